Source: an optimization exercise on an open RTL-to-GDS flow (aim: small area and few clock cycles per item). Production flows keep margins and buffers that such runs may drop.
Where RTL was checked, it was by simulation tests only, not by an equivalence proof against the original.
Order is by start time. A run may have started before the one above it ended, and the first run may already hold edits.
Some runs may be left out. An edit can pass the tests and still lose a function that they never use.
The RTL of runs 11 and 15 was laid out without a check of its function.

[flow/design.v]
module aes_sbox (
  input  wire [7:0] in,
  output reg  [7:0] out
);
  always @* begin
    case (in)
      8'h00: out = 8'h63;  8'h01: out = 8'h7c;  8'h02: out = 8'h77;  8'h03: out = 8'h7b;
      8'h04: out = 8'hf2;  8'h05: out = 8'h6b;  8'h06: out = 8'h6f;  8'h07: out = 8'hc5;
      8'h08: out = 8'h30;  8'h09: out = 8'h01;  8'h0a: out = 8'h67;  8'h0b: out = 8'h2b;
      8'h0c: out = 8'hfe;  8'h0d: out = 8'hd7;  8'h0e: out = 8'hab;  8'h0f: out = 8'h76;
      8'h10: out = 8'hca;  8'h11: out = 8'h82;  8'h12: out = 8'hc9;  8'h13: out = 8'h7d;
      8'h14: out = 8'hfa;  8'h15: out = 8'h59;  8'h16: out = 8'h47;  8'h17: out = 8'hf0;
      8'h18: out = 8'had;  8'h19: out = 8'hd4;  8'h1a: out = 8'ha2;  8'h1b: out = 8'haf;
      8'h1c: out = 8'h9c;  8'h1d: out = 8'ha4;  8'h1e: out = 8'h72;  8'h1f: out = 8'hc0;
      8'h20: out = 8'hb7;  8'h21: out = 8'hfd;  8'h22: out = 8'h93;  8'h23: out = 8'h26;
      8'h24: out = 8'h36;  8'h25: out = 8'h3f;  8'h26: out = 8'hf7;  8'h27: out = 8'hcc;
      8'h28: out = 8'h34;  8'h29: out = 8'ha5;  8'h2a: out = 8'he5;  8'h2b: out = 8'hf1;
      8'h2c: out = 8'h71;  8'h2d: out = 8'hd8;  8'h2e: out = 8'h31;  8'h2f: out = 8'h15;
      8'h30: out = 8'h04;  8'h31: out = 8'hc7;  8'h32: out = 8'h23;  8'h33: out = 8'hc3;
      8'h34: out = 8'h18;  8'h35: out = 8'h96;  8'h36: out = 8'h05;  8'h37: out = 8'h9a;
      8'h38: out = 8'h07;  8'h39: out = 8'h12;  8'h3a: out = 8'h80;  8'h3b: out = 8'he2;
      8'h3c: out = 8'heb;  8'h3d: out = 8'h27;  8'h3e: out = 8'hb2;  8'h3f: out = 8'h75;
      8'h40: out = 8'h09;  8'h41: out = 8'h83;  8'h42: out = 8'h2c;  8'h43: out = 8'h1a;
      8'h44: out = 8'h1b;  8'h45: out = 8'h6e;  8'h46: out = 8'h5a;  8'h47: out = 8'ha0;
      8'h48: out = 8'h52;  8'h49: out = 8'h3b;  8'h4a: out = 8'hd6;  8'h4b: out = 8'hb3;
      8'h4c: out = 8'h29;  8'h4d: out = 8'he3;  8'h4e: out = 8'h2f;  8'h4f: out = 8'h84;
      8'h50: out = 8'h53;  8'h51: out = 8'hd1;  8'h52: out = 8'h00;  8'h53: out = 8'hed;
      8'h54: out = 8'h20;  8'h55: out = 8'hfc;  8'h56: out = 8'hb1;  8'h57: out = 8'h5b;
      8'h58: out = 8'h6a;  8'h59: out = 8'hcb;  8'h5a: out = 8'hbe;  8'h5b: out = 8'h39;
      8'h5c: out = 8'h4a;  8'h5d: out = 8'h4c;  8'h5e: out = 8'h58;  8'h5f: out = 8'hcf;
      8'h60: out = 8'hd0;  8'h61: out = 8'hef;  8'h62: out = 8'haa;  8'h63: out = 8'hfb;
      8'h64: out = 8'h43;  8'h65: out = 8'h4d;  8'h66: out = 8'h33;  8'h67: out = 8'h85;
      8'h68: out = 8'h45;  8'h69: out = 8'hf9;  8'h6a: out = 8'h02;  8'h6b: out = 8'h7f;
      8'h6c: out = 8'h50;  8'h6d: out = 8'h3c;  8'h6e: out = 8'h9f;  8'h6f: out = 8'ha8;
      8'h70: out = 8'h51;  8'h71: out = 8'ha3;  8'h72: out = 8'h40;  8'h73: out = 8'h8f;
      8'h74: out = 8'h92;  8'h75: out = 8'h9d;  8'h76: out = 8'h38;  8'h77: out = 8'hf5;
      8'h78: out = 8'hbc;  8'h79: out = 8'hb6;  8'h7a: out = 8'hda;  8'h7b: out = 8'h21;
      8'h7c: out = 8'h10;  8'h7d: out = 8'hff;  8'h7e: out = 8'hf3;  8'h7f: out = 8'hd2;
      8'h80: out = 8'hcd;  8'h81: out = 8'h0c;  8'h82: out = 8'h13;  8'h83: out = 8'hec;
      8'h84: out = 8'h5f;  8'h85: out = 8'h97;  8'h86: out = 8'h44;  8'h87: out = 8'h17;
      8'h88: out = 8'hc4;  8'h89: out = 8'ha7;  8'h8a: out = 8'h7e;  8'h8b: out = 8'h3d;
      8'h8c: out = 8'h64;  8'h8d: out = 8'h5d;  8'h8e: out = 8'h19;  8'h8f: out = 8'h73;
      8'h90: out = 8'h60;  8'h91: out = 8'h81;  8'h92: out = 8'h4f;  8'h93: out = 8'hdc;
      8'h94: out = 8'h22;  8'h95: out = 8'h2a;  8'h96: out = 8'h90;  8'h97: out = 8'h88;
      8'h98: out = 8'h46;  8'h99: out = 8'hee;  8'h9a: out = 8'hb8;  8'h9b: out = 8'h14;
      8'h9c: out = 8'hde;  8'h9d: out = 8'h5e;  8'h9e: out = 8'h0b;  8'h9f: out = 8'hdb;
      8'ha0: out = 8'he0;  8'ha1: out = 8'h32;  8'ha2: out = 8'h3a;  8'ha3: out = 8'h0a;
      8'ha4: out = 8'h49;  8'ha5: out = 8'h06;  8'ha6: out = 8'h24;  8'ha7: out = 8'h5c;
      8'ha8: out = 8'hc2;  8'ha9: out = 8'hd3;  8'haa: out = 8'hac;  8'hab: out = 8'h62;
      8'hac: out = 8'h91;  8'had: out = 8'h95;  8'hae: out = 8'he4;  8'haf: out = 8'h79;
      8'hb0: out = 8'he7;  8'hb1: out = 8'hc8;  8'hb2: out = 8'h37;  8'hb3: out = 8'h6d;
      8'hb4: out = 8'h8d;  8'hb5: out = 8'hd5;  8'hb6: out = 8'h4e;  8'hb7: out = 8'ha9;
      8'hb8: out = 8'h6c;  8'hb9: out = 8'h56;  8'hba: out = 8'hf4;  8'hbb: out = 8'hea;
      8'hbc: out = 8'h65;  8'hbd: out = 8'h7a;  8'hbe: out = 8'hae;  8'hbf: out = 8'h08;
      8'hc0: out = 8'hba;  8'hc1: out = 8'h78;  8'hc2: out = 8'h25;  8'hc3: out = 8'h2e;
      8'hc4: out = 8'h1c;  8'hc5: out = 8'ha6;  8'hc6: out = 8'hb4;  8'hc7: out = 8'hc6;
      8'hc8: out = 8'he8;  8'hc9: out = 8'hdd;  8'hca: out = 8'h74;  8'hcb: out = 8'h1f;
      8'hcc: out = 8'h4b;  8'hcd: out = 8'hbd;  8'hce: out = 8'h8b;  8'hcf: out = 8'h8a;
      8'hd0: out = 8'h70;  8'hd1: out = 8'h3e;  8'hd2: out = 8'hb5;  8'hd3: out = 8'h66;
      8'hd4: out = 8'h48;  8'hd5: out = 8'h03;  8'hd6: out = 8'hf6;  8'hd7: out = 8'h0e;
      8'hd8: out = 8'h61;  8'hd9: out = 8'h35;  8'hda: out = 8'h57;  8'hdb: out = 8'hb9;
      8'hdc: out = 8'h86;  8'hdd: out = 8'hc1;  8'hde: out = 8'h1d;  8'hdf: out = 8'h9e;
      8'he0: out = 8'he1;  8'he1: out = 8'hf8;  8'he2: out = 8'h98;  8'he3: out = 8'h11;
      8'he4: out = 8'h69;  8'he5: out = 8'hd9;  8'he6: out = 8'h8e;  8'he7: out = 8'h94;
      8'he8: out = 8'h9b;  8'he9: out = 8'h1e;  8'hea: out = 8'h87;  8'heb: out = 8'he9;
      8'hec: out = 8'hce;  8'hed: out = 8'h55;  8'hee: out = 8'h28;  8'hef: out = 8'hdf;
      8'hf0: out = 8'h8c;  8'hf1: out = 8'ha1;  8'hf2: out = 8'h89;  8'hf3: out = 8'h0d;
      8'hf4: out = 8'hbf;  8'hf5: out = 8'he6;  8'hf6: out = 8'h42;  8'hf7: out = 8'h68;
      8'hf8: out = 8'h41;  8'hf9: out = 8'h99;  8'hfa: out = 8'h2d;  8'hfb: out = 8'h0f;
      8'hfc: out = 8'hb0;  8'hfd: out = 8'h54;  8'hfe: out = 8'hbb;  8'hff: out = 8'h16;
      default: out = 8'h00;
    endcase
  end
endmodule
module aes128_core (
  input  wire         clk,
  input  wire         rst,         
  input  wire         in_valid,
  output wire         in_ready,
  input  wire [127:0] in_key,
  input  wire [127:0] in_block,
  output reg          out_valid,
  input  wire         out_ready,
  output wire [127:0] out_block
);
  reg         busy;
  reg  [3:0]  round;       
  reg [127:0] state;
  reg [127:0] rkey;        
  assign in_ready  = !busy && (!out_valid || out_ready);
  assign out_block = state;
  reg [7:0] rcon;
  always @* begin
    case (round)
      4'd1:    rcon = 8'h01;
      4'd2:    rcon = 8'h02;
      4'd3:    rcon = 8'h04;
      4'd4:    rcon = 8'h08;
      4'd5:    rcon = 8'h10;
      4'd6:    rcon = 8'h20;
      4'd7:    rcon = 8'h40;
      4'd8:    rcon = 8'h80;
      4'd9:    rcon = 8'h1b;
      4'd10:   rcon = 8'h36;
      default: rcon = 8'h00;
    endcase
  end
  wire [31:0] kw0 = rkey[127:96];
  wire [31:0] kw1 = rkey[95:64];
  wire [31:0] kw2 = rkey[63:32];
  wire [31:0] kw3 = rkey[31:0];
  wire [31:0] sub_rot;     
  aes_sbox ks0 (.in(kw3[23:16]), .out(sub_rot[31:24]));
  aes_sbox ks1 (.in(kw3[15:8]),  .out(sub_rot[23:16]));
  aes_sbox ks2 (.in(kw3[7:0]),   .out(sub_rot[15:8]));
  aes_sbox ks3 (.in(kw3[31:24]), .out(sub_rot[7:0]));
  wire [31:0] nw0 = kw0 ^ sub_rot ^ {rcon, 24'h0};
  wire [31:0] nw1 = kw1 ^ nw0;
  wire [31:0] nw2 = kw2 ^ nw1;
  wire [31:0] nw3 = kw3 ^ nw2;
  wire [127:0] next_rkey = {nw0, nw1, nw2, nw3};
  wire [127:0] sb;
  genvar i;
  generate
    for (i = 0; i < 16; i = i + 1) begin : g_sub
      aes_sbox sbox (.in(state[127-8*i -: 8]), .out(sb[127-8*i -: 8]));
    end
  endgenerate
  wire [127:0] sr;
  generate
    for (i = 0; i < 16; i = i + 1) begin : g_shift
      localparam integer R = i % 4;
      localparam integer C = i / 4;
      localparam integer SRC = 4 * ((C + R) % 4) + R;
      assign sr[127-8*i -: 8] = sb[127-8*SRC -: 8];
    end
  endgenerate
  function [7:0] xtime;
    input [7:0] b;
    begin
      xtime = {b[6:0], 1'b0} ^ (b[7] ? 8'h1b : 8'h00);
    end
  endfunction
  wire [127:0] mc;
  generate
    for (i = 0; i < 4; i = i + 1) begin : g_mix
      wire [7:0] a0 = sr[127-32*i -: 8];
      wire [7:0] a1 = sr[119-32*i -: 8];
      wire [7:0] a2 = sr[111-32*i -: 8];
      wire [7:0] a3 = sr[103-32*i -: 8];
      assign mc[127-32*i -: 8] = xtime(a0) ^ xtime(a1) ^ a1 ^ a2 ^ a3;
      assign mc[119-32*i -: 8] = a0 ^ xtime(a1) ^ xtime(a2) ^ a2 ^ a3;
      assign mc[111-32*i -: 8] = a0 ^ a1 ^ xtime(a2) ^ xtime(a3) ^ a3;
      assign mc[103-32*i -: 8] = xtime(a0) ^ a0 ^ a1 ^ a2 ^ xtime(a3);
    end
  endgenerate
  wire [127:0] round_out = ((round == 4'd10) ? sr : mc) ^ next_rkey;
  always @(posedge clk) begin
    if (rst) begin
      busy      <= 1'b0;
      round     <= 4'd0;
      out_valid <= 1'b0;
    end else begin
      if (out_valid && out_ready)
        out_valid <= 1'b0;
      if (in_valid && in_ready) begin
        busy  <= 1'b1;
        round <= 4'd1;
      end else if (busy) begin
        round <= round + 4'd1;
        if (round == 4'd10) begin
          busy      <= 1'b0;
          out_valid <= 1'b1;
        end
      end
    end
  end
  always @(posedge clk) begin
    if (!rst && in_valid && in_ready) begin
      state <= in_block ^ in_key;
      rkey  <= in_key;
    end else if (busy) begin
      state <= round_out;
      rkey  <= next_rkey;
    end
  end
endmodule
[flow/run.sh]
#!/bin/bash
# synth_recipe.tcl (not shown) runs the flow's synth.tcl, then flattens the netlist and writes it again
# the make line also repeats each setting of config.mk as NAME=value (left out here)
make -C /OpenROAD-flow-scripts/flow DESIGN_CONFIG=/design/flow/config.mk WORK_HOME=/design/flow/orfs CLKGATE_MAP_FILE= SYNTH_SCRIPT=/design/flow/synth_recipe.tcl finish
[flow/config.mk]
export PLATFORM = sky130hd
export DESIGN_NAME = aes128_core
export DESIGN_NICKNAME = aes128_core
export VERILOG_FILES = /design/flow/design.v
export SDC_FILE = /design/flow/constraint.sdc
export NUM_CORES = 8
export LEC_CHECK = 0
export CAP_MARGIN = 20
export CORE_MARGIN = 2
export CORE_UTILIZATION = 30
export PLACE_DENSITY = 0.35
export SLEW_MARGIN = 20
[flow/constraint.sdc]
create_clock -name core_clock -period 8.0 [get_ports {clk}]
set_input_delay 1.6000 -clock core_clock [delete_from_list [all_inputs] [get_ports {clk}]]
set_output_delay 1.6000 -clock core_clock [all_outputs]
set_load 0.01 [all_outputs]
==> impl_metrics.prom, run 1 <==
# TYPE chip_impl_metric gauge
chip_impl_info{name="status",value="timing/DRC/antenna clean"} 1
chip_impl_metric{name="timing.setup.tns",unit="ps"} 0
chip_impl_metric{name="post_drt_wl_per_cell",unit="um"} 37.9
chip_impl_metric{name="syn_inst",unit=""} 13700
chip_impl_metric{name="hold_slack",unit="ps"} 609
chip_impl_metric{name="final_net_count",unit=""} 13900
chip_impl_metric{name="yosysUniqueCellTypes",unit=""} 141
chip_impl_metric{name="grt_use_total",unit="%"} 40.6
chip_impl_metric{name="global_route.usage.met3",unit="%"} 11.9
chip_impl_metric{name="grt.overflow.total",unit=""} 0
chip_impl_metric{name="vias",unit=""} 126000
chip_impl_metric{name="synth_sequential_area_ratio",unit="%"} 12.0
chip_impl_metric{name="ctsLongestPathBuffers",unit=""} 4
chip_impl_info{name="yosys-top-cells-area",value="edfxtp_1, a21oi_1, nand2_1"} 1
chip_impl_metric{name="yosys_warn_count",unit=""} 2
chip_impl_metric{name="first_pass_iters",unit=""} 12
chip_impl_metric{name="pin_count_of_the_biggest_net_entering_global_routing",unit=""} 116
chip_impl_metric{name="floorplan.die.width",unit="um"} 558
chip_impl_metric{name="initial_utilization",unit="%"} 30.1
chip_impl_metric{name="gpl.final_weighted_congestion",unit=""} 1.08
chip_impl_metric{name="max_cap_viol_count",unit=""} 0
chip_impl_info{name="regToRegStartpoint",value="round[0]"} 1
chip_impl_info{name="critical_path.endpoint_type",value="register"} 1
chip_impl_metric{name="detailedPlacementHpwl",unit="um"} 490000
chip_impl_metric{name="arrival",unit="ps"} 7190
chip_impl_metric{name="drt-total-wl",unit="um"} 667000
chip_impl_metric{name="timing_worst_slew_pin_value",unit="ps"} 1240
chip_impl_metric{name="cts.repair_timing.setup_buffer_count",unit=""} 0
chip_impl_metric{name="clk_transition_reported_paths",unit="ps"} 50
chip_impl_metric{name="timing_max_transition_violations_final",unit=""} 0
chip_impl_info{name="grt_setup_unrepaired",value="false"} 1
chip_impl_metric{name="io_pins",unit=""} 390
chip_impl_metric{name="clock_sink_count",unit=""} 422
chip_impl_metric{name="maximum_clock_frequency",unit="MHz"} 153
chip_impl_metric{name="floorplan.rows",unit=""} 203
chip_impl_info{name="tritoncts",value="done"} 1
chip_impl_metric{name="count_of_final_setup_violators",unit=""} 0
chip_impl_metric{name="ctsHoldBuffers",unit=""} 0
chip_impl_info{name="critical_path.startpoint_type",value="input pin"} 1
chip_impl_metric{name="layout-drive-gt1-share",unit="%"} 8.88
chip_impl_metric{name="layout_min_cycle_time",unit="ps"} 6550
chip_impl_metric{name="worstSkewPairLatency",unit="ps"} 830
chip_impl_metric{name="post_cts_resized",unit=""} 0
chip_impl_metric{name="critPathRequiredTime",unit="ps"} 8640
chip_impl_metric{name="groute.layer.met2.usage",unit="%"} 60.5
chip_impl_metric{name="synthesis.area_per_instance",unit="um2"} 6.69
chip_impl_metric{name="routed_via_density",unit=""} 7.17
chip_impl_metric{name="ant_nets",unit=""} 0
chip_impl_info{name="top_usage_layer",value="met2"} 1
chip_impl_info{name="postSynth.topFlopCell",value="edfxtp_1"} 1
chip_impl_metric{name="max-slew-margin-rel",unit="%"} 16.6
chip_impl_info{name="min-delay-start",value="round[1]"} 1
chip_impl_info{name="timing.hold.worst.class",value="register to register"} 1
chip_impl_metric{name="htree_num_levels",unit=""} 3
chip_impl_metric{name="synthArstFlopShare",unit="%"} 0
chip_impl_metric{name="core_area",unit="mm2"} 0.305
chip_impl_metric{name="timing_hold_violations_final",unit=""} 0
chip_impl_metric{name="die-area",unit="mm2"} 0.311
chip_impl_metric{name="synth.ff_latch_count",unit=""} 422
chip_impl_metric{name="first_global_vias",unit=""} 116000
chip_impl_metric{name="tritoncts.num_buffers",unit=""} 78
chip_impl_metric{name="fin_crit_share",unit="%"} 81.9
chip_impl_info{name="crit_start",value="out_ready"} 1
chip_impl_metric{name="grt_antenna_before_repair",unit=""} 27
chip_impl_info{name="crit_type",value="input pin to register"} 1
chip_impl_metric{name="io_buffer_count",unit=""} 389
chip_impl_metric{name="post-route-drc-count",unit=""} 0
chip_impl_metric{name="layout-area-overhead-vs-synth",unit="%"} 12.2
chip_impl_metric{name="grt_pass1_wl",unit="um"} 927000
chip_impl_metric{name="synth_top_area_share",unit="%"} 8.36
chip_impl_metric{name="synthesis.area",unit="mm2"} 0.0919
chip_impl_info{name="yosys.area.top_type",value="edfxtp_1"} 1
chip_impl_metric{name="floorplan.die.height",unit="um"} 558
chip_impl_metric{name="path_max_fanout",unit=""} 27
chip_impl_metric{name="synth_enable_flop_cells",unit=""} 256
chip_impl_info{name="cts.root.buffer_cell",value="clkbuf_16"} 1
chip_impl_metric{name="first_iter_violations",unit=""} 24600
chip_impl_metric{name="clock_skew",unit="ps"} 41.4
chip_impl_metric{name="globalRouteMet1Util",unit="%"} 52.1
chip_impl_metric{name="postSynthNetCount",unit=""} 14200
[layout make-up]
type                       instances  area, um2
fill                           33500     202000
tap                             4100       5130
clock inverter                    38        319
multi-input combinational      11700      74600
antenna                           15       37.5
timing repair buffer            1097       9560
sequential                       422      11000
inverter                         101        402
clock buffer                      99       2080
[flip-flops by register name, summed over array words and instances, names as in the netlist]
name	count
ks1.out	8
busy	1
ks0.out	8
g_mix.a1	32
ks2.out	8
g_mix.a3	32
g_mix.a0	32
round	4
g_mix.a2	32
state	128
rkey	128
ks3.out	8
out_valid	1
[per-layer routing]
layer  routed length, um  share of wire, %
met3               85700                13
met1              255000                38
met5                 109             0.016
met2              278000                42
met4               48200               7.2
[final timing paths]
path	end	slack [ps]	depth (start not counted)
worst max register to register	g_mix[3].a2[2]	1580	17
worst min-delay path	round[1]	610	2
worst max-delay path	g_mix[1].a0[6]	1450	15
worst min register to register	round[1]	610	2
[critical path: stages]
cell and delay [ps]:
clkdlybuf4s50_1 560, nor2b_4 390, buf_4 580, nor2_1 90, buf_4 200, a311oi_1 840
a21o_1 400, inv_2 300, ha_1 520, nor2_1 430, nor2_1 70, o311ai_0 520
o2111ai_1 260, o21ai_0 220, o22ai_1 180
[cells by family (layout without fill, tap and decap cells)]
logic type	after synthesis	in the layout	synth area share, %
buffers and inverters	1604	1335	7.72
AO/OA/AOI/OAI	5659	5659	40.8
AND/OR/NAND/NOR	4828	4828	23.4
multiplexers	182	182	2.11
flip-flops	422	422	12.0
adder cells (fa/ha/maj)	252	252	3.43
other	0	15	0
XOR/XNOR	787	787	10.5
[metrics by stage]
step / cells / utilization (%) / setup WS (ps) / area, um2
2_1_floorplan: 13700 / - / 624 / 91900
3_3_place_gp: 17400 / 33.0 / 509 / 101000
3_5_place_dp: 17400 / 33.0 / 640 / 101000
4_1_cts: 17600 / 33.8 / 1500 / 103000
5_1_grt: 17600 / 33.8 / 1410 / 103000
6_report: 17600 / 33.8 / 1450 / 103000
[cells in the final DEF (no fill, tap or decap), types with 182 or more instances in the layout]
master              n
a221oi_1          182
ha_1              252
edfxtp_1          256
o21ai_0          1229
buf_4             679
nand2_1          1687
nor3_1            473
nand3_1           454
xor2_1            184
o211ai_1          354
xnor2_1           387
a211oi_1          322
clkdlybuf4s50_1   387
nor2_1           1459
a21oi_1          1336
a311oi_1          188
a31oi_1           355
[synth_stat cells, types with 83 or more instances]
master / count
dfxtp_1: 166
o2111ai_1: 115
o311ai_0: 167
buf_2: 608
o21ai_0: 1236
nand3_1: 456
o211ai_1: 354
nor3_1: 476
a211oi_1: 322
mux2i_1: 120
a221oi_1: 182
or3_1: 83
edfxtp_1: 256
a31oi_1: 359
nor4_1: 105
buf_1: 135
clkbuf_1: 692
nor2_1: 1462
a21oi_1: 1350
o221ai_1: 140
xor2_1: 186
nand2_1: 1691
o22ai_1: 162
o31ai_1: 104
nand4_1: 100
xnor3_1: 150
xnor2_1: 394
a311oi_1: 188
ha_1: 252
a2111oi_0: 84
Testbench counts, summed over its fixed seeds: cycles 21,128, items 1,920.
Power of run 1 is left out: the tool's default activity adds up to more than one toggle a clock period on the data nets, which glitch-free logic cannot reach.
==> inputs of run 2 (changes only) <==
==> flow/design.v (replaced) <==
module aes_sbox (
  input  wire [7:0] in,
  output wire [7:0] out
);
  wire U0 = in[7], U1 = in[6], U2 = in[5], U3 = in[4], U4 = in[3], U5 = in[2], U6 = in[1], U7 = in[0];
  wire T1, T2, T3, T4, T5, T6, T7, T8, T9, T10, T11, T12, T13, T14, T15, T16;
  wire T17, T18, T19, T20, T21, T22, T23, T24, T25, T26, T27, M1, M2, M3, M4, M5;
  wire M6, M7, M8, M9, M10, M11, M12, M13, M14, M15, M16, M17, M18, M19, M20, M21;
  wire M22, M23, M24, M25, M26, M27, M28, M29, M30, M31, M32, M33, M34, M35, M36, M37;
  wire M38, M39, M40, M41, M42, M43, M44, M45, M46, M47, M48, M49, M50, M51, M52, M53;
  wire M54, M55, M56, M57, M58, M59, M60, M61, M62, M63, L0, L1, L2, L3, L4, L5;
  wire L6, L7, L8, L9, L10, L11, L12, L13, L14, L15, L16, L17, L18, L19, L20, L21;
  wire L22, L23, L24, L25, L26, L27, L28, L29;
  g_xor2 u_t1 (.a(U0), .b(U3), .y(T1));
  g_xor2 u_t2 (.a(U0), .b(U5), .y(T2));
  g_xor2 u_t3 (.a(U0), .b(U6), .y(T3));
  g_xor2 u_t4 (.a(U3), .b(U5), .y(T4));
  g_xor2 u_t5 (.a(U4), .b(U6), .y(T5));
  g_xor2 u_t6 (.a(T1), .b(T5), .y(T6));
  g_xor2 u_t7 (.a(U1), .b(U2), .y(T7));
  g_xor2 u_t8 (.a(U7), .b(T6), .y(T8));
  g_xor2 u_t9 (.a(U7), .b(T7), .y(T9));
  g_xor2 u_t10 (.a(T6), .b(T7), .y(T10));
  g_xor2 u_t11 (.a(U1), .b(U5), .y(T11));
  g_xor2 u_t12 (.a(U2), .b(U5), .y(T12));
  g_xor2 u_t13 (.a(T3), .b(T4), .y(T13));
  g_xor2 u_t14 (.a(T6), .b(T11), .y(T14));
  g_xor2 u_t15 (.a(T5), .b(T11), .y(T15));
  g_xor2 u_t16 (.a(T5), .b(T12), .y(T16));
  g_xor2 u_t17 (.a(T9), .b(T16), .y(T17));
  g_xor2 u_t18 (.a(U3), .b(U7), .y(T18));
  g_xor2 u_t19 (.a(T7), .b(T18), .y(T19));
  g_xor2 u_t20 (.a(T1), .b(T19), .y(T20));
  g_xor2 u_t21 (.a(U6), .b(U7), .y(T21));
  g_xor2 u_t22 (.a(T7), .b(T21), .y(T22));
  g_xor2 u_t23 (.a(T2), .b(T22), .y(T23));
  g_xor2 u_t24 (.a(T2), .b(T10), .y(T24));
  g_xor2 u_t25 (.a(T20), .b(T17), .y(T25));
  g_xor2 u_t26 (.a(T3), .b(T16), .y(T26));
  g_xor2 u_t27 (.a(T1), .b(T12), .y(T27));
  g_nand2 u_m1 (.a(T13), .b(T6), .y(M1));
  g_nand2 u_m2 (.a(T23), .b(T8), .y(M2));
  g_xnor2 u_m3 (.a(T14), .b(M1), .y(M3));
  g_nand2 u_m4 (.a(T19), .b(U7), .y(M4));
  g_xor2 u_m5 (.a(M4), .b(M1), .y(M5));
  g_nand2 u_m6 (.a(T3), .b(T16), .y(M6));
  g_nand2 u_m7 (.a(T22), .b(T9), .y(M7));
  g_xnor2 u_m8 (.a(T26), .b(M6), .y(M8));
  g_nand2 u_m9 (.a(T20), .b(T17), .y(M9));
  g_xor2 u_m10 (.a(M9), .b(M6), .y(M10));
  g_nand2 u_m11 (.a(T1), .b(T15), .y(M11));
  g_nand2 u_m12 (.a(T4), .b(T27), .y(M12));
  g_xor2 u_m13 (.a(M12), .b(M11), .y(M13));
  g_nand2 u_m14 (.a(T2), .b(T10), .y(M14));
  g_xor2 u_m15 (.a(M14), .b(M11), .y(M15));
  g_xnor2 u_m16 (.a(M3), .b(M2), .y(M16));
  g_xor2 u_m17 (.a(M5), .b(T24), .y(M17));
  g_xnor2 u_m18 (.a(M8), .b(M7), .y(M18));
  g_xor2 u_m19 (.a(M10), .b(M15), .y(M19));
  g_xor2 u_m20 (.a(M16), .b(M13), .y(M20));
  g_xor2 u_m21 (.a(M17), .b(M15), .y(M21));
  g_xor2 u_m22 (.a(M18), .b(M13), .y(M22));
  g_xor2 u_m23 (.a(M19), .b(T25), .y(M23));
  g_xnor2 u_m24 (.a(M22), .b(M23), .y(M24));
  g_nand2 u_m25 (.a(M22), .b(M20), .y(M25));
  g_xor2 u_m26 (.a(M21), .b(M25), .y(M26));
  g_xnor2 u_m27 (.a(M20), .b(M21), .y(M27));
  g_xor2 u_m28 (.a(M23), .b(M25), .y(M28));
  g_nor2 u_m29 (.a(M28), .b(M27), .y(M29));
  g_nor2 u_m30 (.a(M26), .b(M24), .y(M30));
  g_nand2 u_m31 (.a(M20), .b(M23), .y(M31));
  g_nor2 u_m32 (.a(M27), .b(M31), .y(M32));
  g_xor2 u_m33 (.a(M27), .b(M25), .y(M33));
  g_nand2 u_m34 (.a(M21), .b(M22), .y(M34));
  g_nor2 u_m35 (.a(M24), .b(M34), .y(M35));
  g_xor2 u_m36 (.a(M24), .b(M25), .y(M36));
  g_xor2 u_m37 (.a(M21), .b(M29), .y(M37));
  g_xor2 u_m38 (.a(M32), .b(M33), .y(M38));
  g_xor2 u_m39 (.a(M23), .b(M30), .y(M39));
  g_xor2 u_m40 (.a(M35), .b(M36), .y(M40));
  g_xor2 u_m41 (.a(M38), .b(M40), .y(M41));
  g_xor2 u_m42 (.a(M37), .b(M39), .y(M42));
  g_xor2 u_m43 (.a(M37), .b(M38), .y(M43));
  g_xor2 u_m44 (.a(M39), .b(M40), .y(M44));
  g_xor2 u_m45 (.a(M42), .b(M41), .y(M45));
  g_nand2 u_m46 (.a(M44), .b(T6), .y(M46));
  g_nand2 u_m47 (.a(M40), .b(T8), .y(M47));
  g_nand2 u_m48 (.a(M39), .b(U7), .y(M48));
  g_nand2 u_m49 (.a(M43), .b(T16), .y(M49));
  g_nand2 u_m50 (.a(M38), .b(T9), .y(M50));
  g_nand2 u_m51 (.a(M37), .b(T17), .y(M51));
  g_nand2 u_m52 (.a(M42), .b(T15), .y(M52));
  g_nand2 u_m53 (.a(M45), .b(T27), .y(M53));
  g_nand2 u_m54 (.a(M41), .b(T10), .y(M54));
  g_nand2 u_m55 (.a(M44), .b(T13), .y(M55));
  g_nand2 u_m56 (.a(M40), .b(T23), .y(M56));
  g_nand2 u_m57 (.a(M39), .b(T19), .y(M57));
  g_nand2 u_m58 (.a(M43), .b(T3), .y(M58));
  g_nand2 u_m59 (.a(M38), .b(T22), .y(M59));
  g_nand2 u_m60 (.a(M37), .b(T20), .y(M60));
  g_nand2 u_m61 (.a(M42), .b(T1), .y(M61));
  g_nand2 u_m62 (.a(M45), .b(T4), .y(M62));
  g_nand2 u_m63 (.a(M41), .b(T2), .y(M63));
  g_xor2 u_l0 (.a(M61), .b(M62), .y(L0));
  g_xor2 u_l1 (.a(M50), .b(M56), .y(L1));
  g_xor2 u_l2 (.a(M46), .b(M48), .y(L2));
  g_xor2 u_l3 (.a(M47), .b(M55), .y(L3));
  g_xor2 u_l4 (.a(M54), .b(M58), .y(L4));
  g_xor2 u_l5 (.a(M49), .b(M61), .y(L5));
  g_xnor2 u_l6 (.a(M62), .b(L5), .y(L6));
  g_xnor2 u_l7 (.a(M46), .b(L3), .y(L7));
  g_xor2 u_l8 (.a(M51), .b(M59), .y(L8));
  g_xor2 u_l9 (.a(M52), .b(M53), .y(L9));
  g_xnor2 u_l10 (.a(M53), .b(L4), .y(L10));
  g_xnor2 u_l11 (.a(M60), .b(L2), .y(L11));
  g_xor2 u_l12 (.a(M48), .b(M51), .y(L12));
  g_xnor2 u_l13 (.a(M50), .b(L0), .y(L13));
  g_xor2 u_l14 (.a(M52), .b(M61), .y(L14));
  g_xnor2 u_l15 (.a(M55), .b(L1), .y(L15));
  g_xnor2 u_l16 (.a(M56), .b(L0), .y(L16));
  g_xnor2 u_l17 (.a(M57), .b(L1), .y(L17));
  g_xnor2 u_l18 (.a(M58), .b(L8), .y(L18));
  g_xnor2 u_l19 (.a(M63), .b(L4), .y(L19));
  g_xor2 u_l20 (.a(L0), .b(L1), .y(L20));
  g_xor2 u_l21 (.a(L1), .b(L7), .y(L21));
  g_xor2 u_l22 (.a(L3), .b(L12), .y(L22));
  g_xor2 u_l23 (.a(L18), .b(L2), .y(L23));
  g_xor2 u_l24 (.a(L15), .b(L9), .y(L24));
  g_xor2 u_l25 (.a(L6), .b(L10), .y(L25));
  g_xor2 u_l26 (.a(L7), .b(L9), .y(L26));
  g_xor2 u_l27 (.a(L8), .b(L10), .y(L27));
  g_xor2 u_l28 (.a(L11), .b(L14), .y(L28));
  g_xor2 u_l29 (.a(L11), .b(L17), .y(L29));
  g_xor2 u_s0 (.a(L6), .b(L24), .y(out[7]));
  g_xnor2 u_s1 (.a(L16), .b(L26), .y(out[6]));
  g_xnor2 u_s2 (.a(L19), .b(L28), .y(out[5]));
  g_xor2 u_s3 (.a(L6), .b(L21), .y(out[4]));
  g_xor2 u_s4 (.a(L20), .b(L22), .y(out[3]));
  g_xor2 u_s5 (.a(L25), .b(L29), .y(out[2]));
  g_xnor2 u_s6 (.a(L13), .b(L27), .y(out[1]));
  g_xnor2 u_s7 (.a(L6), .b(L23), .y(out[0]));
endmodule
module g_xor2  (input wire a, input wire b, output wire y); assign y = a ^ b;    endmodule
module g_xnor2 (input wire a, input wire b, output wire y); assign y = ~(a ^ b); endmodule
module g_nand2 (input wire a, input wire b, output wire y); assign y = ~(a & b); endmodule
module g_nor2  (input wire a, input wire b, output wire y); assign y = ~(a | b); endmodule
module aes128_core (
  input  wire         clk,
  input  wire         rst,         
  input  wire         in_valid,
  output wire         in_ready,
  input  wire [127:0] in_key,
  input  wire [127:0] in_block,
  output reg          out_valid,
  input  wire         out_ready,
  output wire [127:0] out_block
);
  localparam integer K     = 1;           
  localparam integer STEPS = 10 / K;      
  reg         busy;
  reg  [3:0]  step;        
  reg [127:0] state;
  reg [127:0] rkey;        
  wire accept = in_valid && in_ready;
  assign in_ready  = !busy && (!out_valid || out_ready);
  assign out_block = state;
  wire [127:0] s_in = busy ? state : (in_block ^ in_key);
  wire [127:0] k_in = busy ? rkey  : in_key;
  function [7:0] rcon_of;
    input integer r;
    begin
      case (r)
        1: rcon_of = 8'h01;  2: rcon_of = 8'h02;  3: rcon_of = 8'h04;
        4: rcon_of = 8'h08;  5: rcon_of = 8'h10;  6: rcon_of = 8'h20;
        7: rcon_of = 8'h40;  8: rcon_of = 8'h80;  9: rcon_of = 8'h1b;
        default: rcon_of = 8'h36;
      endcase
    end
  endfunction
  wire [127:0] s_mid [0:K];
  wire [127:0] k_mid [0:K];
  assign s_mid[0] = s_in;
  assign k_mid[0] = k_in;
  genvar j;
  generate
    for (j = 0; j < K; j = j + 1) begin : g_round
      reg [7:0] rcon;
      integer s;
      always @* begin
        rcon = 8'h00;
        for (s = 0; s < STEPS; s = s + 1)
          if (step == s) rcon = rcon_of(s * K + j + 1);
      end
      wire mix = (j != K - 1) || (step != STEPS - 1);
      aes_round u_round (
        .s_in(s_mid[j]), .k_in(k_mid[j]), .rcon(rcon), .mix(mix),
        .s_out(s_mid[j+1]), .k_out(k_mid[j+1])
      );
    end
  endgenerate
  always @(posedge clk) begin
    if (rst) begin
      busy      <= 1'b0;
      step      <= 4'd0;
      out_valid <= 1'b0;
    end else begin
      if (out_valid && out_ready)
        out_valid <= 1'b0;
      if (accept) begin
        busy <= (STEPS > 1);
        step <= (STEPS > 1) ? 4'd1 : 4'd0;
        if (STEPS == 1) out_valid <= 1'b1;
      end else if (busy) begin
        if (step == STEPS - 1) begin
          busy      <= 1'b0;
          step      <= 4'd0;
          out_valid <= 1'b1;
        end else begin
          step <= step + 4'd1;
        end
      end
    end
  end
  always @(posedge clk) begin
    if (accept || busy)
      state <= s_mid[K];
    rkey <= k_mid[K];
  end
endmodule
module aes_round (
  input  wire [127:0] s_in,
  input  wire [127:0] k_in,
  input  wire [7:0]   rcon,
  input  wire         mix,
  output wire [127:0] s_out,
  output wire [127:0] k_out
);
  genvar i, b;
  wire [31:0] kw0 = k_in[127:96];
  wire [31:0] kw1 = k_in[95:64];
  wire [31:0] kw2 = k_in[63:32];
  wire [31:0] kw3 = k_in[31:0];
  wire [31:0] rot = {kw3[23:0], kw3[31:24]};
  wire [31:0] sub;
  wire [31:0] nw0, nw1, nw2, nw3, t0;
  generate
    for (i = 0; i < 4; i = i + 1) begin : g_ks
      aes_sbox u_sbox (.in(rot[31-8*i -: 8]), .out(sub[31-8*i -: 8]));
    end
    for (b = 0; b < 32; b = b + 1) begin : g_kx
      if (b >= 24) begin : g_rc
        g_xor2 u_rc (.a(kw0[b]), .b(rcon[b-24]), .y(t0[b]));
      end else begin : g_norc
        assign t0[b] = kw0[b];
      end
      g_xor2 u_w0 (.a(t0[b]),  .b(sub[b]), .y(nw0[b]));
      g_xor2 u_w1 (.a(kw1[b]), .b(nw0[b]), .y(nw1[b]));
      g_xor2 u_w2 (.a(kw2[b]), .b(nw1[b]), .y(nw2[b]));
      g_xor2 u_w3 (.a(kw3[b]), .b(nw2[b]), .y(nw3[b]));
    end
  endgenerate
  assign k_out = {nw0, nw1, nw2, nw3};
  wire [127:0] sb;
  generate
    for (i = 0; i < 16; i = i + 1) begin : g_sub
      aes_sbox u_sbox (.in(s_in[127-8*i -: 8]), .out(sb[127-8*i -: 8]));
    end
  endgenerate
  wire [127:0] sr;
  generate
    for (i = 0; i < 16; i = i + 1) begin : g_shift
      localparam integer R = i % 4;
      localparam integer C = i / 4;
      localparam integer SRC = 4 * ((C + R) % 4) + R;
      assign sr[127-8*i -: 8] = sb[127-8*SRC -: 8];
    end
  endgenerate
  generate
    for (i = 0; i < 4; i = i + 1) begin : g_mix
      wire [31:0] a = sr[127-32*i -: 32];
      wire [31:0] k = k_out[127-32*i -: 32];
      wire [31:0] u;        
      wire [31:0] x;        
      wire [7:0]  t;
      wire [31:0] f, g, h;
      for (b = 0; b < 4; b = b + 1) begin : g_byte
        localparam integer HI = 31 - 8*b;             
        localparam integer NX = 31 - 8*((b + 1) % 4);  
        wire [7:0] ub = u[HI -: 8];
        genvar n;
        for (n = 0; n < 8; n = n + 1) begin : g_u
          g_xor2 u_u (.a(a[HI-7+n]), .b(a[NX-7+n]), .y(u[HI-7+n]));
        end
        assign x[HI-7]   = ub[7];
        g_xor2 u_x1 (.a(ub[0]), .b(ub[7]), .y(x[HI-6]));
        assign x[HI-5]   = ub[1];
        g_xor2 u_x3 (.a(ub[2]), .b(ub[7]), .y(x[HI-4]));
        g_xor2 u_x4 (.a(ub[3]), .b(ub[7]), .y(x[HI-3]));
        assign x[HI:HI-2] = ub[6:4];
        for (n = 0; n < 8; n = n + 1) begin : g_o
          g_xor2  u_f (.a(t[n]), .b(x[HI-7+n]), .y(f[HI-7+n]));
          g_nand2 u_g (.a(f[HI-7+n]), .b(mix), .y(g[HI-7+n]));
          g_xor2  u_h (.a(a[HI-7+n]), .b(k[HI-7+n]), .y(h[HI-7+n]));
          g_xnor2 u_o (.a(g[HI-7+n]), .b(h[HI-7+n]), .y(s_out[127-32*i-(31-HI)-7+n]));
        end
      end
      for (b = 0; b < 8; b = b + 1) begin : g_t
        g_xor2 u_t (.a(u[24+b]), .b(u[8+b]), .y(t[b]));
      end
    end
  endgenerate
endmodule
--- a/flow/config.mk
+++ b/flow/config.mk
@@ -8,5 +8,7 @@
 export CAP_MARGIN = 20
 export CORE_MARGIN = 2
-export CORE_UTILIZATION = 30
-export PLACE_DENSITY = 0.35
+export CORE_UTILIZATION = 45
+export PLACE_DENSITY = 0.55
 export SLEW_MARGIN = 20
+export SYNTH_HIERARCHICAL = 1
+export SYNTH_MINIMUM_KEEP_SIZE = 0
==> run 2 against run 1 <==
Against the previous run:
- count of clock-buffer cells in the layout down 56
- utilization is 30 points higher
- first-iteration DRC count shrank 93%
- global-route usage shrank 10 points
- die area decreased by 73%
- flip-flop and latch count decreased by 160
- final cell count down 61%
- fmax fell by 14%
- hold slack worse by 41 ps
- area after synthesis down 60%
==> impl_metrics.prom, run 2 <==
# TYPE chip_impl_metric gauge
chip_impl_info{name="status",value="timing/DRC/antenna clean"} 1
chip_impl_info{name="hold_path_end",value="rkey[96]"} 1
chip_impl_metric{name="layout_min_cycle_time",unit="ps"} 7600
chip_impl_info{name="worst_path_max_delay_cell",value="clkdlybuf4s50_1"} 1
chip_impl_info{name="cts.root.buffer_cell",value="clkbuf_16"} 1
chip_impl_metric{name="rr_worst_depth",unit=""} 24
chip_impl_metric{name="post_drt_wl_per_cell",unit="um"} 18.9
chip_impl_metric{name="ant_nets",unit=""} 0
chip_impl_metric{name="path_max_fanout",unit=""} 5
chip_impl_metric{name="io_buffer_count",unit=""} 389
chip_impl_info{name="critical_path.endpoint_type",value="register"} 1
chip_impl_metric{name="core_area",unit="mm2"} 0.0805
chip_impl_metric{name="die-area",unit="mm2"} 0.0837
chip_impl_metric{name="synth_sequential_area_ratio",unit="%"} 17.8
chip_impl_metric{name="drt-total-wl",unit="um"} 130000
chip_impl_info{name="topRoutingLayerUsed",value="met4"} 1
chip_impl_info{name="postSynth.topFlopCell",value="dfxtp_1"} 1
chip_impl_info{name="yosys-top-cells-area",value="xor2_1, xnor2_1, edfxtp_1"} 1
chip_impl_metric{name="timing_hold_violations_final",unit=""} 0
chip_impl_metric{name="initial_utilization",unit="%"} 45.5
chip_impl_metric{name="clock_skew",unit="ps"} 22.7
chip_impl_metric{name="hold_depth",unit=""} 2
chip_impl_metric{name="timing_worst_slew_pin_value",unit="ps"} 1030
chip_impl_metric{name="grt_antenna_before_repair",unit=""} 3
chip_impl_metric{name="vias",unit=""} 31900
chip_impl_metric{name="synth.ff_latch_count",unit=""} 262
chip_impl_info{name="layout_top_registers",value="rkey: 128 flops, state: 128 flops, step: 4 flops"} 1
chip_impl_info{name="worst_r2r_endpoint",value="state[27]"} 1
chip_impl_metric{name="place_ws",unit="ps"} -820
chip_impl_metric{name="max_cap_viol_count",unit=""} 0
chip_impl_metric{name="timing_max_transition_violations_final",unit=""} 0
chip_impl_metric{name="met1_length",unit="um"} 59600
chip_impl_metric{name="postSynthNetCount",unit=""} 4540
chip_impl_metric{name="detailedPlacementHpwl",unit="um"} 111000
chip_impl_metric{name="post-route-worst-setup-slack",unit="ps"} 400
chip_impl_info{name="layout_common_cells",value="xor2_1, buf_4, nand2_1"} 1
chip_impl_info{name="layout_commonest_cell",value="xor2_1"} 1
chip_impl_metric{name="floorplan.die.height",unit="um"} 289
chip_impl_metric{name="gpl.final_weighted_congestion",unit=""} 0.963
chip_impl_info{name="timing.hold.worst.class",value="register to register"} 1
chip_impl_info{name="critical_path.startpoint_type",value="input pin"} 1
chip_impl_info{name="cell_with_the_most_instances_after_synthesis",value="xor2_1"} 1
chip_impl_metric{name="arrival",unit="ps"} 7900
chip_impl_metric{name="floorplan.rows",unit=""} 104
chip_impl_metric{name="final_net_count",unit=""} 6024
chip_impl_metric{name="ctsHoldBuffers",unit=""} 0
chip_impl_metric{name="grt.overflow.total",unit=""} 0
chip_impl_metric{name="count_of_final_setup_violators",unit=""} 0
chip_impl_metric{name="post-route-drc-count",unit=""} 0
chip_impl_metric{name="synthesis.area_per_instance",unit="um2"} 8.56
chip_impl_metric{name="first_iter_violations",unit=""} 1768
chip_impl_metric{name="routed-wl-met2",unit="um"} 60600
chip_impl_metric{name="max-slew-margin-rel",unit="%"} 31.5
chip_impl_metric{name="cpPeakStageDelay",unit="ps"} 470
chip_impl_metric{name="first_global_vias",unit=""} 32300
chip_impl_metric{name="synthArstFlopShare",unit="%"} 0
chip_impl_info{name="min-delay-start",value="rkey[96]"} 1
chip_impl_metric{name="yosysUniqueCellTypes",unit=""} 29
chip_impl_info{name="synth.cells.most_frequent",value="xor2_1, nand2_1, xnor2_1, dfxtp_1, o21ai_0"} 1
chip_impl_metric{name="first_pass_iters",unit=""} 6
chip_impl_metric{name="floorplan.die.width",unit="um"} 289
chip_impl_metric{name="pin_count_of_the_biggest_net_entering_global_routing",unit=""} 81
chip_impl_metric{name="synthesis.area",unit="mm2"} 0.0366
chip_impl_metric{name="routed_via_density",unit=""} 4.66
chip_impl_metric{name="htree_num_levels",unit=""} 2
chip_impl_info{name="yosys.area.top_type",value="xor2_1"} 1
chip_impl_metric{name="maximum_clock_frequency",unit="MHz"} 132
chip_impl_metric{name="clock_sink_count",unit=""} 262
chip_impl_metric{name="fin_crit_share",unit="%"} 95.0
chip_impl_metric{name="reg_area",unit="mm2"} 0.00653
chip_impl_metric{name="multiInputGateArea",unit="mm2"} 0.0301
chip_impl_info{name="worst_path_top_cell_family_by_delay",value="XOR/XNOR gates"} 1
chip_impl_metric{name="tritoncts.num_buffers",unit=""} 35
chip_impl_metric{name="layout-drive-gt1-share",unit="%"} 22.7
chip_impl_info{name="crit_type",value="input pin to register"} 1
chip_impl_metric{name="synth_enable_flop_cells",unit=""} 128
chip_impl_metric{name="worstSkewPairLatency",unit="ps"} 560
chip_impl_metric{name="layout-area-overhead-vs-synth",unit="%"} 40.1
chip_impl_metric{name="clk_transition_reported_paths",unit="ps"} 60
chip_impl_metric{name="grt_use_total",unit="%"} 30.4
chip_impl_metric{name="cp.buffers_inverters",unit=""} 2
chip_impl_metric{name="n_fill_cell",unit=""} 7284
chip_impl_info{name="crit_path_frequent_cell",value="xor2_1"} 1
chip_impl_info{name="tritoncts",value="done"} 1
chip_impl_metric{name="io_pins",unit=""} 390
chip_impl_metric{name="reg2reg_setup_slack",unit="ps"} 670
chip_impl_metric{name="syn_inst",unit=""} 4280
chip_impl_metric{name="synth_top_area_share",unit="%"} 49.8
chip_impl_info{name="cell_by_cell_listing_of_the_critical_path",value="clkdlybuf4s50_1 > mux2_2 > xor2_1 > xor2_1 > nand2_1 > xor2_1 > xor2_1 > xor2_1 > xnor2_1 > xor2_1 > xor2_1 > xor2_1 > xor2_1 > nand2_1 > xor2_1 > buf_4 > xor2_1 > xor2_2 > xor2_2 > xor2_4 > xor2_4 > xor2_1 > xor2_1 > xnor2_1"} 1
chip_impl_metric{name="yosys_warn_count",unit=""} 7
chip_impl_metric{name="critPathRequiredTime",unit="ps"} 8300
chip_impl_metric{name="grt_pass1_wl",unit="um"} 192000
chip_impl_metric{name="ctsLongestPathBuffers",unit=""} 3
chip_impl_info{name="regToRegStartpoint",value="busy"} 1
chip_impl_metric{name="wl_met3",unit="um"} 6020
run 2: cell types whose count changed after synthesis, sizes merged, moves of 251 or more:
cell / change
nor3: -486
xnor2: +251
buf: -777
a21oi: -1356
o211ai: -356
a211oi: -323
xor2: +1891
clkbuf: -678
nand2: -846
nor2: -1404
nand3: -457
o21ai: -1189
ha: -252
a31oi: -361
run 2: cell type report:
cell class,count,share of cell area [%]
clock inverter,19,0.337
timing repair buffer,1495,23.9
clock buffer,43,1.83
sequential,262,12.7
tap,1060,2.59
multi-input combinational,3970,58.6
antenna,2,0.00976
run 2: layer usage:
metal | track usage, % | up-vias
li1 | - | 16300
met2 | 51.5 | 700
met5 | 0 | -
met4 | 7.85 | 0
met3 | 3.08 | 126
met1 | 41.1 | 14800
run 2: cell families after synthesis:
group,Yosys count,share of synthesized area [%]
AND/OR/NAND/NOR,965,10.1
multiplexers,128,3.94
flip-flops,262,17.8
buffers and inverters,48,0.724
XOR/XNOR,2739,65.5
AO/OA/AOI/OAI,138,1.95
run 2: what timing repair did:
item	in CTS	in global routing
pin swaps	0	5
setup buffers	0	3
endpoints found under the setup margin	5	37
cloned	0	0
resized for setup	4	26
run 2: worst reg2reg max path, delay by kind of cell (launching register included):
kind	cells	cell delay [ps]
xor+xnor	19	5020
flops	1	840
buf+inv	2	530
mux	1	420
simple gates	2	270
run 2: metrics by stage:
step / utilization [%] / instances / cell area [um2] / setup TNS [ps] / hold WS (ps)
6_report: 63.7 / 6851 / 51300 / 0 / 568
5_1_grt: 63.7 / 6849 / 51300 / -15.9 / 591
4_1_cts: 63.4 / 6846 / 51100 / 0 / 565
3_5_place_dp: 62.0 / 6784 / 49900 / -8280 / 557
3_3_place_gp: 62.0 / 6784 / 49900 / -7400 / 547
2_1_floorplan: - / 4280 / 36600 / 0 / 578
run 2: worst max path at each step:
| stage | start | endpoint | slack [ps] | cells after the start |
|---|---|---|---|---|
| after floorplan | in_block[4] | state[111] | 470 | 23 |
| after global placement | in_key[17] | state[27] | -700 | 26 |
| after detailed placement | in_key[17] | state[27] | -820 | 25 |
| after CTS | in_key[17] | state[28] | 40 | 25 |
| after global routing | in_key[17] | state[27] | -20 | 25 |
| final | in_key[18] | state[27] | 400 | 24 |
run 2: Yosys stat by module (local to each module, per instance), a selection:
module	cells	flops+latches	cell area, um2
aes128_core	864	262	10700
g_xnor2	1	0	8.76
g_xor2	1	0	8.76
g_nand2	1	0	3.75
g_nor2	1	0	3.75
Testbench counts for the RTL of run 2, summed over its fixed seeds: cycles 19,208, items 1,920.
Power of run 2 is left out for the same reason.
==> inputs of run 3 (changes only) <==
--- a/flow/design.v
+++ b/flow/design.v
@@ -156,51 +156,35 @@
   output wire [127:0] out_block
 );
-  localparam integer K     = 1;           
-  localparam integer STEPS = 10 / K;      
   reg         busy;
-  reg  [3:0]  step;        
-  reg [127:0] state;
+  reg  [3:0]  round;       
+  reg [127:0] state;       
   reg [127:0] rkey;        
   wire accept = in_valid && in_ready;
-  assign in_ready  = !busy && (!out_valid || out_ready);
-  assign out_block = state;
-  wire [127:0] s_in = busy ? state : (in_block ^ in_key);
-  wire [127:0] k_in = busy ? rkey  : in_key;
-  function [7:0] rcon_of;
-    input integer r;
-    begin
-      case (r)
-        1: rcon_of = 8'h01;  2: rcon_of = 8'h02;  3: rcon_of = 8'h04;
-        4: rcon_of = 8'h08;  5: rcon_of = 8'h10;  6: rcon_of = 8'h20;
-        7: rcon_of = 8'h40;  8: rcon_of = 8'h80;  9: rcon_of = 8'h1b;
-        default: rcon_of = 8'h36;
-      endcase
-    end
-  endfunction
-  wire [127:0] s_mid [0:K];
-  wire [127:0] k_mid [0:K];
-  assign s_mid[0] = s_in;
-  assign k_mid[0] = k_in;
-  genvar j;
-  generate
-    for (j = 0; j < K; j = j + 1) begin : g_round
-      reg [7:0] rcon;
-      integer s;
-      always @* begin
-        rcon = 8'h00;
-        for (s = 0; s < STEPS; s = s + 1)
-          if (step == s) rcon = rcon_of(s * K + j + 1);
-      end
-      wire mix = (j != K - 1) || (step != STEPS - 1);
-      aes_round u_round (
-        .s_in(s_mid[j]), .k_in(k_mid[j]), .rcon(rcon), .mix(mix),
-        .s_out(s_mid[j+1]), .k_out(k_mid[j+1])
-      );
-    end
-  endgenerate
+  assign in_ready = !busy && (!out_valid || out_ready);
+  reg [7:0] rcon;
+  always @* begin
+    case (round)
+      4'd1:    rcon = 8'h01;
+      4'd2:    rcon = 8'h02;
+      4'd3:    rcon = 8'h04;
+      4'd4:    rcon = 8'h08;
+      4'd5:    rcon = 8'h10;
+      4'd6:    rcon = 8'h20;
+      4'd7:    rcon = 8'h40;
+      4'd8:    rcon = 8'h80;
+      4'd9:    rcon = 8'h1b;
+      default: rcon = 8'h36;
+    endcase
+  end
+  wire [127:0] s_next;     
+  wire [127:0] k_next;     
+  aes_round u_round (
+    .s_in(state), .k_in(rkey), .rcon(rcon),
+    .s_out(s_next), .s_last(out_block), .k_out(k_next)
+  );
   always @(posedge clk) begin
     if (rst) begin
       busy      <= 1'b0;
-      step      <= 4'd0;
+      round     <= 4'd0;
       out_valid <= 1'b0;
     end else begin
@@ -208,14 +192,13 @@
         out_valid <= 1'b0;
       if (accept) begin
-        busy <= (STEPS > 1);
-        step <= (STEPS > 1) ? 4'd1 : 4'd0;
-        if (STEPS == 1) out_valid <= 1'b1;
+        busy  <= 1'b1;
+        round <= 4'd1;
       end else if (busy) begin
-        if (step == STEPS - 1) begin
+        if (round == 4'd9) begin
           busy      <= 1'b0;
-          step      <= 4'd0;
+          round     <= 4'd0;
           out_valid <= 1'b1;
         end else begin
-          step <= step + 4'd1;
+          round <= round + 4'd1;
         end
       end
@@ -223,7 +206,11 @@
   end
   always @(posedge clk) begin
-    if (accept || busy)
-      state <= s_mid[K];
-    rkey <= k_mid[K];
+    if (accept) begin
+      state <= in_block ^ in_key;
+      rkey  <= in_key;
+    end else if (busy) begin
+      state <= s_next;
+      rkey  <= k_next;
+    end
   end
 endmodule
@@ -232,9 +219,9 @@
   input  wire [127:0] k_in,
   input  wire [7:0]   rcon,
-  input  wire         mix,
   output wire [127:0] s_out,
+  output wire [127:0] s_last,
   output wire [127:0] k_out
 );
-  genvar i, b;
+  genvar i, b, n;
   wire [31:0] kw0 = k_in[127:96];
   wire [31:0] kw1 = k_in[95:64];
@@ -277,30 +264,32 @@
   endgenerate
   generate
+    for (b = 0; b < 128; b = b + 1) begin : g_ark
+      g_xor2 u_h (.a(sr[b]), .b(k_out[b]), .y(s_last[b]));
+    end
+  endgenerate
+  generate
     for (i = 0; i < 4; i = i + 1) begin : g_mix
       wire [31:0] a = sr[127-32*i -: 32];
-      wire [31:0] k = k_out[127-32*i -: 32];
+      wire [31:0] h = s_last[127-32*i -: 32];
       wire [31:0] u;        
       wire [31:0] x;        
       wire [7:0]  t;
-      wire [31:0] f, g, h;
+      wire [31:0] f;
       for (b = 0; b < 4; b = b + 1) begin : g_byte
-        localparam integer HI = 31 - 8*b;             
+        localparam integer HI = 31 - 8*b;              
         localparam integer NX = 31 - 8*((b + 1) % 4);  
         wire [7:0] ub = u[HI -: 8];
-        genvar n;
         for (n = 0; n < 8; n = n + 1) begin : g_u
           g_xor2 u_u (.a(a[HI-7+n]), .b(a[NX-7+n]), .y(u[HI-7+n]));
         end
-        assign x[HI-7]   = ub[7];
+        assign x[HI-7] = ub[7];
         g_xor2 u_x1 (.a(ub[0]), .b(ub[7]), .y(x[HI-6]));
-        assign x[HI-5]   = ub[1];
+        assign x[HI-5] = ub[1];
         g_xor2 u_x3 (.a(ub[2]), .b(ub[7]), .y(x[HI-4]));
         g_xor2 u_x4 (.a(ub[3]), .b(ub[7]), .y(x[HI-3]));
         assign x[HI:HI-2] = ub[6:4];
         for (n = 0; n < 8; n = n + 1) begin : g_o
-          g_xor2  u_f (.a(t[n]), .b(x[HI-7+n]), .y(f[HI-7+n]));
-          g_nand2 u_g (.a(f[HI-7+n]), .b(mix), .y(g[HI-7+n]));
-          g_xor2  u_h (.a(a[HI-7+n]), .b(k[HI-7+n]), .y(h[HI-7+n]));
-          g_xnor2 u_o (.a(g[HI-7+n]), .b(h[HI-7+n]), .y(s_out[127-32*i-(31-HI)-7+n]));
+          g_xor2 u_f (.a(t[n]), .b(x[HI-7+n]), .y(f[HI-7+n]));
+          g_xor2 u_o (.a(f[HI-7+n]), .b(h[HI-7+n]), .y(s_out[127-32*i-8*b-7+n]));
         end
       end
==> run 3 against run 2 <==
Against the previous run:
- clock skew rose by 16 ps
- via count down 3.8%
- synthesized cell count fell by 6.3%
- utilization increased by 3.6 points
- the layout now fails its checks (negative setup slack)
- count of clock-buffer cells in the layout up 4
- wire length increased by 8.2%
- largest cell class unchanged
- worst setup slack worse by 810 ps
- critical path depth unchanged
==> impl_metrics.prom, run 3 <==
# TYPE chip_impl_metric gauge
chip_impl_info{name="status",value="failed layout checks"} 1
chip_impl_info{name="checkFailReasons",value="negative setup slack"} 1
chip_impl_info{name="yosys.area.top_type",value="xor2_1"} 1
chip_impl_metric{name="grt.overflow.total",unit=""} 0
chip_impl_info{name="worst_path_max_delay_cell",value="edfxtp_1"} 1
chip_impl_metric{name="timing_max_transition_violations_final",unit=""} 0
chip_impl_info{name="tritoncts",value="done"} 1
chip_impl_metric{name="floorplan.die.width",unit="um"} 295
chip_impl_metric{name="synth.ff_latch_count",unit=""} 262
chip_impl_metric{name="maximum_clock_frequency",unit="MHz"} 119
chip_impl_metric{name="core_area",unit="mm2"} 0.0837
chip_impl_metric{name="synth_top_area_share",unit="%"} 53.7
chip_impl_info{name="cell_with_the_most_instances_after_synthesis",value="xor2_1"} 1
chip_impl_metric{name="layout-drive-gt1-share",unit="%"} 32.3
chip_impl_info{name="synth.cells.most_frequent",value="xor2_1, nand2_1, xnor2_1, edfxtp_1, mux2_2"} 1
chip_impl_metric{name="n_fill_cell",unit=""} 6718
chip_impl_metric{name="vias",unit=""} 30700
chip_impl_metric{name="fin_crit_share",unit="%"} 105
chip_impl_info{name="layout_top_registers",value="rkey: 128 flops, state: 128 flops, round: 4 flops"} 1
chip_impl_metric{name="layout-area-overhead-vs-synth",unit="%"} 47.9
chip_impl_metric{name="initial_utilization",unit="%"} 45.5
chip_impl_info{name="critical_path.endpoint_type",value="output port"} 1
chip_impl_metric{name="clk_transition_reported_paths",unit="ps"} 60
chip_impl_metric{name="final_net_count",unit=""} 5425
chip_impl_metric{name="synthesis.area",unit="mm2"} 0.0381
chip_impl_metric{name="ctsHoldBuffers",unit=""} 0
chip_impl_metric{name="pin_count_of_the_biggest_net_entering_global_routing",unit=""} 132
chip_impl_metric{name="utilization",unit="%"} 67.3
chip_impl_metric{name="layout_min_cycle_time",unit="ps"} 8410
chip_impl_metric{name="first_iter_violations",unit=""} 2264
chip_impl_metric{name="cpPeakStageDelay",unit="ps"} 440
chip_impl_metric{name="synth_enable_flop_cells",unit=""} 256
chip_impl_metric{name="dpl.cell_count",unit=""} 5957
chip_impl_info{name="layout_common_cells",value="xor2_1, buf_4, nand2_1"} 1
chip_impl_metric{name="io_buffer_count",unit=""} 389
chip_impl_metric{name="floorplan.rows",unit=""} 106
chip_impl_metric{name="grt_pass1_wl",unit="um"} 192000
chip_impl_metric{name="count_of_final_setup_violators",unit=""} 30
chip_impl_metric{name="grt_antenna_before_repair",unit=""} 5
chip_impl_metric{name="synthArstFlopShare",unit="%"} 0
chip_impl_metric{name="post-route-drc-count",unit=""} 0
chip_impl_info{name="crit_type",value="register to output port"} 1
chip_impl_metric{name="timing_hold_violations_final",unit=""} 0
chip_impl_metric{name="die-area",unit="mm2"} 0.0870
chip_impl_metric{name="clock_skew",unit="ps"} 39.0
chip_impl_metric{name="num_antenna_cells",unit=""} 0
chip_impl_info{name="cts.root.buffer_cell",value="clkbuf_16"} 1
chip_impl_info{name="layout_commonest_cell",value="xor2_1"} 1
chip_impl_metric{name="synth_sequential_area_ratio",unit="%"} 20.5
chip_impl_metric{name="worstSkewPairLatency",unit="ps"} 610
chip_impl_metric{name="arrival",unit="ps"} 6810
chip_impl_metric{name="gpl.final_weighted_congestion",unit=""} 0.962
chip_impl_info{name="crit_path_frequent_cell",value="xor2_1"} 1
chip_impl_metric{name="post-route-worst-setup-slack",unit="ps"} -408
chip_impl_metric{name="tritoncts.num_buffers",unit=""} 42
chip_impl_metric{name="detailedPlacementHpwl",unit="um"} 110000
chip_impl_metric{name="stdcell_count",unit=""} 6327
chip_impl_info{name="critical_path.startpoint_type",value="register"} 1
chip_impl_metric{name="drt-total-wl",unit="um"} 140000
chip_impl_metric{name="yosysUniqueCellTypes",unit=""} 33
chip_impl_metric{name="grt_use_total",unit="%"} 30.1
chip_impl_metric{name="timing_worst_slew_pin_value",unit="ps"} 1090
chip_impl_metric{name="critPathRequiredTime",unit="ps"} 6400
chip_impl_metric{name="path_max_fanout",unit=""} 4
chip_impl_info{name="postSynth.topFlopCell",value="edfxtp_1"} 1
chip_impl_metric{name="post_drt_wl_per_cell",unit="um"} 22.2
chip_impl_metric{name="max_cap_viol_count",unit=""} 0
chip_impl_info{name="grt_setup_unrepaired",value="true"} 1
chip_impl_metric{name="clock_sink_count",unit=""} 262
chip_impl_metric{name="first_pass_iters",unit=""} 5
chip_impl_metric{name="ctsLongestPathBuffers",unit=""} 3
chip_impl_metric{name="ant_nets",unit=""} 0
chip_impl_metric{name="io_pins",unit=""} 390
chip_impl_info{name="timing.hold.worst.class",value="register to register"} 1
chip_impl_metric{name="max-slew-margin-rel",unit="%"} 27.5
chip_impl_metric{name="syn_inst",unit=""} 4012
chip_impl_metric{name="floorplan.die.height",unit="um"} 295
chip_impl_metric{name="synthesis.area_per_instance",unit="um2"} 9.49
chip_impl_metric{name="htree_num_levels",unit=""} 2
chip_impl_metric{name="first_global_vias",unit=""} 30400
chip_impl_metric{name="postSynthNetCount",unit=""} 4277
chip_impl_metric{name="yosys_warn_count",unit=""} 7
chip_impl_info{name="yosys-top-cells-area",value="xor2_1, edfxtp_1, xnor2_1"} 1
chip_impl_info{name="cell_by_cell_listing_of_the_critical_path",value="xor2_2 > buf_6 > xor2_4 > xor2_1 > xnor2_1 > xnor2_1 > xor2_2 > nand2_2 > xor2_1 > nor2_1 > xor2_1 > buf_4 > xor2_4 > xor2_2 > nand2_2 > xor2_4 > xor2_1 > xor2_1 > xor2_1 > xor2_2 > xor2_1 > xor2_1 > xor2_1 > buf_2"} 1
chip_impl_metric{name="routed_via_density",unit=""} 4.86
[run 3: cell types whose count changed after synthesis, sizes merged, moves of 11 or more]
| cell | change |
|---|---|
| xnor2 | -257 |
| nand2 | -256 |
| xor2 | +254 |
| dfxtp | -128 |
| edfxtp | +128 |
| mux2 | +128 |
| o21ai | -125 |
| clkbuf | -11 |
[run 3: final cells by class]
type                            instances  area, um2  area share (%)
Clock buffer                           47       1070            1.90
Multi-Input combinational cell       3715      35700            63.4
Tap cell                             1134       1420            2.52
Clock inverter                         30        420           0.747
Sequential cell                       262       7810            13.9
Inverter                                3       11.3          0.0200
Timing Repair Buffer                 1136       9890            17.6
[run 3: critical path: cells and delay by family (launching register included)]
family	cells	cell delay, ps
xor+xnor	18	4680
buf+inv	3	580
flops	1	440
simple gates	3	490
[run 3: cells by family after synthesis]
logic type               count (synthesis)  share of synthesized area (%)
XOR/XNOR                              2736                           62.9
AND/OR/NAND/NOR                        699                           7.03
flip-flops                             262                           20.5
multiplexers                           258                           8.48
buffers and inverters                   35                          0.614
AO/OA/AOI/OAI                           17                          0.273
adder cells (fa/ha/maj)                  5                          0.164
[run 3: repair_timing]
item	4_1_cts	5_1_grt
endpoints found under the setup margin	97	128
pin swaps	178	281
resized for setup	336	706
setup buffers	148	163
hold endpoints to repair	0	0
[run 3: path summary, 6_finish.rpt]
kind / slack, ps / start / depth (start not counted) / endpoint
min reg2reg: 580 / round[1] / 2 / round[1]
min: 580 / round[1] / 2 / round[1]
max: -410 / rkey[3] / 24 / out_block[11]
max reg2reg: 760 / state[73] / 22 / state[11]
[run 3: metal layers]
metal | vias up | part of all wire [%] | GRT usage, %
met5 | - | 0.019 | 0
met4 | 4 | 4.5 | 10.8
met3 | 220 | 6.1 | 4.71
met2 | 986 | 47 | 49.4
met1 | 15000 | 42 | 40.1
li1 | 14600 | - | -
[run 3: modules after synthesis (local to each module, per instance), a selection]
module | area, um2 | copies in the design | cells inside | flip-flops and latches
g_nor2 | 3.75 | 80 | 1 | 0
g_nand2 | 3.75 | 600 | 1 | 0
aes128_core | 12700 | 1 | 724 | 262
g_xor2 | 8.76 | 2208 | 1 | 0
g_xnor2 | 8.76 | 400 | 1 | 0
[run 3: metrics by stage]
step           hold WS (ps)  instance area [um2]  setup slack (ps)  setup TNS [ps]
3_3_place_gp            562                46600              -351           -1470
4_1_cts                 583                51200             -41.6           -94.9
5_1_grt                 632                56300              -560          -18890
6_report                583                56300              -408           -3810
2_1_floorplan           507                38100               663               0
3_5_place_dp            574                46600              -413           -1830
Testbench counts for the RTL of run 3, summed over its fixed seeds: cycles 19,208, items 1,920.
Power of run 3 is left out for the same reason.
==> inputs of run 4 (changes only) <==
--- a/flow/config.mk
+++ b/flow/config.mk
@@ -9,4 +9,5 @@
 export CORE_MARGIN = 2
 export CORE_UTILIZATION = 45
+export GPL_TIMING_DRIVEN = 0
 export PLACE_DENSITY = 0.55
 export SLEW_MARGIN = 20
==> run 4 against run 3 <==
Against the previous run:
- still fails the layout checks on negative setup slack
- clock skew is 3.1 ps lower
- flip-flop and latch count stayed put
- final cell count is 2.2% lower
- fmax is 4.3% lower
- register-to-register slack worse by 260 ps
- critical path type unchanged
==> impl_metrics.prom, run 4 <==
# TYPE chip_impl_metric gauge
chip_impl_metric{name="first_pass_iters",unit=""} 5
chip_impl_metric{name="synth_top_area_share",unit="%"} 53.7
chip_impl_info{name="cts.root.buffer_cell",value="clkbuf_16"} 1
chip_impl_metric{name="grt_antenna_before_repair",unit=""} 2
chip_impl_metric{name="clk_transition_reported_paths",unit="ps"} 50
chip_impl_metric{name="first_global_vias",unit=""} 31100
chip_impl_metric{name="final_net_count",unit=""} 5290
chip_impl_metric{name="post-route-drc-count",unit=""} 0
chip_impl_metric{name="initial_utilization",unit="%"} 45.5
chip_impl_metric{name="max_cap_viol_count",unit=""} 0
chip_impl_info{name="crit_path_frequent_cell",value="xor2_4"} 1
chip_impl_metric{name="layout-drive-gt1-share",unit="%"} 35.4
chip_impl_metric{name="post-route-worst-setup-slack",unit="ps"} -789
chip_impl_metric{name="first_iter_violations",unit=""} 2253
chip_impl_metric{name="ant_nets",unit=""} 0
chip_impl_metric{name="yosys_warn_count",unit=""} 7
chip_impl_metric{name="synthesis.area_per_instance",unit="um2"} 9.49
chip_impl_metric{name="met1_length",unit="um"} 60500
chip_impl_info{name="timing.hold.worst.class",value="register to register"} 1
chip_impl_metric{name="drt-total-wl",unit="um"} 151000
chip_impl_info{name="worst_path_max_delay_cell",value="edfxtp_1"} 1
chip_impl_metric{name="grt_pass1_wl",unit="um"} 199000
chip_impl_metric{name="path_max_fanout",unit=""} 3
chip_impl_metric{name="grt_use_total",unit="%"} 31.2
chip_impl_info{name="critical_path.endpoint_type",value="output port"} 1
chip_impl_metric{name="io_buffer_count",unit=""} 389
chip_impl_metric{name="tritoncts.num_buffers",unit=""} 38
chip_impl_info{name="layout_top_registers",value="rkey: 128 flops, state: 128 flops, round: 4 flops"} 1
chip_impl_info{name="min-delay-start",value="round[1]"} 1
chip_impl_info{name="grt_setup_unrepaired",value="true"} 1
chip_impl_metric{name="wl_met3",unit="um"} 8470
chip_impl_info{name="tritoncts",value="done"} 1
chip_impl_metric{name="clock_skew",unit="ps"} 35.9
chip_impl_metric{name="layout_min_cycle_time",unit="ps"} 8790
chip_impl_metric{name="floorplan.rows",unit=""} 106
chip_impl_metric{name="maximum_clock_frequency",unit="MHz"} 114
chip_impl_metric{name="stdcell_count",unit=""} 6187
chip_impl_info{name="checkFailReasons",value="negative setup slack"} 1
chip_impl_metric{name="grt.overflow.total",unit=""} 0
chip_impl_metric{name="synthesis.area",unit="mm2"} 0.0381
chip_impl_info{name="synth.cells.most_frequent",value="xor2_1, nand2_1, xnor2_1, edfxtp_1, mux2_2"} 1
chip_impl_info{name="regToRegStartpoint",value="state[76]"} 1
chip_impl_metric{name="routed_via_density",unit=""} 5.06
chip_impl_metric{name="timing_max_transition_violations_final",unit=""} 0
chip_impl_metric{name="synth_sequential_area_ratio",unit="%"} 20.5
chip_impl_metric{name="arrival",unit="ps"} 7190
chip_impl_metric{name="pin_count_of_the_biggest_net_entering_global_routing",unit=""} 52
chip_impl_metric{name="clock_sink_count",unit=""} 262
chip_impl_metric{name="htree_num_levels",unit=""} 2
chip_impl_info{name="postSynth.topFlopCell",value="edfxtp_1"} 1
chip_impl_metric{name="dpl.cell_count",unit=""} 5541
chip_impl_metric{name="reg2reg_setup_slack",unit="ps"} 500
chip_impl_metric{name="critPathRequiredTime",unit="ps"} 6400
chip_impl_metric{name="synthArstFlopShare",unit="%"} 0
chip_impl_info{name="crit_start",value="rkey[27]"} 1
chip_impl_metric{name="count_of_final_setup_violators",unit=""} 89
chip_impl_metric{name="layout-area-overhead-vs-synth",unit="%"} 56.4
chip_impl_metric{name="post-route-cell-area",unit="mm2"} 0.0595
chip_impl_metric{name="worstSkewPairLatency",unit="ps"} 580
chip_impl_info{name="status",value="failed layout checks"} 1
chip_impl_metric{name="max-slew-margin-rel",unit="%"} 40.9
chip_impl_metric{name="post_drt_wl_per_cell",unit="um"} 24.3
chip_impl_metric{name="routed-wl-met2",unit="um"} 71600
chip_impl_metric{name="hold_slack",unit="ps"} 581
chip_impl_metric{name="ctsLongestPathBuffers",unit=""} 3
chip_impl_metric{name="synth.ff_latch_count",unit=""} 262
chip_impl_metric{name="yosysUniqueCellTypes",unit=""} 33
chip_impl_metric{name="syn_inst",unit=""} 4012
chip_impl_metric{name="io_pins",unit=""} 390
chip_impl_metric{name="postSynthNetCount",unit=""} 4277
chip_impl_info{name="topRoutingLayerUsed",value="met4"} 1
chip_impl_info{name="layout_common_cells",value="xor2_1, nand2_1, buf_4"} 1
chip_impl_metric{name="vias",unit=""} 31300
chip_impl_metric{name="floorplan.die.height",unit="um"} 295
chip_impl_metric{name="timing_hold_violations_final",unit=""} 0
chip_impl_metric{name="fin_crit_share",unit="%"} 110
chip_impl_metric{name="core_area",unit="mm2"} 0.0837
chip_impl_info{name="cell_with_the_most_instances_after_synthesis",value="xor2_1"} 1
chip_impl_metric{name="synth_enable_flop_cells",unit=""} 256
chip_impl_metric{name="placed_cell_area",unit="mm2"} 0.0435
chip_impl_info{name="critical_path.startpoint_type",value="register"} 1
chip_impl_metric{name="detailedPlacementHpwl",unit="um"} 107000
chip_impl_metric{name="cp.buffers_inverters",unit=""} 9
chip_impl_metric{name="cpPeakStageDelay",unit="ps"} 540
chip_impl_info{name="yosys.area.top_type",value="xor2_1"} 1
chip_impl_metric{name="die-area",unit="mm2"} 0.0870
chip_impl_info{name="worst_path_top_cell_family_by_delay",value="XOR/XNOR gates"} 1
chip_impl_info{name="layout_commonest_cell",value="xor2_1"} 1
chip_impl_metric{name="floorplan.die.width",unit="um"} 295
chip_impl_info{name="yosys-top-cells-area",value="xor2_1, edfxtp_1, xnor2_1"} 1
chip_impl_metric{name="gpl.final_weighted_congestion",unit=""} 0.951
chip_impl_metric{name="num_antenna_cells",unit=""} 0
chip_impl_metric{name="timing_worst_slew_pin_value",unit="ps"} 883
chip_impl_info{name="crit_type",value="register to output port"} 1
run 4: cell types whose count changed in the layout (fill, tap and decap cells not counted), moves of 11 or more:
cell     change
buf_12      +64
buf_2       +26
buf_4      -227
nand2_2     +12
xnor2_1     -62
xnor2_2     +51
xnor2_4     +11
xor2_1     -193
xor2_2      +55
xor2_4     +138
run 4: layout make-up:
cell class | count | area [um2]
multi-input cells | 3715 | 39300
fillers | 5947 | 24100
repair buffers | 973 | 9470
flip-flops and latches | 262 | 7810
well taps | 1134 | 1420
clock buffers | 43 | 991
clock inverters | 25 | 355
plain buffers | 32 | 223
inverters | 3 | 11.3
run 4: cell families (layout without fill, tap and decap cells):
family | count (synthesis) | in the layout | synth area share [%]
AOI/OAI and AO/OA | 17 | 17 | 0.273
xor gates and xnor gates | 2736 | 2736 | 62.9
adders and majority gates | 5 | 5 | 0.164
buffers and inverters | 35 | 1076 | 0.614
DFF | 262 | 262 | 20.5
muxes | 258 | 258 | 8.48
and+or+nand+nor | 699 | 699 | 7.03
run 4: path summary, 6_finish.rpt:
kind | cells after the start | endpoint
min | 2 | round[1]
max | 30 | out_block[3]
min reg2reg | 2 | round[1]
max reg2reg | 21 | state[11]
run 4: metal layers:
| metal | track usage, % | vias up |
|---|---|---|
| li1 | - | 14200 |
| met3 | 3.18 | 363 |
| met4 | 12.5 | 0 |
| met2 | 51.6 | 1152 |
| met1 | 41.8 | 15600 |
| met5 | 0 | - |
run 4: per-module statistics from Yosys, one instance, submodules excluded, a selection:
module       copies in the design  area, um2  flops+latches
aes128_core                     1      12700            262
g_nand2                       600       3.75              0
g_nor2                         80       3.75              0
g_xnor2                       400       8.76              0
g_xor2                       2208       8.76              0
run 4: through the flow:
stage	setup slack (ps)	utilization (%)	TNS, ps
after global placement	-2470	51.9	-340910
after global routing	-822	71.1	-36320
final	-789	71.1	-23120
after floorplan	663	-	0
after detailed placement	-2470	52.0	-168930
after CTS	-189	64.9	-649
run 4: worst min-delay path, delay by kind of cell (launching register included):
family | cells | cell delay [ps]
AND/OR/NAND/NOR | 1 | 100
AO/OA/AOI/OAI | 1 | 60
flip-flops | 1 | 370
run 4: timing repair:
action	4_1_cts	5_1_grt
endpoints found under the hold margin	0	0
setup buffers	388	196
resized for setup	827	601
endpoints found under the setup margin	190	128
pin swaps	265	255
hold buffers	0	0
Power of run 4 is left out for the same reason.
==> inputs of run 5 (changes only) <==
--- a/flow/design.v
+++ b/flow/design.v
@@ -162,24 +162,24 @@
   wire accept = in_valid && in_ready;
   assign in_ready = !busy && (!out_valid || out_ready);
-  reg [7:0] rcon;
+  reg [7:0] rcon;          
   always @* begin
     case (round)
-      4'd1:    rcon = 8'h01;
-      4'd2:    rcon = 8'h02;
-      4'd3:    rcon = 8'h04;
-      4'd4:    rcon = 8'h08;
-      4'd5:    rcon = 8'h10;
-      4'd6:    rcon = 8'h20;
-      4'd7:    rcon = 8'h40;
-      4'd8:    rcon = 8'h80;
-      4'd9:    rcon = 8'h1b;
+      4'd0:    rcon = 8'h01;
+      4'd1:    rcon = 8'h02;
+      4'd2:    rcon = 8'h04;
+      4'd3:    rcon = 8'h08;
+      4'd4:    rcon = 8'h10;
+      4'd5:    rcon = 8'h20;
+      4'd6:    rcon = 8'h40;
+      4'd7:    rcon = 8'h80;
+      4'd8:    rcon = 8'h1b;
       default: rcon = 8'h36;
     endcase
   end
+  wire [127:0] k_next;
+  aes_key_step u_key (.k_in(busy ? rkey : in_key), .rcon(rcon), .k_out(k_next));
   wire [127:0] s_next;     
-  wire [127:0] k_next;     
   aes_round u_round (
-    .s_in(state), .k_in(rkey), .rcon(rcon),
-    .s_out(s_next), .s_last(out_block), .k_out(k_next)
+    .s_in(state), .k_in(rkey), .s_out(s_next), .s_last(out_block)
   );
   always @(posedge clk) begin
@@ -208,5 +208,5 @@
     if (accept) begin
       state <= in_block ^ in_key;
-      rkey  <= in_key;
+      rkey  <= k_next;
     end else if (busy) begin
       state <= s_next;
@@ -215,13 +215,10 @@
   end
 endmodule
-module aes_round (
-  input  wire [127:0] s_in,
+module aes_key_step (
   input  wire [127:0] k_in,
   input  wire [7:0]   rcon,
-  output wire [127:0] s_out,
-  output wire [127:0] s_last,
   output wire [127:0] k_out
 );
-  genvar i, b, n;
+  genvar i, b;
   wire [31:0] kw0 = k_in[127:96];
   wire [31:0] kw1 = k_in[95:64];
@@ -248,4 +245,12 @@
   endgenerate
   assign k_out = {nw0, nw1, nw2, nw3};
+endmodule
+module aes_round (
+  input  wire [127:0] s_in,
+  input  wire [127:0] k_in,
+  output wire [127:0] s_out,
+  output wire [127:0] s_last
+);
+  genvar i, b, n;
   wire [127:0] sb;
   generate
@@ -265,5 +270,5 @@
   generate
     for (b = 0; b < 128; b = b + 1) begin : g_ark
-      g_xor2 u_h (.a(sr[b]), .b(k_out[b]), .y(s_last[b]));
+      g_xor2 u_h (.a(sr[b]), .b(k_in[b]), .y(s_last[b]));
     end
   endgenerate
--- a/flow/config.mk
+++ b/flow/config.mk
@@ -9,5 +9,4 @@
 export CORE_MARGIN = 2
 export CORE_UTILIZATION = 45
-export GPL_TIMING_DRIVEN = 0
 export PLACE_DENSITY = 0.55
 export SLEW_MARGIN = 20
==> run 5 against run 4 <==
Against the previous run:
- the run now finishes clean
- first-iteration DRC count shrank 5.9%
- critical path depth fell by 13
- clock skew is 1.3 ps lower
==> impl_metrics.prom, run 5 <==
# TYPE chip_impl_metric gauge
chip_impl_metric{name="max_cap_viol_count",unit=""} 0
chip_impl_metric{name="yosysUniqueCellTypes",unit=""} 30
chip_impl_metric{name="post-route-cell-area",unit="mm2"} 0.0482
chip_impl_metric{name="grt.overflow.total",unit=""} 0
chip_impl_metric{name="path_max_fanout",unit=""} 4
chip_impl_metric{name="tritoncts.num_buffers",unit=""} 37
chip_impl_metric{name="hold_slack",unit="ps"} 622
chip_impl_metric{name="arrival",unit="ps"} 6170
chip_impl_metric{name="clock_sink_count",unit=""} 262
chip_impl_metric{name="max-slew-margin-rel",unit="%"} 35.3
chip_impl_info{name="tritoncts",value="done"} 1
chip_impl_metric{name="ctsLongestPathBuffers",unit=""} 3
chip_impl_metric{name="grt_antenna_before_repair",unit=""} 2
chip_impl_metric{name="ant_nets",unit=""} 0
chip_impl_metric{name="gpl.final_weighted_congestion",unit=""} 0.958
chip_impl_metric{name="fin_crit_share",unit="%"} 97.2
chip_impl_metric{name="syn_inst",unit=""} 4168
chip_impl_info{name="layout_commonest_cell",value="xor2_1"} 1
chip_impl_metric{name="n_fill_cell",unit=""} 7563
chip_impl_info{name="layout_top_registers",value="rkey: 128 flops, state: 128 flops, round: 4 flops"} 1
chip_impl_metric{name="htree_num_levels",unit=""} 2
chip_impl_info{name="synth.cells.most_frequent",value="xor2_1, nand2_1, xnor2_1, a21oi_1, edfxtp_1"} 1
chip_impl_metric{name="critPathRequiredTime",unit="ps"} 6400
chip_impl_metric{name="layout-area-overhead-vs-synth",unit="%"} 28.0
chip_impl_info{name="layout_common_cells",value="xor2_1, nand2_1, xnor2_1"} 1
chip_impl_metric{name="core_area",unit="mm2"} 0.0833
chip_impl_metric{name="initial_utilization",unit="%"} 45.2
chip_impl_info{name="critical_path.startpoint_type",value="register"} 1
chip_impl_metric{name="count_of_final_setup_violators",unit=""} 0
chip_impl_info{name="postSynth.topFlopCell",value="edfxtp_1"} 1
chip_impl_metric{name="timing_hold_violations_final",unit=""} 0
chip_impl_metric{name="ctsHoldBuffers",unit=""} 0
chip_impl_metric{name="synth_enable_flop_cells",unit=""} 256
chip_impl_metric{name="timing.setup.tns",unit="ps"} 0
chip_impl_metric{name="io_pins",unit=""} 390
chip_impl_info{name="min-delay-start",value="round[1]"} 1
chip_impl_metric{name="first_pass_iters",unit=""} 5
chip_impl_metric{name="postSynthNetCount",unit=""} 4430
chip_impl_metric{name="timing_max_transition_violations_final",unit=""} 0
chip_impl_metric{name="grt_pass1_wl",unit="um"} 196000
chip_impl_metric{name="vias",unit=""} 29900
chip_impl_metric{name="floorplan.die.height",unit="um"} 293
chip_impl_info{name="worst_r2r_endpoint",value="rkey[26]"} 1
chip_impl_metric{name="rr_worst_depth",unit=""} 24
chip_impl_metric{name="layout_min_cycle_time",unit="ps"} 7770
chip_impl_info{name="yosys-top-cells-area",value="xor2_1, edfxtp_1, xnor2_1"} 1
chip_impl_info{name="hold_path_end",value="round[1]"} 1
chip_impl_metric{name="utilization",unit="%"} 57.9
chip_impl_metric{name="grt_use_total",unit="%"} 30.6
chip_impl_info{name="regToRegStartpoint",value="busy"} 1
chip_impl_metric{name="post-route-drc-count",unit=""} 0
chip_impl_metric{name="floorplan.die.width",unit="um"} 293
chip_impl_metric{name="drt-total-wl",unit="um"} 136000
chip_impl_metric{name="reg_area",unit="mm2"} 0.00781
chip_impl_metric{name="synthesis.area",unit="mm2"} 0.0376
chip_impl_metric{name="first_global_vias",unit=""} 30200
chip_impl_metric{name="final_net_count",unit=""} 5098
chip_impl_metric{name="synth.ff_latch_count",unit=""} 262
chip_impl_metric{name="floorplan.rows",unit=""} 106
chip_impl_metric{name="clock_skew",unit="ps"} 34.5
chip_impl_metric{name="synth_sequential_area_ratio",unit="%"} 20.7
chip_impl_metric{name="pin_count_of_the_biggest_net_entering_global_routing",unit=""} 105
chip_impl_metric{name="clk_transition_reported_paths",unit="ps"} 50
chip_impl_metric{name="synthArstFlopShare",unit="%"} 0
chip_impl_metric{name="reg2reg_setup_slack",unit="ps"} 980
chip_impl_info{name="timing.hold.worst.class",value="register to register"} 1
chip_impl_metric{name="die-area",unit="mm2"} 0.0860
chip_impl_info{name="grt_setup_unrepaired",value="true"} 1
chip_impl_metric{name="yosys_warn_count",unit=""} 7
chip_impl_info{name="cts.root.buffer_cell",value="clkbuf_16"} 1
chip_impl_metric{name="detailedPlacementHpwl",unit="um"} 113000
chip_impl_metric{name="hold_depth",unit=""} 2
chip_impl_metric{name="routed_via_density",unit=""} 5.04
chip_impl_info{name="status",value="timing/DRC/antenna clean"} 1
chip_impl_metric{name="maximum_clock_frequency",unit="MHz"} 129
chip_impl_metric{name="worstSkewPairLatency",unit="ps"} 580
chip_impl_metric{name="timing_worst_slew_pin_value",unit="ps"} 971
chip_impl_metric{name="placed_cell_area",unit="mm2"} 0.0447
chip_impl_metric{name="synthesis.area_per_instance",unit="um2"} 9.03
chip_impl_info{name="yosys.area.top_type",value="xor2_1"} 1
chip_impl_metric{name="post_drt_wl_per_cell",unit="um"} 22.9
chip_impl_info{name="crit_type",value="register to output port"} 1
chip_impl_info{name="critical_path.endpoint_type",value="output port"} 1
chip_impl_metric{name="synth_top_area_share",unit="%"} 51.4
chip_impl_metric{name="io_buffer_count",unit=""} 389
chip_impl_info{name="cell_with_the_most_instances_after_synthesis",value="xor2_1"} 1
chip_impl_metric{name="layout-drive-gt1-share",unit="%"} 15.1
chip_impl_metric{name="first_iter_violations",unit=""} 2121
chip_impl_metric{name="multiInputGateArea",unit="mm2"} 0.0316
run 5: changes by cell type after synthesis, sizes merged, moves of 3 or more:
cell,change
mux2,-126
a31oi,-3
xnor2,+129
ha,-3
buf,+6
a21oi,+256
clkbuf,+24
xor2,-128
run 5: worst max-delay path by stage:
stage	start	slack [ps]	to
6_report	state[113]	230	out_block[23]
5_1_grt	state[97]	-90	out_block[71]
4_1_cts	state[1]	8	out_block[99]
3_5_place_dp	in_key[11]	-140	rkey[23]
3_3_place_gp	in_key[25]	-80	rkey[3]
2_1_floorplan	in_key[4]	1250	rkey[10]
run 5: modules after synthesis, one instance, submodules excluded, excerpt:
module / copies in the design / cell area [um2] / cells
g_xor2: 2208 / 8.76 / 1
g_xnor2: 400 / 8.76 / 1
aes128_core: 1 / 12300 / 880
g_nand2: 600 / 3.75 / 1
g_nor2: 80 / 3.75 / 1
run 5: worst max-delay path, stage by stage (launching register included):
cell	delay, ps
edfxtp_1	500
xor2_2	340
xor2_1	250
xor2_1	330
xor2_1	210
xor2_1	230
xor2_1	430
xnor2_1	240
xor2_1	210
xor2_1	350
xor2_1	320
xor2_1	210
nand2_1	120
xor2_1	340
xor2_1	280
xor2_2	290
xor2_1	330
clkdlybuf4s50_1	620
run 5: cell families (layout without fill, tap and decap cells):
logic type      count (synthesis)  count (layout)  share of synthesized area [%]
compound gates                269             269                           3.63
xor+xnor                     2737            2737                           63.7
fa+ha+maj                       2               2                         0.0665
buf+inv                        63             758                          0.834
flops                         262             262                           20.7
mux                           130             130                           3.89
other cells                     0               1                              0
simple gates                  705             705                           7.17
run 5: metrics by stage:
step,setup WS [ps],instances
after global routing,-85.3,5943
after CTS,7.71,5921
final,228,5944
after floorplan,1250,4168
after detailed placement,-138,5855
after global placement,-75.7,5855
run 5: repair_timing:
action / 4_1_cts / 5_1_grt
resized for setup: 13 / 249
setup endpoints to repair: 24 / 126
pin swaps: 0 / 31
setup buffers: 0 / 22
run 5: routing by layer:
layer	wire length, um	global-route usage, %	vias to the layer above
met5	0	0	-
met4	4190	7.98	0
met3	6830	2.52	158
met2	63600	51.0	877
met1	61400	42.5	14600
li1	-	-	14400
run 5: cell type report:
| type | instances | area share [%] |
|---|---|---|
| repair buffers | 691 | 12.9 |
| clock inverters | 24 | 0.535 |
| multi-input cells | 3843 | 65.5 |
| flip-flops and latches | 262 | 16.2 |
| well taps | 1080 | 2.80 |
| inverters | 1 | 0.00779 |
| clock buffers | 42 | 2.02 |
| diodes | 1 | 0.00519 |
Testbench counts for the RTL of run 5, summed over its fixed seeds: cycles 19,208, items 1,920.
Power of run 5 is left out for the same reason.
==> inputs of run 6 (changes only) <==
--- a/flow/config.mk
+++ b/flow/config.mk
@@ -9,4 +9,5 @@
 export CORE_MARGIN = 2
 export CORE_UTILIZATION = 45
+export GPL_TIMING_DRIVEN = 0
 export PLACE_DENSITY = 0.55
 export SLEW_MARGIN = 20
==> run 6 against run 5 <==
Against the previous run:
- non-clock buffer count is 68 lower
- critical endpoint is now out_block[1]
- hold slack better by 45 ps
- count of clock-buffer cells in the layout is 8 higher
- still clean
- final area is 5.8% higher
- first-iteration DRC count is 8.8% lower
- final cell count is 1.1% lower
==> impl_metrics.prom, run 6 <==
# TYPE chip_impl_metric gauge
chip_impl_metric{name="timing_max_transition_violations_final",unit=""} 0
chip_impl_info{name="critical_path.startpoint_type",value="register"} 1
chip_impl_metric{name="count_of_final_setup_violators",unit=""} 0
chip_impl_metric{name="clock_skew",unit="ps"} 26.3
chip_impl_metric{name="synth.ff_latch_count",unit=""} 262
chip_impl_info{name="cts.root.buffer_cell",value="clkbuf_16"} 1
chip_impl_info{name="regToRegStartpoint",value="busy"} 1
chip_impl_metric{name="final_net_count",unit=""} 5031
chip_impl_info{name="min-delay-start",value="busy"} 1
chip_impl_metric{name="gpl.final_weighted_congestion",unit=""} 0.964
chip_impl_metric{name="yosys_warn_count",unit=""} 7
chip_impl_info{name="status",value="timing/DRC/antenna clean"} 1
chip_impl_metric{name="post_synth_fa_ha_maj_area_fraction",unit="%"} 0.0665
chip_impl_metric{name="syn_inst",unit=""} 4168
chip_impl_metric{name="num_antenna_cells",unit=""} 0
chip_impl_metric{name="floorplan.rows",unit=""} 106
chip_impl_metric{name="layout-drive-gt1-share",unit="%"} 19.7
chip_impl_metric{name="die-area",unit="mm2"} 0.0860
chip_impl_metric{name="first_iter_violations",unit=""} 1935
chip_impl_metric{name="grt_antenna_before_repair",unit=""} 1
chip_impl_metric{name="arrival",unit="ps"} 6300
chip_impl_metric{name="placed_cell_area",unit="mm2"} 0.0431
chip_impl_metric{name="io_pins",unit=""} 390
chip_impl_metric{name="post-route-cell-area",unit="mm2"} 0.0510
chip_impl_info{name="worst_r2r_endpoint",value="rkey[6]"} 1
chip_impl_metric{name="htree_num_levels",unit=""} 2
chip_impl_metric{name="timing_worst_slew_pin_value",unit="ps"} 749
chip_impl_info{name="yosys.area.top_type",value="xor2_1"} 1
chip_impl_metric{name="synth_simple_gate_area_share",unit="%"} 7.17
chip_impl_metric{name="routed_via_density",unit=""} 5.06
chip_impl_metric{name="detailedPlacementHpwl",unit="um"} 110000
chip_impl_metric{name="layout-area-overhead-vs-synth",unit="%"} 35.4
chip_impl_metric{name="utilization",unit="%"} 61.2
chip_impl_metric{name="hold_depth",unit=""} 3
chip_impl_metric{name="clock_sink_count",unit=""} 262
chip_impl_metric{name="critPathRequiredTime",unit="ps"} 6400
chip_impl_metric{name="grt.overflow.total",unit=""} 0
chip_impl_metric{name="dpl.cell_count",unit=""} 5643
chip_impl_metric{name="first_global_vias",unit=""} 29300
chip_impl_metric{name="worstSkewPairLatency",unit="ps"} 570
chip_impl_info{name="layout_commonest_cell",value="xor2_1"} 1
chip_impl_metric{name="post_synth_xor_area_fraction",unit="%"} 63.7
chip_impl_metric{name="vias",unit=""} 29800
chip_impl_info{name="synth_comb_area_leader",value="XOR/XNOR gates"} 1
chip_impl_info{name="tritoncts",value="done"} 1
chip_impl_metric{name="rr_worst_depth",unit=""} 23
chip_impl_metric{name="timing_hold_violations_final",unit=""} 0
chip_impl_info{name="timing.hold.worst.class",value="register to register"} 1
chip_impl_metric{name="synthArstFlopShare",unit="%"} 0
chip_impl_metric{name="fin_crit_share",unit="%"} 98.7
chip_impl_info{name="grt_setup_unrepaired",value="true"} 1
chip_impl_metric{name="floorplan.die.width",unit="um"} 293
chip_impl_metric{name="post-route-drc-count",unit=""} 0
chip_impl_metric{name="post_synth_mux_area_share",unit="%"} 3.89
chip_impl_metric{name="pin_count_of_the_biggest_net_entering_global_routing",unit=""} 54
chip_impl_info{name="critical_path.endpoint_type",value="output port"} 1
chip_impl_metric{name="post_drt_wl_per_cell",unit="um"} 22.8
chip_impl_metric{name="reg2reg_setup_slack",unit="ps"} 450
chip_impl_metric{name="postSynthNetCount",unit=""} 4430
chip_impl_metric{name="max-slew-margin-rel",unit="%"} 50.1
chip_impl_metric{name="synth_top_area_share",unit="%"} 51.4
chip_impl_metric{name="layout_min_cycle_time",unit="ps"} 7900
chip_impl_info{name="synth.cells.most_frequent",value="xor2_1, nand2_1, xnor2_1, a21oi_1, edfxtp_1"} 1
chip_impl_metric{name="tritoncts.num_buffers",unit=""} 38
chip_impl_info{name="yosys-top-cells-area",value="xor2_1, edfxtp_1, xnor2_1"} 1
chip_impl_metric{name="drt-total-wl",unit="um"} 134000
chip_impl_metric{name="io_buffer_count",unit=""} 389
chip_impl_metric{name="synthesis.area",unit="mm2"} 0.0376
chip_impl_metric{name="yosysUniqueCellTypes",unit=""} 30
chip_impl_info{name="postSynth.topFlopCell",value="edfxtp_1"} 1
chip_impl_info{name="hold_path_end",value="round[1]"} 1
chip_impl_metric{name="maximum_clock_frequency",unit="MHz"} 127
chip_impl_metric{name="complex_gate_fraction_of_the_synthesized_area",unit="%"} 3.63
chip_impl_metric{name="initial_utilization",unit="%"} 45.2
chip_impl_info{name="layout_common_cells",value="xor2_1, nand2_1, xnor2_1"} 1
chip_impl_info{name="crit_type",value="register to output port"} 1
chip_impl_info{name="cell_with_the_most_instances_after_synthesis",value="xor2_1"} 1
chip_impl_metric{name="core_area",unit="mm2"} 0.0833
chip_impl_metric{name="multiInputGateArea",unit="mm2"} 0.0349
chip_impl_metric{name="reg_area",unit="mm2"} 0.00781
chip_impl_metric{name="path_max_fanout",unit=""} 5
chip_impl_info{name="layout_top_registers",value="rkey: 128 flops, state: 128 flops, round: 4 flops"} 1
chip_impl_metric{name="synth_sequential_area_ratio",unit="%"} 20.7
chip_impl_metric{name="ctsLongestPathBuffers",unit=""} 3
chip_impl_metric{name="n_fill_cell",unit=""} 7287
chip_impl_metric{name="clk_transition_reported_paths",unit="ps"} 60
chip_impl_metric{name="grt_pass1_wl",unit="um"} 190000
chip_impl_metric{name="synth_enable_flop_cells",unit=""} 256
chip_impl_metric{name="floorplan.die.height",unit="um"} 293
chip_impl_metric{name="grt_use_total",unit="%"} 29.9
chip_impl_metric{name="max_cap_viol_count",unit=""} 0
chip_impl_metric{name="stdcell_count",unit=""} 5878
chip_impl_metric{name="ant_nets",unit=""} 0
chip_impl_metric{name="synthesis.area_per_instance",unit="um2"} 9.03
chip_impl_metric{name="first_pass_iters",unit=""} 5
[run 6: changes by cell type in the layout (fill, tap and decap cells not counted), moves of 33 or more]
cell | before | now
buf_4 | 298 | 170
xor2_4 | 17 | 88
xnor2_2 | 14 | 60
clkbuf_1 | 3 | 36
xnor2_1 | 513 | 453
xor2_2 | 210 | 390
xor2_1 | 1981 | 1730
[run 6: repair_timing]
item                                    4_1_cts  5_1_grt
setup buffers                                28      138
pin swaps                                    10       99
gates resized for setup                     285      373
gates cloned                                  0        0
hold buffers                                  0        0
endpoints found under the setup margin      190      193
[run 6: metal layers]
layer  track usage [%]  vias to the layer above  part of all wire (%)
li1                  -                    14000                     -
met1              41.0                    14700                    44
met2              50.4                      907                    48
met3              2.81                      159                   5.1
met4              7.73                        0                   3.0
met5                 0                        -                     0
[run 6: per-stage QoR]
step	setup TNS [ps]	setup slack (ps)	hold slack, ps
6_report	0	105	666
5_1_grt	-3300	-156	727
4_1_cts	-194	-109	681
3_5_place_dp	-68030	-1320	677
3_3_place_gp	-126980	-1420	657
2_1_floorplan	0	1250	584
[run 6: layout make-up]
| cell class | count | area share (%) |
|---|---|---|
| inverters | 1 | 0.00736 |
| repair buffers | 561 | 10.5 |
| multi-input cells | 3843 | 68.4 |
| well taps | 1080 | 2.65 |
| clock inverters | 19 | 0.393 |
| plain buffers | 62 | 0.609 |
| clock buffers | 50 | 2.08 |
| flip-flops and latches | 262 | 15.3 |
[run 6: worst max-delay path: stages (launching register included)]
cell,delay [ps]
edfxtp_1,520
xor2_4,330
xor2_4,270
xor2_1,320
nand2_1,140
xor2_2,250
xor2_1,280
xor2_2,100
buf_4,170
xnor2_1,290
xor2_1,270
xor2_2,300
xor2_2,240
xor2_1,220
nand2_1,210
xor2_2,240
buf_4,170
xnor2_1,250
xnor2_2,150
buf_4,170
xor2_2,230
clkdlybuf4s50_1,580
[run 6: logic make-up after synthesis]
logic type / after synthesis
xor gates and xnor gates: 2737
and+or+nand+nor: 705
AOI/OAI and AO/OA: 269
DFF: 262
muxes: 130
buffers and inverters: 63
adders and majority gates: 2
[run 6: how the worst max path moves through the flow]
stage,from,end,slack (ps)
after floorplan,in_key[4],rkey[10],1250
after global placement,in_key[20],rkey[26],-1420
after detailed placement,in_key[20],rkey[26],-1320
after CTS,state[73],out_block[10],-110
after global routing,state[37],out_block[1],-160
final,state[39],out_block[1],100
[run 6: modules after synthesis, one instance, submodules excluded, excerpt]
module | cell area (um2) | times used | cells inside
g_xnor2 | 8.76 | 400 | 1
g_xor2 | 8.76 | 2208 | 1
aes128_core | 12300 | 1 | 880
g_nor2 | 3.75 | 80 | 1
g_nand2 | 3.75 | 600 | 1
Power of run 6 is left out for the same reason.
==> inputs of run 7 (changes only) <==
==> flow/flow/run.sh (new file) <==
#!/bin/bash
# The standard layout, with the port buffers made of buf_2 cells rather than
# the delay-buffer cells that buffer_ports picks on its own.
set -euo pipefail
bash standard.sh BUFFER_PORTS_ARGS="-buffer_cell sky130_fd_sc_hd__buf_2" finish > flow_make.log 2>&1
==> flow/standard.sh (new file) <==
#!/bin/bash
# synth_recipe.tcl (not shown) runs the flow's synth.tcl, then flattens the netlist and writes it again
# the make line also repeats each setting of config.mk as NAME=value (left out here)
make -C /OpenROAD-flow-scripts/flow DESIGN_CONFIG=/design/flow/config.mk WORK_HOME=/design/flow/orfs CLKGATE_MAP_FILE= SYNTH_SCRIPT=/design/flow/synth_recipe.tcl "${@:-finish}"
--- a/flow/config.mk
+++ b/flow/config.mk
@@ -9,5 +9,4 @@
 export CORE_MARGIN = 2
 export CORE_UTILIZATION = 45
-export GPL_TIMING_DRIVEN = 0
 export PLACE_DENSITY = 0.55
 export SLEW_MARGIN = 20
removed: flow/run.sh
==> run 7 against run 6 <==
Against the previous run:
- final area is 14% lower
- register-to-register slack better by 350 ps
- largest cell class unchanged
- critical endpoint is now out_block[107]
- count of clock-buffer cells in the layout decreased by 1
==> impl_metrics.prom, run 7 <==
# TYPE chip_impl_metric gauge
chip_impl_metric{name="io_buffer_count",unit=""} 389
chip_impl_metric{name="vias",unit=""} 29800
chip_impl_metric{name="synth.ff_latch_count",unit=""} 262
chip_impl_metric{name="grt_use_total",unit="%"} 30.0
chip_impl_metric{name="maximum_clock_frequency",unit="MHz"} 129
chip_impl_metric{name="clk_transition_reported_paths",unit="ps"} 60
chip_impl_metric{name="layout-drive-gt1-share",unit="%"} 17.7
chip_impl_metric{name="grt_antenna_before_repair",unit=""} 2
chip_impl_metric{name="layout-area-overhead-vs-synth",unit="%"} 16.7
chip_impl_metric{name="core_area",unit="mm2"} 0.0833
chip_impl_info{name="layout_top_registers",value="rkey: 128 flops, state: 128 flops, round: 4 flops"} 1
chip_impl_metric{name="synth_sequential_area_ratio",unit="%"} 20.7
chip_impl_metric{name="tritoncts.num_buffers",unit=""} 37
chip_impl_info{name="layout_commonest_cell",value="xor2_1"} 1
chip_impl_metric{name="first_pass_iters",unit=""} 6
chip_impl_metric{name="synth_enable_flop_cells",unit=""} 256
chip_impl_metric{name="fin_crit_share",unit="%"} 96.8
chip_impl_metric{name="clock_skew",unit="ps"} 25.8
chip_impl_info{name="critical_path.startpoint_type",value="register"} 1
chip_impl_metric{name="max_cap_viol_count",unit=""} 0
chip_impl_metric{name="htree_num_levels",unit=""} 2
chip_impl_metric{name="floorplan.die.width",unit="um"} 293
chip_impl_info{name="layout_common_cells",value="xor2_1, nand2_1, xnor2_1"} 1
chip_impl_metric{name="floorplan.rows",unit=""} 106
chip_impl_info{name="tritoncts",value="done"} 1
chip_impl_metric{name="synthesis.area_per_instance",unit="um2"} 9.03
chip_impl_info{name="postSynth.topFlopCell",value="edfxtp_1"} 1
chip_impl_info{name="yosys-top-cells-area",value="xor2_1, edfxtp_1, xnor2_1"} 1
chip_impl_info{name="critical_path.endpoint_type",value="output port"} 1
chip_impl_metric{name="yosysUniqueCellTypes",unit=""} 30
chip_impl_metric{name="die-area",unit="mm2"} 0.0860
chip_impl_metric{name="drt-total-wl",unit="um"} 134000
chip_impl_metric{name="clock_sink_count",unit=""} 262
chip_impl_metric{name="initial_utilization",unit="%"} 45.2
chip_impl_metric{name="floorplan.die.height",unit="um"} 293
chip_impl_metric{name="grt.overflow.total",unit=""} 0
chip_impl_metric{name="final_net_count",unit=""} 4949
chip_impl_metric{name="io_pins",unit=""} 390
chip_impl_metric{name="ctsLongestPathBuffers",unit=""} 3
chip_impl_metric{name="hold_slack",unit="ps"} 618
chip_impl_metric{name="gpl.final_weighted_congestion",unit=""} 0.989
chip_impl_metric{name="layout_min_cycle_time",unit="ps"} 7740
chip_impl_metric{name="detailedPlacementHpwl",unit="um"} 111000
chip_impl_info{name="cell_with_the_most_instances_after_synthesis",value="xor2_1"} 1
chip_impl_info{name="crit_type",value="register to output port"} 1
chip_impl_info{name="cts.root.buffer_cell",value="clkbuf_16"} 1
chip_impl_metric{name="count_of_final_setup_violators",unit=""} 0
chip_impl_metric{name="timing_hold_violations_final",unit=""} 0
chip_impl_metric{name="timing_worst_slew_pin_value",unit="ps"} 1080
chip_impl_metric{name="post-route-drc-count",unit=""} 0
chip_impl_metric{name="postSynthNetCount",unit=""} 4430
chip_impl_metric{name="timing_max_transition_violations_final",unit=""} 0
chip_impl_metric{name="path_max_fanout",unit=""} 5
chip_impl_metric{name="syn_inst",unit=""} 4168
chip_impl_metric{name="hold_depth",unit=""} 2
chip_impl_info{name="yosys.area.top_type",value="xor2_1"} 1
chip_impl_info{name="synth.cells.most_frequent",value="xor2_1, nand2_1, xnor2_1, a21oi_1, edfxtp_1"} 1
chip_impl_metric{name="critPathRequiredTime",unit="ps"} 6400
chip_impl_metric{name="num_antenna_cells",unit=""} 0
chip_impl_metric{name="pin_count_of_the_biggest_net_entering_global_routing",unit=""} 159
chip_impl_metric{name="post_drt_wl_per_cell",unit="um"} 23.0
chip_impl_metric{name="rr_worst_depth",unit=""} 21
chip_impl_metric{name="synthesis.area",unit="mm2"} 0.0376
chip_impl_metric{name="grt_pass1_wl",unit="um"} 191000
chip_impl_metric{name="synthArstFlopShare",unit="%"} 0
chip_impl_metric{name="first_global_vias",unit=""} 29300
chip_impl_metric{name="ant_nets",unit=""} 0
chip_impl_metric{name="yosys_warn_count",unit=""} 7
chip_impl_info{name="timing.hold.worst.class",value="register to register"} 1
chip_impl_metric{name="worstSkewPairLatency",unit="ps"} 580
chip_impl_metric{name="ctsHoldBuffers",unit=""} 0
chip_impl_info{name="status",value="timing/DRC/antenna clean"} 1
chip_impl_metric{name="routed_via_density",unit=""} 5.14
chip_impl_metric{name="synth_top_area_share",unit="%"} 51.4
chip_impl_metric{name="first_iter_violations",unit=""} 2502
chip_impl_metric{name="max-slew-margin-rel",unit="%"} 28.0
chip_impl_metric{name="arrival",unit="ps"} 6140
run 7: per-stage QoR:
step | setup TNS [ps] | cells | setup slack [ps] | area, um2 | util [%]
2_1_floorplan | 0 | 4168 | 1250 | 37600 | -
3_3_place_gp | 0 | 5727 | 181 | 41800 | 50.2
3_5_place_dp | 0 | 5727 | 92.9 | 41800 | 50.2
4_1_cts | 0 | 5793 | 11.9 | 43100 | 51.7
5_1_grt | -262 | 5794 | -57.0 | 43900 | 52.7
6_report | 0 | 5794 | 255 | 43900 | 52.7
run 7: cells by family (layout without fill, tap and decap cells):
logic type | after synthesis | count (layout) | share of synthesized area [%]
flops | 262 | 262 | 20.7
fa+ha+maj | 2 | 2 | 0.0665
compound gates | 269 | 269 | 3.63
buf+inv | 63 | 609 | 0.834
xor+xnor | 2737 | 2737 | 63.7
simple gates | 705 | 705 | 7.17
mux | 130 | 130 | 3.89
run 7: worst paths after layout:
check / startpoint / end / slack (ps)
setup / recovery: state[41] / out_block[107] / 260
setup reg to reg: busy / rkey[27] / 800
hold / removal: round[1] / round[1] / 620
hold reg to reg: round[1] / round[1] / 620
run 7: area by class of cell:
cell class | count | area, um2
inverter | 1 | 3.75
sequential | 262 | 7810
multi-input combinational | 3843 | 30400
clock inverter | 17 | 218
fill | 7992 | 39400
tap | 1080 | 1350
timing repair buffer | 542 | 3110
clock buffer | 49 | 1030
run 7: critical path, stage by stage (launching register included):
cell and delay (ps):
edfxtp_1 500, xor2_2 310, xor2_1 200, buf_4 180
xor2_1 310, nand2_1 110, xor2_1 270, xor2_1 260
xor2_2 300, xnor2_1 220, xor2_1 270, xor2_2 270
xor2_1 320, xor2_1 220, nand2_1 190, xor2_1 450
xor2_1 270, xor2_2 330, xor2_1 380, buf_2 210
run 7: per-module statistics from Yosys (local to each module, per instance), excerpt:
module       flops+latches  times used  cells inside
g_nor2                   0          80             1
aes128_core            262           1           880
g_xor2                   0        2208             1
g_xnor2                  0         400             1
g_nand2                  0         600             1
run 7: repair_timing:
| action | in CTS | in global routing |
|---|---|---|
| endpoints found under the setup margin | 1 | 113 |
| setup buffers | 0 | 1 |
| gates resized for setup | 1 | 111 |
| cloned | 0 | 0 |
run 7: metal layers:
metal	routed length [um]	track usage, %	vias to the layer above
li1	-	-	14200
met1	59800	41.2	14400
met2	61400	49.0	984
met3	7240	3.18	181
met4	5030	9.97	2
met5	11	0	-
Power of run 7 is left out for the same reason.
==> inputs of run 8 (changes only) <==
==> flow/flow/run.sh (replaced) <==
#!/bin/bash
# The standard layout, with the port buffers made of buf_1 cells rather than
# the delay-buffer cells that buffer_ports picks on its own.
set -euo pipefail
bash standard.sh BUFFER_PORTS_ARGS="-buffer_cell sky130_fd_sc_hd__buf_1" finish > flow_make.log 2>&1
==> run 8 against run 7 <==
Against the previous run:
- final cell count shrank 0.45%
- final area shrank 1.6%
- flip-flop and latch count is the same
- utilization shrank 0.86 points
- synthesized cell count is the same
- wire length shrank 0.97%
- hold slack gained 19 ps
- register-to-register slack is essentially flat
- first-iteration DRC count shrank 10%
- critical endpoint is now out_block[2]
- largest cell class unchanged
==> impl_metrics.prom, run 8 <==
# TYPE chip_impl_metric gauge
chip_impl_info{name="crit_type",value="register to output port"} 1
chip_impl_info{name="critical_path.startpoint_type",value="register"} 1
chip_impl_metric{name="pin_count_of_the_biggest_net_entering_global_routing",unit=""} 102
chip_impl_metric{name="routed_via_density",unit=""} 5.11
chip_impl_metric{name="first_iter_violations",unit=""} 2241
chip_impl_info{name="timing.hold.worst.class",value="register to register"} 1
chip_impl_metric{name="gpl.final_weighted_congestion",unit=""} 1.00
chip_impl_metric{name="layout-area-overhead-vs-synth",unit="%"} 14.8
chip_impl_metric{name="post_drt_wl_per_cell",unit="um"} 22.9
chip_impl_metric{name="yosys_warn_count",unit=""} 7
chip_impl_metric{name="synthesis.area",unit="mm2"} 0.0376
chip_impl_metric{name="utilization",unit="%"} 51.9
chip_impl_metric{name="tritoncts.num_buffers",unit=""} 36
chip_impl_metric{name="synth_sequential_area_ratio",unit="%"} 20.7
chip_impl_metric{name="first_global_vias",unit=""} 29000
chip_impl_metric{name="syn_inst",unit=""} 4168
chip_impl_metric{name="synth_enable_flop_cells",unit=""} 256
chip_impl_metric{name="n_fill_cell",unit=""} 8039
chip_impl_info{name="cts.root.buffer_cell",value="clkbuf_16"} 1
chip_impl_metric{name="post-route-drc-count",unit=""} 0
chip_impl_metric{name="layout_min_cycle_time",unit="ps"} 7740
chip_impl_metric{name="final_net_count",unit=""} 4925
chip_impl_info{name="yosys-top-cells-area",value="xor2_1, edfxtp_1, xnor2_1"} 1
chip_impl_metric{name="count_of_final_setup_violators",unit=""} 0
chip_impl_metric{name="stdcell_count",unit=""} 5768
chip_impl_metric{name="synth_top_area_share",unit="%"} 51.4
chip_impl_info{name="critical_path.endpoint_type",value="output port"} 1
chip_impl_metric{name="timing_worst_slew_pin_value",unit="ps"} 928
chip_impl_metric{name="max-slew-margin-rel",unit="%"} 38.1
chip_impl_metric{name="core_area",unit="mm2"} 0.0833
chip_impl_info{name="synth.cells.most_frequent",value="xor2_1, nand2_1, xnor2_1, a21oi_1, edfxtp_1"} 1
chip_impl_metric{name="grt_use_total",unit="%"} 29.8
chip_impl_info{name="status",value="timing/DRC/antenna clean"} 1
chip_impl_metric{name="detailedPlacementHpwl",unit="um"} 110000
chip_impl_metric{name="vias",unit=""} 29500
chip_impl_metric{name="placed_cell_area",unit="mm2"} 0.0412
chip_impl_info{name="layout_common_cells",value="xor2_1, nand2_1, xnor2_1"} 1
chip_impl_metric{name="path_max_fanout",unit=""} 5
chip_impl_metric{name="ctsHoldBuffers",unit=""} 0
chip_impl_metric{name="post-route-cell-area",unit="mm2"} 0.0432
chip_impl_info{name="yosys.area.top_type",value="xor2_1"} 1
chip_impl_metric{name="max_cap_viol_count",unit=""} 0
chip_impl_metric{name="synthesis.area_per_instance",unit="um2"} 9.03
chip_impl_info{name="layout_top_registers",value="rkey: 128 flops, state: 128 flops, round: 4 flops"} 1
chip_impl_metric{name="layout-drive-gt1-share",unit="%"} 9.03
chip_impl_metric{name="clk_transition_reported_paths",unit="ps"} 60
chip_impl_metric{name="io_pins",unit=""} 390
chip_impl_metric{name="fin_crit_share",unit="%"} 96.7
chip_impl_metric{name="timing_max_transition_violations_final",unit=""} 0
chip_impl_metric{name="ctsLongestPathBuffers",unit=""} 3
chip_impl_metric{name="critPathRequiredTime",unit="ps"} 6400
chip_impl_metric{name="grt_pass1_wl",unit="um"} 191000
chip_impl_metric{name="synth.ff_latch_count",unit=""} 262
chip_impl_metric{name="floorplan.die.height",unit="um"} 293
chip_impl_metric{name="floorplan.die.width",unit="um"} 293
chip_impl_metric{name="grt_antenna_before_repair",unit=""} 4
chip_impl_metric{name="multiInputGateArea",unit="mm2"} 0.0304
chip_impl_info{name="cell_with_the_most_instances_after_synthesis",value="xor2_1"} 1
chip_impl_metric{name="io_buffer_count",unit=""} 389
chip_impl_metric{name="synthArstFlopShare",unit="%"} 0
chip_impl_metric{name="postSynthNetCount",unit=""} 4430
chip_impl_metric{name="reg_area",unit="mm2"} 0.00781
chip_impl_metric{name="hold_slack",unit="ps"} 637
chip_impl_metric{name="htree_num_levels",unit=""} 2
chip_impl_info{name="layout_commonest_cell",value="xor2_1"} 1
chip_impl_metric{name="arrival",unit="ps"} 6140
chip_impl_metric{name="ant_nets",unit=""} 0
chip_impl_metric{name="floorplan.rows",unit=""} 106
chip_impl_metric{name="initial_utilization",unit="%"} 45.2
chip_impl_metric{name="grt.overflow.total",unit=""} 0
chip_impl_metric{name="clock_sink_count",unit=""} 262
chip_impl_metric{name="maximum_clock_frequency",unit="MHz"} 129
chip_impl_metric{name="drt-total-wl",unit="um"} 132000
chip_impl_metric{name="timing_hold_violations_final",unit=""} 0
chip_impl_metric{name="die-area",unit="mm2"} 0.0860
chip_impl_info{name="postSynth.topFlopCell",value="edfxtp_1"} 1
chip_impl_info{name="tritoncts",value="done"} 1
chip_impl_metric{name="clock_skew",unit="ps"} 27.6
chip_impl_metric{name="yosysUniqueCellTypes",unit=""} 30
chip_impl_metric{name="first_pass_iters",unit=""} 5
chip_impl_metric{name="worstSkewPairLatency",unit="ps"} 570
chip_impl_metric{name="dpl.cell_count",unit=""} 5704
run 8: cell counts after synthesis:
Identical to the previous run, type by type.
run 8: timing repair:
action	CTS	global route
pin swaps	0	1
endpoints found under the hold margin	0	0
setup endpoints to repair	2	109
gates resized for setup	1	111
setup buffers	0	1
run 8: metrics by stage:
| step | worst slack [ps] | TNS, ps |
|---|---|---|
| 2_1_floorplan | 1250 | 0 |
| 3_3_place_gp | 126 | 0 |
| 3_5_place_dp | 231 | 0 |
| 4_1_cts | -11.8 | -11.8 |
| 5_1_grt | -65.0 | -144 |
| 6_report | 261 | 0 |
run 8: per-module statistics from Yosys, one instance, submodules excluded, a selection:
module,cells inside,flip-flops and latches
aes128_core,880,262
g_nand2,1,0
g_nor2,1,0
g_xnor2,1,0
g_xor2,1,0
run 8: metal layers:
metal	up-vias	GRT usage, %	share of wire, %
met4	4	9.64	3.6
met5	-	0	0.020
li1	14200	-	-
met3	171	3.12	5.3
met2	908	48.6	46
met1	14200	41.3	45
run 8: final cells by class:
| type | instances | area share, % |
|---|---|---|
| tap | 1080 | 3.13 |
| inverter | 1 | 0.00869 |
| antenna | 3 | 0.0174 |
| multi-input combinational | 3843 | 70.4 |
| clock inverter | 21 | 0.533 |
| timing repair buffer | 519 | 5.72 |
| clock buffer | 39 | 2.16 |
| sequential | 262 | 18.1 |
run 8: cells by family after synthesis:
kind of cell | after synthesis | share of synthesized area, %
DFF | 262 | 20.7
AOI/OAI and AO/OA | 269 | 3.63
and+or+nand+nor | 705 | 7.17
muxes | 130 | 3.89
buffers and inverters | 63 | 0.834
xor gates and xnor gates | 2737 | 63.7
adders and majority gates | 2 | 0.0665
run 8: path summary, 6_finish.rpt:
kind | start | end | slack, ps | depth (start not counted)
min reg2reg | round[1] | round[1] | 640 | 2
max reg2reg | busy | rkey[8] | 810 | 21
min | round[1] | round[1] | 640 | 2
max | state[36] | out_block[2] | 260 | 20
run 8: worst max-delay path, cell delays in order (launching register included):
cell and delay (ps):
edfxtp_1 510, xor2_2 390, xor2_1 180, buf_4 170, xor2_1 290, nand2_1 110, xor2_1 280, xor2_1 210
xor2_1 400, xnor2_1 240, xor2_1 220, xor2_1 390, xor2_1 300, xor2_1 210, nand2_1 170, xnor2_2 380
xor2_1 230, xor2_1 180, buf_4 190, xor2_1 330, buf_1 200
Power of run 8 is left out for the same reason.
==> inputs of run 9 (changes only) <==
--- a/flow/design.v
+++ b/flow/design.v
@@ -165,22 +165,24 @@
   always @* begin
     case (round)
-      4'd0:    rcon = 8'h01;
-      4'd1:    rcon = 8'h02;
-      4'd2:    rcon = 8'h04;
-      4'd3:    rcon = 8'h08;
-      4'd4:    rcon = 8'h10;
-      4'd5:    rcon = 8'h20;
-      4'd6:    rcon = 8'h40;
-      4'd7:    rcon = 8'h80;
-      4'd8:    rcon = 8'h1b;
-      default: rcon = 8'h36;
+      4'd2:    rcon = 8'h02;
+      4'd3:    rcon = 8'h04;
+      4'd4:    rcon = 8'h08;
+      4'd5:    rcon = 8'h10;
+      4'd6:    rcon = 8'h20;
+      4'd7:    rcon = 8'h40;
+      4'd8:    rcon = 8'h80;
+      4'd9:    rcon = 8'h1b;
+      4'd10:   rcon = 8'h36;
+      default: rcon = 8'h01;
     endcase
   end
   wire [127:0] k_next;
   aes_key_step u_key (.k_in(busy ? rkey : in_key), .rcon(rcon), .k_out(k_next));
-  wire [127:0] s_next;     
-  aes_round u_round (
-    .s_in(state), .k_in(rkey), .s_out(s_next), .s_last(out_block)
+  wire [127:0] s_mixed;
+  aes_mix_ark u_mix (
+    .a(state), .k(rkey), .s_out(s_mixed), .s_last(out_block)
   );
+  wire [127:0] s_next;
+  aes_sub_shift u_sub (.s_in(busy ? s_mixed : (in_block ^ in_key)), .s_out(s_next));
   always @(posedge clk) begin
     if (rst) begin
@@ -193,7 +195,7 @@
       if (accept) begin
         busy  <= 1'b1;
-        round <= 4'd1;
+        round <= 4'd2;
       end else if (busy) begin
-        if (round == 4'd9) begin
+        if (round == 4'd10) begin
           busy      <= 1'b0;
           round     <= 4'd0;
@@ -206,8 +208,5 @@
   end
   always @(posedge clk) begin
-    if (accept) begin
-      state <= in_block ^ in_key;
-      rkey  <= k_next;
-    end else if (busy) begin
+    if (accept || busy) begin
       state <= s_next;
       rkey  <= k_next;
@@ -246,11 +245,9 @@
   assign k_out = {nw0, nw1, nw2, nw3};
 endmodule
-module aes_round (
+module aes_sub_shift (
   input  wire [127:0] s_in,
-  input  wire [127:0] k_in,
-  output wire [127:0] s_out,
-  output wire [127:0] s_last
+  output wire [127:0] s_out
 );
-  genvar i, b, n;
+  genvar i;
   wire [127:0] sb;
   generate
@@ -258,22 +255,27 @@
       aes_sbox u_sbox (.in(s_in[127-8*i -: 8]), .out(sb[127-8*i -: 8]));
     end
-  endgenerate
-  wire [127:0] sr;
-  generate
     for (i = 0; i < 16; i = i + 1) begin : g_shift
       localparam integer R = i % 4;
       localparam integer C = i / 4;
       localparam integer SRC = 4 * ((C + R) % 4) + R;
-      assign sr[127-8*i -: 8] = sb[127-8*SRC -: 8];
+      assign s_out[127-8*i -: 8] = sb[127-8*SRC -: 8];
     end
   endgenerate
+endmodule
+module aes_mix_ark (
+  input  wire [127:0] a,
+  input  wire [127:0] k,
+  output wire [127:0] s_out,
+  output wire [127:0] s_last
+);
+  genvar i, b, n;
   generate
     for (b = 0; b < 128; b = b + 1) begin : g_ark
-      g_xor2 u_h (.a(sr[b]), .b(k_in[b]), .y(s_last[b]));
+      g_xor2 u_h (.a(a[b]), .b(k[b]), .y(s_last[b]));
     end
   endgenerate
   generate
     for (i = 0; i < 4; i = i + 1) begin : g_mix
-      wire [31:0] a = sr[127-32*i -: 32];
+      wire [31:0] ac = a[127-32*i -: 32];
       wire [31:0] h = s_last[127-32*i -: 32];
       wire [31:0] u;        
@@ -286,5 +288,5 @@
         wire [7:0] ub = u[HI -: 8];
         for (n = 0; n < 8; n = n + 1) begin : g_u
-          g_xor2 u_u (.a(a[HI-7+n]), .b(a[NX-7+n]), .y(u[HI-7+n]));
+          g_xor2 u_u (.a(ac[HI-7+n]), .b(ac[NX-7+n]), .y(u[HI-7+n]));
         end
         assign x[HI-7] = ub[7];
--- a/flow/config.mk
+++ b/flow/config.mk
@@ -8,6 +8,6 @@
 export CAP_MARGIN = 20
 export CORE_MARGIN = 2
-export CORE_UTILIZATION = 45
-export PLACE_DENSITY = 0.55
+export CORE_UTILIZATION = 60
+export PLACE_DENSITY = 0.7
 export SLEW_MARGIN = 20
 export SYNTH_HIERARCHICAL = 1
==> run 9 against run 8 <==
Against the previous run:
- critical path type is now input pin to register
- sequential share of layout area increased by 0.63 points
- clock skew fell by 6.3 ps
- highest routed layer unchanged
- utilization increased by 16 points
- final area down 3.3%
- wire length down 9.2%
- worst setup slack gained 360 ps
- non-clock buffer count down 9
- synthesized cell count fell by 0.29%
- final cell count decreased by 4.3%
- die area down 25%
==> impl_metrics.prom, run 9 <==
# TYPE chip_impl_metric gauge
chip_impl_info{name="cell_by_cell_listing_of_the_critical_path",value="buf_1 > mux2_2 > xor2_1 > xor2_1 > xor2_1 > xor2_1 > xor2_1 > xor2_1 > xnor2_1 > xor2_1 > xor2_1 > xor2_1 > xor2_1 > nand2_1 > xor2_1 > xnor2_1 > xnor2_1 > xor2_1 > xor2_1 > xor2_1 > xor2_1"} 1
chip_impl_metric{name="count_of_final_setup_violators",unit=""} 0
chip_impl_metric{name="yosysUniqueCellTypes",unit=""} 34
chip_impl_metric{name="final_net_count",unit=""} 4923
chip_impl_metric{name="clk_transition_reported_paths",unit="ps"} 60
chip_impl_info{name="layout_common_cells",value="xor2_1, nand2_1, xnor2_1"} 1
chip_impl_metric{name="worstSkewPairLatency",unit="ps"} 550
chip_impl_metric{name="rr_worst_depth",unit=""} 22
chip_impl_metric{name="max_cap_viol_count",unit=""} 0
chip_impl_metric{name="syn_inst",unit=""} 4156
chip_impl_info{name="regToRegStartpoint",value="state[103]"} 1
chip_impl_metric{name="ctsHoldBuffers",unit=""} 0
chip_impl_metric{name="n_fill_cell",unit=""} 5407
chip_impl_metric{name="core_area",unit="mm2"} 0.0618
chip_impl_metric{name="drt-total-wl",unit="um"} 120000
chip_impl_metric{name="initial_utilization",unit="%"} 60.8
chip_impl_metric{name="grt_pass1_wl",unit="um"} 173000
chip_impl_metric{name="clock_skew",unit="ps"} 21.3
chip_impl_metric{name="detailedPlacementHpwl",unit="um"} 102000
chip_impl_metric{name="synth_enable_flop_cells",unit=""} 256
chip_impl_metric{name="critPathRequiredTime",unit="ps"} 8280
chip_impl_metric{name="floorplan.die.width",unit="um"} 254
chip_impl_info{name="crit_type",value="input pin to register"} 1
chip_impl_metric{name="vias",unit=""} 29200
chip_impl_info{name="status",value="timing/DRC/antenna clean"} 1
chip_impl_metric{name="first_pass_iters",unit=""} 6
chip_impl_info{name="yosys.area.top_type",value="xor2_1"} 1
chip_impl_info{name="timing.hold.worst.class",value="register to register"} 1
chip_impl_metric{name="die-area",unit="mm2"} 0.0646
chip_impl_info{name="tritoncts",value="done"} 1
chip_impl_metric{name="grt.overflow.total",unit=""} 0
chip_impl_metric{name="synth_sequential_area_ratio",unit="%"} 20.8
chip_impl_metric{name="grt_antenna_before_repair",unit=""} 7
chip_impl_metric{name="floorplan.die.height",unit="um"} 254
chip_impl_metric{name="arrival",unit="ps"} 7650
chip_impl_info{name="cts.root.buffer_cell",value="clkbuf_16"} 1
chip_impl_info{name="critical_path.endpoint_type",value="register"} 1
chip_impl_metric{name="timing.setup.tns",unit="ps"} 0
chip_impl_metric{name="cp_num_cells",unit=""} 21
chip_impl_metric{name="placed_cell_area",unit="mm2"} 0.0407
chip_impl_metric{name="first_iter_violations",unit=""} 2083
chip_impl_metric{name="timing_worst_slew_pin_value",unit="ps"} 1070
chip_impl_metric{name="post-route-cell-area",unit="mm2"} 0.0418
chip_impl_metric{name="fin_crit_share",unit="%"} 92.2
chip_impl_info{name="layout_commonest_cell",value="xor2_1"} 1
chip_impl_info{name="yosys-top-cells-area",value="xor2_1, edfxtp_1, xnor2_1"} 1
chip_impl_metric{name="gpl.final_weighted_congestion",unit=""} 1.04
chip_impl_metric{name="maximum_clock_frequency",unit="MHz"} 136
chip_impl_metric{name="max-slew-margin-rel",unit="%"} 27.7
chip_impl_info{name="critical_path.startpoint_type",value="input pin"} 1
chip_impl_metric{name="routed_via_density",unit=""} 5.29
chip_impl_metric{name="reg2reg_setup_slack",unit="ps"} 680
chip_impl_metric{name="ctsLongestPathBuffers",unit=""} 3
chip_impl_metric{name="post_cts_resized",unit=""} 0
chip_impl_metric{name="cpPeakStageDelay",unit="ps"} 500
chip_impl_info{name="synth.cells.most_frequent",value="xor2_1, nand2_1, xnor2_1, edfxtp_1, mux2_2"} 1
chip_impl_metric{name="synth.ff_latch_count",unit=""} 262
chip_impl_metric{name="global_route.usage.met3",unit="%"} 4.98
chip_impl_metric{name="timing_hold_violations_final",unit=""} 0
chip_impl_metric{name="postSynthNetCount",unit=""} 4422
chip_impl_metric{name="pin_count_of_the_biggest_net_entering_global_routing",unit=""} 128
chip_impl_info{name="postSynth.topFlopCell",value="edfxtp_1"} 1
chip_impl_metric{name="grt_use_total",unit="%"} 36.0
chip_impl_metric{name="layout_min_cycle_time",unit="ps"} 7380
chip_impl_metric{name="synthesis.area_per_instance",unit="um2"} 9.04
chip_impl_metric{name="layout-drive-gt1-share",unit="%"} 6.52
chip_impl_info{name="top_usage_layer",value="met2"} 1
chip_impl_info{name="worst_r2r_endpoint",value="state[20]"} 1
chip_impl_metric{name="groute.layer.met2.usage",unit="%"} 59.9
chip_impl_metric{name="floorplan.rows",unit=""} 91
chip_impl_metric{name="first_global_vias",unit=""} 28400
chip_impl_info{name="layout_top_registers",value="rkey: 128 flops, state: 128 flops, round: 4 flops"} 1
chip_impl_metric{name="cp.buffers_inverters",unit=""} 1
chip_impl_metric{name="post-route-drc-count",unit=""} 0
chip_impl_metric{name="yosys_warn_count",unit=""} 7
chip_impl_metric{name="timing_max_transition_violations_final",unit=""} 0
chip_impl_metric{name="io_buffer_count",unit=""} 389
chip_impl_info{name="worst_path_max_delay_cell",value="xor2_1"} 1
chip_impl_metric{name="synthArstFlopShare",unit="%"} 0
chip_impl_info{name="hold_path_end",value="round[1]"} 1
chip_impl_info{name="cell_with_the_most_instances_after_synthesis",value="xor2_1"} 1
chip_impl_info{name="worst_path_top_cell_family_by_delay",value="XOR/XNOR gates"} 1
chip_impl_info{name="grt_setup_unrepaired",value="false"} 1
chip_impl_metric{name="tritoncts.num_buffers",unit=""} 34
chip_impl_metric{name="htree_num_levels",unit=""} 2
chip_impl_metric{name="multiInputGateArea",unit="mm2"} 0.0294
chip_impl_metric{name="synthesis.area",unit="mm2"} 0.0376
chip_impl_metric{name="globalRouteMet1Util",unit="%"} 46.4
chip_impl_metric{name="reg_area",unit="mm2"} 0.00781
chip_impl_metric{name="ant_nets",unit=""} 0
chip_impl_metric{name="cts.repair_timing.setup_buffer_count",unit=""} 0
chip_impl_metric{name="io_pins",unit=""} 390
chip_impl_metric{name="hold_depth",unit=""} 2
chip_impl_metric{name="post_drt_wl_per_cell",unit="um"} 21.8
chip_impl_info{name="crit_path_frequent_cell",value="xor2_1"} 1
chip_impl_metric{name="synth_top_area_share",unit="%"} 51.5
chip_impl_info{name="min-delay-start",value="round[1]"} 1
chip_impl_metric{name="path_max_fanout",unit=""} 5
chip_impl_metric{name="clock_sink_count",unit=""} 262
chip_impl_metric{name="layout-area-overhead-vs-synth",unit="%"} 11.2
## run 9: cell types whose count changed in the layout (fill, tap and decap cells not counted), sizes merged, moves of 2 or more
cell / previous run / this run
a21oi: 259 / 1
a22o: 0 / 2
a31oi: 0 / 2
buf: 519 / 510
bufinv: 4 / 2
clkinv: 8 / 16
clkinvlp: 5 / 2
ha: 2 / 6
mux2: 130 / 128
nand2: 605 / 731
nand3: 0 / 2
o21ai: 5 / 132
## run 9: kinds of logic (layout without fill, tap and decap cells)
logic type | count (synthesis) | count (layout) | synth area share, %
AO/OA/AOI/OAI | 143 | 143 | 1.99
XOR/XNOR | 2736 | 2736 | 63.8
adder cells (fa/ha/maj) | 6 | 6 | 0.200
buffers and inverters | 49 | 574 | 0.936
flip-flops | 262 | 262 | 20.8
multiplexers | 129 | 129 | 3.87
other | 0 | 3 | 0
AND/OR/NAND/NOR | 831 | 831 | 8.43
## run 9: Yosys stat by module (local to each module, per instance), a selection
| module | area, um2 | cells | times used | flops+latches |
|---|---|---|---|---|
| aes128_core | 12200 | 868 | 1 | 262 |
| g_nand2 | 3.75 | 1 | 600 | 0 |
| g_nor2 | 3.75 | 1 | 80 | 0 |
| g_xnor2 | 8.76 | 1 | 400 | 0 |
| g_xor2 | 8.76 | 1 | 2208 | 0 |
## run 9: worst max path at each step
stage / startpoint / to / slack, ps
finish: in_key[9] / rkey[22] / 620
global route: state[103] / state[19] / 170
CTS: in_key[9] / rkey[23] / 730
detailed placement: in_key[9] / rkey[23] / 170
global placement: in_key[9] / rkey[23] / 210
floorplan: in_key[4] / rkey[10] / 1250
## run 9: layout make-up
type                            instances  area share (%)
Sequential cell                       262            18.7
Inverter                                4          0.0360
Clock buffer                           38            2.12
Multi-Input combinational cell       3845            70.4
Antenna cell                            3          0.0180
Tap cell                              837            2.51
Clock inverter                         22           0.416
Timing Repair Buffer                  510            5.76
## run 9: worst register-to-register path: cells and delay by family, from the launching register on
kind	cells	cell delay, ps
xor+xnor	17	5820
buf+inv	1	170
flops	1	480
simple gates	3	290
compound gates	1	270
## run 9: metal layers
layer,vias to the layer above,wire (um)
met1,13900,50600
li1,14100,-
met2,1019,55800
met4,2,5890
met3,221,7720
met5,-,11
## run 9: metrics by stage
stage | cells | setup WS, ps | util [%] | hold WS (ps)
after CTS | 5518 | 732 | 67.5 | 593
after floorplan | 4156 | 1250 | - | 522
final | 5521 | 625 | 67.5 | 596
after detailed placement | 5458 | 172 | 65.8 | 578
after global placement | 5458 | 207 | 65.8 | 567
after global routing | 5518 | 175 | 67.5 | 627
Testbench counts for the RTL of run 9, summed over its fixed seeds: cycles 19,208, items 1,920.
Power of run 9 is left out for the same reason.
==> inputs of run 10 (changes only) <==
--- a/flow/config.mk
+++ b/flow/config.mk
@@ -8,6 +8,6 @@
 export CAP_MARGIN = 20
 export CORE_MARGIN = 2
-export CORE_UTILIZATION = 60
-export PLACE_DENSITY = 0.7
+export CORE_UTILIZATION = 45
+export PLACE_DENSITY = 0.55
 export SLEW_MARGIN = 20
 export SYNTH_HIERARCHICAL = 1
==> run 10 against run 9 <==
Against the previous run:
- critical path type unchanged
- non-clock buffer count up 26
- highest routed layer is now met4
- global-route usage fell by 7.4 points
- utilization fell by 16 points
- critical endpoint is now rkey[6]
==> impl_metrics.prom, run 10 <==
# TYPE chip_impl_metric gauge
chip_impl_info{name="regToRegStartpoint",value="state[39]"} 1
chip_impl_metric{name="io_pins",unit=""} 390
chip_impl_metric{name="timing.setup.tns",unit="ps"} 0
chip_impl_metric{name="floorplan.rows",unit=""} 105
chip_impl_metric{name="grt_antenna_before_repair",unit=""} 2
chip_impl_info{name="layout_top_registers",value="rkey: 128 flops, state: 128 flops, round: 4 flops"} 1
chip_impl_metric{name="cts.repair_timing.setup_buffer_count",unit=""} 0
chip_impl_metric{name="floorplan.die.height",unit="um"} 293
chip_impl_metric{name="post-route-worst-setup-slack",unit="ps"} 678
chip_impl_metric{name="ctsHoldBuffers",unit=""} 0
chip_impl_info{name="cts.root.buffer_cell",value="clkbuf_16"} 1
chip_impl_metric{name="routed_via_density",unit=""} 4.97
chip_impl_metric{name="synthesis.area_per_instance",unit="um2"} 9.04
chip_impl_info{name="timing.hold.worst.class",value="register to register"} 1
chip_impl_metric{name="yosysUniqueCellTypes",unit=""} 34
chip_impl_metric{name="ctsLongestPathBuffers",unit=""} 3
chip_impl_info{name="tritoncts",value="done"} 1
chip_impl_info{name="grt_setup_unrepaired",value="false"} 1
chip_impl_metric{name="count_of_final_setup_violators",unit=""} 0
chip_impl_info{name="layout_common_cells",value="xor2_1, nand2_1, xnor2_1"} 1
chip_impl_info{name="worst_r2r_endpoint",value="state[82]"} 1
chip_impl_metric{name="clock_sink_count",unit=""} 262
chip_impl_metric{name="worstSkewPairLatency",unit="ps"} 570
chip_impl_metric{name="clock_skew",unit="ps"} 28.1
chip_impl_metric{name="core_area",unit="mm2"} 0.0824
chip_impl_info{name="critical_path.endpoint_type",value="register"} 1
chip_impl_metric{name="die-area",unit="mm2"} 0.0858
chip_impl_metric{name="place_ws",unit="ps"} 214
chip_impl_metric{name="layout-drive-gt1-share",unit="%"} 7.17
chip_impl_metric{name="path_max_fanout",unit=""} 4
chip_impl_metric{name="timing_max_transition_violations_final",unit=""} 0
chip_impl_metric{name="layout-area-overhead-vs-synth",unit="%"} 13.0
chip_impl_metric{name="layout_min_cycle_time",unit="ps"} 7320
chip_impl_metric{name="htree_num_levels",unit=""} 2
chip_impl_metric{name="ant_nets",unit=""} 0
chip_impl_metric{name="post_drt_wl_per_cell",unit="um"} 21.9
chip_impl_info{name="synth.cells.most_frequent",value="xor2_1, nand2_1, xnor2_1, edfxtp_1, mux2_2"} 1
chip_impl_info{name="yosys-top-cells-area",value="xor2_1, edfxtp_1, xnor2_1"} 1
chip_impl_metric{name="grt_pass1_wl",unit="um"} 183000
chip_impl_metric{name="initial_utilization",unit="%"} 45.6
chip_impl_metric{name="synth_enable_flop_cells",unit=""} 256
chip_impl_metric{name="reg2reg_setup_slack",unit="ps"} 810
chip_impl_info{name="min-delay-start",value="round[0]"} 1
chip_impl_metric{name="maximum_clock_frequency",unit="MHz"} 137
chip_impl_metric{name="postSynthNetCount",unit=""} 4422
chip_impl_metric{name="detailedPlacementHpwl",unit="um"} 108000
chip_impl_info{name="layout_commonest_cell",value="xor2_1"} 1
chip_impl_info{name="crit_type",value="input pin to register"} 1
chip_impl_metric{name="tritoncts.num_buffers",unit=""} 37
chip_impl_metric{name="cpPeakStageDelay",unit="ps"} 660
chip_impl_metric{name="timing_hold_violations_final",unit=""} 0
chip_impl_metric{name="synth_sequential_area_ratio",unit="%"} 20.8
chip_impl_metric{name="post-route-drc-count",unit=""} 0
chip_impl_metric{name="hold_depth",unit=""} 2
chip_impl_info{name="status",value="timing/DRC/antenna clean"} 1
chip_impl_metric{name="rr_worst_depth",unit=""} 22
chip_impl_metric{name="vias",unit=""} 28700
chip_impl_metric{name="yosys_warn_count",unit=""} 7
chip_impl_info{name="cell_with_the_most_instances_after_synthesis",value="xor2_1"} 1
chip_impl_metric{name="synthesis.area",unit="mm2"} 0.0376
chip_impl_metric{name="clk_transition_reported_paths",unit="ps"} 60
chip_impl_info{name="postSynth.topFlopCell",value="edfxtp_1"} 1
chip_impl_metric{name="arrival",unit="ps"} 7600
chip_impl_metric{name="post_cts_resized",unit=""} 0
chip_impl_metric{name="fin_crit_share",unit="%"} 91.5
chip_impl_metric{name="syn_inst",unit=""} 4156
chip_impl_metric{name="first_global_vias",unit=""} 28600
chip_impl_metric{name="max-slew-margin-rel",unit="%"} 26.9
chip_impl_metric{name="floorplan.die.width",unit="um"} 293
chip_impl_metric{name="gpl.final_weighted_congestion",unit=""} 0.984
chip_impl_info{name="crit_path_frequent_cell",value="xor2_1"} 1
chip_impl_metric{name="synthArstFlopShare",unit="%"} 0
chip_impl_metric{name="first_iter_violations",unit=""} 1842
chip_impl_metric{name="max_cap_viol_count",unit=""} 0
chip_impl_metric{name="final_net_count",unit=""} 4952
chip_impl_metric{name="grt.overflow.total",unit=""} 0
chip_impl_metric{name="grt_use_total",unit="%"} 28.6
chip_impl_metric{name="io_buffer_count",unit=""} 389
chip_impl_metric{name="drt-total-wl",unit="um"} 127000
chip_impl_metric{name="synth.ff_latch_count",unit=""} 262
chip_impl_metric{name="critPathRequiredTime",unit="ps"} 8270
chip_impl_info{name="critical_path.startpoint_type",value="input pin"} 1
chip_impl_metric{name="synth_top_area_share",unit="%"} 51.5
chip_impl_info{name="worst_path_max_delay_cell",value="xor2_1"} 1
chip_impl_metric{name="first_pass_iters",unit=""} 6
chip_impl_metric{name="n_fill_cell",unit=""} 8128
chip_impl_info{name="hold_path_end",value="round[0]"} 1
chip_impl_metric{name="pin_count_of_the_biggest_net_entering_global_routing",unit=""} 155
chip_impl_metric{name="timing_worst_slew_pin_value",unit="ps"} 1080
chip_impl_info{name="yosys.area.top_type",value="xor2_1"} 1
run 10: cell counts after synthesis:
No cell type changed its count.
run 10: per-layer routing:
metal / global-route usage, % / share of wire (%)
met1: 37.7 / 44
met2: 49.4 / 48
met3: 2.83 / 4.9
met4: 8.66 / 3.2
met5: 0 / 0
run 10: modules after synthesis, one instance, submodules excluded, a selection:
module       area, um2  copies in the design
g_xor2            8.76                  2208
g_nand2           3.75                   600
g_nor2            3.75                    80
g_xnor2           8.76                   400
aes128_core      12200                     1
run 10: kinds of logic after synthesis:
kind of cell / Yosys count / share of synthesized area [%]
simple gates: 831 / 8.43
buf+inv: 49 / 0.936
mux: 129 / 3.87
flops: 262 / 20.8
xor+xnor: 2736 / 63.8
fa+ha+maj: 6 / 0.200
compound gates: 143 / 1.99
run 10: how the worst max path moves through the flow:
| stage | from | endpoint | slack [ps] | cells past startpoint |
|---|---|---|---|---|
| floorplan | in_key[4] | rkey[10] | 1250 | 21 |
| finish | in_key[25] | rkey[6] | 680 | 25 |
| CTS | in_key[13] | rkey[19] | 770 | 22 |
| global route | busy | rkey[19] | 270 | 22 |
| detailed placement | in_key[13] | rkey[19] | 210 | 22 |
| global placement | in_key[9] | rkey[19] | 260 | 22 |
run 10: layout make-up:
cell class	instances	area, um2	share of cell area, %
multi-input cells	3845	29400	69.3
flip-flops and latches	262	7810	18.4
clock buffers	44	995	2.34
repair buffers	536	2610	6.16
well taps	1070	1340	3.15
diodes	2	5.00	0.0118
clock inverters	23	263	0.619
inverters	4	15.0	0.0354
run 10: metrics by stage:
step	util (%)	area, um2	cells	hold slack, ps
global placement	50.0	41200	5717	583
detailed placement	50.0	41200	5717	589
CTS	51.5	42400	5784	596
floorplan	-	37600	4156	522
global route	51.5	42400	5784	632
finish	51.5	42500	5786	597
run 10: critical path: cells and delay by family:
family                    cells  cell delay [ps]
buffers and inverters         4              680
muxes                         1              330
and+or+nand+nor               4              550
xor gates and xnor gates     16             4450
Power of run 10 is left out for the same reason.
==> inputs of run 11 (changes only) <==
--- a/flow/design.v
+++ b/flow/design.v
@@ -4,39 +4,36 @@
 );
   wire U0 = in[7], U1 = in[6], U2 = in[5], U3 = in[4], U4 = in[3], U5 = in[2], U6 = in[1], U7 = in[0];
-  wire T1, T2, T3, T4, T5, T6, T7, T8, T9, T10, T11, T12, T13, T14, T15, T16;
-  wire T17, T18, T19, T20, T21, T22, T23, T24, T25, T26, T27, M1, M2, M3, M4, M5;
-  wire M6, M7, M8, M9, M10, M11, M12, M13, M14, M15, M16, M17, M18, M19, M20, M21;
-  wire M22, M23, M24, M25, M26, M27, M28, M29, M30, M31, M32, M33, M34, M35, M36, M37;
-  wire M38, M39, M40, M41, M42, M43, M44, M45, M46, M47, M48, M49, M50, M51, M52, M53;
-  wire M54, M55, M56, M57, M58, M59, M60, M61, M62, M63, L0, L1, L2, L3, L4, L5;
-  wire L6, L7, L8, L9, L10, L11, L12, L13, L14, L15, L16, L17, L18, L19, L20, L21;
-  wire L22, L23, L24, L25, L26, L27, L28, L29;
-  g_xor2 u_t1 (.a(U0), .b(U3), .y(T1));
-  g_xor2 u_t2 (.a(U0), .b(U5), .y(T2));
-  g_xor2 u_t3 (.a(U0), .b(U6), .y(T3));
+  wire T4, T2, T1, T3, T13, X5, T6, T8, X8, T9, T19, T20, T10, T22, T24, T23;
+  wire X16, T27, T16, T15, T26, T25, T17, T14, M1, M2, M3, M4, M5, M6, M7, M8;
+  wire M9, M10, M11, M12, M13, M14, M15, M16, M17, M18, M19, M20, M21, M22, M23, M24;
+  wire M25, M26, M27, M28, M29, M30, M31, M32, M33, M34, M35, M36, M37, M38, M39, M40;
+  wire M41, M42, M43, M44, M45, M46, M47, M48, M49, M50, M51, M52, M53, M54, M55, M56;
+  wire M57, M58, M59, M60, M61, M62, M63, Y0, Y1, Y2, Y3, Y4, Y5, Y6, Y7, Y8;
+  wire Y9, Y10, Y11, S7, Y13, Y14, Y15, S3, Y17, S1, Y19, S0, Y21, Y22, S6, Y24;
+  wire S5, Y26, Y27, S4, Y29, Y30, S2;
   g_xor2 u_t4 (.a(U3), .b(U5), .y(T4));
-  g_xor2 u_t5 (.a(U4), .b(U6), .y(T5));
-  g_xor2 u_t6 (.a(T1), .b(T5), .y(T6));
-  g_xor2 u_t7 (.a(U1), .b(U2), .y(T7));
-  g_xor2 u_t8 (.a(U7), .b(T6), .y(T8));
-  g_xor2 u_t9 (.a(U7), .b(T7), .y(T9));
-  g_xor2 u_t10 (.a(T6), .b(T7), .y(T10));
-  g_xor2 u_t11 (.a(U1), .b(U5), .y(T11));
-  g_xor2 u_t12 (.a(U2), .b(U5), .y(T12));
+  g_xor2 u_t2 (.a(U5), .b(U0), .y(T2));
+  g_xor2 u_t1 (.a(U0), .b(U3), .y(T1));
+  g_xor2 u_t3 (.a(U6), .b(U0), .y(T3));
   g_xor2 u_t13 (.a(T3), .b(T4), .y(T13));
-  g_xor2 u_t14 (.a(T6), .b(T11), .y(T14));
-  g_xor2 u_t15 (.a(T5), .b(T11), .y(T15));
-  g_xor2 u_t16 (.a(T5), .b(T12), .y(T16));
-  g_xor2 u_t17 (.a(T9), .b(T16), .y(T17));
-  g_xor2 u_t18 (.a(U3), .b(U7), .y(T18));
-  g_xor2 u_t19 (.a(T7), .b(T18), .y(T19));
-  g_xor2 u_t20 (.a(T1), .b(T19), .y(T20));
-  g_xor2 u_t21 (.a(U6), .b(U7), .y(T21));
-  g_xor2 u_t22 (.a(T7), .b(T21), .y(T22));
-  g_xor2 u_t23 (.a(T2), .b(T22), .y(T23));
+  g_xor2 u_x5 (.a(U4), .b(U6), .y(X5));
+  g_xor2 u_t6 (.a(X5), .b(T1), .y(T6));
+  g_xor2 u_t8 (.a(T6), .b(U7), .y(T8));
+  g_xor2 u_x8 (.a(U1), .b(U2), .y(X8));
+  g_xor2 u_t9 (.a(U7), .b(X8), .y(T9));
+  g_xor2 u_t19 (.a(U3), .b(T9), .y(T19));
+  g_xor2 u_t20 (.a(U0), .b(T9), .y(T20));
+  g_xor2 u_t10 (.a(X8), .b(T6), .y(T10));
+  g_xor2 u_t22 (.a(U6), .b(T9), .y(T22));
   g_xor2 u_t24 (.a(T2), .b(T10), .y(T24));
-  g_xor2 u_t25 (.a(T20), .b(T17), .y(T25));
-  g_xor2 u_t26 (.a(T3), .b(T16), .y(T26));
-  g_xor2 u_t27 (.a(T1), .b(T12), .y(T27));
+  g_xor2 u_t23 (.a(T19), .b(T13), .y(T23));
+  g_xor2 u_x16 (.a(U2), .b(U5), .y(X16));
+  g_xor2 u_t27 (.a(T1), .b(X16), .y(T27));
+  g_xor2 u_t16 (.a(X5), .b(X16), .y(T16));
+  g_xor2 u_t15 (.a(T16), .b(X8), .y(T15));
+  g_xor2 u_t26 (.a(T16), .b(T3), .y(T26));
+  g_xor2 u_t25 (.a(U0), .b(T16), .y(T25));
+  g_xor2 u_t17 (.a(T16), .b(T9), .y(T17));
+  g_xor2 u_t14 (.a(T1), .b(T15), .y(T14));
   g_nand2 u_m1 (.a(T13), .b(T6), .y(M1));
   g_nand2 u_m2 (.a(T23), .b(T8), .y(M2));
@@ -102,42 +99,44 @@
   g_nand2 u_m62 (.a(M45), .b(T4), .y(M62));
   g_nand2 u_m63 (.a(M41), .b(T2), .y(M63));
-  g_xor2 u_l0 (.a(M61), .b(M62), .y(L0));
-  g_xor2 u_l1 (.a(M50), .b(M56), .y(L1));
-  g_xor2 u_l2 (.a(M46), .b(M48), .y(L2));
-  g_xor2 u_l3 (.a(M47), .b(M55), .y(L3));
-  g_xor2 u_l4 (.a(M54), .b(M58), .y(L4));
-  g_xor2 u_l5 (.a(M49), .b(M61), .y(L5));
-  g_xnor2 u_l6 (.a(M62), .b(L5), .y(L6));
-  g_xnor2 u_l7 (.a(M46), .b(L3), .y(L7));
-  g_xor2 u_l8 (.a(M51), .b(M59), .y(L8));
-  g_xor2 u_l9 (.a(M52), .b(M53), .y(L9));
-  g_xnor2 u_l10 (.a(M53), .b(L4), .y(L10));
-  g_xnor2 u_l11 (.a(M60), .b(L2), .y(L11));
-  g_xor2 u_l12 (.a(M48), .b(M51), .y(L12));
-  g_xnor2 u_l13 (.a(M50), .b(L0), .y(L13));
-  g_xor2 u_l14 (.a(M52), .b(M61), .y(L14));
-  g_xnor2 u_l15 (.a(M55), .b(L1), .y(L15));
-  g_xnor2 u_l16 (.a(M56), .b(L0), .y(L16));
-  g_xnor2 u_l17 (.a(M57), .b(L1), .y(L17));
-  g_xnor2 u_l18 (.a(M58), .b(L8), .y(L18));
-  g_xnor2 u_l19 (.a(M63), .b(L4), .y(L19));
-  g_xor2 u_l20 (.a(L0), .b(L1), .y(L20));
-  g_xor2 u_l21 (.a(L1), .b(L7), .y(L21));
-  g_xor2 u_l22 (.a(L3), .b(L12), .y(L22));
-  g_xor2 u_l23 (.a(L18), .b(L2), .y(L23));
-  g_xor2 u_l24 (.a(L15), .b(L9), .y(L24));
-  g_xor2 u_l25 (.a(L6), .b(L10), .y(L25));
-  g_xor2 u_l26 (.a(L7), .b(L9), .y(L26));
-  g_xor2 u_l27 (.a(L8), .b(L10), .y(L27));
-  g_xor2 u_l28 (.a(L11), .b(L14), .y(L28));
-  g_xor2 u_l29 (.a(L11), .b(L17), .y(L29));
-  g_xor2 u_s0 (.a(L6), .b(L24), .y(out[7]));
-  g_xnor2 u_s1 (.a(L16), .b(L26), .y(out[6]));
-  g_xnor2 u_s2 (.a(L19), .b(L28), .y(out[5]));
-  g_xor2 u_s3 (.a(L6), .b(L21), .y(out[4]));
-  g_xor2 u_s4 (.a(L20), .b(L22), .y(out[3]));
-  g_xor2 u_s5 (.a(L25), .b(L29), .y(out[2]));
-  g_xnor2 u_s6 (.a(L13), .b(L27), .y(out[1]));
-  g_xnor2 u_s7 (.a(L6), .b(L23), .y(out[0]));
+  g_xor2 u_y0 (.a(M61), .b(M62), .y(Y0));
+  g_xnor2 u_y1 (.a(M56), .b(Y0), .y(Y1));
+  g_xnor2 u_y2 (.a(M55), .b(Y1), .y(Y2));
+  g_xor2 u_y3 (.a(M49), .b(M50), .y(Y3));
+  g_xor2 u_y4 (.a(M46), .b(M58), .y(Y4));
+  g_xnor2 u_y5 (.a(M48), .b(Y4), .y(Y5));
+  g_xor2 u_y6 (.a(M46), .b(M47), .y(Y6));
+  g_xor2 u_y7 (.a(M52), .b(M53), .y(Y7));
+  g_xor2 u_y8 (.a(M50), .b(M51), .y(Y8));
+  g_xnor2 u_y9 (.a(M59), .b(Y8), .y(Y9));
+  g_xor2 u_y10 (.a(Y0), .b(Y9), .y(Y10));
+  g_xor2 u_y11 (.a(Y3), .b(Y5), .y(Y11));
+  g_xnor2 u_s7 (.a(Y11), .b(Y10), .y(S7));
+  g_xor2 u_y13 (.a(M53), .b(M54), .y(Y13));
+  g_xnor2 u_y14 (.a(M60), .b(Y13), .y(Y14));
+  g_xor2 u_y15 (.a(Y3), .b(Y6), .y(Y15));
+  g_xor2 u_s3 (.a(Y15), .b(Y2), .y(S3));
+  g_xor2 u_y17 (.a(Y6), .b(Y7), .y(Y17));
+  g_xnor2 u_s1 (.a(Y2), .b(Y17), .y(S1));
+  g_xor2 u_y19 (.a(Y3), .b(Y7), .y(Y19));
+  g_xor2 u_s0 (.a(Y2), .b(Y19), .y(S0));
+  g_xor2 u_y21 (.a(Y11), .b(Y14), .y(Y21));
+  g_xnor2 u_y22 (.a(M58), .b(Y13), .y(Y22));
+  g_xnor2 u_s6 (.a(Y10), .b(Y22), .y(S6));
+  g_xnor2 u_y24 (.a(M57), .b(Y1), .y(Y24));
+  g_xor2 u_s5 (.a(Y24), .b(Y21), .y(S5));
+  g_xor2 u_y26 (.a(M47), .b(M48), .y(Y26));
+  g_xor2 u_y27 (.a(Y8), .b(Y26), .y(Y27));
+  g_xor2 u_s4 (.a(Y2), .b(Y27), .y(S4));
+  g_xor2 u_y29 (.a(M61), .b(M63), .y(Y29));
+  g_xor2 u_y30 (.a(Y19), .b(Y29), .y(Y30));
+  g_xnor2 u_s2 (.a(Y21), .b(Y30), .y(S2));
+  assign out[7] = S0;
+  assign out[6] = S1;
+  assign out[5] = S2;
+  assign out[4] = S3;
+  assign out[3] = S4;
+  assign out[2] = S5;
+  assign out[1] = S6;
+  assign out[0] = S7;
 endmodule
 module g_xor2  (input wire a, input wire b, output wire y); assign y = a ^ b;    endmodule
--- a/flow/config.mk
+++ b/flow/config.mk
@@ -8,6 +8,6 @@
 export CAP_MARGIN = 20
 export CORE_MARGIN = 2
-export CORE_UTILIZATION = 45
-export PLACE_DENSITY = 0.55
+export CORE_UTILIZATION = 60
+export PLACE_DENSITY = 0.7
 export SLEW_MARGIN = 20
 export SYNTH_HIERARCHICAL = 1
==> run 11 against run 10 <==
Against the previous run:
- still clean on timing, DRC and antenna
- first-iteration DRC count up 34%
- sequential share of layout area increased by 0.82 points
- worst setup slack got worse by 190 ps
- area after synthesis is 1.0% lower
- final area decreased by 4.3%
==> impl_metrics.prom, run 11 <==
# TYPE chip_impl_metric gauge
chip_impl_metric{name="floorplan.die.height",unit="um"} 253
chip_impl_metric{name="routed-wl-met2",unit="um"} 51800
chip_impl_metric{name="critPathRequiredTime",unit="ps"} 8290
chip_impl_info{name="timing.hold.worst.class",value="register to register"} 1
chip_impl_metric{name="first_pass_iters",unit=""} 5
chip_impl_metric{name="pin_count_of_the_biggest_net_entering_global_routing",unit=""} 105
chip_impl_info{name="crit_type",value="input pin to register"} 1
chip_impl_metric{name="layout_min_cycle_time",unit="ps"} 7510
chip_impl_metric{name="core_area",unit="mm2"} 0.0615
chip_impl_metric{name="postSynthNetCount",unit=""} 4402
chip_impl_metric{name="post-route-drc-count",unit=""} 0
chip_impl_metric{name="yosysUniqueCellTypes",unit=""} 34
chip_impl_metric{name="post-route-cell-area",unit="mm2"} 0.0406
chip_impl_metric{name="timing_hold_violations_final",unit=""} 0
chip_impl_metric{name="clk_transition_reported_paths",unit="ps"} 60
chip_impl_metric{name="arrival",unit="ps"} 7800
chip_impl_metric{name="floorplan.die.width",unit="um"} 253
chip_impl_metric{name="timing.setup.tns",unit="ps"} 0
chip_impl_metric{name="clock_skew",unit="ps"} 16.8
chip_impl_info{name="cell_with_the_most_instances_after_synthesis",value="xor2_1"} 1
chip_impl_info{name="status",value="timing/DRC/antenna clean"} 1
chip_impl_info{name="critical_path.startpoint_type",value="input pin"} 1
chip_impl_metric{name="routed_via_density",unit=""} 5.33
chip_impl_metric{name="synth_sequential_area_ratio",unit="%"} 21.0
chip_impl_metric{name="cpPeakStageDelay",unit="ps"} 730
chip_impl_info{name="layout_top_registers",value="rkey: 128 flops, state: 128 flops, round: 4 flops"} 1
chip_impl_info{name="critical_path.endpoint_type",value="register"} 1
chip_impl_metric{name="ctsHoldBuffers",unit=""} 0
chip_impl_metric{name="utilization",unit="%"} 66.1
chip_impl_metric{name="synthesis.area_per_instance",unit="um2"} 8.99
chip_impl_metric{name="hold_slack",unit="ps"} 577
chip_impl_metric{name="syn_inst",unit=""} 4136
chip_impl_metric{name="vias",unit=""} 28500
chip_impl_metric{name="gpl.final_weighted_congestion",unit=""} 1.01
chip_impl_metric{name="timing_max_transition_violations_final",unit=""} 0
chip_impl_metric{name="n_fill_cell",unit=""} 5332
chip_impl_metric{name="placed_cell_area",unit="mm2"} 0.0394
chip_impl_metric{name="met1_length",unit="um"} 48400
chip_impl_info{name="grt_setup_unrepaired",value="false"} 1
chip_impl_metric{name="final_net_count",unit=""} 4790
chip_impl_info{name="crit_path_frequent_cell",value="xor2_1"} 1
chip_impl_metric{name="synthesis.area",unit="mm2"} 0.0372
chip_impl_info{name="yosys-top-cells-area",value="xor2_1, edfxtp_1, xnor2_1"} 1
chip_impl_info{name="layout_common_cells",value="xor2_1, nand2_1, xnor2_1"} 1
chip_impl_metric{name="timing_worst_slew_pin_value",unit="ps"} 1120
chip_impl_metric{name="grt.overflow.total",unit=""} 0
chip_impl_metric{name="clock_sink_count",unit=""} 262
chip_impl_metric{name="ctsLongestPathBuffers",unit=""} 3
chip_impl_metric{name="fin_crit_share",unit="%"} 93.9
chip_impl_metric{name="layout-area-overhead-vs-synth",unit="%"} 9.30
chip_impl_metric{name="layout-drive-gt1-share",unit="%"} 7.76
chip_impl_metric{name="io_pins",unit=""} 390
chip_impl_metric{name="wl_met3",unit="um"} 8040
chip_impl_metric{name="initial_utilization",unit="%"} 60.5
chip_impl_metric{name="synthArstFlopShare",unit="%"} 0
chip_impl_metric{name="tritoncts.num_buffers",unit=""} 34
chip_impl_metric{name="num_antenna_cells",unit=""} 0
chip_impl_metric{name="first_iter_violations",unit=""} 2465
chip_impl_info{name="cell_by_cell_listing_of_the_critical_path",value="buf_1 > mux2_2 > xor2_1 > xor2_1 > xor2_1 > xor2_1 > nand2_1 > xnor2_1 > xor2_1 > nand2_1 > xor2_1 > xor2_1 > xor2_1 > xor2_1 > nand2_1 > xor2_1 > xor2_1 > xnor2_1 > xor2_1 > buf_4 > xor2_1 > xor2_1 > buf_4 > xor2_1"} 1
chip_impl_metric{name="post_drt_wl_per_cell",unit="um"} 21.6
chip_impl_metric{name="synth.ff_latch_count",unit=""} 262
chip_impl_metric{name="floorplan.rows",unit=""} 91
chip_impl_info{name="synth.cells.most_frequent",value="xor2_1, nand2_1, xnor2_1, edfxtp_1, buf_4"} 1
chip_impl_metric{name="io_buffer_count",unit=""} 389
chip_impl_info{name="yosys.area.top_type",value="xor2_1"} 1
chip_impl_metric{name="htree_num_levels",unit=""} 2
chip_impl_metric{name="ant_nets",unit=""} 0
chip_impl_metric{name="synth_top_area_share",unit="%"} 49.2
chip_impl_metric{name="max_cap_viol_count",unit=""} 0
chip_impl_info{name="topRoutingLayerUsed",value="met4"} 1
chip_impl_metric{name="grt_pass1_wl",unit="um"} 166000
chip_impl_info{name="layout_commonest_cell",value="xor2_1"} 1
chip_impl_metric{name="max-slew-margin-rel",unit="%"} 25.4
chip_impl_info{name="worst_path_max_delay_cell",value="xor2_1"} 1
chip_impl_info{name="postSynth.topFlopCell",value="edfxtp_1"} 1
chip_impl_metric{name="maximum_clock_frequency",unit="MHz"} 133
chip_impl_metric{name="die-area",unit="mm2"} 0.0640
chip_impl_metric{name="count_of_final_setup_violators",unit=""} 0
chip_impl_metric{name="yosys_warn_count",unit=""} 7
chip_impl_metric{name="first_global_vias",unit=""} 27300
chip_impl_metric{name="grt_use_total",unit="%"} 35.0
chip_impl_info{name="cts.root.buffer_cell",value="clkbuf_16"} 1
chip_impl_metric{name="detailedPlacementHpwl",unit="um"} 97100
chip_impl_info{name="tritoncts",value="done"} 1
chip_impl_metric{name="drt-total-wl",unit="um"} 115000
chip_impl_metric{name="worstSkewPairLatency",unit="ps"} 550
chip_impl_metric{name="synth_enable_flop_cells",unit=""} 256
chip_impl_metric{name="grt_antenna_before_repair",unit=""} 2
chip_impl_metric{name="path_max_fanout",unit=""} 4
-- run 11: cell types whose count changed after synthesis --
cell,delta
buf_4,+160
xor2_1,-120
xnor2_1,-60
-- run 11: cell families (layout without fill, tap and decap cells) --
family	count (synthesis)	in the layout	synth area share [%]
xor+xnor	2556	2556	60.2
simple gates	831	831	8.51
flops	262	262	21.0
buf+inv	209	623	4.18
compound gates	143	143	2.01
mux	129	129	3.91
fa+ha+maj	6	6	0.202
-- run 11: layout make-up --
class	instances	area, um2	area share (%)
clock inverters	19	255	0.628
well taps	790	988	2.43
clock buffers	43	948	2.33
repair buffers	557	2780	6.85
inverters	4	15.0	0.0369
multi-input cells	3665	27800	68.5
flip-flops and latches	262	7810	19.2
-- run 11: worst paths after layout --
kind / start / end / slack (ps) / cells after the start
worst min register to register: round[0] / round[0] / 580 / 2
worst max-delay path: in_key[21] / rkey[25] / 490 / 24
worst min-delay path: round[0] / round[0] / 580 / 2
worst max register to register: state[7] / state[99] / 560 / 24
-- run 11: per-layer routing --
| layer | track usage [%] | vias up |
|---|---|---|
| met3 | 4.14 | 216 |
| met5 | 0 | - |
| li1 | - | 13600 |
| met1 | 46.0 | 13500 |
| met2 | 55.9 | 1131 |
| met4 | 19.3 | 0 |
-- run 11: worst max-delay path, delay by kind of cell --
family | cells | cell delay [ps]
xor gates and xnor gates | 17 | 4900
buffers and inverters | 3 | 540
and+or+nand+nor | 3 | 410
muxes | 1 | 340
-- run 11: stage by stage --
| stage | cells | worst slack [ps] |
|---|---|---|
| 6_report | 5340 | 488 |
| 5_1_grt | 5340 | 88.6 |
| 4_1_cts | 5339 | 482 |
| 3_5_place_dp | 5277 | 109 |
| 3_3_place_gp | 5277 | 153 |
| 2_1_floorplan | 4136 | 988 |
-- run 11: timing repair --
action / CTS / global route
setup buffers: 0 / 1
gates resized for setup: 0 / 1
setup endpoints to repair: 0 / 4
-- run 11: modules after synthesis (local to each module, per instance), excerpt --
module       copies in the design  flops+latches  cells
aes128_core                     1            262    868
g_nand2                       600              0      1
g_xor2                       2088              0      1
aes_sbox                       20              0      8
g_nor2                         80              0      1
g_xnor2                       340              0      1
Power of run 11 is left out for the same reason.
==> inputs of run 12 (changes only) <==
--- a/flow/design.v
+++ b/flow/design.v
@@ -10,6 +10,5 @@
   wire M41, M42, M43, M44, M45, M46, M47, M48, M49, M50, M51, M52, M53, M54, M55, M56;
   wire M57, M58, M59, M60, M61, M62, M63, Y0, Y1, Y2, Y3, Y4, Y5, Y6, Y7, Y8;
-  wire Y9, Y10, Y11, S7, Y13, Y14, Y15, S3, Y17, S1, Y19, S0, Y21, Y22, S6, Y24;
-  wire S5, Y26, Y27, S4, Y29, Y30, S2;
+  wire Y9, Y10, Y11, Y13, Y14, Y15, Y17, Y19, Y21, Y22, Y24, Y26, Y27, Y29, Y30;
   g_xor2 u_t4 (.a(U3), .b(U5), .y(T4));
   g_xor2 u_t2 (.a(U5), .b(U0), .y(T2));
@@ -111,32 +110,24 @@
   g_xor2 u_y10 (.a(Y0), .b(Y9), .y(Y10));
   g_xor2 u_y11 (.a(Y3), .b(Y5), .y(Y11));
-  g_xnor2 u_s7 (.a(Y11), .b(Y10), .y(S7));
+  g_xnor2 u_s7 (.a(Y11), .b(Y10), .y(out[0]));
   g_xor2 u_y13 (.a(M53), .b(M54), .y(Y13));
   g_xnor2 u_y14 (.a(M60), .b(Y13), .y(Y14));
   g_xor2 u_y15 (.a(Y3), .b(Y6), .y(Y15));
-  g_xor2 u_s3 (.a(Y15), .b(Y2), .y(S3));
+  g_xor2 u_s3 (.a(Y15), .b(Y2), .y(out[4]));
   g_xor2 u_y17 (.a(Y6), .b(Y7), .y(Y17));
-  g_xnor2 u_s1 (.a(Y2), .b(Y17), .y(S1));
+  g_xnor2 u_s1 (.a(Y2), .b(Y17), .y(out[6]));
   g_xor2 u_y19 (.a(Y3), .b(Y7), .y(Y19));
-  g_xor2 u_s0 (.a(Y2), .b(Y19), .y(S0));
+  g_xor2 u_s0 (.a(Y2), .b(Y19), .y(out[7]));
   g_xor2 u_y21 (.a(Y11), .b(Y14), .y(Y21));
   g_xnor2 u_y22 (.a(M58), .b(Y13), .y(Y22));
-  g_xnor2 u_s6 (.a(Y10), .b(Y22), .y(S6));
+  g_xnor2 u_s6 (.a(Y10), .b(Y22), .y(out[1]));
   g_xnor2 u_y24 (.a(M57), .b(Y1), .y(Y24));
-  g_xor2 u_s5 (.a(Y24), .b(Y21), .y(S5));
+  g_xor2 u_s5 (.a(Y24), .b(Y21), .y(out[2]));
   g_xor2 u_y26 (.a(M47), .b(M48), .y(Y26));
   g_xor2 u_y27 (.a(Y8), .b(Y26), .y(Y27));
-  g_xor2 u_s4 (.a(Y2), .b(Y27), .y(S4));
+  g_xor2 u_s4 (.a(Y2), .b(Y27), .y(out[3]));
   g_xor2 u_y29 (.a(M61), .b(M63), .y(Y29));
   g_xor2 u_y30 (.a(Y19), .b(Y29), .y(Y30));
-  g_xnor2 u_s2 (.a(Y21), .b(Y30), .y(S2));
-  assign out[7] = S0;
-  assign out[6] = S1;
-  assign out[5] = S2;
-  assign out[4] = S3;
-  assign out[3] = S4;
-  assign out[2] = S5;
-  assign out[1] = S6;
-  assign out[0] = S7;
+  g_xnor2 u_s2 (.a(Y21), .b(Y30), .y(out[5]));
 endmodule
 module g_xor2  (input wire a, input wire b, output wire y); assign y = a ^ b;    endmodule
--- a/flow/config.mk
+++ b/flow/config.mk
@@ -9,4 +9,5 @@
 export CORE_MARGIN = 2
 export CORE_UTILIZATION = 60
+export CTS_BUF_LIST = sky130_fd_sc_hd__clkbuf_4 sky130_fd_sc_hd__clkbuf_8
 export PLACE_DENSITY = 0.7
 export SLEW_MARGIN = 20
==> run 12 against run 11 <==
Against the previous run:
- critical path depth decreased by 1
- first-iteration DRC count decreased by 7.8%
- global-route usage increased by 1.2 points
- synthesized cell count decreased by 3.9%
- area after synthesis decreased by 3.2%
- highest routed layer is now met5
- count of clock-buffer cells in the layout increased by 17
- die area decreased by 3.2%
- critical path type is now register to register
- non-clock buffer count increased by 22
- register-to-register slack got worse by 80 ps
- via count increased by 0.96%
- final area decreased by 0.22%
- utilization increased by 2.5 points
==> impl_metrics.prom, run 12 <==
# TYPE chip_impl_metric gauge
chip_impl_metric{name="drt-total-wl",unit="um"} 116000
chip_impl_metric{name="gpl.final_weighted_congestion",unit=""} 1.03
chip_impl_metric{name="clock_skew",unit="ps"} 47.8
chip_impl_info{name="layout_common_cells",value="xor2_1, nand2_1, xnor2_1"} 1
chip_impl_metric{name="io_pins",unit=""} 390
chip_impl_info{name="layout_top_registers",value="rkey: 128 flops, state: 128 flops, round: 4 flops"} 1
chip_impl_metric{name="layout-drive-gt1-share",unit="%"} 8.67
chip_impl_info{name="yosys-top-cells-area",value="xor2_1, edfxtp_1, xnor2_1"} 1
chip_impl_info{name="grt_setup_unrepaired",value="false"} 1
chip_impl_metric{name="synthArstFlopShare",unit="%"} 0
chip_impl_metric{name="arrival",unit="ps"} 7910
chip_impl_metric{name="first_iter_violations",unit=""} 2272
chip_impl_info{name="status",value="timing/DRC/antenna clean"} 1
chip_impl_metric{name="postSynthNetCount",unit=""} 4242
chip_impl_metric{name="first_pass_iters",unit=""} 5
chip_impl_metric{name="grt_pass1_wl",unit="um"} 170000
chip_impl_metric{name="synth_top_area_share",unit="%"} 50.8
chip_impl_metric{name="timing_max_transition_violations_final",unit=""} 0
chip_impl_metric{name="post-route-drc-count",unit=""} 0
chip_impl_info{name="tritoncts",value="done"} 1
chip_impl_metric{name="synth_enable_flop_cells",unit=""} 256
chip_impl_metric{name="detailedPlacementHpwl",unit="um"} 97600
chip_impl_metric{name="max_cap_viol_count",unit=""} 0
chip_impl_info{name="crit_type",value="register to register"} 1
chip_impl_info{name="postSynth.topFlopCell",value="edfxtp_1"} 1
chip_impl_metric{name="yosysUniqueCellTypes",unit=""} 34
chip_impl_metric{name="die-area",unit="mm2"} 0.0620
chip_impl_metric{name="post_cts_resized",unit=""} 0
chip_impl_metric{name="synth_sequential_area_ratio",unit="%"} 21.7
chip_impl_metric{name="first_global_vias",unit=""} 28100
chip_impl_metric{name="timing_worst_slew_pin_value",unit="ps"} 995
chip_impl_info{name="critical_path.startpoint_type",value="register"} 1
chip_impl_metric{name="n_fill_cell",unit=""} 5104
chip_impl_metric{name="clk_transition_reported_paths",unit="ps"} 60
chip_impl_metric{name="initial_utilization",unit="%"} 60.9
chip_impl_metric{name="ant_nets",unit=""} 0
chip_impl_metric{name="ctsHoldBuffers",unit=""} 0
chip_impl_metric{name="yosys_warn_count",unit=""} 7
chip_impl_metric{name="count_of_final_setup_violators",unit=""} 0
chip_impl_metric{name="tritoncts.num_buffers",unit=""} 49
chip_impl_metric{name="grt.overflow.total",unit=""} 0
chip_impl_metric{name="layout_min_cycle_time",unit="ps"} 7520
chip_impl_metric{name="path_max_fanout",unit=""} 68
chip_impl_metric{name="worstSkewPairLatency",unit="ps"} 670
chip_impl_metric{name="grt_use_total",unit="%"} 36.2
chip_impl_info{name="yosys.area.top_type",value="xor2_1"} 1
chip_impl_metric{name="timing_hold_violations_final",unit=""} 0
chip_impl_metric{name="syn_inst",unit=""} 3976
chip_impl_info{name="critical_path.endpoint_type",value="register"} 1
chip_impl_metric{name="floorplan.rows",unit=""} 89
chip_impl_info{name="cts.root.buffer_cell",value="clkbuf_8"} 1
chip_impl_metric{name="core_area",unit="mm2"} 0.0591
chip_impl_metric{name="grt_antenna_before_repair",unit=""} 7
chip_impl_metric{name="vias",unit=""} 28700
chip_impl_metric{name="post_drt_wl_per_cell",unit="um"} 21.6
chip_impl_info{name="layout_commonest_cell",value="xor2_1"} 1
chip_impl_metric{name="layout-area-overhead-vs-synth",unit="%"} 12.7
chip_impl_metric{name="final_net_count",unit=""} 4827
chip_impl_metric{name="floorplan.die.width",unit="um"} 249
chip_impl_info{name="synth.cells.most_frequent",value="xor2_1, nand2_1, xnor2_1, edfxtp_1, mux2_2"} 1
chip_impl_metric{name="critPathRequiredTime",unit="ps"} 8390
chip_impl_metric{name="floorplan.die.height",unit="um"} 249
chip_impl_metric{name="synthesis.area_per_instance",unit="um2"} 9.05
chip_impl_metric{name="cts.repair_timing.setup_buffer_count",unit=""} 0
chip_impl_metric{name="synth.ff_latch_count",unit=""} 262
chip_impl_metric{name="routed_via_density",unit=""} 5.36
chip_impl_metric{name="io_buffer_count",unit=""} 389
chip_impl_metric{name="pin_count_of_the_biggest_net_entering_global_routing",unit=""} 144
chip_impl_metric{name="synthesis.area",unit="mm2"} 0.0360
chip_impl_info{name="timing.hold.worst.class",value="register to register"} 1
chip_impl_info{name="cell_with_the_most_instances_after_synthesis",value="xor2_1"} 1
chip_impl_metric{name="timing.setup.tns",unit="ps"} 0
chip_impl_metric{name="fin_crit_share",unit="%"} 94.0
chip_impl_metric{name="max-slew-margin-rel",unit="%"} 33.7
chip_impl_metric{name="htree_num_levels",unit=""} 2
chip_impl_metric{name="clock_sink_count",unit=""} 262
chip_impl_metric{name="maximum_clock_frequency",unit="MHz"} 133
chip_impl_metric{name="ctsLongestPathBuffers",unit=""} 3
run 12: cell count changes in the layout (fill, tap and decap cells not counted), sizes merged:
cell,change
diode,+1
buf,+22
clkinvlp,-2
bufinv,-1
clkinv,+7
clkbuf,+17
run 12: cell families after synthesis:
family | Yosys count | share of synthesized area [%]
mux | 129 | 4.04
compound gates | 143 | 2.08
xor+xnor | 2556 | 62.2
fa+ha+maj | 6 | 0.209
simple gates | 831 | 8.80
buf+inv | 49 | 0.977
flops | 262 | 21.7
run 12: worst max-delay path, stage by stage, from the launching register on:
cell and delay (ps):
dfxtp_4 880, mux2_2 460, xor2_1 350, xor2_1 250
xor2_1 320, xor2_1 240, nand2_1 90, xnor2_1 200
xor2_1 280, nand2_1 210, xor2_1 200, nor2_1 120
xor2_1 230, xor2_1 300, xor2_1 210, nand2_1 90
xor2_1 270, xnor2_1 160, xnor2_1 530, xor2_1 230
xor2_1 350, xor2_1 420, xor2_1 590, xor2_1 150
run 12: final cells by class:
type	instances	area, um2	area share (%)
Clock buffer	60	757	1.87
Antenna cell	1	2.50	0.00617
Sequential cell	262	7810	19.3
Inverter	4	15.0	0.0370
Clock inverter	23	241	0.595
Multi-Input combinational cell	3665	27800	68.6
Timing Repair Buffer	579	2920	7.21
Tap cell	773	967	2.38
run 12: modules after synthesis, one instance, submodules excluded, a selection:
module       cells  flip-flops and latches
g_xnor2          1                       0
aes128_core    868                     262
g_nor2           1                       0
g_nand2          1                       0
g_xor2           1                       0
run 12: stage by stage:
stage	hold slack (ps)	util (%)	cell area, um2	instances	setup WS (ps)
after global placement	567	66.9	39600	5283	182
after CTS	586	68.6	40600	5366	624
after floorplan	522	-	36000	3976	1050
after detailed placement	576	66.9	39600	5283	55.3
final	591	68.6	40600	5367	481
after global routing	617	68.6	40600	5367	71.4
run 12: path summary, 6_finish.rpt:
kind | endpoint | slack [ps] | cells after the start | start
worst max-delay path | rkey[3] | 480 | 23 | busy
worst min-delay path | round[1] | 590 | 2 | round[1]
worst max register to register | rkey[3] | 480 | 23 | busy
worst min register to register | round[1] | 590 | 2 | round[1]
run 12: routing by layer:
metal / part of all wire [%] / up-vias / track usage [%]
met4: 5.0 / 2 / 17.3
met1: 42 / 13600 / 48.3
li1: - / 13700 / -
met2: 45 / 1233 / 58.2
met3: 7.7 / 209 / 4.37
met5: 0.010 / - / 0
Testbench counts for the RTL of run 12, summed over its fixed seeds: cycles 19,208, items 1,920.
Power of run 12 is left out for the same reason.
==> inputs of run 13 (changes only) <==
--- a/flow/config.mk
+++ b/flow/config.mk
@@ -8,7 +8,6 @@
 export CAP_MARGIN = 20
 export CORE_MARGIN = 2
-export CORE_UTILIZATION = 60
-export CTS_BUF_LIST = sky130_fd_sc_hd__clkbuf_4 sky130_fd_sc_hd__clkbuf_8
-export PLACE_DENSITY = 0.7
+export CORE_UTILIZATION = 70
+export PLACE_DENSITY = 0.8
 export SLEW_MARGIN = 20
 export SYNTH_HIERARCHICAL = 1
==> run 13 against run 12 <==
Against the previous run:
- final area hardly changed
- worst setup slack lost 160 ps
- die area fell by 14%
- critical path type is now input pin to register
- synthesized cell count unchanged
==> impl_metrics.prom, run 13 <==
# TYPE chip_impl_metric gauge
chip_impl_info{name="status",value="timing/DRC/antenna clean"} 1
chip_impl_metric{name="io_pins",unit=""} 390
chip_impl_metric{name="post_drt_wl_per_cell",unit="um"} 22.0
chip_impl_metric{name="floorplan.die.height",unit="um"} 231
chip_impl_metric{name="core_area",unit="mm2"} 0.0511
chip_impl_info{name="worst_r2r_endpoint",value="state[63]"} 1
chip_impl_info{name="regToRegStartpoint",value="state[44]"} 1
chip_impl_metric{name="grt.overflow.total",unit=""} 0
chip_impl_metric{name="first_pass_iters",unit=""} 5
chip_impl_info{name="layout_commonest_cell",value="xor2_1"} 1
chip_impl_info{name="crit_type",value="input pin to register"} 1
chip_impl_metric{name="pin_count_of_the_biggest_net_entering_global_routing",unit=""} 186
chip_impl_info{name="layout_common_cells",value="xor2_1, nand2_1, xnor2_1"} 1
chip_impl_metric{name="critPathRequiredTime",unit="ps"} 8270
chip_impl_info{name="timing.hold.worst.class",value="register to register"} 1
chip_impl_metric{name="initial_utilization",unit="%"} 70.4
chip_impl_metric{name="arrival",unit="ps"} 7950
chip_impl_info{name="critical_path.startpoint_type",value="input pin"} 1
chip_impl_metric{name="layout-area-overhead-vs-synth",unit="%"} 12.6
chip_impl_metric{name="max_cap_viol_count",unit=""} 0
chip_impl_metric{name="synth_sequential_area_ratio",unit="%"} 21.7
chip_impl_metric{name="max-slew-margin-rel",unit="%"} 35.6
chip_impl_metric{name="final_net_count",unit=""} 4803
chip_impl_info{name="crit_start",value="in_key[18]"} 1
chip_impl_metric{name="grt_use_total",unit="%"} 41.8
chip_impl_metric{name="yosys_warn_count",unit=""} 7
chip_impl_info{name="yosys.area.top_type",value="xor2_1"} 1
chip_impl_metric{name="timing_hold_violations_final",unit=""} 0
chip_impl_metric{name="vias",unit=""} 29600
chip_impl_metric{name="post-route-worst-setup-slack",unit="ps"} 321
chip_impl_metric{name="die-area",unit="mm2"} 0.0532
chip_impl_metric{name="synth_simple_gate_area_share",unit="%"} 8.80
chip_impl_info{name="endpoint_of_the_most_critical_setup_path",value="rkey[26]"} 1
chip_impl_metric{name="postSynthNetCount",unit=""} 4242
chip_impl_metric{name="layout-drive-gt1-share",unit="%"} 7.91
chip_impl_metric{name="grt_pass1_wl",unit="um"} 167000
chip_impl_metric{name="gpl.final_weighted_congestion",unit=""} 1.07
chip_impl_metric{name="ctsLongestPathBuffers",unit=""} 3
chip_impl_metric{name="worstSkewPairLatency",unit="ps"} 560
chip_impl_metric{name="cts.repair_timing.setup_buffer_count",unit=""} 0
chip_impl_metric{name="complex_gate_fraction_of_the_synthesized_area",unit="%"} 2.08
chip_impl_metric{name="clk_transition_reported_paths",unit="ps"} 50
chip_impl_metric{name="post_synth_fa_ha_maj_area_fraction",unit="%"} 0.209
chip_impl_info{name="synth.cells.most_frequent",value="xor2_1, nand2_1, xnor2_1, edfxtp_1, mux2_2"} 1
chip_impl_metric{name="place_ws",unit="ps"} 37.9
chip_impl_metric{name="ant_nets",unit=""} 0
chip_impl_metric{name="grt_antenna_before_repair",unit=""} 2
chip_impl_metric{name="first_global_vias",unit=""} 27800
chip_impl_metric{name="rr_worst_depth",unit=""} 23
chip_impl_metric{name="synth.ff_latch_count",unit=""} 262
chip_impl_metric{name="tritoncts.num_buffers",unit=""} 35
chip_impl_info{name="cts.root.buffer_cell",value="clkbuf_16"} 1
chip_impl_metric{name="synthesis.area",unit="mm2"} 0.0360
chip_impl_metric{name="detailedPlacementHpwl",unit="um"} 95200
chip_impl_metric{name="post_synth_mux_area_share",unit="%"} 4.04
chip_impl_metric{name="timing_worst_slew_pin_value",unit="ps"} 956
chip_impl_info{name="tritoncts",value="done"} 1
chip_impl_metric{name="maximum_clock_frequency",unit="MHz"} 130
chip_impl_metric{name="synth_enable_flop_cells",unit=""} 256
chip_impl_metric{name="layout_min_cycle_time",unit="ps"} 7680
chip_impl_metric{name="path_max_fanout",unit=""} 4
chip_impl_metric{name="yosysUniqueCellTypes",unit=""} 34
chip_impl_metric{name="syn_inst",unit=""} 3976
chip_impl_metric{name="ctsHoldBuffers",unit=""} 0
chip_impl_info{name="yosys-top-cells-area",value="xor2_1, edfxtp_1, xnor2_1"} 1
chip_impl_metric{name="post-route-drc-count",unit=""} 0
chip_impl_metric{name="n_fill_cell",unit=""} 3696
chip_impl_metric{name="count_of_final_setup_violators",unit=""} 0
chip_impl_info{name="layout_top_registers",value="rkey: 128 flops, state: 128 flops, round: 4 flops"} 1
chip_impl_info{name="critical_path.endpoint_type",value="register"} 1
chip_impl_metric{name="timing_max_transition_violations_final",unit=""} 0
chip_impl_info{name="synth_comb_area_leader",value="XOR/XNOR gates"} 1
chip_impl_info{name="cell_with_the_most_instances_after_synthesis",value="xor2_1"} 1
chip_impl_metric{name="synthesis.area_per_instance",unit="um2"} 9.05
chip_impl_metric{name="post_cts_resized",unit=""} 0
chip_impl_metric{name="io_buffer_count",unit=""} 389
chip_impl_metric{name="drt-total-wl",unit="um"} 115000
chip_impl_metric{name="routed_via_density",unit=""} 5.64
chip_impl_metric{name="floorplan.die.width",unit="um"} 231
chip_impl_info{name="min-delay-start",value="round[0]"} 1
chip_impl_metric{name="floorplan.rows",unit=""} 83
chip_impl_metric{name="clock_skew",unit="ps"} 27.2
chip_impl_metric{name="fin_crit_share",unit="%"} 96.0
chip_impl_metric{name="htree_num_levels",unit=""} 2
chip_impl_info{name="postSynth.topFlopCell",value="edfxtp_1"} 1
chip_impl_metric{name="first_iter_violations",unit=""} 2897
chip_impl_metric{name="synthArstFlopShare",unit="%"} 0
chip_impl_metric{name="post_synth_xor_area_fraction",unit="%"} 62.2
chip_impl_metric{name="clock_sink_count",unit=""} 262
chip_impl_info{name="grt_setup_unrepaired",value="false"} 1
chip_impl_metric{name="reg2reg_setup_slack",unit="ps"} 460
chip_impl_metric{name="hold_slack",unit="ps"} 609
chip_impl_metric{name="timing.setup.tns",unit="ps"} 0
chip_impl_metric{name="synth_top_area_share",unit="%"} 50.8
-- run 13: per-layer routing --
metal  wire length (um)  GRT usage (%)  vias to the layer above  share of wire [%]
met5                  8              0                        -             0.0069
met4               7750           24.5                        2                6.7
met3              10400           5.89                      303                9.0
met2              50700           65.8                     1558                 44
met1              46200           54.9                    14100                 40
li1                   -              -                    13700                  -
-- run 13: final cells by class --
cell class,count,area [um2],share of cell area [%]
Inverter,4,15.0,0.0370
Tap cell,680,851,2.10
Multi-Input combinational cell,3665,27800,68.7
Timing Repair Buffer,569,2840,7.00
Clock inverter,17,267,0.658
Antenna cell,1,2.50,0.00617
Clock buffer,44,910,2.24
Sequential cell,262,7810,19.3
-- run 13: through the flow --
step | utilization (%) | instances | cell area, um2
6_report | 79.3 | 5242 | 40500
5_1_grt | 79.3 | 5241 | 40500
3_3_place_gp | 77.0 | 5180 | 39400
4_1_cts | 79.3 | 5241 | 40500
3_5_place_dp | 77.0 | 5180 | 39400
2_1_floorplan | - | 3976 | 36000
-- run 13: modules after synthesis, one instance, submodules excluded, excerpt --
module       cell area (um2)  cells  flip-flops and latches  times used
g_nand2                 3.75      1                       0         600
aes128_core            12200    868                     262           1
g_xnor2                 8.76      1                       0         340
g_xor2                  8.76      1                       0        2088
g_nor2                  3.75      1                       0          80
-- run 13: worst min-delay path by stage --
stage	endpoint	slack (ps)	cells after the start
final	round[0]	610	2
after global routing	round[1]	640	2
after CTS	round[0]	600	2
after detailed placement	round[1]	580	2
after global placement	round[0]	570	2
after floorplan	round[1]	520	2
-- run 13: cell families (layout without fill, tap and decap cells) --
group           count (synthesis)  count (layout)
compound gates                143             143
xor+xnor                     2556            2556
fa+ha+maj                       6               6
buf+inv                        49             634
flops                         262             262
mux                           129             129
other cells                     0               1
simple gates                  831             831
-- run 13: critical path, stage by stage --
cell and delay (ps):
buf_1 140, mux2_2 340, xor2_1 300, xor2_1 260
xor2_1 330, xor2_1 220, xnor2_1 150, xnor2_1 180
xor2_1 310, nand2_1 210, xor2_1 210, nor2_1 120
xor2_1 220, buf_4 170, xor2_1 200, nand2_1 140
xor2_1 190, xnor2_1 190, xor2_1 220, xor2_1 300
xor2_1 240, buf_4 150, xor2_1 150, buf_4 180
xor2_1 190, buf_4 200, xor2_1 640, xor2_1 170
Power of run 13 is left out for the same reason.
==> inputs of run 14 (changes only) <==
--- a/flow/config.mk
+++ b/flow/config.mk
@@ -8,6 +8,6 @@
 export CAP_MARGIN = 20
 export CORE_MARGIN = 2
-export CORE_UTILIZATION = 70
-export PLACE_DENSITY = 0.8
+export CORE_UTILIZATION = 60
+export PLACE_DENSITY = 0.7
 export SLEW_MARGIN = 20
 export SYNTH_HIERARCHICAL = 1
==> run 14 against run 13 <==
Against the previous run:
- worst setup slack better by 110 ps
- global-route usage decreased by 5.9 points
- still clean
- final cell count up 1.9%
- wire length grew 0.35%
- critical endpoint is now rkey[3]
- non-clock buffer count rose by 10
- register-to-register slack got worse by 30 ps
- utilization shrank 11 points
- critical path depth is 5 lower
- synthesized cell count did not move
==> impl_metrics.prom, run 14 <==
# TYPE chip_impl_metric gauge
chip_impl_metric{name="ctsLongestPathBuffers",unit=""} 3
chip_impl_metric{name="layout_min_cycle_time",unit="ps"} 7570
chip_impl_info{name="crit_type",value="register to register"} 1
chip_impl_info{name="status",value="timing/DRC/antenna clean"} 1
chip_impl_info{name="layout_top_registers",value="rkey: 128 flops, state: 128 flops, round: 4 flops"} 1
chip_impl_metric{name="routed_via_density",unit=""} 5.39
chip_impl_info{name="regToRegStartpoint",value="busy"} 1
chip_impl_metric{name="critPathRequiredTime",unit="ps"} 8330
chip_impl_metric{name="placed_cell_area",unit="mm2"} 0.0396
chip_impl_metric{name="ctsHoldBuffers",unit=""} 0
chip_impl_metric{name="post_synth_fa_ha_maj_area_fraction",unit="%"} 0.209
chip_impl_info{name="critical_path.endpoint_type",value="register"} 1
chip_impl_metric{name="pin_count_of_the_biggest_net_entering_global_routing",unit=""} 144
chip_impl_metric{name="floorplan.die.height",unit="um"} 249
chip_impl_metric{name="synth_top_area_share",unit="%"} 50.8
chip_impl_metric{name="fin_crit_share",unit="%"} 94.6
chip_impl_info{name="cell_with_the_most_instances_after_synthesis",value="xor2_1"} 1
chip_impl_metric{name="final_net_count",unit=""} 4809
chip_impl_info{name="timing.hold.worst.class",value="register to register"} 1
chip_impl_metric{name="first_iter_violations",unit=""} 2478
chip_impl_info{name="min-delay-start",value="round[1]"} 1
chip_impl_metric{name="timing_max_transition_violations_final",unit=""} 0
chip_impl_metric{name="grt_use_total",unit="%"} 35.9
chip_impl_metric{name="synth_sequential_area_ratio",unit="%"} 21.7
chip_impl_metric{name="synth_simple_gate_area_share",unit="%"} 8.80
chip_impl_metric{name="initial_utilization",unit="%"} 60.9
chip_impl_metric{name="first_pass_iters",unit=""} 5
chip_impl_metric{name="arrival",unit="ps"} 7900
chip_impl_metric{name="io_buffer_count",unit=""} 389
chip_impl_info{name="grt_setup_unrepaired",value="false"} 1
chip_impl_metric{name="clk_transition_reported_paths",unit="ps"} 70
chip_impl_info{name="synth.cells.most_frequent",value="xor2_1, nand2_1, xnor2_1, edfxtp_1, mux2_2"} 1
chip_impl_info{name="yosys-top-cells-area",value="xor2_1, edfxtp_1, xnor2_1"} 1
chip_impl_metric{name="post_synth_mux_area_share",unit="%"} 4.04
chip_impl_metric{name="layout-area-overhead-vs-synth",unit="%"} 12.9
chip_impl_metric{name="post-route-cell-area",unit="mm2"} 0.0406
chip_impl_info{name="critical_path.startpoint_type",value="register"} 1
chip_impl_info{name="yosys.area.top_type",value="xor2_1"} 1
chip_impl_metric{name="ant_nets",unit=""} 0
chip_impl_metric{name="post_synth_xor_area_fraction",unit="%"} 62.2
chip_impl_metric{name="syn_inst",unit=""} 3976
chip_impl_metric{name="synthArstFlopShare",unit="%"} 0
chip_impl_info{name="postSynth.topFlopCell",value="edfxtp_1"} 1
chip_impl_metric{name="layout-drive-gt1-share",unit="%"} 8.12
chip_impl_info{name="layout_commonest_cell",value="xor2_1"} 1
chip_impl_metric{name="timing.setup.tns",unit="ps"} 0
chip_impl_metric{name="path_max_fanout",unit=""} 68
chip_impl_metric{name="clock_skew",unit="ps"} 14.8
chip_impl_metric{name="maximum_clock_frequency",unit="MHz"} 132
chip_impl_metric{name="timing_worst_slew_pin_value",unit="ps"} 1020
chip_impl_metric{name="post_drt_wl_per_cell",unit="um"} 21.6
chip_impl_metric{name="complex_gate_fraction_of_the_synthesized_area",unit="%"} 2.08
chip_impl_metric{name="vias",unit=""} 28800
chip_impl_metric{name="detailedPlacementHpwl",unit="um"} 97600
chip_impl_metric{name="core_area",unit="mm2"} 0.0591
chip_impl_metric{name="first_global_vias",unit=""} 27900
chip_impl_metric{name="grt_pass1_wl",unit="um"} 170000
chip_impl_metric{name="synthesis.area",unit="mm2"} 0.0360
chip_impl_metric{name="clock_sink_count",unit=""} 262
chip_impl_metric{name="grt.overflow.total",unit=""} 0
chip_impl_metric{name="die-area",unit="mm2"} 0.0620
chip_impl_info{name="tritoncts",value="done"} 1
chip_impl_metric{name="floorplan.die.width",unit="um"} 249
chip_impl_metric{name="reg2reg_setup_slack",unit="ps"} 430
chip_impl_metric{name="worstSkewPairLatency",unit="ps"} 610
chip_impl_metric{name="synthesis.area_per_instance",unit="um2"} 9.05
chip_impl_info{name="layout_common_cells",value="xor2_1, nand2_1, xnor2_1"} 1
chip_impl_metric{name="synth_enable_flop_cells",unit=""} 256
chip_impl_metric{name="io_pins",unit=""} 390
chip_impl_metric{name="post-route-drc-count",unit=""} 0
chip_impl_metric{name="cts.repair_timing.setup_buffer_count",unit=""} 0
chip_impl_info{name="cts.root.buffer_cell",value="clkbuf_16"} 1
chip_impl_metric{name="htree_num_levels",unit=""} 1
chip_impl_metric{name="max-slew-margin-rel",unit="%"} 31.8
chip_impl_metric{name="yosysUniqueCellTypes",unit=""} 34
chip_impl_metric{name="post_cts_resized",unit=""} 0
chip_impl_metric{name="count_of_final_setup_violators",unit=""} 0
chip_impl_metric{name="yosys_warn_count",unit=""} 7
chip_impl_metric{name="gpl.final_weighted_congestion",unit=""} 1.03
chip_impl_info{name="synth_comb_area_leader",value="XOR/XNOR gates"} 1
chip_impl_metric{name="drt-total-wl",unit="um"} 116000
chip_impl_metric{name="postSynthNetCount",unit=""} 4242
chip_impl_metric{name="tritoncts.num_buffers",unit=""} 31
chip_impl_metric{name="timing_hold_violations_final",unit=""} 0
chip_impl_metric{name="floorplan.rows",unit=""} 89
chip_impl_metric{name="grt_antenna_before_repair",unit=""} 4
chip_impl_metric{name="max_cap_viol_count",unit=""} 0
chip_impl_info{name="crit_start",value="busy"} 1
chip_impl_metric{name="synth.ff_latch_count",unit=""} 262
chip_impl_metric{name="utilization",unit="%"} 68.7
run 14: cell counts after synthesis:
No cell type changed its count.
run 14: final timing paths:
check	endpoint	cells past startpoint
worst max-delay path	rkey[3]	23
worst min-delay path	round[1]	2
worst max register to register	rkey[3]	23
worst min register to register	round[1]	2
run 14: per-module statistics from Yosys (local to each module, per instance), a selection:
module / cells / copies in the design
g_nor2: 1 / 80
g_xor2: 1 / 2088
aes128_core: 868 / 1
g_xnor2: 1 / 340
g_nand2: 1 / 600
run 14: layer usage:
metal / track usage [%] / wire length (um)
met1: 48.3 / 48400
met2: 58.7 / 52500
met3: 3.77 / 8840
met4: 15.5 / 5710
met5: 0 / 0
run 14: through the flow:
| step | cells | hold WS (ps) | setup WS (ps) |
|---|---|---|---|
| after floorplan | 3976 | 522 | 1050 |
| after global placement | 5283 | 567 | 182 |
| after detailed placement | 5283 | 576 | 55.3 |
| after CTS | 5340 | 585 | 584 |
| after global routing | 5341 | 621 | 60.5 |
| final | 5343 | 590 | 431 |
run 14: layout make-up:
cell class,instances,area [um2]
Antenna cell,3,7.51
Clock buffer,34,787
Clock inverter,23,284
Fill cell,5066,18500
Inverter,4,15.0
Multi-Input combinational cell,3665,27800
Sequential cell,262,7810
Tap cell,773,967
Timing Repair Buffer,579,2920
run 14: logic make-up after synthesis:
| logic type | after synthesis |
|---|---|
| xor gates and xnor gates | 2556 |
| and+or+nand+nor | 831 |
| DFF | 262 |
| AOI/OAI and AO/OA | 143 |
| muxes | 129 |
| buffers and inverters | 49 |
| adders and majority gates | 6 |
run 14: critical path, cell delays in order (launching register included):
cell     delay [ps]
dfxtp_4         870
mux2_2          460
xor2_1          350
xor2_1          250
xor2_1          310
xor2_1          240
nand2_1          90
xnor2_1         200
xor2_1          280
nand2_1         210
xor2_1          210
nor2_1          120
xor2_1          240
xor2_1          290
xor2_1          210
nand2_1          80
xor2_1          270
xnor2_1         160
xnor2_1         530
xor2_1          270
xor2_1          350
xor2_1          450
xor2_1          580
xor2_1          150
Power of run 14 is left out for the same reason.
==> inputs of run 15 (changes only) <==
--- a/flow/design.v
+++ b/flow/design.v
@@ -222,4 +222,5 @@
     end
     for (b = 0; b < 32; b = b + 1) begin : g_kx
+      wire q12, q23;
       if (b >= 24) begin : g_rc
         g_xor2 u_rc (.a(kw0[b]), .b(rcon[b-24]), .y(t0[b]));
@@ -227,8 +228,10 @@
         assign t0[b] = kw0[b];
       end
+      g_xor2 u_q12 (.a(kw1[b]), .b(kw2[b]), .y(q12));
+      g_xor2 u_q23 (.a(kw2[b]), .b(kw3[b]), .y(q23));
       g_xor2 u_w0 (.a(t0[b]),  .b(sub[b]), .y(nw0[b]));
       g_xor2 u_w1 (.a(kw1[b]), .b(nw0[b]), .y(nw1[b]));
-      g_xor2 u_w2 (.a(kw2[b]), .b(nw1[b]), .y(nw2[b]));
-      g_xor2 u_w3 (.a(kw3[b]), .b(nw2[b]), .y(nw3[b]));
+      g_xor2 u_w2 (.a(q12),    .b(nw0[b]), .y(nw2[b]));
+      g_xor2 u_w3 (.a(q23),    .b(nw1[b]), .y(nw3[b]));
     end
   endgenerate
@@ -287,6 +290,11 @@
         assign x[HI:HI-2] = ub[6:4];
         for (n = 0; n < 8; n = n + 1) begin : g_o
-          g_xor2 u_f (.a(t[n]), .b(x[HI-7+n]), .y(f[HI-7+n]));
-          g_xor2 u_o (.a(f[HI-7+n]), .b(h[HI-7+n]), .y(s_out[127-32*i-8*b-7+n]));
+          if (n == 1 || n == 3 || n == 4) begin : g_late
+            g_xor2 u_f (.a(t[n]), .b(x[HI-7+n]), .y(f[HI-7+n]));
+            g_xor2 u_o (.a(f[HI-7+n]), .b(h[HI-7+n]), .y(s_out[127-32*i-8*b-7+n]));
+          end else begin : g_early
+            g_xor2 u_f (.a(h[HI-7+n]), .b(x[HI-7+n]), .y(f[HI-7+n]));
+            g_xor2 u_o (.a(f[HI-7+n]), .b(t[n]), .y(s_out[127-32*i-8*b-7+n]));
+          end
         end
       end
==> run 15 against run 14 <==
Against the previous run:
- still clean
- die area grew 1.5%
- global-route usage increased by 0.30 points
- final cell count rose by 0.67%
- count of clock-buffer cells in the layout shrank 1
- largest cell class unchanged
==> impl_metrics.prom, run 15 <==
# TYPE chip_impl_metric gauge
chip_impl_metric{name="layout_min_cycle_time",unit="ps"} 7510
chip_impl_info{name="crit_path_frequent_cell",value="xor2_1"} 1
chip_impl_metric{name="count_of_final_setup_violators",unit=""} 0
chip_impl_metric{name="ctsLongestPathBuffers",unit=""} 3
chip_impl_info{name="grt_setup_unrepaired",value="false"} 1
chip_impl_metric{name="placed_cell_area",unit="mm2"} 0.0399
chip_impl_metric{name="clock_skew",unit="ps"} 29.8
chip_impl_metric{name="yosys_warn_count",unit=""} 7
chip_impl_metric{name="floorplan.die.height",unit="um"} 251
chip_impl_metric{name="post-route-drc-count",unit=""} 0
chip_impl_metric{name="clk_transition_reported_paths",unit="ps"} 70
chip_impl_metric{name="first_pass_iters",unit=""} 5
chip_impl_info{name="crit_type",value="register to register"} 1
chip_impl_info{name="cell_by_cell_listing_of_the_critical_path",value="xor2_1 > xor2_2 > xor2_1 > xor2_1 > nand2_1 > o21ai_0 > xor2_1 > buf_4 > xor2_1 > xor2_1 > nand2_1 > xor2_1 > xor2_1 > xor2_1 > xnor2_1 > xor2_1 > xor2_1 > xor2_1 > xor2_1 > nand2_1 > xor2_1 > xnor2_1 > xnor2_1 > xnor2_1"} 1
chip_impl_info{name="cts.root.buffer_cell",value="clkbuf_16"} 1
chip_impl_metric{name="grt_use_total",unit="%"} 36.2
chip_impl_info{name="worst_path_max_delay_cell",value="edfxtp_1"} 1
chip_impl_metric{name="synth.ff_latch_count",unit=""} 262
chip_impl_metric{name="first_global_vias",unit=""} 27900
chip_impl_metric{name="die-area",unit="mm2"} 0.0629
chip_impl_metric{name="synth_top_area_share",unit="%"} 51.6
chip_impl_metric{name="syn_inst",unit=""} 4040
chip_impl_metric{name="final_net_count",unit=""} 4839
chip_impl_info{name="layout_commonest_cell",value="xor2_1"} 1
chip_impl_metric{name="grt_pass1_wl",unit="um"} 171000
chip_impl_metric{name="grt.overflow.total",unit=""} 0
chip_impl_metric{name="floorplan.rows",unit=""} 90
chip_impl_metric{name="gpl.final_weighted_congestion",unit=""} 1.03
chip_impl_metric{name="floorplan.die.width",unit="um"} 251
chip_impl_info{name="synth.cells.most_frequent",value="xor2_1, nand2_1, xnor2_1, edfxtp_1, mux2_2"} 1
chip_impl_info{name="postSynth.topFlopCell",value="edfxtp_1"} 1
chip_impl_metric{name="timing_hold_violations_final",unit=""} 0
chip_impl_info{name="layout_top_registers",value="rkey: 128 flops, state: 128 flops, round: 4 flops"} 1
chip_impl_metric{name="synth_enable_flop_cells",unit=""} 256
chip_impl_metric{name="first_iter_violations",unit=""} 2494
chip_impl_info{name="critical_path.startpoint_type",value="register"} 1
chip_impl_info{name="yosys.area.top_type",value="xor2_1"} 1
chip_impl_metric{name="post-route-cell-area",unit="mm2"} 0.0409
chip_impl_metric{name="critPathRequiredTime",unit="ps"} 8310
chip_impl_metric{name="htree_num_levels",unit=""} 1
chip_impl_metric{name="pin_count_of_the_biggest_net_entering_global_routing",unit=""} 137
chip_impl_metric{name="timing_max_transition_violations_final",unit=""} 0
chip_impl_metric{name="post_drt_wl_per_cell",unit="um"} 21.9
chip_impl_metric{name="yosysUniqueCellTypes",unit=""} 34
chip_impl_metric{name="cts.repair_timing.setup_buffer_count",unit=""} 0
chip_impl_metric{name="timing_worst_slew_pin_value",unit="ps"} 966
chip_impl_metric{name="ant_nets",unit=""} 0
chip_impl_metric{name="synthesis.area",unit="mm2"} 0.0365
chip_impl_metric{name="timing.setup.tns",unit="ps"} 0
chip_impl_metric{name="io_pins",unit=""} 390
chip_impl_metric{name="worstSkewPairLatency",unit="ps"} 600
chip_impl_metric{name="synthArstFlopShare",unit="%"} 0
chip_impl_metric{name="core_area",unit="mm2"} 0.0602
chip_impl_metric{name="synthesis.area_per_instance",unit="um2"} 9.05
chip_impl_metric{name="vias",unit=""} 29000
chip_impl_metric{name="max-slew-margin-rel",unit="%"} 35.6
chip_impl_metric{name="drt-total-wl",unit="um"} 118000
chip_impl_metric{name="fin_crit_share",unit="%"} 93.9
chip_impl_metric{name="detailedPlacementHpwl",unit="um"} 99000
chip_impl_metric{name="path_max_fanout",unit=""} 5
chip_impl_info{name="critical_path.endpoint_type",value="register"} 1
chip_impl_metric{name="initial_utilization",unit="%"} 60.7
chip_impl_metric{name="tritoncts.num_buffers",unit=""} 29
chip_impl_metric{name="io_buffer_count",unit=""} 389
chip_impl_info{name="status",value="timing/DRC/antenna clean"} 1
chip_impl_info{name="layout_common_cells",value="xor2_1, nand2_1, xnor2_1"} 1
chip_impl_info{name="yosys-top-cells-area",value="xor2_1, edfxtp_1, xnor2_1"} 1
chip_impl_metric{name="layout-area-overhead-vs-synth",unit="%"} 11.9
chip_impl_metric{name="post_cts_resized",unit=""} 0
chip_impl_metric{name="max_cap_viol_count",unit=""} 0
chip_impl_metric{name="postSynthNetCount",unit=""} 4306
chip_impl_metric{name="synth_sequential_area_ratio",unit="%"} 21.4
chip_impl_metric{name="cpPeakStageDelay",unit="ps"} 530
chip_impl_metric{name="ctsHoldBuffers",unit=""} 0
chip_impl_metric{name="layout-drive-gt1-share",unit="%"} 7.31
chip_impl_metric{name="grt_antenna_before_repair",unit=""} 2
chip_impl_metric{name="maximum_clock_frequency",unit="MHz"} 133
chip_impl_metric{name="hold_slack",unit="ps"} 599
chip_impl_metric{name="routed_via_density",unit=""} 5.39
chip_impl_info{name="worst_path_top_cell_family_by_delay",value="XOR/XNOR gates"} 1
chip_impl_info{name="timing.hold.worst.class",value="register to register"} 1
chip_impl_metric{name="arrival",unit="ps"} 7820
chip_impl_metric{name="clock_sink_count",unit=""} 262
chip_impl_info{name="tritoncts",value="done"} 1
chip_impl_metric{name="cp.buffers_inverters",unit=""} 1
chip_impl_info{name="cell_with_the_most_instances_after_synthesis",value="xor2_1"} 1
## run 15: cell types whose count changed after synthesis
cell	change
xor2_1	+64
## run 15: cell families (layout without fill, tap and decap cells)
group                    count (synthesis)  in the layout  share of synthesized area (%)
buffers and inverters                   49            605                          0.962
flip-flops                             262            262                           21.4
adder cells (fa/ha/maj)                  6              6                          0.205
multiplexers                           129            129                           3.98
XOR/XNOR                              2620           2620                           62.8
other                                    0              1                              0
AND/OR/NAND/NOR                        831            831                           8.66
AO/OA/AOI/OAI                          143            143                           2.04
## run 15: path summary, 6_finish.rpt
check,from,slack [ps],cells after the start,to
worst min register to register,round[0],600,2,round[0]
worst max-delay path,state[12],490,24,state[54]
worst max register to register,state[12],490,24,state[54]
worst min-delay path,round[0],600,2,round[0]
## run 15: metrics by stage
| stage | worst slack (ps) | util [%] | instances |
|---|---|---|---|
| after global placement | 347 | 66.2 | 5324 |
| final | 489 | 67.9 | 5379 |
| after floorplan | 1180 | - | 4040 |
| after global routing | 67.2 | 67.9 | 5378 |
| after CTS | 597 | 67.9 | 5378 |
| after detailed placement | 264 | 66.2 | 5324 |
## run 15: layout make-up
type | instances | area [um2]
Antenna cell | 1 | 2.50
Clock buffer | 33 | 741
Clock inverter | 21 | 267
Fill cell | 5102 | 19300
Inverter | 4 | 15.0
Multi-Input combinational cell | 3729 | 28400
Sequential cell | 262 | 7810
Tap cell | 782 | 978
Timing Repair Buffer | 547 | 2680
## run 15: modules after synthesis (local to each module, per instance), a selection
module       copies in the design  area (um2)
g_nor2                         80        3.75
g_nand2                       600        3.75
aes128_core                     1       12200
g_xor2                       2152        8.76
g_xnor2                       340        8.76
## run 15: per-layer routing
layer | routed length [um] | share of wire, % | GRT usage (%)
met1 | 50900 | 43 | 49.6
met5 | 0 | 0 | 0
met2 | 51600 | 44 | 56.9
met3 | 9290 | 7.9 | 5.18
met4 | 6120 | 5.2 | 16.1
## run 15: tightest hold or removal path: stages, from the launching register on
cell,delay (ps)
dfxtp_1,380
nand2b_1,110
a211oi_2,60
Power of run 15 is left out for the same reason.
==> inputs of run 16 (changes only) <==
--- a/flow/design.v
+++ b/flow/design.v
@@ -222,5 +222,4 @@
     end
     for (b = 0; b < 32; b = b + 1) begin : g_kx
-      wire q12, q23;
       if (b >= 24) begin : g_rc
         g_xor2 u_rc (.a(kw0[b]), .b(rcon[b-24]), .y(t0[b]));
@@ -228,10 +227,8 @@
         assign t0[b] = kw0[b];
       end
-      g_xor2 u_q12 (.a(kw1[b]), .b(kw2[b]), .y(q12));
-      g_xor2 u_q23 (.a(kw2[b]), .b(kw3[b]), .y(q23));
       g_xor2 u_w0 (.a(t0[b]),  .b(sub[b]), .y(nw0[b]));
       g_xor2 u_w1 (.a(kw1[b]), .b(nw0[b]), .y(nw1[b]));
-      g_xor2 u_w2 (.a(q12),    .b(nw0[b]), .y(nw2[b]));
-      g_xor2 u_w3 (.a(q23),    .b(nw1[b]), .y(nw3[b]));
+      g_xor2 u_w2 (.a(kw2[b]), .b(nw1[b]), .y(nw2[b]));
+      g_xor2 u_w3 (.a(kw3[b]), .b(nw2[b]), .y(nw3[b]));
     end
   endgenerate
@@ -290,11 +287,6 @@
         assign x[HI:HI-2] = ub[6:4];
         for (n = 0; n < 8; n = n + 1) begin : g_o
-          if (n == 1 || n == 3 || n == 4) begin : g_late
-            g_xor2 u_f (.a(t[n]), .b(x[HI-7+n]), .y(f[HI-7+n]));
-            g_xor2 u_o (.a(f[HI-7+n]), .b(h[HI-7+n]), .y(s_out[127-32*i-8*b-7+n]));
-          end else begin : g_early
-            g_xor2 u_f (.a(h[HI-7+n]), .b(x[HI-7+n]), .y(f[HI-7+n]));
-            g_xor2 u_o (.a(f[HI-7+n]), .b(t[n]), .y(s_out[127-32*i-8*b-7+n]));
-          end
+          g_xor2 u_f (.a(t[n]), .b(x[HI-7+n]), .y(f[HI-7+n]));
+          g_xor2 u_o (.a(f[HI-7+n]), .b(h[HI-7+n]), .y(s_out[127-32*i-8*b-7+n]));
         end
       end
==> flow/flow/run.sh (replaced) <==
#!/bin/bash
# The standard layout, with two changes: the port buffers are buf_1 cells
# rather than the delay-buffer cells that buffer_ports picks on its own, and
# after global routing the resizer gives back area on paths with slack
# (ORFS's RECOVER_POWER step).
set -euo pipefail
bash standard.sh BUFFER_PORTS_ARGS="-buffer_cell sky130_fd_sc_hd__buf_1" RECOVER_POWER=100 finish > flow_make.log 2>&1
==> run 16 against run 15 <==
Against the previous run:
- the layout now fails its checks (max-capacitance violations, max-slew violations)
- worst setup slack worse by 130 ps
- synthesized cell count is 1.6% lower
- final area fell by 1.2%
- sequential share of layout area rose by 0.22 points
- clock skew fell by 15 ps
- flip-flop and latch count is the same
- global-route usage decreased by 0.30 points
- first-iteration DRC count rose by 2.7%
- area after synthesis is 1.5% lower
- hold slack lost 8.5 ps
- count of clock-buffer cells in the layout is 1 higher
- highest routed layer unchanged
==> impl_metrics.prom, run 16 <==
# TYPE chip_impl_metric gauge
chip_impl_metric{name="max_cap_viol_count",unit=""} 3
chip_impl_info{name="top_usage_layer",value="met2"} 1
chip_impl_metric{name="ctsLongestPathBuffers",unit=""} 3
chip_impl_info{name="yosys-top-cells-area",value="xor2_1, edfxtp_1, xnor2_1"} 1
chip_impl_metric{name="post_cts_resized",unit=""} 0
chip_impl_metric{name="gpl.final_weighted_congestion",unit=""} 1.03
chip_impl_metric{name="floorplan.die.height",unit="um"} 249
chip_impl_metric{name="yosysUniqueCellTypes",unit=""} 34
chip_impl_metric{name="timing.setup.tns",unit="ps"} 0
chip_impl_metric{name="final_net_count",unit=""} 4809
chip_impl_info{name="cell_with_the_most_instances_after_synthesis",value="xor2_1"} 1
chip_impl_metric{name="clock_skew",unit="ps"} 14.5
chip_impl_metric{name="layout_min_cycle_time",unit="ps"} 7640
chip_impl_info{name="yosys.area.top_type",value="xor2_1"} 1
chip_impl_info{name="tritoncts",value="done"} 1
chip_impl_metric{name="layout-area-overhead-vs-synth",unit="%"} 12.3
chip_impl_info{name="synth.cells.most_frequent",value="xor2_1, nand2_1, xnor2_1, edfxtp_1, mux2_2"} 1
chip_impl_metric{name="global_route.usage.met3",unit="%"} 3.77
chip_impl_info{name="critical_path.startpoint_type",value="register"} 1
chip_impl_metric{name="path_max_fanout",unit=""} 5
chip_impl_info{name="status",value="failed layout checks"} 1
chip_impl_metric{name="synth_enable_flop_cells",unit=""} 256
chip_impl_metric{name="globalRouteMet1Util",unit="%"} 48.3
chip_impl_metric{name="critPathRequiredTime",unit="ps"} 8400
chip_impl_metric{name="post-route-drc-count",unit=""} 0
chip_impl_info{name="layout_common_cells",value="xor2_1, nand2_1, xnor2_1"} 1
chip_impl_metric{name="first_iter_violations",unit=""} 2561
chip_impl_metric{name="postSynthNetCount",unit=""} 4242
chip_impl_metric{name="cts.repair_timing.setup_buffer_count",unit=""} 0
chip_impl_metric{name="grt_antenna_before_repair",unit=""} 4
chip_impl_info{name="critical_path.endpoint_type",value="register"} 1
chip_impl_metric{name="maximum_clock_frequency",unit="MHz"} 131
chip_impl_metric{name="synth_top_area_share",unit="%"} 50.8
chip_impl_metric{name="detailedPlacementHpwl",unit="um"} 97600
chip_impl_metric{name="synth_sequential_area_ratio",unit="%"} 21.7
chip_impl_metric{name="fin_crit_share",unit="%"} 95.5
chip_impl_metric{name="groute.layer.met2.usage",unit="%"} 58.7
chip_impl_metric{name="post_drt_wl_per_cell",unit="um"} 21.6
chip_impl_metric{name="vias",unit=""} 28700
chip_impl_metric{name="clk_transition_reported_paths",unit="ps"} 70
chip_impl_metric{name="pin_count_of_the_biggest_net_entering_global_routing",unit=""} 144
chip_impl_info{name="layout_commonest_cell",value="xor2_1"} 1
chip_impl_metric{name="layout-drive-gt1-share",unit="%"} 7.01
chip_impl_metric{name="first_global_vias",unit=""} 27900
chip_impl_metric{name="floorplan.die.width",unit="um"} 249
chip_impl_info{name="cts.root.buffer_cell",value="clkbuf_16"} 1
chip_impl_metric{name="utilization",unit="%"} 68.4
chip_impl_metric{name="n_fill_cell",unit=""} 5117
chip_impl_metric{name="initial_utilization",unit="%"} 60.9
chip_impl_metric{name="worstSkewPairLatency",unit="ps"} 610
chip_impl_metric{name="clock_sink_count",unit=""} 262
chip_impl_metric{name="yosys_warn_count",unit=""} 7
chip_impl_metric{name="grt_pass1_wl",unit="um"} 170000
chip_impl_metric{name="timing_hold_violations_final",unit=""} 0
chip_impl_metric{name="syn_inst",unit=""} 3976
chip_impl_metric{name="timing_worst_slew_pin_value",unit="ps"} 4180
chip_impl_info{name="grt_setup_unrepaired",value="false"} 1
chip_impl_metric{name="io_pins",unit=""} 390
chip_impl_metric{name="count_of_final_setup_violators",unit=""} 0
chip_impl_metric{name="drt-total-wl",unit="um"} 116000
chip_impl_metric{name="grt_use_total",unit="%"} 35.9
chip_impl_metric{name="max-slew-margin-rel",unit="%"} -179
chip_impl_metric{name="ctsHoldBuffers",unit=""} 0
chip_impl_info{name="layout_top_registers",value="rkey: 128 flops, state: 128 flops, round: 4 flops"} 1
chip_impl_info{name="postSynth.topFlopCell",value="edfxtp_1"} 1
chip_impl_metric{name="htree_num_levels",unit=""} 1
chip_impl_metric{name="timing_max_transition_violations_final",unit=""} 261
chip_impl_info{name="crit_type",value="register to register"} 1
chip_impl_metric{name="first_pass_iters",unit=""} 7
chip_impl_info{name="timing.hold.worst.class",value="register to register"} 1
chip_impl_metric{name="arrival",unit="ps"} 8040
chip_impl_metric{name="tritoncts.num_buffers",unit=""} 31
chip_impl_metric{name="io_buffer_count",unit=""} 389
chip_impl_metric{name="synth.ff_latch_count",unit=""} 262
chip_impl_info{name="checkFailReasons",value="max-capacitance violations, max-slew violations"} 1
chip_impl_metric{name="die-area",unit="mm2"} 0.0620
chip_impl_metric{name="grt.overflow.total",unit=""} 0
chip_impl_metric{name="synthArstFlopShare",unit="%"} 0
chip_impl_metric{name="core_area",unit="mm2"} 0.0591
chip_impl_metric{name="synthesis.area_per_instance",unit="um2"} 9.05
chip_impl_metric{name="floorplan.rows",unit=""} 89
chip_impl_metric{name="synthesis.area",unit="mm2"} 0.0360
chip_impl_metric{name="ant_nets",unit=""} 0
chip_impl_metric{name="routed_via_density",unit=""} 5.37
-- run 16: final timing paths --
path	startpoint	end	slack (ps)	depth (start not counted)
hold / removal	round[1]	round[1]	590	2
hold reg to reg	round[1]	round[1]	590	2
setup reg to reg	state[119]	state[43]	360	25
setup / recovery	state[119]	state[43]	360	25
-- run 16: per-layer routing --
| metal | routed length (um) | vias up |
|---|---|---|
| met4 | 5640 | 0 |
| met3 | 8360 | 191 |
| li1 | - | 13700 |
| met5 | 0 | - |
| met1 | 48900 | 13700 |
| met2 | 52700 | 1161 |
-- run 16: logic make-up (layout without fill, tap and decap cells) --
family | Yosys count | in the layout | synth area share (%)
and+or+nand+nor | 831 | 831 | 8.80
AOI/OAI and AO/OA | 143 | 143 | 2.08
adders and majority gates | 6 | 6 | 0.209
other | 0 | 2 | 0
muxes | 129 | 129 | 4.04
buffers and inverters | 49 | 640 | 0.977
xor gates and xnor gates | 2556 | 2556 | 62.2
DFF | 262 | 262 | 21.7
-- run 16: layout make-up --
type | count | area [um2] | share of cell area (%)
antenna | 2 | 5.00 | 0.0124
clock buffer | 34 | 787 | 1.95
clock inverter | 23 | 284 | 0.702
inverter | 4 | 15.0 | 0.0371
multi-input combinational | 3665 | 27800 | 68.8
sequential | 262 | 7810 | 19.3
tap | 773 | 967 | 2.39
timing repair buffer | 579 | 2730 | 6.76
-- run 16: modules after synthesis, one instance, submodules excluded, excerpt --
module | times used | cells | cell area (um2) | flip-flops and latches
aes128_core | 1 | 868 | 12200 | 262
g_nor2 | 80 | 1 | 3.75 | 0
g_nand2 | 600 | 1 | 3.75 | 0
g_xnor2 | 340 | 1 | 8.76 | 0
g_xor2 | 2088 | 1 | 8.76 | 0
-- run 16: worst max-delay path, cell delays in order, from the launching register on --
cell and delay, ps:
edfxtp_1 500, xor2_1 550, xor2_1 570, xor2_1 220, xor2_1 180, nand2_1 70, o21ai_0 100, clkbuf_1 360
xor2_1 200, buf_4 170, xor2_1 400, xor2_1 330, nand2_1 110, xor2_1 260, xor2_1 200, xor2_1 390
xnor2_1 250, xor2_1 210, xor2_1 420, xor2_1 300, xor2_1 220, nand2_1 90, xor2_1 290, xnor2_1 190
xnor2_1 500, xor2_1 350
-- run 16: per-stage QoR --
step | hold slack, ps | instances | setup slack, ps | area (um2)
3_3_place_gp | 567 | 5283 | 182 | 39600
3_5_place_dp | 576 | 5283 | 55.3 | 39600
5_1_grt | 621 | 5341 | 30.9 | 40400
6_report | 590 | 5342 | 361 | 40400
4_1_cts | 585 | 5340 | 584 | 40600
2_1_floorplan | 522 | 3976 | 1050 | 36000
Testbench counts for the RTL of run 16, summed over its fixed seeds: cycles 19,208, items 1,920.
Power of run 16 is left out for the same reason.
==> inputs of run 17 (changes only) <==
==> flow/flow/run.sh (replaced) <==
#!/bin/bash
# The standard layout, with the port buffers made of buf_1 cells rather than
# the delay-buffer cells that buffer_ports picks on its own, and a clock tree
# of clkbuf_4/clkbuf_8 cells without dummy loads.
set -euo pipefail
bash standard.sh BUFFER_PORTS_ARGS="-buffer_cell sky130_fd_sc_hd__buf_1" \
  CTS_ARGS="-sink_clustering_enable -repair_clock_nets -dont_use_dummy_load -buf_list {sky130_fd_sc_hd__clkbuf_4 sky130_fd_sc_hd__clkbuf_8} -sink_clustering_size 16 -sink_clustering_max_diameter 60" \
  finish > flow_make.log 2>&1
==> run 17 against run 16 <==
Against the previous run:
- now clean on timing, DRC and antenna
- sequential share of layout area is 0.18 points higher
- die area did not move
- worst setup slack improved by 180 ps
- final cell count shrank 0.37%
- synthesized cell count did not move
- global-route usage barely moved
- utilization fell by 0.63 points
- count of clock-buffer cells in the layout increased by 2
- critical path type unchanged
- highest routed layer unchanged
==> impl_metrics.prom, run 17 <==
# TYPE chip_impl_metric gauge
chip_impl_info{name="status",value="timing/DRC/antenna clean"} 1
chip_impl_metric{name="placed_cell_area",unit="mm2"} 0.0396
chip_impl_metric{name="layout_min_cycle_time",unit="ps"} 7460
chip_impl_metric{name="clk_transition_reported_paths",unit="ps"} 80
chip_impl_info{name="cts.root.buffer_cell",value="clkbuf_8"} 1
chip_impl_metric{name="ant_nets",unit=""} 0
chip_impl_metric{name="grt_pass1_wl",unit="um"} 169000
chip_impl_metric{name="drt-total-wl",unit="um"} 115000
chip_impl_info{name="grt_setup_unrepaired",value="false"} 1
chip_impl_info{name="cell_with_the_most_instances_after_synthesis",value="xor2_1"} 1
chip_impl_metric{name="post_drt_wl_per_cell",unit="um"} 21.7
chip_impl_metric{name="timing_hold_violations_final",unit=""} 0
chip_impl_metric{name="n_fill_cell",unit=""} 5148
chip_impl_metric{name="arrival",unit="ps"} 7800
chip_impl_metric{name="grt_antenna_before_repair",unit=""} 4
chip_impl_metric{name="maximum_clock_frequency",unit="MHz"} 134
chip_impl_metric{name="reg2reg_setup_slack",unit="ps"} 540
chip_impl_info{name="worst_path_top_cell_family_by_delay",value="XOR/XNOR gates"} 1
chip_impl_info{name="crit_type",value="register to register"} 1
chip_impl_metric{name="synth_enable_flop_cells",unit=""} 256
chip_impl_metric{name="timing_max_transition_violations_final",unit=""} 0
chip_impl_metric{name="synth.ff_latch_count",unit=""} 262
chip_impl_metric{name="synthesis.area_per_instance",unit="um2"} 9.05
chip_impl_info{name="crit_path_frequent_cell",value="xor2_1"} 1
chip_impl_metric{name="grt_use_total",unit="%"} 35.9
chip_impl_metric{name="count_of_final_setup_violators",unit=""} 0
chip_impl_metric{name="synthArstFlopShare",unit="%"} 0
chip_impl_metric{name="postSynthNetCount",unit=""} 4242
chip_impl_metric{name="io_pins",unit=""} 390
chip_impl_info{name="layout_commonest_cell",value="xor2_1"} 1
chip_impl_metric{name="ctsHoldBuffers",unit=""} 0
chip_impl_info{name="worst_path_max_delay_cell",value="dfxtp_4"} 1
chip_impl_metric{name="synth_top_area_share",unit="%"} 50.8
chip_impl_metric{name="floorplan.die.width",unit="um"} 249
chip_impl_metric{name="pin_count_of_the_biggest_net_entering_global_routing",unit=""} 144
chip_impl_metric{name="tritoncts.num_buffers",unit=""} 36
chip_impl_metric{name="initial_utilization",unit="%"} 60.9
chip_impl_metric{name="hold_depth",unit=""} 2
chip_impl_info{name="regToRegStartpoint",value="busy"} 1
chip_impl_info{name="synth.cells.most_frequent",value="xor2_1, nand2_1, xnor2_1, edfxtp_1, mux2_2"} 1
chip_impl_metric{name="timing.setup.tns",unit="ps"} 0
chip_impl_metric{name="floorplan.die.height",unit="um"} 249
chip_impl_metric{name="clock_skew",unit="ps"} 72.6
chip_impl_metric{name="die-area",unit="mm2"} 0.0620
chip_impl_metric{name="routed_via_density",unit=""} 5.36
chip_impl_info{name="critical_path.endpoint_type",value="register"} 1
chip_impl_metric{name="rr_worst_depth",unit=""} 23
chip_impl_metric{name="vias",unit=""} 28500
chip_impl_info{name="cell_by_cell_listing_of_the_critical_path",value="mux2_2 > xor2_1 > xor2_1 > xor2_1 > xor2_1 > nand2_1 > xnor2_1 > xor2_1 > nand2_1 > xor2_1 > nor2_1 > xor2_1 > xor2_1 > xor2_1 > nand2_1 > xor2_1 > xnor2_1 > xnor2_1 > xor2_1 > xor2_1 > xor2_1 > xor2_1 > xor2_1"} 1
chip_impl_metric{name="layout-area-overhead-vs-synth",unit="%"} 11.3
chip_impl_metric{name="yosys_warn_count",unit=""} 7
chip_impl_metric{name="post_cts_resized",unit=""} 0
chip_impl_metric{name="max-slew-margin-rel",unit="%"} 32.6
chip_impl_info{name="postSynth.topFlopCell",value="edfxtp_1"} 1
chip_impl_metric{name="timing_worst_slew_pin_value",unit="ps"} 1010
chip_impl_metric{name="first_global_vias",unit=""} 27900
chip_impl_metric{name="synthesis.area",unit="mm2"} 0.0360
chip_impl_metric{name="first_iter_violations",unit=""} 2467
chip_impl_metric{name="post-route-drc-count",unit=""} 0
chip_impl_metric{name="io_buffer_count",unit=""} 389
chip_impl_metric{name="path_max_fanout",unit=""} 68
chip_impl_info{name="worst_r2r_endpoint",value="rkey[3]"} 1
chip_impl_metric{name="syn_inst",unit=""} 3976
chip_impl_metric{name="core_area",unit="mm2"} 0.0591
chip_impl_info{name="tritoncts",value="done"} 1
chip_impl_metric{name="worstSkewPairLatency",unit="ps"} 640
chip_impl_info{name="min-delay-start",value="round[1]"} 1
chip_impl_metric{name="post-route-cell-area",unit="mm2"} 0.0401
chip_impl_metric{name="yosysUniqueCellTypes",unit=""} 34
chip_impl_metric{name="fin_crit_share",unit="%"} 93.2
chip_impl_metric{name="cp.buffers_inverters",unit=""} 0
chip_impl_info{name="hold_path_end",value="round[1]"} 1
chip_impl_metric{name="ctsLongestPathBuffers",unit=""} 3
chip_impl_info{name="yosys.area.top_type",value="xor2_1"} 1
chip_impl_metric{name="cts.repair_timing.setup_buffer_count",unit=""} 0
chip_impl_info{name="layout_common_cells",value="xor2_1, nand2_1, xnor2_1"} 1
chip_impl_info{name="critical_path.startpoint_type",value="register"} 1
chip_impl_metric{name="first_pass_iters",unit=""} 5
chip_impl_metric{name="htree_num_levels",unit=""} 2
chip_impl_info{name="timing.hold.worst.class",value="register to register"} 1
chip_impl_metric{name="floorplan.rows",unit=""} 89
chip_impl_info{name="layout_top_registers",value="rkey: 128 flops, state: 128 flops, round: 4 flops"} 1
chip_impl_metric{name="clock_sink_count",unit=""} 262
chip_impl_metric{name="final_net_count",unit=""} 4814
chip_impl_metric{name="layout-drive-gt1-share",unit="%"} 7.88
chip_impl_metric{name="max_cap_viol_count",unit=""} 0
chip_impl_metric{name="grt.overflow.total",unit=""} 0
chip_impl_metric{name="critPathRequiredTime",unit="ps"} 8350
chip_impl_info{name="yosys-top-cells-area",value="xor2_1, edfxtp_1, xnor2_1"} 1
chip_impl_metric{name="gpl.final_weighted_congestion",unit=""} 1.03
chip_impl_metric{name="hold_slack",unit="ps"} 589
chip_impl_metric{name="cpPeakStageDelay",unit="ps"} 890
chip_impl_metric{name="synth_sequential_area_ratio",unit="%"} 21.7
chip_impl_metric{name="detailedPlacementHpwl",unit="um"} 97600
[run 17: cell counts after synthesis]
No cell type changed its count.
[run 17: cell families (layout without fill, tap and decap cells)]
family | after synthesis | in the layout | share of synthesized area [%]
xor+xnor | 2556 | 2556 | 62.2
simple gates | 831 | 831 | 8.80
fa+ha+maj | 6 | 6 | 0.209
flops | 262 | 262 | 21.7
buf+inv | 49 | 619 | 0.977
compound gates | 143 | 143 | 2.08
mux | 129 | 129 | 4.04
other cells | 0 | 3 | 0
[run 17: area by class of cell]
type / count / area [um2] / share of cell area (%)
repair buffers: 579 / 2920 / 7.30
multi-input cells: 3665 / 27800 / 69.5
well taps: 773 / 967 / 2.41
clock buffers: 36 / 495 / 1.24
flip-flops and latches: 262 / 7810 / 19.5
diodes: 3 / 7.51 / 0.0187
inverters: 4 / 15.0 / 0.0375
[run 17: worst max-delay path by stage]
stage / startpoint / to / slack [ps] / cells past startpoint
global route: state[119] / state[127] / 70 / 24
floorplan: in_key[2] / rkey[12] / 1050 / 22
global placement: in_key[29] / rkey[3] / 180 / 24
CTS: state[119] / state[123] / 630 / 24
finish: busy / rkey[3] / 540 / 23
detailed placement: in_key[29] / rkey[3] / 60 / 24
[run 17: worst min-delay path: stages, from the launching register on]
cell and delay [ps]:
dfxtp_1 380, nand2b_1 90, a31oi_1 70
[run 17: routing by layer]
layer,track usage [%],vias to the layer above,part of all wire (%)
met2,58.1,1178,45
li1,-,13600,-
met5,0,-,0
met4,17.0,0,5.0
met1,47.9,13500,42
met3,4.41,196,7.7
[run 17: stage by stage]
step                worst slack (ps)  instances  utilization [%]
detailed placement              55.3       5283             66.9
global route                    68.5       5320             67.7
floorplan                       1050       3976                -
CTS                              627       5319             67.7
finish                           544       5322             67.7
global placement                 182       5283             66.9
[run 17: Yosys stat by module, one instance, submodules excluded, excerpt]
| module | cells inside | cell area [um2] | flops+latches | times used |
|---|---|---|---|---|
| g_xor2 | 1 | 8.76 | 0 | 2088 |
| g_nand2 | 1 | 3.75 | 0 | 600 |
| g_nor2 | 1 | 3.75 | 0 | 80 |
| aes128_core | 868 | 12200 | 262 | 1 |
| g_xnor2 | 1 | 8.76 | 0 | 340 |
Power of run 17 is left out for the same reason.
==> inputs of run 18 (changes only) <==
==> flow/flow/run.sh (replaced) <==
#!/bin/bash
# The standard layout, with the port buffers made of buf_1 cells rather than
# the delay-buffer cells that buffer_ports picks on its own, and a clock tree
# without dummy loads.
set -euo pipefail
bash standard.sh BUFFER_PORTS_ARGS="-buffer_cell sky130_fd_sc_hd__buf_1" \
  CTS_ARGS="-sink_clustering_enable -repair_clock_nets -dont_use_dummy_load" \
  finish > flow_make.log 2>&1
==> run 18 against run 17 <==
Against the previous run:
- still clean
- sequential share of layout area is 0.14 points lower
- final cell count hardly changed
- worst setup slack worse by 62 ps
- non-clock buffer count stayed put
- clock skew is 50 ps lower
- fmax is 0.82% lower
- final area is 0.71% higher
- highest routed layer unchanged
==> impl_metrics.prom, run 18 <==
# TYPE chip_impl_metric gauge
chip_impl_info{name="layout_common_cells",value="xor2_1, nand2_1, xnor2_1"} 1
chip_impl_metric{name="drt-total-wl",unit="um"} 116000
chip_impl_metric{name="routed_via_density",unit=""} 5.38
chip_impl_info{name="cell_with_the_most_instances_after_synthesis",value="xor2_1"} 1
chip_impl_metric{name="post_drt_wl_per_cell",unit="um"} 21.7
chip_impl_info{name="worst_path_top_cell_family_by_delay",value="XOR/XNOR gates"} 1
chip_impl_info{name="yosys.area.top_type",value="xor2_1"} 1
chip_impl_info{name="regToRegStartpoint",value="busy"} 1
chip_impl_metric{name="layout_min_cycle_time",unit="ps"} 7520
chip_impl_metric{name="ant_nets",unit=""} 0
chip_impl_metric{name="final_net_count",unit=""} 4809
chip_impl_metric{name="floorplan.rows",unit=""} 89
chip_impl_metric{name="critPathRequiredTime",unit="ps"} 8320
chip_impl_metric{name="floorplan.die.height",unit="um"} 249
chip_impl_info{name="synth.cells.most_frequent",value="xor2_1, nand2_1, xnor2_1, edfxtp_1, mux2_2"} 1
chip_impl_metric{name="first_iter_violations",unit=""} 2539
chip_impl_info{name="status",value="timing/DRC/antenna clean"} 1
chip_impl_metric{name="synth.ff_latch_count",unit=""} 262
chip_impl_metric{name="synthesis.area",unit="mm2"} 0.0360
chip_impl_metric{name="tritoncts.num_buffers",unit=""} 31
chip_impl_info{name="worst_r2r_endpoint",value="rkey[3]"} 1
chip_impl_metric{name="hold_depth",unit=""} 2
chip_impl_info{name="hold_path_end",value="round[1]"} 1
chip_impl_metric{name="vias",unit=""} 28600
chip_impl_metric{name="grt_antenna_before_repair",unit=""} 5
chip_impl_metric{name="clock_skew",unit="ps"} 22.5
chip_impl_metric{name="clock_sink_count",unit=""} 262
chip_impl_metric{name="detailedPlacementHpwl",unit="um"} 97600
chip_impl_metric{name="synthArstFlopShare",unit="%"} 0
chip_impl_metric{name="yosys_warn_count",unit=""} 7
chip_impl_info{name="cell_by_cell_listing_of_the_critical_path",value="mux2_2 > xor2_1 > xor2_1 > xor2_1 > xor2_1 > nand2_1 > xnor2_1 > xor2_1 > nand2_1 > xor2_1 > nor2_1 > xor2_1 > xor2_1 > xor2_1 > nand2_1 > xor2_1 > xnor2_1 > xnor2_1 > xor2_1 > xor2_1 > xor2_1 > xor2_1 > xor2_1"} 1
chip_impl_metric{name="syn_inst",unit=""} 3976
chip_impl_metric{name="synth_enable_flop_cells",unit=""} 256
chip_impl_metric{name="worstSkewPairLatency",unit="ps"} 610
chip_impl_info{name="cts.root.buffer_cell",value="clkbuf_16"} 1
chip_impl_metric{name="fin_crit_share",unit="%"} 94.0
chip_impl_metric{name="rr_worst_depth",unit=""} 23
chip_impl_metric{name="ctsHoldBuffers",unit=""} 0
chip_impl_metric{name="first_global_vias",unit=""} 27800
chip_impl_metric{name="layout-drive-gt1-share",unit="%"} 7.77
chip_impl_metric{name="timing_max_transition_violations_final",unit=""} 0
chip_impl_metric{name="post-route-cell-area",unit="mm2"} 0.0403
chip_impl_metric{name="arrival",unit="ps"} 7840
chip_impl_info{name="postSynth.topFlopCell",value="edfxtp_1"} 1
chip_impl_info{name="worst_path_max_delay_cell",value="dfxtp_4"} 1
chip_impl_metric{name="post_cts_resized",unit=""} 0
chip_impl_metric{name="grt_pass1_wl",unit="um"} 169000
chip_impl_metric{name="max_cap_viol_count",unit=""} 0
chip_impl_metric{name="cpPeakStageDelay",unit="ps"} 870
chip_impl_metric{name="grt_use_total",unit="%"} 35.9
chip_impl_info{name="yosys-top-cells-area",value="xor2_1, edfxtp_1, xnor2_1"} 1
chip_impl_metric{name="floorplan.die.width",unit="um"} 249
chip_impl_metric{name="cts.repair_timing.setup_buffer_count",unit=""} 0
chip_impl_metric{name="layout-area-overhead-vs-synth",unit="%"} 12.1
chip_impl_metric{name="post-route-drc-count",unit=""} 0
chip_impl_metric{name="grt.overflow.total",unit=""} 0
chip_impl_info{name="layout_commonest_cell",value="xor2_1"} 1
chip_impl_info{name="critical_path.endpoint_type",value="register"} 1
chip_impl_metric{name="first_pass_iters",unit=""} 5
chip_impl_info{name="crit_path_frequent_cell",value="xor2_1"} 1
chip_impl_metric{name="timing_hold_violations_final",unit=""} 0
chip_impl_metric{name="die-area",unit="mm2"} 0.0620
chip_impl_metric{name="core_area",unit="mm2"} 0.0591
chip_impl_metric{name="placed_cell_area",unit="mm2"} 0.0396
chip_impl_metric{name="ctsLongestPathBuffers",unit=""} 3
chip_impl_metric{name="max-slew-margin-rel",unit="%"} 31.5
chip_impl_metric{name="synth_top_area_share",unit="%"} 50.8
chip_impl_metric{name="pin_count_of_the_biggest_net_entering_global_routing",unit=""} 144
chip_impl_metric{name="io_pins",unit=""} 390
chip_impl_info{name="crit_type",value="register to register"} 1
chip_impl_metric{name="timing_worst_slew_pin_value",unit="ps"} 1030
chip_impl_metric{name="timing.setup.tns",unit="ps"} 0
chip_impl_info{name="tritoncts",value="done"} 1
chip_impl_info{name="grt_setup_unrepaired",value="false"} 1
chip_impl_metric{name="path_max_fanout",unit=""} 68
chip_impl_metric{name="io_buffer_count",unit=""} 389
chip_impl_metric{name="cp.buffers_inverters",unit=""} 0
chip_impl_metric{name="gpl.final_weighted_congestion",unit=""} 1.03
chip_impl_info{name="min-delay-start",value="round[1]"} 1
chip_impl_info{name="critical_path.startpoint_type",value="register"} 1
chip_impl_metric{name="maximum_clock_frequency",unit="MHz"} 133
chip_impl_metric{name="count_of_final_setup_violators",unit=""} 0
chip_impl_metric{name="yosysUniqueCellTypes",unit=""} 34
chip_impl_metric{name="reg2reg_setup_slack",unit="ps"} 480
chip_impl_metric{name="htree_num_levels",unit=""} 1
chip_impl_metric{name="synthesis.area_per_instance",unit="um2"} 9.05
chip_impl_metric{name="initial_utilization",unit="%"} 60.9
chip_impl_metric{name="synth_sequential_area_ratio",unit="%"} 21.7
chip_impl_info{name="layout_top_registers",value="rkey: 128 flops, state: 128 flops, round: 4 flops"} 1
chip_impl_metric{name="postSynthNetCount",unit=""} 4242
chip_impl_info{name="timing.hold.worst.class",value="register to register"} 1
chip_impl_metric{name="clk_transition_reported_paths",unit="ps"} 60
[run 18: cell counts after synthesis]
No cell type changed its count.
[run 18: worst register-to-register path, cell delays in order (launching register included)]
cell and delay (ps):
dfxtp_4 870, mux2_2 560, xor2_1 350, xor2_1 250, xor2_1 320, xor2_1 240, nand2_1 90, xnor2_1 200
xor2_1 290, nand2_1 210, xor2_1 210, nor2_1 120, xor2_1 240, xor2_1 300, xor2_1 210, nand2_1 90
xor2_1 270, xnor2_1 160, xnor2_1 540, xor2_1 230, xor2_1 350, xor2_1 420, xor2_1 580, xor2_1 150
[run 18: metrics by stage]
stage | hold slack [ps] | util, % | instances | setup slack, ps
final | 590 | 68.2 | 5318 | 482
after global routing | 615 | 68.2 | 5315 | 51.8
after CTS | 579 | 68.2 | 5314 | 618
after detailed placement | 576 | 66.9 | 5283 | 55.3
after global placement | 567 | 66.9 | 5283 | 182
after floorplan | 522 | - | 3976 | 1050
[run 18: routing by layer]
metal | wire, um | up-vias | track usage, %
li1 | - | 13600 | -
met3 | 8900 | 187 | 4.19
met5 | 0 | - | 0
met4 | 5700 | 0 | 15.8
met1 | 48600 | 13600 | 48.1
met2 | 52300 | 1222 | 58.5
[run 18: how the worst max path moves through the flow]
| stage | startpoint | to | slack (ps) | cells past startpoint |
|---|---|---|---|---|
| 2_1_floorplan | in_key[2] | rkey[12] | 1050 | 22 |
| 6_report | busy | rkey[3] | 480 | 23 |
| 5_1_grt | state[119] | state[127] | 50 | 24 |
| 3_3_place_gp | in_key[29] | rkey[3] | 180 | 24 |
| 3_5_place_dp | in_key[29] | rkey[3] | 60 | 24 |
| 4_1_cts | state[119] | state[123] | 620 | 24 |
[run 18: cells by family (layout without fill, tap and decap cells)]
family	Yosys count	after routing	share of synthesized area, %
AO/OA/AOI/OAI	143	143	2.08
XOR/XNOR	2556	2556	62.2
adder cells (fa/ha/maj)	6	6	0.209
buffers and inverters	49	614	0.977
flip-flops	262	262	21.7
multiplexers	129	129	4.04
other	0	4	0
AND/OR/NAND/NOR	831	831	8.80
[run 18: final cells by class]
type                       count  area (um2)
multi-input combinational   3665       27800
fill                        5112       18800
sequential                   262        7810
timing repair buffer         579        2920
tap                          773         967
clock buffer                  31         776
inverter                       4        15.0
antenna                        4        10.0
[run 18: per-module statistics from Yosys, one instance, submodules excluded, excerpt]
module       area, um2  cells  copies in the design  flops+latches
aes128_core      12200    868                     1            262
g_xnor2           8.76      1                   340              0
g_xor2            8.76      1                  2088              0
g_nand2           3.75      1                   600              0
g_nor2            3.75      1                    80              0
Power of run 18 is left out for the same reason.
==> inputs of run 19 (changes only) <==
--- a/flow/design.v
+++ b/flow/design.v
@@ -25,5 +25,5 @@
   g_xor2 u_t10 (.a(X8), .b(T6), .y(T10));
   g_xor2 u_t22 (.a(U6), .b(T9), .y(T22));
-  g_xor2 u_t24 (.a(T2), .b(T10), .y(T24));
+  g_oai21 u_t24 (.a(T2), .b(T10), .n(M14), .y(T24));
   g_xor2 u_t23 (.a(T19), .b(T13), .y(T23));
   g_xor2 u_x16 (.a(U2), .b(U5), .y(X16));
@@ -31,5 +31,5 @@
   g_xor2 u_t16 (.a(X5), .b(X16), .y(T16));
   g_xor2 u_t15 (.a(T16), .b(X8), .y(T15));
-  g_xor2 u_t26 (.a(T16), .b(T3), .y(T26));
+  g_oai21 u_t26 (.a(T16), .b(T3), .n(M6), .y(T26));
   g_xor2 u_t25 (.a(U0), .b(T16), .y(T25));
   g_xor2 u_t17 (.a(T16), .b(T9), .y(T17));
@@ -42,5 +42,5 @@
   g_nand2 u_m6 (.a(T3), .b(T16), .y(M6));
   g_nand2 u_m7 (.a(T22), .b(T9), .y(M7));
-  g_xnor2 u_m8 (.a(T26), .b(M6), .y(M8));
+  g_xor2 u_m8 (.a(T26), .b(M6), .y(M8));
   g_nand2 u_m9 (.a(T20), .b(T17), .y(M9));
   g_xor2 u_m10 (.a(M9), .b(M6), .y(M10));
@@ -51,5 +51,5 @@
   g_xor2 u_m15 (.a(M14), .b(M11), .y(M15));
   g_xnor2 u_m16 (.a(M3), .b(M2), .y(M16));
-  g_xor2 u_m17 (.a(M5), .b(T24), .y(M17));
+  g_xnor2 u_m17 (.a(M5), .b(T24), .y(M17));
   g_xnor2 u_m18 (.a(M8), .b(M7), .y(M18));
   g_xor2 u_m19 (.a(M10), .b(M15), .y(M19));
@@ -131,8 +131,143 @@
   g_xnor2 u_s2 (.a(Y21), .b(Y30), .y(out[5]));
 endmodule
+module aes_sbox_n (
+  input  wire [7:0] in,
+  output wire [7:0] out
+);
+  wire U0 = in[7], U1 = in[6], U2 = in[5], U3 = in[4], U4 = in[3], U5 = in[2], U6 = in[1], U7 = in[0];
+  wire T4, T2, T1, T3, T13, X5, T6, T8, X8, T9, T19, T20, T10, T22, T24, T23;
+  wire X16, T27, T16, T15, T26, T25, T17, T14, M1, M2, M3, M4, M5, M6, M7, M8;
+  wire M9, M10, M11, M12, M13, M14, M15, M16, M17, M18, M19, M20, M21, M22, M23, M24;
+  wire M25, M26, M27, M28, M29, M30, M31, M32, M33, M34, M35, M36, M37, M38, M39, M40;
+  wire M41, M42, M43, M44, M45, M46, M47, M48, M49, M50, M51, M52, M53, M54, M55, M56;
+  wire M57, M58, M59, M60, M61, M62, M63, Y0, Y1, Y2, Y3, Y4, Y5, Y6, Y7, Y8;
+  wire Y9, Y10, Y11, Y13, Y14, Y15, Y17, Y19, Y21, Y22, Y24, Y26, Y27, Y29, Y30;
+  g_xor2 u_t4 (.a(U3), .b(U5), .y(T4));
+  g_xor2 u_t2 (.a(U5), .b(U0), .y(T2));
+  g_xor2 u_t1 (.a(U0), .b(U3), .y(T1));
+  g_xor2 u_t3 (.a(U6), .b(U0), .y(T3));
+  g_xor2 u_t13 (.a(T3), .b(T4), .y(T13));
+  g_xor2 u_x5 (.a(U4), .b(U6), .y(X5));
+  g_xor2 u_t6 (.a(X5), .b(T1), .y(T6));
+  g_xnor2 u_t8 (.a(T6), .b(U7), .y(T8));
+  g_xor2 u_x8 (.a(U1), .b(U2), .y(X8));
+  g_xnor2 u_t9 (.a(U7), .b(X8), .y(T9));
+  g_xor2 u_t19 (.a(U3), .b(T9), .y(T19));
+  g_xnor2 u_t20 (.a(U0), .b(T9), .y(T20));
+  g_xor2 u_t10 (.a(X8), .b(T6), .y(T10));
+  g_xnor2 u_t22 (.a(U6), .b(T9), .y(T22));
+  g_oai21 u_t24 (.a(T2), .b(T10), .n(M14), .y(T24));
+  g_xnor2 u_t23 (.a(T19), .b(T13), .y(T23));
+  g_xor2 u_x16 (.a(U2), .b(U5), .y(X16));
+  g_xor2 u_t27 (.a(T1), .b(X16), .y(T27));
+  g_xor2 u_t16 (.a(X5), .b(X16), .y(T16));
+  g_xor2 u_t15 (.a(T16), .b(X8), .y(T15));
+  g_oai21 u_t26 (.a(T16), .b(T3), .n(M6), .y(T26));
+  g_xnor2 u_t25 (.a(U0), .b(T16), .y(T25));
+  g_xor2 u_t17 (.a(T16), .b(T9), .y(T17));
+  g_xor2 u_t14 (.a(T1), .b(T15), .y(T14));
+  g_nand2 u_m1 (.a(T13), .b(T6), .y(M1));
+  g_nand2 u_m2 (.a(T23), .b(T8), .y(M2));
+  g_xnor2 u_m3 (.a(T14), .b(M1), .y(M3));
+  g_nor2 u_m4 (.a(T19), .b(U7), .y(M4));
+  g_xnor2 u_m5 (.a(M4), .b(M1), .y(M5));
+  g_nand2 u_m6 (.a(T3), .b(T16), .y(M6));
+  g_nand2 u_m7 (.a(T22), .b(T9), .y(M7));
+  g_xor2 u_m8 (.a(T26), .b(M6), .y(M8));
+  g_nand2 u_m9 (.a(T20), .b(T17), .y(M9));
+  g_xor2 u_m10 (.a(M9), .b(M6), .y(M10));
+  g_nand2 u_m11 (.a(T1), .b(T15), .y(M11));
+  g_nand2 u_m12 (.a(T4), .b(T27), .y(M12));
+  g_xor2 u_m13 (.a(M12), .b(M11), .y(M13));
+  g_nand2 u_m14 (.a(T2), .b(T10), .y(M14));
+  g_xor2 u_m15 (.a(M14), .b(M11), .y(M15));
+  g_xnor2 u_m16 (.a(M3), .b(M2), .y(M16));
+  g_xnor2 u_m17 (.a(M5), .b(T24), .y(M17));
+  g_xnor2 u_m18 (.a(M8), .b(M7), .y(M18));
+  g_xor2 u_m19 (.a(M10), .b(M15), .y(M19));
+  g_xor2 u_m20 (.a(M16), .b(M13), .y(M20));
+  g_xor2 u_m21 (.a(M17), .b(M15), .y(M21));
+  g_xor2 u_m22 (.a(M18), .b(M13), .y(M22));
+  g_xor2 u_m23 (.a(M19), .b(T25), .y(M23));
+  g_xnor2 u_m24 (.a(M22), .b(M23), .y(M24));
+  g_nand2 u_m25 (.a(M22), .b(M20), .y(M25));
+  g_xor2 u_m26 (.a(M21), .b(M25), .y(M26));
+  g_xnor2 u_m27 (.a(M20), .b(M21), .y(M27));
+  g_xor2 u_m28 (.a(M23), .b(M25), .y(M28));
+  g_nor2 u_m29 (.a(M28), .b(M27), .y(M29));
+  g_nor2 u_m30 (.a(M26), .b(M24), .y(M30));
+  g_nand2 u_m31 (.a(M20), .b(M23), .y(M31));
+  g_nor2 u_m32 (.a(M27), .b(M31), .y(M32));
+  g_xor2 u_m33 (.a(M27), .b(M25), .y(M33));
+  g_nand2 u_m34 (.a(M21), .b(M22), .y(M34));
+  g_nor2 u_m35 (.a(M24), .b(M34), .y(M35));
+  g_xor2 u_m36 (.a(M24), .b(M25), .y(M36));
+  g_xor2 u_m37 (.a(M21), .b(M29), .y(M37));
+  g_xor2 u_m38 (.a(M32), .b(M33), .y(M38));
+  g_xnor2 u_m39 (.a(M23), .b(M30), .y(M39));
+  g_xor2 u_m40 (.a(M35), .b(M36), .y(M40));
+  g_xor2 u_m41 (.a(M38), .b(M40), .y(M41));
+  g_xnor2 u_m42 (.a(M37), .b(M39), .y(M42));
+  g_xor2 u_m43 (.a(M37), .b(M38), .y(M43));
+  g_xnor2 u_m44 (.a(M39), .b(M40), .y(M44));
+  g_xor2 u_m45 (.a(M42), .b(M41), .y(M45));
+  g_nand2 u_m46 (.a(M44), .b(T6), .y(M46));
+  g_nand2 u_m47 (.a(M40), .b(T8), .y(M47));
+  g_nor2 u_m48 (.a(M39), .b(U7), .y(M48));
+  g_nand2 u_m49 (.a(M43), .b(T16), .y(M49));
+  g_nand2 u_m50 (.a(M38), .b(T9), .y(M50));
+  g_nand2 u_m51 (.a(M37), .b(T17), .y(M51));
+  g_nand2 u_m52 (.a(M42), .b(T15), .y(M52));
+  g_nand2 u_m53 (.a(M45), .b(T27), .y(M53));
+  g_nand2 u_m54 (.a(M41), .b(T10), .y(M54));
+  g_nand2 u_m55 (.a(M44), .b(T13), .y(M55));
+  g_nand2 u_m56 (.a(M40), .b(T23), .y(M56));
+  g_nor2 u_m57 (.a(M39), .b(T19), .y(M57));
+  g_nand2 u_m58 (.a(M43), .b(T3), .y(M58));
+  g_nand2 u_m59 (.a(M38), .b(T22), .y(M59));
+  g_nand2 u_m60 (.a(M37), .b(T20), .y(M60));
+  g_nand2 u_m61 (.a(M42), .b(T1), .y(M61));
+  g_nand2 u_m62 (.a(M45), .b(T4), .y(M62));
+  g_nand2 u_m63 (.a(M41), .b(T2), .y(M63));
+  g_xor2 u_y0 (.a(M61), .b(M62), .y(Y0));
+  g_xnor2 u_y1 (.a(M56), .b(Y0), .y(Y1));
+  g_xnor2 u_y2 (.a(M55), .b(Y1), .y(Y2));
+  g_xor2 u_y3 (.a(M49), .b(M50), .y(Y3));
+  g_xor2 u_y4 (.a(M46), .b(M58), .y(Y4));
+  g_xor2 u_y5 (.a(M48), .b(Y4), .y(Y5));
+  g_xor2 u_y6 (.a(M46), .b(M47), .y(Y6));
+  g_xor2 u_y7 (.a(M52), .b(M53), .y(Y7));
+  g_xor2 u_y8 (.a(M50), .b(M51), .y(Y8));
+  g_xnor2 u_y9 (.a(M59), .b(Y8), .y(Y9));
+  g_xor2 u_y10 (.a(Y0), .b(Y9), .y(Y10));
+  g_xor2 u_y11 (.a(Y3), .b(Y5), .y(Y11));
+  g_xnor2 u_s7 (.a(Y11), .b(Y10), .y(out[0]));
+  g_xor2 u_y13 (.a(M53), .b(M54), .y(Y13));
+  g_xnor2 u_y14 (.a(M60), .b(Y13), .y(Y14));
+  g_xor2 u_y15 (.a(Y3), .b(Y6), .y(Y15));
+  g_xor2 u_s3 (.a(Y15), .b(Y2), .y(out[4]));
+  g_xor2 u_y17 (.a(Y6), .b(Y7), .y(Y17));
+  g_xnor2 u_s1 (.a(Y2), .b(Y17), .y(out[6]));
+  g_xor2 u_y19 (.a(Y3), .b(Y7), .y(Y19));
+  g_xor2 u_s0 (.a(Y2), .b(Y19), .y(out[7]));
+  g_xor2 u_y21 (.a(Y11), .b(Y14), .y(Y21));
+  g_xnor2 u_y22 (.a(M58), .b(Y13), .y(Y22));
+  g_xnor2 u_s6 (.a(Y10), .b(Y22), .y(out[1]));
+  g_xor2 u_y24 (.a(M57), .b(Y1), .y(Y24));
+  g_xor2 u_s5 (.a(Y24), .b(Y21), .y(out[2]));
+  g_xnor2 u_y26 (.a(M47), .b(M48), .y(Y26));
+  g_xor2 u_y27 (.a(Y8), .b(Y26), .y(Y27));
+  g_xor2 u_s4 (.a(Y2), .b(Y27), .y(out[3]));
+  g_xor2 u_y29 (.a(M61), .b(M63), .y(Y29));
+  g_xor2 u_y30 (.a(Y19), .b(Y29), .y(Y30));
+  g_xnor2 u_s2 (.a(Y21), .b(Y30), .y(out[5]));
+endmodule
 module g_xor2  (input wire a, input wire b, output wire y); assign y = a ^ b;    endmodule
 module g_xnor2 (input wire a, input wire b, output wire y); assign y = ~(a ^ b); endmodule
 module g_nand2 (input wire a, input wire b, output wire y); assign y = ~(a & b); endmodule
 module g_nor2  (input wire a, input wire b, output wire y); assign y = ~(a | b); endmodule
+module g_mux2i (input wire s, input wire a0, input wire a1, output wire y); assign y = ~(s ? a1 : a0); endmodule
+module g_oai21 (input wire a, input wire b, input wire n, output wire y); assign y = ~((a | b) & n); endmodule
+module g_aoi21 (input wire a, input wire b, input wire n, output wire y); assign y = ~((a & b) | n); endmodule
 module aes128_core (
   input  wire         clk,
@@ -167,6 +302,13 @@
     endcase
   end
+  wire [127:0] k_in_n;
+  genvar b;
+  generate
+    for (b = 0; b < 128; b = b + 1) begin : g_kmux
+      g_mux2i u_kmux (.s(busy), .a0(in_key[b]), .a1(rkey[b]), .y(k_in_n[b]));
+    end
+  endgenerate
   wire [127:0] k_next;
-  aes_key_step u_key (.k_in(busy ? rkey : in_key), .rcon(rcon), .k_out(k_next));
+  aes_key_step u_key (.k_in_n(k_in_n), .rcon(rcon), .k_out(k_next));
   wire [127:0] s_mixed;
   aes_mix_ark u_mix (
@@ -205,30 +347,30 @@
 endmodule
 module aes_key_step (
-  input  wire [127:0] k_in,
+  input  wire [127:0] k_in_n,
   input  wire [7:0]   rcon,
   output wire [127:0] k_out
 );
   genvar i, b;
-  wire [31:0] kw0 = k_in[127:96];
-  wire [31:0] kw1 = k_in[95:64];
-  wire [31:0] kw2 = k_in[63:32];
-  wire [31:0] kw3 = k_in[31:0];
-  wire [31:0] rot = {kw3[23:0], kw3[31:24]};
+  wire [31:0] kw0_n = k_in_n[127:96];
+  wire [31:0] kw1_n = k_in_n[95:64];
+  wire [31:0] kw2_n = k_in_n[63:32];
+  wire [31:0] kw3_n = k_in_n[31:0];
+  wire [31:0] rot_n = {kw3_n[23:0], kw3_n[31:24]};
   wire [31:0] sub;
-  wire [31:0] nw0, nw1, nw2, nw3, t0;
+  wire [31:0] nw0, nw1, nw2, nw3, t0_n;
   generate
     for (i = 0; i < 4; i = i + 1) begin : g_ks
-      aes_sbox u_sbox (.in(rot[31-8*i -: 8]), .out(sub[31-8*i -: 8]));
+      aes_sbox_n u_sbox (.in(rot_n[31-8*i -: 8]), .out(sub[31-8*i -: 8]));
     end
     for (b = 0; b < 32; b = b + 1) begin : g_kx
       if (b >= 24) begin : g_rc
-        g_xor2 u_rc (.a(kw0[b]), .b(rcon[b-24]), .y(t0[b]));
+        g_xor2 u_rc (.a(kw0_n[b]), .b(rcon[b-24]), .y(t0_n[b]));
       end else begin : g_norc
-        assign t0[b] = kw0[b];
+        assign t0_n[b] = kw0_n[b];
       end
-      g_xor2 u_w0 (.a(t0[b]),  .b(sub[b]), .y(nw0[b]));
-      g_xor2 u_w1 (.a(kw1[b]), .b(nw0[b]), .y(nw1[b]));
-      g_xor2 u_w2 (.a(kw2[b]), .b(nw1[b]), .y(nw2[b]));
-      g_xor2 u_w3 (.a(kw3[b]), .b(nw2[b]), .y(nw3[b]));
+      g_xnor2 u_w0 (.a(t0_n[b]),  .b(sub[b]), .y(nw0[b]));
+      g_xnor2 u_w1 (.a(kw1_n[b]), .b(nw0[b]), .y(nw1[b]));
+      g_xnor2 u_w2 (.a(kw2_n[b]), .b(nw1[b]), .y(nw2[b]));
+      g_xnor2 u_w3 (.a(kw3_n[b]), .b(nw2[b]), .y(nw3[b]));
     end
   endgenerate
@@ -272,5 +414,5 @@
       wire [31:0] x;        
       wire [7:0]  t;
-      wire [31:0] f;
+      wire [31:0] f;        
       for (b = 0; b < 4; b = b + 1) begin : g_byte
         localparam integer HI = 31 - 8*b;              
@@ -287,6 +429,11 @@
         assign x[HI:HI-2] = ub[6:4];
         for (n = 0; n < 8; n = n + 1) begin : g_o
-          g_xor2 u_f (.a(t[n]), .b(x[HI-7+n]), .y(f[HI-7+n]));
-          g_xor2 u_o (.a(f[HI-7+n]), .b(h[HI-7+n]), .y(s_out[127-32*i-8*b-7+n]));
+          if (n == 1 || n == 3 || n == 4) begin : g_late
+            g_xor2 u_f (.a(t[n]), .b(x[HI-7+n]), .y(f[HI-7+n]));
+            g_xor2 u_o (.a(f[HI-7+n]), .b(h[HI-7+n]), .y(s_out[127-32*i-8*b-7+n]));
+          end else begin : g_early
+            g_xor2 u_f (.a(h[HI-7+n]), .b(x[HI-7+n]), .y(f[HI-7+n]));
+            g_xor2 u_o (.a(f[HI-7+n]), .b(t[n]), .y(s_out[127-32*i-8*b-7+n]));
+          end
         end
       end
==> flow/flow/run.sh (replaced) <==
#!/bin/bash
# The standard layout, with the port buffers made of buf_1 cells rather than
# the delay-buffer cells that buffer_ports picks on its own.
set -euo pipefail
bash standard.sh BUFFER_PORTS_ARGS="-buffer_cell sky130_fd_sc_hd__buf_1" finish > flow_make.log 2>&1
==> run 19 against run 18 <==
Against the previous run:
- highest routed layer unchanged
- largest cell class unchanged
- wire length is 0.45% lower
- critical path depth is 1 higher
- clock skew is 8.3 ps lower
- first-iteration DRC count is 3.4% lower
- utilization is 0.90 points higher
- sequential share of layout area is 0.14 points lower
==> impl_metrics.prom, run 19 <==
# TYPE chip_impl_metric gauge
chip_impl_metric{name="detailedPlacementHpwl",unit="um"} 96500
chip_impl_metric{name="pin_count_of_the_biggest_net_entering_global_routing",unit=""} 159
chip_impl_metric{name="clock_skew",unit="ps"} 14.2
chip_impl_metric{name="timing_hold_violations_final",unit=""} 0
chip_impl_info{name="yosys-top-cells-area",value="xor2_1, edfxtp_1, xnor2_1"} 1
chip_impl_info{name="status",value="timing/DRC/antenna clean"} 1
chip_impl_info{name="layout_top_registers",value="rkey: 128 flops, state: 128 flops, round: 4 flops"} 1
chip_impl_metric{name="postSynthNetCount",unit=""} 4228
chip_impl_metric{name="routed-wl-met2",unit="um"} 53300
chip_impl_metric{name="synth_enable_flop_cells",unit=""} 256
chip_impl_metric{name="core_area",unit="mm2"} 0.0588
chip_impl_metric{name="first_iter_violations",unit=""} 2453
chip_impl_metric{name="floorplan.die.height",unit="um"} 247
chip_impl_metric{name="max-slew-margin-rel",unit="%"} 30.6
chip_impl_info{name="worst_r2r_endpoint",value="state[2]"} 1
chip_impl_metric{name="grt_pass1_wl",unit="um"} 167000
chip_impl_info{name="cell_with_the_most_instances_after_synthesis",value="xor2_1"} 1
chip_impl_metric{name="post-route-drc-count",unit=""} 0
chip_impl_metric{name="maximum_clock_frequency",unit="MHz"} 132
chip_impl_metric{name="critPathRequiredTime",unit="ps"} 8290
chip_impl_metric{name="max_cap_viol_count",unit=""} 0
chip_impl_info{name="grt_setup_unrepaired",value="false"} 1
chip_impl_metric{name="grt_antenna_before_repair",unit=""} 0
chip_impl_metric{name="layout-drive-gt1-share",unit="%"} 5.83
chip_impl_metric{name="floorplan.rows",unit=""} 89
chip_impl_info{name="regToRegStartpoint",value="state[44]"} 1
chip_impl_metric{name="synth_sequential_area_ratio",unit="%"} 22.0
chip_impl_metric{name="ant_nets",unit=""} 0
chip_impl_metric{name="post_cts_resized",unit=""} 0
chip_impl_metric{name="synth_top_area_share",unit="%"} 46.5
chip_impl_metric{name="yosysUniqueCellTypes",unit=""} 31
chip_impl_metric{name="final_net_count",unit=""} 4835
chip_impl_metric{name="cts.repair_timing.setup_buffer_count",unit=""} 0
chip_impl_metric{name="layout_min_cycle_time",unit="ps"} 7580
chip_impl_metric{name="floorplan.die.width",unit="um"} 247
chip_impl_info{name="layout_common_cells",value="xor2_1, nand2_1, xnor2_1"} 1
chip_impl_metric{name="synthesis.area",unit="mm2"} 0.0355
chip_impl_info{name="topRoutingLayerUsed",value="met4"} 1
chip_impl_metric{name="reg_area",unit="mm2"} 0.00781
chip_impl_metric{name="rr_worst_depth",unit=""} 24
chip_impl_metric{name="gpl.final_weighted_congestion",unit=""} 1.01
chip_impl_metric{name="multiInputGateArea",unit="mm2"} 0.0275
chip_impl_metric{name="worstSkewPairLatency",unit="ps"} 560
chip_impl_metric{name="layout-area-overhead-vs-synth",unit="%"} 14.5
chip_impl_metric{name="clock_sink_count",unit=""} 262
chip_impl_metric{name="synthesis.area_per_instance",unit="um2"} 8.96
chip_impl_metric{name="htree_num_levels",unit=""} 2
chip_impl_info{name="yosys.area.top_type",value="xor2_1"} 1
chip_impl_metric{name="path_max_fanout",unit=""} 4
chip_impl_metric{name="die-area",unit="mm2"} 0.0611
chip_impl_metric{name="ctsLongestPathBuffers",unit=""} 3
chip_impl_metric{name="io_pins",unit=""} 390
chip_impl_info{name="timing.hold.worst.class",value="register to register"} 1
chip_impl_info{name="endpoint_of_the_most_critical_setup_path",value="rkey[5]"} 1
chip_impl_metric{name="first_global_vias",unit=""} 27800
chip_impl_info{name="synth.cells.most_frequent",value="xor2_1, nand2_1, xnor2_1, edfxtp_1, o21ai_0"} 1
chip_impl_info{name="cts.root.buffer_cell",value="clkbuf_16"} 1
chip_impl_metric{name="vias",unit=""} 28900
chip_impl_metric{name="reg2reg_setup_slack",unit="ps"} 500
chip_impl_metric{name="hold_slack",unit="ps"} 608
chip_impl_metric{name="routed_via_density",unit=""} 5.39
chip_impl_metric{name="ctsHoldBuffers",unit=""} 0
chip_impl_metric{name="grt_use_total",unit="%"} 36.6
chip_impl_metric{name="post_drt_wl_per_cell",unit="um"} 21.4
chip_impl_metric{name="initial_utilization",unit="%"} 60.4
chip_impl_metric{name="grt.overflow.total",unit=""} 0
chip_impl_info{name="crit_type",value="input pin to register"} 1
chip_impl_info{name="tritoncts",value="done"} 1
chip_impl_info{name="postSynth.topFlopCell",value="edfxtp_1"} 1
chip_impl_metric{name="timing_max_transition_violations_final",unit=""} 0
chip_impl_metric{name="yosys_warn_count",unit=""} 7
chip_impl_info{name="critical_path.startpoint_type",value="input pin"} 1
chip_impl_metric{name="n_fill_cell",unit=""} 5018
chip_impl_metric{name="met1_length",unit="um"} 47800
chip_impl_info{name="crit_start",value="in_key[29]"} 1
chip_impl_metric{name="tritoncts.num_buffers",unit=""} 34
chip_impl_metric{name="arrival",unit="ps"} 7870
chip_impl_metric{name="clk_transition_reported_paths",unit="ps"} 60
chip_impl_metric{name="count_of_final_setup_violators",unit=""} 0
chip_impl_metric{name="wl_met3",unit="um"} 7590
chip_impl_metric{name="fin_crit_share",unit="%"} 94.7
chip_impl_metric{name="syn_inst",unit=""} 3962
chip_impl_metric{name="first_pass_iters",unit=""} 5
chip_impl_metric{name="timing.setup.tns",unit="ps"} 0
chip_impl_metric{name="synth.ff_latch_count",unit=""} 262
chip_impl_metric{name="io_buffer_count",unit=""} 389
chip_impl_info{name="critical_path.endpoint_type",value="register"} 1
chip_impl_metric{name="synthArstFlopShare",unit="%"} 0
chip_impl_metric{name="drt-total-wl",unit="um"} 115000
chip_impl_info{name="layout_commonest_cell",value="xor2_1"} 1
chip_impl_metric{name="timing_worst_slew_pin_value",unit="ps"} 1040
==> run 19: cell count changes in the layout (fill, tap and decap cells not counted), moves of 22 or more <==
cell     delta
xor2_1    -204
buf_4      +22
mux2i_1   +128
xnor2_1   +164
o21ai_1    +33
mux2_2    -127
==> run 19: Yosys stat by module, one instance, submodules excluded, a selection <==
module | cells | copies in the design | cell area, um2 | flip-flops and latches
g_xor2 | 1 | 1884 | 8.76 | 0
g_xnor2 | 1 | 504 | 8.76 | 0
g_nor2 | 1 | 92 | 3.75 | 0
g_oai21 | 1 | 40 | 5.00 | 0
g_nand2 | 1 | 588 | 3.75 | 0
aes128_core | 726 | 1 | 10600 | 262
g_mux2i | 1 | 128 | 10.0 | 0
==> run 19: cell families (layout without fill, tap and decap cells) <==
logic type / Yosys count / count (layout) / share of synthesized area (%)
xor gates and xnor gates: 2516 / 2516 / 62.1
and+or+nand+nor: 831 / 831 / 8.92
DFF: 262 / 262 / 22.0
AOI/OAI and AO/OA: 183 / 183 / 2.68
muxes: 129 / 129 / 3.64
buffers and inverters: 35 / 666 / 0.493
adders and majority gates: 6 / 6 / 0.211
other: 0 / 1 / 0
==> run 19: layout make-up <==
type / count / share of cell area [%]
multi-input combinational: 3665 / 67.7
sequential: 262 / 19.2
timing repair buffer: 602 / 7.65
tap: 773 / 2.38
clock buffer: 44 / 2.34
clock inverter: 16 / 0.637
inverter: 4 / 0.0369
antenna: 1 / 0.00616
==> run 19: per-stage QoR <==
step           setup slack, ps  utilization [%]  instances  area (um2)
6_report                   423             69.1       5367       40600
3_5_place_dp               128             67.1       5306       39400
3_3_place_gp               243             67.1       5306       39400
2_1_floorplan              913                -       3962       35500
4_1_cts                    684             69.1       5366       40600
5_1_grt                   26.7             69.1       5366       40600
==> run 19: metal layers <==
| metal | track usage (%) | vias to the layer above |
|---|---|---|
| met5 | 0 | - |
| met4 | 18.0 | 0 |
| met3 | 3.35 | 231 |
| met2 | 60.5 | 1153 |
| met1 | 47.9 | 13800 |
| li1 | - | 13800 |
==> run 19: critical path: stages <==
cell     delay, ps
buf_1          130
mux2i_1        340
xor2_1         410
xnor2_1        240
xor2_1         370
xnor2_1        200
nand2_1        110
xnor2_1        200
xor2_1         280
nand2_1        210
xor2_1         200
nor2_1         120
xor2_1         380
xnor2_1        230
xor2_1         220
nand2_1        130
xor2_1         310
xor2_1         290
xor2_1         120
xnor2_1        380
xnor2_1        190
xnor2_1        660
xnor2_1        330
xnor2_1        210
==> run 19: how the worst min path moves through the flow <==
| stage | cells past startpoint | slack (ps) | to | start |
|---|---|---|---|---|
| after floorplan | 2 | 520 | round[1] | round[1] |
| after global placement | 2 | 580 | round[0] | round[0] |
| after detailed placement | 2 | 590 | round[0] | round[0] |
| after CTS | 2 | 600 | round[0] | round[0] |
| after global routing | 2 | 650 | round[0] | round[0] |
| final | 2 | 610 | round[0] | round[0] |
Testbench counts for the RTL of run 19, summed over its fixed seeds: cycles 19,208, items 1,920.
Power of run 19 is left out for the same reason.
==> inputs of run 20 (changes only) <==
==> flow/flow/run.sh (replaced) <==
#!/bin/bash
# The standard layout, with the port buffers made of buf_1 cells rather than
# the delay-buffer cells that buffer_ports picks on its own, timing-driven
# global placement that does not keep the resizer's trial changes, and a
# clock tree of clkbuf_8 cells without dummy loads.
set -euo pipefail
bash standard.sh BUFFER_PORTS_ARGS="-buffer_cell sky130_fd_sc_hd__buf_1" \
  GPL_KEEP_OVERFLOW=0 \
  CTS_ARGS="-sink_clustering_enable -repair_clock_nets -dont_use_dummy_load -buf_list {sky130_fd_sc_hd__clkbuf_8} -sink_clustering_size 16 -sink_clustering_max_diameter 60" \
  finish > flow_make.log 2>&1
==> run 20 against run 19 <==
Against the previous run:
- still clean
- non-clock buffer count decreased by 170
- final area is 1.6% lower
- hold slack got worse by 19 ps
- first-iteration DRC count decreased by 4.2%
- fmax shrank 1.0%
- final cell count fell by 3.6%
- synthesized cell count unchanged
- clock skew rose by 52 ps
- sequential share of layout area is 0.31 points higher
- global-route usage shrank 0.24 points
- utilization shrank 1.1 points
- count of clock-buffer cells in the layout shrank 8
==> impl_metrics.prom, run 20 <==
# TYPE chip_impl_metric gauge
chip_impl_metric{name="reg2reg_setup_slack",unit="ps"} 340
chip_impl_metric{name="cpPeakStageDelay",unit="ps"} 610
chip_impl_metric{name="final_net_count",unit=""} 4667
chip_impl_metric{name="layout-area-overhead-vs-synth",unit="%"} 12.7
chip_impl_metric{name="routed-wl-met2",unit="um"} 53100
chip_impl_info{name="cell_with_the_most_instances_after_synthesis",value="xor2_1"} 1
chip_impl_info{name="status",value="timing/DRC/antenna clean"} 1
chip_impl_metric{name="post-route-drc-count",unit=""} 0
chip_impl_metric{name="met1_length",unit="um"} 47600
chip_impl_info{name="min-delay-start",value="round[0]"} 1
chip_impl_metric{name="hold_depth",unit=""} 2
chip_impl_metric{name="synth_top_area_share",unit="%"} 46.5
chip_impl_metric{name="io_buffer_count",unit=""} 389
chip_impl_info{name="synth.cells.most_frequent",value="xor2_1, nand2_1, xnor2_1, edfxtp_1, o21ai_0"} 1
chip_impl_metric{name="synthesis.area_per_instance",unit="um2"} 8.96
chip_impl_metric{name="htree_num_levels",unit=""} 2
chip_impl_info{name="grt_setup_unrepaired",value="false"} 1
chip_impl_metric{name="synth.ff_latch_count",unit=""} 262
chip_impl_metric{name="ctsLongestPathBuffers",unit=""} 3
chip_impl_info{name="crit_path_frequent_cell",value="xor2_1"} 1
chip_impl_metric{name="synth_enable_flop_cells",unit=""} 256
chip_impl_metric{name="yosys_warn_count",unit=""} 7
chip_impl_metric{name="rr_worst_depth",unit=""} 23
chip_impl_metric{name="synth_sequential_area_ratio",unit="%"} 22.0
chip_impl_metric{name="count_of_final_setup_violators",unit=""} 0
chip_impl_metric{name="drt-total-wl",unit="um"} 115000
chip_impl_metric{name="first_pass_iters",unit=""} 5
chip_impl_metric{name="grt_use_total",unit="%"} 36.4
chip_impl_metric{name="max-slew-margin-rel",unit="%"} 13.0
chip_impl_metric{name="grt_pass1_wl",unit="um"} 164000
chip_impl_metric{name="ant_nets",unit=""} 0
chip_impl_info{name="cell_by_cell_listing_of_the_critical_path",value="xor2_1 > xor2_1 > xor2_1 > xor2_1 > nand2_1 > o21ai_1 > xor2_1 > xor2_1 > xor2_1 > nand2_1 > xor2_1 > xor2_1 > xor2_1 > xnor2_1 > xor2_1 > xor2_1 > xor2_1 > xor2_1 > nand2_1 > xor2_1 > xnor2_1 > xnor2_1 > xnor2_1"} 1
chip_impl_metric{name="clock_sink_count",unit=""} 262
chip_impl_metric{name="ctsHoldBuffers",unit=""} 0
chip_impl_metric{name="die-area",unit="mm2"} 0.0611
chip_impl_info{name="timing.hold.worst.class",value="register to register"} 1
chip_impl_info{name="layout_commonest_cell",value="xor2_1"} 1
chip_impl_metric{name="arrival",unit="ps"} 7990
chip_impl_metric{name="syn_inst",unit=""} 3962
chip_impl_metric{name="timing_hold_violations_final",unit=""} 0
chip_impl_metric{name="clk_transition_reported_paths",unit="ps"} 90
chip_impl_metric{name="timing_max_transition_violations_final",unit=""} 0
chip_impl_metric{name="worstSkewPairLatency",unit="ps"} 630
chip_impl_metric{name="yosysUniqueCellTypes",unit=""} 31
chip_impl_info{name="worst_r2r_endpoint",value="state[54]"} 1
chip_impl_metric{name="path_max_fanout",unit=""} 6
chip_impl_info{name="layout_common_cells",value="xor2_1, nand2_1, xnor2_1"} 1
chip_impl_info{name="cts.root.buffer_cell",value="clkbuf_8"} 1
chip_impl_metric{name="grt.overflow.total",unit=""} 0
chip_impl_metric{name="detailedPlacementHpwl",unit="um"} 96400
chip_impl_info{name="hold_path_end",value="round[0]"} 1
chip_impl_info{name="tritoncts",value="done"} 1
chip_impl_info{name="critical_path.endpoint_type",value="register"} 1
chip_impl_metric{name="clock_skew",unit="ps"} 66.2
chip_impl_metric{name="wl_met3",unit="um"} 8160
chip_impl_info{name="yosys-top-cells-area",value="xor2_1, edfxtp_1, xnor2_1"} 1
chip_impl_metric{name="floorplan.rows",unit=""} 89
chip_impl_info{name="topRoutingLayerUsed",value="met4"} 1
chip_impl_metric{name="layout_min_cycle_time",unit="ps"} 7660
chip_impl_metric{name="vias",unit=""} 28200
chip_impl_metric{name="postSynthNetCount",unit=""} 4228
chip_impl_info{name="postSynth.topFlopCell",value="edfxtp_1"} 1
chip_impl_metric{name="fin_crit_share",unit="%"} 95.7
chip_impl_metric{name="placed_cell_area",unit="mm2"} 0.0381
chip_impl_metric{name="timing_worst_slew_pin_value",unit="ps"} 1290
chip_impl_metric{name="dpl.cell_count",unit=""} 5105
chip_impl_info{name="crit_type",value="register to register"} 1
chip_impl_metric{name="first_global_vias",unit=""} 26800
chip_impl_metric{name="stdcell_count",unit=""} 5174
chip_impl_metric{name="gpl.final_weighted_congestion",unit=""} 1.02
chip_impl_metric{name="critPathRequiredTime",unit="ps"} 8330
chip_impl_metric{name="initial_utilization",unit="%"} 60.4
chip_impl_metric{name="core_area",unit="mm2"} 0.0588
chip_impl_metric{name="floorplan.die.width",unit="um"} 247
chip_impl_metric{name="pin_count_of_the_biggest_net_entering_global_routing",unit=""} 80
chip_impl_metric{name="grt_antenna_before_repair",unit=""} 3
chip_impl_metric{name="io_pins",unit=""} 390
chip_impl_metric{name="post_drt_wl_per_cell",unit="um"} 22.3
chip_impl_info{name="worst_path_max_delay_cell",value="xor2_1"} 1
chip_impl_metric{name="layout-drive-gt1-share",unit="%"} 4.84
chip_impl_metric{name="post-route-cell-area",unit="mm2"} 0.0400
chip_impl_metric{name="maximum_clock_frequency",unit="MHz"} 131
chip_impl_info{name="yosys.area.top_type",value="xor2_1"} 1
chip_impl_metric{name="max_cap_viol_count",unit=""} 0
chip_impl_metric{name="first_iter_violations",unit=""} 2349
chip_impl_metric{name="synthesis.area",unit="mm2"} 0.0355
chip_impl_metric{name="tritoncts.num_buffers",unit=""} 36
chip_impl_info{name="regToRegStartpoint",value="state[9]"} 1
chip_impl_metric{name="routed_via_density",unit=""} 5.45
chip_impl_metric{name="synthArstFlopShare",unit="%"} 0
chip_impl_info{name="critical_path.startpoint_type",value="register"} 1
chip_impl_info{name="layout_top_registers",value="rkey: 128 flops, state: 128 flops, round: 4 flops"} 1
chip_impl_metric{name="floorplan.die.height",unit="um"} 247
## run 20: cell counts after synthesis
No cell type changed its count.
## run 20: cell families (layout without fill, tap and decap cells)
family,after synthesis,count (layout),synth area share [%]
AO/OA/AOI/OAI,183,183,2.68
XOR/XNOR,2516,2516,62.1
adder cells (fa/ha/maj),6,6,0.211
buffers and inverters,35,472,0.493
flip-flops,262,262,22.0
multiplexers,129,129,3.64
other,0,2,0
AND/OR/NAND/NOR,831,831,8.92
## run 20: critical path, delay by kind of cell, from the launching register on
| kind | cells | cell delay [ps] |
|---|---|---|
| AO/OA/AOI/OAI | 1 | 490 |
| XOR/XNOR | 19 | 6040 |
| flip-flops | 1 | 500 |
| AND/OR/NAND/NOR | 3 | 310 |
## run 20: worst max path at each step
stage,end,from,cells after the start
detailed placement,rkey[0],busy,26
CTS,rkey[24],busy,26
global placement,rkey[24],busy,21
global route,state[54],state[17],23
floorplan,rkey[15],busy,22
finish,state[54],state[9],23
## run 20: Yosys stat by module (local to each module, per instance), excerpt
module       flip-flops and latches  copies in the design  cells inside  cell area, um2
g_xnor2                           0                   504             1            8.76
g_oai21                           0                    40             1            5.00
g_xor2                            0                  1884             1            8.76
g_mux2i                           0                   128             1            10.0
aes128_core                     262                     1           726           10600
g_nand2                           0                   588             1            3.75
g_nor2                            0                    92             1            3.75
## run 20: layout make-up
| type | count | area (um2) |
|---|---|---|
| antenna | 2 | 5.00 |
| timing repair buffer | 432 | 2070 |
| clock buffer | 36 | 495 |
| sequential | 262 | 7810 |
| inverter | 4 | 15.0 |
| fill | 5043 | 18800 |
| multi-input combinational | 3665 | 28600 |
| tap | 773 | 967 |
## run 20: through the flow
| step | util [%] | TNS [ps] | hold WS, ps | worst slack (ps) |
|---|---|---|---|---|
| after floorplan | - | 0 | 521 | 913 |
| after global placement | 64.2 | -907720 | 573 | -3610 |
| after detailed placement | 64.8 | -66280 | 575 | -1470 |
| after CTS | 66.8 | -108 | 584 | -97.6 |
| after global routing | 68.0 | 0 | 622 | 12.2 |
| final | 68.0 | 0 | 589 | 343 |
## run 20: routing by layer
layer | GRT usage, % | vias up
met3 | 3.43 | 228
met1 | 47.7 | 13500
met2 | 59.4 | 1149
li1 | - | 13400
met5 | 0 | -
met4 | 19.2 | 0
## run 20: what timing repair did
| item | CTS | global route |
|---|---|---|
| setup buffers | 10 | 17 |
| endpoints found under the setup margin | 110 | 124 |
| pin swaps | 9 | 4 |
| gates resized for setup | 89 | 62 |
| cloned | 0 | 4 |
Power of run 20 is left out for the same reason.
==> inputs of run 21 (changes only) <==
==> flow/flow/run.sh (replaced) <==
#!/bin/bash
# The standard layout, with the port buffers made of buf_1 cells rather than
# the delay-buffer cells that buffer_ports picks on its own, and a clock tree
# of clkbuf_4 cells without dummy loads.
set -euo pipefail
bash standard.sh BUFFER_PORTS_ARGS="-buffer_cell sky130_fd_sc_hd__buf_1" \
  CTS_ARGS="-sink_clustering_enable -repair_clock_nets -dont_use_dummy_load -buf_list {sky130_fd_sc_hd__clkbuf_4} -sink_clustering_size 9 -sink_clustering_max_diameter 40" \
  finish > flow_make.log 2>&1
==> run 21 against run 20 <==
Against the previous run:
- still clean
- global-route usage about the same
- wire length decreased by 1.4%
- flip-flop and latch count unchanged
- die area unchanged
- worst setup slack improved by 190 ps
- critical path depth increased by 1
- sequential share of layout area increased by 0.067 points
- synthesized cell count unchanged
- area after synthesis unchanged
- fmax increased by 2.6%
- non-clock buffer count increased by 170
- highest routed layer unchanged
==> impl_metrics.prom, run 21 <==
# TYPE chip_impl_metric gauge
chip_impl_metric{name="post_synth_xor_area_fraction",unit="%"} 62.1
chip_impl_metric{name="max-slew-margin-rel",unit="%"} 31.1
chip_impl_metric{name="timing_worst_slew_pin_value",unit="ps"} 1030
chip_impl_metric{name="io_buffer_count",unit=""} 389
chip_impl_metric{name="yosys_warn_count",unit=""} 7
chip_impl_metric{name="ant_nets",unit=""} 0
chip_impl_info{name="yosys.area.top_type",value="xor2_1"} 1
chip_impl_metric{name="synthesis.area",unit="mm2"} 0.0355
chip_impl_metric{name="floorplan.die.height",unit="um"} 247
chip_impl_metric{name="postSynthNetCount",unit=""} 4228
chip_impl_info{name="grt_setup_unrepaired",value="false"} 1
chip_impl_metric{name="synth_top_area_share",unit="%"} 46.5
chip_impl_metric{name="post_synth_mux_area_share",unit="%"} 3.64
chip_impl_metric{name="post_drt_wl_per_cell",unit="um"} 21.2
chip_impl_metric{name="n_fill_cell",unit=""} 5147
chip_impl_metric{name="maximum_clock_frequency",unit="MHz"} 134
chip_impl_metric{name="clock_sink_count",unit=""} 262
chip_impl_metric{name="clk_transition_reported_paths",unit="ps"} 90
chip_impl_info{name="crit_path_frequent_cell",value="xor2_1"} 1
chip_impl_info{name="status",value="timing/DRC/antenna clean"} 1
chip_impl_metric{name="synth.ff_latch_count",unit=""} 262
chip_impl_metric{name="synth_sequential_area_ratio",unit="%"} 22.0
chip_impl_metric{name="critPathRequiredTime",unit="ps"} 8550
chip_impl_metric{name="ctsLongestPathBuffers",unit=""} 3
chip_impl_info{name="timing.hold.worst.class",value="register to register"} 1
chip_impl_metric{name="timing_max_transition_violations_final",unit=""} 0
chip_impl_metric{name="clock_skew",unit="ps"} 107
chip_impl_metric{name="htree_num_levels",unit=""} 2
chip_impl_metric{name="worstSkewPairLatency",unit="ps"} 870
chip_impl_metric{name="synth_simple_gate_area_share",unit="%"} 8.92
chip_impl_metric{name="timing_hold_violations_final",unit=""} 0
chip_impl_metric{name="cts.repair_timing.setup_buffer_count",unit=""} 0
chip_impl_info{name="postSynth.topFlopCell",value="edfxtp_1"} 1
chip_impl_metric{name="post_synth_fa_ha_maj_area_fraction",unit="%"} 0.211
chip_impl_metric{name="io_pins",unit=""} 390
chip_impl_metric{name="grt.overflow.total",unit=""} 0
chip_impl_metric{name="gpl.final_weighted_congestion",unit=""} 1.01
chip_impl_metric{name="syn_inst",unit=""} 3962
chip_impl_info{name="layout_common_cells",value="xor2_1, nand2_1, xnor2_1"} 1
chip_impl_info{name="critical_path.startpoint_type",value="register"} 1
chip_impl_metric{name="first_iter_violations",unit=""} 2297
chip_impl_info{name="cell_by_cell_listing_of_the_critical_path",value="xor2_1 > xor2_1 > xor2_1 > xor2_1 > nand2_1 > o21ai_0 > buf_4 > xor2_1 > xor2_1 > xor2_1 > nand2_1 > xor2_1 > xor2_1 > xor2_1 > xnor2_1 > xor2_1 > xor2_1 > xor2_1 > xor2_1 > nand2_1 > xor2_1 > xnor2_1 > xor2_1 > xor2_1"} 1
chip_impl_info{name="synth.cells.most_frequent",value="xor2_1, nand2_1, xnor2_1, edfxtp_1, o21ai_0"} 1
chip_impl_metric{name="first_pass_iters",unit=""} 5
chip_impl_metric{name="tritoncts.num_buffers",unit=""} 56
chip_impl_metric{name="layout-drive-gt1-share",unit="%"} 5.99
chip_impl_metric{name="post-route-drc-count",unit=""} 0
chip_impl_metric{name="vias",unit=""} 28800
chip_impl_info{name="tritoncts",value="done"} 1
chip_impl_metric{name="synth_enable_flop_cells",unit=""} 256
chip_impl_metric{name="layout-area-overhead-vs-synth",unit="%"} 12.3
chip_impl_metric{name="fin_crit_share",unit="%"} 93.3
chip_impl_metric{name="synthesis.area_per_instance",unit="um2"} 8.96
chip_impl_metric{name="max_cap_viol_count",unit=""} 0
chip_impl_info{name="cts.root.buffer_cell",value="clkbuf_4"} 1
chip_impl_metric{name="cpPeakStageDelay",unit="ps"} 510
chip_impl_metric{name="grt_use_total",unit="%"} 36.4
chip_impl_metric{name="first_global_vias",unit=""} 27800
chip_impl_metric{name="core_area",unit="mm2"} 0.0588
chip_impl_metric{name="detailedPlacementHpwl",unit="um"} 96500
chip_impl_info{name="critical_path.endpoint_type",value="register"} 1
chip_impl_metric{name="floorplan.die.width",unit="um"} 247
chip_impl_info{name="cell_with_the_most_instances_after_synthesis",value="xor2_1"} 1
chip_impl_info{name="yosys-top-cells-area",value="xor2_1, edfxtp_1, xnor2_1"} 1
chip_impl_metric{name="arrival",unit="ps"} 8010
chip_impl_metric{name="yosysUniqueCellTypes",unit=""} 31
chip_impl_metric{name="die-area",unit="mm2"} 0.0611
chip_impl_metric{name="layout_min_cycle_time",unit="ps"} 7470
chip_impl_metric{name="path_max_fanout",unit=""} 5
chip_impl_metric{name="synthArstFlopShare",unit="%"} 0
chip_impl_metric{name="floorplan.rows",unit=""} 89
chip_impl_metric{name="drt-total-wl",unit="um"} 114000
chip_impl_metric{name="count_of_final_setup_violators",unit=""} 0
chip_impl_info{name="worst_path_max_delay_cell",value="edfxtp_1"} 1
chip_impl_metric{name="final_net_count",unit=""} 4857
chip_impl_metric{name="pin_count_of_the_biggest_net_entering_global_routing",unit=""} 159
chip_impl_info{name="layout_top_registers",value="rkey: 128 flops, state: 128 flops, round: 4 flops"} 1
chip_impl_info{name="synth_comb_area_leader",value="XOR/XNOR gates"} 1
chip_impl_metric{name="timing.setup.tns",unit="ps"} 0
chip_impl_metric{name="complex_gate_fraction_of_the_synthesized_area",unit="%"} 2.68
chip_impl_metric{name="initial_utilization",unit="%"} 60.4
chip_impl_metric{name="grt_pass1_wl",unit="um"} 166000
chip_impl_metric{name="grt_antenna_before_repair",unit=""} 2
chip_impl_metric{name="routed_via_density",unit=""} 5.37
chip_impl_info{name="crit_type",value="register to register"} 1
chip_impl_info{name="layout_commonest_cell",value="xor2_1"} 1
## run 21: modules after synthesis, one instance, submodules excluded, excerpt
module       cells inside  flops+latches  copies in the design  cell area (um2)
g_xnor2                 1              0                   504             8.76
g_nand2                 1              0                   588             3.75
g_nor2                  1              0                    92             3.75
g_xor2                  1              0                  1884             8.76
g_mux2i                 1              0                   128             10.0
g_oai21                 1              0                    40             5.00
aes128_core           726            262                     1            10600
## run 21: kinds of logic after synthesis
kind of cell / Yosys count
AO/OA/AOI/OAI: 183
XOR/XNOR: 2516
adder cells (fa/ha/maj): 6
buffers and inverters: 35
flip-flops: 262
multiplexers: 129
AND/OR/NAND/NOR: 831
## run 21: stage by stage
step | hold WS [ps] | util, % | setup WS [ps] | cells | instance area, um2
global placement | 577 | 67.1 | 243 | 5306 | 39400
CTS | 597 | 67.8 | 655 | 5362 | 39900
global route | 652 | 67.8 | 26.9 | 5363 | 39900
detailed placement | 588 | 67.1 | 128 | 5306 | 39400
floorplan | 521 | - | 913 | 3962 | 35500
finish | 599 | 67.8 | 534 | 5363 | 39900
## run 21: metal layers
metal	track usage (%)	up-vias	share of wire [%]
met1	47.1	13700	42
li1	-	13800	-
met5	0	-	0
met4	17.0	0	4.9
met2	60.3	1132	47
met3	4.40	213	6.7
## run 21: critical path, delay by kind of cell, from the launching register on
| kind | cells | cell delay [ps] |
|---|---|---|
| buffers and inverters | 1 | 200 |
| AO/OA/AOI/OAI | 1 | 150 |
| AND/OR/NAND/NOR | 3 | 300 |
| flip-flops | 1 | 510 |
| XOR/XNOR | 19 | 5990 |
## run 21: worst paths after layout
path	slack, ps	end	start	cells past startpoint
setup / recovery	530	state[42]	state[100]	24
hold / removal	600	round[0]	round[0]	2
setup reg to reg	530	state[42]	state[100]	24
hold reg to reg	600	round[0]	round[0]	2
## run 21: repair_timing
item,in CTS,in global routing
setup endpoints to repair,0,1
hold buffers,0,0
gates resized for setup,0,1
## run 21: area by class of cell
class,count,area [um2],area share [%]
tap,773,967,2.43
clock buffer,56,420,1.05
antenna,1,2.50,0.00628
sequential,262,7810,19.6
inverter,4,15.0,0.0377
timing repair buffer,602,3110,7.80
multi-input combinational,3665,27500,69.1
Power of run 21 is left out for the same reason.
==> inputs of run 22 (changes only) <==
--- a/flow/flow/run.sh
+++ b/flow/flow/run.sh
@@ -5,4 +5,5 @@
 set -euo pipefail
 bash standard.sh BUFFER_PORTS_ARGS="-buffer_cell sky130_fd_sc_hd__buf_1" \
+  GLOBAL_PLACEMENT_ARGS="-timing_driven_repair_tns_end_percent 0" \
   CTS_ARGS="-sink_clustering_enable -repair_clock_nets -dont_use_dummy_load -buf_list {sky130_fd_sc_hd__clkbuf_4} -sink_clustering_size 9 -sink_clustering_max_diameter 40" \
   finish > flow_make.log 2>&1
==> run 22 against run 21 <==
Against the previous run:
- still clean
- fmax unchanged
- sequential share of layout area unchanged
- flip-flop and latch count unchanged
- via count unchanged
- synthesized cell count unchanged
- non-clock buffer count did not move
- hold slack did not move
- die area unchanged
- largest cell class unchanged
==> impl_metrics.prom, run 22 <==
# TYPE chip_impl_metric gauge
chip_impl_info{name="crit_start",value="state[100]"} 1
chip_impl_metric{name="synth_enable_flop_cells",unit=""} 256
chip_impl_metric{name="fin_crit_share",unit="%"} 93.3
chip_impl_metric{name="post_drt_wl_per_cell",unit="um"} 21.2
chip_impl_metric{name="io_pins",unit=""} 390
chip_impl_metric{name="floorplan.rows",unit=""} 89
chip_impl_info{name="synth.cells.most_frequent",value="xor2_1, nand2_1, xnor2_1, edfxtp_1, o21ai_0"} 1
chip_impl_metric{name="cts.repair_timing.setup_buffer_count",unit=""} 0
chip_impl_metric{name="layout-drive-gt1-share",unit="%"} 5.99
chip_impl_info{name="critical_path.endpoint_type",value="register"} 1
chip_impl_info{name="cts.root.buffer_cell",value="clkbuf_4"} 1
chip_impl_metric{name="synth_top_area_share",unit="%"} 46.5
chip_impl_metric{name="layout-area-overhead-vs-synth",unit="%"} 12.3
chip_impl_metric{name="grt.overflow.total",unit=""} 0
chip_impl_metric{name="dpl.cell_count",unit=""} 5306
chip_impl_metric{name="yosys_warn_count",unit=""} 7
chip_impl_metric{name="grt_use_total",unit="%"} 36.4
chip_impl_metric{name="utilization",unit="%"} 67.8
chip_impl_metric{name="ctsLongestPathBuffers",unit=""} 3
chip_impl_metric{name="clk_transition_reported_paths",unit="ps"} 90
chip_impl_info{name="layout_common_cells",value="xor2_1, nand2_1, xnor2_1"} 1
chip_impl_metric{name="synthArstFlopShare",unit="%"} 0
chip_impl_metric{name="post-route-drc-count",unit=""} 0
chip_impl_metric{name="max_cap_viol_count",unit=""} 0
chip_impl_metric{name="ctsHoldBuffers",unit=""} 0
chip_impl_info{name="cell_by_cell_listing_of_the_critical_path",value="xor2_1 > xor2_1 > xor2_1 > xor2_1 > nand2_1 > o21ai_0 > buf_4 > xor2_1 > xor2_1 > xor2_1 > nand2_1 > xor2_1 > xor2_1 > xor2_1 > xnor2_1 > xor2_1 > xor2_1 > xor2_1 > xor2_1 > nand2_1 > xor2_1 > xnor2_1 > xor2_1 > xor2_1"} 1
chip_impl_metric{name="initial_utilization",unit="%"} 60.4
chip_impl_metric{name="maximum_clock_frequency",unit="MHz"} 134
chip_impl_metric{name="post-route-cell-area",unit="mm2"} 0.0399
chip_impl_metric{name="post_cts_resized",unit=""} 0
chip_impl_metric{name="yosysUniqueCellTypes",unit=""} 31
chip_impl_info{name="crit_path_frequent_cell",value="xor2_1"} 1
chip_impl_info{name="status",value="timing/DRC/antenna clean"} 1
chip_impl_metric{name="timing_hold_violations_final",unit=""} 0
chip_impl_metric{name="io_buffer_count",unit=""} 389
chip_impl_metric{name="cp.buffers_inverters",unit=""} 1
chip_impl_metric{name="layout_min_cycle_time",unit="ps"} 7470
chip_impl_metric{name="path_max_fanout",unit=""} 5
chip_impl_info{name="layout_commonest_cell",value="xor2_1"} 1
chip_impl_metric{name="first_pass_iters",unit=""} 5
chip_impl_metric{name="arrival",unit="ps"} 8010
chip_impl_metric{name="syn_inst",unit=""} 3962
chip_impl_metric{name="gpl.final_weighted_congestion",unit=""} 1.01
chip_impl_metric{name="final_net_count",unit=""} 4857
chip_impl_metric{name="clock_sink_count",unit=""} 262
chip_impl_info{name="layout_top_registers",value="rkey: 128 flops, state: 128 flops, round: 4 flops"} 1
chip_impl_metric{name="synth.ff_latch_count",unit=""} 262
chip_impl_metric{name="clock_skew",unit="ps"} 107
chip_impl_metric{name="timing_worst_slew_pin_value",unit="ps"} 1030
chip_impl_metric{name="die-area",unit="mm2"} 0.0611
chip_impl_metric{name="placed_cell_area",unit="mm2"} 0.0394
chip_impl_metric{name="grt_pass1_wl",unit="um"} 166000
chip_impl_metric{name="synthesis.area",unit="mm2"} 0.0355
chip_impl_metric{name="grt_antenna_before_repair",unit=""} 2
chip_impl_info{name="postSynth.topFlopCell",value="edfxtp_1"} 1
chip_impl_info{name="yosys-top-cells-area",value="xor2_1, edfxtp_1, xnor2_1"} 1
chip_impl_info{name="min-delay-start",value="round[0]"} 1
chip_impl_metric{name="postSynthNetCount",unit=""} 4228
chip_impl_info{name="yosys.area.top_type",value="xor2_1"} 1
chip_impl_metric{name="core_area",unit="mm2"} 0.0588
chip_impl_info{name="crit_type",value="register to register"} 1
chip_impl_info{name="worst_path_top_cell_family_by_delay",value="XOR/XNOR gates"} 1
chip_impl_metric{name="drt-total-wl",unit="um"} 114000
chip_impl_metric{name="synth_sequential_area_ratio",unit="%"} 22.0
chip_impl_metric{name="floorplan.die.width",unit="um"} 247
chip_impl_metric{name="timing.setup.tns",unit="ps"} 0
chip_impl_metric{name="synthesis.area_per_instance",unit="um2"} 8.96
chip_impl_info{name="timing.hold.worst.class",value="register to register"} 1
chip_impl_metric{name="floorplan.die.height",unit="um"} 247
chip_impl_metric{name="first_iter_violations",unit=""} 2297
chip_impl_info{name="critical_path.startpoint_type",value="register"} 1
chip_impl_info{name="regToRegStartpoint",value="state[100]"} 1
chip_impl_metric{name="cpPeakStageDelay",unit="ps"} 510
chip_impl_metric{name="worstSkewPairLatency",unit="ps"} 870
chip_impl_metric{name="critPathRequiredTime",unit="ps"} 8550
chip_impl_metric{name="detailedPlacementHpwl",unit="um"} 96500
chip_impl_metric{name="tritoncts.num_buffers",unit=""} 56
chip_impl_metric{name="first_global_vias",unit=""} 27800
chip_impl_info{name="grt_setup_unrepaired",value="false"} 1
chip_impl_metric{name="routed_via_density",unit=""} 5.37
chip_impl_metric{name="pin_count_of_the_biggest_net_entering_global_routing",unit=""} 159
chip_impl_info{name="cell_with_the_most_instances_after_synthesis",value="xor2_1"} 1
chip_impl_metric{name="count_of_final_setup_violators",unit=""} 0
chip_impl_metric{name="ant_nets",unit=""} 0
chip_impl_metric{name="max-slew-margin-rel",unit="%"} 31.1
chip_impl_info{name="tritoncts",value="done"} 1
chip_impl_metric{name="stdcell_count",unit=""} 5363
chip_impl_metric{name="vias",unit=""} 28800
chip_impl_metric{name="timing_max_transition_violations_final",unit=""} 0
chip_impl_info{name="worst_path_max_delay_cell",value="edfxtp_1"} 1
chip_impl_metric{name="htree_num_levels",unit=""} 2
## run 22: cell counts after synthesis
No cell type changed its count.
## run 22: kinds of logic after synthesis
group / share of synthesized area (%)
fa+ha+maj: 0.211
flops: 22.0
compound gates: 2.68
xor+xnor: 62.1
mux: 3.64
simple gates: 8.92
buf+inv: 0.493
## run 22: cell type report
type / instances / area, um2
timing repair buffer: 602 / 3110
clock buffer: 56 / 420
sequential: 262 / 7810
multi-input combinational: 3665 / 27500
tap: 773 / 967
antenna: 1 / 2.50
inverter: 4 / 15.0
fill: 5147 / 18900
## run 22: per-stage QoR
step	hold WS, ps	worst slack [ps]
global placement	577	243
finish	599	534
global route	652	26.9
detailed placement	588	128
floorplan	521	913
CTS	597	655
## run 22: Yosys stat by module, one instance, submodules excluded, a selection
module | cells inside | flip-flops and latches | times used
g_mux2i | 1 | 0 | 128
g_xor2 | 1 | 0 | 1884
g_nor2 | 1 | 0 | 92
g_oai21 | 1 | 0 | 40
aes128_core | 726 | 262 | 1
g_xnor2 | 1 | 0 | 504
g_nand2 | 1 | 0 | 588
## run 22: path summary, 6_finish.rpt
path	endpoint	slack (ps)	depth (start not counted)
worst max-delay path	state[42]	530	24
worst max register to register	state[42]	530	24
worst min register to register	round[0]	600	2
worst min-delay path	round[0]	600	2
## run 22: routing by layer
metal,part of all wire (%),vias up,global-route usage (%)
met1,42,13700,47.1
met5,0,-,0
li1,-,13800,-
met2,47,1132,60.3
met4,4.9,0,17.0
met3,6.7,213,4.40
## run 22: worst register-to-register path: stages (launching register included)
cell and delay [ps]:
edfxtp_1 510, xor2_1 330, xor2_1 510, xor2_1 270
xor2_1 160, nand2_1 60, o21ai_0 150, buf_4 200
xor2_1 430, xor2_1 460, xor2_1 300, nand2_1 120
xor2_1 240, xor2_1 230, xor2_1 400, xnor2_1 230
xor2_1 210, xor2_1 450, xor2_1 340, xor2_1 230
nand2_1 120, xor2_1 290, xnor2_1 180, xor2_1 310
xor2_1 430
Power of run 22 is left out for the same reason.
==> inputs of run 23 (changes only) <==
==> flow/flow/run.sh (replaced) <==
#!/bin/bash
# The standard layout, with the port buffers made of buf_1 cells rather than
# the delay-buffer cells that buffer_ports picks on its own, and a clock tree
# of clkbuf_4 cells without dummy loads.
set -euo pipefail
bash standard.sh BUFFER_PORTS_ARGS="-buffer_cell sky130_fd_sc_hd__buf_1" \
  CTS_ARGS="-sink_clustering_enable -repair_clock_nets -dont_use_dummy_load -buf_list {sky130_fd_sc_hd__clkbuf_4} -sink_clustering_size 10 -sink_clustering_max_diameter 45" \
  finish > flow_make.log 2>&1
==> run 23 against run 22 <==
Against the previous run:
- critical path type unchanged
- first-iteration DRC count shrank 3.6%
- wire length up 0.12%
- register-to-register slack got worse by 30 ps
- critical path depth shrank 1
- fmax is 0.37% lower
- utilization decreased by 0.072 points
- final cell count about the same
- worst setup slack lost 28 ps
- final area fell by 0.11%
- via count is 0.16% higher
- hold slack better by 4.5 ps
==> impl_metrics.prom, run 23 <==
# TYPE chip_impl_metric gauge
chip_impl_metric{name="pin_count_of_the_biggest_net_entering_global_routing",unit=""} 159
chip_impl_metric{name="synth.ff_latch_count",unit=""} 262
chip_impl_metric{name="routed_via_density",unit=""} 5.38
chip_impl_metric{name="drt-total-wl",unit="um"} 114000
chip_impl_metric{name="timing.setup.tns",unit="ps"} 0
chip_impl_metric{name="floorplan.rows",unit=""} 89
chip_impl_metric{name="grt_use_total",unit="%"} 36.4
chip_impl_metric{name="layout-drive-gt1-share",unit="%"} 5.85
chip_impl_metric{name="maximum_clock_frequency",unit="MHz"} 133
chip_impl_metric{name="complex_gate_fraction_of_the_synthesized_area",unit="%"} 2.68
chip_impl_metric{name="fin_crit_share",unit="%"} 93.7
chip_impl_info{name="grt_setup_unrepaired",value="false"} 1
chip_impl_metric{name="timing_max_transition_violations_final",unit=""} 0
chip_impl_metric{name="layout-area-overhead-vs-synth",unit="%"} 12.2
chip_impl_info{name="crit_path_frequent_cell",value="xor2_1"} 1
chip_impl_metric{name="detailedPlacementHpwl",unit="um"} 96500
chip_impl_metric{name="gpl.final_weighted_congestion",unit=""} 1.01
chip_impl_metric{name="first_iter_violations",unit=""} 2215
chip_impl_info{name="critical_path.endpoint_type",value="register"} 1
chip_impl_info{name="synth.cells.most_frequent",value="xor2_1, nand2_1, xnor2_1, edfxtp_1, o21ai_0"} 1
chip_impl_info{name="tritoncts",value="done"} 1
chip_impl_metric{name="synthesis.area",unit="mm2"} 0.0355
chip_impl_metric{name="ctsHoldBuffers",unit=""} 0
chip_impl_metric{name="ctsLongestPathBuffers",unit=""} 3
chip_impl_metric{name="worstSkewPairLatency",unit="ps"} 870
chip_impl_metric{name="layout_min_cycle_time",unit="ps"} 7490
chip_impl_metric{name="post-route-drc-count",unit=""} 0
chip_impl_metric{name="reg2reg_setup_slack",unit="ps"} 510
chip_impl_metric{name="initial_utilization",unit="%"} 60.4
chip_impl_info{name="postSynth.topFlopCell",value="edfxtp_1"} 1
chip_impl_info{name="cell_with_the_most_instances_after_synthesis",value="xor2_1"} 1
chip_impl_metric{name="arrival",unit="ps"} 8050
chip_impl_metric{name="post_cts_resized",unit=""} 0
chip_impl_metric{name="max_cap_viol_count",unit=""} 0
chip_impl_metric{name="count_of_final_setup_violators",unit=""} 0
chip_impl_info{name="crit_start",value="state[103]"} 1
chip_impl_metric{name="yosysUniqueCellTypes",unit=""} 31
chip_impl_info{name="timing.hold.worst.class",value="register to register"} 1
chip_impl_metric{name="post_drt_wl_per_cell",unit="um"} 21.3
chip_impl_metric{name="first_global_vias",unit=""} 27700
chip_impl_metric{name="synthArstFlopShare",unit="%"} 0
chip_impl_metric{name="clock_sink_count",unit=""} 262
chip_impl_metric{name="io_buffer_count",unit=""} 389
chip_impl_info{name="regToRegStartpoint",value="state[103]"} 1
chip_impl_metric{name="synthesis.area_per_instance",unit="um2"} 8.96
chip_impl_metric{name="postSynthNetCount",unit=""} 4228
chip_impl_metric{name="vias",unit=""} 28800
chip_impl_info{name="min-delay-start",value="round[0]"} 1
chip_impl_metric{name="n_fill_cell",unit=""} 5136
chip_impl_info{name="layout_top_registers",value="rkey: 128 flops, state: 128 flops, round: 4 flops"} 1
chip_impl_metric{name="cpPeakStageDelay",unit="ps"} 620
chip_impl_metric{name="max-slew-margin-rel",unit="%"} 30.0
chip_impl_metric{name="clock_skew",unit="ps"} 113
chip_impl_metric{name="floorplan.die.height",unit="um"} 247
chip_impl_metric{name="die-area",unit="mm2"} 0.0611
chip_impl_info{name="worst_path_max_delay_cell",value="xor2_1"} 1
chip_impl_metric{name="htree_num_levels",unit=""} 2
chip_impl_metric{name="grt_antenna_before_repair",unit=""} 3
chip_impl_metric{name="ant_nets",unit=""} 0
chip_impl_metric{name="first_pass_iters",unit=""} 5
chip_impl_info{name="cts.root.buffer_cell",value="clkbuf_4"} 1
chip_impl_metric{name="cp.buffers_inverters",unit=""} 1
chip_impl_metric{name="final_net_count",unit=""} 4850
chip_impl_metric{name="grt.overflow.total",unit=""} 0
chip_impl_metric{name="core_area",unit="mm2"} 0.0588
chip_impl_metric{name="syn_inst",unit=""} 3962
chip_impl_metric{name="tritoncts.num_buffers",unit=""} 49
chip_impl_metric{name="grt_pass1_wl",unit="um"} 166000
chip_impl_metric{name="synth_top_area_share",unit="%"} 46.5
chip_impl_metric{name="cts.repair_timing.setup_buffer_count",unit=""} 0
chip_impl_metric{name="reg_area",unit="mm2"} 0.00781
chip_impl_info{name="layout_common_cells",value="xor2_1, nand2_1, xnor2_1"} 1
chip_impl_metric{name="post_synth_xor_area_fraction",unit="%"} 62.1
chip_impl_metric{name="post_synth_fa_ha_maj_area_fraction",unit="%"} 0.211
chip_impl_metric{name="timing_hold_violations_final",unit=""} 0
chip_impl_metric{name="timing_worst_slew_pin_value",unit="ps"} 1050
chip_impl_info{name="status",value="timing/DRC/antenna clean"} 1
chip_impl_info{name="synth_comb_area_leader",value="XOR/XNOR gates"} 1
chip_impl_metric{name="synth_simple_gate_area_share",unit="%"} 8.92
chip_impl_metric{name="multiInputGateArea",unit="mm2"} 0.0275
chip_impl_metric{name="io_pins",unit=""} 390
chip_impl_info{name="critical_path.startpoint_type",value="register"} 1
chip_impl_metric{name="yosys_warn_count",unit=""} 7
chip_impl_info{name="yosys-top-cells-area",value="xor2_1, edfxtp_1, xnor2_1"} 1
chip_impl_info{name="layout_commonest_cell",value="xor2_1"} 1
chip_impl_metric{name="synth_sequential_area_ratio",unit="%"} 22.0
chip_impl_metric{name="floorplan.die.width",unit="um"} 247
chip_impl_info{name="crit_type",value="register to register"} 1
chip_impl_info{name="cell_by_cell_listing_of_the_critical_path",value="xor2_1 > xor2_1 > xor2_1 > nand2_1 > o21ai_0 > buf_4 > xor2_1 > xor2_1 > xor2_1 > nand2_1 > xor2_1 > xor2_1 > xor2_1 > xnor2_1 > xor2_1 > xor2_1 > xor2_1 > xor2_1 > nand2_1 > xor2_1 > xnor2_1 > xor2_1 > xor2_1"} 1
chip_impl_metric{name="clk_transition_reported_paths",unit="ps"} 100
chip_impl_info{name="yosys.area.top_type",value="xor2_1"} 1
chip_impl_metric{name="path_max_fanout",unit=""} 5
chip_impl_metric{name="synth_enable_flop_cells",unit=""} 256
chip_impl_metric{name="critPathRequiredTime",unit="ps"} 8560
chip_impl_metric{name="post_synth_mux_area_share",unit="%"} 3.64
chip_impl_info{name="worst_path_top_cell_family_by_delay",value="XOR/XNOR gates"} 1
==> run 23: final timing paths <==
path	endpoint	cells after the start
max	state[42]	23
min	round[0]	2
max reg2reg	state[42]	23
min reg2reg	round[0]	2
==> run 23: cell type report <==
| type | count | area share, % |
|---|---|---|
| Antenna cell | 5 | 0.0314 |
| Clock buffer | 49 | 0.924 |
| Inverter | 4 | 0.0377 |
| Multi-Input combinational cell | 3665 | 69.2 |
| Sequential cell | 262 | 19.6 |
| Tap cell | 773 | 2.43 |
| Timing Repair Buffer | 602 | 7.81 |
==> run 23: worst reg2reg max path, delay by kind of cell, from the launching register on <==
| family | cells | cell delay [ps] |
|---|---|---|
| AND/OR/NAND/NOR | 3 | 310 |
| flip-flops | 1 | 500 |
| AO/OA/AOI/OAI | 1 | 110 |
| buffers and inverters | 1 | 230 |
| XOR/XNOR | 18 | 6120 |
==> run 23: modules after synthesis, one instance, submodules excluded, excerpt <==
module	cells inside	times used	cell area [um2]	flip-flops and latches
aes128_core	726	1	10600	262
g_mux2i	1	128	10.0	0
g_xnor2	1	504	8.76	0
g_xor2	1	1884	8.76	0
g_oai21	1	40	5.00	0
g_nand2	1	588	3.75	0
g_nor2	1	92	3.75	0
==> run 23: metal layers <==
metal  part of all wire (%)  track usage (%)  wire, um
met5                      0                0         0
met3                    7.4             4.76      8470
met1                     41             47.3     46900
met2                     46             60.1     52900
met4                    5.0             16.6      5750
==> run 23: through the flow <==
step | cells | utilization (%) | instance area, um2 | hold slack, ps | setup slack, ps
after global placement | 5306 | 67.1 | 39400 | 577 | 243
after floorplan | 3962 | - | 35500 | 521 | 913
after global routing | 5358 | 67.7 | 39800 | 651 | 3.73
after CTS | 5355 | 67.7 | 39800 | 597 | 705
final | 5360 | 67.7 | 39800 | 603 | 506
after detailed placement | 5306 | 67.1 | 39400 | 588 | 128
==> run 23: kinds of logic (layout without fill, tap and decap cells) <==
logic type,count (synthesis),in the layout
other,0,5
adder cells (fa/ha/maj),6,6
XOR/XNOR,2516,2516
flip-flops,262,262
AO/OA/AOI/OAI,183,183
AND/OR/NAND/NOR,831,831
multiplexers,129,129
buffers and inverters,35,655
Power of run 23 is left out for the same reason.
==> inputs of run 24 (changes only) <==
--- a/flow/config.mk
+++ b/flow/config.mk
@@ -8,6 +8,6 @@
 export CAP_MARGIN = 20
 export CORE_MARGIN = 2
-export CORE_UTILIZATION = 60
-export PLACE_DENSITY = 0.7
+export CORE_UTILIZATION = 70
+export PLACE_DENSITY = 0.8
 export SLEW_MARGIN = 20
 export SYNTH_HIERARCHICAL = 1
==> run 24 against run 23 <==
Against the previous run:
- still clean on timing, DRC and antenna
- register-to-register slack worse by 60 ps
- hold slack better by 7.8 ps
- global-route usage is 5.5 points higher
- final area is 0.93% lower
- area after synthesis stayed put
- utilization is 11 points higher
==> impl_metrics.prom, run 24 <==
# TYPE chip_impl_metric gauge
chip_impl_metric{name="grt_pass1_wl",unit="um"} 167000
chip_impl_info{name="crit_path_frequent_cell",value="xor2_1"} 1
chip_impl_info{name="worst_r2r_endpoint",value="state[10]"} 1
chip_impl_metric{name="synth.ff_latch_count",unit=""} 262
chip_impl_info{name="synth.cells.most_frequent",value="xor2_1, nand2_1, xnor2_1, edfxtp_1, o21ai_0"} 1
chip_impl_metric{name="synth_sequential_area_ratio",unit="%"} 22.0
chip_impl_metric{name="synthesis.area_per_instance",unit="um2"} 8.96
chip_impl_info{name="yosys.area.top_type",value="xor2_1"} 1
chip_impl_metric{name="cp_num_cells",unit=""} 22
chip_impl_info{name="layout_top_registers",value="rkey: 128 flops, state: 128 flops, round: 4 flops"} 1
chip_impl_metric{name="synth_enable_flop_cells",unit=""} 256
chip_impl_metric{name="first_iter_violations",unit=""} 2832
chip_impl_info{name="crit_type",value="register to register"} 1
chip_impl_metric{name="grt_use_total",unit="%"} 41.9
chip_impl_metric{name="io_pins",unit=""} 390
chip_impl_metric{name="yosys_warn_count",unit=""} 7
chip_impl_metric{name="drt-total-wl",unit="um"} 114000
chip_impl_metric{name="timing_hold_violations_final",unit=""} 0
chip_impl_metric{name="routed_via_density",unit=""} 5.66
chip_impl_metric{name="first_pass_iters",unit=""} 6
chip_impl_metric{name="placed_cell_area",unit="mm2"} 0.0391
chip_impl_metric{name="final_net_count",unit=""} 4816
chip_impl_metric{name="synth_top_area_share",unit="%"} 46.5
chip_impl_metric{name="io_buffer_count",unit=""} 389
chip_impl_metric{name="timing.setup.tns",unit="ps"} 0
chip_impl_metric{name="cpPeakStageDelay",unit="ps"} 650
chip_impl_info{name="critical_path.startpoint_type",value="register"} 1
chip_impl_info{name="cell_with_the_most_instances_after_synthesis",value="xor2_1"} 1
chip_impl_metric{name="timing_max_transition_violations_final",unit=""} 0
chip_impl_metric{name="clk_transition_reported_paths",unit="ps"} 100
chip_impl_info{name="worst_path_max_delay_cell",value="xor2_1"} 1
chip_impl_info{name="timing.hold.worst.class",value="register to register"} 1
chip_impl_metric{name="dpl.cell_count",unit=""} 5174
chip_impl_info{name="endpoint_of_the_most_critical_setup_path",value="state[10]"} 1
chip_impl_metric{name="path_max_fanout",unit=""} 5
chip_impl_metric{name="die-area",unit="mm2"} 0.0525
chip_impl_metric{name="core_area",unit="mm2"} 0.0501
chip_impl_metric{name="vias",unit=""} 29600
chip_impl_metric{name="layout-drive-gt1-share",unit="%"} 5.15
chip_impl_info{name="yosys-top-cells-area",value="xor2_1, edfxtp_1, xnor2_1"} 1
chip_impl_metric{name="critPathRequiredTime",unit="ps"} 8540
chip_impl_info{name="min-delay-start",value="round[0]"} 1
chip_impl_metric{name="ctsLongestPathBuffers",unit=""} 3
chip_impl_metric{name="worstSkewPairLatency",unit="ps"} 850
chip_impl_info{name="status",value="timing/DRC/antenna clean"} 1
chip_impl_metric{name="synthArstFlopShare",unit="%"} 0
chip_impl_metric{name="clock_skew",unit="ps"} 136
chip_impl_metric{name="max-slew-margin-rel",unit="%"} 24.9
chip_impl_metric{name="rr_worst_depth",unit=""} 22
chip_impl_metric{name="pin_count_of_the_biggest_net_entering_global_routing",unit=""} 160
chip_impl_metric{name="detailedPlacementHpwl",unit="um"} 95300
chip_impl_metric{name="place_ws",unit="ps"} -17.0
chip_impl_metric{name="floorplan.die.width",unit="um"} 229
chip_impl_metric{name="layout_min_cycle_time",unit="ps"} 7550
chip_impl_metric{name="ant_nets",unit=""} 0
chip_impl_info{name="regToRegStartpoint",value="state[79]"} 1
chip_impl_metric{name="count_of_final_setup_violators",unit=""} 0
chip_impl_metric{name="floorplan.die.height",unit="um"} 229
chip_impl_metric{name="clock_sink_count",unit=""} 262
chip_impl_metric{name="arrival",unit="ps"} 8090
chip_impl_info{name="crit_start",value="state[79]"} 1
chip_impl_metric{name="postSynthNetCount",unit=""} 4228
chip_impl_metric{name="grt.overflow.total",unit=""} 0
chip_impl_metric{name="fin_crit_share",unit="%"} 94.4
chip_impl_metric{name="maximum_clock_frequency",unit="MHz"} 132
chip_impl_info{name="layout_common_cells",value="xor2_1, nand2_1, xnor2_1"} 1
chip_impl_info{name="tritoncts",value="done"} 1
chip_impl_metric{name="tritoncts.num_buffers",unit=""} 45
chip_impl_metric{name="reg2reg_setup_slack",unit="ps"} 450
chip_impl_metric{name="gpl.final_weighted_congestion",unit=""} 1.01
chip_impl_metric{name="initial_utilization",unit="%"} 70.9
chip_impl_metric{name="post_drt_wl_per_cell",unit="um"} 21.8
chip_impl_metric{name="max_cap_viol_count",unit=""} 0
chip_impl_metric{name="stdcell_count",unit=""} 5225
chip_impl_metric{name="layout-area-overhead-vs-synth",unit="%"} 11.1
chip_impl_info{name="cts.root.buffer_cell",value="clkbuf_4"} 1
chip_impl_metric{name="ctsHoldBuffers",unit=""} 0
chip_impl_metric{name="synthesis.area",unit="mm2"} 0.0355
chip_impl_metric{name="floorplan.rows",unit=""} 82
chip_impl_metric{name="yosysUniqueCellTypes",unit=""} 31
chip_impl_metric{name="htree_num_levels",unit=""} 2
chip_impl_info{name="worst_path_top_cell_family_by_delay",value="XOR/XNOR gates"} 1
chip_impl_metric{name="timing_worst_slew_pin_value",unit="ps"} 1110
chip_impl_info{name="postSynth.topFlopCell",value="edfxtp_1"} 1
chip_impl_metric{name="post-route-cell-area",unit="mm2"} 0.0394
chip_impl_metric{name="post-route-drc-count",unit=""} 0
chip_impl_metric{name="first_global_vias",unit=""} 28300
chip_impl_info{name="grt_setup_unrepaired",value="false"} 1
chip_impl_info{name="critical_path.endpoint_type",value="register"} 1
chip_impl_metric{name="syn_inst",unit=""} 3962
chip_impl_metric{name="post-route-worst-setup-slack",unit="ps"} 451
chip_impl_metric{name="grt_antenna_before_repair",unit=""} 5
chip_impl_info{name="layout_commonest_cell",value="xor2_1"} 1
chip_impl_metric{name="cp.buffers_inverters",unit=""} 0
chip_impl_info{name="cell_by_cell_listing_of_the_critical_path",value="xor2_1 > xor2_1 > xor2_1 > nand2_1 > o21ai_0 > xor2_1 > xor2_1 > xor2_1 > nand2_1 > xor2_1 > xor2_1 > xor2_1 > xnor2_1 > xor2_1 > xor2_1 > xor2_1 > xor2_1 > nand2_1 > xor2_1 > xnor2_1 > xor2_1 > xor2_1"} 1
[run 24: worst min-delay path by stage]
stage,end,slack [ps],depth (start not counted)
5_1_grt,round[0],630,2
6_report,round[0],610,2
2_1_floorplan,round[1],520,2
3_3_place_gp,round[1],560,2
4_1_cts,round[0],590,2
3_5_place_dp,round[0],580,2
[run 24: logic make-up after synthesis]
kind of cell | synth area share (%)
xor+xnor | 62.1
simple gates | 8.92
flops | 22.0
compound gates | 2.68
mux | 3.64
buf+inv | 0.493
fa+ha+maj | 0.211
[run 24: per-module statistics from Yosys, one instance, submodules excluded, excerpt]
module	flops+latches	times used
aes128_core	262	1
g_mux2i	0	128
g_nand2	0	588
g_nor2	0	92
g_oai21	0	40
g_xnor2	0	504
g_xor2	0	1884
[run 24: worst register-to-register path: cells and delay by family (launching register included)]
kind	cells	cell delay [ps]
flip-flops	1	520
AND/OR/NAND/NOR	3	350
XOR/XNOR	18	6100
AO/OA/AOI/OAI	1	280
[run 24: repair_timing]
| action | CTS | global route |
|---|---|---|
| setup buffers | 0 | 1 |
| gates resized for setup | 0 | 1 |
| endpoints found under the hold margin | 0 | 0 |
| endpoints found under the setup margin | 0 | 2 |
[run 24: layout make-up]
| cell class | instances | area, um2 |
|---|---|---|
| diodes | 5 | 12.5 |
| clock buffers | 45 | 338 |
| multi-input cells | 3665 | 27500 |
| well taps | 672 | 841 |
| inverters | 4 | 15.0 |
| flip-flops and latches | 262 | 7810 |
| repair buffers | 572 | 2900 |
| fillers | 3623 | 10600 |
[run 24: routing by layer]
| layer | vias up | global-route usage [%] | share of wire, % |
|---|---|---|---|
| met5 | - | 0 | 0.027 |
| met4 | 4 | 23.3 | 6.4 |
| met3 | 326 | 6.09 | 9.0 |
| met2 | 1600 | 68.4 | 45 |
| met1 | 13900 | 53.4 | 39 |
| li1 | 13700 | - | - |
[run 24: stage by stage]
step | hold WS [ps] | utilization, %
after global routing | 629 | 78.8
after detailed placement | 577 | 78.0
after global placement | 563 | 78.0
after floorplan | 521 | -
after CTS | 595 | 78.7
final | 611 | 78.8
Power of run 24 is left out for the same reason.
==> inputs of run 25 (changes only) <==
==> flow/flow/run.sh (replaced) <==
#!/bin/bash
# The standard layout, with the port buffers made of buf_1 cells rather than
# the delay-buffer cells that buffer_ports picks on its own, and a clock tree
# of clkbuf_4 cells without dummy loads.
set -euo pipefail
bash standard.sh BUFFER_PORTS_ARGS="-buffer_cell sky130_fd_sc_hd__buf_1" \
  CTS_ARGS="-sink_clustering_enable -repair_clock_nets -dont_use_dummy_load -buf_list {sky130_fd_sc_hd__clkbuf_4} -sink_clustering_size 9 -sink_clustering_max_diameter 40" \
  finish > flow_make.log 2>&1
==> run 25 against run 24 <==
Against the previous run:
- fmax decreased by 0.97%
- count of clock-buffer cells in the layout increased by 9
- worst setup slack got worse by 74 ps
- first-iteration DRC count increased by 4.2%
- critical path depth unchanged
- register-to-register slack got worse by 70 ps
- hold slack got worse by 11 ps
- clock skew decreased by 25 ps
- flip-flop and latch count unchanged
- die area unchanged
- wire length decreased by 0.23%
- critical endpoint is now state[11]
- highest routed layer unchanged
==> impl_metrics.prom, run 25 <==
# TYPE chip_impl_metric gauge
chip_impl_metric{name="floorplan.die.height",unit="um"} 229
chip_impl_metric{name="synth_top_area_share",unit="%"} 46.5
chip_impl_metric{name="syn_inst",unit=""} 3962
chip_impl_metric{name="initial_utilization",unit="%"} 70.9
chip_impl_metric{name="grt_antenna_before_repair",unit=""} 3
chip_impl_metric{name="synthArstFlopShare",unit="%"} 0
chip_impl_info{name="yosys.area.top_type",value="xor2_1"} 1
chip_impl_info{name="yosys-top-cells-area",value="xor2_1, edfxtp_1, xnor2_1"} 1
chip_impl_metric{name="yosysUniqueCellTypes",unit=""} 31
chip_impl_metric{name="synth.ff_latch_count",unit=""} 262
chip_impl_metric{name="gpl.final_weighted_congestion",unit=""} 1.01
chip_impl_metric{name="first_global_vias",unit=""} 28300
chip_impl_metric{name="ant_nets",unit=""} 0
chip_impl_metric{name="synthesis.area_per_instance",unit="um2"} 8.96
chip_impl_info{name="tritoncts",value="done"} 1
chip_impl_metric{name="worstSkewPairLatency",unit="ps"} 840
chip_impl_metric{name="layout-area-overhead-vs-synth",unit="%"} 11.3
chip_impl_metric{name="timing_worst_slew_pin_value",unit="ps"} 1100
chip_impl_metric{name="layout-drive-gt1-share",unit="%"} 5.31
chip_impl_metric{name="clock_sink_count",unit=""} 262
chip_impl_metric{name="io_pins",unit=""} 390
chip_impl_metric{name="timing_max_transition_violations_final",unit=""} 0
chip_impl_metric{name="hold_slack",unit="ps"} 600
chip_impl_metric{name="grt_use_total",unit="%"} 41.9
chip_impl_info{name="cts.root.buffer_cell",value="clkbuf_4"} 1
chip_impl_metric{name="synth_enable_flop_cells",unit=""} 256
chip_impl_metric{name="grt.overflow.total",unit=""} 0
chip_impl_info{name="layout_common_cells",value="xor2_1, nand2_1, xnor2_1"} 1
chip_impl_metric{name="post_drt_wl_per_cell",unit="um"} 21.7
chip_impl_metric{name="critPathRequiredTime",unit="ps"} 8550
chip_impl_info{name="crit_type",value="register to register"} 1
chip_impl_metric{name="die-area",unit="mm2"} 0.0525
chip_impl_metric{name="first_iter_violations",unit=""} 2950
chip_impl_metric{name="ctsLongestPathBuffers",unit=""} 3
chip_impl_metric{name="first_pass_iters",unit=""} 5
chip_impl_info{name="grt_setup_unrepaired",value="false"} 1
chip_impl_metric{name="fin_crit_share",unit="%"} 95.3
chip_impl_metric{name="postSynthNetCount",unit=""} 4228
chip_impl_metric{name="clk_transition_reported_paths",unit="ps"} 100
chip_impl_metric{name="floorplan.rows",unit=""} 82
chip_impl_metric{name="count_of_final_setup_violators",unit=""} 0
chip_impl_metric{name="htree_num_levels",unit=""} 2
chip_impl_metric{name="final_net_count",unit=""} 4825
chip_impl_metric{name="synth_sequential_area_ratio",unit="%"} 22.0
chip_impl_metric{name="synthesis.area",unit="mm2"} 0.0355
chip_impl_info{name="layout_top_registers",value="rkey: 128 flops, state: 128 flops, round: 4 flops"} 1
chip_impl_metric{name="maximum_clock_frequency",unit="MHz"} 131
chip_impl_metric{name="pin_count_of_the_biggest_net_entering_global_routing",unit=""} 160
chip_impl_metric{name="floorplan.die.width",unit="um"} 229
chip_impl_metric{name="detailedPlacementHpwl",unit="um"} 95300
chip_impl_metric{name="core_area",unit="mm2"} 0.0501
chip_impl_info{name="critical_path.endpoint_type",value="register"} 1
chip_impl_metric{name="max_cap_viol_count",unit=""} 0
chip_impl_metric{name="path_max_fanout",unit=""} 5
chip_impl_metric{name="max-slew-margin-rel",unit="%"} 25.6
chip_impl_metric{name="grt_pass1_wl",unit="um"} 167000
chip_impl_metric{name="tritoncts.num_buffers",unit=""} 54
chip_impl_info{name="status",value="timing/DRC/antenna clean"} 1
chip_impl_info{name="layout_commonest_cell",value="xor2_1"} 1
chip_impl_metric{name="post_cts_resized",unit=""} 0
chip_impl_metric{name="io_buffer_count",unit=""} 389
chip_impl_info{name="cell_with_the_most_instances_after_synthesis",value="xor2_1"} 1
chip_impl_metric{name="timing_hold_violations_final",unit=""} 0
chip_impl_metric{name="layout_min_cycle_time",unit="ps"} 7620
chip_impl_metric{name="drt-total-wl",unit="um"} 114000
chip_impl_info{name="synth.cells.most_frequent",value="xor2_1, nand2_1, xnor2_1, edfxtp_1, o21ai_0"} 1
chip_impl_metric{name="arrival",unit="ps"} 8170
chip_impl_info{name="timing.hold.worst.class",value="register to register"} 1
chip_impl_metric{name="vias",unit=""} 29600
chip_impl_metric{name="routed_via_density",unit=""} 5.65
chip_impl_metric{name="post-route-drc-count",unit=""} 0
chip_impl_metric{name="clock_skew",unit="ps"} 111
chip_impl_metric{name="yosys_warn_count",unit=""} 7
chip_impl_info{name="critical_path.startpoint_type",value="register"} 1
chip_impl_info{name="postSynth.topFlopCell",value="edfxtp_1"} 1
run 25: kinds of logic after synthesis:
logic type                 after synthesis  share of synthesized area [%]
AOI/OAI and AO/OA                      183                           2.68
xor gates and xnor gates              2516                           62.1
adders and majority gates                6                          0.211
buffers and inverters                   35                          0.493
DFF                                    262                           22.0
muxes                                  129                           3.64
and+or+nand+nor                        831                           8.92
run 25: area by class of cell:
class / count / area (um2)
multi-input cells: 3665 / 27500
fillers: 3612 / 10600
flip-flops and latches: 262 / 7810
repair buffers: 572 / 2900
well taps: 672 / 841
clock buffers: 54 / 405
inverters: 4 / 15.0
diodes: 2 / 5.00
run 25: critical path: stages, from the launching register on:
cell      delay (ps)
edfxtp_1         520
xor2_1           650
xor2_1           630
xor2_1           220
nand2_1           90
o21ai_0          300
xor2_1           480
xor2_1           470
xor2_1           300
nand2_1          140
o21ai_1          120
xnor2_1          170
xor2_1           460
xnor2_1          250
xor2_1           210
xor2_1           370
xor2_1           310
xor2_1           220
nand2_1           90
xor2_1           290
xnor2_1          170
xnor2_1          510
xor2_1           360
run 25: repair_timing:
action	CTS	global route
endpoints found under the hold margin	0	0
hold buffers	0	0
setup buffers	0	1
setup endpoints to repair	0	1
run 25: final timing paths:
kind,from,to,slack (ps),cells past startpoint
setup / recovery,state[79],state[11],380,22
hold / removal,round[0],round[0],600,2
setup reg to reg,state[79],state[11],380,22
hold reg to reg,round[0],round[0],600,2
run 25: per-layer routing:
layer  up-vias  wire, um  GRT usage (%)
met5         -        10              0
met4         2      7210           23.2
met3       324     10000           5.64
met2      1592     51800           68.5
met1     13900     44600           53.6
li1      13700         -              -
run 25: stage by stage:
stage	util (%)	cells	TNS, ps	setup WS [ps]	instance area, um2
4_1_cts	78.8	5228	0	485	39500
3_3_place_gp	78.0	5174	0	240	39100
3_5_place_dp	78.0	5174	-17.0	-17.0	39100
2_1_floorplan	-	3962	0	913	35500
5_1_grt	78.9	5231	0	46.4	39500
6_report	78.9	5231	0	377	39500
run 25: modules after synthesis (local to each module, per instance), a selection:
module / times used / flip-flops and latches
g_xor2: 1884 / 0
g_xnor2: 504 / 0
g_oai21: 40 / 0
g_mux2i: 128 / 0
g_nor2: 92 / 0
aes128_core: 1 / 262
g_nand2: 588 / 0
Power of run 25 is left out for the same reason.
==> inputs of run 26 (changes only) <==
--- a/flow/config.mk
+++ b/flow/config.mk
@@ -8,6 +8,6 @@
 export CAP_MARGIN = 20
 export CORE_MARGIN = 2
-export CORE_UTILIZATION = 70
-export PLACE_DENSITY = 0.8
+export CORE_UTILIZATION = 75
+export PLACE_DENSITY = 0.84
 export SLEW_MARGIN = 20
 export SYNTH_HIERARCHICAL = 1
==> run 26 against run 25 <==
Against the previous run:
- fmax up 0.63%
- first-iteration DRC count increased by 16%
- synthesized cell count did not move
- final area down 0.53%
- count of clock-buffer cells in the layout decreased by 1
- final cell count decreased by 1.6%
- wire length rose by 1.9%
==> impl_metrics.prom, run 26 <==
# TYPE chip_impl_metric gauge
chip_impl_metric{name="detailedPlacementHpwl",unit="um"} 96000
chip_impl_info{name="crit_type",value="input pin to register"} 1
chip_impl_info{name="layout_common_cells",value="xor2_1, nand2_1, xnor2_1"} 1
chip_impl_metric{name="synth_sequential_area_ratio",unit="%"} 22.0
chip_impl_metric{name="floorplan.rows",unit=""} 79
chip_impl_metric{name="max-slew-margin-rel",unit="%"} 26.9
chip_impl_metric{name="layout_min_cycle_time",unit="ps"} 7580
chip_impl_info{name="synth.cells.most_frequent",value="xor2_1, nand2_1, xnor2_1, edfxtp_1, o21ai_0"} 1
chip_impl_metric{name="clock_sink_count",unit=""} 262
chip_impl_metric{name="layout-area-overhead-vs-synth",unit="%"} 10.7
chip_impl_metric{name="synth_top_area_share",unit="%"} 46.5
chip_impl_metric{name="die-area",unit="mm2"} 0.0491
chip_impl_metric{name="drt-total-wl",unit="um"} 116000
chip_impl_metric{name="place_ws",unit="ps"} -133
chip_impl_metric{name="synth.ff_latch_count",unit=""} 262
chip_impl_metric{name="yosys_warn_count",unit=""} 7
chip_impl_info{name="cell_with_the_most_instances_after_synthesis",value="xor2_1"} 1
chip_impl_metric{name="grt_use_total",unit="%"} 45.5
chip_impl_metric{name="maximum_clock_frequency",unit="MHz"} 132
chip_impl_metric{name="post_drt_wl_per_cell",unit="um"} 22.5
chip_impl_metric{name="final_net_count",unit=""} 4809
chip_impl_metric{name="fin_crit_share",unit="%"} 94.7
chip_impl_metric{name="hold_depth",unit=""} 2
chip_impl_info{name="postSynth.topFlopCell",value="edfxtp_1"} 1
chip_impl_info{name="cts.root.buffer_cell",value="clkbuf_4"} 1
chip_impl_metric{name="synthesis.area",unit="mm2"} 0.0355
chip_impl_info{name="tritoncts",value="done"} 1
chip_impl_metric{name="ant_nets",unit=""} 0
chip_impl_info{name="grt_setup_unrepaired",value="false"} 1
chip_impl_info{name="layout_commonest_cell",value="xor2_1"} 1
chip_impl_metric{name="gpl.final_weighted_congestion",unit=""} 1.02
chip_impl_metric{name="floorplan.die.height",unit="um"} 222
chip_impl_metric{name="initial_utilization",unit="%"} 76.1
chip_impl_metric{name="syn_inst",unit=""} 3962
chip_impl_info{name="yosys-top-cells-area",value="xor2_1, edfxtp_1, xnor2_1"} 1
chip_impl_info{name="regToRegStartpoint",value="state[44]"} 1
chip_impl_metric{name="tritoncts.num_buffers",unit=""} 53
chip_impl_metric{name="grt.overflow.total",unit=""} 0
chip_impl_metric{name="routed_via_density",unit=""} 5.91
chip_impl_metric{name="multiInputGateArea",unit="mm2"} 0.0275
chip_impl_metric{name="reg2reg_setup_slack",unit="ps"} 450
chip_impl_metric{name="ctsHoldBuffers",unit=""} 0
chip_impl_metric{name="io_buffer_count",unit=""} 389
chip_impl_info{name="critical_path.endpoint_type",value="register"} 1
chip_impl_info{name="hold_path_end",value="round[0]"} 1
chip_impl_info{name="critical_path.startpoint_type",value="input pin"} 1
chip_impl_info{name="min-delay-start",value="round[0]"} 1
chip_impl_metric{name="arrival",unit="ps"} 8130
chip_impl_metric{name="count_of_final_setup_violators",unit=""} 0
chip_impl_metric{name="first_iter_violations",unit=""} 3432
chip_impl_metric{name="timing_hold_violations_final",unit=""} 0
chip_impl_metric{name="max_cap_viol_count",unit=""} 0
chip_impl_metric{name="clock_skew",unit="ps"} 93.5
chip_impl_metric{name="postSynthNetCount",unit=""} 4228
chip_impl_metric{name="floorplan.die.width",unit="um"} 222
chip_impl_info{name="worst_r2r_endpoint",value="state[62]"} 1
chip_impl_metric{name="htree_num_levels",unit=""} 2
chip_impl_metric{name="post-route-worst-setup-slack",unit="ps"} 425
chip_impl_metric{name="timing_max_transition_violations_final",unit=""} 0
chip_impl_metric{name="layout-drive-gt1-share",unit="%"} 5.00
chip_impl_metric{name="n_fill_cell",unit=""} 2953
chip_impl_metric{name="yosysUniqueCellTypes",unit=""} 31
chip_impl_metric{name="groute.layer.met2.usage",unit="%"} 73.4
chip_impl_metric{name="synth_enable_flop_cells",unit=""} 256
chip_impl_metric{name="path_max_fanout",unit=""} 4
chip_impl_metric{name="core_area",unit="mm2"} 0.0467
chip_impl_metric{name="globalRouteMet1Util",unit="%"} 56.1
chip_impl_metric{name="grt_antenna_before_repair",unit=""} 2
chip_impl_metric{name="critPathRequiredTime",unit="ps"} 8550
chip_impl_metric{name="ctsLongestPathBuffers",unit=""} 3
chip_impl_metric{name="reg_area",unit="mm2"} 0.00781
chip_impl_metric{name="pin_count_of_the_biggest_net_entering_global_routing",unit=""} 177
chip_impl_metric{name="synthArstFlopShare",unit="%"} 0
chip_impl_metric{name="io_pins",unit=""} 390
chip_impl_info{name="status",value="timing/DRC/antenna clean"} 1
chip_impl_info{name="layout_top_registers",value="rkey: 128 flops, state: 128 flops, round: 4 flops"} 1
chip_impl_metric{name="synthesis.area_per_instance",unit="um2"} 8.96
chip_impl_metric{name="post-route-drc-count",unit=""} 0
chip_impl_info{name="top_usage_layer",value="met2"} 1
chip_impl_metric{name="rr_worst_depth",unit=""} 23
chip_impl_info{name="yosys.area.top_type",value="xor2_1"} 1
chip_impl_metric{name="timing_worst_slew_pin_value",unit="ps"} 1100
chip_impl_metric{name="global_route.usage.met3",unit="%"} 6.41
chip_impl_metric{name="first_pass_iters",unit=""} 27
chip_impl_metric{name="clk_transition_reported_paths",unit="ps"} 100
chip_impl_info{name="timing.hold.worst.class",value="register to register"} 1
chip_impl_metric{name="first_global_vias",unit=""} 29800
chip_impl_metric{name="grt_pass1_wl",unit="um"} 172000
chip_impl_metric{name="vias",unit=""} 30400
chip_impl_metric{name="worstSkewPairLatency",unit="ps"} 820
## run 26: repair_timing
item	in CTS	in global routing
gates resized for setup	0	1
setup endpoints to repair	0	6
setup buffers	0	1
## run 26: kinds of logic (layout without fill, tap and decap cells)
logic type | after synthesis | in the layout | share of synthesized area (%)
AOI/OAI and AO/OA | 183 | 183 | 2.68
xor gates and xnor gates | 2516 | 2516 | 62.1
adders and majority gates | 6 | 6 | 0.211
buffers and inverters | 35 | 614 | 0.493
DFF | 262 | 262 | 22.0
muxes | 129 | 129 | 3.64
other | 0 | 1 | 0
and+or+nand+nor | 831 | 831 | 8.92
## run 26: area by class of cell
cell class                 count  share of cell area, %
tap                          607                   1.93
antenna                        1                0.00637
inverter                       4                 0.0382
clock buffer                  53                   1.01
multi-input combinational   3665                   70.1
timing repair buffer         557                   7.05
sequential                   262                   19.9
## run 26: metal layers
metal / up-vias / wire, um
li1: 13700 / -
met1: 14200 / 42700
met2: 2057 / 52300
met3: 497 / 11400
met4: 2 / 9470
met5: - / 15
## run 26: worst max-delay path by stage
stage / cells after the start / slack (ps) / start / end
4_1_cts: 25 / 490 / busy / rkey[11]
3_5_place_dp: 25 / -130 / in_key[29] / rkey[6]
2_1_floorplan: 22 / 910 / busy / rkey[15]
6_report: 25 / 420 / in_key[29] / rkey[6]
3_3_place_gp: 24 / 280 / in_key[5] / rkey[12]
5_1_grt: 23 / 80 / state[44] / state[63]
## run 26: worst max-delay path, cell delays in order
cell and delay, ps:
buf_1 130, mux2i_1 370, xor2_1 380, xnor2_1 230, xor2_1 410, xnor2_1 200, nand2_1 100, xnor2_1 210
xor2_1 280, nand2_1 220, xor2_1 210, nor2_1 120, xor2_1 340, xnor2_1 220, xor2_1 210, nand2_1 90
xor2_1 250, xnor2_1 160, xnor2_1 540, xnor2_1 190, buf_4 190, xnor2_1 150, xnor2_1 740, xnor2_1 340
xnor2_1 210
## run 26: per-module statistics from Yosys, one instance, submodules excluded, excerpt
module,cells inside,times used
g_oai21,1,40
g_xor2,1,1884
g_mux2i,1,128
g_nand2,1,588
g_xnor2,1,504
aes128_core,726,1
g_nor2,1,92
## run 26: stage by stage
stage	area [um2]	TNS (ps)	std cells	hold WS [ps]	utilization, %
finish	39300	0	5149	603	84.2
global route	39300	0	5149	617	84.2
CTS	39300	0	5147	595	84.2
detailed placement	38900	-173	5094	579	83.3
global placement	38900	0	5094	564	83.3
floorplan	35500	0	3962	521	-
Power of run 26 is left out for the same reason.
==> inputs of run 27 (changes only) <==
--- a/flow/config.mk
+++ b/flow/config.mk
@@ -8,6 +8,6 @@
 export CAP_MARGIN = 20
 export CORE_MARGIN = 2
-export CORE_UTILIZATION = 75
-export PLACE_DENSITY = 0.84
+export CORE_UTILIZATION = 70
+export PLACE_DENSITY = 0.86
 export SLEW_MARGIN = 20
 export SYNTH_HIERARCHICAL = 1
==> run 27 against run 26 <==
Against the previous run:
- still clean
- final cell count up 1.7%
- fmax up 0.36%
- global-route usage down 3.7 points
- area after synthesis unchanged
- hold slack worse by 12 ps
- worst setup slack better by 27 ps
==> impl_metrics.prom, run 27 <==
# TYPE chip_impl_metric gauge
chip_impl_info{name="status",value="timing/DRC/antenna clean"} 1
chip_impl_metric{name="initial_utilization",unit="%"} 70.9
chip_impl_metric{name="cpPeakStageDelay",unit="ps"} 520
chip_impl_metric{name="ctsLongestPathBuffers",unit=""} 3
chip_impl_metric{name="gpl.final_weighted_congestion",unit=""} 1.03
chip_impl_metric{name="synthesis.area_per_instance",unit="um2"} 8.96
chip_impl_metric{name="routed_via_density",unit=""} 5.68
chip_impl_metric{name="yosysUniqueCellTypes",unit=""} 31
chip_impl_metric{name="detailedPlacementHpwl",unit="um"} 95500
chip_impl_info{name="critical_path.endpoint_type",value="register"} 1
chip_impl_metric{name="first_global_vias",unit=""} 28700
chip_impl_metric{name="yosys_warn_count",unit=""} 7
chip_impl_metric{name="rr_worst_depth",unit=""} 23
chip_impl_metric{name="maximum_clock_frequency",unit="MHz"} 132
chip_impl_info{name="layout_common_cells",value="xor2_1, nand2_1, xnor2_1"} 1
chip_impl_metric{name="max_cap_viol_count",unit=""} 0
chip_impl_info{name="crit_path_frequent_cell",value="xor2_1"} 1
chip_impl_metric{name="synth.ff_latch_count",unit=""} 262
chip_impl_metric{name="pin_count_of_the_biggest_net_entering_global_routing",unit=""} 107
chip_impl_metric{name="grt.overflow.total",unit=""} 0
chip_impl_info{name="cell_by_cell_listing_of_the_critical_path",value="xor2_1 > xor2_1 > xor2_1 > xor2_1 > nand2_1 > o21ai_0 > xor2_1 > xor2_1 > xor2_1 > nand2_1 > xor2_1 > xor2_1 > xor2_1 > xnor2_1 > nor2_1 > xor2_1 > xor2_1 > xor2_1 > nand2_1 > xor2_1 > xnor2_1 > xnor2_1 > xor2_1"} 1
chip_impl_info{name="postSynth.topFlopCell",value="edfxtp_1"} 1
chip_impl_metric{name="floorplan.die.width",unit="um"} 229
chip_impl_metric{name="synth_enable_flop_cells",unit=""} 256
chip_impl_info{name="crit_type",value="register to register"} 1
chip_impl_info{name="worst_path_top_cell_family_by_delay",value="XOR/XNOR gates"} 1
chip_impl_info{name="grt_setup_unrepaired",value="false"} 1
chip_impl_info{name="yosys.area.top_type",value="xor2_1"} 1
chip_impl_info{name="crit_start",value="state[100]"} 1
chip_impl_metric{name="first_pass_iters",unit=""} 5
chip_impl_metric{name="reg2reg_setup_slack",unit="ps"} 450
chip_impl_info{name="cts.root.buffer_cell",value="clkbuf_4"} 1
chip_impl_info{name="worst_r2r_endpoint",value="state[20]"} 1
chip_impl_info{name="layout_top_registers",value="rkey: 128 flops, state: 128 flops, round: 4 flops"} 1
chip_impl_info{name="regToRegStartpoint",value="state[100]"} 1
chip_impl_metric{name="layout-area-overhead-vs-synth",unit="%"} 11.4
chip_impl_info{name="hold_path_end",value="round[0]"} 1
chip_impl_metric{name="timing_max_transition_violations_final",unit=""} 0
chip_impl_metric{name="timing_hold_violations_final",unit=""} 0
chip_impl_metric{name="ant_nets",unit=""} 0
chip_impl_metric{name="hold_depth",unit=""} 2
chip_impl_info{name="timing.hold.worst.class",value="register to register"} 1
chip_impl_metric{name="vias",unit=""} 29800
chip_impl_metric{name="layout_min_cycle_time",unit="ps"} 7550
chip_impl_metric{name="syn_inst",unit=""} 3962
chip_impl_metric{name="max-slew-margin-rel",unit="%"} 25.4
chip_impl_metric{name="critPathRequiredTime",unit="ps"} 8550
chip_impl_metric{name="count_of_final_setup_violators",unit=""} 0
chip_impl_metric{name="post_drt_wl_per_cell",unit="um"} 21.8
chip_impl_metric{name="fin_crit_share",unit="%"} 94.3
chip_impl_info{name="min-delay-start",value="round[0]"} 1
chip_impl_metric{name="synthesis.area",unit="mm2"} 0.0355
chip_impl_metric{name="grt_pass1_wl",unit="um"} 167000
chip_impl_metric{name="arrival",unit="ps"} 8100
chip_impl_metric{name="final_net_count",unit=""} 4831
chip_impl_metric{name="floorplan.rows",unit=""} 82
chip_impl_metric{name="grt_use_total",unit="%"} 41.8
chip_impl_info{name="synth.cells.most_frequent",value="xor2_1, nand2_1, xnor2_1, edfxtp_1, o21ai_0"} 1
chip_impl_info{name="cell_with_the_most_instances_after_synthesis",value="xor2_1"} 1
chip_impl_metric{name="die-area",unit="mm2"} 0.0525
chip_impl_metric{name="synth_sequential_area_ratio",unit="%"} 22.0
chip_impl_metric{name="core_area",unit="mm2"} 0.0501
chip_impl_metric{name="timing_worst_slew_pin_value",unit="ps"} 1120
chip_impl_info{name="yosys-top-cells-area",value="xor2_1, edfxtp_1, xnor2_1"} 1
chip_impl_metric{name="synthArstFlopShare",unit="%"} 0
chip_impl_metric{name="grt_antenna_before_repair",unit=""} 3
chip_impl_metric{name="first_iter_violations",unit=""} 3074
chip_impl_metric{name="path_max_fanout",unit=""} 5
chip_impl_info{name="layout_commonest_cell",value="xor2_1"} 1
chip_impl_metric{name="drt-total-wl",unit="um"} 114000
chip_impl_metric{name="worstSkewPairLatency",unit="ps"} 860
chip_impl_metric{name="cp.buffers_inverters",unit=""} 0
chip_impl_metric{name="tritoncts.num_buffers",unit=""} 52
chip_impl_metric{name="ctsHoldBuffers",unit=""} 0
chip_impl_metric{name="clock_sink_count",unit=""} 262
chip_impl_metric{name="io_buffer_count",unit=""} 389
chip_impl_info{name="worst_path_max_delay_cell",value="edfxtp_1"} 1
chip_impl_metric{name="timing.setup.tns",unit="ps"} 0
chip_impl_metric{name="floorplan.die.height",unit="um"} 229
chip_impl_info{name="critical_path.startpoint_type",value="register"} 1
chip_impl_metric{name="layout-drive-gt1-share",unit="%"} 5.44
chip_impl_metric{name="synth_top_area_share",unit="%"} 46.5
chip_impl_metric{name="post-route-drc-count",unit=""} 0
chip_impl_metric{name="postSynthNetCount",unit=""} 4228
chip_impl_metric{name="clock_skew",unit="ps"} 105
chip_impl_metric{name="htree_num_levels",unit=""} 2
chip_impl_info{name="tritoncts",value="done"} 1
chip_impl_metric{name="io_pins",unit=""} 390
chip_impl_metric{name="clk_transition_reported_paths",unit="ps"} 80
## run 27: cell counts after synthesis
No cell type changed its count.
## run 27: cell type report
| cell class | instances | area [um2] |
|---|---|---|
| Multi-Input combinational cell | 3665 | 27500 |
| Fill cell | 3624 | 10500 |
| Sequential cell | 262 | 7810 |
| Timing Repair Buffer | 580 | 2940 |
| Tap cell | 672 | 841 |
| Clock buffer | 52 | 390 |
| Inverter | 4 | 15.0 |
| Antenna cell | 2 | 5.00 |
## run 27: repair_timing
action,4_1_cts,5_1_grt
setup endpoints to repair,0,2
setup buffers,0,1
gates resized for setup,0,0
## run 27: tightest hold or removal path: cells and delay by family, from the launching register on
kind	cells	cell delay (ps)
simple gates	1	110
compound gates	1	60
flops	1	380
## run 27: worst max path at each step
stage / to / slack, ps / cells after the start
2_1_floorplan: rkey[15] / 910 / 22
6_report: state[20] / 450 / 23
5_1_grt: state[99] / 110 / 23
4_1_cts: rkey[4] / 530 / 22
3_5_place_dp: rkey[4] / 7 / 23
3_3_place_gp: rkey[4] / 210 / 24
## run 27: cells by family (layout without fill, tap and decap cells)
kind of cell,count (synthesis),after routing,share of synthesized area [%]
xor gates and xnor gates,2516,2516,62.1
and+or+nand+nor,831,831,8.92
DFF,262,262,22.0
AOI/OAI and AO/OA,183,183,2.68
muxes,129,129,3.64
buffers and inverters,35,636,0.493
adders and majority gates,6,6,0.211
other,0,2,0
## run 27: stage by stage
| step | utilization [%] | instances | setup WS, ps | hold WS, ps | instance area [um2] |
|---|---|---|---|---|---|
| after floorplan | - | 3962 | 913 | 521 | 35500 |
| after global placement | 78.1 | 5182 | 209 | 577 | 39100 |
| after detailed placement | 78.1 | 5182 | 6.66 | 576 | 39100 |
| after CTS | 78.9 | 5234 | 530 | 585 | 39500 |
| after global routing | 79.0 | 5236 | 111 | 630 | 39500 |
| final | 79.0 | 5237 | 452 | 591 | 39500 |
## run 27: Yosys stat by module (local to each module, per instance), a selection
module | cells inside | copies in the design
aes128_core | 726 | 1
g_mux2i | 1 | 128
g_nand2 | 1 | 588
g_nor2 | 1 | 92
g_oai21 | 1 | 40
g_xnor2 | 1 | 504
g_xor2 | 1 | 1884
## run 27: metal layers
metal | track usage [%] | part of all wire [%] | up-vias
li1 | - | - | 13700
met1 | 52.4 | 38 | 14000
met2 | 67.5 | 45 | 1664
met3 | 6.88 | 9.3 | 363
met4 | 25.9 | 7.0 | 2
met5 | 0 | 0.011 | -
Power of run 27 is left out for the same reason.

==> separate check: timing with driven ports <==
Ports are ideal in the flow. The routed layouts listed here were re-timed in OpenROAD. Step 1 sets driving cells, clkbuf_16 on the clock port and buf_2 on the other inputs (assumed; they add their load-dependent delay and slew). Step 2 times the ports against the registers' clock, not the clock port: input delays grow and output delays shrink by t, the midpoint of the rising clock arrivals with the driver on. Slacks: ideal / step 1 / step 2; pairs: ideal / step 1.
| run | shift t [ns] | setup slack, ns | worst slew at a driven data input, ns |
|---|---|---|---|
| run 1 | 0.917 | 1.450 / 1.528 / 0.611 | 0.17 |
| run 2 | 0.621 | 0.400 / 0.441 / -0.180 | 0.06 |
| run 3 | 0.653 | -0.408 / -0.471 / 0.183 | 0.14 |
| run 4 | 0.633 | -0.789 / -0.856 / -0.222 | 0.05 |
| run 5 | 0.627 | 0.228 / 0.164 / -0.137 | 0.06 |
| run 6 | 0.627 | 0.105 / 0.035 / -0.352 | 0.07 |
| run 7 | 0.627 | 0.255 / 0.190 / 0.008 | 0.15 |
| run 8 | 0.626 | 0.261 / 0.196 / 0.151 | 0.12 |
| run 9 | 0.599 | 0.625 / 0.666 / 0.066 | 0.04 |
| run 10 | 0.625 | 0.678 / 0.724 / 0.099 | 0.09 |
| run 11 | 0.615 | 0.488 / 0.535 / -0.081 | 0.12 |
| run 12 | 0.700 | 0.481 / 0.481 / -0.088 | 0.07 |
| run 13 | 0.611 | 0.321 / 0.357 / -0.254 | 0.12 |
| run 14 | 0.663 | 0.431 / 0.431 / -0.149 | 0.07 |
| run 15 | 0.645 | 0.489 / 0.489 / 0.090 | 0.09 |
| run 16 | 0.661 | 0.361 / 0.361 / -0.221 | 0.07 |
| run 17 | 0.657 | 0.544 / 0.544 / -0.032 | 0.08 |
| run 18 | 0.655 | 0.482 / 0.482 / -0.105 | 0.07 |
| run 19 | 0.621 | 0.423 / 0.469 / -0.152 | 0.05 |
| run 20 | 0.657 | 0.343 / 0.343 / -0.182 | 0.05 |
| run 21 | 0.873 | 0.534 / 0.534 / -0.131 | 0.05 |
| run 22 | 0.873 | 0.534 / 0.534 / -0.131 | 0.05 |
| run 23 | 0.877 | 0.506 / 0.506 / -0.058 | 0.05 |
| run 24 | 0.832 | 0.451 / 0.451 / -0.166 | 0.10 |
| run 25 | 0.838 | 0.377 / 0.377 / -0.233 | 0.10 |
| run 26 | 0.823 | 0.425 / 0.448 / -0.375 | 0.05 |
| run 27 | 0.866 | 0.452 / 0.452 / -0.189 | 0.06 |
The setup slack of run 1, which loses most, moves by +0.078 ns with the drivers and by -0.839 ns with both steps.
